This is an optimization exercise on Yosys and OpenROAD, whose aim is small area, a short achievable clock period and few clock cycles per item, not a production implementation.
RTL that was checked went through simulation tests only; none was proved equivalent to the original.
The runs stand in the order in which they began. Some may have run side by side, so a run need not build on the results above it, and the first need not be the original design.
The series may have gaps, and a smaller design here may also do less where the tests do not look.
For runs 18, 21 to 26, 29, 30, 38, 43 and 44, only the layout was checked, not whether the RTL still works.
Power and IR drop assume default switching activity.

`flow/design.v`:
```
module tau_arith (
    input  wire        clk,
    input  wire        rst,           
    input  wire        in_valid,
    output wire        in_ready,
    input  wire        in_fn,         
    input  wire [63:0] in_a,
    input  wire [63:0] in_b,
    output reg         out_valid,
    output reg  [63:0] out_result,
    output reg         out_range
);
    localparam [29:0] NS_PER_SEC = 30'd1_000_000_000;
    localparam [64:0] K_NS       = 65'd9_223_372_037_000_000_000;
    localparam [31:0] K_LO       = 32'd633_437_445;           
    localparam        DIV_STEPS  = 65;
    wire [31:0] a_sec = in_a[63:32];
    wire [31:0] a_ns  = in_a[31:0];
    wire [31:0] b_sec = in_b[63:32];
    wire [31:0] b_ns  = in_b[31:0];
    wire a_bad = (a_ns >= {2'b00, NS_PER_SEC});
    wire b_bad = (b_ns >= {2'b00, NS_PER_SEC});
    wire range_err = in_fn ? (a_bad | b_bad) : a_bad;
    wire signed [31:0] d_sec  = a_sec - b_sec;
    wire signed [63:0] d_ns   = $signed({32'd0, a_ns}) - $signed({32'd0, b_ns});
    wire signed [63:0] diff_v = d_sec * $signed({34'd0, NS_PER_SEC}) + d_ns;
    localparam S_IDLE = 1'b0;
    localparam S_DIV  = 1'b1;
    reg        state;
    reg [6:0]  steps;
    reg [64:0] dividend;      
    reg [30:0] rem;           
    reg [31:0] quo;           
    reg [31:0] sec_base;
    wire [64:0] t_start = {33'd0, a_ns} + {in_b[63], in_b} + K_NS;
    wire [30:0] rem_shift = {rem[29:0], dividend[64]};
    wire        rem_ge    = (rem_shift >= {1'b0, NS_PER_SEC});
    wire [30:0] rem_next  = rem_ge ? (rem_shift - {1'b0, NS_PER_SEC}) : rem_shift;
    wire [31:0] quo_next  = {quo[30:0], rem_ge};
    assign in_ready = (state == S_IDLE);
    always @(posedge clk) begin
        if (rst) begin
            state      <= S_IDLE;
            steps      <= 7'd0;
            dividend   <= 65'd0;
            rem        <= 31'd0;
            quo        <= 32'd0;
            sec_base   <= 32'd0;
            out_valid  <= 1'b0;
            out_result <= 64'd0;
            out_range  <= 1'b0;
        end else begin
            out_valid <= 1'b0;
            case (state)
                S_IDLE: begin
                    if (in_valid) begin
                        if (range_err) begin
                            out_valid  <= 1'b1;
                            out_result <= 64'd0;
                            out_range  <= 1'b1;
                        end else if (in_fn) begin
                            out_valid  <= 1'b1;
                            out_result <= diff_v;
                            out_range  <= 1'b0;
                        end else begin
                            state    <= S_DIV;
                            steps    <= DIV_STEPS[6:0];
                            dividend <= t_start;
                            rem      <= 31'd0;
                            quo      <= 32'd0;
                            sec_base <= a_sec;
                        end
                    end
                end
                S_DIV: begin
                    dividend <= {dividend[63:0], 1'b0};
                    rem      <= rem_next;
                    quo      <= quo_next;
                    steps    <= steps - 7'd1;
                    if (steps == 7'd1) begin
                        state      <= S_IDLE;
                        out_valid  <= 1'b1;
                        out_result <= {sec_base + quo_next - K_LO, 1'b0, rem_next};
                        out_range  <= 1'b0;
                    end
                end
            endcase
        end
    end
endmodule
```
`flow/run.sh`:
```
#!/bin/bash
# synth_recipe.tcl (not shown) runs the flow's synth.tcl, then flattens the netlist and writes it again
# the make line also repeats each setting of config.mk as NAME=value (left out here)
make -C /OpenROAD-flow-scripts/flow DESIGN_CONFIG=/design/flow/config.mk WORK_HOME=/design/flow/orfs CLKGATE_MAP_FILE= SYNTH_SCRIPT=/design/flow/synth_recipe.tcl finish
```
`flow/config.mk`:
```
export PLATFORM = sky130hd
export DESIGN_NAME = tau_arith
export DESIGN_NICKNAME = tau_arith
export VERILOG_FILES = /design/flow/design.v
export SDC_FILE = /design/flow/constraint.sdc
export NUM_CORES = 4
export LEC_CHECK = 0
export CAP_MARGIN = 20
export CORE_MARGIN = 2
export CORE_UTILIZATION = 40
export SLEW_MARGIN = 20
```
`flow/constraint.sdc`:
```
create_clock -name core_clock -period 14.0 [get_ports {clk}]
set_input_delay 2.8000 -clock core_clock [delete_from_list [all_inputs] [get_ports {clk}]]
set_output_delay 2.8000 -clock core_clock [all_outputs]
set_load 0.01 [all_outputs]
```
==> metrics.csv, run 1 <==
stage;metric;value;unit
outcome;status;finished clean;
critical_path;Required @ worst endpoint;14.41;ns
clocking;clk root buf;clkbuf_16;
floorplan;Die W;296;um
critical_path;Arr. time, crit path;13.80;ns
floorplan;I/O Pins;199;
clocking;Post-CTS Setup Bufs;0;
drt;total iterations of the first detailed-routing run;6;
logic_synthesis;post-synth top area cell;fa_1;
timing;Fin. Hold Viols;0;
clocking;CTS tree;done;
critical_path;max incr delay on CP;0.56;ns
grt;first-pass GRT wire length;173;mm
logic_synthesis;most numerous cell in the Yosys netlist;inv_1;
timing;fmax;0.0746;GHz
logic_synthesis;EDFF count, synth;0;
logic_synthesis;share of the synthesized area in the top cell type;20.7;%
clocking;clock sink count;232;
cells_and_area;Final #Nets;5259;
logic_synthesis;Async S/R FF share, synth;0;%
drt;WL final;113;mm
drt;WL per Instance;20.5;um
timing;Tmin final;13.40;ns
grt;GRT Total Usage;25.7;%
grt;grt ovf;0;
grt;vias in the first global route;29300;
logic_synthesis;largest cells by area after synthesis;fa_1 21%, ha_1 16%, dfxtp_1 14%, inv_1 7.4%, a21oi_1 5.3%;
critical_path;Crit Path Max Fanout;5;
logic_synthesis;Distinct cells, synth;83;
clocking;Inserted Clock Buffers;26;
logic_synthesis;Gate Count Post-Synth;4164;
timing;Worst Skew;0.0353;ns
timing;RSZ-0062 raised after global routing;false;
timing;final slew viol count;0;
timing;Slew @ Worst Pin;1.09;ns
critical_path;Crit Path Category;in2reg;
timing;Rel. slew slack;25.5;%
critical_path;Worst setup SP type;primary input;
place;DP Wirelength;94.5;mm
timing;post-route clock period utilization;95.7;%
clocking;Clock Tree Buf Depth;3;
place;GPL Wtd Cong;0.982;
drt;Residual DRC;0;
timing;setup ws final;0.602;ns
grt;initial antenna violation count;4;
critical_path;Critical Path End Type;flip-flop;
drt;via count;29700;
logic_synthesis;main flop type after synthesis;dfxtp_1;
worst_hold_path;Hold Path Class;reg2reg;
clocking;# H-tree levels;1;
logic_synthesis;Post-Syn Area per Cell;8.17;um^2
critical_path;Top cell by count, worst path;a21oi_1;
clocking;clock latency (worst-skew pair);0.57;ns
critical_path;slowest CP cell;fa_1;
logic_synthesis;Synth Net Count;5086;
run;max-cap violations;0;
logic_synthesis;most frequent cells after synthesis;670 x inv_1, 439 x ha_1, 360 x a21oi_1;
place;PortBufs;198;
place;dpl ws;0.000798;ns
grt;largest net degree at the start of global routing;105;
clocking;Clock Pin Slew Worst Setup and Hold Paths;0.06;ns
logic_synthesis;number of synthesis warnings;1;
floorplan;core area;0.0840;mm^2
cells_and_area;Final Util;46.0;%
floorplan;Die Ht;296;um
timing;Setup TNS;0;ns
timing;worst hold slack;0.451;ns
drt;Final ANT Viol Nets;0;
logic_synthesis;synthesized cell area;0.0340;mm^2
floorplan;Die Footprint;0.0874;mm^2
logic_synthesis;#FFs+latches synth;232;
timing;setup violators final;0;
drt;vias per std cell;5.40;
cells_and_area;synthesis-to-finish area growth;13.4;%
logic_synthesis;register area share after synthesis;13.7;%
cells_and_area;share of cells above drive strength 1;4.68;%
floorplan;Initial Utilization;40.5;%
drt;DRT iter0 DRCs;2219;
floorplan;FP Rows;106;
path summary, 6_finish.rpt:
| check | from | to | slack (ns) | depth (start not counted) |
|---|---|---|---|---|
| worst max-delay path | in_a[32] | out_result[62]$_SDFFE_PP0P_ | 0.60 | 47 |
| worst min-delay path | out_result[31]$_SDFFE_PP0P_ | out_result[31]$_SDFFE_PP0P_ | 0.45 | 2 |
| worst min register to register | out_result[31]$_SDFFE_PP0P_ | out_result[31]$_SDFFE_PP0P_ | 0.45 | 2 |
| worst max register to register | rem[8]$_SDFFE_PP0P_ | out_result[63]$_SDFFE_PP0P_ | 7.87 | 26 |
cell usage in the layout (no fill, tap or decap), drive strengths merged, types with 99 or more instances in the layout:
| master | synthesis | final |
|---|---|---|
| a21o | 127 | 127 |
| a21oi | 362 | 362 |
| buf | 12 | 99 |
| clkdlybuf4s50 | 0 | 197 |
| dfxtp | 232 | 232 |
| fa | 351 | 351 |
| ha | 439 | 439 |
| inv | 672 | 671 |
| nand2 | 277 | 277 |
| nor2 | 333 | 333 |
| o21ai | 206 | 206 |
| xnor2 | 185 | 185 |
per-stage QoR:
stage,instance area (um^2),std cells
2_1_floorplan,34000,4164
3_3_place_gp,37600,5443
3_5_place_dp,37600,5443
4_1_cts,38500,5489
5_1_grt,38600,5489
6_report,38600,5493
final cells by class:
cell class	instances	area (um^2)
Multi-Input combinational cell	3109	26400
Inverter	672	2520
Tap cell	1134	1420
Clock buffer	33	727
Fill cell	8437	45400
Antenna cell	4	10.0
Clock inverter	13	175
Sequential cell	232	4650
Timing Repair Buffer	296	2720
registers in the layout, indices dropped and copies added (netlist names):
register / count
dividend: 65
out_range: 1
out_result: 64
out_valid: 1
quo: 31
rem: 30
sec_base: 32
state: 1
steps: 7
per-layer routing:
metal / GRT usage (%) / up-vias / share of wire, %
li1: - / 14400 / -
met1: 35.8 / 14300 / 45
met2: 41.7 / 864 / 45
met3: 2.91 / 143 / 6.2
met4: 8.11 / 2 / 3.5
met5: 0 / - / 0.015
critical path: cells and delay by family:
| kind | cells | cell delay [ns] |
|---|---|---|
| XOR/XNOR | 2 | 0.63 |
| AO/OA/AOI/OAI | 24 | 4.34 |
| AND/OR/NAND/NOR | 2 | 0.13 |
| multiplexers | 1 | 0.35 |
| adder cells (fa/ha/maj) | 11 | 4.42 |
| buffers and inverters | 7 | 1.12 |
kinds of logic after synthesis:
group	after synthesis	share of synthesized area, %
XOR/XNOR	278	7.23
adder cells (fa/ha/maj)	790	36.8
buffers and inverters	823	9.11
AND/OR/NAND/NOR	991	13.5
AO/OA/AOI/OAI	1044	19.5
flip-flops	232	13.7
multiplexers	6	0.177
repair_timing:
action	CTS	global route
gates resized for setup	0	6
endpoints found under the setup margin	0	17
hold buffers	0	0
Testbench counts, summed over its fixed seeds: cycles 542,183, items 16,000.
Power of run 1 is left out: the tool's default activity adds up to more than one toggle a clock period on the data nets, which glitch-free logic cannot reach.
==> run 2: changes to the inputs <==
==> flow/design.v (replaced) <==
module tau_arith (
    input  wire        clk,
    input  wire        rst,           
    input  wire        in_valid,
    output wire        in_ready,
    input  wire        in_fn,         
    input  wire [63:0] in_a,
    input  wire [63:0] in_b,
    output reg         out_valid,
    output reg  [63:0] out_result,
    output reg         out_range
);
    localparam [29:0] NS_PER_SEC = 30'd1_000_000_000;
    localparam [24:0] D5         = 25'd1_953_125;           
    reg        s1_v;
    reg        s1_fn;
    reg [63:0] s1_a, s1_b;
    reg        busy;              
    reg  [3:0] cnt;               
    reg        neg;               
    reg [35:0] dq;                
    assign in_ready = !s1_v || !busy;
    always @(posedge clk) begin
        if (in_ready) begin
            s1_fn <= in_fn;
            s1_a  <= in_a;
            s1_b  <= in_b;
        end
        if (rst)
            s1_v <= 1'b0;
        else if (in_ready)
            s1_v <= in_valid;
    end
    wire [31:0] a_sec = s1_a[63:32];
    wire [31:0] a_ns  = s1_a[31:0];
    wire [31:0] b_sec = s1_b[63:32];
    wire [31:0] b_ns  = s1_b[31:0];
    wire a_bad = (a_ns >= {2'b00, NS_PER_SEC});
    wire b_bad = (b_ns >= {2'b00, NS_PER_SEC});
    wire range_err = s1_fn ? (a_bad | b_bad) : a_bad;
    wire [31:0] dsec = a_sec - b_sec;
    wire [54:0] ds   = {{23{dsec[31]}}, dsec};
    wire [54:0] dm5  = ds + (ds << 2) - (ds << 5) - (ds << 7) - (ds << 9)
                     + (ds << 12) - (ds << 14) - (ds << 17) + (ds << 21);
    wire [63:0] nsd  = {34'd0, a_ns[29:0]} - {34'd0, b_ns[29:0]};
    wire [63:0] diff_v = {dm5, 9'd0} + nsd;
    wire [64:0] t_v  = {s1_b[63], s1_b} + {35'd0, a_ns[29:0]};
    wire        t_neg = t_v[64];
    wire [54:0] u_v  = t_v[63:9] ^ {55{t_neg}};
    wire        u_lt32 = ~|u_v[54:32];
    wire        u_lt24 = ~|u_v[31:24];
    reg  [20:0] r_init;
    reg  [35:0] dq_init;
    reg  [3:0]  cnt_init;
    always @(*) begin
        if (u_lt32 && u_lt24) begin
            r_init   = {1'b0, u_v[23:4]};
            dq_init  = {u_v[3:0], 32'd0};
            cnt_init = 4'd1;
        end else if (u_lt32) begin
            r_init   = {1'b0, u_v[31:12]};
            dq_init  = {u_v[11:0], 24'd0};
            cnt_init = 4'd3;
        end else begin
            r_init   = {2'b0, u_v[54:36]};
            dq_init  = u_v[35:0];
            cnt_init = 4'd9;
        end
    end
    wire [20:0] rem = out_result[29:9];
    wire [24:0] rp  = {rem, dq[35:32]};
    wire        last = (cnt == 4'd1);
    wire        fneg = neg & last;   
    reg [3:0] d;
    integer j;
    always @(*) begin
        d = 4'd0;
        for (j = 1; j < 16; j = j + 1)
            if (rp >= j * D5) d = j[3:0];
    end
    reg [24:0] kpos, kneg;
    always @(*) begin
        kpos = -(d * D5);
        kneg = ({21'd0, d} + 25'd1) * D5;
    end
    wire [24:0] r_step = (rp ^ {25{fneg}}) + (fneg ? kneg : kpos);
    wire [31:0] sec_b = out_result[63:32];
    wire [27:0] qh    = dq[27:0] ^ {28{neg}};
    wire [3:0]  ql    = d ^ {4{neg}};
    wire [27:0] ph0   = sec_b[31:4] + qh;
    wire [27:0] ph1   = sec_b[31:4] + qh + 28'd1;
    wire [4:0]  pl    = {1'b0, sec_b[3:0]} + {1'b0, ql};
    wire [31:0] sec_v = {pl[4] ? ph1 : ph0, pl[3:0]};
    always @(posedge clk) begin
        if (rst) begin
            busy      <= 1'b0;
            out_valid <= 1'b0;
        end else if (busy) begin
            dq  <= {dq[31:0], d};
            cnt <= cnt - 4'd1;
            out_result[29:9] <= r_step[20:0];
            if (last) begin
                busy      <= 1'b0;
                out_valid <= 1'b1;
                out_range <= 1'b0;
                out_result[63:32] <= sec_v;
            end else begin
                out_valid <= 1'b0;
            end
        end else if (s1_v) begin
            if (range_err) begin
                out_valid  <= 1'b1;
                out_result <= 64'd0;
                out_range  <= 1'b1;
            end else if (s1_fn) begin
                out_valid  <= 1'b1;
                out_result <= diff_v;
                out_range  <= 1'b0;
            end else begin
                out_valid  <= 1'b0;
                busy       <= 1'b1;
                neg        <= t_neg;
                cnt        <= cnt_init;
                dq         <= dq_init;
                out_result <= {a_sec, 2'b00, r_init, t_v[8:0]};
            end
        end else begin
            out_valid <= 1'b0;
        end
    end
endmodule
==> run 2 against run 1 <==
  * Still clean
  * First-iteration DRC count increased by 40%
  * Utilization down 0.57 points
  * Setup slack improved by 1.2 ns
  * Critical path depth down 1
  * Register-to-register slack lost 6.1 ns
  * Cell area rose by 1.9%
  * Routed wire length increased by 7.6%
  * Maximum frequency is 9.4% higher
  * Die area up 2.5%
  * Count of clock-buffer cells in the layout fell by 3
  * Critical path type is now reg2reg
  * Largest cell class unchanged
==> metrics.csv, run 2 <==
stage;metric;value;unit;change
floorplan;core area;0.0866;mm^2;+3.2%
critical_path;Required @ worst endpoint;14.34;ns;-0.07 ns
clocking;Clock Pin Slew Worst Setup and Hold Paths;0.07;ns;about the same
timing;Worst Skew;0.0249;ns;-0.0104 ns
clocking;hold_buf cts;0;;unchanged
floorplan;Die W;299;um;+1.2%
logic_synthesis;number of synthesis warnings;1;;unchanged
place;GPL Wtd Cong;0.972;;-0.99%
drt;WL per Instance;22.9;um;+12%
critical_path;max incr delay on CP;0.97;ns;+0.41 ns
timing;Fin. Hold Viols;0;;unchanged
cells_and_area;multi-input logic area;0.0257;mm^2;-2.6%
logic_synthesis;synthesized cell area;0.0349;mm^2;+2.5%
logic_synthesis;Distinct cells, synth;95;;+14%
critical_path;Worst setup SP type;flip-flop;;
floorplan;Die Ht;299;um;+1.2%
timing;Tmin final;12.24;ns;-1.15 ns
critical_path;Crit Path Max Fanout;7;;+2
cells_and_area;commonest non-fill, non-tap cell in the layout;inv_1;;
floorplan;FP Rows;108;;+1.9%
clocking;Inserted Clock Buffers;28;;+7.7%
clocking;# H-tree levels;1;;unchanged
clocking;CTS tree;done;;
cells_and_area;FF+latch area;0.00712;mm^2;+53%
critical_path;Top cell by count, worst path;a21o_1;;
critical_path;Crit Path Category;reg2reg;;
drt;via count;30600;;+3.0%
grt;vias in the first global route;29500;;+0.77%
clocking;Gates resized, CTS repair;0;;unchanged
drt;DRT iter0 DRCs;3098;;+40%
critical_path;Arr. time, crit path;12.59;ns;-1.21 ns
clocking;clock latency (worst-skew pair);0.60;ns;+0.03 ns
logic_synthesis;Post-Syn Area per Cell;8.84;um^2;+8.2%
logic_synthesis;largest cells by area after synthesis;edfxtp_1 20%, ha_1 14%, fa_1 14%, xnor2_1 6.9%, inv_1 4.7%;;
grt;initial antenna violation count;8;;+4
timing;Setup TNS;0;ns;unchanged
timing;RSZ-0062 raised after global routing;false;;
place;DP Wirelength;98.4;mm;+4.1%
drt;Residual DRC;0;;unchanged
drt;total iterations of the first detailed-routing run;5;;-1
drt;WL final;121;mm;+7.6%
logic_synthesis;share of the synthesized area in the top cell type;20.2;%;-0.43 points
grt;GRT Total Usage;26.6;%;+0.88 points
worst_hold_path;Hold Path Class;reg2reg;;
logic_synthesis;register area share after synthesis;20.4;%;+6.7 points
timing;final slew viol count;0;;unchanged
cells_and_area;synthesis-to-finish area growth;12.7;%;
outcome;status;finished clean;;
timing;post-route clock period utilization;87.5;%;-8.2 points
clocking;Clock Tree Buf Depth;3;;unchanged
cells_and_area;Final #Nets;4868;;-7.4%
drt;vias per std cell;5.79;;+7.1%
logic_synthesis;most numerous cell in the Yosys netlist;inv_1;;
run;max-cap violations;0;;unchanged
floorplan;Die Footprint;0.0896;mm^2;+2.5%
logic_synthesis;Gate Count Post-Synth;3948;;-5.2%
place;PortBufs;198;;unchanged
timing;setup violators final;0;;unchanged
clocking;clk root buf;clkbuf_16;;
logic_synthesis;main flop type after synthesis;edfxtp_1;;
clocking;clock sink count;238;;+2.6%
cells_and_area;FILL cells;8504;;+0.79%
floorplan;I/O Pins;199;;unchanged
floorplan;Initial Utilization;40.3;%;-0.25 points
logic_synthesis;most frequent cells after synthesis;437 x inv_1, 388 x ha_1, 277 x a21oi_1;;
timing;Slew @ Worst Pin;1.13;ns;+0.0447 ns
timing;Rel. slew slack;23.8;%;-1.6 points
logic_synthesis;Async S/R FF share, synth;0;%;unchanged
grt;first-pass GRT wire length;183;mm;+5.4%
logic_synthesis;EDFF count, synth;235;;+235
critical_path;slowest CP cell;o311ai_0;;
cells_and_area;biggest regs;out_result x64, s1_a x64, s1_b x64;;
drt;Final ANT Viol Nets;0;;unchanged
logic_synthesis;#FFs+latches synth;238;;+2.6%
logic_synthesis;post-synth top area cell;edfxtp_1;;
timing;fmax;0.0817;GHz;+9.4%
grt;grt ovf;0;;unchanged
logic_synthesis;Synth Net Count;4709;;-7.4%
clocking;Post-CTS Setup Bufs;0;;unchanged
critical_path;Critical Path End Type;flip-flop;;
cells_and_area;share of cells above drive strength 1;4.53;%;-0.15 points
cells_and_area;most frequent cells in the layout;437 x inv_1, 388 x ha_1, 276 x a21oi_1, 271 x xnor2_1, 262 x nor2_1;;
grt;largest net degree at the start of global routing;73;;-30%
-- run 2: changes by cell type in the layout (fill, tap and decap cells not counted), moves of 51 or more --
cell      previous run  this run
a21oi_1            358       276
dfxtp_1            231         2
edfxtp_1             0       235
fa_1               351       241
ha_1               439       388
inv_1              670       437
nor2_1             330       262
xnor2_1            183       271
-- run 2: path summary, 6_finish.rpt --
| path | startpoint | slack, ns | cells past startpoint | to |
|---|---|---|---|---|
| worst max-delay path | s1_b[32]$_DFFE_PP_ | 1.76 | 46 | out_result[60]$_DFFE_PP_ |
| worst min-delay path | dq[29]$_DFFE_PP_ | 0.54 | 2 | dq[33]$_DFFE_PP_ |
| worst max register to register | s1_b[32]$_DFFE_PP_ | 1.76 | 46 | out_result[60]$_DFFE_PP_ |
| worst min register to register | dq[29]$_DFFE_PP_ | 0.54 | 2 | dq[33]$_DFFE_PP_ |
-- run 2: per-stage QoR --
step                      utilization, %  std cells  hold slack (ns)  worst slack (ns)  cell area (um^2)
after floorplan                        -       3948            0.497              2.57             34900
after global placement              44.3       5231            0.538              2.09             38300
after detailed placement            44.3       5231            0.531              1.94             38300
after CTS                           45.4       5282            0.542              1.90             39300
after global routing                45.4       5283            0.604             0.933             39300
final                               45.4       5285            0.544              1.76             39300
-- run 2: cells by family (layout without fill, tap and decap cells) --
| family | count (synthesis) | count (layout) | synth area share, % |
|---|---|---|---|
| xor+xnor | 389 | 389 | 9.77 |
| simple gates | 1058 | 1058 | 15.2 |
| flops | 238 | 238 | 20.4 |
| compound gates | 1017 | 1017 | 19.4 |
| fa+ha+maj | 629 | 629 | 27.7 |
| mux | 44 | 44 | 1.28 |
| buf+inv | 573 | 753 | 6.26 |
| other cells | 0 | 2 | 0 |
-- run 2: worst max-delay path, delay by kind of cell (launching register included) --
family / cells / cell delay (ns)
AOI/OAI and AO/OA: 28 / 6.88
buffers and inverters: 3 / 0.16
xor gates and xnor gates: 3 / 0.98
adders and majority gates: 8 / 3.21
DFF: 1 / 0.47
and+or+nand+nor: 4 / 0.30
-- run 2: metal layers --
layer	vias to the layer above	wire length (um)	GRT usage [%]
met5	-	0	0
met4	0	5000	9.82
met3	182	10100	3.41
met2	1245	52800	41.1
met1	14800	53200	38.0
li1	14400	-	-
-- run 2: cell type report --
cell class	count	share of cell area [%]
clock inverter	21	0.582
antenna	2	0.0127
sequential	238	18.1
inverter	439	4.19
tap	1155	3.68
clock buffer	30	1.80
multi-input combinational	3137	65.3
timing repair buffer	263	6.31
Testbench counts for the RTL of run 2, summed over its fixed seeds: cycles 44,291, items 16,000.
Power of run 2 is left out for the same reason.
==> run 3: changes to the inputs <==
==> flow/design.v (replaced) <==
module tau_arith (
    input  wire        clk,
    input  wire        rst,           
    input  wire        in_valid,
    output wire        in_ready,
    input  wire        in_fn,         
    input  wire [63:0] in_a,
    input  wire [63:0] in_b,
    output reg         out_valid,
    output reg  [63:0] out_result,
    output reg         out_range
);
    localparam [31:0] NS_PER_SEC = 32'd1_000_000_000;
    localparam [24:0] D5         = 25'd1_953_125;           
    reg        s1_v;
    reg        s1_fn;
    reg        s1_rng;            
    reg [31:0] s1_ahi;            
    reg [29:0] s1_alo;            
    reg [63:0] s1_x;              
    reg        busy;              
    reg  [3:0] cnt;               
    reg        neg;               
    reg [35:0] dq;                
    assign in_ready = !s1_v || !busy;
    wire in_abad = (in_a[31:0] >= NS_PER_SEC);
    wire in_bbad = (in_b[31:0] >= NS_PER_SEC);
    always @(posedge clk) begin
        if (in_ready) begin
            s1_fn  <= in_fn;
            s1_rng <= in_abad | (in_fn & in_bbad);
            s1_ahi <= in_a[63:32];
            s1_alo <= in_fn ? 30'd0 : in_a[29:0];
            s1_x[63:32] <= in_fn ? (in_a[63:32] - in_b[63:32]) : in_b[63:32];
            s1_x[31:0]  <= in_fn ? (in_a[31:0] - in_b[31:0]) : in_b[31:0];
        end
        if (rst)
            s1_v <= 1'b0;
        else if (in_ready)
            s1_v <= in_valid;
    end
    wire        g  = s1_fn;
    wire [31:0] du = s1_x[63:32] & {32{g}};
    wire [31:0] dn = ~s1_x[63:32] & {32{g}};
    reg  [63:0] kd;
    always @(*) begin
        case ({g, s1_x[63], s1_x[31]})
            3'b100:  kd = 64'hfb7ac00004854000;
            3'b101:  kd = 64'hfb7abfff04854000;
            3'b110:  kd = 64'hbfdff60004854000;
            3'b111:  kd = 64'hbfdff5ff04854000;
            default: kd = 64'd0;
        endcase
    end
    wire [63:0] xrow = {s1_x[63:32] & {32{~g}}, s1_x[31:0]};
    wire [63:0] sum  = kd + xrow + {34'd0, s1_alo}
        + {23'd0, du, 9'd0} + {21'd0, du, 11'd0} + {18'd0, dn, 14'd0}
        + {16'd0, dn, 16'd0} + {14'd0, dn, 18'd0} + {11'd0, du, 21'd0}
        + {9'd0, dn, 23'd0}  + {6'd0, dn, 26'd0}  + {2'd0, du, 30'd0};
    wire        t_neg = s1_x[63] & sum[63];
    wire [54:0] u_v   = sum[63:9] ^ {55{t_neg}};
    wire        m_one   = (&s1_x[63:31]) | ~(|s1_x[63:31]);    
    wire        m_three = (&s1_x[63:40]) | ~(|s1_x[63:40]);    
    reg  [20:0] r_init;
    reg  [35:0] dq_init;
    reg  [3:0]  cnt_init;
    always @(*) begin
        if (m_one) begin
            r_init   = {1'b0, u_v[23:4]};
            dq_init  = {u_v[3:0], 32'd0};
            cnt_init = 4'd1;
        end else if (m_three) begin
            r_init   = {1'b0, u_v[31:12]};
            dq_init  = {u_v[11:0], 24'd0};
            cnt_init = 4'd3;
        end else begin
            r_init   = {2'b0, u_v[54:36]};
            dq_init  = u_v[35:0];
            cnt_init = 4'd9;
        end
    end
    wire [20:0] rem  = out_result[29:9];
    wire [24:0] rp   = {rem, dq[35:32]};
    wire        last = (cnt == 4'd1);
    wire        fneg = neg & last;   
    wire [16:0] ge;
    genvar gi;
    assign ge[0]  = 1'b1;
    assign ge[16] = 1'b0;
    generate
        for (gi = 1; gi < 16; gi = gi + 1) begin : g_cmp
            assign ge[gi] = (rp >= gi * D5);
        end
    endgenerate
    wire [15:0] sel = ge[15:0] & ~ge[16:1];
    reg [3:0]  d;
    reg [24:0] k, kp, kn;
    integer j;
    always @(*) begin
        d = 4'd0;
        k = 25'd0;
        for (j = 0; j < 16; j = j + 1) begin
            case (j)
                4'd0: begin kp = 25'd0; kn = 25'd1953125; end
                4'd1: begin kp = 25'd31601307; kn = 25'd3906250; end
                4'd2: begin kp = 25'd29648182; kn = 25'd5859375; end
                4'd3: begin kp = 25'd27695057; kn = 25'd7812500; end
                4'd4: begin kp = 25'd25741932; kn = 25'd9765625; end
                4'd5: begin kp = 25'd23788807; kn = 25'd11718750; end
                4'd6: begin kp = 25'd21835682; kn = 25'd13671875; end
                4'd7: begin kp = 25'd19882557; kn = 25'd15625000; end
                4'd8: begin kp = 25'd17929432; kn = 25'd17578125; end
                4'd9: begin kp = 25'd15976307; kn = 25'd19531250; end
                4'd10: begin kp = 25'd14023182; kn = 25'd21484375; end
                4'd11: begin kp = 25'd12070057; kn = 25'd23437500; end
                4'd12: begin kp = 25'd10116932; kn = 25'd25390625; end
                4'd13: begin kp = 25'd8163807; kn = 25'd27343750; end
                4'd14: begin kp = 25'd6210682; kn = 25'd29296875; end
                4'd15: begin kp = 25'd4257557; kn = 25'd31250000; end
                default: begin kp = 25'd0; kn = 25'd0; end
            endcase
            if (sel[j]) begin
                d = d | j[3:0];
                k = k | (fneg ? kn : kp);
            end
        end
    end
    wire [20:0] r_step = (rp[20:0] ^ {21{fneg}}) + k[20:0];
    wire [31:0] sec_b = out_result[63:32];
    wire [27:0] qh    = dq[27:0] ^ {28{neg}};
    wire [3:0]  ql    = d ^ {4{neg}};
    wire [27:0] ph0   = sec_b[31:4] + qh;
    wire [27:0] ph1   = ph0 + 28'd1;
    wire [4:0]  pl    = {1'b0, sec_b[3:0]} + {1'b0, ql};
    wire [31:0] sec_v = {pl[4] ? ph1 : ph0, pl[3:0]};
    always @(posedge clk) begin
        if (rst) begin
            busy      <= 1'b0;
            out_valid <= 1'b0;
        end else if (busy) begin
            dq  <= {dq[31:0], d};
            cnt <= cnt - 4'd1;
            out_result[29:9] <= r_step;
            if (last) begin
                busy      <= 1'b0;
                out_valid <= 1'b1;
                out_range <= 1'b0;
                out_result[63:32] <= sec_v;
            end else begin
                out_valid <= 1'b0;
            end
        end else if (s1_v) begin
            if (s1_rng) begin
                out_valid  <= 1'b1;
                out_result <= 64'd0;
                out_range  <= 1'b1;
            end else if (s1_fn) begin
                out_valid  <= 1'b1;
                out_result <= sum;
                out_range  <= 1'b0;
            end else begin
                out_valid  <= 1'b0;
                busy       <= 1'b1;
                neg        <= t_neg;
                cnt        <= cnt_init;
                dq         <= dq_init;
                out_result <= {s1_ahi, 2'b00, r_init, sum[8:0]};
            end
        end else begin
            out_valid <= 1'b0;
        end
    end
endmodule
==> run 3 against run 2 <==
  * Area after synthesis decreased by 7.9%
  * Clock skew increased by 0.011 ns
  * Cell area decreased by 8.1%
  * Via count decreased by 11%
  * Flip-flop and latch count decreased by 1
  * Synthesized cell count decreased by 12%
  * Count of clock-buffer cells in the layout increased by 5
  * Register-to-register slack improved by 3.9 ns
  * Routed wire length decreased by 7.2%
  * Critical path type unchanged
  * Critical endpoint is now dq[33]$_DFFE_PP_
  * Largest cell class unchanged
==> metrics.csv, run 3 <==
stage;metric;value;unit;change
outcome;status;finished clean;;
logic_synthesis;largest cells by area after synthesis;edfxtp_1 22%, fa_1 18%, ha_1 12%, xnor2_1 4.5%, inv_1 3.9%;;
grt;vias in the first global route;26600;;-9.9%
timing;setup ws final;5.70;ns;+3.94 ns
logic_synthesis;xor-xnor portion of the synthesized cell area;7.36;%;-2.4 points
timing;Worst Skew;0.0363;ns;+0.0114 ns
clocking;clock sink count;237;;-0.42%
drt;via count;27300;;-11%
critical_path;Crit Path Max Fanout;58;;+51
timing;RSZ-0062 raised after global routing;false;;
logic_synthesis;Distinct cells, synth;97;;+2.1%
drt;WL per Instance;24.2;um;+5.7%
timing;setup violators final;0;;unchanged
logic_synthesis;largest family of logic cells by synthesized area;adder cells;;
floorplan;Die Footprint;0.0827;mm^2;-7.7%
clocking;clock latency (worst-skew pair);0.61;ns;about the same
timing;Tmin final;8.30;ns;-3.94 ns
logic_synthesis;register area share after synthesis;22.0;%;+1.6 points
clocking;CTS tree;done;;
logic_synthesis;number of synthesis warnings;1;;unchanged
logic_synthesis;main flop type after synthesis;edfxtp_1;;
timing;Slew @ Worst Pin;1.34;ns;+0.206 ns
grt;GRT Total Usage;26.8;%;+0.22 points
critical_path;Worst setup SP type;flip-flop;;
critical_path;CP Cell Sequence;buf_4 > inv_2 > buf_4 > nor2_1 > fa_1 > fa_1 > fa_1 > fa_1 > fa_1 > ha_1 > a21oi_1 > o21ai_0 > nor2_1 > and3_1 > a21bo_2 > o31a_1 > o31a_1 > nand4b_1 > buf_4 > inv_2 > xnor2_1 > mux2_2;;
critical_path;CP Buf/Inv Count;5;;+2
critical_path;slowest CP cell;buf_4;;
cells_and_area;multi-input logic area;0.0233;mm^2;-9.4%
clocking;Inserted Clock Buffers;29;;+3.6%
timing;post-route clock period utilization;59.3;%;-28 points
logic_synthesis;share of the synthesized area in the top cell type;21.9;%;+1.6 points
run;max-cap violations;0;;unchanged
drt;vias per std cell;5.87;;+1.5%
critical_path;CP top delay family;adder cells;;
cells_and_area;most frequent cells in the layout;330 x inv_1, 308 x ha_1, 297 x fa_1, 248 x nand2_1, 234 x edfxtp_1;;
place;dpl ws;5.75;ns;+3.81 ns
timing;Setup TNS;0;ns;unchanged
grt;initial antenna violation count;0;;-8
logic_synthesis;Post-Syn Area per Cell;9.30;um^2;+5.3%
place;GPL Wtd Cong;1.01;;+4.0%
critical_path;Arr. time, crit path;8.65;ns;-3.94 ns
cells_and_area;FF+latch area;0.00709;mm^2;-0.46%
grt;largest net degree at the start of global routing;75;;+2.7%
cells_and_area;Final #Nets;4305;;-12%
critical_path;Top cell by count, worst path;fa_1;;
floorplan;I/O Pins;199;;unchanged
cells_and_area;Final Util;45.6;%;+0.20 points
drt;WL final;112;mm;-7.2%
critical_path;Crit Path Category;reg2reg;;
clocking;Post-CTS Setup Bufs;0;;unchanged
grt;first-pass GRT wire length;168;mm;-8.0%
logic_synthesis;Gate Count Post-Synth;3456;;-12%
logic_synthesis;synthesized cell area;0.0321;mm^2;-7.9%
drt;Residual DRC;0;;unchanged
cells_and_area;biggest regs;out_result x64, s1_x x64, dq x36;;
cells_and_area;synthesis-to-finish area growth;12.4;%;
place;PortBufs;198;;unchanged
cells_and_area;ant diodes;0;;-2
worst_hold_path;Hold Path Class;reg2reg;;
drt;Final ANT Viol Nets;0;;unchanged
clocking;Clock Pin Slew Worst Setup and Hold Paths;0.07;ns;about the same
critical_path;Required @ worst endpoint;14.35;ns;about the same
floorplan;Die Ht;287;um;-4.0%
cells_and_area;FILL cells;7706;;-9.4%
clocking;# H-tree levels;1;;unchanged
logic_synthesis;EDFF count, synth;234;;-0.43%
logic_synthesis;#FFs+latches synth;237;;-0.42%
logic_synthesis;Simple-Gate Fraction of Synth Area;15.3;%;+0.16 points
timing;Rel. slew slack;10.0;%;-14 points
drt;DRT iter0 DRCs;2486;;-20%
grt;grt ovf;0;;unchanged
logic_synthesis;most frequent cells after synthesis;331 x inv_1, 308 x ha_1, 297 x fa_1;;
timing;final slew viol count;0;;unchanged
logic_synthesis;Synth Net Count;4193;;-11%
critical_path;Critical Path End Type;flip-flop;;
logic_synthesis;post-synth top area cell;edfxtp_1;;
clocking;Clock Tree Buf Depth;3;;unchanged
critical_path;max incr delay on CP;0.67;ns;-0.30 ns
logic_synthesis;most numerous cell in the Yosys netlist;inv_1;;
timing;Fin. Hold Viols;0;;unchanged
clocking;hold_buf cts;0;;unchanged
place;DP Wirelength;91.6;mm;-6.9%
floorplan;core area;0.0793;mm^2;-8.5%
clocking;Gates resized, CTS repair;0;;unchanged
logic_synthesis;adder-cell share of the synthesized area;30.5;%;+2.7 points
timing;fmax;0.120;GHz;+48%
floorplan;FP Rows;103;;-4.6%
cells_and_area;share of cells above drive strength 1;3.70;%;-0.83 points
floorplan;Die W;287;um;-4.0%
clocking;clk root buf;clkbuf_16;;
floorplan;Initial Utilization;40.6;%;+0.28 points
cells_and_area;commonest non-fill, non-tap cell in the layout;inv_1;;
logic_synthesis;mux cell area share after synthesis;1.62;%;+0.34 points
drt;total iterations of the first detailed-routing run;6;;+1
logic_synthesis;Async S/R FF share, synth;0;%;unchanged
logic_synthesis;post-synthesis compound-gate area fraction;17.5;%;-1.9 points
[run 3: metal layers]
layer | global-route usage [%] | vias to the layer above | routed length (um)
met1 | 37.3 | 13200 | 48800
li1 | - | 12600 | -
met2 | 42.2 | 1219 | 50200
met5 | 0 | - | 0
met3 | 4.20 | 225 | 8660
met4 | 9.45 | 0 | 4710
[run 3: path summary, 6_finish.rpt]
check	startpoint	depth (start not counted)	slack [ns]	endpoint
worst min-delay path	dq[28]$_DFFE_PP_	1	0.57	dq[32]$_DFFE_PP_
worst max-delay path	s1_fn$_DFFE_PP_	22	5.70	dq[33]$_DFFE_PP_
worst max register to register	s1_fn$_DFFE_PP_	22	5.70	dq[33]$_DFFE_PP_
worst min register to register	dq[28]$_DFFE_PP_	1	0.57	dq[32]$_DFFE_PP_
[run 3: layout make-up]
class | count | area share, %
clock inverters | 18 | 0.540
multi-input cells | 2740 | 64.4
flip-flops and latches | 237 | 19.6
repair buffers | 228 | 6.27
clock buffers | 35 | 2.07
well taps | 1050 | 3.64
inverters | 332 | 3.45
[run 3: worst reg2reg max path, stage by stage (launching register included)]
cell and delay [ns]:
edfxtp_1 0.32, buf_4 0.46, inv_2 0.16, buf_4 0.36
nor2_1 0.63, fa_1 0.56, fa_1 0.54, fa_1 0.44
fa_1 0.55, fa_1 0.51, ha_1 0.50, a21oi_1 0.12
o21ai_0 0.25, nor2_1 0.09, and3_1 0.18, a21bo_2 0.24
o31a_1 0.40, o31a_1 0.33, nand4b_1 0.09, buf_4 0.67
inv_2 0.23, xnor2_1 0.19, mux2_2 0.26
[run 3: logic make-up after synthesis]
family          after synthesis
simple gates                963
compound gates              851
fa+ha+maj                   605
buf+inv                     479
xor+xnor                    270
flops                       237
mux                          51
[run 3: through the flow]
| stage | cell area (um^2) | instances | hold slack, ns |
|---|---|---|---|
| floorplan | 32100 | 3456 | 0.505 |
| global placement | 35100 | 4584 | 0.530 |
| detailed placement | 35200 | 4587 | 0.542 |
| CTS | 36100 | 4640 | 0.562 |
| global route | 36100 | 4640 | 0.580 |
| finish | 36100 | 4640 | 0.567 |
Testbench counts for the RTL of run 3, summed over its fixed seeds: cycles 44,315, items 16,000.
Power of run 3 is left out for the same reason.
==> run 4: changes to the inputs <==
--- a/flow/design.v
+++ b/flow/design.v
@@ -16,55 +16,64 @@
     reg        s1_fn;
     reg        s1_rng;            
+    reg        s1_neg;            
+    reg  [4:0] s1_kf;             
     reg [31:0] s1_ahi;            
+    reg [31:0] s1_d;              
+    reg [31:0] s1_bhi;            
+    reg [31:0] s1_xlo;            
     reg [29:0] s1_alo;            
-    reg [63:0] s1_x;              
     reg        busy;              
     reg  [3:0] cnt;               
     reg        neg;               
     reg [35:0] dq;                
-    assign in_ready = !s1_v || !busy;
-    wire in_abad = (in_a[31:0] >= NS_PER_SEC);
-    wire in_bbad = (in_b[31:0] >= NS_PER_SEC);
+    wire last = (cnt == 4'd1);
+    assign in_ready = busy ? last : !(s1_v && !s1_fn && !s1_rng);
+    wire        in_abad = (in_a[31:0] >= NS_PER_SEC);
+    wire        in_bbad = (in_b[31:0] >= NS_PER_SEC);
+    wire [31:0] in_d    = in_a[63:32] - in_b[63:32];
+    wire        in_c30  = ({1'b0, in_b[29:0]} + {1'b0, in_a[29:0]}) >> 30;
+    wire        in_tneg = in_b[63] & ~(&in_b[62:30] & in_c30);
+    wire [63:0] in_bx   = in_b ^ {64{in_tneg}};
     always @(posedge clk) begin
-        if (in_ready) begin
-            s1_fn  <= in_fn;
-            s1_rng <= in_abad | (in_fn & in_bbad);
-            s1_ahi <= in_a[63:32];
-            s1_alo <= in_fn ? 30'd0 : in_a[29:0];
-            s1_x[63:32] <= in_fn ? (in_a[63:32] - in_b[63:32]) : in_b[63:32];
-            s1_x[31:0]  <= in_fn ? (in_a[31:0] - in_b[31:0]) : in_b[31:0];
-        end
+        s1_fn  <= in_fn;
+        s1_rng <= in_abad | (in_fn & in_bbad);
+        s1_neg <= ~in_fn & in_tneg;
+        s1_kf[0] <= in_fn | in_tneg;
+        s1_kf[1] <= ~in_fn & in_tneg;
+        s1_kf[2] <= in_fn ? ~in_d[31] : in_tneg;
+        s1_kf[3] <= in_fn ? in_d[31] : ~in_tneg;
+        s1_kf[4] <= in_fn & in_d[31];
+        s1_ahi <= in_a[63:32];
+        s1_d   <= in_fn ? in_d : 32'd0;
+        s1_bhi <= in_fn ? 32'd0 : in_bx[63:32];
+        s1_xlo <= in_fn ? ~in_b[31:0] : in_bx[31:0];
+        s1_alo <= in_a[29:0] ^ {30{~in_fn & in_tneg}};
         if (rst)
             s1_v <= 1'b0;
-        else if (in_ready)
-            s1_v <= in_valid;
+        else
+            s1_v <= in_valid & in_ready;
     end
-    wire        g  = s1_fn;
-    wire [31:0] du = s1_x[63:32] & {32{g}};
-    wire [31:0] dn = ~s1_x[63:32] & {32{g}};
-    reg  [63:0] kd;
-    always @(*) begin
-        case ({g, s1_x[63], s1_x[31]})
-            3'b100:  kd = 64'hfb7ac00004854000;
-            3'b101:  kd = 64'hfb7abfff04854000;
-            3'b110:  kd = 64'hbfdff60004854000;
-            3'b111:  kd = 64'hbfdff5ff04854000;
-            default: kd = 64'd0;
-        endcase
-    end
-    wire [63:0] xrow = {s1_x[63:32] & {32{~g}}, s1_x[31:0]};
-    wire [63:0] sum  = kd + xrow + {34'd0, s1_alo}
+    wire [31:0] du = s1_d;
+    wire [31:0] dn = ~s1_d;
+    wire [63:0] kc = {1'b1, ~s1_kf[4], 1'b1, 1'b1, 1'b1, s1_kf[4], 1'b1, 1'b1,
+                       s1_kf[4], 1'b1, ~s1_kf[4], 1'b1, 1'b1, s1_kf[4], 1'b1, s1_kf[4],
+                       1'b1, s1_kf[3], s1_kf[0], s1_kf[0], s1_kf[2], s1_kf[0], s1_kf[2], s1_kf[0],
+                       s1_kf[0], s1_kf[0], s1_kf[0], s1_kf[0], s1_kf[0], s1_kf[0], s1_kf[0], s1_kf[0],
+                       s1_kf[1], s1_kf[1], 1'b0, 1'b0, 1'b0, 1'b1, 1'b0, 1'b0,
+                       1'b1, 1'b0, 1'b0, 1'b0, 1'b0, 1'b1, 1'b0, 1'b1,
+                       1'b0, 1'b1, 1'b0, 1'b0, 1'b0, 1'b0, 1'b0, 1'b0,
+                       1'b0, 1'b0, 1'b0, 1'b0, 1'b0, 1'b0, 1'b0, s1_kf[0]};
+    wire [63:0] sum  = kc + {s1_bhi, s1_xlo} + {34'd0, s1_alo}
         + {23'd0, du, 9'd0} + {21'd0, du, 11'd0} + {18'd0, dn, 14'd0}
         + {16'd0, dn, 16'd0} + {14'd0, dn, 18'd0} + {11'd0, du, 21'd0}
         + {9'd0, dn, 23'd0}  + {6'd0, dn, 26'd0}  + {2'd0, du, 30'd0};
-    wire        t_neg = s1_x[63] & sum[63];
-    wire [54:0] u_v   = sum[63:9] ^ {55{t_neg}};
-    wire        m_one   = (&s1_x[63:31]) | ~(|s1_x[63:31]);    
-    wire        m_three = (&s1_x[63:40]) | ~(|s1_x[63:40]);    
+    wire [54:0] u_v     = sum[63:9];
+    wire        m_one   = (&s1_bhi) | ~(|s1_bhi) ;                    
+    wire        m_three = (&s1_bhi[31:8]) | ~(|s1_bhi[31:8]);        
     reg  [20:0] r_init;
     reg  [35:0] dq_init;
     reg  [3:0]  cnt_init;
     always @(*) begin
-        if (m_one) begin
+        if (m_one && (s1_bhi[0] == s1_xlo[31])) begin
             r_init   = {1'b0, u_v[23:4]};
             dq_init  = {u_v[3:0], 32'd0};
@@ -82,5 +91,4 @@
     wire [20:0] rem  = out_result[29:9];
     wire [24:0] rp   = {rem, dq[35:32]};
-    wire        last = (cnt == 4'd1);
     wire        fneg = neg & last;   
     wire [16:0] ge;
@@ -128,10 +136,5 @@
     wire [20:0] r_step = (rp[20:0] ^ {21{fneg}}) + k[20:0];
     wire [31:0] sec_b = out_result[63:32];
-    wire [27:0] qh    = dq[27:0] ^ {28{neg}};
-    wire [3:0]  ql    = d ^ {4{neg}};
-    wire [27:0] ph0   = sec_b[31:4] + qh;
-    wire [27:0] ph1   = ph0 + 28'd1;
-    wire [4:0]  pl    = {1'b0, sec_b[3:0]} + {1'b0, ql};
-    wire [31:0] sec_v = {pl[4] ? ph1 : ph0, pl[3:0]};
+    wire [31:0] sec_v = sec_b + ({dq[27:0], d} ^ {32{neg}});
     always @(posedge clk) begin
         if (rst) begin
@@ -162,8 +165,8 @@
                 out_valid  <= 1'b0;
                 busy       <= 1'b1;
-                neg        <= t_neg;
+                neg        <= s1_neg;
                 cnt        <= cnt_init;
                 dq         <= dq_init;
-                out_result <= {s1_ahi, 2'b00, r_init, sum[8:0]};
+                out_result <= {s1_ahi, 2'b00, r_init, sum[8:0] ^ {9{s1_neg}}};
             end
         end else begin
==> run 4 against run 3 <==
  * Maximum frequency grew 16%
  * First-iteration DRC count shrank 14%
  * Clock skew grew 0.0020 ns
  * Non-clock buffer count shrank 7
  * Final cell count shrank 9.6%
  * Highest routed layer is now met5
  * Routed wire length shrank 13%
  * Register-to-register slack gained 1.2 ns
  * Critical path depth shrank 2
  * Global-route usage shrank 0.77 points
  * Flip-flop and latch count grew 37
  * Count of clock-buffer cells in the layout grew 3
==> metrics.csv, run 4 <==
stage;metric;value;unit;change
grt;largest net degree at the start of global routing;61;;-19%
timing;post-route clock period utilization;51.0;%;-8.3 points
logic_synthesis;largest family of logic cells by synthesized area;adder cells;;
cells_and_area;Finished Layout Cells;4193;;-9.6%
logic_synthesis;number of synthesis warnings;1;;unchanged
timing;Slew @ Worst Pin;1.09;ns;-0.249 ns
timing;final slew viol count;0;;unchanged
cells_and_area;share of cells above drive strength 1;4.29;%;+0.58 points
grt;initial antenna violation count;3;;+3
drt;via count;24000;;-12%
logic_synthesis;post-synth top area cell;fa_1;;
logic_synthesis;#FFs+latches synth;274;;+16%
worst_hold_path;Hold Path Class;reg2reg;;
logic_synthesis;Gate Count Post-Synth;3082;;-11%
logic_synthesis;EDFF count, synth;106;;-55%
worst_hold_path;Hold Startpoint;s1_ahi[29]$_DFF_P_;;
clocking;clock sink count;274;;+16%
floorplan;Die W;274;um;-4.7%
logic_synthesis;most numerous cell in the Yosys netlist;ha_1;;
critical_path;Crit Path Category;reg2reg;;
critical_path;Critical Path End Type;flip-flop;;
clocking;CTS tree;done;;
drt;DRT iter0 DRCs;2134;;-14%
floorplan;Initial Utilization;40.6;%;about the same
run;max-cap violations;0;;unchanged
drt;Final ANT Viol Nets;0;;unchanged
critical_path;Crit Path Max Fanout;18;;-69%
place;Placed Cells;4132;;-9.9%
floorplan;core area;0.0719;mm^2;-9.3%
clocking;Gates resized, CTS repair;0;;unchanged
logic_synthesis;Post-Syn Area per Cell;9.46;um^2;+1.7%
logic_synthesis;adder-cell share of the synthesized area;33.0;%;+2.6 points
logic_synthesis;largest cells by area after synthesis;fa_1 19%, ha_1 14%, dfxtp_1 12%, edfxtp_1 11%, xnor2_1 6.2%;;
critical_path;worst r2r path cells;20;;-9.1%
logic_synthesis;mux cell area share after synthesis;0.425;%;-1.2 points
logic_synthesis;Distinct cells, synth;96;;-1.0%
critical_path;flop2flop setup slack;6.86;ns;+1.16 ns
logic_synthesis;share of the synthesized area in the top cell type;19.4;%;-2.4 points
critical_path;worst flop-to-flop path endpoint;out_result[51]$_DFFE_PP_;;
drt;vias per std cell;5.72;;-2.7%
cells_and_area;Most flops, register;out_result;;
critical_path;Arr. time, crit path;7.43;ns;-1.22 ns
logic_synthesis;most frequent cells after synthesis;317 x ha_1, 307 x inv_1, 283 x fa_1;;
grt;first-pass GRT wire length;149;mm;-11%
timing;Rel. slew slack;26.7;%;+17 points
clocking;Clock Pin Slew Worst Setup and Hold Paths;0.07;ns;about the same
worst_hold_path;Worst Hold End;out_result[61]$_DFFE_PP_;;
cells_and_area;biggest regs;out_result x64, dq x36;;
cells_and_area;ant diodes;0;;unchanged
cells_and_area;most frequent cells in the layout;317 x ha_1, 307 x inv_1, 283 x fa_1, 206 x xnor2_1, 201 x nor2_1;;
clocking;Post-CTS Setup Bufs;0;;unchanged
timing;Tmin final;7.14;ns;-1.16 ns
logic_synthesis;Async S/R FF share, synth;0;%;unchanged
timing;setup violators final;0;;unchanged
place;DP Wirelength;80.5;mm;-12%
critical_path;Worst setup SP type;flip-flop;;
cells_and_area;synthesis-to-finish area growth;13.7;%;
critical_path;worst reg2reg startpoint;out_result[14]$_DFFE_PP_;;
floorplan;FP Rows;98;;-4.9%
cells_and_area;Final #Nets;3951;;-8.2%
drt;total iterations of the first detailed-routing run;6;;unchanged
grt;grt ovf;0;;unchanged
clocking;Clock Tree Buf Depth;3;;unchanged
worst_hold_path;Hold Crit Depth;2;;+1
logic_synthesis;synthesized cell area;0.0292;mm^2;-9.3%
cells_and_area;number of flip-flops in the largest register;64;;
clocking;Inserted Clock Buffers;34;;+17%
grt;GRT Total Usage;26.0;%;-0.77 points
logic_synthesis;xor-xnor portion of the synthesized cell area;8.53;%;+1.2 points
clocking;clock latency (worst-skew pair);0.56;ns;-0.05 ns
place;GPL Wtd Cong;0.975;;-3.6%
cells_and_area;commonest non-fill, non-tap cell in the layout;ha_1;;
drt;WL final;98.2;mm;-13%
timing;RSZ-0062 raised after global routing;false;;
floorplan;Die Ht;274;um;-4.7%
logic_synthesis;Simple-Gate Fraction of Synth Area;12.5;%;-2.8 points
clocking;# H-tree levels;2;;+1
logic_synthesis;Synth Net Count;3814;;-9.0%
logic_synthesis;post-synthesis compound-gate area fraction;17.3;%;-0.18 points
logic_synthesis;main flop type after synthesis;dfxtp_1;;
timing;fmax;0.140;GHz;+16%
outcome;status;finished clean;;
floorplan;Die Footprint;0.0751;mm^2;-9.2%
clocking;hold_buf cts;0;;unchanged
place;PortBufs;198;;unchanged
timing;Fin. Hold Viols;0;;unchanged
grt;vias in the first global route;24300;;-8.7%
critical_path;Required @ worst endpoint;14.29;ns;-0.06 ns
timing;Worst Skew;0.0383;ns;+0.00204 ns
floorplan;I/O Pins;199;;unchanged
clocking;clk root buf;clkbuf_16;;
logic_synthesis;register area share after synthesis;22.5;%;+0.41 points
timing;Setup TNS;0;ns;unchanged
drt;Residual DRC;0;;unchanged
drt;WL per Instance;23.4;um;-3.3%
==> run 4: cell count changes after synthesis, sizes merged, moves of 28 or more <==
cell    delta
nand2     -81
o21ai     -52
dfxtp    +165
and2      -30
edfxtp   -128
clkbuf    -41
mux2i     -35
xnor2     +42
nor2b     -58
xor2      -28
==> run 4: worst max-delay path by stage <==
stage / start / end / slack [ns] / cells past startpoint
2_1_floorplan: s1_d[6]$_SDFF_PN0_ / out_result[46]$_DFFE_PP_ / 8.05 / 20
3_3_place_gp: out_result[14]$_DFFE_PP_ / out_result[62]$_DFFE_PP_ / 7.13 / 21
6_report: out_result[14]$_DFFE_PP_ / out_result[51]$_DFFE_PP_ / 6.86 / 20
3_5_place_dp: out_result[14]$_DFFE_PP_ / out_result[62]$_DFFE_PP_ / 7.10 / 21
5_1_grt: out_result[14]$_DFFE_PP_ / out_result[51]$_DFFE_PP_ / 6.40 / 20
4_1_cts: out_result[14]$_DFFE_PP_ / out_result[62]$_DFFE_PP_ / 7.06 / 21
==> run 4: cell type report <==
| cell class | count | area, um^2 |
|---|---|---|
| fill | 6893 | 38700 |
| timing repair buffer | 221 | 2170 |
| sequential | 274 | 6550 |
| clock buffer | 38 | 876 |
| inverter | 309 | 1160 |
| tap | 950 | 1190 |
| multi-input combinational | 2379 | 21000 |
| clock inverter | 22 | 200 |
==> run 4: stage by stage <==
stage          hold WS (ns)  cell area (um^2)  setup slack (ns)  utilization, %
6_report              0.538             33100              6.86            46.1
5_1_grt               0.535             33100              6.40            46.1
4_1_cts               0.536             33100              7.06            46.1
3_5_place_dp          0.516             32000              7.10            44.6
3_3_place_gp          0.509             32000              7.13            44.6
2_1_floorplan         0.467             29200              8.05               -
==> run 4: routing by layer <==
layer	GRT usage (%)	wire [um]	vias to the layer above
li1	-	-	11100
met4	11.8	5210	2
met3	4.30	6810	267
met2	43.0	45200	1021
met5	0	12	-
met1	33.4	41000	11500
==> run 4: cell families (layout without fill, tap and decap cells) <==
logic type | after synthesis | after routing
AOI/OAI and AO/OA | 748 | 748
xor gates and xnor gates | 284 | 284
adders and majority gates | 600 | 600
buffers and inverters | 429 | 590
DFF | 274 | 274
muxes | 12 | 12
and+or+nand+nor | 735 | 735
==> run 4: critical path, stage by stage (launching register included) <==
cell and delay [ns]:
edfxtp_1 0.83, nand3b_1 0.27, a211oi_1 0.29, or4_1 0.17
a211o_1 0.43, or3b_1 0.41, nand2_1 0.14, nor2_1 0.21
nor4b_1 0.81, xnor2_1 0.15, ha_1 0.26, a211oi_1 0.34
o211ai_1 0.18, a2111oi_0 0.43, nor3_1 0.23, a311oi_2 0.57
o21ai_1 0.16, a2111oi_0 0.45, nor3_1 0.12, xnor2_1 0.30
o21ai_1 0.09
Testbench counts for the RTL of run 4, summed over its fixed seeds: cycles 44,315, items 16,000.
Power of run 4 is left out for the same reason.
==> run 5: changes to the inputs <==
==> flow/design.v (replaced) <==
module tau_arith (
    input  wire        clk,
    input  wire        rst,           
    input  wire        in_valid,
    output wire        in_ready,
    input  wire        in_fn,         
    input  wire [63:0] in_a,
    input  wire [63:0] in_b,
    output reg         out_valid,
    output reg  [63:0] out_result,
    output reg         out_range
);
    localparam [31:0] NS_PER_SEC = 32'd1_000_000_000;
    localparam [24:0] D5         = 25'd1_953_125;           
    reg        s1_v;
    reg        s1_fn;
    reg        s1_rng;            
    reg        s1_m1, s1_m3;      
    reg  [4:0] s1_k;              
    reg [31:0] s1_ahi;            
    reg [31:0] s1_d;              
    reg [31:0] s1_bhi;            
    reg [31:0] s1_xlo;            
    reg [29:0] s1_alo;            
    reg        busy;              
    reg  [3:0] cnt;               
    reg        first;             
    reg        one;               
    reg        kbig;              
    reg [35:0] dq;                
    wire last = (cnt == 4'd1);
    assign in_ready = busy ? last : !(s1_v && !s1_fn && !s1_rng);
    wire        in_abad = (in_a[31:0] >= NS_PER_SEC);
    wire        in_bbad = (in_b[31:0] >= NS_PER_SEC);
    wire [31:0] in_d    = in_a[63:32] - in_b[63:32];
    wire        in_m1   = (&in_b[63:31]) | ~(|in_b[63:31]);    
    wire        in_m3   = (&in_b[63:40]) | ~(|in_b[63:40]);    
    always @(posedge clk) begin
        s1_fn  <= in_fn;
        s1_rng <= in_abad | (in_fn & in_bbad);
        s1_m1  <= in_m1;
        s1_m3  <= in_m3;
        s1_k[0] <= ~in_fn & in_m1;
        s1_k[1] <= ~in_fn & ~in_m1 & in_m3;
        s1_k[2] <= ~in_fn & ~in_m3;
        s1_k[3] <= in_fn & ~in_d[31];
        s1_k[4] <= in_fn & in_d[31];
        s1_ahi <= in_a[63:32];
        s1_d   <= in_fn ? in_d : 32'd0;
        s1_bhi <= in_fn ? 32'd0 : in_b[63:32];
        s1_xlo <= in_fn ? ~in_b[31:0] : in_b[31:0];
        s1_alo <= in_a[29:0];
        if (rst)
            s1_v <= 1'b0;
        else
            s1_v <= in_valid & in_ready;
    end
    wire [31:0] du = s1_d;
    wire [31:0] dn = ~s1_d;
    wire [64:0] kc = {~(s1_k[2]), ~(s1_k[2]), ~(s1_k[4]), 1'b1, 1'b1, 1'b1,
        (s1_k[4]), 1'b1, 1'b1, (s1_k[4]), 1'b1, ~(s1_k[4]),
        1'b1, 1'b1, (s1_k[4]), 1'b1, (s1_k[4]), 1'b1,
        ~(s1_k[3]), (s1_k[3] | s1_k[4]), (s1_k[3] | s1_k[4]), (s1_k[3]), (s1_k[3] | s1_k[4]), (s1_k[3]),
        ~(s1_k[0] | s1_k[2]), (s1_k[3] | s1_k[4]), (s1_k[3] | s1_k[4]), (s1_k[3] | s1_k[4]), (s1_k[3] | s1_k[4]), (s1_k[3] | s1_k[4]),
        (s1_k[3] | s1_k[4]), (s1_k[3] | s1_k[4]), ~(s1_k[1] | s1_k[2]), 1'b0, 1'b0, (s1_k[0] | s1_k[1]),
        1'b0, (s1_k[0] | s1_k[2]), ~(s1_k[1]), (s1_k[0]), (s1_k[1] | s1_k[2]), ~(s1_k[2]),
        1'b0, (s1_k[1] | s1_k[2]), 1'b0, (s1_k[0] | s1_k[2]), ~(s1_k[0] | s1_k[1]), (s1_k[0]),
        1'b1, 1'b0, (s1_k[3] | s1_k[4]), ~(s1_k[3] | s1_k[4]), ~(s1_k[3] | s1_k[4]), (s1_k[1]),
        1'b0, (s1_k[0] | s1_k[2]), 1'b0, 1'b0, 1'b0, 1'b0,
        1'b0, 1'b0, 1'b0, 1'b0, (s1_k[3] | s1_k[4])};
    wire [64:0] sum  = kc + {s1_bhi[31], s1_bhi, s1_xlo} + {35'd0, s1_alo}
        + {24'd0, du, 9'd0} + {22'd0, du, 11'd0} + {19'd0, dn, 14'd0}
        + {17'd0, dn, 16'd0} + {15'd0, dn, 18'd0} + {12'd0, du, 21'd0}
        + {10'd0, dn, 23'd0} + {7'd0, dn, 26'd0} + {3'd0, du, 30'd0};
    wire [55:0] u_v = sum[64:9];
    reg  [20:0] r_init;
    reg  [35:0] dq_init;
    reg  [3:0]  cnt_init;
    always @(*) begin
        if (s1_m1) begin
            r_init   = u_v[24:4];
            dq_init  = {u_v[3:0], 32'd0};
            cnt_init = 4'd1;
        end else if (s1_m3) begin
            r_init   = u_v[32:12];
            dq_init  = {u_v[11:0], 24'd0};
            cnt_init = 4'd3;
        end else begin
            r_init   = {1'b0, u_v[55:36]};
            dq_init  = u_v[35:0];
            cnt_init = 4'd9;
        end
    end
    wire [20:0] rem  = out_result[29:9];
    wire [24:0] rp   = {rem, dq[35:32]};
    wire [16:0] ge;
    genvar gi;
    assign ge[0]  = 1'b1;
    assign ge[16] = 1'b0;
    generate
        for (gi = 1; gi < 16; gi = gi + 1) begin : g_cmp
            assign ge[gi] = (rp >= gi * D5);
        end
    endgenerate
    wire [15:0] sel = ge[15:0] & ~ge[16:1];
    reg [3:0]  d;
    reg [20:0] k, kp;
    integer j;
    always @(*) begin
        d = 4'd0;
        k = 21'd0;
        for (j = 0; j < 16; j = j + 1) begin
            case (j)
                4'd0: kp = 21'd0;
                4'd1: kp = 21'd144027;
                4'd2: kp = 21'd288054;
                4'd3: kp = 21'd432081;
                4'd4: kp = 21'd576108;
                4'd5: kp = 21'd720135;
                4'd6: kp = 21'd864162;
                4'd7: kp = 21'd1008189;
                4'd8: kp = 21'd1152216;
                4'd9: kp = 21'd1296243;
                4'd10: kp = 21'd1440270;
                4'd11: kp = 21'd1584297;
                4'd12: kp = 21'd1728324;
                4'd13: kp = 21'd1872351;
                4'd14: kp = 21'd2016378;
                4'd15: kp = 21'd63253;
                default: kp = 21'd0;
            endcase
            if (sel[j]) begin
                d = d | j[3:0];
                k = k | kp;
            end
        end
    end
    wire [20:0] r_step = rp[20:0] + k;
    wire [31:0] sec_b = out_result[63:32];
    reg  [31:0] sec_add;
    always @(*) begin
        if (!last)
            sec_add = kbig ? -32'd633437445 : -32'd1100;
        else if (one)
            sec_add = {{28{d < 4'd5}}, d - 4'd5};
        else
            sec_add = {dq[27:0], d};
    end
    wire [31:0] sec_v = sec_b + sec_add;
    always @(posedge clk) begin
        if (rst) begin
            busy      <= 1'b0;
            out_valid <= 1'b0;
        end else if (busy) begin
            dq    <= {dq[31:0], d};
            cnt   <= cnt - 4'd1;
            first <= 1'b0;
            out_result[29:9] <= r_step;
            if (first || last)
                out_result[63:32] <= sec_v;
            if (last) begin
                busy      <= 1'b0;
                out_valid <= 1'b1;
                out_range <= 1'b0;
            end else begin
                out_valid <= 1'b0;
            end
        end else if (s1_v) begin
            if (s1_rng) begin
                out_valid  <= 1'b1;
                out_result <= 64'd0;
                out_range  <= 1'b1;
            end else if (s1_fn) begin
                out_valid  <= 1'b1;
                out_result <= sum[63:0];
                out_range  <= 1'b0;
            end else begin
                out_valid  <= 1'b0;
                busy       <= 1'b1;
                first      <= 1'b1;
                one        <= s1_m1;
                kbig       <= ~s1_m3;
                cnt        <= cnt_init;
                dq         <= dq_init;
                out_result <= {s1_ahi, 2'b00, r_init, sum[8:0]};
            end
        end else begin
            out_valid <= 1'b0;
        end
    end
endmodule
==> run 5 against run 4 <==
  * Still clean on timing, DRC and antenna
  * Global-route usage is 1.6 points higher
  * First-iteration DRC count grew 1.6%
  * Count of clock-buffer cells in the layout up 10
  * Flip-flop and latch count is 4 higher
  * Maximum frequency down 10%
  * Register-to-register slack worse by 0.81 ns
  * Routed wire length up 1.2%
  * Final cell count decreased by 2.3%
  * Utilization rose by 0.40 points
  * Area after synthesis is 4.1% lower
  * Largest cell class unchanged
==> metrics.csv, run 5 <==
stage;metric;value;unit;change
cells_and_area;share of cells above drive strength 1;3.66;%;-0.62 points
cells_and_area;Most flops, register;out_result;;
grt;met2 usage;45.5;%;+2.4 points
clocking;clock sink count;278;;+1.5%
place;GPL Wtd Cong;0.943;;-3.3%
logic_synthesis;mux cell area share after synthesis;1.14;%;+0.72 points
clocking;hold_buf cts;0;;unchanged
floorplan;Die Ht;268;um;-2.0%
logic_synthesis;adder-cell share of the synthesized area;34.2;%;+1.1 points
logic_synthesis;Async S/R FF share, synth;0;%;unchanged
timing;Setup TNS;0;ns;unchanged
logic_synthesis;register area share after synthesis;23.8;%;+1.3 points
logic_synthesis;share of the synthesized area in the top cell type;21.3;%;+1.8 points
critical_path;Critical Path End Type;flip-flop;;
logic_synthesis;EDFF count, synth;108;;+1.9%
worst_hold_path;Worst Hold End;out_result[62]$_DFFE_PP_;;
clocking;Post-CTS Setup Bufs;0;;unchanged
logic_synthesis;Distinct cells, synth;97;;+1.0%
worst_hold_path;Hold Crit Depth;2;;unchanged
logic_synthesis;Gate Count Post-Synth;2987;;-3.1%
grt;grt ovf;0;;unchanged
grt;first-pass GRT wire length;149;mm;about the same
timing;setup violators final;0;;unchanged
critical_path;worst reg2reg startpoint;out_result[26]$_DFFE_PP_;;
cells_and_area;number of flip-flops in the largest register;64;;unchanged
cells_and_area;biggest regs;out_result x64, dq x36;;
timing;Rel. slew slack;24.1;%;-2.6 points
logic_synthesis;most numerous cell in the Yosys netlist;inv_1;;
cells_and_area;ant diodes;0;;unchanged
clocking;Clock Tree Buf Depth;3;;unchanged
grt;grt met1 use;37.4;%;+4.1 points
critical_path;Worst setup SP type;flip-flop;;
logic_synthesis;most frequent cells after synthesis;420 x inv_1, 297 x fa_1, 288 x ha_1;;
worst_hold_path;Hold Path Class;reg2reg;;
floorplan;Initial Utilization;40.5;%;about the same
critical_path;Crit Path Category;reg2reg;;
logic_synthesis;post-synth top area cell;fa_1;;
logic_synthesis;number of synthesis warnings;1;;unchanged
timing;Tmin final;7.95;ns;+0.813 ns
cells_and_area;synthesis-to-finish area growth;14.7;%;
logic_synthesis;largest family of logic cells by synthesized area;adder cells;;
place;PortBufs;198;;unchanged
cells_and_area;commonest non-fill, non-tap cell in the layout;inv_1;;
drt;WL final;99.4;mm;+1.2%
clocking;Inserted Clock Buffers;36;;+5.9%
drt;Residual DRC;0;;unchanged
timing;fmax;0.126;GHz;-10%
run;max-cap violations;0;;unchanged
critical_path;Arr. time, crit path;8.25;ns;+0.82 ns
critical_path;worst flop-to-flop path endpoint;out_result[60]$_DFFE_PP_;;
floorplan;FP Rows;96;;-2.0%
grt;largest net degree at the start of global routing;54;;-11%
grt;vias in the first global route;23600;;-2.8%
logic_synthesis;#FFs+latches synth;278;;+1.5%
critical_path;flop2flop setup slack;6.05;ns;-0.81 ns
clocking;clock latency (worst-skew pair);0.59;ns;+0.03 ns
cells_and_area;most frequent cells in the layout;420 x inv_1, 297 x fa_1, 288 x ha_1, 200 x nand2_1, 197 x clkdlybuf4s50_1;;
drt;DRT iter0 DRCs;2169;;+1.6%
drt;vias per std cell;5.67;;-0.78%
logic_synthesis;Synth Net Count;3704;;-2.9%
timing;Slew @ Worst Pin;1.13;ns;+0.0390 ns
critical_path;Crit Path Max Fanout;27;;+9
critical_path;Required @ worst endpoint;14.31;ns;+0.02 ns
logic_synthesis;Simple-Gate Fraction of Synth Area;12.9;%;+0.39 points
floorplan;I/O Pins;199;;unchanged
critical_path;worst r2r path cells;27;;+35%
drt;Final ANT Viol Nets;0;;unchanged
cells_and_area;Final #Nets;3855;;-2.4%
logic_synthesis;synthesized cell area;0.0280;mm^2;-4.1%
grt;Most Crowded Layer GR;met2;;
drt;WL per Instance;24.3;um;+3.6%
logic_synthesis;post-synthesis compound-gate area fraction;15.9;%;-1.3 points
timing;Worst Skew;0.0557;ns;+0.0173 ns
logic_synthesis;xor-xnor portion of the synthesized cell area;4.98;%;-3.6 points
logic_synthesis;largest cells by area after synthesis;fa_1 21%, ha_1 13%, dfxtp_1 12%, edfxtp_1 12%, inv_1 5.6%;;
grt;GRT met3 Usage;3.64;%;-0.66 points
drt;total iterations of the first detailed-routing run;6;;unchanged
outcome;status;finished clean;;
clocking;clk root buf;clkbuf_16;;
logic_synthesis;main flop type after synthesis;dfxtp_1;;
clocking;Clock Pin Slew Worst Setup and Hold Paths;0.06;ns;about the same
timing;Fin. Hold Viols;0;;unchanged
drt;via count;23200;;-3.1%
timing;RSZ-0062 raised after global routing;false;;
floorplan;Die Footprint;0.0720;mm^2;-4.0%
timing;final slew viol count;0;;unchanged
clocking;# H-tree levels;2;;unchanged
worst_hold_path;Hold Startpoint;s1_ahi[30]$_DFF_P_;;
clocking;CTS tree;done;;
logic_synthesis;Post-Syn Area per Cell;9.36;um^2;-1.1%
floorplan;Die W;268;um;-2.0%
grt;initial antenna violation count;3;;unchanged
clocking;Gates resized, CTS repair;0;;unchanged
floorplan;core area;0.0689;mm^2;-4.0%
timing;post-route clock period utilization;56.8;%;+5.8 points
grt;GRT Total Usage;27.6;%;+1.6 points
place;DP Wirelength;81.9;mm;+1.7%
cells_and_area;FILL cells;6622;;-3.9%
==> run 5: cell types whose count changed after synthesis, sizes merged, moves of 17 or more <==
cell | before | now
and3 | 17 | 34
buf | 46 | 14
ha | 317 | 288
inv | 307 | 420
nand2 | 169 | 200
xnor2 | 206 | 75
==> run 5: cell families after synthesis <==
family	count (synthesis)
muxes	31
AOI/OAI and AO/OA	671
adders and majority gates	585
buffers and inverters	524
xor gates and xnor gates	158
and+or+nand+nor	740
DFF	278
==> run 5: layout make-up <==
class	count	area, um^2	share of cell area, %
Tap cell	931	1160	3.63
Sequential cell	278	6650	20.7
Multi-Input combinational cell	2185	19300	60.3
Inverter	420	1580	4.92
Timing Repair Buffer	217	2120	6.62
Clock inverter	18	228	0.710
Clock buffer	48	987	3.08
==> run 5: worst max-delay path, cell delays in order, from the launching register on <==
cell	delay, ns
edfxtp_1	0.78
or4_1	0.62
nor4_1	0.35
nand4_1	0.18
o311ai_1	0.35
a41oi_1	0.12
nand2b_1	0.33
nand2_1	0.14
and4b_1	0.21
nand2_1	0.14
inv_1	0.08
ha_1	0.21
nand2_1	0.06
o21ai_0	0.12
a21oi_4	0.55
a21oi_1	0.16
ha_1	0.37
a21o_1	0.19
a21o_1	0.18
a2111oi_0	0.40
o21ai_0	0.16
a21oi_1	0.31
o21ai_0	0.18
a2111oi_0	0.74
nor3_1	0.19
a21oi_1	0.22
mux2i_1	0.20
o211ai_1	0.11
==> run 5: stage by stage <==
| step | hold slack, ns | instance area (um^2) | std cells | setup slack (ns) | utilization [%] |
|---|---|---|---|---|---|
| final | 0.525 | 32100 | 4097 | 6.05 | 46.5 |
| after CTS | 0.529 | 32100 | 4097 | 6.15 | 46.5 |
| after global routing | 0.552 | 32100 | 4097 | 5.44 | 46.5 |
| after global placement | 0.511 | 30900 | 4031 | 6.23 | 44.8 |
| after detailed placement | 0.510 | 30900 | 4031 | 6.19 | 44.8 |
| after floorplan | 0.482 | 28000 | 2987 | 7.93 | - |
==> run 5: worst max-delay path by stage <==
stage,start,to,cells after the start
floorplan,out_result[22]$_DFFE_PP_,out_result[60]$_DFFE_PP_,28
global placement,s1_k[4]$_DFF_P_,out_result[20]$_DFFE_PP_,21
detailed placement,s1_k[4]$_DFF_P_,out_result[56]$_DFFE_PP_,21
CTS,out_result[26]$_DFFE_PP_,out_result[60]$_DFFE_PP_,27
global route,out_result[25]$_DFFE_PP_,out_result[60]$_DFFE_PP_,27
finish,out_result[26]$_DFFE_PP_,out_result[60]$_DFFE_PP_,27
==> run 5: layer usage <==
| layer | vias to the layer above | part of all wire, % |
|---|---|---|
| met3 | 173 | 6.0 |
| met2 | 899 | 47 |
| li1 | 10600 | - |
| met4 | 0 | 3.5 |
| met5 | - | 0 |
| met1 | 11600 | 44 |
Testbench counts for the RTL of run 5, summed over its fixed seeds: cycles 44,315, items 16,000.
Power of run 5 is left out for the same reason.
==> run 6: changes to the inputs <==
--- a/flow/config.mk
+++ b/flow/config.mk
@@ -8,4 +8,5 @@
 export CAP_MARGIN = 20
 export CORE_MARGIN = 2
-export CORE_UTILIZATION = 40
+export CORE_UTILIZATION = 65
+export PLACE_DENSITY = 0.75
 export SLEW_MARGIN = 20
==> run 6 against run 5 <==
  * First-iteration DRC count is 75% higher
  * Non-clock buffer count stayed put
  * Register-to-register slack worse by 0.12 ns
  * Routed wire length is 2.6% higher
  * Hold slack better by 0.015 ns
==> metrics.csv, run 6 <==
stage;metric;value;unit;change
clocking;Gates resized, CTS repair;0;;unchanged
drt;WL per Instance;27.5;um;+14%
grt;first-pass GRT wire length;154;mm;+3.3%
timing;Fin. Hold Viols;0;;unchanged
timing;Slew @ Worst Pin;1.33;ns;+0.199 ns
grt;GRT Total Usage;46.2;%;+19 points
cells_and_area;biggest regs;out_result x64, dq x36;;
logic_synthesis;Distinct cells, synth;97;;unchanged
critical_path;Crit Path Max Fanout;27;;unchanged
critical_path;Worst setup SP type;flip-flop;;
logic_synthesis;Synth Net Count;3704;;unchanged
logic_synthesis;EDFF count, synth;108;;unchanged
logic_synthesis;Post-Syn Area per Cell;9.36;um^2;unchanged
cells_and_area;share of cells above drive strength 1;3.45;%;-0.22 points
floorplan;Die Footprint;0.0447;mm^2;-38%
logic_synthesis;number of synthesis warnings;1;;unchanged
logic_synthesis;main flop type after synthesis;dfxtp_1;;
timing;RSZ-0062 raised after global routing;false;;
logic_synthesis;largest cells by area after synthesis;fa_1 21%, ha_1 13%, dfxtp_1 12%, edfxtp_1 12%, inv_1 5.6%;;
floorplan;Initial Utilization;66.2;%;+26 points
grt;initial antenna violation count;6;;+3
cells_and_area;Most flops, register;out_result;;
cells_and_area;most frequent cells in the layout;420 x inv_1, 297 x fa_1, 288 x ha_1, 200 x nand2_1, 197 x clkdlybuf4s50_1;;
clocking;clock latency (worst-skew pair);0.58;ns;about the same
logic_synthesis;synthesized cell area;0.0280;mm^2;unchanged
clocking;Post-CTS Setup Bufs;0;;unchanged
logic_synthesis;share of the synthesized area in the top cell type;21.3;%;unchanged
timing;post-route clock period utilization;57.7;%;+0.89 points
logic_synthesis;most numerous cell in the Yosys netlist;inv_1;;
timing;Rel. slew slack;11.1;%;-13 points
critical_path;slowest CP cell;edfxtp_1;;
clocking;Inserted Clock Buffers;34;;-5.6%
drt;Residual DRC;0;;unchanged
drt;WL final;102;mm;+2.6%
grt;grt met1 use;52.7;%;+15 points
logic_synthesis;#FFs+latches synth;278;;unchanged
critical_path;worst r2r path cells;27;;unchanged
worst_hold_path;Hold Crit Depth;2;;unchanged
clocking;Clock Pin Slew Worst Setup and Hold Paths;0.06;ns;about the same
grt;largest net degree at the start of global routing;66;;+22%
grt;vias in the first global route;26600;;+13%
cells_and_area;Final #Nets;3853;;-0.052%
logic_synthesis;most frequent cells after synthesis;420 x inv_1, 297 x fa_1, 288 x ha_1;;
grt;GRT met3 Usage;13.9;%;+10 points
floorplan;core area;0.0422;mm^2;-39%
place;GPL Wtd Cong;1.02;;+7.9%
floorplan;FP Rows;75;;-22%
grt;grt ovf;0;;unchanged
clocking;hold_buf cts;0;;unchanged
grt;Most Crowded Layer GR;met2;;
logic_synthesis;Gate Count Post-Synth;2987;;unchanged
run;max-cap violations;0;;unchanged
drt;total iterations of the first detailed-routing run;12;;+6
timing;worst hold slack;0.539;ns;+0.0146 ns
critical_path;Arr. time, crit path;8.34;ns;+0.09 ns
place;DP Wirelength;79.0;mm;-3.6%
grt;met2 usage;73.4;%;+28 points
logic_synthesis;Async S/R FF share, synth;0;%;unchanged
cells_and_area;Final Util;74.6;%;+28 points
critical_path;Critical Path End Type;flip-flop;;
drt;via count;25500;;+9.8%
place;Placed Cells;3639;;-9.7%
place;PortBufs;198;;unchanged
drt;vias per std cell;6.89;;+22%
logic_synthesis;register area share after synthesis;23.8;%;unchanged
clocking;clk root buf;clkbuf_16;;
timing;fmax;0.124;GHz;-1.5%
cells_and_area;commonest non-fill, non-tap cell in the layout;inv_1;;
logic_synthesis;post-synth top area cell;fa_1;;
cells_and_area;synthesis-to-finish area growth;12.6;%;
clocking;clock sink count;278;;unchanged
clocking;CTS tree;done;;
clocking;# H-tree levels;2;;unchanged
cells_and_area;number of flip-flops in the largest register;64;;unchanged
timing;Tmin final;8.07;ns;+0.124 ns
outcome;status;finished clean;;
timing;Worst Skew;0.0295;ns;-0.0262 ns
floorplan;I/O Pins;199;;unchanged
critical_path;flop2flop setup slack;5.93;ns;-0.12 ns
timing;final slew viol count;0;;unchanged
worst_hold_path;Hold Path Class;reg2reg;;
cells_and_area;Finished Layout Cells;3701;;-9.7%
critical_path;Crit Path Category;reg2reg;;
critical_path;max incr delay on CP;0.83;ns;+0.05 ns
floorplan;Die W;211;um;-21%
clocking;Clock Tree Buf Depth;3;;unchanged
timing;setup violators final;0;;unchanged
drt;Final ANT Viol Nets;0;;unchanged
critical_path;Required @ worst endpoint;14.27;ns;-0.04 ns
timing;Setup TNS;0;ns;unchanged
floorplan;Die Ht;211;um;-21%
drt;DRT iter0 DRCs;3790;;+75%
-- run 6: cell types whose count changed in the layout (fill, tap and decap cells not counted), moves of 2 or more --
cell and delta:
clkinv_1 +2, clkinv_2 -3, clkinv_4 -2, inv_6 +2
-- run 6: metal layers --
layer  wire, um  vias up
met2      46200     2136
met4       9420        8
met5         59        -
met3      12600      697
li1           -    10600
met1      33600    12100
-- run 6: logic make-up (layout without fill, tap and decap cells) --
logic type,count (synthesis),after routing,synth area share (%)
other cells,0,1,0
fa+ha+maj,585,585,34.2
flops,278,278,23.8
simple gates,740,740,12.9
compound gates,671,671,15.9
mux,31,31,1.14
xor+xnor,158,158,4.98
buf+inv,524,698,7.08
-- run 6: path summary, 6_finish.rpt --
check / from / endpoint
worst max-delay path: out_result[21]$_DFFE_PP_ / out_result[60]$_DFFE_PP_
worst min-delay path: dq[30]$_DFFE_PP_ / dq[34]$_DFFE_PP_
worst max register to register: out_result[21]$_DFFE_PP_ / out_result[60]$_DFFE_PP_
worst min register to register: dq[30]$_DFFE_PP_ / dq[34]$_DFFE_PP_
-- run 6: layout make-up --
| class | count | area [um^2] |
|---|---|---|
| Antenna cell | 1 | 2.50 |
| Inverter | 420 | 1580 |
| Multi-Input combinational cell | 2185 | 19300 |
| Clock buffer | 46 | 958 |
| Fill cell | 2783 | 10700 |
| Clock inverter | 15 | 166 |
| Timing Repair Buffer | 217 | 2120 |
| Tap cell | 539 | 674 |
| Sequential cell | 278 | 6650 |
-- run 6: per-stage QoR --
step | area [um^2] | worst slack [ns]
2_1_floorplan | 28000 | 7.93
3_3_place_gp | 30400 | 6.43
3_5_place_dp | 30400 | 6.20
4_1_cts | 31500 | 6.17
5_1_grt | 31500 | 5.42
6_report | 31500 | 5.93
-- run 6: critical path, delay by kind of cell (launching register included) --
kind                     cells  cell delay [ns]
adder cells (fa/ha/maj)      2             0.58
AO/OA/AOI/OAI               15             4.31
flip-flops                   1             0.83
buffers and inverters        2             0.32
AND/OR/NAND/NOR              7             1.54
multiplexers                 1             0.19
Power of run 6 is left out for the same reason.
## Run 7: large edit since run 6, in outline
flow/design.v: 191 -> 2056 lines; modules unchanged: 0
  tau_arith: edited, 191 -> 2056 lines, shown in part
==> module tau_arith as of run 7, first 48 of 2056 lines <==
module tau_arith (
    input  wire        clk,
    input  wire        rst,           
    input  wire        in_valid,
    output wire        in_ready,
    input  wire        in_fn,         
    input  wire [63:0] in_a,
    input  wire [63:0] in_b,
    output reg         out_valid,
    output reg  [63:0] out_result,
    output reg         out_range
);
    localparam [31:0] NS_PER_SEC = 32'd1_000_000_000;
    localparam [24:0] D5         = 25'd1_953_125;           
    reg        s1_v;
    reg        s1_fn;
    reg        s1_rng;            
    reg        s1_m1, s1_m3;      
    reg [15:0] s1_kc;            
    reg [31:0] s1_ahi;            
    reg [31:0] s1_d;              
    reg [31:0] s1_bhi;            
    reg [31:0] s1_xlo;            
    reg [29:0] s1_alo;            
    reg        busy;              
    reg  [3:0] cnt;               
    reg [35:0] dq;                
    wire last = (cnt == 4'd1);
    assign in_ready = busy ? last : !(s1_v && !s1_fn && !s1_rng);
    wire [20:0] rem  = out_result[29:9];
    wire [24:0] rp   = {rem, dq[35:32]};
    wire [16:0] ge;
    genvar gi;
    assign ge[0]  = 1'b1;
    assign ge[16] = 1'b0;
    generate
        for (gi = 1; gi < 16; gi = gi + 1) begin : g_cmp
            assign ge[gi] = (rp >= gi * D5);
        end
    endgenerate
    wire [15:0] sel = ge[15:0] & ~ge[16:1];
    reg [3:0]  d;
    reg [20:0] k, kp;
    integer j;
    always @(*) begin
        d = 4'd0;
        k = 21'd0;
        for (j = 0; j < 16; j = j + 1) begin
--- a/flow/config.mk
+++ b/flow/config.mk
@@ -8,5 +8,4 @@
 export CAP_MARGIN = 20
 export CORE_MARGIN = 2
-export CORE_UTILIZATION = 65
-export PLACE_DENSITY = 0.75
+export CORE_UTILIZATION = 40
 export SLEW_MARGIN = 20
==> run 7 against run 6 <==
  * Cell area down 3.5%
  * First-iteration DRC count fell by 58%
  * Largest cell class unchanged
  * Area after synthesis fell by 5.6%
  * Critical path depth decreased by 1
  * Synthesized cell count down 10%
  * Sequential share of layout area is 1.2 points higher
  * Non-clock buffer count unchanged
  * Final cell count grew 0.95%
  * Global-route usage down 20 points
  * Routed wire length decreased by 14%
  * Highest routed layer is now met4
  * Still clean on timing, DRC and antenna
  * Flip-flop and latch count is 8 higher
==> metrics.csv, run 7 <==
stage;metric;value;unit;change
cells_and_area;most frequent cells in the layout;521 x inv_1, 362 x fa_1, 216 x ha_1, 201 x nor2_1, 197 x clkdlybuf4s50_1;;
run;max-cap violations;0;;unchanged
logic_synthesis;Synth Net Count;3384;;-8.6%
logic_synthesis;synthesized cell area;0.0264;mm^2;-5.6%
critical_path;critical path depth;26;;-3.7%
critical_path;Top cell by count, worst path;fa_1;;
cells_and_area;multi-input logic area;0.0173;mm^2;-11%
drt;via count;19800;;-22%
drt;total iterations of the first detailed-routing run;6;;-6
critical_path;slowest CP cell;fa_1;;
timing;setup violators final;0;;unchanged
floorplan;Die W;261;um;+23%
cells_and_area;Final Util;46.4;%;-28 points
grt;first-pass GRT wire length;132;mm;-14%
critical_path;max incr delay on CP;0.58;ns;-0.25 ns
clocking;CTS tree;done;;
clocking;Clock Tree Buf Depth;3;;unchanged
critical_path;Crit Path Max Fanout;8;;-70%
floorplan;Die Footprint;0.0680;mm^2;+52%
logic_synthesis;register area share after synthesis;25.7;%;+1.9 points
floorplan;FP Rows;94;;+25%
clocking;# H-tree levels;2;;unchanged
logic_synthesis;EDFF count, synth;105;;-2.8%
logic_synthesis;Async S/R FF share, synth;0;%;unchanged
critical_path;worst r2r path cells;26;;-3.7%
timing;final slew viol count;0;;unchanged
timing;Setup TNS;0;ns;unchanged
grt;largest net degree at the start of global routing;65;;-1.5%
clocking;Post-CTS Setup Bufs;0;;unchanged
worst_hold_path;Hold Path Class;reg2reg;;
worst_hold_path;Hold Crit Depth;1;;-1
cells_and_area;number of flip-flops in the largest register;64;;unchanged
place;PortBufs;198;;unchanged
cells_and_area;biggest regs;out_result x64, dq x36;;
logic_synthesis;share of the synthesized area in the top cell type;27.5;%;+6.2 points
critical_path;Critical Path End Type;flip-flop;;
timing;RSZ-0062 raised after global routing;false;;
clocking;clock latency (worst-skew pair);0.58;ns;about the same
critical_path;Arr. time, crit path;7.73;ns;-0.61 ns
cells_and_area;synthesis-to-finish area growth;15.2;%;
critical_path;flop2flop setup slack;6.55;ns;+0.62 ns
grt;initial antenna violation count;1;;-5
cells_and_area;Final #Nets;3558;;-7.7%
drt;Final ANT Viol Nets;0;;unchanged
cells_and_area;ant diodes;0;;-1
timing;Tmin final;7.45;ns;-0.621 ns
timing;worst hold slack;0.539;ns;-0.000687 ns
logic_synthesis;#FFs+latches synth;286;;+2.9%
logic_synthesis;Gate Count Post-Synth;2674;;-10%
timing;setup ws final;6.55;ns;+0.621 ns
clocking;clock sink count;286;;+2.9%
floorplan;I/O Pins;199;;unchanged
cells_and_area;Most flops, register;out_result;;
critical_path;Crit Path Category;reg2reg;;
place;DP Wirelength;72.9;mm;-7.6%
logic_synthesis;Distinct cells, synth;91;;-6.2%
floorplan;Die Ht;261;um;+23%
clocking;hold_buf cts;0;;unchanged
grt;GRT Total Usage;26.3;%;-20 points
drt;DRT iter0 DRCs;1583;;-58%
timing;post-route clock period utilization;53.2;%;-4.4 points
place;dpl ws;6.52;ns;+0.312 ns
critical_path;Worst setup SP type;flip-flop;;
drt;WL final;87.5;mm;-14%
drt;vias per std cell;5.30;;-23%
timing;Rel. slew slack;26.5;%;+15 points
cells_and_area;commonest non-fill, non-tap cell in the layout;inv_1;;
place;GPL Wtd Cong;0.929;;-8.7%
outcome;status;finished clean;;
clocking;Clock Pin Slew Worst Setup and Hold Paths;0.06;ns;about the same
timing;Slew @ Worst Pin;1.09;ns;-0.234 ns
logic_synthesis;most frequent cells after synthesis;521 x inv_1, 362 x fa_1, 216 x ha_1;;
timing;fmax;0.134;GHz;+8.3%
cells_and_area;FF+latch area;0.00678;mm^2;+2.0%
clocking;clk root buf;clkbuf_16;;
critical_path;CP Buf/Inv Count;2;;unchanged
cells_and_area;share of cells above drive strength 1;4.49;%;+1.0 points
grt;vias in the first global route;21100;;-20%
floorplan;core area;0.0655;mm^2;+55%
logic_synthesis;most numerous cell in the Yosys netlist;inv_1;;
clocking;Inserted Clock Buffers;35;;+2.9%
drt;WL per Instance;23.4;um;-15%
timing;Fin. Hold Viols;0;;unchanged
cells_and_area;FILL cells;6207;;+120%
logic_synthesis;Post-Syn Area per Cell;9.87;um^2;+5.4%
logic_synthesis;post-synth top area cell;fa_1;;
grt;grt ovf;0;;unchanged
timing;Worst Skew;0.0323;ns;+0.00287 ns
critical_path;Required @ worst endpoint;14.28;ns;about the same
drt;Residual DRC;0;;unchanged
logic_synthesis;largest cells by area after synthesis;fa_1 27%, dfxtp_1 14%, edfxtp_1 12%, ha_1 10%, inv_1 7.4%;;
critical_path;CP top delay family;adder cells;;
clocking;Gates resized, CTS repair;0;;unchanged
logic_synthesis;main flop type after synthesis;dfxtp_1;;
floorplan;Initial Utilization;40.3;%;-26 points
logic_synthesis;number of synthesis warnings;1;;unchanged
## run 7: worst register-to-register path, cell delays in order, from the launching register on
cell and delay (ns):
dfxtp_1 0.57, inv_1 0.44, fa_1 0.58, fa_1 0.52
inv_1 0.05, fa_1 0.39, fa_1 0.56, fa_1 0.44
ha_1 0.35, a21oi_1 0.13, o21ai_0 0.14, o31a_1 0.35
a31oi_4 0.31, nor2_1 0.12, o21a_1 0.18, or3_1 0.38
a21o_1 0.19, a21oi_1 0.20, fa_1 0.21, xor2_1 0.32
nor2_1 0.12, a21oi_1 0.16, nor2_1 0.06, a21oi_1 0.13
nor2_1 0.05, a21oi_1 0.15, o22ai_1 0.08
## run 7: cell families (layout without fill, tap and decap cells)
group                      count (synthesis)  after routing  synth area share (%)
xor gates and xnor gates                 136            136                  4.51
DFF                                      286            286                  25.7
muxes                                     31             31                  1.25
buffers and inverters                    606            804                  8.76
adders and majority gates                578            578                  37.7
AOI/OAI and AO/OA                        455            455                  11.3
and+or+nand+nor                          582            582                  10.8
## run 7: path summary, 6_finish.rpt
kind / startpoint / to
hold reg to reg: dq[31]$_DFFE_PP_ / dq[35]$_DFFE_PP_
setup reg to reg: s1_d[17]$_SDFF_PN0_ / out_result[19]$_DFFE_PP_
hold / removal: dq[31]$_DFFE_PP_ / dq[35]$_DFFE_PP_
setup / recovery: s1_d[17]$_SDFF_PN0_ / out_result[19]$_DFFE_PP_
## run 7: metrics by stage
stage | cell area, um^2 | cells
final | 30400 | 3736
after global routing | 30400 | 3736
after CTS | 30400 | 3736
after detailed placement | 29300 | 3675
after global placement | 29300 | 3675
after floorplan | 26400 | 2674
## run 7: layer usage
layer | up-vias | global-route usage (%) | wire length [um]
met4 | 0 | 7.83 | 2720
li1 | 9118 | - | -
met5 | - | 0 | 0
met1 | 9965 | 35.3 | 38400
met2 | 596 | 43.4 | 41100
met3 | 131 | 4.43 | 5260
## run 7: cell type report
class                           instances  area share, %
Timing Repair Buffer                  217           6.98
Multi-Input combinational cell       1782           56.9
Sequential cell                       286           22.3
Tap cell                              864           3.56
Clock inverter                         18          0.716
Clock buffer                           43           3.01
Inverter                              526           6.49
Testbench counts for the RTL of run 7, summed over its fixed seeds: cycles 44,315, items 16,000.
Power of run 7 is left out for the same reason.
==> run 8: too many edits to list; what changed since run 7 <==
flow/design.v: 2056 -> 2046 lines; modules unchanged: 0
  tau_arith: edited, 2056 -> 2046 lines, shown in part
==> module tau_arith as of run 8, first 54 of 2046 lines <==
module tau_arith (
    input  wire        clk,
    input  wire        rst,           
    input  wire        in_valid,
    output wire        in_ready,
    input  wire        in_fn,         
    input  wire [63:0] in_a,
    input  wire [63:0] in_b,
    output reg         out_valid,
    output reg  [63:0] out_result,
    output reg         out_range
);
    localparam [31:0] NS_PER_SEC = 32'd1_000_000_000;
    localparam [24:0] D5         = 25'd1_953_125;           
    reg        s1_v;
    reg        s1_fn;
    reg        s1_rng;            
    reg        s1_m1, s1_m3;      
    reg [10:0] s1_kc;            
    reg [31:0] s1_ahi;            
    reg [31:0] s1_d;              
    reg [31:0] s1_bhi;            
    reg [31:0] s1_xlo;            
    reg [29:0] s1_alo;            
    reg        busy;              
    reg  [3:0] cnt;               
    reg [35:0] dq;                
    wire last = (cnt == 4'd1);
    assign in_ready = busy ? last : !(s1_v && !s1_fn && !s1_rng);
    wire [20:0] rem  = out_result[29:9];
    wire [24:0] rp   = {rem, dq[35:32]};
    wire [16:0] ge;
    genvar gi;
    assign ge[0]  = 1'b1;
    assign ge[16] = 1'b0;
    generate
        for (gi = 1; gi < 16; gi = gi + 1) begin : g_cmp
            assign ge[gi] = (rp >= gi * D5);
        end
    endgenerate
    wire [15:0] sel = ge[15:0] & ~ge[16:1];
    reg [3:0]  d;
    reg [20:0] k, kp;
    integer j;
    always @(*) begin
        d = 4'd0;
        k = 21'd0;
        for (j = 0; j < 16; j = j + 1) begin
            case (j)
                4'd0: kp = 21'd0;
                4'd1: kp = 21'd144027;
                4'd2: kp = 21'd288054;
                4'd3: kp = 21'd432081;
                4'd4: kp = 21'd576108;
==> run 8 against run 7 <==
  * Global-route usage increased by 0.71 points
  * Flip-flop and latch count down 6
  * Maximum frequency up 0.40%
  * Critical path type unchanged
  * Synthesized cell count is 0.37% lower
  * Critical path depth is 1 higher
  * Via count rose by 2.4%
  * Cell area shrank 0.71%
  * Highest routed layer is now met5
  * Final cell count is 0.46% lower
  * Hold slack got worse by 0.0073 ns
==> metrics.csv, run 8 <==
stage;metric;value;unit;change
cells_and_area;number of flip-flops in the largest register;64;;unchanged
cells_and_area;Final #Nets;3549;;-0.25%
critical_path;Required @ worst endpoint;14.27;ns;about the same
grt;GRT Total Usage;27.0;%;+0.71 points
drt;WL final;90.4;mm;+3.4%
logic_synthesis;register area share after synthesis;25.4;%;-0.27 points
timing;Slew @ Worst Pin;1.15;ns;+0.0555 ns
timing;post-route clock period utilization;53.0;%;-0.21 points
timing;final slew viol count;0;;unchanged
grt;grt ovf;0;;unchanged
clocking;clk root buf;clkbuf_16;;
logic_synthesis;number of synthesis warnings;1;;unchanged
clocking;Clock Pin Slew Worst Setup and Hold Paths;0.06;ns;about the same
timing;Fin. Hold Viols;0;;unchanged
cells_and_area;FF+latch area;0.00666;mm^2;-1.8%
cells_and_area;Finished Layout Cells;3719;;-0.46%
timing;RSZ-0062 raised after global routing;false;;
critical_path;Crit Path Max Fanout;5;;-3
cells_and_area;commonest non-fill, non-tap cell in the layout;inv_1;;
floorplan;core area;0.0646;mm^2;-1.4%
clocking;hold_buf cts;0;;unchanged
clocking;Inserted Clock Buffers;36;;+2.9%
floorplan;Initial Utilization;40.6;%;+0.28 points
floorplan;Die W;260;um;-0.36%
critical_path;Critical Path End Type;flip-flop;;
drt;DRT iter0 DRCs;1604;;+1.3%
logic_synthesis;share of the synthesized area in the top cell type;27.7;%;+0.20 points
logic_synthesis;synthesized cell area;0.0262;mm^2;-0.74%
cells_and_area;FILL cells;6091;;-1.9%
cells_and_area;synthesis-to-finish area growth;15.3;%;about the same
critical_path;worst r2r path cells;27;;+3.8%
drt;Final ANT Viol Nets;0;;unchanged
critical_path;Worst setup SP type;flip-flop;;
logic_synthesis;Synth Net Count;3373;;-0.33%
outcome;status;finished clean;;
drt;vias per std cell;5.45;;+2.8%
logic_synthesis;Distinct cells, synth;76;;-16%
clocking;CTS tree;done;;
clocking;# H-tree levels;2;;unchanged
worst_hold_path;Hold Crit Depth;2;;+1
clocking;clock latency (worst-skew pair);0.56;ns;-0.02 ns
cells_and_area;Most flops, register;out_result;;
grt;vias in the first global route;21400;;+1.3%
cells_and_area;ant diodes;0;;unchanged
floorplan;FP Rows;93;;-1.1%
place;Placed Cells;3657;;-0.49%
cells_and_area;most frequent cells in the layout;518 x inv_1, 362 x fa_1, 215 x ha_1, 197 x nor2_1, 197 x clkdlybuf4s50_1;;
timing;Rel. slew slack;23.1;%;-3.4 points
clocking;clock sink count;280;;-2.1%
critical_path;Arr. time, crit path;7.69;ns;-0.04 ns
place;PortBufs;198;;unchanged
critical_path;worst reg2reg startpoint;s1_d[11]$_SDFF_PN0_;;
place;GPL Wtd Cong;0.991;;+6.7%
worst_hold_path;Worst Hold End;dq[34]$_DFFE_PP_;;
logic_synthesis;EDFF count, synth;105;;unchanged
logic_synthesis;Post-Syn Area per Cell;9.83;um^2;-0.36%
critical_path;slowest CP cell;fa_1;;
run;max-cap violations;0;;unchanged
logic_synthesis;most frequent cells after synthesis;519 x inv_1, 362 x fa_1, 215 x ha_1;;
logic_synthesis;post-synth top area cell;fa_1;;
floorplan;I/O Pins;199;;unchanged
logic_synthesis;Async S/R FF share, synth;0;%;unchanged
timing;Worst Skew;0.0259;ns;-0.00643 ns
worst_hold_path;Hold Path Class;reg2reg;;
floorplan;Die Footprint;0.0675;mm^2;-0.72%
timing;worst hold slack;0.531;ns;-0.00732 ns
timing;fmax;0.135;GHz;+0.40%
timing;Setup TNS;0;ns;unchanged
place;DP Wirelength;74.9;mm;+2.6%
drt;WL per Instance;24.3;um;+3.8%
logic_synthesis;most numerous cell in the Yosys netlist;inv_1;;
place;Placed Instance Area;0.0291;mm^2;-0.55%
worst_hold_path;Hold Startpoint;dq[30]$_DFFE_PP_;;
logic_synthesis;Gate Count Post-Synth;2664;;-0.37%
critical_path;worst flop-to-flop path endpoint;out_result[14]$_DFFE_PP_;;
logic_synthesis;largest cells by area after synthesis;fa_1 28%, dfxtp_1 13%, edfxtp_1 12%, ha_1 10%, inv_1 7.4%;;
clocking;Gates resized, CTS repair;0;;unchanged
drt;Residual DRC;0;;unchanged
grt;largest net degree at the start of global routing;79;;+22%
floorplan;Die Ht;260;um;-0.36%
critical_path;Crit Path Category;reg2reg;;
clocking;Clock Tree Buf Depth;3;;unchanged
timing;setup violators final;0;;unchanged
critical_path;flop2flop setup slack;6.58;ns;+0.03 ns
grt;first-pass GRT wire length;135;mm;+2.3%
cells_and_area;biggest regs;out_result x64, dq x36;;
logic_synthesis;#FFs+latches synth;280;;-2.1%
timing;Tmin final;7.42;ns;-0.0298 ns
grt;initial antenna violation count;2;;+1
cells_and_area;multi-input logic area;0.0173;mm^2;-0.14%
cells_and_area;share of cells above drive strength 1;3.95;%;-0.55 points
cells_and_area;post-route design area;0.0302;mm^2;-0.71%
drt;total iterations of the first detailed-routing run;5;;-1
critical_path;max incr delay on CP;0.58;ns;about the same
clocking;Post-CTS Setup Bufs;0;;unchanged
logic_synthesis;main flop type after synthesis;dfxtp_1;;
drt;via count;20300;;+2.4%
==> run 8: worst max-delay path: cells and delay by family (launching register included) <==
kind                       cells  cell delay (ns)
adders and majority gates      7             3.21
AOI/OAI and AO/OA             12             2.49
buffers and inverters          6             0.64
DFF                            1             0.57
muxes                          1             0.13
and+or+nand+nor                1             0.10
==> run 8: how the worst max path moves through the flow <==
stage | slack [ns] | to | depth (start not counted) | startpoint
final | 6.58 | out_result[14]$_DFFE_PP_ | 27 | s1_d[11]$_SDFF_PN0_
after global routing | 6.10 | out_result[14]$_DFFE_PP_ | 27 | s1_d[11]$_SDFF_PN0_
after CTS | 6.64 | out_result[14]$_DFFE_PP_ | 27 | s1_d[11]$_SDFF_PN0_
after detailed placement | 6.70 | out_result[14]$_DFFE_PP_ | 27 | s1_d[11]$_SDFF_PN0_
after global placement | 6.83 | out_result[14]$_DFFE_PP_ | 27 | s1_d[11]$_SDFF_PN0_
after floorplan | 7.28 | out_result[27]$_DFFE_PP_ | 28 | s1_kc[0]$_DFF_P_
==> run 8: logic make-up (layout without fill, tap and decap cells) <==
family,after synthesis,count (layout),synth area share (%)
AOI/OAI and AO/OA,481,481,12.1
and+or+nand+nor,567,567,10.5
muxes,21,21,0.836
adders and majority gates,577,577,37.9
xor gates and xnor gates,136,136,4.55
buffers and inverters,602,802,8.69
DFF,280,280,25.4
==> run 8: layer usage <==
metal	global-route usage, %	vias to the layer above	wire [um]
met4	9.08	2	3250
met5	0	-	7
met1	34.9	10200	37300
li1	-	9147	-
met2	46.2	766	44300
met3	3.93	156	5470
==> run 8: area by class of cell <==
| cell class | instances | area share, % |
|---|---|---|
| tap | 855 | 3.54 |
| clock inverter | 14 | 0.298 |
| timing repair buffer | 219 | 7.08 |
| inverter | 521 | 6.48 |
| clock buffer | 48 | 3.27 |
| sequential | 280 | 22.1 |
| multi-input combinational | 1782 | 57.3 |
==> run 8: stage by stage <==
| stage | utilization, % | setup WS, ns |
|---|---|---|
| 2_1_floorplan | - | 7.28 |
| 3_5_place_dp | 45.1 | 6.70 |
| 4_1_cts | 46.7 | 6.64 |
| 5_1_grt | 46.7 | 6.10 |
| 3_3_place_gp | 45.1 | 6.83 |
| 6_report | 46.7 | 6.58 |
Testbench counts for the RTL of run 8, summed over its fixed seeds: cycles 44,315, items 16,000.
Power of run 8 is left out for the same reason.
==> run 9: changes to the inputs <==
==> flow/design.v: back to that of run 7 <==
==> flow/flow/run.sh (new file) <==
#!/bin/bash
# The standard layout, with repair_timing asked for more setup slack than the
# clock period needs, so that it sizes the critical paths up.
set -euo pipefail
bash standard.sh SETUP_SLACK_MARGIN=8 finish > standard_make.log 2>&1
==> flow/standard.sh (new file) <==
#!/bin/bash
# synth_recipe.tcl (not shown) runs the flow's synth.tcl, then flattens the netlist and writes it again
# the make line also repeats each setting of config.mk as NAME=value (left out here)
make -C /OpenROAD-flow-scripts/flow DESIGN_CONFIG=/design/flow/config.mk WORK_HOME=/design/flow/orfs CLKGATE_MAP_FILE= SYNTH_SCRIPT=/design/flow/synth_recipe.tcl "${@:-finish}"
removed: flow/run.sh
==> run 9 against run 8 <==
  * Hold slack improved by 0.018 ns
  * Non-clock buffer count increased by 219
  * Setup slack improved by 0.94 ns
  * Still clean on timing, DRC and antenna
  * Critical path type unchanged
  * Area after synthesis increased by 0.74%
  * First-iteration DRC count decreased by 3.2%
  * Sequential share of layout area decreased by 1.6 points
  * Final cell count increased by 6.5%
  * Via count increased by 3.8%
==> metrics.csv, run 9 <==
stage;metric;value;unit;change
logic_synthesis;share of the synthesized area in the top cell type;27.5;%;-0.20 points
logic_synthesis;synthesized cell area;0.0264;mm^2;+0.74%
timing;Worst Skew;0.0410;ns;+0.0151 ns
floorplan;Die W;261;um;+0.36%
logic_synthesis;largest cells by area after synthesis;fa_1 27%, dfxtp_1 14%, edfxtp_1 12%, ha_1 10%, inv_1 7.4%;;
clocking;Clock Pin Slew Worst Setup and Hold Paths;0.06;ns;about the same
critical_path;Arr. time, crit path;6.78;ns;-0.91 ns
grt;first-pass GRT wire length;139;mm;+2.6%
critical_path;worst r2r path cells;31;;+15%
floorplan;Die Footprint;0.0680;mm^2;+0.73%
worst_hold_path;Hold Crit Depth;1;;-1
drt;WL final;92.9;mm;+2.8%
critical_path;Top cell by count, worst path;buf_4;;
floorplan;core area;0.0655;mm^2;+1.4%
logic_synthesis;register area share after synthesis;25.7;%;+0.27 points
cells_and_area;Most flops, register;out_result;;
grt;GRT Total Usage;27.4;%;+0.41 points
grt;grt ovf;0;;unchanged
timing;Tmin final;6.48;ns;-0.938 ns
place;PortBufs;198;;unchanged
floorplan;I/O Pins;199;;unchanged
clocking;CTS tree;done;;
logic_synthesis;Gate Count Post-Synth;2674;;+0.38%
drt;DRT iter0 DRCs;1552;;-3.2%
drt;via count;21100;;+3.8%
logic_synthesis;most frequent cells after synthesis;521 x inv_1, 362 x fa_1, 216 x ha_1;;
critical_path;slowest CP cell;fa_2;;
clocking;Inserted Clock Buffers;35;;-2.8%
clocking;clk root buf;clkbuf_16;;
timing;Fin. Hold Viols;0;;unchanged
drt;Final ANT Viol Nets;0;;unchanged
logic_synthesis;post-synth top area cell;fa_1;;
logic_synthesis;main flop type after synthesis;dfxtp_1;;
clocking;clock latency (worst-skew pair);0.58;ns;+0.02 ns
grt;largest net degree at the start of global routing;70;;-11%
timing;fmax;0.154;GHz;+14%
logic_synthesis;number of synthesis warnings;1;;unchanged
timing;RSZ-0062 raised after global routing;true;;
cells_and_area;number of flip-flops in the largest register;64;;unchanged
outcome;status;finished clean;;
critical_path;Required @ worst endpoint;14.30;ns;+0.03 ns
logic_synthesis;#FFs+latches synth;286;;+2.1%
place;DP Wirelength;72.5;mm;-3.1%
clocking;# H-tree levels;2;;unchanged
timing;post-route clock period utilization;46.3;%;-6.7 points
timing;Rel. slew slack;17.8;%;-5.3 points
logic_synthesis;most numerous cell in the Yosys netlist;inv_1;;
critical_path;Crit Path Category;reg2reg;;
drt;total iterations of the first detailed-routing run;5;;unchanged
timing;Setup TNS;0;ns;unchanged
run;max-cap violations;0;;unchanged
cells_and_area;biggest regs;out_result x64, dq x36;;
cells_and_area;share of cells above drive strength 1;20.6;%;+17 points
floorplan;Initial Utilization;40.3;%;-0.28 points
cells_and_area;most frequent cells in the layout;473 x inv_1, 318 x fa_1, 218 x buf_4, 190 x ha_1, 188 x clkdlybuf4s50_1;;
timing;Slew @ Worst Pin;1.22;ns;+0.0743 ns
logic_synthesis;EDFF count, synth;105;;unchanged
floorplan;Die Ht;261;um;+0.36%
worst_hold_path;Hold Path Class;reg2reg;;
clocking;clock sink count;286;;+2.1%
floorplan;FP Rows;94;;+1.1%
grt;initial antenna violation count;5;;+3
timing;final slew viol count;0;;unchanged
cells_and_area;Final #Nets;3779;;+6.5%
logic_synthesis;Async S/R FF share, synth;0;%;unchanged
logic_synthesis;Post-Syn Area per Cell;9.87;um^2;+0.36%
logic_synthesis;Synth Net Count;3384;;+0.33%
drt;vias per std cell;5.32;;-2.5%
drt;WL per Instance;23.5;um;-3.5%
clocking;Clock Tree Buf Depth;3;;unchanged
logic_synthesis;Distinct cells, synth;91;;+20%
critical_path;Worst setup SP type;flip-flop;;
cells_and_area;commonest non-fill, non-tap cell in the layout;inv_1;;
critical_path;Critical Path End Type;flip-flop;;
place;GPL Wtd Cong;0.958;;-3.4%
grt;vias in the first global route;22300;;+4.4%
drt;Residual DRC;0;;unchanged
timing;setup violators final;0;;unchanged
critical_path;max incr delay on CP;0.52;ns;-0.06 ns
cells_and_area;synthesis-to-finish area growth;27.9;%;
critical_path;Crit Path Max Fanout;3;;-2
==> run 9: changes by cell type after synthesis, moves of 8 or more <==
cell      delta
o21ai_0     -27
a21oi_1     +19
o22ai_1     +17
a211oi_1    -16
a21o_1      -12
buf_1       -10
buf_2       +10
nand2_1     +10
nand2b_1    +10
or3_1       +10
mux2_2       +9
o21a_1       +9
o221ai_1     -8
==> run 9: final cells by class <==
cell class | instances | area [um^2]
multi-input combinational | 1782 | 18600
fill | 5864 | 31800
inverter | 526 | 2100
tap | 864 | 1080
timing repair buffer | 438 | 3900
clock inverter | 18 | 203
sequential | 286 | 6890
antenna | 3 | 7.51
clock buffer | 45 | 973
==> run 9: cell families after synthesis <==
group	share of synthesized area, %
AO/OA/AOI/OAI	11.3
adder cells (fa/ha/maj)	37.7
multiplexers	1.25
AND/OR/NAND/NOR	10.8
flip-flops	25.7
XOR/XNOR	4.51
buffers and inverters	8.76
==> run 9: critical path: cells and delay by family, from the launching register on <==
family	cells	cell delay, ns
DFF	1	0.38
buffers and inverters	11	1.09
xor gates and xnor gates	1	0.18
AOI/OAI and AO/OA	10	1.67
adders and majority gates	7	2.78
and+or+nand+nor	2	0.12
==> run 9: path summary, 6_finish.rpt <==
check / to / slack (ns) / startpoint
setup / recovery: dq[34]$_DFFE_PP_ / 7.52 / s1_d[16]$_SDFF_PN0_
hold reg to reg: dq[35]$_DFFE_PP_ / 0.55 / dq[31]$_DFFE_PP_
hold / removal: dq[35]$_DFFE_PP_ / 0.55 / dq[31]$_DFFE_PP_
setup reg to reg: dq[34]$_DFFE_PP_ / 7.52 / s1_d[16]$_SDFF_PN0_
==> run 9: stage by stage <==
stage | cell area (um^2) | std cells | util [%] | hold slack, ns | worst slack (ns)
after floorplan | 26400 | 2674 | - | 0.496 | 7.96
after global placement | 29300 | 3676 | 44.7 | 0.534 | 6.66
after detailed placement | 29300 | 3676 | 44.7 | 0.527 | 6.60
after CTS | 32700 | 3908 | 49.9 | 0.546 | 7.54
after global routing | 33800 | 3961 | 51.5 | 0.559 | 7.26
final | 33800 | 3962 | 51.5 | 0.550 | 7.52
==> run 9: repair_timing <==
item | in CTS | in global routing
cloned | 0 | 0
setup endpoints to repair | 74 | 63
setup buffers | 169 | 51
resized for setup | 233 | 170
pin swaps | 70 | 86
hold buffers | 0 | 0
==> run 9: layer usage <==
layer	part of all wire (%)	routed length [um]	vias up	global-route usage, %
met2	48	44400	735	45.8
met4	3.7	3460	0	8.62
met1	42	39100	10600	36.5
li1	-	-	9588	-
met3	6.4	5930	162	4.08
met5	0	0	-	0
Testbench counts for the RTL of run 9, summed over its fixed seeds: cycles 44,315, items 16,000.
Power of run 9 is left out for the same reason.
==> run 10: changes to the inputs <==
==> flow/design.v: back to that of run 8 <==
==> flow/flow/run.sh (replaced) <==
#!/bin/bash
# The standard layout, with repair_timing asked for more setup slack than the
# clock period needs, so that it sizes the critical paths up.
set -euo pipefail
bash standard.sh SETUP_SLACK_MARGIN=7 finish > standard_make.log 2>&1
==> run 10 against run 9 <==
  * Cell area shrank 8.8%
  * Area after synthesis shrank 0.74%
  * Maximum frequency shrank 5.1%
  * Die area shrank 0.72%
  * Highest routed layer is now met5
  * Routed wire length shrank 1.9%
  * Setup slack lost 0.35 ns
  * Count of clock-buffer cells in the layout grew 3
  * Clock skew shrank 0.016 ns
==> metrics.csv, run 10 <==
stage;metric;value;unit;change
place;DP Wirelength;74.9;mm;+3.2%
logic_synthesis;main flop type after synthesis;dfxtp_1;;
grt;grt ovf;0;;unchanged
cells_and_area;share of cells above drive strength 1;7.76;%;-13 points
critical_path;Crit Path Category;reg2reg;;
drt;WL final;91.2;mm;-1.9%
logic_synthesis;Async S/R FF share, synth;0;%;unchanged
logic_synthesis;synthesized cell area;0.0262;mm^2;-0.74%
grt;vias in the first global route;21500;;-3.8%
critical_path;Worst setup SP type;flip-flop;;
logic_synthesis;register area share after synthesis;25.4;%;-0.27 points
logic_synthesis;Gate Count Post-Synth;2664;;-0.37%
floorplan;Die Ht;260;um;-0.36%
drt;Residual DRC;0;;unchanged
grt;largest net degree at the start of global routing;79;;+13%
clocking;# H-tree levels;2;;unchanged
worst_hold_path;Hold Path Class;reg2reg;;
logic_synthesis;EDFF count, synth;105;;unchanged
clocking;clock sink count;280;;-2.1%
cells_and_area;Finished Layout Cells;3767;;-4.9%
run;max-cap violations;0;;unchanged
outcome;status;finished clean;;
floorplan;I/O Pins;199;;unchanged
drt;vias per std cell;5.45;;+2.5%
floorplan;FP Rows;93;;-1.1%
critical_path;critical path startpoint;s1_d[18]$_SDFF_PN0_;;
place;PortBufs;198;;unchanged
place;GPL Wtd Cong;0.991;;+3.5%
place;Placed Cells;3657;;-0.52%
critical_path;worst flop-to-flop path endpoint;out_result[22]$_DFFE_PP_;;
logic_synthesis;#FFs+latches synth;280;;-2.1%
critical_path;Crit Path Max Fanout;6;;+3
cells_and_area;commonest non-fill, non-tap cell in the layout;inv_1;;
timing;Slew @ Worst Pin;1.19;ns;-0.0374 ns
logic_synthesis;share of the synthesized area in the top cell type;27.7;%;+0.20 points
clocking;clock latency (worst-skew pair);0.56;ns;-0.02 ns
timing;Rel. slew slack;20.6;%;+2.8 points
drt;Final ANT Viol Nets;0;;unchanged
drt;WL per Instance;24.2;um;+3.2%
logic_synthesis;Synth Net Count;3373;;-0.33%
timing;setup violators final;0;;unchanged
timing;RSZ-0062 raised after global routing;false;;
logic_synthesis;number of synthesis warnings;1;;unchanged
logic_synthesis;post-synth top area cell;fa_1;;
grt;first-pass GRT wire length;136;mm;-2.2%
clocking;Clock Tree Buf Depth;3;;unchanged
clocking;Inserted Clock Buffers;36;;+2.9%
timing;final slew viol count;0;;unchanged
drt;via count;20500;;-2.6%
critical_path;Arr. time, crit path;7.10;ns;+0.32 ns
critical_path;Critical Path End Type;flip-flop;;
timing;Worst Skew;0.0247;ns;-0.0163 ns
logic_synthesis;largest cells by area after synthesis;fa_1 28%, dfxtp_1 13%, edfxtp_1 12%, ha_1 10%, inv_1 7.4%;;
cells_and_area;synthesis-to-finish area growth;17.5;%;
cells_and_area;biggest regs;out_result x64, dq x36;;
cells_and_area;most frequent cells in the layout;502 x inv_1, 356 x fa_1, 215 x ha_1, 197 x nor2_1, 197 x clkdlybuf4s50_1;;
cells_and_area;Most flops, register;out_result;;
cells_and_area;ant diodes;0;;-3
floorplan;core area;0.0646;mm^2;-1.4%
floorplan;Die Footprint;0.0675;mm^2;-0.72%
grt;GRT Total Usage;27.1;%;-0.28 points
clocking;clk root buf;clkbuf_16;;
logic_synthesis;most frequent cells after synthesis;519 x inv_1, 362 x fa_1, 215 x ha_1;;
timing;fmax;0.146;GHz;-5.1%
critical_path;worst r2r path cells;23;;-26%
drt;DRT iter0 DRCs;1775;;+14%
drt;total iterations of the first detailed-routing run;5;;unchanged
critical_path;worst reg2reg startpoint;s1_d[18]$_SDFF_PN0_;;
cells_and_area;Final #Nets;3597;;-4.8%
logic_synthesis;Post-Syn Area per Cell;9.83;um^2;-0.36%
grt;initial antenna violation count;2;;-3
logic_synthesis;Distinct cells, synth;76;;-16%
cells_and_area;number of flip-flops in the largest register;64;;unchanged
critical_path;CP Capture Point;out_result[22]$_DFFE_PP_;;
timing;Fin. Hold Viols;0;;unchanged
floorplan;Die W;260;um;-0.36%
clocking;Clock Pin Slew Worst Setup and Hold Paths;0.06;ns;about the same
timing;Setup TNS;0;ns;unchanged
cells_and_area;Final Util;47.7;%;-3.9 points
logic_synthesis;most numerous cell in the Yosys netlist;inv_1;;
floorplan;Initial Utilization;40.6;%;+0.28 points
critical_path;Required @ worst endpoint;14.27;ns;-0.03 ns
timing;Tmin final;6.83;ns;+0.346 ns
clocking;CTS tree;done;;
critical_path;flop2flop setup slack;7.17;ns;-0.35 ns
timing;post-route clock period utilization;48.8;%;+2.5 points
run 10: cell types whose count changed in the layout (fill, tap and decap cells not counted), moves of 20 or more:
cell     change
dfxtp_4     -21
ha_1        +25
ha_4        -21
a21oi_2     -28
fa_1        +38
fa_2        -38
o21ai_0     +41
buf_4      -149
inv_2       -20
inv_1       +29
run 10: stage by stage:
stage | instance area (um^2) | worst slack, ns | hold WS (ns)
floorplan | 26200 | 7.28 | 0.496
global placement | 29100 | 6.83 | 0.525
global route | 30800 | 7.00 | 0.544
CTS | 30300 | 6.98 | 0.529
finish | 30800 | 7.17 | 0.534
detailed placement | 29100 | 6.70 | 0.522
run 10: how the worst min path moves through the flow:
| stage | endpoint | from | slack (ns) | depth (start not counted) |
|---|---|---|---|---|
| after floorplan | dq[34]$_DFFE_PP_ | dq[30]$_DFFE_PP_ | 0.50 | 2 |
| after global placement | dq[34]$_DFFE_PP_ | dq[30]$_DFFE_PP_ | 0.53 | 2 |
| final | dq[34]$_DFFE_PP_ | dq[30]$_DFFE_PP_ | 0.53 | 2 |
| after detailed placement | dq[34]$_DFFE_PP_ | dq[30]$_DFFE_PP_ | 0.52 | 2 |
| after CTS | dq[34]$_DFFE_PP_ | dq[30]$_DFFE_PP_ | 0.53 | 2 |
| after global routing | dq[34]$_DFFE_PP_ | dq[30]$_DFFE_PP_ | 0.54 | 2 |
run 10: area by class of cell:
| class | instances | area (um^2) |
|---|---|---|
| Fill cell | 6034 | 33800 |
| Multi-Input combinational cell | 1782 | 17400 |
| Sequential cell | 280 | 6710 |
| Timing Repair Buffer | 267 | 2510 |
| Inverter | 521 | 2010 |
| Tap cell | 855 | 1070 |
| Clock buffer | 48 | 987 |
| Clock inverter | 14 | 90.1 |
run 10: worst max-delay path, stage by stage (launching register included):
cell	delay [ns]
dfxtp_4	0.40
clkinvlp_4	0.14
buf_4	0.21
fa_1	0.52
inv_1	0.05
fa_1	0.47
inv_1	0.05
fa_1	0.40
fa_1	0.59
fa_1	0.43
ha_1	0.36
a21o_1	0.18
a21o_1	0.17
a21oi_1	0.22
o21a_1	0.17
nor4b_1	0.06
or3b_4	0.45
a21o_1	0.20
a21o_1	0.18
fa_1	0.55
o21ai_0	0.20
mux2i_1	0.10
a211oi_1	0.39
a21oi_1	0.08
run 10: metal layers:
layer  GRT usage, %  routed length (um)  vias to the layer above
met5              0                   7                        -
met4           9.42                3410                        2
li1               -                   -                     9237
met2           46.3               44700                      794
met3           4.06                5440                      162
met1           34.9               37600                    10300
run 10: cell families (layout without fill, tap and decap cells):
logic type      Yosys count  in the layout  synth area share, %
simple gates            567            567                 10.5
mux                      21             21                0.836
buf+inv                 602            850                 8.69
flops                   280            280                 25.4
fa+ha+maj               577            577                 37.9
xor+xnor                136            136                 4.55
compound gates          481            481                 12.1
run 10: what timing repair did:
item / CTS / global route
setup buffers: 12 / 36
hold buffers: 0 / 0
setup endpoints to repair: 24 / 26
resized for setup: 26 / 53
pin swaps: 0 / 8
Testbench counts for the RTL of run 10, summed over its fixed seeds: cycles 44,315, items 16,000.
Power of run 10 is left out for the same reason.
==> run 11: changes to the inputs <==
==> flow/flow/run.sh (replaced) <==
#!/bin/bash
# The standard layout, with repair_timing asked for more setup slack than the
# clock period needs, so that it sizes the critical paths up.
set -euo pipefail
bash standard.sh SETUP_SLACK_MARGIN=9 finish > standard_make.log 2>&1
==> run 11 against run 10 <==
  * Highest routed layer is now met4
  * Final cell count up 3.3%
  * Largest cell class unchanged
  * Clock skew up 0.012 ns
  * Still clean
  * Global-route usage about the same
==> metrics.csv, run 11 <==
stage;metric;value;unit;change
clocking;hold_buf cts;0;;unchanged
logic_synthesis;Async S/R FF share, synth;0;%;unchanged
worst_hold_path;Hold Path Class;reg2reg;;
floorplan;core area;0.0646;mm^2;unchanged
critical_path;Critical Path End Type;flip-flop;;
logic_synthesis;synthesized cell area;0.0262;mm^2;unchanged
critical_path;Crit Path Category;reg2reg;;
drt;WL final;91.5;mm;+0.42%
logic_synthesis;share of the synthesized area in the top cell type;27.7;%;unchanged
critical_path;Arr. time, crit path;6.81;ns;-0.29 ns
grt;grt ovf;0;;unchanged
drt;Final ANT Viol Nets;0;;unchanged
timing;setup violators final;0;;unchanged
floorplan;Die Ht;260;um;unchanged
critical_path;Required @ worst endpoint;14.29;ns;+0.02 ns
place;GPL Wtd Cong;0.945;;-4.6%
drt;via count;21200;;+3.2%
place;DP Wirelength;71.8;mm;-4.1%
floorplan;I/O Pins;199;;unchanged
cells_and_area;post-route design area;0.0332;mm^2;+7.8%
critical_path;Top cell by count, worst path;fa_1;;
logic_synthesis;register area share after synthesis;25.4;%;unchanged
critical_path;Worst setup SP type;flip-flop;;
floorplan;Die W;260;um;unchanged
timing;RSZ-0062 raised after global routing;true;;
grt;initial antenna violation count;1;;-1
place;Placed Instance Area;0.0293;mm^2;+0.60%
clocking;clock latency (worst-skew pair);0.57;ns;about the same
place;PortBufs;198;;unchanged
cells_and_area;share of cells above drive strength 1;18.5;%;+11 points
logic_synthesis;Synth Net Count;3373;;unchanged
timing;Worst Skew;0.0366;ns;+0.0119 ns
drt;DRT iter0 DRCs;1824;;+2.8%
timing;Rel. slew slack;20.9;%;+0.36 points
drt;WL per Instance;23.5;um;-2.8%
timing;fmax;0.153;GHz;+4.8%
clocking;clock sink count;280;;unchanged
cells_and_area;synthesis-to-finish area growth;26.6;%;
timing;final slew viol count;0;;unchanged
cells_and_area;Most flops, register;out_result;;
cells_and_area;most frequent cells in the layout;478 x inv_1, 324 x fa_1, 192 x ha_1, 190 x nor2_1, 177 x buf_4;;
cells_and_area;commonest non-fill, non-tap cell in the layout;inv_1;;
logic_synthesis;main flop type after synthesis;dfxtp_1;;
timing;Tmin final;6.52;ns;-0.313 ns
cells_and_area;biggest regs;out_result x64, dq x36;;
clocking;Clock Tree Buf Depth;3;;unchanged
clocking;CTS tree;done;;
timing;Slew @ Worst Pin;1.18;ns;-0.00573 ns
grt;first-pass GRT wire length;137;mm;+0.94%
clocking;Inserted Clock Buffers;34;;-5.6%
logic_synthesis;post-synth top area cell;fa_1;;
drt;total iterations of the first detailed-routing run;5;;unchanged
critical_path;CP Buf/Inv Count;4;;unchanged
grt;vias in the first global route;22000;;+2.6%
timing;Setup TNS;0;ns;unchanged
drt;vias per std cell;5.44;;about the same
logic_synthesis;most frequent cells after synthesis;519 x inv_1, 362 x fa_1, 215 x ha_1;;
logic_synthesis;Distinct cells, synth;76;;unchanged
critical_path;Crit Path Max Fanout;4;;-2
logic_synthesis;largest cells by area after synthesis;fa_1 28%, dfxtp_1 13%, edfxtp_1 12%, ha_1 10%, inv_1 7.4%;;
logic_synthesis;EDFF count, synth;105;;unchanged
cells_and_area;FILL cells;5847;;-3.1%
floorplan;FP Rows;93;;unchanged
clocking;Clock Pin Slew Worst Setup and Hold Paths;0.06;ns;about the same
grt;GRT Total Usage;27.1;%;about the same
floorplan;Die Footprint;0.0675;mm^2;unchanged
critical_path;slowest CP cell;fa_1;;
logic_synthesis;Post-Syn Area per Cell;9.83;um^2;unchanged
outcome;status;finished clean;;
run;max-cap violations;0;;unchanged
floorplan;Initial Utilization;40.6;%;unchanged
cells_and_area;Final #Nets;3720;;+3.4%
cells_and_area;number of flip-flops in the largest register;64;;unchanged
logic_synthesis;#FFs+latches synth;280;;unchanged
drt;Residual DRC;0;;unchanged
timing;Fin. Hold Viols;0;;unchanged
logic_synthesis;Gate Count Post-Synth;2664;;unchanged
critical_path;CP top delay family;adder cells;;
logic_synthesis;most numerous cell in the Yosys netlist;inv_1;;
clocking;clk root buf;clkbuf_16;;
grt;largest net degree at the start of global routing;70;;-11%
critical_path;max incr delay on CP;0.53;ns;-0.06 ns
timing;post-route clock period utilization;46.5;%;-2.2 points
logic_synthesis;number of synthesis warnings;1;;unchanged
clocking;# H-tree levels;2;;unchanged
[run 11: routing by layer]
layer / vias up / wire length, um / track usage [%]
met2: 898 / 43700 / 45.9
li1: 9486 / - / -
met1: 10500 / 36500 / 34.1
met5: - / 0 / 0
met4: 0 / 5640 / 12.5
met3: 258 / 5660 / 3.94
[run 11: through the flow]
stage / hold WS (ns) / setup WS [ns] / cells / utilization, %
after floorplan: 0.496 / 7.94 / 2664 / -
after global placement: 0.530 / 7.04 / 3654 / 45.3
after detailed placement: 0.532 / 7.06 / 3654 / 45.3
after CTS: 0.546 / 7.53 / 3842 / 50.1
after global routing: 0.600 / 7.23 / 3891 / 51.4
final: 0.554 / 7.48 / 3892 / 51.4
[run 11: layout make-up]
cell class                      instances  area (um^2)  area share, %
Tap cell                              855         1070           3.23
Timing Repair Buffer                  392         3540           10.7
Clock inverter                         20          234          0.705
Antenna cell                            1         2.50        0.00755
Inverter                              521         2070           6.25
Sequential cell                       280         6770           20.4
Multi-Input combinational cell       1782        18500           55.9
Clock buffer                           41          927           2.80
[run 11: timing repair]
action | 4_1_cts | 5_1_grt
pin swaps | 64 | 66
setup buffers | 126 | 49
endpoints found under the hold margin | 0 | 0
cloned | 1 | 0
resized for setup | 264 | 110
setup endpoints to repair | 105 | 89
[run 11: final timing paths]
path,depth (start not counted),end,slack (ns),from
setup / recovery,27,out_result[27]$_DFFE_PP_,7.48,s1_d[16]$_SDFF_PN0_
hold / removal,2,dq[35]$_DFFE_PP_,0.55,dq[31]$_DFFE_PP_
setup reg to reg,27,out_result[27]$_DFFE_PP_,7.48,s1_d[16]$_SDFF_PN0_
hold reg to reg,2,dq[35]$_DFFE_PP_,0.55,dq[31]$_DFFE_PP_
[run 11: cell families after synthesis]
kind of cell / after synthesis / synth area share [%]
adder cells (fa/ha/maj): 577 / 37.9
buffers and inverters: 602 / 8.69
AND/OR/NAND/NOR: 567 / 10.5
XOR/XNOR: 136 / 4.55
flip-flops: 280 / 25.4
AO/OA/AOI/OAI: 481 / 12.1
multiplexers: 21 / 0.836
[run 11: tightest hold or removal path: cells and delay by family, from the launching register on]
family           cells  cell delay [ns]
AND/OR/NAND/NOR      1             0.06
flip-flops           1             0.33
AO/OA/AOI/OAI        1             0.06
Power of run 11 is left out for the same reason.
--- run 12: outline of the changes from run 11 ---
flow/design.v: 2046 -> 2052 lines; modules unchanged: 0
  tau_arith: edited, 2046 -> 2052 lines, shown in part
==> module tau_arith, changes in run 12, first 46 of 546 lines <==
@@ -25,47 +25,63 @@
     reg        busy;              
     reg  [3:0] cnt;               
-    reg [35:0] dq;                
+    reg [34:0] dq;                
     wire last = (cnt == 4'd1);
     assign in_ready = busy ? last : !(s1_v && !s1_fn && !s1_rng);
     wire [20:0] rem  = out_result[29:9];
-    wire [24:0] rp   = {rem, dq[35:32]};
-    wire [16:0] ge;
+    wire [25:0] rp   = {rem, dq[34:30]};
+    wire [32:0] ge;
     genvar gi;
     assign ge[0]  = 1'b1;
-    assign ge[16] = 1'b0;
+    assign ge[32] = 1'b0;
     generate
-        for (gi = 1; gi < 16; gi = gi + 1) begin : g_cmp
+        for (gi = 1; gi < 32; gi = gi + 1) begin : g_cmp
             assign ge[gi] = (rp >= gi * D5);
         end
     endgenerate
-    wire [15:0] sel = ge[15:0] & ~ge[16:1];
-    reg [3:0]  d;
+    wire [31:0] sel = ge[31:0] & ~ge[32:1];
+    reg [4:0]  d;
     reg [20:0] k, kp;
     integer j;
     always @(*) begin
-        d = 4'd0;
+        d = 5'd0;
         k = 21'd0;
-        for (j = 0; j < 16; j = j + 1) begin
+        for (j = 0; j < 32; j = j + 1) begin
             case (j)
-                4'd0: kp = 21'd0;
-                4'd1: kp = 21'd144027;
-                4'd2: kp = 21'd288054;
-                4'd3: kp = 21'd432081;
-                4'd4: kp = 21'd576108;
-                4'd5: kp = 21'd720135;
-                4'd6: kp = 21'd864162;
-                4'd7: kp = 21'd1008189;
-                4'd8: kp = 21'd1152216;
-                4'd9: kp = 21'd1296243;
-                4'd10: kp = 21'd1440270;
==> flow/flow/run.sh (replaced) <==
#!/bin/bash
# The standard layout, with repair_timing asked for more setup slack than the
# clock period needs, so that it sizes the critical paths up.
set -euo pipefail
bash standard.sh SETUP_SLACK_MARGIN=7 finish > standard_make.log 2>&1
==> run 12 against run 11 <==
  * Still clean
  * Area after synthesis up 6.1%
  * Die area up 6.0%
  * Synthesized cell count up 9.5%
  * Clock skew down 0.020 ns
  * Maximum frequency down 4.9%
  * Hold slack worse by 0.027 ns
  * Via count up 7.9%
  * Global-route usage up 0.83 points
  * Routed wire length up 9.0%
==> metrics.csv, run 12 <==
stage;metric;value;unit;change
logic_synthesis;Post-Syn Area per Cell;9.53;um^2;-3.1%
logic_synthesis;register area share after synthesis;23.8;%;-1.6 points
drt;via count;22800;;+7.9%
floorplan;Initial Utilization;40.4;%;-0.11 points
place;Placed Cells;3980;;+8.9%
logic_synthesis;Simple-Gate Fraction of Synth Area;13.8;%;+3.3 points
grt;largest net degree at the start of global routing;62;;-11%
logic_synthesis;Synth Net Count;3626;;+7.5%
grt;first-pass GRT wire length;149;mm;+9.0%
cells_and_area;synthesis-to-finish area growth;17.2;%;
grt;vias in the first global route;23600;;+7.0%
cells_and_area;ant diodes;0;;-1
cells_and_area;commonest non-fill, non-tap cell in the layout;inv_1;;
cells_and_area;number of flip-flops in the largest register;64;;unchanged
worst_hold_path;Hold Startpoint;dq[29]$_DFFE_PP_;;
grt;GRT Total Usage;27.9;%;+0.83 points
cells_and_area;most frequent cells in the layout;477 x inv_1, 361 x fa_1, 225 x nor2_1, 214 x ha_1, 197 x clkdlybuf4s50_1;;
floorplan;FP Rows;96;;+3.2%
drt;WL final;99.8;mm;+9.0%
logic_synthesis;Gate Count Post-Synth;2917;;+9.5%
grt;grt ovf;0;;unchanged
place;PortBufs;198;;unchanged
critical_path;Worst setup SP type;flip-flop;;
cells_and_area;Final #Nets;3840;;+3.2%
critical_path;worst flop-to-flop path endpoint;out_result[56]$_DFFE_PP_;;
drt;vias per std cell;5.59;;+2.8%
timing;Setup TNS;0;ns;unchanged
clocking;Inserted Clock Buffers;30;;-12%
critical_path;flop2flop setup slack;7.15;ns;-0.34 ns
logic_synthesis;post-synth top area cell;fa_1;;
floorplan;Die Footprint;0.0716;mm^2;+6.0%
logic_synthesis;number of synthesis warnings;1;;unchanged
drt;Residual DRC;0;;unchanged
place;GPL Wtd Cong;1.00;;+6.0%
drt;WL per Instance;24.4;um;+3.9%
critical_path;Arr. time, crit path;7.17;ns;+0.36 ns
logic_synthesis;share of the synthesized area in the top cell type;26.1;%;-1.6 points
cells_and_area;Most flops, register;out_result;;
critical_path;CP top delay family;compound AO/OA/AOI/OAI gates;;
timing;final slew viol count;0;;unchanged
logic_synthesis;Distinct cells, synth;94;;+24%
cells_and_area;Finished Layout Cells;4085;;+5.0%
grt;initial antenna violation count;0;;-1
critical_path;CP Buf/Inv Count;1;;-3
clocking;clock latency (worst-skew pair);0.59;ns;+0.02 ns
logic_synthesis;adder-cell share of the synthesized area;35.8;%;-2.2 points
cells_and_area;biggest regs;out_result x64, dq x35;;
drt;Final ANT Viol Nets;0;;unchanged
timing;setup violators final;0;;unchanged
timing;Worst Skew;0.0165;ns;-0.0202 ns
clocking;clock sink count;279;;-0.36%
logic_synthesis;post-synthesis compound-gate area fraction;13.4;%;+1.3 points
worst_hold_path;Hold Crit Depth;2;;unchanged
critical_path;Required @ worst endpoint;14.31;ns;+0.02 ns
floorplan;Die W;268;um;+3.0%
timing;fmax;0.146;GHz;-4.9%
place;DP Wirelength;81.4;mm;+13%
logic_synthesis;synthesized cell area;0.0278;mm^2;+6.1%
timing;Tmin final;6.85;ns;+0.337 ns
logic_synthesis;mux cell area share after synthesis;0.567;%;-0.27 points
critical_path;CP Cell Sequence;buf_4 > nand4b_1 > a311oi_1 > o21ai_0 > a211o_1 > and3_1 > or4_4 > or4_4 > ha_1 > a21o_1 > a21o_1 > a2111oi_1 > or4b_2 > o21ai_1 > a2111oi_2 > o41ai_1 > a21oi_1 > xor2_1 > o22ai_1;;
clocking;Clock Tree Buf Depth;3;;unchanged
timing;Fin. Hold Viols;0;;unchanged
critical_path;worst reg2reg startpoint;out_result[16]$_DFFE_PP_;;
floorplan;I/O Pins;199;;unchanged
clocking;# H-tree levels;1;;-1
worst_hold_path;Hold Path Class;reg2reg;;
cells_and_area;Final Util;47.4;%;-4.0 points
logic_synthesis;most numerous cell in the Yosys netlist;inv_1;;
cells_and_area;share of cells above drive strength 1;8.31;%;-10 points
clocking;clk root buf;clkbuf_16;;
logic_synthesis;Async S/R FF share, synth;0;%;unchanged
timing;Slew @ Worst Pin;1.06;ns;-0.126 ns
outcome;status;finished clean;;
logic_synthesis;xor-xnor portion of the synthesized cell area;4.34;%;-0.21 points
timing;RSZ-0062 raised after global routing;true;;
logic_synthesis;largest family of logic cells by synthesized area;adder cells;;
critical_path;Crit Path Category;reg2reg;;
timing;worst hold slack;0.527;ns;-0.0273 ns
critical_path;max incr delay on CP;0.71;ns;+0.18 ns
drt;total iterations of the first detailed-routing run;6;;+1
critical_path;Crit Path Max Fanout;31;;+27
run;max-cap violations;0;;unchanged
logic_synthesis;EDFF count, synth;104;;-0.95%
timing;Rel. slew slack;29.4;%;+8.4 points
logic_synthesis;largest cells by area after synthesis;fa_1 26%, dfxtp_1 13%, edfxtp_1 11%, ha_1 9.7%, inv_1 6.7%;;
drt;DRT iter0 DRCs;2214;;+21%
logic_synthesis;#FFs+latches synth;279;;-0.36%
critical_path;slowest CP cell;or4b_2;;
floorplan;Die Ht;268;um;+3.0%
worst_hold_path;Worst Hold End;dq[34]$_DFFE_PP_;;
timing;post-route clock period utilization;49.0;%;+2.4 points
clocking;CTS tree;done;;
floorplan;core area;0.0687;mm^2;+6.4%
critical_path;worst r2r path cells;19;;-30%
logic_synthesis;most frequent cells after synthesis;493 x inv_1, 362 x fa_1, 226 x nor2_1;;
logic_synthesis;main flop type after synthesis;dfxtp_1;;
clocking;Clock Pin Slew Worst Setup and Hold Paths;0.07;ns;about the same
critical_path;Critical Path End Type;flip-flop;;
run 12: area by class of cell:
type | count | area, um^2
fillers | 6623 | 36100
inverters | 497 | 1930
well taps | 931 | 1160
flip-flops and latches | 279 | 6680
multi-input cells | 2034 | 19000
clock buffers | 45 | 972
clock inverters | 10 | 85.1
repair buffers | 289 | 2700
run 12: worst register-to-register path, cell delays in order (launching register included):
cell       delay, ns
edfxtp_1        0.32
buf_4           0.38
nand4b_1        0.30
a311oi_1        0.58
o21ai_0         0.25
a211o_1         0.42
and3_1          0.26
or4_4           0.52
or4_4           0.56
ha_1            0.29
a21o_1          0.12
a21o_1          0.17
a2111oi_1       0.12
or4b_2          0.71
o21ai_1         0.46
a2111oi_2       0.16
o41ai_1         0.54
a21oi_1         0.16
xor2_1          0.17
o22ai_1         0.10
run 12: worst max path at each step:
stage / start / endpoint / slack, ns / depth (start not counted)
global placement: s1_d[14]$_SDFF_PN0_ / out_result[26]$_DFFE_PP_ / 6.56 / 24
floorplan: s1_kc[0]$_DFF_P_ / out_result[26]$_DFFE_PP_ / 7.45 / 25
detailed placement: s1_d[19]$_SDFF_PN0_ / out_result[26]$_DFFE_PP_ / 6.59 / 23
global route: s1_d[18]$_SDFF_PN0_ / out_result[26]$_DFFE_PP_ / 6.92 / 24
CTS: s1_d[19]$_SDFF_PN0_ / out_result[26]$_DFFE_PP_ / 7.00 / 23
finish: out_result[16]$_DFFE_PP_ / out_result[56]$_DFFE_PP_ / 7.15 / 19
run 12: kinds of logic (layout without fill, tap and decap cells):
family / after synthesis / in the layout
multiplexers: 15 / 15
flip-flops: 279 / 279
AO/OA/AOI/OAI: 558 / 558
buffers and inverters: 604 / 841
AND/OR/NAND/NOR: 748 / 748
XOR/XNOR: 136 / 136
adder cells (fa/ha/maj): 577 / 577
run 12: timing repair:
item,CTS,global route
hold buffers,0,0
setup buffers,12,38
setup endpoints to repair,28,32
endpoints found under the hold margin,0,0
gates resized for setup,25,57
pin swaps,0,3
run 12: per-layer routing:
| layer | part of all wire (%) | up-vias | track usage [%] |
|---|---|---|---|
| met1 | 39 | 11300 | 34.9 |
| met2 | 49 | 1001 | 48.2 |
| met4 | 5.7 | 0 | 13.1 |
| met5 | 0 | - | 0 |
| met3 | 6.2 | 250 | 3.06 |
| li1 | - | 10300 | - |
run 12: metrics by stage:
step / cell area [um^2] / setup slack, ns
after floorplan: 27800 / 7.45
after global placement: 30800 / 6.56
after detailed placement: 30800 / 6.59
after CTS: 32000 / 7.00
after global routing: 32600 / 6.92
final: 32600 / 7.15
Testbench counts for the RTL of run 12, summed over its fixed seeds: cycles 40,239, items 16,000.
Power of run 12 is left out for the same reason.
==> run 13: changes to the inputs <==
==> flow/run.sh (new file) <==
#!/bin/bash
# synth_recipe.tcl (not shown) runs the flow's synth.tcl, then flattens the netlist and writes it again
# the make line also repeats each setting of config.mk as NAME=value (left out here)
make -C /OpenROAD-flow-scripts/flow DESIGN_CONFIG=/design/flow/config.mk WORK_HOME=/design/flow/orfs CLKGATE_MAP_FILE= SYNTH_SCRIPT=/design/flow/synth_recipe.tcl finish
removed: flow/flow/run.sh
removed: flow/standard.sh
==> run 13 against run 12 <==
  * Still clean
  * Via count decreased by 1.1%
  * Global-route usage decreased by 0.084 points
  * Synthesized cell count unchanged
  * Utilization decreased by 1.0 points
  * Critical path depth increased by 5
  * Clock skew increased by 0.0020 ns
  * First-iteration DRC count increased by 6.7%
  * Critical endpoint is now out_result[24]$_DFFE_PP_
  * Highest routed layer unchanged
==> metrics.csv, run 13 <==
stage;metric;value;unit;change
outcome;status;finished clean;;
drt;WL final;99.3;mm;-0.53%
timing;Fin. Hold Viols;0;;unchanged
logic_synthesis;EDFF count, synth;104;;unchanged
cells_and_area;most frequent cells in the layout;493 x inv_1, 362 x fa_1, 226 x nor2_1, 215 x ha_1, 197 x clkdlybuf4s50_1;;
logic_synthesis;Gate Count Post-Synth;2917;;unchanged
floorplan;core area;0.0687;mm^2;unchanged
cells_and_area;commonest non-fill, non-tap cell in the layout;inv_1;;
cells_and_area;share of cells above drive strength 1;4.83;%;-3.5 points
critical_path;Required @ worst endpoint;14.43;ns;+0.12 ns
cells_and_area;Final #Nets;3790;;-1.3%
drt;total iterations of the first detailed-routing run;8;;+2
logic_synthesis;most numerous cell in the Yosys netlist;inv_1;;
logic_synthesis;Post-Syn Area per Cell;9.53;um^2;unchanged
cells_and_area;biggest regs;out_result x64, dq x35;;
logic_synthesis;synthesized cell area;0.0278;mm^2;unchanged
floorplan;FP Rows;96;;unchanged
clocking;hold_buf cts;0;;unchanged
timing;Rel. slew slack;14.9;%;-14 points
grt;largest net degree at the start of global routing;62;;unchanged
timing;Slew @ Worst Pin;1.27;ns;+0.218 ns
drt;via count;22600;;-1.1%
clocking;CTS tree;done;;
critical_path;Crit Path Category;reg2reg;;
floorplan;I/O Pins;199;;unchanged
critical_path;Worst setup SP type;flip-flop;;
logic_synthesis;number of synthesis warnings;1;;unchanged
floorplan;Die Ht;268;um;unchanged
critical_path;CP Capture Point;out_result[24]$_DFFE_PP_;;
floorplan;Initial Utilization;40.4;%;unchanged
clocking;clock sink count;279;;unchanged
timing;Tmin final;7.49;ns;+0.638 ns
cells_and_area;Most flops, register;out_result;;
cells_and_area;number of flip-flops in the largest register;64;;unchanged
clocking;Inserted Clock Buffers;30;;unchanged
logic_synthesis;largest cells by area after synthesis;fa_1 26%, dfxtp_1 13%, edfxtp_1 11%, ha_1 9.7%, inv_1 6.7%;;
critical_path;critical path startpoint;s1_d[14]$_SDFF_PN0_;;
critical_path;worst reg2reg startpoint;s1_d[14]$_SDFF_PN0_;;
place;PortBufs;198;;unchanged
logic_synthesis;most frequent cells after synthesis;493 x inv_1, 362 x fa_1, 226 x nor2_1;;
drt;vias per std cell;5.60;;+0.15%
clocking;# H-tree levels;1;;unchanged
clocking;clk root buf;clkbuf_16;;
critical_path;Critical Path End Type;flip-flop;;
logic_synthesis;Async S/R FF share, synth;0;%;unchanged
critical_path;worst flop-to-flop path endpoint;out_result[24]$_DFFE_PP_;;
floorplan;Die W;268;um;unchanged
timing;final slew viol count;0;;unchanged
timing;Worst Skew;0.0185;ns;+0.00205 ns
clocking;Clock Tree Buf Depth;3;;unchanged
grt;GRT Total Usage;27.8;%;-0.084 points
floorplan;Die Footprint;0.0716;mm^2;unchanged
grt;first-pass GRT wire length;149;mm;-0.31%
logic_synthesis;share of the synthesized area in the top cell type;26.1;%;unchanged
clocking;Post-CTS Setup Bufs;0;;-12
grt;initial antenna violation count;0;;unchanged
worst_hold_path;Hold Path Class;reg2reg;;
timing;fmax;0.133;GHz;-8.5%
logic_synthesis;#FFs+latches synth;279;;unchanged
logic_synthesis;Synth Net Count;3626;;unchanged
timing;RSZ-0062 raised after global routing;false;;
clocking;Clock Pin Slew Worst Setup and Hold Paths;0.07;ns;about the same
grt;vias in the first global route;23500;;-0.44%
critical_path;Arr. time, crit path;7.92;ns;+0.75 ns
critical_path;flop2flop setup slack;6.51;ns;-0.64 ns
logic_synthesis;main flop type after synthesis;dfxtp_1;;
logic_synthesis;Distinct cells, synth;94;;unchanged
timing;Setup TNS;0;ns;unchanged
place;DP Wirelength;81.4;mm;unchanged
cells_and_area;synthesis-to-finish area growth;14.7;%;
place;GPL Wtd Cong;1.00;;unchanged
drt;Residual DRC;0;;unchanged
timing;setup violators final;0;;unchanged
logic_synthesis;register area share after synthesis;23.8;%;unchanged
drt;Final ANT Viol Nets;0;;unchanged
clocking;clock latency (worst-skew pair);0.59;ns;about the same
timing;post-route clock period utilization;53.5;%;+4.6 points
cells_and_area;ant diodes;0;;unchanged
drt;WL per Instance;24.6;um;+0.70%
drt;DRT iter0 DRCs;2362;;+6.7%
logic_synthesis;post-synth top area cell;fa_1;;
run;max-cap violations;0;;unchanged
grt;grt ovf;0;;unchanged
critical_path;Crit Path Max Fanout;6;;-81%
clocking;Gates resized, CTS repair;0;;-100%
critical_path;worst r2r path cells;24;;+5
run 13: cell types whose count changed in the layout (fill, tap and decap cells not counted), moves of 8 or more:
cell        delta
buf_4         -47
clkinvlp_4    -16
dfxtp_1       +23
dfxtp_2       -15
dfxtp_4        -8
inv_1         +16
run 13: layout make-up:
class | count | area [um^2]
fill | 6670 | 36800
clock inverter | 10 | 85.1
tap | 931 | 1160
multi-input combinational | 2034 | 18900
timing repair buffer | 239 | 2290
clock buffer | 45 | 972
inverter | 497 | 1870
sequential | 279 | 6630
run 13: kinds of logic after synthesis:
family          count (synthesis)  synth area share, %
flops                         279                 23.8
compound gates                558                 13.4
simple gates                  748                 13.8
buf+inv                       604                 8.35
fa+ha+maj                     577                 35.8
mux                            15                0.567
xor+xnor                      136                 4.34
run 13: how the worst min path moves through the flow:
stage | start | endpoint | slack [ns] | cells after the start
6_report | dq[29]$_DFFE_PP_ | dq[34]$_DFFE_PP_ | 0.53 | 2
5_1_grt | dq[27]$_DFFE_PP_ | dq[32]$_DFFE_PP_ | 0.60 | 2
4_1_cts | dq[29]$_DFFE_PP_ | dq[34]$_DFFE_PP_ | 0.53 | 2
3_5_place_dp | dq[27]$_DFFE_PP_ | dq[32]$_DFFE_PP_ | 0.52 | 2
3_3_place_gp | dq[29]$_DFFE_PP_ | dq[34]$_DFFE_PP_ | 0.52 | 2
2_1_floorplan | dq[27]$_DFFE_PP_ | dq[32]$_DFFE_PP_ | 0.50 | 2
run 13: worst max-delay path, cell delays in order, from the launching register on:
cell and delay (ns):
dfxtp_1 0.59, inv_1 0.33, fa_1 0.60, inv_1 0.05
fa_1 0.47, inv_1 0.05, fa_1 0.38, fa_1 0.55
fa_1 0.43, ha_1 0.38, a21o_1 0.19, a21o_1 0.18
a21oi_1 0.13, o21ai_0 0.20, a21oi_1 0.21, o21ai_0 0.16
a31o_2 0.32, a41o_1 0.30, a31o_2 0.27, fa_1 0.37
xor2_1 0.56, o21ai_0 0.14, o21ai_0 0.17, o21ai_0 0.10
o22ai_1 0.17
run 13: through the flow:
step                hold WS [ns]  instances  setup WS (ns)  util, %  cell area, um^2
floorplan                  0.500       2917           7.45        -            27800
global placement           0.523       3980           6.56     44.8            30800
detailed placement         0.521       3980           6.59     44.9            30800
CTS                        0.534       4035           6.54     46.4            31900
global route               0.597       4035           6.09     46.4            31900
finish                     0.525       4035           6.51     46.4            31900
run 13: routing by layer:
layer	wire length (um)	GRT usage, %	vias to the layer above	share of wire, %
li1	-	-	10200	-
met1	39700	34.8	11200	40
met2	48600	48.2	986	49
met3	5830	2.95	234	5.9
met4	5240	12.8	0	5.3
met5	0	0	-	0
Power of run 13 is left out for the same reason.
==> run 14: too many edits to list; what changed since run 13 <==
flow/design.v: 2052 -> 2515 lines; modules unchanged: 0
  tau_arith: edited, 2052 -> 2515 lines, shown in part
==> module tau_arith as of run 14, first 36 of 2515 lines <==
module tau_arith (
    input  wire        clk,
    input  wire        rst,           
    input  wire        in_valid,
    output wire        in_ready,
    input  wire        in_fn,         
    input  wire [63:0] in_a,
    input  wire [63:0] in_b,
    output reg         out_valid,
    output reg  [63:0] out_result,
    output reg         out_range
);
    localparam [31:0] NS_PER_SEC = 32'd1_000_000_000;
    localparam [24:0] D5         = 25'd1_953_125;           
    reg        s1_v;
    reg        s1_fn;
    reg        s1_rng;            
    reg        s1_m1, s1_m3;      
    reg [10:0] s1_kc;            
    reg [31:0] s1_ahi;            
    reg [31:0] s1_d;              
    reg [31:0] s1_bhi;            
    reg [31:0] s1_xlo;            
    reg [29:0] s1_alo;            
    reg        busy;              
    reg  [3:0] cnt;               
    reg [34:0] dq;                
    wire last = (cnt == 4'd1);
    assign in_ready = busy ? last : !(s1_v && !s1_fn && !s1_rng);
    wire [20:0] rem  = out_result[29:9];
    wire [25:0] rp   = {rem, dq[34:30]};
    wire [32:0] ge;
    genvar gi;
    assign ge[0]  = 1'b1;
    assign ge[32] = 1'b0;
    generate
removed: flow/run.sh
==> flow/flow/run.sh (new file) <==
#!/bin/bash
# The standard layout, with repair_timing asked for more setup slack than the
# clock period needs, so that it sizes the critical paths up.
set -euo pipefail
bash standard.sh SETUP_SLACK_MARGIN=7 finish > standard_make.log 2>&1
==> flow/standard.sh (new file) <==
#!/bin/bash
# synth_recipe.tcl (not shown) runs the flow's synth.tcl, then flattens the netlist and writes it again
# the make line also repeats each setting of config.mk as NAME=value (left out here)
make -C /OpenROAD-flow-scripts/flow DESIGN_CONFIG=/design/flow/config.mk WORK_HOME=/design/flow/orfs CLKGATE_MAP_FILE= SYNTH_SCRIPT=/design/flow/synth_recipe.tcl "${@:-finish}"
==> run 14 against run 13 <==
  * Routed wire length up 5.4%
  * First-iteration DRC count up 10%
  * Via count increased by 9.7%
  * Hold slack improved by 0.018 ns
  * Register-to-register slack improved by 0.74 ns
  * Critical path type unchanged
  * Clock skew up 0.0033 ns
  * Maximum frequency increased by 11%
  * Still clean
  * Flip-flop and latch count did not move
==> metrics.csv, run 14 <==
stage;metric;value;unit;change
outcome;status;finished clean;;
clocking;# H-tree levels;2;;+1
floorplan;Initial Utilization;40.3;%;-0.19 points
logic_synthesis;number of synthesis warnings;1;;unchanged
grt;initial antenna violation count;1;;+1
critical_path;Arr. time, crit path;7.04;ns;-0.88 ns
clocking;clk root buf;clkbuf_16;;
critical_path;CP Capture Point;out_result[27]$_DFFE_PP_;;
clocking;Clock Pin Slew Worst Setup and Hold Paths;0.06;ns;about the same
worst_hold_path;Hold Crit Depth;1;;-1
drt;vias per std cell;5.77;;+2.9%
floorplan;Die W;272;um;+1.6%
drt;WL final;105;mm;+5.4%
grt;vias in the first global route;25200;;+7.4%
cells_and_area;post-route design area;0.0329;mm^2;+3.2%
grt;largest net degree at the start of global routing;48;;-23%
floorplan;core area;0.0712;mm^2;+3.7%
timing;Worst Skew;0.0218;ns;+0.00330 ns
cells_and_area;FILL cells;7031;;+5.4%
drt;DRT iter0 DRCs;2610;;+10%
floorplan;Die Footprint;0.0739;mm^2;+3.2%
logic_synthesis;most frequent cells after synthesis;428 x inv_1, 316 x fa_1, 260 x nor2_1;;
logic_synthesis;largest cells by area after synthesis;fa_1 22%, dfxtp_1 12%, edfxtp_1 11%, ha_1 9.5%, inv_1 5.6%;;
critical_path;worst r2r path cells;18;;-25%
critical_path;Required @ worst endpoint;14.28;ns;-0.15 ns
logic_synthesis;largest family of logic cells by synthesized area;adder cells;;
cells_and_area;number of flip-flops in the largest register;64;;unchanged
clocking;CTS tree;done;;
cells_and_area;biggest regs;out_result x64, dq x35;;
critical_path;CP Cell Sequence;inv_1 > fa_1 > fa_1 > fa_1 > fa_1 > fa_1 > ha_1 > a21o_1 > a21o_1 > a21o_1 > a311o_1 > a21boi_1 > o21ai_0 > a21oi_1 > o221ai_2 > a31oi_1 > xor2_1 > o221ai_1;;
timing;fmax;0.148;GHz;+11%
floorplan;FP Rows;98;;+2.1%
clocking;clock sink count;279;;unchanged
floorplan;I/O Pins;199;;unchanged
critical_path;critical path startpoint;s1_d[16]$_SDFF_PN0_;;
worst_hold_path;Hold Path Class;reg2reg;;
cells_and_area;commonest non-fill, non-tap cell in the layout;inv_1;;
critical_path;CP Buf/Inv Count;1;;-2
logic_synthesis;adder-cell share of the synthesized area;31.6;%;-4.2 points
critical_path;CP top delay family;adder cells;;
grt;first-pass GRT wire length;157;mm;+5.7%
grt;grt ovf;0;;unchanged
logic_synthesis;main flop type after synthesis;dfxtp_1;;
logic_synthesis;Post-Syn Area per Cell;9.08;um^2;-4.6%
logic_synthesis;Async S/R FF share, synth;0;%;unchanged
place;GPL Wtd Cong;1.03;;+2.4%
critical_path;flop2flop setup slack;7.25;ns;+0.74 ns
logic_synthesis;Simple-Gate Fraction of Synth Area;15.5;%;+1.8 points
drt;Residual DRC;0;;unchanged
critical_path;max incr delay on CP;0.60;ns;about the same
drt;Final ANT Viol Nets;0;;unchanged
timing;RSZ-0062 raised after global routing;true;;
floorplan;Die Ht;272;um;+1.6%
clocking;Inserted Clock Buffers;34;;+13%
logic_synthesis;post-synthesis compound-gate area fraction;16.7;%;+3.4 points
critical_path;Worst setup SP type;flip-flop;;
drt;WL per Instance;24.3;um;-1.2%
critical_path;Crit Path Max Fanout;9;;+3
timing;Fin. Hold Viols;0;;unchanged
critical_path;worst reg2reg startpoint;s1_d[16]$_SDFF_PN0_;;
logic_synthesis;synthesized cell area;0.0287;mm^2;+3.2%
timing;Slew @ Worst Pin;1.07;ns;-0.207 ns
place;PortBufs;198;;unchanged
timing;post-route clock period utilization;48.2;%;-5.3 points
run;max-cap violations;0;;unchanged
critical_path;Crit Path Category;reg2reg;;
logic_synthesis;share of the synthesized area in the top cell type;22.1;%;-4.0 points
cells_and_area;Most flops, register;out_result;;
drt;via count;24800;;+9.7%
logic_synthesis;#FFs+latches synth;279;;unchanged
cells_and_area;ant diodes;0;;unchanged
critical_path;slowest CP cell;fa_1;;
timing;Rel. slew slack;28.8;%;+14 points
timing;Tmin final;6.75;ns;-0.738 ns
logic_synthesis;register area share after synthesis;23.1;%;-0.74 points
logic_synthesis;Gate Count Post-Synth;3157;;+8.2%
timing;Setup TNS;0;ns;unchanged
timing;final slew viol count;0;;unchanged
clocking;clock latency (worst-skew pair);0.57;ns;-0.02 ns
cells_and_area;Final #Nets;3996;;+5.4%
logic_synthesis;Synth Net Count;3823;;+5.4%
drt;total iterations of the first detailed-routing run;8;;unchanged
logic_synthesis;mux cell area share after synthesis;0.493;%;-0.074 points
critical_path;worst flop-to-flop path endpoint;out_result[27]$_DFFE_PP_;;
cells_and_area;synthesis-to-finish area growth;14.7;%;about the same
cells_and_area;FF+latch area;0.00663;mm^2;about the same
logic_synthesis;Distinct cells, synth;104;;+11%
logic_synthesis;EDFF count, synth;104;;unchanged
timing;setup violators final;0;;unchanged
place;DP Wirelength;85.5;mm;+5.0%
critical_path;Critical Path End Type;flip-flop;;
critical_path;critical path depth;18;;-25%
logic_synthesis;post-synth top area cell;fa_1;;
logic_synthesis;most numerous cell in the Yosys netlist;inv_1;;
grt;GRT Total Usage;28.1;%;+0.29 points
critical_path;Top cell by count, worst path;fa_1;;
cells_and_area;most frequent cells in the layout;423 x inv_1, 316 x fa_1, 258 x nor2_1, 218 x ha_1, 211 x nand2_1;;
place;Placed Instance Area;0.0317;mm^2;+2.9%
clocking;Clock Tree Buf Depth;3;;unchanged
cells_and_area;share of cells above drive strength 1;5.19;%;+0.36 points
logic_synthesis;xor-xnor portion of the synthesized cell area;5.15;%;+0.81 points
cells_and_area;multi-input logic area;0.0200;mm^2;+5.9%
[run 14: cell types whose count changed in the layout (fill, tap and decap cells not counted), sizes merged, moves of 33 or more]
cell and change:
nor2 +36, fa -46, inv -67, nand2 +62, a21oi +33, o21ai +36
[run 14: final cells by class]
class	instances	area share [%]
flip-flops and latches	279	20.2
clock buffers	44	2.80
well taps	950	3.61
repair buffers	248	7.22
multi-input cells	2332	60.7
inverters	435	5.02
clock inverters	13	0.445
[run 14: stage by stage]
step | setup WS, ns | std cells | utilization (%) | hold slack (ns)
2_1_floorplan | 8.18 | 3157 | - | 0.497
3_3_place_gp | 6.98 | 4234 | 44.5 | 0.524
3_5_place_dp | 6.94 | 4235 | 44.5 | 0.521
4_1_cts | 7.10 | 4292 | 46.0 | 0.541
5_1_grt | 6.92 | 4301 | 46.2 | 0.549
6_report | 7.25 | 4301 | 46.2 | 0.543
[run 14: what timing repair did]
action | CTS | global route
resized for setup | 2 | 12
setup endpoints to repair | 3 | 10
setup buffers | 0 | 9
hold buffers | 0 | 0
pin swaps | 0 | 1
[run 14: how the worst min path moves through the flow]
| stage | start | to | slack [ns] |
|---|---|---|---|
| final | dq[27]$_DFFE_PP_ | dq[32]$_DFFE_PP_ | 0.54 |
| after global routing | dq[27]$_DFFE_PP_ | dq[32]$_DFFE_PP_ | 0.55 |
| after CTS | dq[27]$_DFFE_PP_ | dq[32]$_DFFE_PP_ | 0.54 |
| after detailed placement | dq[27]$_DFFE_PP_ | dq[32]$_DFFE_PP_ | 0.52 |
| after global placement | dq[27]$_DFFE_PP_ | dq[32]$_DFFE_PP_ | 0.52 |
| after floorplan | dq[27]$_DFFE_PP_ | dq[32]$_DFFE_PP_ | 0.50 |
[run 14: kinds of logic (layout without fill, tap and decap cells)]
group                    count (synthesis)  after routing
flip-flops                             279            279
XOR/XNOR                               167            167
adder cells (fa/ha/maj)                534            534
AO/OA/AOI/OAI                          718            718
AND/OR/NAND/NOR                        899            899
multiplexers                            14             14
buffers and inverters                  546            740
[run 14: per-layer routing]
layer / wire length, um / track usage, %
met4: 7040 / 15.9
met3: 7690 / 4.54
met5: 0 / 0
met2: 47800 / 45.9
met1: 42100 / 35.4
Testbench counts for the RTL of run 14, summed over its fixed seeds: cycles 40,239, items 16,000.
Power of run 14 is left out for the same reason.
==> run 15: changes to the inputs <==
==> flow/flow/run.sh (replaced) <==
#!/bin/bash
# The standard layout, with repair_timing asked for more setup slack than the
# clock period needs (so that it sizes the critical paths up), and the port
# buffers made with sky130_fd_sc_hd__buf_1.
set -euo pipefail
bash standard.sh SETUP_SLACK_MARGIN=7 "BUFFER_PORTS_ARGS=-buffer_cell sky130_fd_sc_hd__buf_1" finish > standard_make.log 2>&1
==> run 15 against run 14 <==
  * Critical path depth shrank 1
  * Final cell count grew 0.14%
  * Synthesized cell count is the same
  * Still clean
  * Largest cell class unchanged
  * First-iteration DRC count grew 1.2%
  * Sequential share of layout area grew 0.72 points
  * Count of clock-buffer cells in the layout shrank 1
  * Register-to-register slack lost 0.07 ns
==> metrics.csv, run 15 <==
stage;metric;value;unit;change
place;dpl ws;6.97;ns;+0.0337 ns
critical_path;Worst setup SP type;flip-flop;;
worst_hold_path;Hold Path Class;reg2reg;;
cells_and_area;Most flops, register;out_result;;
grt;first-pass GRT wire length;159;mm;+0.86%
floorplan;Die Footprint;0.0739;mm^2;unchanged
cells_and_area;share of cells above drive strength 1;5.36;%;+0.17 points
timing;post-route clock period utilization;48.7;%;+0.50 points
run;max-cap violations;0;;unchanged
logic_synthesis;largest cells by area after synthesis;fa_1 22%, dfxtp_1 12%, edfxtp_1 11%, ha_1 9.5%, inv_1 5.6%;;
cells_and_area;biggest regs;out_result x64, dq x35;;
logic_synthesis;main flop type after synthesis;dfxtp_1;;
drt;WL final;107;mm;+1.8%
place;GPL Wtd Cong;1.03;;+0.74%
logic_synthesis;synthesized cell area;0.0287;mm^2;unchanged
outcome;status;finished clean;;
floorplan;Initial Utilization;40.3;%;unchanged
clocking;# H-tree levels;2;;unchanged
logic_synthesis;EDFF count, synth;104;;unchanged
grt;largest net degree at the start of global routing;78;;+63%
clocking;CTS tree;done;;
drt;DRT iter0 DRCs;2642;;+1.2%
worst_hold_path;Worst Hold End;dq[32]$_DFFE_PP_;;
place;DP Wirelength;86.7;mm;+1.4%
worst_hold_path;Hold Crit Depth;1;;unchanged
floorplan;core area;0.0712;mm^2;unchanged
critical_path;Required @ worst endpoint;14.27;ns;about the same
critical_path;Critical Path End Type;flip-flop;;
critical_path;CP Buf/Inv Count;2;;+1
timing;fmax;0.147;GHz;-1.0%
critical_path;CP top delay family;adder cells;;
logic_synthesis;most frequent cells after synthesis;428 x inv_1, 316 x fa_1, 260 x nor2_1;;
logic_synthesis;Async S/R FF share, synth;0;%;unchanged
logic_synthesis;Distinct cells, synth;104;;unchanged
floorplan;I/O Pins;199;;unchanged
clocking;Inserted Clock Buffers;34;;unchanged
floorplan;Die Ht;272;um;unchanged
drt;via count;24900;;+0.22%
timing;Slew @ Worst Pin;0.999;ns;-0.0670 ns
critical_path;slowest CP cell;dfxtp_1;;
place;PortBufs;198;;unchanged
worst_hold_path;Hold Startpoint;dq[27]$_DFFE_PP_;;
cells_and_area;number of flip-flops in the largest register;64;;unchanged
cells_and_area;ant diodes;0;;unchanged
critical_path;Top cell by count, worst path;fa_1;;
clocking;clk root buf;clkbuf_16;;
critical_path;worst reg2reg startpoint;s1_d[15]$_SDFF_PN0_;;
floorplan;FP Rows;98;;unchanged
logic_synthesis;#FFs+latches synth;279;;unchanged
grt;GRT Total Usage;28.5;%;+0.41 points
logic_synthesis;post-synth top area cell;fa_1;;
clocking;clock sink count;279;;unchanged
cells_and_area;commonest non-fill, non-tap cell in the layout;inv_1;;
logic_synthesis;most numerous cell in the Yosys netlist;inv_1;;
logic_synthesis;Gate Count Post-Synth;3157;;unchanged
timing;Fin. Hold Viols;0;;unchanged
grt;grt ovf;0;;unchanged
place;Placed Cells;4235;;unchanged
timing;Rel. slew slack;33.2;%;+4.5 points
critical_path;worst r2r path cells;17;;-1
critical_path;CP Cell Sequence;clkinvlp_4 > buf_4 > fa_1 > fa_1 > fa_1 > fa_1 > fa_1 > ha_1 > and3_1 > nand2_1 > or3_1 > o211ai_1 > a31oi_1 > xnor2_1 > a221oi_2 > o221ai_1 > a21boi_0;;
drt;total iterations of the first detailed-routing run;6;;-2
critical_path;worst flop-to-flop path endpoint;out_result[26]$_DFFE_PP_;;
logic_synthesis;number of synthesis warnings;1;;unchanged
grt;vias in the first global route;24900;;-1.3%
critical_path;max incr delay on CP;0.66;ns;+0.06 ns
drt;WL per Instance;24.7;um;+1.7%
critical_path;Arr. time, crit path;7.09;ns;+0.05 ns
critical_path;critical path depth;17;;-1
floorplan;Die W;272;um;unchanged
cells_and_area;Finished Layout Cells;4307;;+0.14%
drt;Final ANT Viol Nets;0;;unchanged
logic_synthesis;Synth Net Count;3823;;unchanged
cells_and_area;most frequent cells in the layout;424 x inv_1, 316 x fa_1, 258 x nor2_1, 218 x ha_1, 211 x nand2_1;;
timing;final slew viol count;0;;unchanged
logic_synthesis;register area share after synthesis;23.1;%;unchanged
critical_path;Crit Path Category;reg2reg;;
cells_and_area;Final #Nets;3999;;+0.075%
timing;Tmin final;6.82;ns;+0.0696 ns
timing;RSZ-0062 raised after global routing;false;;
timing;setup violators final;0;;unchanged
cells_and_area;synthesis-to-finish area growth;10.8;%;
grt;initial antenna violation count;1;;unchanged
drt;Residual DRC;0;;unchanged
logic_synthesis;share of the synthesized area in the top cell type;22.1;%;unchanged
logic_synthesis;Post-Syn Area per Cell;9.08;um^2;unchanged
drt;vias per std cell;5.77;;about the same
timing;Worst Skew;0.0284;ns;+0.00663 ns
clocking;clock latency (worst-skew pair);0.56;ns;about the same
clocking;Clock Tree Buf Depth;3;;unchanged
clocking;Clock Pin Slew Worst Setup and Hold Paths;0.06;ns;about the same
critical_path;flop2flop setup slack;7.18;ns;-0.07 ns
timing;setup ws final;7.18;ns;-0.0696 ns
timing;Setup TNS;0;ns;unchanged
critical_path;Crit Path Max Fanout;8;;-1
cells_and_area;FILL cells;7136;;+1.5%
run 15: cell counts after synthesis:
Identical to the previous run, type by type.
run 15: final cells by class:
type	instances	area, um^2	share of cell area [%]
multi-input combinational	2332	20000	62.9
sequential	279	6630	20.9
inverter	435	1650	5.19
tap	950	1190	3.74
timing repair buffer	251	1180	3.71
clock buffer	43	967	3.04
clock inverter	17	178	0.559
run 15: timing repair:
action / in CTS / in global routing
hold endpoints to repair: 0 / 0
setup endpoints to repair: 2 / 12
setup buffers: 0 / 12
resized for setup: 2 / 11
hold buffers: 0 / 0
run 15: metal layers:
metal / vias to the layer above / part of all wire, % / routed length [um] / track usage (%)
met5: - / 0 / 0 / 0
met4: 0 / 5.6 / 5950 / 13.1
met3: 299 / 7.4 / 7830 / 4.13
met2: 1190 / 47 / 49600 / 47.5
met1: 12100 / 41 / 43200 / 36.6
li1: 11300 / - / - / -
run 15: worst max path at each step:
stage                                   from                       end  slack [ns]
global placement         s1_d[11]$_SDFF_PN0_  out_result[24]$_DFFE_PP_        6.94
detailed placement       s1_d[11]$_SDFF_PN0_  out_result[24]$_DFFE_PP_        6.97
finish                   s1_d[15]$_SDFF_PN0_  out_result[26]$_DFFE_PP_        7.18
floorplan                s1_d[11]$_SDFF_PN0_  out_result[28]$_DFFE_PP_        8.18
CTS                      s1_d[13]$_SDFF_PN0_  out_result[24]$_DFFE_PP_        7.07
global route        out_result[19]$_DFFE_PP_  out_result[29]$_DFFE_PP_        7.01
run 15: cell families (layout without fill, tap and decap cells):
logic type	count (synthesis)	count (layout)	synth area share, %
buf+inv	546	746	7.41
simple gates	899	899	15.5
xor+xnor	167	167	5.15
flops	279	279	23.1
mux	14	14	0.493
fa+ha+maj	534	534	31.6
compound gates	718	718	16.7
run 15: through the flow:
stage | cell area [um^2] | util (%) | hold WS (ns)
4_1_cts | 31600 | 44.4 | 0.550
2_1_floorplan | 28700 | - | 0.497
3_3_place_gp | 30400 | 42.7 | 0.520
3_5_place_dp | 30500 | 42.8 | 0.528
5_1_grt | 31800 | 44.6 | 0.581
6_report | 31800 | 44.6 | 0.555
run 15: worst register-to-register path, stage by stage, from the launching register on:
cell,delay [ns]
dfxtp_1,0.66
clkinvlp_4,0.32
buf_4,0.24
fa_1,0.47
fa_1,0.53
fa_1,0.41
fa_1,0.53
fa_1,0.41
ha_1,0.46
and3_1,0.29
nand2_1,0.07
or3_1,0.40
o211ai_1,0.44
a31oi_1,0.18
xnor2_1,0.23
a221oi_2,0.49
o221ai_1,0.26
a21boi_0,0.18
Power of run 15 is left out for the same reason.
==> run 16: changes to the inputs <==
==> flow/flow/run.sh (replaced) <==
#!/bin/bash
# The standard layout, with repair_timing asked for more setup slack than the
# clock period needs (so that it sizes the critical paths up), and the port
# buffers made with sky130_fd_sc_hd__buf_2.
set -euo pipefail
bash standard.sh SETUP_SLACK_MARGIN=7 "BUFFER_PORTS_ARGS=-buffer_cell sky130_fd_sc_hd__buf_2" finish > standard_make.log 2>&1
==> run 16 against run 15 <==
  * Still clean
  * Cell area grew 0.47%
  * Area after synthesis is the same
  * Hold slack lost 0.022 ns
  * Non-clock buffer count shrank 1
  * Register-to-register slack is essentially flat
  * Count of clock-buffer cells in the layout shrank 8
  * Global-route usage shrank 0.60 points
  * Flip-flop and latch count is the same
  * Synthesized cell count is the same
  * Die area is the same
  * Critical path type unchanged
  * Critical endpoint is now out_result[29]$_DFFE_PP_
==> metrics.csv, run 16 <==
stage;metric;value;unit;change
drt;DRT iter0 DRCs;2583;;-2.2%
floorplan;Die Ht;272;um;unchanged
critical_path;critical path startpoint;out_result[28]$_DFFE_PP_;;
floorplan;core area;0.0712;mm^2;unchanged
clocking;clk root buf;clkbuf_16;;
timing;Fin. Hold Viols;0;;unchanged
grt;initial antenna violation count;3;;+2
clocking;# H-tree levels;1;;-1
floorplan;Die Footprint;0.0739;mm^2;unchanged
logic_synthesis;Async S/R FF share, synth;0;%;unchanged
logic_synthesis;number of synthesis warnings;1;;unchanged
cells_and_area;multi-input logic area;0.0200;mm^2;about the same
critical_path;Arr. time, crit path;7.18;ns;+0.09 ns
timing;final slew viol count;0;;unchanged
place;DP Wirelength;84.6;mm;-2.3%
run;max-cap violations;0;;unchanged
critical_path;Worst setup SP type;flip-flop;;
drt;Final ANT Viol Nets;0;;unchanged
drt;vias per std cell;5.77;;about the same
cells_and_area;share of cells above drive strength 1;11.3;%;+5.9 points
timing;fmax;0.147;GHz;+0.20%
clocking;hold_buf cts;0;;unchanged
grt;vias in the first global route;25100;;+0.77%
cells_and_area;FF+latch area;0.00663;mm^2;unchanged
timing;setup violators final;0;;unchanged
drt;WL final;104;mm;-2.4%
timing;post-route clock period utilization;48.6;%;-0.095 points
logic_synthesis;most frequent cells after synthesis;428 x inv_1, 316 x fa_1, 260 x nor2_1;;
worst_hold_path;Hold Path Class;reg2reg;;
logic_synthesis;post-synth top area cell;fa_1;;
logic_synthesis;most numerous cell in the Yosys netlist;inv_1;;
critical_path;flop2flop setup slack;7.19;ns;about the same
critical_path;Crit Path Max Fanout;22;;+14
clocking;CTS tree;done;;
critical_path;Required @ worst endpoint;14.37;ns;+0.10 ns
place;PortBufs;198;;unchanged
cells_and_area;FILL cells;7141;;+0.070%
drt;Residual DRC;0;;unchanged
logic_synthesis;Synth Net Count;3823;;unchanged
timing;Slew @ Worst Pin;1.06;ns;+0.0607 ns
critical_path;Critical Path End Type;flip-flop;;
drt;via count;24900;;unchanged
logic_synthesis;register area share after synthesis;23.1;%;unchanged
timing;Setup TNS;0;ns;unchanged
logic_synthesis;Gate Count Post-Synth;3157;;unchanged
logic_synthesis;synthesized cell area;0.0287;mm^2;unchanged
grt;first-pass GRT wire length;156;mm;-1.4%
outcome;status;finished clean;;
clocking;Inserted Clock Buffers;31;;-8.8%
floorplan;FP Rows;98;;unchanged
cells_and_area;ant diodes;0;;unchanged
cells_and_area;Most flops, register;out_result;;
logic_synthesis;Post-Syn Area per Cell;9.08;um^2;unchanged
timing;RSZ-0062 raised after global routing;false;;
grt;GRT Total Usage;27.9;%;-0.60 points
critical_path;worst r2r path cells;23;;+6
logic_synthesis;main flop type after synthesis;dfxtp_1;;
floorplan;Initial Utilization;40.3;%;unchanged
cells_and_area;post-route design area;0.0319;mm^2;+0.47%
timing;Worst Skew;0.0214;ns;-0.00702 ns
logic_synthesis;#FFs+latches synth;279;;unchanged
place;GPL Wtd Cong;1.04;;+0.76%
logic_synthesis;EDFF count, synth;104;;unchanged
logic_synthesis;Distinct cells, synth;104;;unchanged
floorplan;I/O Pins;199;;unchanged
critical_path;worst reg2reg startpoint;out_result[28]$_DFFE_PP_;;
critical_path;CP Capture Point;out_result[29]$_DFFE_PP_;;
cells_and_area;Final #Nets;3995;;-0.10%
logic_synthesis;share of the synthesized area in the top cell type;22.1;%;unchanged
drt;WL per Instance;24.1;um;-2.4%
cells_and_area;number of flip-flops in the largest register;64;;unchanged
grt;largest net degree at the start of global routing;71;;-9.0%
timing;Tmin final;6.81;ns;-0.0133 ns
clocking;Clock Tree Buf Depth;3;;unchanged
cells_and_area;synthesis-to-finish area growth;11.3;%;
drt;total iterations of the first detailed-routing run;8;;+2
logic_synthesis;largest cells by area after synthesis;fa_1 22%, dfxtp_1 12%, edfxtp_1 11%, ha_1 9.5%, inv_1 5.6%;;
critical_path;Crit Path Category;reg2reg;;
clocking;clock sink count;279;;unchanged
place;Placed Instance Area;0.0307;mm^2;+0.62%
critical_path;worst flop-to-flop path endpoint;out_result[29]$_DFFE_PP_;;
clocking;clock latency (worst-skew pair);0.62;ns;+0.06 ns
cells_and_area;biggest regs;out_result x64, dq x35;;
clocking;Clock Pin Slew Worst Setup and Hold Paths;0.07;ns;about the same
floorplan;Die W;272;um;unchanged
cells_and_area;Final Util;44.8;%;+0.21 points
cells_and_area;commonest non-fill, non-tap cell in the layout;inv_1;;
timing;Rel. slew slack;29.2;%;-4.1 points
grt;grt ovf;0;;unchanged
cells_and_area;most frequent cells in the layout;424 x inv_1, 316 x fa_1, 258 x nor2_1, 218 x ha_1, 211 x nand2_1;;
-- run 16: cell counts after synthesis --
No cell type changed its count.
-- run 16: cell type report --
class / instances / share of cell area [%]
inverter: 435 / 5.16
clock inverter: 23 / 0.796
tap: 950 / 3.72
sequential: 279 / 20.8
timing repair buffer: 250 / 4.34
clock buffer: 35 / 2.57
multi-input combinational: 2332 / 62.6
-- run 16: what timing repair did --
| item | CTS | global route |
|---|---|---|
| endpoints found under the hold margin | 0 | 0 |
| setup buffers | 0 | 16 |
| pin swaps | 0 | 1 |
| gates resized for setup | 1 | 11 |
| gates cloned | 0 | 0 |
| setup endpoints to repair | 2 | 13 |
-- run 16: worst min path at each step --
stage | startpoint | to | slack (ns) | depth (start not counted)
after CTS | dq[27]$_DFFE_PP_ | dq[32]$_DFFE_PP_ | 0.53 | 1
final | dq[27]$_DFFE_PP_ | dq[32]$_DFFE_PP_ | 0.53 | 1
after floorplan | dq[27]$_DFFE_PP_ | dq[32]$_DFFE_PP_ | 0.50 | 1
after global routing | dq[27]$_DFFE_PP_ | dq[32]$_DFFE_PP_ | 0.57 | 1
after detailed placement | dq[27]$_DFFE_PP_ | dq[32]$_DFFE_PP_ | 0.52 | 1
after global placement | dq[27]$_DFFE_PP_ | dq[32]$_DFFE_PP_ | 0.52 | 1
-- run 16: metal layers --
metal	wire, um	part of all wire [%]	up-vias	track usage, %
li1	-	-	11300	-
met1	41100	40	12000	35.1
met2	48200	46	1233	46.2
met3	8700	8.4	318	5.61
met4	5870	5.6	6	12.8
met5	34	0.033	-	0
-- run 16: worst max-delay path, cell delays in order (launching register included) --
cell,delay (ns)
edfxtp_1,0.78
nor2b_1,0.62
nand2_1,0.11
nor4_1,0.28
nand2_1,0.10
o211ai_1,0.40
a21oi_1,0.24
or2_2,0.39
nor4_2,0.33
nand3_1,0.32
ha_1,0.29
inv_1,0.07
fa_1,0.15
inv_1,0.06
a21o_1,0.17
a21oi_1,0.27
o21ai_0,0.17
a221o_1,0.39
nand4_1,0.14
a31oi_1,0.13
a41o_1,0.29
o41a_1,0.33
xnor3_1,0.21
a211o_1,0.30
-- run 16: metrics by stage --
stage	std cells	setup slack, ns	hold WS (ns)
floorplan	3157	8.18	0.497
global placement	4230	6.93	0.516
detailed placement	4230	6.94	0.518
CTS	4288	7.03	0.534
global route	4304	7.03	0.567
finish	4304	7.19	0.532
-- run 16: cell families after synthesis --
family | count (synthesis) | synth area share, %
adder cells (fa/ha/maj) | 534 | 31.6
multiplexers | 14 | 0.493
AO/OA/AOI/OAI | 718 | 16.7
flip-flops | 279 | 23.1
buffers and inverters | 546 | 7.41
XOR/XNOR | 167 | 5.15
AND/OR/NAND/NOR | 899 | 15.5
Power of run 16 is left out for the same reason.
==> run 17: changes to the inputs <==
==> flow/flow/run.sh (replaced) <==
#!/bin/bash
# The standard layout, with repair_timing asked for more setup slack than the
# clock period needs (so that it sizes the critical paths up), and the port
# buffers made with sky130_fd_sc_hd__buf_2.
set -euo pipefail
bash standard.sh SETUP_SLACK_MARGIN=6.5 "BUFFER_PORTS_ARGS=-buffer_cell sky130_fd_sc_hd__buf_2" finish > standard_make.log 2>&1
==> run 17 against run 16 <==
  * Area after synthesis unchanged
  * Sequential share of layout area up 0.092 points
  * Routed wire length decreased by 0.20%
  * Clock skew decreased by 0.0019 ns
  * Highest routed layer unchanged
  * Via count hardly changed
  * Die area is the same
  * Flip-flop and latch count unchanged
  * Register-to-register slack got worse by 0.30 ns
  * Largest cell class unchanged
  * Global-route usage unchanged
  * Still clean
  * Hold slack about the same
==> metrics.csv, run 17 <==
stage;metric;value;unit;change
outcome;status;finished clean;;
logic_synthesis;EDFF count, synth;104;;unchanged
worst_hold_path;Hold Path Class;reg2reg;;
logic_synthesis;Gate Count Post-Synth;3157;;unchanged
drt;Residual DRC;0;;unchanged
floorplan;core area;0.0712;mm^2;unchanged
grt;grt ovf;0;;unchanged
grt;largest net degree at the start of global routing;71;;unchanged
cells_and_area;biggest regs;out_result x64, dq x35;;
cells_and_area;multi-input logic area;0.0200;mm^2;-0.13%
cells_and_area;most frequent cells in the layout;428 x inv_1, 316 x fa_1, 258 x nor2_1, 218 x ha_1, 211 x nand2_1;;
critical_path;Crit Path Max Fanout;8;;-64%
cells_and_area;post-route design area;0.0318;mm^2;-0.52%
clocking;Clock Pin Slew Worst Setup and Hold Paths;0.07;ns;about the same
logic_synthesis;Synth Net Count;3823;;unchanged
cells_and_area;synthesis-to-finish area growth;10.7;%;
logic_synthesis;number of synthesis warnings;1;;unchanged
logic_synthesis;synthesized cell area;0.0287;mm^2;unchanged
cells_and_area;ant diodes;0;;unchanged
logic_synthesis;main flop type after synthesis;dfxtp_1;;
clocking;clock latency (worst-skew pair);0.62;ns;about the same
critical_path;Critical Path End Type;flip-flop;;
timing;Tmin final;7.11;ns;+0.303 ns
timing;final slew viol count;0;;unchanged
logic_synthesis;Distinct cells, synth;104;;unchanged
timing;RSZ-0062 raised after global routing;false;;
timing;Setup TNS;0;ns;unchanged
floorplan;Initial Utilization;40.3;%;unchanged
clocking;Inserted Clock Buffers;31;;unchanged
cells_and_area;FF+latch area;0.00663;mm^2;about the same
grt;first-pass GRT wire length;156;mm;unchanged
drt;WL final;104;mm;-0.20%
drt;vias per std cell;5.79;;+0.31%
clocking;Gates resized, CTS repair;0;;-1
clocking;CTS tree;done;;
logic_synthesis;share of the synthesized area in the top cell type;22.1;%;unchanged
worst_hold_path;Hold Startpoint;dq[27]$_DFFE_PP_;;
timing;Slew @ Worst Pin;1.07;ns;+0.00638 ns
logic_synthesis;#FFs+latches synth;279;;unchanged
drt;DRT iter0 DRCs;2649;;+2.6%
place;PortBufs;198;;unchanged
floorplan;Die Footprint;0.0739;mm^2;unchanged
critical_path;Arr. time, crit path;7.47;ns;+0.29 ns
timing;setup violators final;0;;unchanged
cells_and_area;FILL cells;7149;;+0.11%
cells_and_area;Final #Nets;3979;;-0.40%
critical_path;Crit Path Category;reg2reg;;
logic_synthesis;most frequent cells after synthesis;428 x inv_1, 316 x fa_1, 260 x nor2_1;;
floorplan;FP Rows;98;;unchanged
timing;Worst Skew;0.0195;ns;-0.00191 ns
floorplan;Die Ht;272;um;unchanged
logic_synthesis;Post-Syn Area per Cell;9.08;um^2;unchanged
clocking;# H-tree levels;1;;unchanged
grt;GRT Total Usage;27.9;%;unchanged
timing;Rel. slew slack;28.8;%;-0.43 points
logic_synthesis;post-synth top area cell;fa_1;;
run;max-cap violations;0;;unchanged
cells_and_area;number of flip-flops in the largest register;64;;unchanged
grt;initial antenna violation count;2;;-1
critical_path;worst flop-to-flop path endpoint;out_result[24]$_DFFE_PP_;;
cells_and_area;Most flops, register;out_result;;
timing;post-route clock period utilization;50.8;%;+2.2 points
clocking;clk root buf;clkbuf_16;;
clocking;hold_buf cts;0;;unchanged
place;GPL Wtd Cong;1.04;;unchanged
logic_synthesis;register area share after synthesis;23.1;%;unchanged
critical_path;worst r2r path cells;18;;-22%
cells_and_area;Final Util;44.6;%;-0.23 points
place;Placed Instance Area;0.0307;mm^2;unchanged
timing;Fin. Hold Viols;0;;unchanged
critical_path;Required @ worst endpoint;14.36;ns;about the same
drt;Final ANT Viol Nets;0;;unchanged
clocking;Clock Tree Buf Depth;3;;unchanged
critical_path;Worst setup SP type;flip-flop;;
floorplan;Die W;272;um;unchanged
critical_path;flop2flop setup slack;6.89;ns;-0.30 ns
worst_hold_path;Hold Crit Depth;1;;unchanged
drt;via count;24800;;-0.060%
logic_synthesis;most numerous cell in the Yosys netlist;inv_1;;
clocking;Post-CTS Setup Bufs;0;;unchanged
cells_and_area;share of cells above drive strength 1;10.5;%;-0.78 points
critical_path;worst reg2reg startpoint;s1_d[11]$_SDFF_PN0_;;
grt;vias in the first global route;25100;;unchanged
place;DP Wirelength;84.6;mm;unchanged
worst_hold_path;Worst Hold End;dq[32]$_DFFE_PP_;;
timing;fmax;0.141;GHz;-4.3%
drt;WL per Instance;24.2;um;+0.17%
cells_and_area;commonest non-fill, non-tap cell in the layout;inv_1;;
drt;total iterations of the first detailed-routing run;8;;unchanged
logic_synthesis;largest cells by area after synthesis;fa_1 22%, dfxtp_1 12%, edfxtp_1 11%, ha_1 9.5%, inv_1 5.6%;;
floorplan;I/O Pins;199;;unchanged
clocking;clock sink count;279;;unchanged
logic_synthesis;Async S/R FF share, synth;0;%;unchanged
[run 17: stage by stage]
step	cells	worst slack, ns	hold slack (ns)
floorplan	3157	8.18	0.497
global placement	4230	6.93	0.516
detailed placement	4230	6.94	0.518
CTS	4288	6.92	0.534
global route	4288	6.59	0.567
finish	4288	6.89	0.533
[run 17: cells by family (layout without fill, tap and decap cells)]
logic type | count (synthesis) | after routing | synth area share [%]
AO/OA/AOI/OAI | 718 | 718 | 16.7
XOR/XNOR | 167 | 167 | 5.15
adder cells (fa/ha/maj) | 534 | 534 | 31.6
buffers and inverters | 546 | 727 | 7.41
flip-flops | 279 | 279 | 23.1
multiplexers | 14 | 14 | 0.493
AND/OR/NAND/NOR | 899 | 899 | 15.5
[run 17: worst max-delay path by stage]
stage,slack (ns),endpoint,startpoint
after floorplan,8.18,out_result[28]$_DFFE_PP_,s1_d[11]$_SDFF_PN0_
after global placement,6.93,out_result[24]$_DFFE_PP_,s1_d[11]$_SDFF_PN0_
after detailed placement,6.94,out_result[24]$_DFFE_PP_,s1_d[11]$_SDFF_PN0_
after CTS,6.92,out_result[24]$_DFFE_PP_,s1_d[11]$_SDFF_PN0_
after global routing,6.59,out_result[24]$_DFFE_PP_,s1_d[11]$_SDFF_PN0_
final,6.89,out_result[24]$_DFFE_PP_,s1_d[11]$_SDFF_PN0_
[run 17: cell type report]
cell class,count,area share (%)
Clock buffer,35,2.59
Timing Repair Buffer,234,3.98
Tap cell,950,3.74
Multi-Input combinational cell,2332,62.9
Inverter,435,5.14
Sequential cell,279,20.9
Clock inverter,23,0.800
[run 17: worst max-delay path: stages (launching register included)]
cell and delay (ns):
dfxtp_1 0.70, inv_1 0.34, fa_1 0.62, fa_1 0.43
fa_1 0.40, fa_1 0.53, fa_1 0.44, ha_1 0.42
a21o_1 0.24, a21o_1 0.18, a21o_1 0.20, a31oi_1 0.17
o22ai_1 0.13, a221oi_2 0.46, a21oi_1 0.20, o32ai_1 0.45
xor2_1 0.44, a21oi_1 0.20, a221o_1 0.30
[run 17: per-layer routing]
layer	GRT usage (%)	wire (um)
met5	0	25
met4	12.8	5760
met3	5.61	8460
met2	46.2	48100
met1	35.1	41400
Power of run 17 is left out for the same reason.
==> run 18: changes to the inputs <==
--- a/flow/design.v
+++ b/flow/design.v
@@ -24,9 +24,21 @@
     reg [29:0] s1_alo;            
     reg        busy;              
-    reg  [3:0] cnt;               
+    reg        wres;              
+    reg  [2:0] cnt;               
     reg [34:0] dq;                
-    wire last = (cnt == 4'd1);
-    assign in_ready = busy ? last : !(s1_v && !s1_fn && !s1_rng);
-    wire [20:0] rem  = out_result[29:9];
+    reg [20:0] w_r;               
+    reg [31:0] w_sec;             
+    reg  [8:0] w_lo;              
+    reg  [1:0] w_x;               
+    reg        w_rng;             
+    wire last  = busy & (cnt == 3'd1);
+    wire s2_add = s1_v & ~s1_fn & ~s1_rng;
+    wire s2_res = s1_v & (s1_fn | s1_rng);
+    wire [2:0] cnt_set = s1_m1 ? 3'd1 : s1_m3 ? 3'd3 : 3'd7;
+    wire busy_n  = s2_add | (busy & ~last);
+    wire last_n  = s2_add ? s1_m1 : (busy & (cnt == 3'd2));
+    wire wres_n  = s2_res & last;
+    assign in_ready = (~busy_n | last_n) & (~wres_n | last_n);
+    wire [20:0] rem  = w_r;
     wire [25:0] rp   = {rem, dq[34:30]};
     wire [32:0] ge;
@@ -89,5 +101,5 @@
     end
     wire [31:0] dn    = ~s1_d;
-    wire [31:0] sec_b = out_result[63:32];
+    wire [31:0] sec_b = w_sec;
     wire sdg_1 = in_a[32] & ~in_b[32];
     wire sdp_2 = in_a[32] ^ ~in_b[32];
@@ -2459,18 +2471,14 @@
     reg  [20:0] r_init;
     reg  [34:0] dq_init;
-    reg  [3:0]  cnt_init;
     always @(*) begin
         if (s1_m1) begin
             r_init   = {1'b0, u_v[24:5]};
             dq_init  = {u_v[4:0], 30'd0};
-            cnt_init = 4'd1;
         end else if (s1_m3) begin
             r_init   = {3'b0, u_v[32:15]};
             dq_init  = {u_v[14:0], 20'd0};
-            cnt_init = 4'd3;
         end else begin
             r_init   = u_v[55:35];
             dq_init  = u_v[34:0];
-            cnt_init = 4'd7;
         end
     end
@@ -2480,35 +2488,40 @@
         if (rst) begin
             busy      <= 1'b0;
+            wres      <= 1'b0;
             out_valid <= 1'b0;
-        end else if (busy) begin
-            dq  <= {dq[29:0], d};
-            cnt <= cnt - 4'd1;
-            out_result[29:9] <= r_step;
-            if (last) begin
-                out_result[63:32] <= sec_v;
-                busy      <= 1'b0;
-                out_valid <= 1'b1;
-                out_range <= 1'b0;
-            end else begin
-                out_valid <= 1'b0;
+        end else begin
+            if (busy) begin
+                dq  <= {dq[29:0], d};
+                cnt <= cnt - 3'd1;
+                w_r <= r_step;
             end
-        end else if (s1_v) begin
-            if (s1_rng) begin
+            out_range <= 1'b0;
+            if (last) begin
                 out_valid  <= 1'b1;
-                out_result <= 64'd0;
-                out_range  <= 1'b1;
-            end else if (s1_fn) begin
+                out_result <= {sec_v, 2'b00, r_step, w_lo};
+            end else if (wres) begin
                 out_valid  <= 1'b1;
-                out_result <= sum[63:0];
-                out_range  <= 1'b0;
+                out_result <= {w_sec, w_x, w_r, w_lo};
+                out_range  <= w_rng;
             end else begin
-                out_valid  <= 1'b0;
-                busy       <= 1'b1;
-                cnt        <= cnt_init;
-                dq         <= dq_init;
-                out_result <= {sec_k, 2'b00, r_init, sum[8:0]};
+                out_valid  <= s2_res;
+                out_result <= s1_rng ? 64'd0 : sum[63:0];
+                out_range  <= s1_rng;
+            end
+            busy <= busy_n;
+            wres <= wres_n;
+            if (s2_add) begin
+                cnt   <= cnt_set;
+                dq    <= dq_init;
+                w_r   <= r_init;
+                w_sec <= sec_k;
+                w_lo  <= sum[8:0];
+            end else if (wres_n) begin
+                w_sec <= s1_rng ? 32'd0 : sum[63:32];
+                w_x   <= s1_rng ? 2'd0 : sum[31:30];
+                w_r   <= s1_rng ? 21'd0 : sum[29:9];
+                w_lo  <= s1_rng ? 9'd0 : sum[8:0];
+                w_rng <= s1_rng;
             end
-        end else begin
-            out_valid <= 1'b0;
         end
     end
==> flow/flow/run.sh (replaced) <==
#!/bin/bash
# The standard layout, with repair_timing asked for more setup slack than the
# clock period needs (so that it sizes the critical paths up), and the port
# buffers made with sky130_fd_sc_hd__buf_2.
set -euo pipefail
bash standard.sh SETUP_SLACK_MARGIN=7 "BUFFER_PORTS_ARGS=-buffer_cell sky130_fd_sc_hd__buf_2" finish > standard_make.log 2>&1
==> run 18 against run 17 <==
  * Via count up 7.7%
  * Area after synthesis up 9.1%
  * Utilization up 1.2 points
  * Flip-flop and latch count up 65
  * Non-clock buffer count up 52
  * Routed wire length up 8.6%
  * Critical path depth up 6
  * Hold slack better by 0.022 ns
  * Critical endpoint is now w_r[14]$_DFFE_PP_
  * Largest cell class unchanged
==> metrics.csv, run 18 <==
stage;metric;value;unit;change
logic_synthesis;Distinct cells, synth;83;;-20%
place;PortBufs;198;;unchanged
logic_synthesis;share of the synthesized area in the top cell type;20.2;%;-1.8 points
timing;Fin. Hold Viols;0;;unchanged
place;Placed Instance Area;0.0334;mm^2;+8.9%
floorplan;Die Footprint;0.0805;mm^2;+9.0%
logic_synthesis;Post-Syn Area per Cell;9.29;um^2;+2.2%
drt;Final ANT Viol Nets;0;;unchanged
place;DP Wirelength;88.3;mm;+4.3%
clocking;Clock Pin Slew Worst Setup and Hold Paths;0.07;ns;about the same
timing;RSZ-0062 raised after global routing;true;;
logic_synthesis;Async S/R FF share, synth;0;%;unchanged
floorplan;Initial Utilization;40.4;%;+0.15 points
timing;post-route clock period utilization;48.7;%;-2.1 points
drt;met2 routed WL;50.9;mm;+5.9%
worst_hold_path;Hold Path Class;reg2reg;;
floorplan;FP Rows;102;;+4.1%
critical_path;Top cell by count, worst path;a21oi_1;;
cells_and_area;share of cells above drive strength 1;13.0;%;+2.4 points
floorplan;Die Ht;284;um;+4.4%
drt;wire length on met1;45.5;mm;+10%
worst_hold_path;Hold Startpoint;dq[27]$_DFFE_PP_;;
run;max-cap violations;0;;unchanged
clocking;clk root buf;clkbuf_16;;
logic_synthesis;#FFs+latches synth;344;;+23%
timing;Setup TNS;0;ns;unchanged
logic_synthesis;post-synth top area cell;fa_1;;
logic_synthesis;most numerous cell in the Yosys netlist;inv_1;;
clocking;# H-tree levels;2;;+1
place;GPL Wtd Cong;1.07;;+2.3%
place;Placed Cells;4498;;+6.3%
critical_path;max incr delay on CP;0.69;ns;about the same
critical_path;Crit Path Category;reg2reg;;
critical_path;Crit Path Max Fanout;8;;unchanged
grt;vias in the first global route;26500;;+5.8%
cells_and_area;post-route design area;0.0355;mm^2;+12%
grt;GRT Total Usage;27.4;%;-0.54 points
drt;WL per Instance;24.4;um;+0.70%
timing;Slew @ Worst Pin;1.18;ns;+0.112 ns
floorplan;I/O Pins;199;;unchanged
critical_path;slowest CP cell;o311ai_0;;
logic_synthesis;Gate Count Post-Synth;3371;;+6.8%
cells_and_area;Most flops, register;out_result;;
logic_synthesis;number of synthesis warnings;1;;unchanged
cells_and_area;commonest non-fill, non-tap cell in the layout;inv_1;;
grt;initial antenna violation count;1;;-1
timing;worst hold slack;0.555;ns;+0.0225 ns
critical_path;Required @ worst endpoint;14.45;ns;+0.09 ns
drt;vias per std cell;5.79;;about the same
clocking;Inserted Clock Buffers;42;;+35%
timing;Worst Skew;0.0314;ns;+0.0118 ns
cells_and_area;Final #Nets;4216;;+6.0%
cells_and_area;most frequent cells in the layout;414 x inv_1, 316 x fa_1, 230 x nand2_1, 229 x a21oi_1, 229 x nor2_1;;
floorplan;Die W;284;um;+4.4%
logic_synthesis;main flop type after synthesis;dfxtp_1;;
timing;setup violators final;0;;unchanged
grt;grt ovf;0;;unchanged
outcome;status;finished clean;;
drt;via count;26800;;+7.7%
timing;Tmin final;6.81;ns;-0.298 ns
critical_path;CP Buf/Inv Count;1;;unchanged
cells_and_area;number of flip-flops in the largest register;64;;unchanged
critical_path;Arr. time, crit path;7.26;ns;-0.21 ns
critical_path;Worst setup SP type;flip-flop;;
critical_path;Critical Path End Type;flip-flop;;
floorplan;core area;0.0775;mm^2;+8.7%
drt;DRT iter0 DRCs;2873;;+8.5%
timing;final slew viol count;0;;unchanged
grt;first-pass GRT wire length;168;mm;+7.2%
timing;Rel. slew slack;20.9;%;-7.9 points
clocking;CTS tree;done;;
clocking;clock latency (worst-skew pair);0.60;ns;-0.02 ns
drt;met3 WL;9.51;mm;+12%
logic_synthesis;register area share after synthesis;27.4;%;+4.3 points
cells_and_area;synthesis-to-finish area growth;13.3;%;
critical_path;CP top delay family;compound AO/OA/AOI/OAI gates;;
logic_synthesis;EDFF count, synth;168;;+62%
cells_and_area;biggest regs;out_result x64, dq x35;;
logic_synthesis;largest cells by area after synthesis;fa_1 20%, edfxtp_1 16%, dfxtp_1 11%, ha_1 8.8%, inv_1 5.0%;;
clocking;hold_buf cts;0;;unchanged
drt;top routing layer in use;met4;;
logic_synthesis;Synth Net Count;4038;;+5.6%
cells_and_area;ant diodes;0;;unchanged
clocking;clock sink count;344;;+23%
logic_synthesis;most frequent cells after synthesis;418 x inv_1, 316 x fa_1, 238 x nor2_1;;
critical_path;worst reg2reg startpoint;dq[34]$_DFFE_PP_;;
critical_path;CP Cell Sequence;buf_4 > nor2_1 > a21oi_1 > o311ai_0 > a21oi_1 > o21ai_0 > nand2_1 > a31oi_1 > nand4_1 > or4_1 > ha_1 > nand2b_1 > a21oi_1 > or4_1 > a21o_1 > a21oi_2 > o21bai_1 > nor2b_1 > or3_1 > fa_1 > o22ai_1 > a211oi_1 > o21ai_0 > a21oi_1;;
grt;largest net degree at the start of global routing;84;;+18%
critical_path;critical path startpoint;dq[34]$_DFFE_PP_;;
drt;Residual DRC;0;;unchanged
cells_and_area;Finished Layout Cells;4623;;+7.8%
drt;total iterations of the first detailed-routing run;7;;-1
logic_synthesis;synthesized cell area;0.0313;mm^2;+9.1%
drt;WL final;113;mm;+8.6%
clocking;Clock Tree Buf Depth;3;;unchanged
timing;fmax;0.147;GHz;+4.4%
[run 18: changes by cell type after synthesis, sizes merged, moves of 25 or more]
cell	previous run	this run
edfxtp	104	168
clkbuf	75	134
a21oi	175	232
o21ai	153	181
a211oi	27	52
a21o	61	86
[run 18: path summary, 6_finish.rpt]
path,endpoint,slack (ns),depth (start not counted)
hold / removal,dq[32]$_DFFE_PP_,0.56,2
setup / recovery,w_r[14]$_DFFE_PP_,7.19,24
setup reg to reg,w_r[14]$_DFFE_PP_,7.19,24
hold reg to reg,dq[32]$_DFFE_PP_,0.56,2
[run 18: tightest hold or removal path, cell delays in order, from the launching register on]
cell and delay, ns:
edfxtp_1 0.32, nand2_1 0.05, nand2_1 0.07
[run 18: layout make-up]
cell class / count / area (um^2)
multi-input cells: 2455 / 20800
flip-flops and latches: 344 / 8580
clock buffers: 56 / 1220
clock inverters: 22 / 269
well taps: 1040 / 1300
fillers: 7490 / 42000
inverters: 420 / 1590
repair buffers: 286 / 1700
[run 18: kinds of logic after synthesis]
| group | count (synthesis) | share of synthesized area, % |
|---|---|---|
| xor+xnor | 167 | 4.72 |
| flops | 344 | 27.4 |
| simple gates | 899 | 14.1 |
| compound gates | 831 | 17.2 |
| mux | 23 | 0.767 |
| buf+inv | 572 | 6.86 |
| fa+ha+maj | 535 | 29.0 |
[run 18: per-layer routing]
metal  up-vias  global-route usage (%)
met5         -                       0
met4         0                    13.2
li1      12100                       -
met1     12900                    35.4
met2      1394                    44.1
met3       364                    5.09
[run 18: per-stage QoR]
step / worst slack (ns) / util [%]
after floorplan: 7.89 / -
after global placement: 6.48 / 43.1
after detailed placement: 6.65 / 43.1
after CTS: 6.97 / 45.1
after global routing: 6.94 / 45.8
final: 7.19 / 45.8
[run 18: what timing repair did]
action / in CTS / in global routing
pin swaps: 0 / 7
setup endpoints to repair: 21 / 42
resized for setup: 2 / 48
setup buffers: 9 / 38
Power of run 18 is left out for the same reason.
==> run 19: changes to the inputs <==
==> flow/design.v: back to that of run 14 <==
==> flow/flow/run.sh (replaced) <==
#!/bin/bash
# The standard layout, with repair_timing asked for more setup slack than the
# clock period needs (so that it sizes the critical paths up), and the port
# buffers made with sky130_fd_sc_hd__buf_2.
set -euo pipefail
bash standard.sh SETUP_SLACK_MARGIN=7 TNS_END_PERCENT=5 "BUFFER_PORTS_ARGS=-buffer_cell sky130_fd_sc_hd__buf_2" finish > standard_make.log 2>&1
==> run 19 against run 18 <==
  * Still clean on timing, DRC and antenna
  * Setup slack worse by 0.073 ns
  * Clock skew down 0.011 ns
  * Hold slack got worse by 0.023 ns
  * Flip-flop and latch count fell by 65
  * Non-clock buffer count shrank 46
  * Utilization decreased by 1.1 points
  * Global-route usage is 0.54 points higher
  * Count of clock-buffer cells in the layout decreased by 21
  * Register-to-register slack got worse by 0.07 ns
==> metrics.csv, run 19 <==
stage;metric;value;unit;change
timing;final slew viol count;0;;unchanged
cells_and_area;commonest non-fill, non-tap cell in the layout;inv_1;;
critical_path;CP Cell Sequence;inv_1 > fa_1 > fa_1 > fa_1 > fa_1 > fa_1 > ha_1 > a21o_1 > a21o_1 > a21o_1 > a311o_1 > a21boi_1 > o21ai_0 > a21oi_1 > o221ai_2 > a31oi_1 > xor2_1 > o221ai_1;;
logic_synthesis;share of the synthesized area in the top cell type;22.1;%;+1.8 points
clocking;Clock Tree Buf Depth;3;;unchanged
clocking;Inserted Clock Buffers;31;;-26%
cells_and_area;Most flops, register;out_result;;
drt;DRT iter0 DRCs;2706;;-5.8%
critical_path;max incr delay on CP;0.60;ns;-0.09 ns
logic_synthesis;number of synthesis warnings;1;;unchanged
logic_synthesis;main flop type after synthesis;dfxtp_1;;
floorplan;Die W;272;um;-4.2%
grt;initial antenna violation count;3;;+2
grt;first-pass GRT wire length;156;mm;-6.7%
logic_synthesis;post-synth top area cell;fa_1;;
timing;Slew @ Worst Pin;1.05;ns;-0.125 ns
place;dpl ws;6.94;ns;+0.294 ns
logic_synthesis;Async S/R FF share, synth;0;%;unchanged
timing;Rel. slew slack;29.6;%;+8.7 points
logic_synthesis;EDFF count, synth;104;;-38%
grt;GRT Total Usage;27.9;%;+0.54 points
timing;Tmin final;6.89;ns;+0.0725 ns
cells_and_area;biggest regs;out_result x64, dq x35;;
clocking;hold_buf cts;0;;unchanged
logic_synthesis;xor-xnor portion of the synthesized cell area;5.15;%;+0.43 points
floorplan;FP Rows;98;;-3.9%
timing;post-route clock period utilization;49.2;%;+0.52 points
timing;setup ws final;7.11;ns;-0.0725 ns
timing;setup violators final;0;;unchanged
floorplan;core area;0.0712;mm^2;-8.0%
timing;Setup TNS;0;ns;unchanged
outcome;status;finished clean;;
critical_path;slowest CP cell;dfxtp_1;;
drt;WL per Instance;24.2;um;-0.51%
clocking;clock latency (worst-skew pair);0.62;ns;+0.02 ns
logic_synthesis;post-synthesis compound-gate area fraction;16.7;%;-0.45 points
timing;worst hold slack;0.532;ns;-0.0227 ns
place;GPL Wtd Cong;1.04;;-2.3%
timing;RSZ-0062 raised after global routing;true;;
drt;Residual DRC;0;;unchanged
logic_synthesis;register area share after synthesis;23.1;%;-4.3 points
clocking;CTS tree;done;;
logic_synthesis;Synth Net Count;3823;;-5.3%
run;max-cap violations;0;;unchanged
grt;grt ovf;0;;unchanged
floorplan;Die Ht;272;um;-4.2%
logic_synthesis;#FFs+latches synth;279;;-19%
logic_synthesis;Gate Count Post-Synth;3157;;-6.3%
critical_path;Arr. time, crit path;7.22;ns;-0.04 ns
drt;Final ANT Viol Nets;0;;unchanged
logic_synthesis;Distinct cells, synth;104;;+25%
logic_synthesis;largest cells by area after synthesis;fa_1 22%, dfxtp_1 12%, edfxtp_1 11%, ha_1 9.5%, inv_1 5.6%;;
cells_and_area;synthesis-to-finish area growth;11.0;%;
logic_synthesis;Simple-Gate Fraction of Synth Area;15.5;%;+1.4 points
logic_synthesis;most frequent cells after synthesis;428 x inv_1, 316 x fa_1, 260 x nor2_1;;
grt;vias in the first global route;25100;;-5.4%
cells_and_area;share of cells above drive strength 1;10.9;%;-2.0 points
worst_hold_path;Hold Path Class;reg2reg;;
clocking;Clock Pin Slew Worst Setup and Hold Paths;0.07;ns;about the same
drt;total iterations of the first detailed-routing run;7;;unchanged
logic_synthesis;synthesized cell area;0.0287;mm^2;-8.4%
critical_path;Critical Path End Type;flip-flop;;
drt;vias per std cell;5.79;;about the same
timing;Fin. Hold Viols;0;;unchanged
cells_and_area;number of flip-flops in the largest register;64;;unchanged
clocking;# H-tree levels;1;;-1
grt;largest net degree at the start of global routing;71;;-15%
drt;via count;24900;;-7.0%
place;PortBufs;198;;unchanged
logic_synthesis;Post-Syn Area per Cell;9.08;um^2;-2.2%
critical_path;Crit Path Max Fanout;9;;+1
drt;WL final;104;mm;-7.6%
timing;Worst Skew;0.0204;ns;-0.0110 ns
floorplan;I/O Pins;199;;unchanged
critical_path;Top cell by count, worst path;fa_1;;
cells_and_area;most frequent cells in the layout;426 x inv_1, 316 x fa_1, 258 x nor2_1, 218 x ha_1, 211 x nand2_1;;
logic_synthesis;adder-cell share of the synthesized area;31.6;%;+2.6 points
logic_synthesis;mux cell area share after synthesis;0.493;%;-0.27 points
critical_path;Worst setup SP type;flip-flop;;
floorplan;Initial Utilization;40.3;%;-0.15 points
clocking;clk root buf;clkbuf_16;;
timing;fmax;0.145;GHz;-1.1%
floorplan;Die Footprint;0.0739;mm^2;-8.3%
place;DP Wirelength;84.6;mm;-4.1%
clocking;clock sink count;279;;-19%
logic_synthesis;most numerous cell in the Yosys netlist;inv_1;;
cells_and_area;Final #Nets;3985;;-5.5%
logic_synthesis;largest family of logic cells by synthesized area;adder cells;;
critical_path;Required @ worst endpoint;14.34;ns;-0.11 ns
critical_path;Crit Path Category;reg2reg;;
## run 19: cell families after synthesis
family | Yosys count
muxes | 14
and+or+nand+nor | 899
DFF | 279
buffers and inverters | 546
xor gates and xnor gates | 167
AOI/OAI and AO/OA | 718
adders and majority gates | 534
## run 19: metrics by stage
stage / instance area, um^2 / std cells / util [%]
6_report: 31800 / 4295 / 44.7
3_3_place_gp: 30700 / 4230 / 43.0
4_1_cts: 31700 / 4288 / 44.6
3_5_place_dp: 30700 / 4230 / 43.0
2_1_floorplan: 28700 / 3157 / -
5_1_grt: 31800 / 4294 / 44.7
## run 19: critical path: cells and delay by family (launching register included)
kind                       cells  cell delay [ns]
AOI/OAI and AO/OA             10             2.29
xor gates and xnor gates       1             0.44
adders and majority gates      6             2.87
buffers and inverters          1             0.38
DFF                            1             0.60
## run 19: worst paths after layout
kind                                    to  cells after the start  slack (ns)           startpoint
setup reg to reg  out_result[27]$_DFFE_PP_                     18        7.11  s1_d[16]$_SDFF_PN0_
setup / recovery  out_result[27]$_DFFE_PP_                     18        7.11  s1_d[16]$_SDFF_PN0_
hold reg to reg           dq[32]$_DFFE_PP_                      1        0.53     dq[27]$_DFFE_PP_
hold / removal            dq[32]$_DFFE_PP_                      1        0.53     dq[27]$_DFFE_PP_
## run 19: routing by layer
metal	global-route usage (%)	routed length (um)	share of wire, %	up-vias
li1	-	-	-	11300
met1	35.1	41400	40	12100
met2	46.2	48300	46	1216
met3	5.61	8550	8.2	316
met4	12.8	5820	5.6	4
met5	0	21	0.020	-
## run 19: area by class of cell
cell class                 instances  area [um^2]
inverter                         435         1640
fill                            7145        39400
multi-input combinational       2332        20000
antenna                            1         2.50
tap                              950         1190
clock buffer                      35          821
timing repair buffer             240         1310
sequential                       279         6630
clock inverter                    23          254
## run 19: repair_timing
action	CTS	global route
pin swaps	0	1
gates resized for setup	1	7
setup endpoints to repair	2	13
setup buffers	0	6
Testbench counts for the RTL of run 19, summed over its fixed seeds: cycles 40,239, items 16,000.
Power of run 19 is left out for the same reason.
==> run 20: changes to the inputs <==
==> flow/flow/run.sh (replaced) <==
#!/bin/bash
# The standard layout, with repair_timing asked for more setup slack than the
# clock period needs (so that it sizes the critical paths up), and the port
# buffers made with sky130_fd_sc_hd__buf_2.
set -euo pipefail
bash standard.sh SETUP_SLACK_MARGIN=7 TNS_END_PERCENT=30 "BUFFER_PORTS_ARGS=-buffer_cell sky130_fd_sc_hd__buf_2" finish > standard_make.log 2>&1
==> run 20 against run 19 <==
  * Flip-flop and latch count is the same
  * Area after synthesis unchanged
  * Via count down 0.16%
  * First-iteration DRC count is 0.33% lower
  * Utilization barely moved
  * Critical endpoint unchanged
  * Critical path depth unchanged
  * Final cell count about the same
  * Setup slack better by 0.037 ns
  * Sequential share of layout area hardly changed
==> metrics.csv, run 20 <==
stage;metric;value;unit;change
timing;setup ws final;7.15;ns;+0.0369 ns
place;GPL Wtd Cong;1.04;;unchanged
clocking;# H-tree levels;1;;unchanged
logic_synthesis;number of synthesis warnings;1;;unchanged
timing;Setup TNS;0;ns;unchanged
critical_path;critical path startpoint;s1_d[18]$_SDFF_PN0_;;
logic_synthesis;#FFs+latches synth;279;;unchanged
clocking;clock latency (worst-skew pair);0.62;ns;about the same
clocking;clock sink count;279;;unchanged
cells_and_area;FILL cells;7144;;-0.014%
grt;GRT Total Usage;27.9;%;unchanged
timing;Fin. Hold Viols;0;;unchanged
place;dpl ws;6.94;ns;unchanged
timing;Rel. slew slack;29.3;%;-0.29 points
logic_synthesis;Async S/R FF share, synth;0;%;unchanged
logic_synthesis;synthesized cell area;0.0287;mm^2;unchanged
drt;Residual DRC;0;;unchanged
timing;final slew viol count;0;;unchanged
cells_and_area;most frequent cells in the layout;425 x inv_1, 316 x fa_1, 258 x nor2_1, 218 x ha_1, 211 x nand2_1;;
floorplan;Initial Utilization;40.3;%;unchanged
timing;RSZ-0062 raised after global routing;true;;
timing;setup violators final;0;;unchanged
worst_hold_path;Hold Path Class;reg2reg;;
logic_synthesis;post-synth top area cell;fa_1;;
logic_synthesis;most frequent cells after synthesis;428 x inv_1, 316 x fa_1, 260 x nor2_1;;
drt;vias per std cell;5.78;;-0.23%
timing;post-route clock period utilization;48.9;%;-0.26 points
logic_synthesis;share of the synthesized area in the top cell type;22.1;%;unchanged
cells_and_area;Finished Layout Cells;4298;;+0.070%
drt;Final ANT Viol Nets;0;;unchanged
place;DP Wirelength;84.6;mm;unchanged
cells_and_area;FF+latch area;0.00663;mm^2;unchanged
grt;vias in the first global route;25100;;unchanged
drt;DRT iter0 DRCs;2697;;-0.33%
floorplan;core area;0.0712;mm^2;unchanged
cells_and_area;share of cells above drive strength 1;11.0;%;+0.083 points
timing;Worst Skew;0.0186;ns;-0.00177 ns
clocking;Inserted Clock Buffers;31;;unchanged
timing;Tmin final;6.85;ns;-0.0369 ns
drt;total iterations of the first detailed-routing run;6;;-1
critical_path;worst reg2reg startpoint;s1_d[18]$_SDFF_PN0_;;
floorplan;Die Footprint;0.0739;mm^2;unchanged
run;max-cap violations;0;;unchanged
floorplan;Die W;272;um;unchanged
drt;WL final;104;mm;-0.23%
clocking;clk root buf;clkbuf_16;;
logic_synthesis;register area share after synthesis;23.1;%;unchanged
floorplan;Die Ht;272;um;unchanged
clocking;Clock Tree Buf Depth;3;;unchanged
cells_and_area;biggest regs;out_result x64, dq x35;;
clocking;Clock Pin Slew Worst Setup and Hold Paths;0.07;ns;about the same
floorplan;I/O Pins;199;;unchanged
cells_and_area;multi-input logic area;0.0200;mm^2;unchanged
grt;initial antenna violation count;3;;unchanged
logic_synthesis;largest cells by area after synthesis;fa_1 22%, dfxtp_1 12%, edfxtp_1 11%, ha_1 9.5%, inv_1 5.6%;;
place;Placed Cells;4230;;unchanged
logic_synthesis;EDFF count, synth;104;;unchanged
logic_synthesis;Distinct cells, synth;104;;unchanged
critical_path;Critical Path End Type;flip-flop;;
drt;via count;24800;;-0.16%
grt;first-pass GRT wire length;156;mm;unchanged
grt;largest net degree at the start of global routing;71;;unchanged
cells_and_area;number of flip-flops in the largest register;64;;unchanged
critical_path;Crit Path Category;reg2reg;;
floorplan;FP Rows;98;;unchanged
outcome;status;finished clean;;
drt;WL per Instance;24.2;um;-0.30%
cells_and_area;Most flops, register;out_result;;
critical_path;Crit Path Max Fanout;9;;unchanged
place;PortBufs;198;;unchanged
critical_path;Worst setup SP type;flip-flop;;
logic_synthesis;most numerous cell in the Yosys netlist;inv_1;;
logic_synthesis;main flop type after synthesis;dfxtp_1;;
clocking;hold_buf cts;0;;unchanged
grt;grt ovf;0;;unchanged
timing;Slew @ Worst Pin;1.06;ns;+0.00431 ns
cells_and_area;Final #Nets;3987;;+0.050%
logic_synthesis;Post-Syn Area per Cell;9.08;um^2;unchanged
cells_and_area;synthesis-to-finish area growth;11.0;%;about the same
worst_hold_path;Hold Startpoint;dq[27]$_DFFE_PP_;;
timing;fmax;0.146;GHz;+0.54%
clocking;CTS tree;done;;
cells_and_area;commonest non-fill, non-tap cell in the layout;inv_1;;
logic_synthesis;Gate Count Post-Synth;3157;;unchanged
critical_path;Required @ worst endpoint;14.34;ns;about the same
logic_synthesis;Synth Net Count;3823;;unchanged
critical_path;Arr. time, crit path;7.19;ns;-0.03 ns
## run 20: cell types whose count changed in the layout (fill, tap and decap cells not counted)
cell,previous run,this run
buf_4,43,45
clkinvlp_4,4,5
diode_2,1,2
inv_1,426,425
## run 20: through the flow
stage                     util (%)  cell area, um^2  hold WS, ns
after global routing          44.7            31800        0.567
after CTS                     44.6            31700        0.534
final                         44.7            31800        0.531
after floorplan                  -            28700        0.497
after global placement        43.0            30700        0.516
after detailed placement      43.0            30700        0.518
## run 20: cells by family (layout without fill, tap and decap cells)
logic type	after synthesis	count (layout)	share of synthesized area (%)
buffers and inverters	546	735	7.41
DFF	279	279	23.1
muxes	14	14	0.493
AOI/OAI and AO/OA	718	718	16.7
and+or+nand+nor	899	899	15.5
adders and majority gates	534	534	31.6
other	0	2	0
xor gates and xnor gates	167	167	5.15
## run 20: cell type report
class | count | share of cell area, %
inverter | 435 | 5.16
antenna | 2 | 0.0157
tap | 950 | 3.73
timing repair buffer | 242 | 4.16
sequential | 279 | 20.8
multi-input combinational | 2332 | 62.7
clock buffer | 35 | 2.58
clock inverter | 23 | 0.798
## run 20: worst max-delay path: stages (launching register included)
cell      delay, ns
dfxtp_1        0.59
inv_1          0.34
fa_1           0.60
fa_1           0.46
fa_1           0.43
fa_1           0.54
fa_1           0.41
ha_1           0.45
a21o_1         0.28
a21o_1         0.20
a21o_1         0.19
a311o_1        0.39
a21boi_1       0.14
o21ai_0        0.08
a21oi_1        0.35
o221ai_2       0.23
a31oi_1        0.23
xor2_1         0.44
o221ai_1       0.21
## run 20: path summary, 6_finish.rpt
kind                                    to  slack, ns  depth (start not counted)
hold / removal            dq[32]$_DFFE_PP_       0.53                          1
hold reg to reg           dq[32]$_DFFE_PP_       0.53                          1
setup reg to reg  out_result[27]$_DFFE_PP_       7.15                         18
setup / recovery  out_result[27]$_DFFE_PP_       7.15                         18
## run 20: per-layer routing
| metal | routed length, um | global-route usage, % | up-vias |
|---|---|---|---|
| met4 | 5930 | 12.8 | 4 |
| met1 | 41400 | 35.1 | 12000 |
| met3 | 8370 | 5.61 | 328 |
| li1 | - | - | 11300 |
| met5 | 23 | 0 | - |
| met2 | 48100 | 46.2 | 1225 |
## run 20: what timing repair did
action | 4_1_cts | 5_1_grt
setup buffers | 0 | 8
pin swaps | 0 | 1
gates resized for setup | 1 | 8
setup endpoints to repair | 2 | 13
Power of run 20 is left out for the same reason.
==> run 21: changes to the inputs <==
--- a/flow/design.v
+++ b/flow/design.v
@@ -23,9 +23,15 @@
     reg [31:0] s1_xlo;            
     reg [29:0] s1_alo;            
+    reg        s2_v;              
+    reg        s2_fn, s2_rng, s2_m1, s2_m3;
+    reg [31:0] s2_ahi;
+    reg [64:0] s2_a, s2_b;        
     reg        busy;              
     reg  [3:0] cnt;               
     reg [34:0] dq;                
-    wire last = (cnt == 4'd1);
-    assign in_ready = busy ? last : !(s1_v && !s1_fn && !s1_rng);
+    wire last   = (cnt == 4'd1);
+    wire s1_add = s1_v & ~s1_fn & ~s1_rng;
+    wire s2_add = s2_v & ~s2_fn & ~s2_rng;
+    assign in_ready = ~s1_add & (s2_add ? s2_m1 : (~busy | (cnt <= 4'd2)));
     wire [20:0] rem  = out_result[29:9];
     wire [25:0] rp   = {rem, dq[34:30]};
@@ -1094,134 +1100,136 @@
     wire mc_1002 = s1_bhi[31] & s1_kc[7];
     wire ms_1003 = s1_bhi[31] ^ s1_kc[7];
-    wire msg_1004 = s1_kc[0] & ms_875;
-    wire msp_1005 = s1_kc[0] ^ ms_875;
-    wire msg_1006 = mc_876 & ms_877;
-    wire msp_1007 = mc_876 ^ ms_877;
-    wire msg_1008 = mc_878 & ms_879;
-    wire msp_1009 = mc_878 ^ ms_879;
-    wire msg_1010 = mc_880 & ms_881;
-    wire msp_1011 = mc_880 ^ ms_881;
-    wire msg_1012 = mc_882 & ms_883;
-    wire msp_1013 = mc_882 ^ ms_883;
-    wire msg_1014 = mc_884 & ms_885;
-    wire msp_1015 = mc_884 ^ ms_885;
-    wire msg_1016 = mc_886 & ms_887;
-    wire msp_1017 = mc_886 ^ ms_887;
-    wire msg_1018 = mc_888 & ms_889;
-    wire msp_1019 = mc_888 ^ ms_889;
-    wire msg_1020 = mc_890 & ms_891;
-    wire msp_1021 = mc_890 ^ ms_891;
-    wire msg_1022 = mc_892 & ms_893;
-    wire msp_1023 = mc_892 ^ ms_893;
-    wire msg_1024 = mc_894 & ms_895;
-    wire msp_1025 = mc_894 ^ ms_895;
-    wire msg_1026 = mc_896 & ms_897;
-    wire msp_1027 = mc_896 ^ ms_897;
-    wire msg_1028 = mc_898 & ms_899;
-    wire msp_1029 = mc_898 ^ ms_899;
-    wire msg_1030 = mc_900 & ms_901;
-    wire msp_1031 = mc_900 ^ ms_901;
-    wire msg_1032 = mc_902 & ms_903;
-    wire msp_1033 = mc_902 ^ ms_903;
-    wire msg_1034 = mc_904 & ms_905;
-    wire msp_1035 = mc_904 ^ ms_905;
-    wire msg_1036 = mc_906 & ms_907;
-    wire msp_1037 = mc_906 ^ ms_907;
-    wire msg_1038 = mc_908 & ms_909;
-    wire msp_1039 = mc_908 ^ ms_909;
-    wire msg_1040 = mc_910 & ms_911;
-    wire msp_1041 = mc_910 ^ ms_911;
-    wire msg_1042 = mc_912 & ms_913;
-    wire msp_1043 = mc_912 ^ ms_913;
-    wire msg_1044 = mc_914 & ms_915;
-    wire msp_1045 = mc_914 ^ ms_915;
-    wire msg_1046 = mc_916 & ms_917;
-    wire msp_1047 = mc_916 ^ ms_917;
-    wire msg_1048 = mc_918 & ms_919;
-    wire msp_1049 = mc_918 ^ ms_919;
-    wire msg_1050 = mc_920 & ms_921;
-    wire msp_1051 = mc_920 ^ ms_921;
-    wire msg_1052 = mc_922 & ms_923;
-    wire msp_1053 = mc_922 ^ ms_923;
-    wire msg_1054 = mc_924 & ms_925;
-    wire msp_1055 = mc_924 ^ ms_925;
-    wire msg_1056 = mc_926 & ms_927;
-    wire msp_1057 = mc_926 ^ ms_927;
-    wire msg_1058 = mc_928 & ms_929;
-    wire msp_1059 = mc_928 ^ ms_929;
-    wire msg_1060 = mc_930 & ms_931;
-    wire msp_1061 = mc_930 ^ ms_931;
-    wire msg_1062 = mc_932 & ms_933;
-    wire msp_1063 = mc_932 ^ ms_933;
-    wire msg_1064 = mc_934 & ms_935;
-    wire msp_1065 = mc_934 ^ ms_935;
-    wire msg_1066 = mc_936 & ms_937;
-    wire msp_1067 = mc_936 ^ ms_937;
-    wire msg_1068 = mc_938 & ms_939;
-    wire msp_1069 = mc_938 ^ ms_939;
-    wire msg_1070 = mc_940 & ms_941;
-    wire msp_1071 = mc_940 ^ ms_941;
-    wire msg_1072 = mc_942 & ms_943;
-    wire msp_1073 = mc_942 ^ ms_943;
-    wire msg_1074 = mc_944 & ms_945;
-    wire msp_1075 = mc_944 ^ ms_945;
-    wire msg_1076 = mc_946 & ms_947;
-    wire msp_1077 = mc_946 ^ ms_947;
-    wire msg_1078 = mc_948 & ms_949;
-    wire msp_1079 = mc_948 ^ ms_949;
-    wire msg_1080 = mc_950 & ms_951;
-    wire msp_1081 = mc_950 ^ ms_951;
-    wire msg_1082 = mc_952 & ms_953;
-    wire msp_1083 = mc_952 ^ ms_953;
-    wire msg_1084 = mc_954 & ms_955;
-    wire msp_1085 = mc_954 ^ ms_955;
-    wire msg_1086 = mc_956 & ms_957;
-    wire msp_1087 = mc_956 ^ ms_957;
-    wire msg_1088 = mc_958 & ms_959;
-    wire msp_1089 = mc_958 ^ ms_959;
-    wire msg_1090 = mc_960 & ms_961;
-    wire msp_1091 = mc_960 ^ ms_961;
-    wire msg_1092 = mc_962 & ms_963;
-    wire msp_1093 = mc_962 ^ ms_963;
-    wire msg_1094 = mc_964 & ms_965;
-    wire msp_1095 = mc_964 ^ ms_965;
-    wire msg_1096 = mc_966 & ms_967;
-    wire msp_1097 = mc_966 ^ ms_967;
-    wire msg_1098 = mc_968 & ms_969;
-    wire msp_1099 = mc_968 ^ ms_969;
-    wire msg_1100 = mc_970 & ms_971;
-    wire msp_1101 = mc_970 ^ ms_971;
-    wire msg_1102 = mc_972 & ms_973;
-    wire msp_1103 = mc_972 ^ ms_973;
-    wire msg_1104 = mc_974 & ms_975;
-    wire msp_1105 = mc_974 ^ ms_975;
-    wire msg_1106 = mc_976 & ms_977;
-    wire msp_1107 = mc_976 ^ ms_977;
-    wire msg_1108 = mc_978 & ms_979;
-    wire msp_1109 = mc_978 ^ ms_979;
-    wire msg_1110 = mc_980 & ms_981;
-    wire msp_1111 = mc_980 ^ ms_981;
-    wire msg_1112 = mc_982 & ms_983;
-    wire msp_1113 = mc_982 ^ ms_983;
-    wire msg_1114 = mc_984 & ms_985;
-    wire msp_1115 = mc_984 ^ ms_985;
-    wire msg_1116 = mc_986 & ms_987;
-    wire msp_1117 = mc_986 ^ ms_987;
-    wire msg_1118 = mc_988 & ms_989;
-    wire msp_1119 = mc_988 ^ ms_989;
-    wire msg_1120 = mc_990 & ms_991;
-    wire msp_1121 = mc_990 ^ ms_991;
-    wire msg_1122 = mc_992 & ms_993;
-    wire msp_1123 = mc_992 ^ ms_993;
-    wire msg_1124 = mc_994 & ms_995;
-    wire msp_1125 = mc_994 ^ ms_995;
-    wire msg_1126 = mc_996 & ms_997;
-    wire msp_1127 = mc_996 ^ ms_997;
-    wire msg_1128 = mc_998 & ms_999;
-    wire msp_1129 = mc_998 ^ ms_999;
-    wire msg_1130 = mc_1000 & ms_1001;
-    wire msp_1131 = mc_1000 ^ ms_1001;
-    wire msg_1132 = mc_1002 & ms_1003;
-    wire msp_1133 = mc_1002 ^ ms_1003;
+    wire [64:0] csa_a = {mc_1002, mc_1000, mc_998, mc_996, mc_994, mc_992, mc_990, mc_988, mc_986, mc_984, mc_982, mc_980, mc_978, mc_976, mc_974, mc_972, mc_970, mc_968, mc_966, mc_964, mc_962, mc_960, mc_958, mc_956, mc_954, mc_952, mc_950, mc_948, mc_946, mc_944, mc_942, mc_940, mc_938, mc_936, mc_934, mc_932, mc_930, mc_928, mc_926, mc_924, mc_922, mc_920, mc_918, mc_916, mc_914, mc_912, mc_910, mc_908, mc_906, mc_904, mc_902, mc_900, mc_898, mc_896, mc_894, mc_892, mc_890, mc_888, mc_886, mc_884, mc_882, mc_880, mc_878, mc_876, s1_kc[0]};
+    wire [64:0] csa_b = {ms_1003, ms_1001, ms_999, ms_997, ms_995, ms_993, ms_991, ms_989, ms_987, ms_985, ms_983, ms_981, ms_979, ms_977, ms_975, ms_973, ms_971, ms_969, ms_967, ms_965, ms_963, ms_961, ms_959, ms_957, ms_955, ms_953, ms_951, ms_949, ms_947, ms_945, ms_943, ms_941, ms_939, ms_937, ms_935, ms_933, ms_931, ms_929, ms_927, ms_925, ms_923, ms_921, ms_919, ms_917, ms_915, ms_913, ms_911, ms_909, ms_907, ms_905, ms_903, ms_901, ms_899, ms_897, ms_895, ms_893, ms_891, ms_889, ms_887, ms_885, ms_883, ms_881, ms_879, ms_877, ms_875};
+    wire msg_1004 = s2_a[0] & s2_b[0];
+    wire msp_1005 = s2_a[0] ^ s2_b[0];
+    wire msg_1006 = s2_a[1] & s2_b[1];
+    wire msp_1007 = s2_a[1] ^ s2_b[1];
+    wire msg_1008 = s2_a[2] & s2_b[2];
+    wire msp_1009 = s2_a[2] ^ s2_b[2];
+    wire msg_1010 = s2_a[3] & s2_b[3];
+    wire msp_1011 = s2_a[3] ^ s2_b[3];
+    wire msg_1012 = s2_a[4] & s2_b[4];
+    wire msp_1013 = s2_a[4] ^ s2_b[4];
+    wire msg_1014 = s2_a[5] & s2_b[5];
+    wire msp_1015 = s2_a[5] ^ s2_b[5];
+    wire msg_1016 = s2_a[6] & s2_b[6];
+    wire msp_1017 = s2_a[6] ^ s2_b[6];
+    wire msg_1018 = s2_a[7] & s2_b[7];
+    wire msp_1019 = s2_a[7] ^ s2_b[7];
+    wire msg_1020 = s2_a[8] & s2_b[8];
+    wire msp_1021 = s2_a[8] ^ s2_b[8];
+    wire msg_1022 = s2_a[9] & s2_b[9];
+    wire msp_1023 = s2_a[9] ^ s2_b[9];
+    wire msg_1024 = s2_a[10] & s2_b[10];
+    wire msp_1025 = s2_a[10] ^ s2_b[10];
+    wire msg_1026 = s2_a[11] & s2_b[11];
+    wire msp_1027 = s2_a[11] ^ s2_b[11];
+    wire msg_1028 = s2_a[12] & s2_b[12];
+    wire msp_1029 = s2_a[12] ^ s2_b[12];
+    wire msg_1030 = s2_a[13] & s2_b[13];
+    wire msp_1031 = s2_a[13] ^ s2_b[13];
+    wire msg_1032 = s2_a[14] & s2_b[14];
+    wire msp_1033 = s2_a[14] ^ s2_b[14];
+    wire msg_1034 = s2_a[15] & s2_b[15];
+    wire msp_1035 = s2_a[15] ^ s2_b[15];
+    wire msg_1036 = s2_a[16] & s2_b[16];
+    wire msp_1037 = s2_a[16] ^ s2_b[16];
+    wire msg_1038 = s2_a[17] & s2_b[17];
+    wire msp_1039 = s2_a[17] ^ s2_b[17];
+    wire msg_1040 = s2_a[18] & s2_b[18];
+    wire msp_1041 = s2_a[18] ^ s2_b[18];
+    wire msg_1042 = s2_a[19] & s2_b[19];
+    wire msp_1043 = s2_a[19] ^ s2_b[19];
+    wire msg_1044 = s2_a[20] & s2_b[20];
+    wire msp_1045 = s2_a[20] ^ s2_b[20];
+    wire msg_1046 = s2_a[21] & s2_b[21];
+    wire msp_1047 = s2_a[21] ^ s2_b[21];
+    wire msg_1048 = s2_a[22] & s2_b[22];
+    wire msp_1049 = s2_a[22] ^ s2_b[22];
+    wire msg_1050 = s2_a[23] & s2_b[23];
+    wire msp_1051 = s2_a[23] ^ s2_b[23];
+    wire msg_1052 = s2_a[24] & s2_b[24];
+    wire msp_1053 = s2_a[24] ^ s2_b[24];
+    wire msg_1054 = s2_a[25] & s2_b[25];
+    wire msp_1055 = s2_a[25] ^ s2_b[25];
+    wire msg_1056 = s2_a[26] & s2_b[26];
+    wire msp_1057 = s2_a[26] ^ s2_b[26];
+    wire msg_1058 = s2_a[27] & s2_b[27];
+    wire msp_1059 = s2_a[27] ^ s2_b[27];
+    wire msg_1060 = s2_a[28] & s2_b[28];
+    wire msp_1061 = s2_a[28] ^ s2_b[28];
+    wire msg_1062 = s2_a[29] & s2_b[29];
+    wire msp_1063 = s2_a[29] ^ s2_b[29];
+    wire msg_1064 = s2_a[30] & s2_b[30];
+    wire msp_1065 = s2_a[30] ^ s2_b[30];
+    wire msg_1066 = s2_a[31] & s2_b[31];
+    wire msp_1067 = s2_a[31] ^ s2_b[31];
+    wire msg_1068 = s2_a[32] & s2_b[32];
+    wire msp_1069 = s2_a[32] ^ s2_b[32];
+    wire msg_1070 = s2_a[33] & s2_b[33];
+    wire msp_1071 = s2_a[33] ^ s2_b[33];
+    wire msg_1072 = s2_a[34] & s2_b[34];
+    wire msp_1073 = s2_a[34] ^ s2_b[34];
+    wire msg_1074 = s2_a[35] & s2_b[35];
+    wire msp_1075 = s2_a[35] ^ s2_b[35];
+    wire msg_1076 = s2_a[36] & s2_b[36];
+    wire msp_1077 = s2_a[36] ^ s2_b[36];
+    wire msg_1078 = s2_a[37] & s2_b[37];
+    wire msp_1079 = s2_a[37] ^ s2_b[37];
+    wire msg_1080 = s2_a[38] & s2_b[38];
+    wire msp_1081 = s2_a[38] ^ s2_b[38];
+    wire msg_1082 = s2_a[39] & s2_b[39];
+    wire msp_1083 = s2_a[39] ^ s2_b[39];
+    wire msg_1084 = s2_a[40] & s2_b[40];
+    wire msp_1085 = s2_a[40] ^ s2_b[40];
+    wire msg_1086 = s2_a[41] & s2_b[41];
+    wire msp_1087 = s2_a[41] ^ s2_b[41];
+    wire msg_1088 = s2_a[42] & s2_b[42];
+    wire msp_1089 = s2_a[42] ^ s2_b[42];
+    wire msg_1090 = s2_a[43] & s2_b[43];
+    wire msp_1091 = s2_a[43] ^ s2_b[43];
+    wire msg_1092 = s2_a[44] & s2_b[44];
+    wire msp_1093 = s2_a[44] ^ s2_b[44];
+    wire msg_1094 = s2_a[45] & s2_b[45];
+    wire msp_1095 = s2_a[45] ^ s2_b[45];
+    wire msg_1096 = s2_a[46] & s2_b[46];
+    wire msp_1097 = s2_a[46] ^ s2_b[46];
+    wire msg_1098 = s2_a[47] & s2_b[47];
+    wire msp_1099 = s2_a[47] ^ s2_b[47];
+    wire msg_1100 = s2_a[48] & s2_b[48];
+    wire msp_1101 = s2_a[48] ^ s2_b[48];
+    wire msg_1102 = s2_a[49] & s2_b[49];
+    wire msp_1103 = s2_a[49] ^ s2_b[49];
+    wire msg_1104 = s2_a[50] & s2_b[50];
+    wire msp_1105 = s2_a[50] ^ s2_b[50];
+    wire msg_1106 = s2_a[51] & s2_b[51];
+    wire msp_1107 = s2_a[51] ^ s2_b[51];
+    wire msg_1108 = s2_a[52] & s2_b[52];
+    wire msp_1109 = s2_a[52] ^ s2_b[52];
+    wire msg_1110 = s2_a[53] & s2_b[53];
+    wire msp_1111 = s2_a[53] ^ s2_b[53];
+    wire msg_1112 = s2_a[54] & s2_b[54];
+    wire msp_1113 = s2_a[54] ^ s2_b[54];
+    wire msg_1114 = s2_a[55] & s2_b[55];
+    wire msp_1115 = s2_a[55] ^ s2_b[55];
+    wire msg_1116 = s2_a[56] & s2_b[56];
+    wire msp_1117 = s2_a[56] ^ s2_b[56];
+    wire msg_1118 = s2_a[57] & s2_b[57];
+    wire msp_1119 = s2_a[57] ^ s2_b[57];
+    wire msg_1120 = s2_a[58] & s2_b[58];
+    wire msp_1121 = s2_a[58] ^ s2_b[58];
+    wire msg_1122 = s2_a[59] & s2_b[59];
+    wire msp_1123 = s2_a[59] ^ s2_b[59];
+    wire msg_1124 = s2_a[60] & s2_b[60];
+    wire msp_1125 = s2_a[60] ^ s2_b[60];
+    wire msg_1126 = s2_a[61] & s2_b[61];
+    wire msp_1127 = s2_a[61] ^ s2_b[61];
+    wire msg_1128 = s2_a[62] & s2_b[62];
+    wire msp_1129 = s2_a[62] ^ s2_b[62];
+    wire msg_1130 = s2_a[63] & s2_b[63];
+    wire msp_1131 = s2_a[63] ^ s2_b[63];
+    wire msg_1132 = s2_a[64] & s2_b[64];
+    wire msp_1133 = s2_a[64] ^ s2_b[64];
     wire msg_1134 = msg_1006 | (msp_1007 & msg_1004);
     wire msg_1135 = msg_1008 | (msp_1009 & msg_1006);
@@ -2014,68 +2022,68 @@
     wire rsx_1921 = rsp_1832 ^ rsg_1871;
     wire [20:0] r_step = {rsx_1921, rsx_1920, rsx_1919, rsx_1918, rsx_1917, rsx_1916, rsx_1915, rsx_1914, rsx_1913, rsx_1912, rsx_1911, rsx_1910, rsx_1909, rsx_1908, rsx_1907, rsx_1906, rsx_1905, rsx_1904, rsx_1903, rsx_1902, rsx_1901};
-    wire skg_1922 = s1_ahi[0] & ~(~s1_m1 & s1_m3);
-    wire skp_1923 = s1_ahi[0] ^ ~(~s1_m1 & s1_m3);
-    wire skg_1924 = s1_ahi[1] & ~(~s1_m1 & s1_m3);
-    wire skp_1925 = s1_ahi[1] ^ ~(~s1_m1 & s1_m3);
-    wire skg_1926 = s1_ahi[2] & (~s1_m1 & s1_m3);
-    wire skp_1927 = s1_ahi[2] ^ (~s1_m1 & s1_m3);
-    wire skg_1928 = s1_ahi[3] & ~(~s1_m1 & s1_m3);
-    wire skp_1929 = s1_ahi[3] ^ ~(~s1_m1 & s1_m3);
-    wire skg_1930 = s1_ahi[4] & 1'b1;
-    wire skp_1931 = s1_ahi[4] ^ 1'b1;
-    wire skg_1932 = s1_ahi[5] & 1'b1;
-    wire skp_1933 = s1_ahi[5] ^ 1'b1;
-    wire skg_1934 = s1_ahi[6] & ~(~s1_m1 & s1_m3);
-    wire skp_1935 = s1_ahi[6] ^ ~(~s1_m1 & s1_m3);
-    wire skg_1936 = s1_ahi[7] & 1'b1;
-    wire skp_1937 = s1_ahi[7] ^ 1'b1;
-    wire skg_1938 = s1_ahi[8] & s1_m3;
-    wire skp_1939 = s1_ahi[8] ^ s1_m3;
-    wire skg_1940 = s1_ahi[9] & 1'b1;
-    wire skp_1941 = s1_ahi[9] ^ 1'b1;
-    wire skg_1942 = s1_ahi[10] & s1_m1;
-    wire skp_1943 = s1_ahi[10] ^ s1_m1;
-    wire skg_1944 = s1_ahi[11] & s1_m3;
-    wire skp_1945 = s1_ahi[11] ^ s1_m3;
-    wire skg_1946 = s1_ahi[12] & s1_m3;
-    wire skp_1947 = s1_ahi[12] ^ s1_m3;
-    wire skg_1948 = s1_ahi[13] & s1_m3;
-    wire skp_1949 = s1_ahi[13] ^ s1_m3;
-    wire skg_1950 = s1_ahi[14] & s1_m3;
-    wire skp_1951 = s1_ahi[14] ^ s1_m3;
-    wire skg_1952 = s1_ahi[15] & 1'b1;
-    wire skp_1953 = s1_ahi[15] ^ 1'b1;
-    wire skg_1954 = s1_ahi[16] & s1_m3;
-    wire skp_1955 = s1_ahi[16] ^ s1_m3;
-    wire skg_1956 = s1_ahi[17] & 1'b1;
-    wire skp_1957 = s1_ahi[17] ^ 1'b1;
-    wire skg_1958 = s1_ahi[18] & 1'b1;
-    wire skp_1959 = s1_ahi[18] ^ 1'b1;
-    wire skg_1960 = s1_ahi[19] & 1'b1;
-    wire skp_1961 = s1_ahi[19] ^ 1'b1;
-    wire skg_1962 = s1_ahi[20] & 1'b1;
-    wire skp_1963 = s1_ahi[20] ^ 1'b1;
-    wire skg_1964 = s1_ahi[21] & 1'b1;
-    wire skp_1965 = s1_ahi[21] ^ 1'b1;
-    wire skg_1966 = s1_ahi[22] & s1_m3;
-    wire skp_1967 = s1_ahi[22] ^ s1_m3;
-    wire skg_1968 = s1_ahi[23] & s1_m3;
-    wire skp_1969 = s1_ahi[23] ^ s1_m3;
-    wire skg_1970 = s1_ahi[24] & s1_m3;
-    wire skp_1971 = s1_ahi[24] ^ s1_m3;
-    wire skg_1972 = s1_ahi[25] & 1'b1;
-    wire skp_1973 = s1_ahi[25] ^ 1'b1;
-    wire skg_1974 = s1_ahi[26] & s1_m3;
-    wire skp_1975 = s1_ahi[26] ^ s1_m3;
-    wire skg_1976 = s1_ahi[27] & 1'b1;
-    wire skp_1977 = s1_ahi[27] ^ 1'b1;
-    wire skg_1978 = s1_ahi[28] & 1'b1;
-    wire skp_1979 = s1_ahi[28] ^ 1'b1;
-    wire skg_1980 = s1_ahi[29] & s1_m3;
-    wire skp_1981 = s1_ahi[29] ^ s1_m3;
-    wire skg_1982 = s1_ahi[30] & 1'b1;
-    wire skp_1983 = s1_ahi[30] ^ 1'b1;
-    wire skg_1984 = s1_ahi[31] & 1'b1;
-    wire skp_1985 = s1_ahi[31] ^ 1'b1;
+    wire skg_1922 = s2_ahi[0] & ~(~s2_m1 & s2_m3);
+    wire skp_1923 = s2_ahi[0] ^ ~(~s2_m1 & s2_m3);
+    wire skg_1924 = s2_ahi[1] & ~(~s2_m1 & s2_m3);
+    wire skp_1925 = s2_ahi[1] ^ ~(~s2_m1 & s2_m3);
+    wire skg_1926 = s2_ahi[2] & (~s2_m1 & s2_m3);
+    wire skp_1927 = s2_ahi[2] ^ (~s2_m1 & s2_m3);
+    wire skg_1928 = s2_ahi[3] & ~(~s2_m1 & s2_m3);
+    wire skp_1929 = s2_ahi[3] ^ ~(~s2_m1 & s2_m3);
+    wire skg_1930 = s2_ahi[4] & 1'b1;
+    wire skp_1931 = s2_ahi[4] ^ 1'b1;
+    wire skg_1932 = s2_ahi[5] & 1'b1;
+    wire skp_1933 = s2_ahi[5] ^ 1'b1;
+    wire skg_1934 = s2_ahi[6] & ~(~s2_m1 & s2_m3);
+    wire skp_1935 = s2_ahi[6] ^ ~(~s2_m1 & s2_m3);
+    wire skg_1936 = s2_ahi[7] & 1'b1;
+    wire skp_1937 = s2_ahi[7] ^ 1'b1;
+    wire skg_1938 = s2_ahi[8] & s2_m3;
+    wire skp_1939 = s2_ahi[8] ^ s2_m3;
+    wire skg_1940 = s2_ahi[9] & 1'b1;
+    wire skp_1941 = s2_ahi[9] ^ 1'b1;
+    wire skg_1942 = s2_ahi[10] & s2_m1;
+    wire skp_1943 = s2_ahi[10] ^ s2_m1;
+    wire skg_1944 = s2_ahi[11] & s2_m3;
+    wire skp_1945 = s2_ahi[11] ^ s2_m3;
+    wire skg_1946 = s2_ahi[12] & s2_m3;
+    wire skp_1947 = s2_ahi[12] ^ s2_m3;
+    wire skg_1948 = s2_ahi[13] & s2_m3;
+    wire skp_1949 = s2_ahi[13] ^ s2_m3;
+    wire skg_1950 = s2_ahi[14] & s2_m3;
+    wire skp_1951 = s2_ahi[14] ^ s2_m3;
+    wire skg_1952 = s2_ahi[15] & 1'b1;
+    wire skp_1953 = s2_ahi[15] ^ 1'b1;
+    wire skg_1954 = s2_ahi[16] & s2_m3;
+    wire skp_1955 = s2_ahi[16] ^ s2_m3;
+    wire skg_1956 = s2_ahi[17] & 1'b1;
+    wire skp_1957 = s2_ahi[17] ^ 1'b1;
+    wire skg_1958 = s2_ahi[18] & 1'b1;
+    wire skp_1959 = s2_ahi[18] ^ 1'b1;
+    wire skg_1960 = s2_ahi[19] & 1'b1;
+    wire skp_1961 = s2_ahi[19] ^ 1'b1;
+    wire skg_1962 = s2_ahi[20] & 1'b1;
+    wire skp_1963 = s2_ahi[20] ^ 1'b1;
+    wire skg_1964 = s2_ahi[21] & 1'b1;
+    wire skp_1965 = s2_ahi[21] ^ 1'b1;
+    wire skg_1966 = s2_ahi[22] & s2_m3;
+    wire skp_1967 = s2_ahi[22] ^ s2_m3;
+    wire skg_1968 = s2_ahi[23] & s2_m3;
+    wire skp_1969 = s2_ahi[23] ^ s2_m3;
+    wire skg_1970 = s2_ahi[24] & s2_m3;
+    wire skp_1971 = s2_ahi[24] ^ s2_m3;
+    wire skg_1972 = s2_ahi[25] & 1'b1;
+    wire skp_1973 = s2_ahi[25] ^ 1'b1;
+    wire skg_1974 = s2_ahi[26] & s2_m3;
+    wire skp_1975 = s2_ahi[26] ^ s2_m3;
+    wire skg_1976 = s2_ahi[27] & 1'b1;
+    wire skp_1977 = s2_ahi[27] ^ 1'b1;
+    wire skg_1978 = s2_ahi[28] & 1'b1;
+    wire skp_1979 = s2_ahi[28] ^ 1'b1;
+    wire skg_1980 = s2_ahi[29] & s2_m3;
+    wire skp_1981 = s2_ahi[29] ^ s2_m3;
+    wire skg_1982 = s2_ahi[30] & 1'b1;
+    wire skp_1983 = s2_ahi[30] ^ 1'b1;
+    wire skg_1984 = s2_ahi[31] & 1'b1;
+    wire skp_1985 = s2_ahi[31] ^ 1'b1;
     wire skg_1986 = skg_1924 | (skp_1925 & skg_1922);
     wire skp_1987 = skp_1925 & skp_1923;
@@ -2456,4 +2464,17 @@
             s1_v <= in_valid & in_ready;
     end
+    always @(posedge clk) begin
+        s2_fn  <= s1_fn;
+        s2_rng <= s1_rng;
+        s2_m1  <= s1_m1;
+        s2_m3  <= s1_m3;
+        s2_ahi <= s1_ahi;
+        s2_a   <= csa_a;
+        s2_b   <= csa_b;
+        if (rst)
+            s2_v <= 1'b0;
+        else
+            s2_v <= s1_v;
+    end
     wire [55:0] u_v = sum[64:9];
     reg  [20:0] r_init;
@@ -2461,9 +2482,9 @@
     reg  [3:0]  cnt_init;
     always @(*) begin
-        if (s1_m1) begin
+        if (s2_m1) begin
             r_init   = {1'b0, u_v[24:5]};
             dq_init  = {u_v[4:0], 30'd0};
             cnt_init = 4'd1;
-        end else if (s1_m3) begin
+        end else if (s2_m3) begin
             r_init   = {3'b0, u_v[32:15]};
             dq_init  = {u_v[14:0], 20'd0};
@@ -2493,10 +2514,10 @@
                 out_valid <= 1'b0;
             end
-        end else if (s1_v) begin
-            if (s1_rng) begin
+        end else if (s2_v) begin
+            if (s2_rng) begin
                 out_valid  <= 1'b1;
                 out_result <= 64'd0;
                 out_range  <= 1'b1;
-            end else if (s1_fn) begin
+            end else if (s2_fn) begin
                 out_valid  <= 1'b1;
                 out_result <= sum[63:0];
==> flow/flow/run.sh (replaced) <==
#!/bin/bash
# The standard layout, with repair_timing asked for more setup slack than the
# clock period needs (so that it sizes the critical paths up), and the port
# buffers made with sky130_fd_sc_hd__buf_2.
set -euo pipefail
bash standard.sh SETUP_SLACK_MARGIN=7.5 "BUFFER_PORTS_ARGS=-buffer_cell sky130_fd_sc_hd__buf_2" finish > standard_make.log 2>&1
==> run 21 against run 20 <==
  * Area after synthesis is 15% higher
  * Sequential share of layout area rose by 5.9 points
  * Clock skew increased by 0.0060 ns
  * Flip-flop and latch count grew 165
  * Maximum frequency is 9.9% higher
  * First-iteration DRC count shrank 10%
  * Critical path depth is 4 higher
  * Global-route usage shrank 1.2 points
==> metrics.csv, run 21 <==
stage;metric;value;unit;change
cells_and_area;synthesis-to-finish area growth;12.8;%;
clocking;Clock Pin Slew Worst Setup and Hold Paths;0.06;ns;about the same
cells_and_area;share of cells above drive strength 1;11.2;%;+0.23 points
worst_hold_path;Hold Path Class;reg2reg;;
timing;fmax;0.160;GHz;+9.9%
logic_synthesis;register area share after synthesis;30.2;%;+7.1 points
timing;Worst Skew;0.0246;ns;+0.00601 ns
pwr;leakage power;16.4;nW;
logic_synthesis;#FFs+latches synth;444;;+59%
grt;grt ovf;0;;unchanged
floorplan;Die W;291;um;+7.0%
logic_synthesis;Synth Net Count;4161;;+8.8%
cells_and_area;number of flip-flops in the largest register;65;;+1.6%
outcome;status;finished clean;;
logic_synthesis;synthesized cell area;0.0329;mm^2;+15%
drt;met2 routed WL;52.1;mm;+8.2%
clocking;CTS tree;done;;
critical_path;Worst setup SP type;flip-flop;;
grt;vias in the first global route;27200;;+8.4%
timing;setup violators final;0;;unchanged
logic_synthesis;post-synth top area cell;dfxtp_1;;
timing;Slew @ Worst Pin;1.05;ns;-0.00478 ns
critical_path;CP Capture Point;out_result[24]$_DFFE_PP_;;
logic_synthesis;share of the synthesized area in the top cell type;20.7;%;-1.4 points
critical_path;worst reg2reg startpoint;out_result[18]$_DFFE_PP_;;
critical_path;Required @ worst endpoint;14.33;ns;about the same
grt;GRT Total Usage;26.7;%;-1.2 points
cells_and_area;commonest non-fill, non-tap cell in the layout;inv_1;;
drt;Residual DRC;0;;unchanged
clocking;clock latency (worst-skew pair);0.61;ns;about the same
timing;RSZ-0062 raised after global routing;false;;
critical_path;Critical Path End Type;flip-flop;;
logic_synthesis;EDFF count, synth;104;;unchanged
cells_and_area;FILL cells;7991;;+12%
drt;WL final;115;mm;+10%
floorplan;FP Rows;105;;+7.1%
cells_and_area;multi-input logic area;0.0207;mm^2;+3.6%
cells_and_area;Final #Nets;4341;;+8.9%
cells_and_area;Final Util;45.4;%;+0.74 points
place;DP Wirelength;90.8;mm;+7.3%
floorplan;Die Footprint;0.0846;mm^2;+15%
run;max-cap violations;0;;unchanged
logic_synthesis;Distinct cells, synth;98;;-5.8%
timing;post-route clock period utilization;44.5;%;-4.4 points
pwr;maximum VDD drop;123;uV;
grt;first-pass GRT wire length;172;mm;+10%
critical_path;critical path startpoint;out_result[18]$_DFFE_PP_;;
drt;top routing layer in use;met5;;
critical_path;Crit Path Max Fanout;21;;+12
timing;Tmin final;6.23;ns;-0.616 ns
place;PortBufs;198;;unchanged
drt;DRT iter0 DRCs;2425;;-10%
logic_synthesis;most numerous cell in the Yosys netlist;inv_1;;
critical_path;Crit Path Category;reg2reg;;
pwr;cell area power density;205;mW/mm^2;
place;GPL Wtd Cong;1.00;;-3.6%
logic_synthesis;Async S/R FF share, synth;0;%;unchanged
timing;Setup TNS;0;ns;unchanged
logic_synthesis;number of synthesis warnings;1;;unchanged
drt;via count;27100;;+9.1%
grt;largest net degree at the start of global routing;56;;-21%
drt;Final ANT Viol Nets;0;;unchanged
drt;WL per Instance;23.9;um;-0.95%
logic_synthesis;most frequent cells after synthesis;479 x inv_1, 340 x dfxtp_1, 316 x fa_1;;
critical_path;Arr. time, crit path;6.57;ns;-0.62 ns
timing;final slew viol count;0;;unchanged
drt;wire length on met1;48.5;mm;+17%
logic_synthesis;main flop type after synthesis;dfxtp_1;;
floorplan;I/O Pins;199;;unchanged
grt;initial antenna violation count;5;;+2
logic_synthesis;Gate Count Post-Synth;3494;;+11%
timing;Fin. Hold Viols;0;;unchanged
clocking;clock sink count;444;;+59%
logic_synthesis;Post-Syn Area per Cell;9.42;um^2;+3.7%
timing;Rel. slew slack;29.6;%;+0.27 points
clocking;Clock Tree Buf Depth;3;;unchanged
logic_synthesis;largest cells by area after synthesis;dfxtp_1 21%, fa_1 19%, edfxtp_1 9.5%, ha_1 8.3%, inv_1 5.5%;;
critical_path;flop2flop setup slack;7.77;ns;+0.62 ns
drt;met3 WL;7.89;mm;-5.8%
drt;total iterations of the first detailed-routing run;6;;unchanged
clocking;# H-tree levels;2;;+1
clocking;Inserted Clock Buffers;48;;+55%
critical_path;worst flop-to-flop path endpoint;out_result[24]$_DFFE_PP_;;
floorplan;Initial Utilization;40.3;%;about the same
floorplan;core area;0.0817;mm^2;+15%
drt;vias per std cell;5.66;;-2.0%
clocking;clk root buf;clkbuf_16;;
cells_and_area;biggest regs;s2_a x65, out_result x64, s2_b x64;;
cells_and_area;most frequent cells in the layout;479 x inv_1, 339 x dfxtp_1, 316 x fa_1, 248 x nor2_1, 219 x ha_1;;
cells_and_area;FF+latch area;0.00993;mm^2;+50%
clocking;hold_buf cts;0;;unchanged
floorplan;Die Ht;291;um;+7.0%
cells_and_area;Most flops, register;s2_a;;
critical_path;worst r2r path cells;22;;+4
run 21: area by class of cell:
| class | instances | share of cell area, % |
|---|---|---|
| Clock buffer | 61 | 3.84 |
| Sequential cell | 444 | 26.8 |
| Clock inverter | 29 | 0.930 |
| Inverter | 482 | 4.87 |
| Tap cell | 1070 | 3.61 |
| Multi-Input combinational cell | 2428 | 55.7 |
| Timing Repair Buffer | 270 | 4.24 |
| Antenna cell | 1 | 0.00674 |
run 21: metrics by stage:
step           cells  setup slack (ns)  power (W)  cell area [um^2]  hold WS (ns)
4_1_cts         4765              7.54    0.00755             36900         0.326
3_3_place_gp    4664              7.23    0.00606             35000         0.312
5_1_grt         4784              7.49    0.00818             37100         0.330
6_report        4785              7.77    0.00762             37100         0.325
2_1_floorplan   3494              7.93    0.00466             32900         0.310
3_5_place_dp    4664              7.25    0.00614             35000         0.312
run 21: worst min path at each step:
stage	start	depth (start not counted)	end	slack [ns]
after floorplan	s1_ahi[0]$_DFF_P_	0	s2_ahi[0]$_DFF_P_	0.31
after CTS	s1_ahi[25]$_DFF_P_	0	s2_ahi[25]$_DFF_P_	0.33
after global routing	s1_ahi[26]$_DFF_P_	0	s2_ahi[26]$_DFF_P_	0.33
final	s1_ahi[25]$_DFF_P_	0	s2_ahi[25]$_DFF_P_	0.33
after detailed placement	s1_ahi[25]$_DFF_P_	0	s2_ahi[25]$_DFF_P_	0.31
after global placement	s1_ahi[26]$_DFF_P_	0	s2_ahi[26]$_DFF_P_	0.31
run 21: kinds of logic (layout without fill, tap and decap cells):
family	Yosys count	in the layout	share of synthesized area (%)
DFF	444	444	30.2
adders and majority gates	535	535	27.6
other	0	1	0
xor gates and xnor gates	162	162	4.31
muxes	22	22	0.684
AOI/OAI and AO/OA	791	791	16.0
and+or+nand+nor	918	918	14.0
buffers and inverters	622	842	7.26
run 21: power by group:
group          total [W]  switching (W)  internal, W
sequential       0.00178       0.000134      0.00165
combinational    0.00445        0.00283      0.00161
clock            0.00139       0.000568     0.000826
total            0.00762        0.00354      0.00409
run 21: critical path: stages, from the launching register on:
cell	delay, ns
edfxtp_1	0.32
buf_4	0.33
inv_1	0.24
or3_1	0.48
a2111oi_1	0.55
o21ai_1	0.22
nand3_1	0.23
nand3_1	0.22
nor4b_1	0.66
nand4_1	0.26
ha_1	0.38
o21a_1	0.18
nor2_1	0.08
a21oi_1	0.08
o221ai_2	0.20
nand2b_1	0.08
a21o_1	0.21
a21o_1	0.20
a21o_1	0.21
fa_1	0.38
xor2_1	0.16
a211oi_1	0.23
a21oi_1	0.07
run 21: repair_timing:
item,in CTS,in global routing
pin swaps,0,2
endpoints found under the hold margin,0,0
endpoints found under the setup margin,10,24
setup buffers,11,19
resized for setup,3,14
run 21: layer usage:
layer,vias to the layer above,track usage [%]
met3,284,3.59
met2,1237,43.6
met5,-,0
li1,12400,-
met1,13100,35.4
met4,2,12.1
==> run 22: changes to the inputs <==
==> flow/flow/run.sh (replaced) <==
#!/bin/bash
# The standard layout, with repair_timing asked for more setup slack than the
# clock period needs (so that it sizes the critical paths up), and the port
# buffers made with sky130_fd_sc_hd__buf_2.
set -euo pipefail
bash standard.sh SETUP_SLACK_MARGIN=8 "BUFFER_PORTS_ARGS=-buffer_cell sky130_fd_sc_hd__buf_2" finish > standard_make.log 2>&1
==> run 22 against run 21 <==
  * Die area unchanged
  * Cell area is 1.5% higher
  * Area after synthesis is the same
  * Combinational power hardly changed
  * Critical path type unchanged
  * Largest power group unchanged
  * Still clean on timing, DRC and antenna
==> metrics.csv, run 22 <==
stage;metric;value;unit;change
outcome;status;finished clean;;
logic_synthesis;most frequent cells after synthesis;479 x inv_1, 340 x dfxtp_1, 316 x fa_1;;
timing;Slew @ Worst Pin;1.01;ns;-0.0412 ns
timing;setup ws final;8.19;ns;+0.427 ns
worst_hold_path;Hold Startpoint;s1_ahi[30]$_DFF_P_;;
logic_synthesis;Distinct cells, synth;98;;unchanged
timing;setup violators final;0;;unchanged
grt;grt ovf;0;;unchanged
critical_path;worst flop-to-flop path endpoint;out_result[24]$_DFFE_PP_;;
critical_path;Critical Path End Type;flip-flop;;
place;GPL Wtd Cong;0.984;;-2.0%
critical_path;CP Buf/Inv Count;2;;unchanged
logic_synthesis;share of the synthesized area in the top cell type;20.7;%;unchanged
clocking;Clock Tree Buf Depth;3;;unchanged
drt;via count;27200;;+0.46%
critical_path;worst reg2reg startpoint;out_result[14]$_DFFE_PP_;;
clocking;clk root buf;clkbuf_16;;
logic_synthesis;EDFF count, synth;104;;unchanged
drt;WL final;116;mm;+1.6%
floorplan;Die W;291;um;unchanged
cells_and_area;synthesis-to-finish area growth;14.5;%;
critical_path;flop2flop setup slack;8.19;ns;+0.43 ns
drt;total iterations of the first detailed-routing run;6;;unchanged
place;PortBufs;198;;unchanged
cells_and_area;number of flip-flops in the largest register;65;;unchanged
worst_hold_path;Hold Crit Depth;0;;unchanged
critical_path;Crit Path Max Fanout;14;;-33%
grt;vias in the first global route;27300;;+0.54%
critical_path;Crit Path Category;reg2reg;;
floorplan;FP Rows;105;;unchanged
cells_and_area;Final #Nets;4375;;+0.78%
floorplan;Initial Utilization;40.3;%;unchanged
critical_path;worst r2r path cells;24;;+9.1%
drt;Final ANT Viol Nets;0;;unchanged
drt;vias per std cell;5.65;;-0.19%
cells_and_area;Most flops, register;s2_a;;
logic_synthesis;most numerous cell in the Yosys netlist;inv_1;;
cells_and_area;commonest non-fill, non-tap cell in the layout;inv_1;;
timing;Setup TNS;0;ns;unchanged
logic_synthesis;main flop type after synthesis;dfxtp_1;;
cells_and_area;share of cells above drive strength 1;13.4;%;+2.2 points
clocking;clock latency (worst-skew pair);0.62;ns;about the same
clocking;# H-tree levels;2;;unchanged
pwr;leakage power;16.6;nW;+1.2%
timing;post-route clock period utilization;41.5;%;-3.0 points
drt;Residual DRC;0;;unchanged
logic_synthesis;Async S/R FF share, synth;0;%;unchanged
clocking;Clock Pin Slew Worst Setup and Hold Paths;0.06;ns;about the same
logic_synthesis;Gate Count Post-Synth;3494;;unchanged
logic_synthesis;synthesized cell area;0.0329;mm^2;unchanged
grt;GRT Total Usage;27.3;%;+0.57 points
logic_synthesis;Synth Net Count;4161;;unchanged
drt;DRT iter0 DRCs;2406;;-0.78%
critical_path;Top cell by count, worst path;a21o_1;;
clocking;CTS tree;done;;
timing;Tmin final;5.81;ns;-0.427 ns
critical_path;critical path startpoint;out_result[14]$_DFFE_PP_;;
pwr;maximum VDD drop;131;uV;+6.7%
floorplan;I/O Pins;199;;unchanged
logic_synthesis;register area share after synthesis;30.2;%;unchanged
logic_synthesis;number of synthesis warnings;1;;unchanged
cells_and_area;biggest regs;s2_a x65, out_result x64, s2_b x64;;
drt;WL per Instance;24.2;um;+0.97%
critical_path;max incr delay on CP;0.58;ns;-0.08 ns
grt;initial antenna violation count;4;;-1
clocking;Inserted Clock Buffers;50;;+4.2%
logic_synthesis;Post-Syn Area per Cell;9.42;um^2;unchanged
timing;Fin. Hold Viols;0;;unchanged
logic_synthesis;#FFs+latches synth;444;;unchanged
run;max-cap violations;0;;unchanged
critical_path;Arr. time, crit path;6.15;ns;-0.42 ns
timing;Worst Skew;0.0273;ns;+0.00265 ns
critical_path;CP Cell Sequence;buf_4 > nor4_2 > o211ai_1 > a31oi_1 > nand2b_1 > nor2_1 > inv_1 > nand2_1 > nor3b_1 > nand3_1 > or4_4 > ha_1 > o21a_1 > o21ai_2 > a21oi_1 > o221ai_2 > nand2b_1 > a21o_1 > a21o_1 > a21o_1 > fa_1 > xor2_1 > a211oi_2 > a21oi_1;;
place;dpl ws;6.96;ns;-0.284 ns
worst_hold_path;Hold Path Class;reg2reg;;
critical_path;slowest CP cell;nor4_2;;
pwr;cell area power density;199;mW/mm^2;-2.9%
critical_path;Worst setup SP type;flip-flop;;
cells_and_area;most frequent cells in the layout;479 x inv_1, 339 x dfxtp_1, 316 x fa_1, 246 x nor2_1, 219 x ha_1;;
place;DP Wirelength;91.7;mm;+0.94%
logic_synthesis;largest cells by area after synthesis;dfxtp_1 21%, fa_1 19%, edfxtp_1 9.5%, ha_1 8.3%, inv_1 5.5%;;
clocking;clock sink count;444;;unchanged
timing;RSZ-0062 raised after global routing;false;;
clocking;hold_buf cts;0;;unchanged
grt;largest net degree at the start of global routing;68;;+21%
timing;fmax;0.172;GHz;+7.4%
floorplan;core area;0.0817;mm^2;unchanged
critical_path;CP top delay family;compound AO/OA/AOI/OAI gates;;
timing;Rel. slew slack;32.4;%;+2.9 points
floorplan;Die Ht;291;um;unchanged
timing;final slew viol count;0;;unchanged
critical_path;Required @ worst endpoint;14.34;ns;about the same
grt;first-pass GRT wire length;175;mm;+1.8%
logic_synthesis;post-synth top area cell;dfxtp_1;;
floorplan;Die Footprint;0.0846;mm^2;unchanged
worst_hold_path;Worst Hold End;s2_ahi[30]$_DFF_P_;;
run 22: cell count changes in the layout (fill, tap and decap cells not counted), sizes merged:
cell,previous run,this run
buf,269,302
inv,488,486
clkbuf,62,69
bufinv,5,1
clkinv,16,13
run 22: worst max-delay path by stage:
stage | endpoint | slack (ns) | cells past startpoint
after global placement | out_result[24]$_DFFE_PP_ | 7.08 | 25
after CTS | out_result[24]$_DFFE_PP_ | 7.94 | 25
after detailed placement | out_result[24]$_DFFE_PP_ | 6.96 | 25
after global routing | out_result[63]$_DFFE_PP_ | 7.98 | 23
after floorplan | out_range$_SDFFCE_PP0P_ | 8.61 | 3
final | out_result[24]$_DFFE_PP_ | 8.19 | 24
run 22: metrics by stage:
stage / util (%) / area [um^2] / hold slack [ns] / std cells / total power [W]
floorplan: - / 32900 / 0.310 / 3494 / 0.00466
CTS: 45.5 / 37200 / 0.326 / 4800 / 0.00746
detailed placement: 42.8 / 35000 / 0.312 / 4664 / 0.00613
finish: 46.1 / 37700 / 0.325 / 4816 / 0.00751
global placement: 42.8 / 35000 / 0.311 / 4664 / 0.00609
global route: 46.1 / 37700 / 0.330 / 4815 / 0.00809
run 22: area by class of cell:
type                    instances  area (um^2)
diodes                          1         2.50
clock buffers                  69         1460
clock inverters                20          194
fillers                      7971        44000
inverters                     482         1810
multi-input cells            2428        21100
flip-flops and latches        444         9930
well taps                    1070         1340
repair buffers                302         1840
run 22: logic make-up (layout without fill, tap and decap cells):
logic type | Yosys count | count (layout) | share of synthesized area (%)
simple gates | 918 | 918 | 14.0
flops | 444 | 444 | 30.2
mux | 22 | 22 | 0.684
buf+inv | 622 | 873 | 7.26
compound gates | 791 | 791 | 16.0
fa+ha+maj | 535 | 535 | 27.6
xor+xnor | 162 | 162 | 4.31
other cells | 0 | 1 | 0
run 22: per-layer routing:
layer  vias to the layer above  wire [um]  GRT usage (%)
met3                       318       8340           4.12
met1                     13100      48500           35.8
met2                      1274      52600           44.0
met5                         -         17              0
li1                      12500          -              -
met4                         4       6930           13.6
run 22: repair_timing:
item                       CTS  global route
resized for setup           25            87
setup endpoints to repair   37            29
setup buffers               47            15
pin swaps                    1            17
cloned                       0             0
run 22: power by group:
| group | total (W) | switching, W | internal [W] |
|---|---|---|---|
| Clock | 0.00131 | 0.000555 | 0.000753 |
| Sequential | 0.00178 | 0.000131 | 0.00165 |
| Combinational | 0.00443 | 0.00281 | 0.00162 |
==> run 23: changes to the inputs <==
==> flow/flow/run.sh (replaced) <==
#!/bin/bash
# The standard layout, with repair_timing asked for more setup slack than the
# clock period needs (so that it sizes the critical paths up), and the port
# buffers made with sky130_fd_sc_hd__buf_2.
set -euo pipefail
bash standard.sh SETUP_SLACK_MARGIN=9 "BUFFER_PORTS_ARGS=-buffer_cell sky130_fd_sc_hd__buf_2" finish > standard_make.log 2>&1
==> run 23 against run 22 <==
  * Routed wire length up 2.8%
  * Critical path type unchanged
  * Utilization grew 2.3 points
  * Non-clock buffer count increased by 71
  * Largest cell class unchanged
  * Hold slack about the same
  * Die area unchanged
==> metrics.csv, run 23 <==
stage;metric;value;unit;change
outcome;status;finished clean;;
pwr;cell area power density;193;mW/mm^2;-3.2%
clocking;clock latency (worst-skew pair);0.61;ns;about the same
floorplan;Die Footprint;0.0846;mm^2;unchanged
cells_and_area;multi-input logic area;0.0220;mm^2;+4.2%
critical_path;worst reg2reg startpoint;dq[31]$_DFFE_PP_;;
cells_and_area;synthesis-to-finish area growth;20.1;%;
logic_synthesis;most numerous cell in the Yosys netlist;inv_1;;
logic_synthesis;mux cell area share after synthesis;0.684;%;unchanged
logic_synthesis;most frequent cells after synthesis;479 x inv_1, 340 x dfxtp_1, 316 x fa_1;;
timing;post-route clock period utilization;39.8;%;-1.6 points
cells_and_area;number of flip-flops in the largest register;65;;unchanged
floorplan;Initial Utilization;40.3;%;unchanged
clocking;Clock Pin Slew Worst Setup and Hold Paths;0.06;ns;about the same
critical_path;worst r2r path cells;23;;-4.2%
logic_synthesis;Distinct cells, synth;98;;unchanged
timing;RSZ-0062 raised after global routing;true;;
critical_path;CP Buf/Inv Count;3;;+1
critical_path;Critical Path End Type;flip-flop;;
cells_and_area;commonest non-fill, non-tap cell in the layout;inv_1;;
pwr;switching fraction of total power;46.5;%;about the same
critical_path;Crit Path Max Fanout;11;;-3
logic_synthesis;Post-Syn Area per Cell;9.42;um^2;unchanged
timing;Fin. Hold Viols;0;;unchanged
critical_path;CP Capture Point;out_result[25]$_DFFE_PP_;;
timing;Tmin final;5.58;ns;-0.229 ns
logic_synthesis;synthesized cell area;0.0329;mm^2;unchanged
critical_path;max incr delay on CP;0.53;ns;-0.05 ns
worst_hold_path;Hold Crit Depth;0;;unchanged
drt;Residual DRC;0;;unchanged
clocking;Clock Tree Buf Depth;3;;unchanged
cells_and_area;post-route design area;0.0395;mm^2;+4.9%
timing;final slew viol count;0;;unchanged
floorplan;I/O Pins;199;;unchanged
logic_synthesis;post-synth top area cell;dfxtp_1;;
logic_synthesis;Async S/R FF share, synth;0;%;unchanged
pwr;Flop pwr share;23.3;%;-0.4 points
pwr;switching pwr;0.00355;W;+1.6%
cells_and_area;share of cells above drive strength 1;18.8;%;+5.4 points
logic_synthesis;Gate Count Post-Synth;3494;;unchanged
place;DP Wirelength;92.6;mm;+0.98%
grt;GRT Total Usage;28.0;%;+0.70 points
logic_synthesis;largest family of logic cells by synthesized area;adder cells;;
logic_synthesis;number of synthesis warnings;1;;unchanged
critical_path;Required @ worst endpoint;14.33;ns;about the same
logic_synthesis;#FFs+latches synth;444;;unchanged
logic_synthesis;adder-cell share of the synthesized area;27.6;%;unchanged
clocking;clock sink count;444;;unchanged
worst_hold_path;Hold Startpoint;s1_ahi[31]$_DFF_P_;;
logic_synthesis;share of the synthesized area in the top cell type;20.7;%;unchanged
pwr;leakage power;17.3;nW;+4.4%
drt;total iterations of the first detailed-routing run;6;;unchanged
cells_and_area;Most flops, register;s2_a;;
grt;first-pass GRT wire length;180;mm;+2.7%
cells_and_area;Final #Nets;4444;;+1.6%
place;Placed Instance Area;0.0352;mm^2;+0.48%
grt;vias in the first global route;28000;;+2.3%
drt;WL per Instance;24.5;um;+1.2%
critical_path;critical path depth;23;;-4.2%
critical_path;Crit Path Category;reg2reg;;
floorplan;core area;0.0817;mm^2;unchanged
pwr;clock power share;17.8;%;+0.4 points
clocking;# H-tree levels;2;;unchanged
critical_path;CP top delay family;simple AND/OR/NAND/NOR gates;;
pwr;Pint;0.00408;W;+1.5%
cells_and_area;FF+latch area;0.00993;mm^2;unchanged
timing;Rel. slew slack;27.3;%;-5.2 points
timing;Setup TNS;0;ns;unchanged
clocking;CTS tree;done;;
critical_path;Arr. time, crit path;5.91;ns;-0.24 ns
timing;Worst Skew;0.0380;ns;+0.0107 ns
critical_path;slowest CP cell;fa_2;;
clocking;hold_buf cts;0;;unchanged
drt;vias per std cell;5.69;;+0.58%
logic_synthesis;register area share after synthesis;30.2;%;unchanged
logic_synthesis;Synth Net Count;4161;;unchanged
floorplan;Die W;291;um;unchanged
run;max-cap violations;0;;unchanged
cells_and_area;FILL cells;7802;;-2.1%
critical_path;CP Cell Sequence;buf_4 > nand2b_2 > nor4b_4 > nand4_1 > nand3_2 > nor2_1 > inv_1 > nand2_1 > nor3b_2 > nand3_1 > or4_4 > ha_4 > o21a_1 > o21ai_2 > a21oi_2 > o221ai_2 > buf_4 > nor3_4 > nor2_1 > fa_2 > o22ai_1 > o21bai_1 > a21boi_1;;
pwr;maximum VDD drop;119;uV;-9.1%
drt;WL final;120;mm;+2.8%
timing;Slew @ Worst Pin;1.08;ns;+0.0710 ns
grt;largest net degree at the start of global routing;58;;-15%
drt;DRT iter0 DRCs;2367;;-1.6%
timing;setup violators final;0;;unchanged
critical_path;critical path startpoint;dq[31]$_DFFE_PP_;;
critical_path;flop2flop setup slack;8.42;ns;+0.23 ns
logic_synthesis;xor-xnor portion of the synthesized cell area;4.31;%;unchanged
clocking;clk root buf;clkbuf_16;;
grt;initial antenna violation count;1;;-3
drt;Final ANT Viol Nets;0;;unchanged
timing;fmax;0.179;GHz;+4.1%
clocking;Inserted Clock Buffers;48;;-4.0%
place;PortBufs;198;;unchanged
floorplan;FP Rows;105;;unchanged
pwr;combinational power share;58.8;%;about the same
logic_synthesis;main flop type after synthesis;dfxtp_1;;
critical_path;Worst setup SP type;flip-flop;;
logic_synthesis;largest cells by area after synthesis;dfxtp_1 21%, fa_1 19%, edfxtp_1 9.5%, ha_1 8.3%, inv_1 5.5%;;
drt;via count;27800;;+2.1%
logic_synthesis;EDFF count, synth;104;;unchanged
floorplan;Die Ht;291;um;unchanged
worst_hold_path;Hold Path Class;reg2reg;;
critical_path;worst flop-to-flop path endpoint;out_result[25]$_DFFE_PP_;;
cells_and_area;most frequent cells in the layout;473 x inv_1, 339 x dfxtp_1, 308 x fa_1, 232 x nor2_1, 215 x ha_1;;
cells_and_area;biggest regs;s2_a x65, out_result x64, s2_b x64;;
logic_synthesis;post-synthesis compound-gate area fraction;16.0;%;unchanged
logic_synthesis;Simple-Gate Fraction of Synth Area;14.0;%;unchanged
grt;grt ovf;0;;unchanged
place;GPL Wtd Cong;1.01;;+2.9%
run 23: power groups by stage:
stage	clock [W]	sequential [W]	combinational, W
6_report	0.00136	0.00178	0.00449
3_3_place_gp	0	0.00181	0.00427
2_1_floorplan	0	0.00175	0.00291
3_5_place_dp	0	0.00181	0.00431
4_1_cts	0.00138	0.00178	0.00439
5_1_grt	0.00143	0.00180	0.00496
run 23: logic make-up (layout without fill, tap and decap cells):
kind of cell / Yosys count / count (layout)
buf+inv: 622 / 945
other cells: 0 / 1
simple gates: 918 / 918
mux: 22 / 22
compound gates: 791 / 791
fa+ha+maj: 535 / 535
xor+xnor: 162 / 162
flops: 444 / 444
run 23: final cells by class:
| cell class | instances | area share, % |
|---|---|---|
| Clock inverter | 33 | 0.921 |
| Clock buffer | 57 | 3.41 |
| Multi-Input combinational cell | 2428 | 55.6 |
| Tap cell | 1070 | 3.39 |
| Antenna cell | 1 | 0.00633 |
| Timing Repair Buffer | 373 | 6.86 |
| Sequential cell | 444 | 25.1 |
| Inverter | 482 | 4.64 |
run 23: per-stage QoR:
step	cells	hold slack, ns	setup WS (ns)	utilization (%)	power [W]
2_1_floorplan	3494	0.310	8.93	-	0.00467
3_3_place_gp	4664	0.313	7.26	43.0	0.00608
3_5_place_dp	4664	0.312	7.32	43.0	0.00612
4_1_cts	4859	0.326	8.62	47.6	0.00756
5_1_grt	4887	0.330	8.32	48.4	0.00819
6_report	4888	0.325	8.42	48.4	0.00763
run 23: what timing repair did:
action                                  in CTS  in global routing
endpoints found under the setup margin      54                 54
gates resized for setup                    238                 82
pin swaps                                   73                 36
setup buffers                               98                 28
cloned                                       7                  0
run 23: worst reg2reg max path, cell delays in order (launching register included):
cell      delay [ns]
edfxtp_1        0.39
buf_4           0.22
nand2b_2        0.29
nor4b_4         0.27
nand4_1         0.37
nand3_2         0.26
nor2_1          0.16
inv_1           0.12
nand2_1         0.09
nor3b_2         0.24
nand3_1         0.15
or4_4           0.49
ha_4            0.30
o21a_1          0.15
o21ai_2         0.07
a21oi_2         0.19
o221ai_2        0.13
buf_4           0.16
nor3_4          0.19
nor2_1          0.08
fa_2            0.53
o22ai_1         0.09
o21bai_1        0.22
a21boi_1        0.16
run 23: routing by layer:
| layer | routed length [um] | track usage [%] | vias to the layer above |
|---|---|---|---|
| met2 | 54100 | 44.8 | 1312 |
| met1 | 49100 | 36.5 | 13500 |
| li1 | - | - | 12600 |
| met3 | 8540 | 4.31 | 357 |
| met5 | 0 | 0 | - |
| met4 | 7780 | 15.2 | 0 |
run 23: worst min path at each step:
stage | slack (ns) | endpoint
finish | 0.33 | s2_ahi[31]$_DFF_P_
global route | 0.33 | s2_ahi[21]$_DFF_P_
CTS | 0.33 | s2_ahi[25]$_DFF_P_
detailed placement | 0.31 | s2_ahi[23]$_DFF_P_
global placement | 0.31 | s2_ahi[25]$_DFF_P_
floorplan | 0.31 | s2_ahi[0]$_DFF_P_
==> run 24: changes to the inputs <==
==> flow/flow/run.sh (replaced) <==
#!/bin/bash
# The standard layout, with repair_timing asked for more setup slack than the
# clock period needs (so that it sizes the critical paths up), and the port
# buffers made with sky130_fd_sc_hd__buf_2.
set -euo pipefail
bash standard.sh SETUP_SLACK_MARGIN=10 "BUFFER_PORTS_ARGS=-buffer_cell sky130_fd_sc_hd__buf_2" finish > standard_make.log 2>&1
==> run 24 against run 23 <==
  * Still clean
  * Combinational power rose by 3%
  * Via count rose by 1.4%
  * Clock skew rose by 0.016 ns
  * Sequential power barely moved
  * Global-route usage rose by 1.1 points
  * Sequential share of layout area fell by 0.74 points
  * Flip-flop and latch count did not move
  * Final cell count rose by 0.94%
  * Critical path type unchanged
==> metrics.csv, run 24 <==
stage;metric;value;unit;change
outcome;status;finished clean;;
logic_synthesis;number of synthesis warnings;1;;unchanged
critical_path;max incr delay on CP;0.62;ns;+0.09 ns
floorplan;Die W;291;um;unchanged
clocking;Clock Tree Buf Depth;3;;unchanged
logic_synthesis;Synth Net Count;4161;;unchanged
critical_path;CP top delay family;simple AND/OR/NAND/NOR gates;;
logic_synthesis;largest cells by area after synthesis;dfxtp_1 21%, fa_1 19%, edfxtp_1 9.5%, ha_1 8.3%, inv_1 5.5%;;
floorplan;Die Ht;291;um;unchanged
logic_synthesis;synthesized cell area;0.0329;mm^2;unchanged
drt;WL final;125;mm;+4.9%
worst_hold_path;Worst Hold End;s2_ahi[1]$_DFF_P_;;
pwr;switching fraction of total power;46.6;%;+0.072 points
cells_and_area;share of cells above drive strength 1;21.4;%;+2.6 points
logic_synthesis;#FFs+latches synth;444;;unchanged
pwr;switching pwr;0.00363;W;+2.4%
clocking;Clock Pin Slew Worst Setup and Hold Paths;0.06;ns;about the same
grt;grt met1 use;38.0;%;+1.5 points
logic_synthesis;post-synth top area cell;dfxtp_1;;
cells_and_area;ant diodes;0;;-1
timing;post-route clock period utilization;39.5;%;-0.31 points
pwr;Tot Pwr;0.00780;W;+2.2%
drt;via count;28200;;+1.4%
critical_path;Crit Path Max Fanout;12;;+1
timing;RSZ-0062 raised after global routing;true;;
cells_and_area;Final #Nets;4489;;+1.0%
clocking;CTS tree;done;;
grt;first-pass GRT wire length;185;mm;+2.7%
floorplan;core area;0.0817;mm^2;unchanged
drt;Residual DRC;0;;unchanged
logic_synthesis;Distinct cells, synth;98;;unchanged
pwr;leakage power;17.7;nW;+2.4%
drt;vias per std cell;5.71;;+0.44%
grt;GRT Total Usage;29.1;%;+1.1 points
timing;Setup TNS;0;ns;unchanged
worst_hold_path;Hold Path Class;reg2reg;;
run;max-cap violations;0;;unchanged
timing;Worst Skew;0.0543;ns;+0.0163 ns
pwr;combinational power share;59.3;%;+0.5 points
clocking;# H-tree levels;2;;unchanged
drt;total iterations of the first detailed-routing run;6;;unchanged
drt;Final ANT Viol Nets;0;;unchanged
grt;grt ovf;0;;unchanged
critical_path;worst reg2reg startpoint;out_result[11]$_DFFE_PP_;;
critical_path;worst r2r path cells;24;;+4.3%
place;PortBufs;198;;unchanged
cells_and_area;Final Util;49.9;%;+1.5 points
logic_synthesis;Post-Syn Area per Cell;9.42;um^2;unchanged
cells_and_area;FILL cells;7628;;-2.2%
grt;largest net degree at the start of global routing;55;;-5.2%
worst_hold_path;Hold Startpoint;s1_ahi[1]$_DFF_P_;;
pwr;Flop pwr share;22.8;%;-0.5 points
critical_path;flop2flop setup slack;8.46;ns;+0.04 ns
grt;Most Crowded Layer GR;met2;;
pwr;maximum VDD drop;144;uV;+21%
cells_and_area;synthesis-to-finish area growth;23.8;%;
timing;setup violators final;0;;unchanged
critical_path;CP Buf/Inv Count;2;;-1
critical_path;Arr. time, crit path;5.88;ns;-0.03 ns
floorplan;Die Footprint;0.0846;mm^2;unchanged
cells_and_area;Finished Layout Cells;4934;;+0.94%
critical_path;Critical Path End Type;flip-flop;;
timing;Fin. Hold Viols;0;;unchanged
critical_path;worst flop-to-flop path endpoint;out_result[25]$_DFFE_PP_;;
grt;GRT met3 Usage;4.86;%;+0.55 points
timing;Tmin final;5.54;ns;-0.0431 ns
place;DP Wirelength;95.6;mm;+3.2%
critical_path;Crit Path Category;reg2reg;;
logic_synthesis;main flop type after synthesis;dfxtp_1;;
timing;Slew @ Worst Pin;1.00;ns;-0.0797 ns
critical_path;Required @ worst endpoint;14.34;ns;about the same
floorplan;Initial Utilization;40.3;%;unchanged
timing;fmax;0.181;GHz;+0.78%
drt;DRT iter0 DRCs;2337;;-1.3%
critical_path;CP Cell Sequence;buf_12 > or3_4 > a211oi_4 > o21ai_2 > nand4b_1 > a21boi_2 > or4_4 > nor2b_4 > nand3b_1 > nor4_1 > and2_1 > fa_2 > nor2b_1 > o21a_1 > o21ai_2 > a21oi_2 > o221ai_4 > buf_6 > nor3_4 > nor2_2 > fa_2 > o22ai_1 > o21bai_1 > a21boi_1;;
pwr;cell area power density;191;mW/mm^2;-0.86%
timing;final slew viol count;0;;unchanged
logic_synthesis;share of the synthesized area in the top cell type;20.7;%;unchanged
logic_synthesis;EDFF count, synth;104;;unchanged
cells_and_area;biggest regs;s2_a x65, out_result x64, s2_b x64;;
critical_path;slowest CP cell;or4_4;;
floorplan;FP Rows;105;;unchanged
worst_hold_path;Hold Crit Depth;0;;unchanged
clocking;Inserted Clock Buffers;51;;+6.3%
clocking;clk root buf;clkbuf_16;;
logic_synthesis;Async S/R FF share, synth;0;%;unchanged
grt;vias in the first global route;28300;;+1.1%
critical_path;Worst setup SP type;flip-flop;;
logic_synthesis;most frequent cells after synthesis;479 x inv_1, 340 x dfxtp_1, 316 x fa_1;;
place;GPL Wtd Cong;0.988;;-2.5%
logic_synthesis;register area share after synthesis;30.2;%;unchanged
cells_and_area;most frequent cells in the layout;466 x inv_1, 338 x dfxtp_1, 304 x fa_1, 228 x nor2_1, 206 x ha_1;;
clocking;clock sink count;444;;unchanged
clocking;clock latency (worst-skew pair);0.63;ns;+0.02 ns
floorplan;I/O Pins;199;;unchanged
cells_and_area;commonest non-fill, non-tap cell in the layout;inv_1;;
pwr;Pint;0.00416;W;+2.1%
logic_synthesis;Gate Count Post-Synth;3494;;unchanged
cells_and_area;Most flops, register;s2_a;;
place;Placed Cells;4667;;+0.064%
timing;Rel. slew slack;32.9;%;+5.6 points
pwr;clock power share;17.9;%;about the same
grt;initial antenna violation count;5;;+4
drt;WL per Instance;25.4;um;+3.9%
timing;worst hold slack;0.325;ns;-0.000264 ns
grt;met2 usage;46.9;%;+2.1 points
cells_and_area;number of flip-flops in the largest register;65;;unchanged
logic_synthesis;most numerous cell in the Yosys netlist;inv_1;;
-- run 24: cell counts after synthesis --
No cell type changed its count.
-- run 24: worst max-delay path by stage --
stage | slack, ns | start | endpoint | cells past startpoint
2_1_floorplan | 8.97 | in_a[32] | s1_d[28]$_SDFF_PN0_ | 13
3_3_place_gp | 7.66 | out_result[16]$_DFFE_PP_ | out_result[24]$_DFFE_PP_ | 23
3_5_place_dp | 7.78 | out_result[17]$_DFFE_PP_ | out_result[24]$_DFFE_PP_ | 21
4_1_cts | 8.53 | dq[34]$_DFFE_PP_ | out_result[24]$_DFFE_PP_ | 20
5_1_grt | 8.28 | out_result[11]$_DFFE_PP_ | out_result[25]$_DFFE_PP_ | 24
6_report | 8.46 | out_result[11]$_DFFE_PP_ | out_result[25]$_DFFE_PP_ | 24
-- run 24: area by class of cell --
cell class / instances / area [um^2] / share of cell area, %
Timing Repair Buffer: 413 / 3360 / 8.26
Sequential cell: 444 / 9940 / 24.4
Clock inverter: 26 / 270 / 0.663
Tap cell: 1070 / 1340 / 3.29
Inverter: 482 / 1840 / 4.53
Clock buffer: 69 / 1480 / 3.63
Multi-Input combinational cell: 2430 / 22500 / 55.2
-- run 24: repair_timing --
action                     CTS  global route
resized for setup          294           144
pin swaps                   86            70
setup endpoints to repair  177           126
setup buffers              104            54
hold buffers                 0             0
hold endpoints to repair     0             0
gates cloned                10             4
-- run 24: per-layer routing --
layer,part of all wire (%),up-vias,wire [um]
li1,-,12700,-
met1,41,13800,51900
met2,46,1306,57100
met3,7.1,367,8960
met4,5.9,4,7360
met5,0.028,-,35
-- run 24: cells by family after synthesis --
logic type	Yosys count	share of synthesized area (%)
buffers and inverters	622	7.26
xor gates and xnor gates	162	4.31
muxes	22	0.684
adders and majority gates	535	27.6
and+or+nand+nor	918	14.0
DFF	444	30.2
AOI/OAI and AO/OA	791	16.0
-- run 24: worst register-to-register path, delay by kind of cell, from the launching register on --
family / cells / cell delay (ns)
adders and majority gates: 2 / 0.89
DFF: 1 / 0.43
AOI/OAI and AO/OA: 10 / 1.53
buffers and inverters: 2 / 0.33
and+or+nand+nor: 10 / 2.11
-- run 24: stage by stage --
| stage | area, um^2 | worst slack [ns] |
|---|---|---|
| finish | 40700 | 8.46 |
| global route | 40700 | 8.28 |
| CTS | 39500 | 8.53 |
| detailed placement | 35400 | 7.78 |
| global placement | 35400 | 7.66 |
| floorplan | 33400 | 8.97 |
-- run 24: power by group through the flow --
stage	Clock, W	Sequential (W)	Combinational (W)
6_report	0.00139	0.00178	0.00463
5_1_grt	0.00147	0.00180	0.00510
4_1_cts	0.00142	0.00178	0.00447
3_5_place_dp	0	0.00181	0.00436
3_3_place_gp	0	0.00181	0.00430
2_1_floorplan	0	0.00175	0.00293
--- run 25: outline of the changes from run 24 ---
flow/design.v: 2536 -> 2528 lines; modules unchanged: 0
  tau_arith: edited, 2536 -> 2528 lines, shown in part
==> module tau_arith, changes in run 25, first 37 of 548 lines <==
@@ -23,16 +23,22 @@
     reg [31:0] s1_xlo;            
     reg [29:0] s1_alo;            
-    reg        s2_v;              
-    reg        s2_fn, s2_rng, s2_m1, s2_m3;
-    reg [31:0] s2_ahi;
-    reg [64:0] s2_a, s2_b;        
     reg        busy;              
-    reg  [3:0] cnt;               
+    reg        wres;              
+    reg  [2:0] cnt;               
     reg [34:0] dq;                
-    wire last   = (cnt == 4'd1);
-    wire s1_add = s1_v & ~s1_fn & ~s1_rng;
-    wire s2_add = s2_v & ~s2_fn & ~s2_rng;
-    assign in_ready = ~s1_add & (s2_add ? s2_m1 : (~busy | (cnt <= 4'd2)));
-    wire [20:0] rem  = out_result[29:9];
+    reg [20:0] w_r;               
+    reg [31:0] w_sec;             
+    reg  [8:0] w_lo;              
+    reg  [1:0] w_x;               
+    reg        w_rng;             
+    wire last  = busy & (cnt == 3'd1);
+    wire s2_add = s1_v & ~s1_fn & ~s1_rng;
+    wire s2_res = s1_v & (s1_fn | s1_rng);
+    wire [2:0] cnt_set = s1_m1 ? 3'd1 : s1_m3 ? 3'd3 : 3'd7;
+    wire busy_n  = s2_add | (busy & ~last);
+    wire last_n  = s2_add ? s1_m1 : (busy & (cnt == 3'd2));
+    wire wres_n  = s2_res & last;
+    assign in_ready = (~busy_n | last_n) & (~wres_n | last_n);
+    wire [20:0] rem  = w_r;
     wire [25:0] rp   = {rem, dq[34:30]};
     wire [32:0] ge;
@@ -95,5 +101,5 @@
     end
     wire [31:0] dn    = ~s1_d;
-    wire [31:0] sec_b = out_result[63:32];
==> flow/flow/run.sh (replaced) <==
#!/bin/bash
# The standard layout, with repair_timing asked for more setup slack than the
# clock period needs (so that it sizes the critical paths up), and the port
# buffers made with sky130_fd_sc_hd__buf_2.
set -euo pipefail
bash standard.sh SETUP_SLACK_MARGIN=8 "BUFFER_PORTS_ARGS=-buffer_cell sky130_fd_sc_hd__buf_2" finish > standard_make.log 2>&1
==> run 25 against run 24 <==
  * First-iteration DRC count is 49% higher
  * Critical path depth grew 1
  * Routed wire length shrank 2.1%
  * Area after synthesis decreased by 4.8%
  * Final cell count fell by 2.4%
  * Synthesized cell count down 1.4%
  * Flip-flop and latch count down 100
  * Die area fell by 4.8%
  * Critical path type unchanged
  * Count of clock-buffer cells in the layout decreased by 10
  * Highest routed layer unchanged
  * Setup slack worse by 0.80 ns
  * Clock skew is 0.019 ns lower
  * Maximum frequency is 13% lower
  * Still clean on timing, DRC and antenna
==> metrics.csv, run 25 <==
stage;metric;value;unit;change
place;DP Wirelength;93.7;mm;-1.9%
clocking;hold_buf cts;0;;unchanged
logic_synthesis;share of the synthesized area in the top cell type;20.2;%;-0.49 points
grt;grt ovf;0;;unchanged
logic_synthesis;main flop type after synthesis;dfxtp_1;;
clocking;# H-tree levels;2;;unchanged
critical_path;worst reg2reg startpoint;dq[30]$_DFFE_PP_;;
floorplan;Die Footprint;0.0806;mm^2;-4.8%
drt;wire length on met1;48.4;mm;-6.8%
logic_synthesis;Synth Net Count;4111;;-1.2%
critical_path;Arr. time, crit path;6.74;ns;+0.86 ns
timing;Slew @ Worst Pin;1.28;ns;+0.275 ns
critical_path;Critical Path End Type;flip-flop;;
cells_and_area;most frequent cells in the layout;409 x inv_1, 303 x fa_1, 225 x nand2_1, 213 x nor2_1, 206 x dfxtp_1;;
critical_path;max incr delay on CP;0.56;ns;-0.06 ns
place;PortBufs;198;;unchanged
logic_synthesis;Distinct cells, synth;94;;-4.1%
cells_and_area;Final Util;48.7;%;-1.1 points
grt;initial antenna violation count;3;;-2
drt;met3 WL;11.1;mm;+23%
drt;vias per std cell;5.91;;+3.5%
cells_and_area;Final #Nets;4408;;-1.8%
critical_path;worst flop-to-flop path endpoint;w_r[13]$_DFFE_PP_;;
cells_and_area;biggest regs;out_result x64, dq x35;;
cells_and_area;share of cells above drive strength 1;20.5;%;-0.91 points
run;max-cap violations;0;;unchanged
floorplan;Initial Utilization;40.4;%;+0.16 points
timing;Tmin final;6.34;ns;+0.801 ns
worst_hold_path;Hold Startpoint;w_lo[6]$_DFFE_PP_;;
drt;Residual DRC;0;;unchanged
logic_synthesis;Post-Syn Area per Cell;9.09;um^2;-3.4%
drt;total iterations of the first detailed-routing run;8;;+2
drt;met2 routed WL;55.3;mm;-3.1%
timing;Setup TNS;0;ns;unchanged
floorplan;Die W;284;um;-2.4%
critical_path;Crit Path Category;reg2reg;;
timing;worst hold slack;0.440;ns;+0.116 ns
timing;setup violators final;0;;unchanged
worst_hold_path;Worst Hold End;out_result[6]$_DFF_P_;;
timing;fmax;0.158;GHz;-13%
logic_synthesis;Async S/R FF share, synth;0;%;unchanged
clocking;clk root buf;clkbuf_16;;
cells_and_area;Finished Layout Cells;4814;;-2.4%
critical_path;slowest CP cell;or4b_4;;
clocking;Clock Pin Slew Worst Setup and Hold Paths;0.07;ns;about the same
critical_path;Crit Path Max Fanout;3;;-9
clocking;clock latency (worst-skew pair);0.60;ns;-0.03 ns
grt;largest net degree at the start of global routing;84;;+53%
critical_path;flop2flop setup slack;7.66;ns;-0.80 ns
drt;Final ANT Viol Nets;0;;unchanged
worst_hold_path;Hold Path Class;reg2reg;;
timing;Rel. slew slack;14.2;%;-19 points
worst_hold_path;Hold Crit Depth;2;;+2
clocking;Clock Tree Buf Depth;3;;unchanged
clocking;Inserted Clock Buffers;41;;-20%
clocking;clock sink count;344;;-23%
grt;first-pass GRT wire length;181;mm;-1.8%
place;Placed Cells;4572;;-2.0%
drt;WL final;123;mm;-2.1%
cells_and_area;synthesis-to-finish area growth;20.5;%;
logic_synthesis;most numerous cell in the Yosys netlist;inv_1;;
drt;top routing layer in use;met5;;
drt;via count;28500;;+0.99%
outcome;status;finished clean;;
logic_synthesis;largest cells by area after synthesis;fa_1 20%, dfxtp_1 15%, edfxtp_1 9.9%, ha_1 8.7%, inv_1 5.2%;;
logic_synthesis;post-synth top area cell;fa_1;;
timing;post-route clock period utilization;45.3;%;+5.7 points
logic_synthesis;#FFs+latches synth;344;;-23%
logic_synthesis;Gate Count Post-Synth;3444;;-1.4%
floorplan;core area;0.0775;mm^2;-5.2%
critical_path;worst r2r path cells;25;;+4.2%
cells_and_area;number of flip-flops in the largest register;64;;-1.5%
logic_synthesis;synthesized cell area;0.0313;mm^2;-4.8%
critical_path;Required @ worst endpoint;14.40;ns;+0.06 ns
drt;WL per Instance;25.5;um;+0.34%
floorplan;FP Rows;102;;-2.9%
timing;Fin. Hold Viols;0;;unchanged
grt;GRT Total Usage;29.7;%;+0.66 points
clocking;CTS tree;done;;
logic_synthesis;EDFF count, synth;103;;-0.96%
timing;RSZ-0062 raised after global routing;true;;
drt;DRT iter0 DRCs;3490;;+49%
floorplan;I/O Pins;199;;unchanged
cells_and_area;commonest non-fill, non-tap cell in the layout;inv_1;;
place;GPL Wtd Cong;1.10;;+11%
logic_synthesis;most frequent cells after synthesis;432 x inv_1, 316 x fa_1, 241 x dfxtp_1;;
critical_path;Worst setup SP type;flip-flop;;
logic_synthesis;number of synthesis warnings;1;;unchanged
timing;final slew viol count;0;;unchanged
floorplan;Die Ht;284;um;-2.4%
timing;Worst Skew;0.0348;ns;-0.0195 ns
logic_synthesis;register area share after synthesis;25.3;%;-4.9 points
cells_and_area;Most flops, register;out_result;;
grt;vias in the first global route;28300;;+0.060%
run 25: cell count changes in the layout (fill, tap and decap cells not counted), moves of 23 or more:
cell / previous run / this run
buf_6: 40 / 14
o31ai_1: 9 / 40
buf_4: 157 / 190
inv_1: 466 / 409
dfxtp_1: 338 / 206
a21oi_1: 165 / 203
nand2_1: 202 / 225
run 25: area by class of cell:
type / instances / area (um^2)
Timing Repair Buffer: 410 / 2770
Multi-Input combinational cell: 2509 / 22600
Inverter: 435 / 1700
Antenna cell: 2 / 5.00
Fill cell: 7412 / 39700
Clock buffer: 59 / 1210
Clock inverter: 15 / 186
Sequential cell: 344 / 8010
Tap cell: 1040 / 1300
run 25: worst max path at each step:
stage,from,endpoint,slack (ns),cells past startpoint
after global placement,s1_d[11]$_SDFF_PN0_,w_r[11]$_DFFE_PP_,6.44,15
final,dq[30]$_DFFE_PP_,w_r[13]$_DFFE_PP_,7.66,25
after global routing,w_r[8]$_DFFE_PP_,w_r[15]$_DFFE_PP_,7.59,25
after CTS,s1_d[15]$_SDFF_PN0_,out_result[63]$_DFF_P_,7.95,18
after detailed placement,s1_kc[0]$_DFF_P_,w_sec[27]$_DFFE_PP_,6.70,18
after floorplan,s1_d[11]$_SDFF_PN0_,out_result[63]$_DFF_P_,8.03,18
run 25: timing repair:
item | 4_1_cts | 5_1_grt
setup buffers | 106 | 58
pin swaps | 36 | 61
cloned | 2 | 0
gates resized for setup | 214 | 148
setup endpoints to repair | 106 | 82
run 25: kinds of logic after synthesis:
family / Yosys count / synth area share [%]
compound gates: 833 / 17.8
xor+xnor: 155 / 4.33
fa+ha+maj: 535 / 28.9
buf+inv: 591 / 7.23
flops: 344 / 25.3
mux: 30 / 0.995
simple gates: 956 / 15.4
run 25: metrics by stage:
step	worst slack, ns	cell area [um^2]
detailed placement	6.70	33400
global placement	6.44	33400
floorplan	8.03	31300
CTS	7.95	36500
global route	7.59	37700
finish	7.66	37700
run 25: worst max-delay path: cells and delay by family (launching register included):
kind | cells | cell delay [ns]
DFF | 1 | 0.51
buffers and inverters | 5 | 0.57
and+or+nand+nor | 7 | 2.05
xor gates and xnor gates | 1 | 0.16
adders and majority gates | 3 | 0.77
AOI/OAI and AO/OA | 9 | 2.04
run 25: per-layer routing:
layer  track usage, %  up-vias
met5                0        -
met4             16.1        4
met3             6.41      451
met2             47.2     1626
met1             37.8    13700
li1                 -    12600
Power of run 25 is left out: the tool's default activity adds up to more than one toggle a clock period on the data nets, which glitch-free logic cannot reach.
==> run 26: changes to the inputs <==
==> flow/flow/run.sh (replaced) <==
#!/bin/bash
# The standard layout, with repair_timing asked for more setup slack than the
# clock period needs (so that it sizes the critical paths up), and the port
# buffers made with sky130_fd_sc_hd__buf_2.
set -euo pipefail
bash standard.sh SETUP_SLACK_MARGIN=9 "BUFFER_PORTS_ARGS=-buffer_cell sky130_fd_sc_hd__buf_2" finish > standard_make.log 2>&1
==> run 26 against run 25 <==
  * Die area is the same
  * Global-route usage up 0.60 points
  * Largest cell class unchanged
  * First-iteration DRC count shrank 16%
==> metrics.csv, run 26 <==
stage;metric;value;unit;change
logic_synthesis;number of synthesis warnings;1;;unchanged
logic_synthesis;most frequent cells after synthesis;432 x inv_1, 316 x fa_1, 241 x dfxtp_1;;
grt;largest net degree at the start of global routing;64;;-24%
drt;via count;29500;;+3.5%
floorplan;core area;0.0775;mm^2;unchanged
floorplan;Die Ht;284;um;unchanged
logic_synthesis;most numerous cell in the Yosys netlist;inv_1;;
floorplan;I/O Pins;199;;unchanged
timing;Slew @ Worst Pin;1.13;ns;-0.151 ns
logic_synthesis;share of the synthesized area in the top cell type;20.2;%;unchanged
critical_path;Required @ worst endpoint;14.35;ns;-0.05 ns
timing;Worst Skew;0.0323;ns;-0.00251 ns
logic_synthesis;register area share after synthesis;25.3;%;unchanged
floorplan;Initial Utilization;40.4;%;unchanged
timing;Setup TNS;0;ns;unchanged
cells_and_area;Final #Nets;4560;;+3.4%
logic_synthesis;Gate Count Post-Synth;3444;;unchanged
drt;Final ANT Viol Nets;0;;unchanged
clocking;# H-tree levels;2;;unchanged
critical_path;Crit Path Category;reg2reg;;
place;PortBufs;198;;unchanged
critical_path;Crit Path Max Fanout;5;;+2
place;DP Wirelength;93.9;mm;+0.18%
logic_synthesis;Async S/R FF share, synth;0;%;unchanged
timing;fmax;0.159;GHz;+0.97%
outcome;status;finished clean;;
cells_and_area;commonest non-fill, non-tap cell in the layout;inv_1;;
cells_and_area;number of flip-flops in the largest register;64;;unchanged
run;max-cap violations;0;;unchanged
grt;initial antenna violation count;4;;+1
timing;Fin. Hold Viols;0;;unchanged
clocking;hold_buf cts;0;;unchanged
drt;Residual DRC;0;;unchanged
logic_synthesis;largest cells by area after synthesis;fa_1 20%, dfxtp_1 15%, edfxtp_1 9.9%, ha_1 8.7%, inv_1 5.2%;;
cells_and_area;FF+latch area;0.00803;mm^2;+0.28%
timing;setup violators final;0;;unchanged
timing;Rel. slew slack;24.6;%;+10 points
floorplan;FP Rows;102;;unchanged
grt;grt ovf;0;;unchanged
cells_and_area;most frequent cells in the layout;386 x inv_1, 280 x fa_1, 255 x buf_4, 209 x nand2_1, 204 x dfxtp_1;;
logic_synthesis;synthesized cell area;0.0313;mm^2;unchanged
place;GPL Wtd Cong;0.999;;-8.9%
logic_synthesis;main flop type after synthesis;dfxtp_1;;
clocking;clock sink count;344;;unchanged
grt;vias in the first global route;29200;;+3.2%
critical_path;Worst setup SP type;flip-flop;;
critical_path;Arr. time, crit path;6.62;ns;-0.12 ns
clocking;Clock Pin Slew Worst Setup and Hold Paths;0.07;ns;about the same
drt;WL final;128;mm;+4.0%
clocking;Inserted Clock Buffers;41;;unchanged
critical_path;Critical Path End Type;flip-flop;;
drt;WL per Instance;25.7;um;+0.79%
grt;first-pass GRT wire length;186;mm;+2.4%
logic_synthesis;post-synth top area cell;fa_1;;
clocking;clk root buf;clkbuf_16;;
timing;final slew viol count;0;;unchanged
critical_path;slowest CP cell;edfxtp_1;;
cells_and_area;Most flops, register;out_result;;
worst_hold_path;Hold Path Class;reg2reg;;
clocking;CTS tree;done;;
timing;RSZ-0062 raised after global routing;true;;
drt;DRT iter0 DRCs;2932;;-16%
drt;total iterations of the first detailed-routing run;9;;+1
drt;vias per std cell;5.93;;+0.34%
floorplan;Die Footprint;0.0806;mm^2;unchanged
logic_synthesis;Distinct cells, synth;94;;unchanged
grt;GRT Total Usage;30.3;%;+0.60 points
timing;post-route clock period utilization;44.8;%;-0.44 points
cells_and_area;synthesis-to-finish area growth;32.6;%;
floorplan;Die W;284;um;unchanged
logic_synthesis;#FFs+latches synth;344;;unchanged
cells_and_area;biggest regs;out_result x64, dq x35;;
logic_synthesis;Post-Syn Area per Cell;9.09;um^2;unchanged
cells_and_area;share of cells above drive strength 1;31.0;%;+11 points
cells_and_area;multi-input logic area;0.0247;mm^2;+9.6%
logic_synthesis;EDFF count, synth;103;;unchanged
logic_synthesis;Synth Net Count;4111;;unchanged
clocking;clock latency (worst-skew pair);0.60;ns;about the same
timing;Tmin final;6.28;ns;-0.0611 ns
critical_path;max incr delay on CP;0.45;ns;-0.11 ns
cells_and_area;FILL cells;6931;;-6.5%
clocking;Clock Tree Buf Depth;3;;unchanged
-- run 26: cells by family after synthesis --
logic type | after synthesis | share of synthesized area [%]
flip-flops | 344 | 25.3
XOR/XNOR | 155 | 4.33
AO/OA/AOI/OAI | 833 | 17.8
buffers and inverters | 591 | 7.23
multiplexers | 30 | 0.995
AND/OR/NAND/NOR | 956 | 15.4
adder cells (fa/ha/maj) | 535 | 28.9
-- run 26: critical path, delay by kind of cell (launching register included) --
| family | cells | cell delay (ns) |
|---|---|---|
| AOI/OAI and AO/OA | 9 | 1.57 |
| xor gates and xnor gates | 1 | 0.20 |
| adders and majority gates | 3 | 0.88 |
| buffers and inverters | 6 | 0.69 |
| DFF | 1 | 0.45 |
| and+or+nand+nor | 10 | 2.19 |
-- run 26: path summary, 6_finish.rpt --
| path | startpoint | end | slack [ns] | depth (start not counted) |
|---|---|---|---|---|
| setup / recovery | dq[32]$_DFFE_PP_ | w_r[19]$_DFFE_PP_ | 7.72 | 29 |
| hold / removal | w_lo[6]$_DFFE_PP_ | out_result[6]$_DFF_P_ | 0.45 | 2 |
| setup reg to reg | dq[32]$_DFFE_PP_ | w_r[19]$_DFFE_PP_ | 7.72 | 29 |
| hold reg to reg | w_lo[6]$_DFFE_PP_ | out_result[6]$_DFF_P_ | 0.45 | 2 |
-- run 26: final cells by class --
cell class | instances | share of cell area, %
multi-input combinational | 2509 | 59.5
sequential | 344 | 19.3
timing repair buffer | 562 | 10.6
inverter | 435 | 4.17
tap | 1040 | 3.13
clock buffer | 56 | 2.78
clock inverter | 18 | 0.413
antenna | 2 | 0.0121
-- run 26: routing by layer --
layer  GRT usage [%]  up-vias  part of all wire, %
li1                -    13000                    -
met1            37.0    14300                   38
met2            49.4     1673                   46
met3            6.32      540                  8.3
met4            18.3        2                  7.8
met5               0        -                0.010
-- run 26: timing repair --
item	CTS	global route
setup buffers	186	126
gates resized for setup	520	305
gates cloned	1	5
endpoints found under the setup margin	137	132
pin swaps	166	194
-- run 26: stage by stage --
step                hold WS, ns  utilization, %  cells  worst slack (ns)  area (um^2)
CTS                       0.461            50.4   4833              7.97        39000
detailed placement        0.447            43.4   4572              6.90        33700
finish                    0.454            53.6   4966              7.72        41500
global route              0.473            53.6   4965              7.65        41500
global placement          0.427            43.4   4572              6.91        33700
floorplan                 0.418               -   3444              8.48        31600
Power of run 26 is left out for the same reason.
==> run 27: changes to the inputs <==
--- a/flow/design.v
+++ b/flow/design.v
@@ -23,4 +23,8 @@
     reg [31:0] s1_xlo;            
     reg [29:0] s1_alo;            
+    reg        s2_v;              
+    reg        s2_fn, s2_rng, s2_m1, s2_m3;
+    reg [31:0] s2_ahi;
+    reg [64:0] s2_a, s2_b;        
     reg        busy;              
     reg        wres;              
@@ -33,11 +37,18 @@
     reg        w_rng;             
     wire last  = busy & (cnt == 3'd1);
-    wire s2_add = s1_v & ~s1_fn & ~s1_rng;
-    wire s2_res = s1_v & (s1_fn | s1_rng);
-    wire [2:0] cnt_set = s1_m1 ? 3'd1 : s1_m3 ? 3'd3 : 3'd7;
+    wire s2_add = s2_v & ~s2_fn & ~s2_rng;
+    wire s2_res = s2_v & (s2_fn | s2_rng);
+    wire [2:0] cnt_set = s2_m1 ? 3'd1 : s2_m3 ? 3'd3 : 3'd7;
     wire busy_n  = s2_add | (busy & ~last);
-    wire last_n  = s2_add ? s1_m1 : (busy & (cnt == 3'd2));
     wire wres_n  = s2_res & last;
-    assign in_ready = (~busy_n | last_n) & (~wres_n | last_n);
+    wire [2:0] cnt1  = s2_add ? cnt_set : (cnt - 3'd1);
+    wire       last1 = busy_n & (cnt1 == 3'd1);
+    wire s1_add = s1_v & ~s1_fn & ~s1_rng;
+    wire s1_res = s1_v & (s1_fn | s1_rng);
+    wire [2:0] cnt2  = s1_add ? (s1_m1 ? 3'd1 : s1_m3 ? 3'd3 : 3'd7) : (cnt1 - 3'd1);
+    wire busy2   = s1_add | (busy_n & ~last1);
+    wire last2   = busy2 & (cnt2 == 3'd1);
+    wire wres2   = s1_res & last1;
+    assign in_ready = (~busy2 | last2) & (~wres2 | last2);
     wire [20:0] rem  = w_r;
     wire [25:0] rp   = {rem, dq[34:30]};
@@ -1106,134 +1117,136 @@
     wire mc_1002 = s1_bhi[31] & s1_kc[7];
     wire ms_1003 = s1_bhi[31] ^ s1_kc[7];
-    wire msg_1004 = s1_kc[0] & ms_875;
-    wire msp_1005 = s1_kc[0] ^ ms_875;
-    wire msg_1006 = mc_876 & ms_877;
-    wire msp_1007 = mc_876 ^ ms_877;
-    wire msg_1008 = mc_878 & ms_879;
-    wire msp_1009 = mc_878 ^ ms_879;
-    wire msg_1010 = mc_880 & ms_881;
-    wire msp_1011 = mc_880 ^ ms_881;
-    wire msg_1012 = mc_882 & ms_883;
-    wire msp_1013 = mc_882 ^ ms_883;
-    wire msg_1014 = mc_884 & ms_885;
-    wire msp_1015 = mc_884 ^ ms_885;
-    wire msg_1016 = mc_886 & ms_887;
-    wire msp_1017 = mc_886 ^ ms_887;
-    wire msg_1018 = mc_888 & ms_889;
-    wire msp_1019 = mc_888 ^ ms_889;
-    wire msg_1020 = mc_890 & ms_891;
-    wire msp_1021 = mc_890 ^ ms_891;
-    wire msg_1022 = mc_892 & ms_893;
-    wire msp_1023 = mc_892 ^ ms_893;
-    wire msg_1024 = mc_894 & ms_895;
-    wire msp_1025 = mc_894 ^ ms_895;
-    wire msg_1026 = mc_896 & ms_897;
-    wire msp_1027 = mc_896 ^ ms_897;
-    wire msg_1028 = mc_898 & ms_899;
-    wire msp_1029 = mc_898 ^ ms_899;
-    wire msg_1030 = mc_900 & ms_901;
-    wire msp_1031 = mc_900 ^ ms_901;
-    wire msg_1032 = mc_902 & ms_903;
-    wire msp_1033 = mc_902 ^ ms_903;
-    wire msg_1034 = mc_904 & ms_905;
-    wire msp_1035 = mc_904 ^ ms_905;
-    wire msg_1036 = mc_906 & ms_907;
-    wire msp_1037 = mc_906 ^ ms_907;
-    wire msg_1038 = mc_908 & ms_909;
-    wire msp_1039 = mc_908 ^ ms_909;
-    wire msg_1040 = mc_910 & ms_911;
-    wire msp_1041 = mc_910 ^ ms_911;
-    wire msg_1042 = mc_912 & ms_913;
-    wire msp_1043 = mc_912 ^ ms_913;
-    wire msg_1044 = mc_914 & ms_915;
-    wire msp_1045 = mc_914 ^ ms_915;
-    wire msg_1046 = mc_916 & ms_917;
-    wire msp_1047 = mc_916 ^ ms_917;
-    wire msg_1048 = mc_918 & ms_919;
-    wire msp_1049 = mc_918 ^ ms_919;
-    wire msg_1050 = mc_920 & ms_921;
-    wire msp_1051 = mc_920 ^ ms_921;
-    wire msg_1052 = mc_922 & ms_923;
-    wire msp_1053 = mc_922 ^ ms_923;
-    wire msg_1054 = mc_924 & ms_925;
-    wire msp_1055 = mc_924 ^ ms_925;
-    wire msg_1056 = mc_926 & ms_927;
-    wire msp_1057 = mc_926 ^ ms_927;
-    wire msg_1058 = mc_928 & ms_929;
-    wire msp_1059 = mc_928 ^ ms_929;
-    wire msg_1060 = mc_930 & ms_931;
-    wire msp_1061 = mc_930 ^ ms_931;
-    wire msg_1062 = mc_932 & ms_933;
-    wire msp_1063 = mc_932 ^ ms_933;
-    wire msg_1064 = mc_934 & ms_935;
-    wire msp_1065 = mc_934 ^ ms_935;
-    wire msg_1066 = mc_936 & ms_937;
-    wire msp_1067 = mc_936 ^ ms_937;
-    wire msg_1068 = mc_938 & ms_939;
-    wire msp_1069 = mc_938 ^ ms_939;
-    wire msg_1070 = mc_940 & ms_941;
-    wire msp_1071 = mc_940 ^ ms_941;
-    wire msg_1072 = mc_942 & ms_943;
-    wire msp_1073 = mc_942 ^ ms_943;
-    wire msg_1074 = mc_944 & ms_945;
-    wire msp_1075 = mc_944 ^ ms_945;
-    wire msg_1076 = mc_946 & ms_947;
-    wire msp_1077 = mc_946 ^ ms_947;
-    wire msg_1078 = mc_948 & ms_949;
-    wire msp_1079 = mc_948 ^ ms_949;
-    wire msg_1080 = mc_950 & ms_951;
-    wire msp_1081 = mc_950 ^ ms_951;
-    wire msg_1082 = mc_952 & ms_953;
-    wire msp_1083 = mc_952 ^ ms_953;
-    wire msg_1084 = mc_954 & ms_955;
-    wire msp_1085 = mc_954 ^ ms_955;
-    wire msg_1086 = mc_956 & ms_957;
-    wire msp_1087 = mc_956 ^ ms_957;
-    wire msg_1088 = mc_958 & ms_959;
-    wire msp_1089 = mc_958 ^ ms_959;
-    wire msg_1090 = mc_960 & ms_961;
-    wire msp_1091 = mc_960 ^ ms_961;
-    wire msg_1092 = mc_962 & ms_963;
-    wire msp_1093 = mc_962 ^ ms_963;
-    wire msg_1094 = mc_964 & ms_965;
-    wire msp_1095 = mc_964 ^ ms_965;
-    wire msg_1096 = mc_966 & ms_967;
-    wire msp_1097 = mc_966 ^ ms_967;
-    wire msg_1098 = mc_968 & ms_969;
-    wire msp_1099 = mc_968 ^ ms_969;
-    wire msg_1100 = mc_970 & ms_971;
-    wire msp_1101 = mc_970 ^ ms_971;
-    wire msg_1102 = mc_972 & ms_973;
-    wire msp_1103 = mc_972 ^ ms_973;
-    wire msg_1104 = mc_974 & ms_975;
-    wire msp_1105 = mc_974 ^ ms_975;
-    wire msg_1106 = mc_976 & ms_977;
-    wire msp_1107 = mc_976 ^ ms_977;
-    wire msg_1108 = mc_978 & ms_979;
-    wire msp_1109 = mc_978 ^ ms_979;
-    wire msg_1110 = mc_980 & ms_981;
-    wire msp_1111 = mc_980 ^ ms_981;
-    wire msg_1112 = mc_982 & ms_983;
-    wire msp_1113 = mc_982 ^ ms_983;
-    wire msg_1114 = mc_984 & ms_985;
-    wire msp_1115 = mc_984 ^ ms_985;
-    wire msg_1116 = mc_986 & ms_987;
-    wire msp_1117 = mc_986 ^ ms_987;
-    wire msg_1118 = mc_988 & ms_989;
-    wire msp_1119 = mc_988 ^ ms_989;
-    wire msg_1120 = mc_990 & ms_991;
-    wire msp_1121 = mc_990 ^ ms_991;
-    wire msg_1122 = mc_992 & ms_993;
-    wire msp_1123 = mc_992 ^ ms_993;
-    wire msg_1124 = mc_994 & ms_995;
-    wire msp_1125 = mc_994 ^ ms_995;
-    wire msg_1126 = mc_996 & ms_997;
-    wire msp_1127 = mc_996 ^ ms_997;
-    wire msg_1128 = mc_998 & ms_999;
-    wire msp_1129 = mc_998 ^ ms_999;
-    wire msg_1130 = mc_1000 & ms_1001;
-    wire msp_1131 = mc_1000 ^ ms_1001;
-    wire msg_1132 = mc_1002 & ms_1003;
-    wire msp_1133 = mc_1002 ^ ms_1003;
+    wire [64:0] csa_a = {mc_1002, mc_1000, mc_998, mc_996, mc_994, mc_992, mc_990, mc_988, mc_986, mc_984, mc_982, mc_980, mc_978, mc_976, mc_974, mc_972, mc_970, mc_968, mc_966, mc_964, mc_962, mc_960, mc_958, mc_956, mc_954, mc_952, mc_950, mc_948, mc_946, mc_944, mc_942, mc_940, mc_938, mc_936, mc_934, mc_932, mc_930, mc_928, mc_926, mc_924, mc_922, mc_920, mc_918, mc_916, mc_914, mc_912, mc_910, mc_908, mc_906, mc_904, mc_902, mc_900, mc_898, mc_896, mc_894, mc_892, mc_890, mc_888, mc_886, mc_884, mc_882, mc_880, mc_878, mc_876, s1_kc[0]};
+    wire [64:0] csa_b = {ms_1003, ms_1001, ms_999, ms_997, ms_995, ms_993, ms_991, ms_989, ms_987, ms_985, ms_983, ms_981, ms_979, ms_977, ms_975, ms_973, ms_971, ms_969, ms_967, ms_965, ms_963, ms_961, ms_959, ms_957, ms_955, ms_953, ms_951, ms_949, ms_947, ms_945, ms_943, ms_941, ms_939, ms_937, ms_935, ms_933, ms_931, ms_929, ms_927, ms_925, ms_923, ms_921, ms_919, ms_917, ms_915, ms_913, ms_911, ms_909, ms_907, ms_905, ms_903, ms_901, ms_899, ms_897, ms_895, ms_893, ms_891, ms_889, ms_887, ms_885, ms_883, ms_881, ms_879, ms_877, ms_875};
+    wire msg_1004 = s2_a[0] & s2_b[0];
+    wire msp_1005 = s2_a[0] ^ s2_b[0];
+    wire msg_1006 = s2_a[1] & s2_b[1];
+    wire msp_1007 = s2_a[1] ^ s2_b[1];
+    wire msg_1008 = s2_a[2] & s2_b[2];
+    wire msp_1009 = s2_a[2] ^ s2_b[2];
+    wire msg_1010 = s2_a[3] & s2_b[3];
+    wire msp_1011 = s2_a[3] ^ s2_b[3];
+    wire msg_1012 = s2_a[4] & s2_b[4];
+    wire msp_1013 = s2_a[4] ^ s2_b[4];
+    wire msg_1014 = s2_a[5] & s2_b[5];
+    wire msp_1015 = s2_a[5] ^ s2_b[5];
+    wire msg_1016 = s2_a[6] & s2_b[6];
+    wire msp_1017 = s2_a[6] ^ s2_b[6];
+    wire msg_1018 = s2_a[7] & s2_b[7];
+    wire msp_1019 = s2_a[7] ^ s2_b[7];
+    wire msg_1020 = s2_a[8] & s2_b[8];
+    wire msp_1021 = s2_a[8] ^ s2_b[8];
+    wire msg_1022 = s2_a[9] & s2_b[9];
+    wire msp_1023 = s2_a[9] ^ s2_b[9];
+    wire msg_1024 = s2_a[10] & s2_b[10];
+    wire msp_1025 = s2_a[10] ^ s2_b[10];
+    wire msg_1026 = s2_a[11] & s2_b[11];
+    wire msp_1027 = s2_a[11] ^ s2_b[11];
+    wire msg_1028 = s2_a[12] & s2_b[12];
+    wire msp_1029 = s2_a[12] ^ s2_b[12];
+    wire msg_1030 = s2_a[13] & s2_b[13];
+    wire msp_1031 = s2_a[13] ^ s2_b[13];
+    wire msg_1032 = s2_a[14] & s2_b[14];
+    wire msp_1033 = s2_a[14] ^ s2_b[14];
+    wire msg_1034 = s2_a[15] & s2_b[15];
+    wire msp_1035 = s2_a[15] ^ s2_b[15];
+    wire msg_1036 = s2_a[16] & s2_b[16];
+    wire msp_1037 = s2_a[16] ^ s2_b[16];
+    wire msg_1038 = s2_a[17] & s2_b[17];
+    wire msp_1039 = s2_a[17] ^ s2_b[17];
+    wire msg_1040 = s2_a[18] & s2_b[18];
+    wire msp_1041 = s2_a[18] ^ s2_b[18];
+    wire msg_1042 = s2_a[19] & s2_b[19];
+    wire msp_1043 = s2_a[19] ^ s2_b[19];
+    wire msg_1044 = s2_a[20] & s2_b[20];
+    wire msp_1045 = s2_a[20] ^ s2_b[20];
+    wire msg_1046 = s2_a[21] & s2_b[21];
+    wire msp_1047 = s2_a[21] ^ s2_b[21];
+    wire msg_1048 = s2_a[22] & s2_b[22];
+    wire msp_1049 = s2_a[22] ^ s2_b[22];
+    wire msg_1050 = s2_a[23] & s2_b[23];
+    wire msp_1051 = s2_a[23] ^ s2_b[23];
+    wire msg_1052 = s2_a[24] & s2_b[24];
+    wire msp_1053 = s2_a[24] ^ s2_b[24];
+    wire msg_1054 = s2_a[25] & s2_b[25];
+    wire msp_1055 = s2_a[25] ^ s2_b[25];
+    wire msg_1056 = s2_a[26] & s2_b[26];
+    wire msp_1057 = s2_a[26] ^ s2_b[26];
+    wire msg_1058 = s2_a[27] & s2_b[27];
+    wire msp_1059 = s2_a[27] ^ s2_b[27];
+    wire msg_1060 = s2_a[28] & s2_b[28];
+    wire msp_1061 = s2_a[28] ^ s2_b[28];
+    wire msg_1062 = s2_a[29] & s2_b[29];
+    wire msp_1063 = s2_a[29] ^ s2_b[29];
+    wire msg_1064 = s2_a[30] & s2_b[30];
+    wire msp_1065 = s2_a[30] ^ s2_b[30];
+    wire msg_1066 = s2_a[31] & s2_b[31];
+    wire msp_1067 = s2_a[31] ^ s2_b[31];
+    wire msg_1068 = s2_a[32] & s2_b[32];
+    wire msp_1069 = s2_a[32] ^ s2_b[32];
+    wire msg_1070 = s2_a[33] & s2_b[33];
+    wire msp_1071 = s2_a[33] ^ s2_b[33];
+    wire msg_1072 = s2_a[34] & s2_b[34];
+    wire msp_1073 = s2_a[34] ^ s2_b[34];
+    wire msg_1074 = s2_a[35] & s2_b[35];
+    wire msp_1075 = s2_a[35] ^ s2_b[35];
+    wire msg_1076 = s2_a[36] & s2_b[36];
+    wire msp_1077 = s2_a[36] ^ s2_b[36];
+    wire msg_1078 = s2_a[37] & s2_b[37];
+    wire msp_1079 = s2_a[37] ^ s2_b[37];
+    wire msg_1080 = s2_a[38] & s2_b[38];
+    wire msp_1081 = s2_a[38] ^ s2_b[38];
+    wire msg_1082 = s2_a[39] & s2_b[39];
+    wire msp_1083 = s2_a[39] ^ s2_b[39];
+    wire msg_1084 = s2_a[40] & s2_b[40];
+    wire msp_1085 = s2_a[40] ^ s2_b[40];
+    wire msg_1086 = s2_a[41] & s2_b[41];
+    wire msp_1087 = s2_a[41] ^ s2_b[41];
+    wire msg_1088 = s2_a[42] & s2_b[42];
+    wire msp_1089 = s2_a[42] ^ s2_b[42];
+    wire msg_1090 = s2_a[43] & s2_b[43];
+    wire msp_1091 = s2_a[43] ^ s2_b[43];
+    wire msg_1092 = s2_a[44] & s2_b[44];
+    wire msp_1093 = s2_a[44] ^ s2_b[44];
+    wire msg_1094 = s2_a[45] & s2_b[45];
+    wire msp_1095 = s2_a[45] ^ s2_b[45];
+    wire msg_1096 = s2_a[46] & s2_b[46];
+    wire msp_1097 = s2_a[46] ^ s2_b[46];
+    wire msg_1098 = s2_a[47] & s2_b[47];
+    wire msp_1099 = s2_a[47] ^ s2_b[47];
+    wire msg_1100 = s2_a[48] & s2_b[48];
+    wire msp_1101 = s2_a[48] ^ s2_b[48];
+    wire msg_1102 = s2_a[49] & s2_b[49];
+    wire msp_1103 = s2_a[49] ^ s2_b[49];
+    wire msg_1104 = s2_a[50] & s2_b[50];
+    wire msp_1105 = s2_a[50] ^ s2_b[50];
+    wire msg_1106 = s2_a[51] & s2_b[51];
+    wire msp_1107 = s2_a[51] ^ s2_b[51];
+    wire msg_1108 = s2_a[52] & s2_b[52];
+    wire msp_1109 = s2_a[52] ^ s2_b[52];
+    wire msg_1110 = s2_a[53] & s2_b[53];
+    wire msp_1111 = s2_a[53] ^ s2_b[53];
+    wire msg_1112 = s2_a[54] & s2_b[54];
+    wire msp_1113 = s2_a[54] ^ s2_b[54];
+    wire msg_1114 = s2_a[55] & s2_b[55];
+    wire msp_1115 = s2_a[55] ^ s2_b[55];
+    wire msg_1116 = s2_a[56] & s2_b[56];
+    wire msp_1117 = s2_a[56] ^ s2_b[56];
+    wire msg_1118 = s2_a[57] & s2_b[57];
+    wire msp_1119 = s2_a[57] ^ s2_b[57];
+    wire msg_1120 = s2_a[58] & s2_b[58];
+    wire msp_1121 = s2_a[58] ^ s2_b[58];
+    wire msg_1122 = s2_a[59] & s2_b[59];
+    wire msp_1123 = s2_a[59] ^ s2_b[59];
+    wire msg_1124 = s2_a[60] & s2_b[60];
+    wire msp_1125 = s2_a[60] ^ s2_b[60];
+    wire msg_1126 = s2_a[61] & s2_b[61];
+    wire msp_1127 = s2_a[61] ^ s2_b[61];
+    wire msg_1128 = s2_a[62] & s2_b[62];
+    wire msp_1129 = s2_a[62] ^ s2_b[62];
+    wire msg_1130 = s2_a[63] & s2_b[63];
+    wire msp_1131 = s2_a[63] ^ s2_b[63];
+    wire msg_1132 = s2_a[64] & s2_b[64];
+    wire msp_1133 = s2_a[64] ^ s2_b[64];
     wire msg_1134 = msg_1006 | (msp_1007 & msg_1004);
     wire msg_1135 = msg_1008 | (msp_1009 & msg_1006);
@@ -2026,68 +2039,68 @@
     wire rsx_1921 = rsp_1832 ^ rsg_1871;
     wire [20:0] r_step = {rsx_1921, rsx_1920, rsx_1919, rsx_1918, rsx_1917, rsx_1916, rsx_1915, rsx_1914, rsx_1913, rsx_1912, rsx_1911, rsx_1910, rsx_1909, rsx_1908, rsx_1907, rsx_1906, rsx_1905, rsx_1904, rsx_1903, rsx_1902, rsx_1901};
-    wire skg_1922 = s1_ahi[0] & ~(~s1_m1 & s1_m3);
-    wire skp_1923 = s1_ahi[0] ^ ~(~s1_m1 & s1_m3);
-    wire skg_1924 = s1_ahi[1] & ~(~s1_m1 & s1_m3);
-    wire skp_1925 = s1_ahi[1] ^ ~(~s1_m1 & s1_m3);
-    wire skg_1926 = s1_ahi[2] & (~s1_m1 & s1_m3);
-    wire skp_1927 = s1_ahi[2] ^ (~s1_m1 & s1_m3);
-    wire skg_1928 = s1_ahi[3] & ~(~s1_m1 & s1_m3);
-    wire skp_1929 = s1_ahi[3] ^ ~(~s1_m1 & s1_m3);
-    wire skg_1930 = s1_ahi[4] & 1'b1;
-    wire skp_1931 = s1_ahi[4] ^ 1'b1;
-    wire skg_1932 = s1_ahi[5] & 1'b1;
-    wire skp_1933 = s1_ahi[5] ^ 1'b1;
-    wire skg_1934 = s1_ahi[6] & ~(~s1_m1 & s1_m3);
-    wire skp_1935 = s1_ahi[6] ^ ~(~s1_m1 & s1_m3);
-    wire skg_1936 = s1_ahi[7] & 1'b1;
-    wire skp_1937 = s1_ahi[7] ^ 1'b1;
-    wire skg_1938 = s1_ahi[8] & s1_m3;
-    wire skp_1939 = s1_ahi[8] ^ s1_m3;
-    wire skg_1940 = s1_ahi[9] & 1'b1;
-    wire skp_1941 = s1_ahi[9] ^ 1'b1;
-    wire skg_1942 = s1_ahi[10] & s1_m1;
-    wire skp_1943 = s1_ahi[10] ^ s1_m1;
-    wire skg_1944 = s1_ahi[11] & s1_m3;
-    wire skp_1945 = s1_ahi[11] ^ s1_m3;
-    wire skg_1946 = s1_ahi[12] & s1_m3;
-    wire skp_1947 = s1_ahi[12] ^ s1_m3;
-    wire skg_1948 = s1_ahi[13] & s1_m3;
-    wire skp_1949 = s1_ahi[13] ^ s1_m3;
-    wire skg_1950 = s1_ahi[14] & s1_m3;
-    wire skp_1951 = s1_ahi[14] ^ s1_m3;
-    wire skg_1952 = s1_ahi[15] & 1'b1;
-    wire skp_1953 = s1_ahi[15] ^ 1'b1;
-    wire skg_1954 = s1_ahi[16] & s1_m3;
-    wire skp_1955 = s1_ahi[16] ^ s1_m3;
-    wire skg_1956 = s1_ahi[17] & 1'b1;
-    wire skp_1957 = s1_ahi[17] ^ 1'b1;
-    wire skg_1958 = s1_ahi[18] & 1'b1;
-    wire skp_1959 = s1_ahi[18] ^ 1'b1;
-    wire skg_1960 = s1_ahi[19] & 1'b1;
-    wire skp_1961 = s1_ahi[19] ^ 1'b1;
-    wire skg_1962 = s1_ahi[20] & 1'b1;
-    wire skp_1963 = s1_ahi[20] ^ 1'b1;
-    wire skg_1964 = s1_ahi[21] & 1'b1;
-    wire skp_1965 = s1_ahi[21] ^ 1'b1;
-    wire skg_1966 = s1_ahi[22] & s1_m3;
-    wire skp_1967 = s1_ahi[22] ^ s1_m3;
-    wire skg_1968 = s1_ahi[23] & s1_m3;
-    wire skp_1969 = s1_ahi[23] ^ s1_m3;
-    wire skg_1970 = s1_ahi[24] & s1_m3;
-    wire skp_1971 = s1_ahi[24] ^ s1_m3;
-    wire skg_1972 = s1_ahi[25] & 1'b1;
-    wire skp_1973 = s1_ahi[25] ^ 1'b1;
-    wire skg_1974 = s1_ahi[26] & s1_m3;
-    wire skp_1975 = s1_ahi[26] ^ s1_m3;
-    wire skg_1976 = s1_ahi[27] & 1'b1;
-    wire skp_1977 = s1_ahi[27] ^ 1'b1;
-    wire skg_1978 = s1_ahi[28] & 1'b1;
-    wire skp_1979 = s1_ahi[28] ^ 1'b1;
-    wire skg_1980 = s1_ahi[29] & s1_m3;
-    wire skp_1981 = s1_ahi[29] ^ s1_m3;
-    wire skg_1982 = s1_ahi[30] & 1'b1;
-    wire skp_1983 = s1_ahi[30] ^ 1'b1;
-    wire skg_1984 = s1_ahi[31] & 1'b1;
-    wire skp_1985 = s1_ahi[31] ^ 1'b1;
+    wire skg_1922 = s2_ahi[0] & ~(~s2_m1 & s2_m3);
+    wire skp_1923 = s2_ahi[0] ^ ~(~s2_m1 & s2_m3);
+    wire skg_1924 = s2_ahi[1] & ~(~s2_m1 & s2_m3);
+    wire skp_1925 = s2_ahi[1] ^ ~(~s2_m1 & s2_m3);
+    wire skg_1926 = s2_ahi[2] & (~s2_m1 & s2_m3);
+    wire skp_1927 = s2_ahi[2] ^ (~s2_m1 & s2_m3);
+    wire skg_1928 = s2_ahi[3] & ~(~s2_m1 & s2_m3);
+    wire skp_1929 = s2_ahi[3] ^ ~(~s2_m1 & s2_m3);
+    wire skg_1930 = s2_ahi[4] & 1'b1;
+    wire skp_1931 = s2_ahi[4] ^ 1'b1;
+    wire skg_1932 = s2_ahi[5] & 1'b1;
+    wire skp_1933 = s2_ahi[5] ^ 1'b1;
+    wire skg_1934 = s2_ahi[6] & ~(~s2_m1 & s2_m3);
+    wire skp_1935 = s2_ahi[6] ^ ~(~s2_m1 & s2_m3);
+    wire skg_1936 = s2_ahi[7] & 1'b1;
+    wire skp_1937 = s2_ahi[7] ^ 1'b1;
+    wire skg_1938 = s2_ahi[8] & s2_m3;
+    wire skp_1939 = s2_ahi[8] ^ s2_m3;
+    wire skg_1940 = s2_ahi[9] & 1'b1;
+    wire skp_1941 = s2_ahi[9] ^ 1'b1;
+    wire skg_1942 = s2_ahi[10] & s2_m1;
+    wire skp_1943 = s2_ahi[10] ^ s2_m1;
+    wire skg_1944 = s2_ahi[11] & s2_m3;
+    wire skp_1945 = s2_ahi[11] ^ s2_m3;
+    wire skg_1946 = s2_ahi[12] & s2_m3;
+    wire skp_1947 = s2_ahi[12] ^ s2_m3;
+    wire skg_1948 = s2_ahi[13] & s2_m3;
+    wire skp_1949 = s2_ahi[13] ^ s2_m3;
+    wire skg_1950 = s2_ahi[14] & s2_m3;
+    wire skp_1951 = s2_ahi[14] ^ s2_m3;
+    wire skg_1952 = s2_ahi[15] & 1'b1;
+    wire skp_1953 = s2_ahi[15] ^ 1'b1;
+    wire skg_1954 = s2_ahi[16] & s2_m3;
+    wire skp_1955 = s2_ahi[16] ^ s2_m3;
+    wire skg_1956 = s2_ahi[17] & 1'b1;
+    wire skp_1957 = s2_ahi[17] ^ 1'b1;
+    wire skg_1958 = s2_ahi[18] & 1'b1;
+    wire skp_1959 = s2_ahi[18] ^ 1'b1;
+    wire skg_1960 = s2_ahi[19] & 1'b1;
+    wire skp_1961 = s2_ahi[19] ^ 1'b1;
+    wire skg_1962 = s2_ahi[20] & 1'b1;
+    wire skp_1963 = s2_ahi[20] ^ 1'b1;
+    wire skg_1964 = s2_ahi[21] & 1'b1;
+    wire skp_1965 = s2_ahi[21] ^ 1'b1;
+    wire skg_1966 = s2_ahi[22] & s2_m3;
+    wire skp_1967 = s2_ahi[22] ^ s2_m3;
+    wire skg_1968 = s2_ahi[23] & s2_m3;
+    wire skp_1969 = s2_ahi[23] ^ s2_m3;
+    wire skg_1970 = s2_ahi[24] & s2_m3;
+    wire skp_1971 = s2_ahi[24] ^ s2_m3;
+    wire skg_1972 = s2_ahi[25] & 1'b1;
+    wire skp_1973 = s2_ahi[25] ^ 1'b1;
+    wire skg_1974 = s2_ahi[26] & s2_m3;
+    wire skp_1975 = s2_ahi[26] ^ s2_m3;
+    wire skg_1976 = s2_ahi[27] & 1'b1;
+    wire skp_1977 = s2_ahi[27] ^ 1'b1;
+    wire skg_1978 = s2_ahi[28] & 1'b1;
+    wire skp_1979 = s2_ahi[28] ^ 1'b1;
+    wire skg_1980 = s2_ahi[29] & s2_m3;
+    wire skp_1981 = s2_ahi[29] ^ s2_m3;
+    wire skg_1982 = s2_ahi[30] & 1'b1;
+    wire skp_1983 = s2_ahi[30] ^ 1'b1;
+    wire skg_1984 = s2_ahi[31] & 1'b1;
+    wire skp_1985 = s2_ahi[31] ^ 1'b1;
     wire skg_1986 = skg_1924 | (skp_1925 & skg_1922);
     wire skp_1987 = skp_1925 & skp_1923;
@@ -2468,12 +2481,25 @@
             s1_v <= in_valid & in_ready;
     end
+    always @(posedge clk) begin
+        s2_fn  <= s1_fn;
+        s2_rng <= s1_rng;
+        s2_m1  <= s1_m1;
+        s2_m3  <= s1_m3;
+        s2_ahi <= s1_ahi;
+        s2_a   <= csa_a;
+        s2_b   <= csa_b;
+        if (rst)
+            s2_v <= 1'b0;
+        else
+            s2_v <= s1_v;
+    end
     wire [55:0] u_v = sum[64:9];
     reg  [20:0] r_init;
     reg  [34:0] dq_init;
     always @(*) begin
-        if (s1_m1) begin
+        if (s2_m1) begin
             r_init   = {1'b0, u_v[24:5]};
             dq_init  = {u_v[4:0], 30'd0};
-        end else if (s1_m3) begin
+        end else if (s2_m3) begin
             r_init   = {3'b0, u_v[32:15]};
             dq_init  = {u_v[14:0], 20'd0};
@@ -2493,6 +2519,6 @@
             out_range  <= w_rng;
         end else begin
-            out_result <= s1_rng ? 64'd0 : sum[63:0];
-            out_range  <= s1_rng;
+            out_result <= s2_rng ? 64'd0 : sum[63:0];
+            out_range  <= s2_rng;
         end
     end
@@ -2518,9 +2544,9 @@
                 w_lo  <= sum[8:0];
             end else if (wres_n) begin
-                w_sec <= s1_rng ? 32'd0 : sum[63:32];
-                w_x   <= s1_rng ? 2'd0 : sum[31:30];
-                w_r   <= s1_rng ? 21'd0 : sum[29:9];
-                w_lo  <= s1_rng ? 9'd0 : sum[8:0];
-                w_rng <= s1_rng;
+                w_sec <= s2_rng ? 32'd0 : sum[63:32];
+                w_x   <= s2_rng ? 2'd0 : sum[31:30];
+                w_r   <= s2_rng ? 21'd0 : sum[29:9];
+                w_lo  <= s2_rng ? 9'd0 : sum[8:0];
+                w_rng <= s2_rng;
             end
         end
==> run 27 against run 26 <==
  * Still clean on timing, DRC and antenna
  * Non-clock buffer count is 194 lower
  * Critical path depth is 5 lower
  * Synthesized cell count rose by 8.3%
  * Register-to-register slack gained 0.64 ns
  * Global-route usage down 2.0 points
  * Utilization decreased by 4.6 points
  * Flip-flop and latch count grew 165
  * Via count up 1.8%
  * Count of clock-buffer cells in the layout up 22
  * Sequential share of layout area increased by 7.0 points
  * Die area up 12%
  * Largest cell class unchanged
  * Highest routed layer unchanged
==> metrics.csv, run 27 <==
stage;metric;value;unit;change
timing;setup violators final;0;;unchanged
grt;grt ovf;0;;unchanged
cells_and_area;most frequent cells in the layout;461 x inv_1, 401 x dfxtp_1, 306 x fa_1, 239 x nor2_1, 227 x nand2_1;;
drt;Final ANT Viol Nets;0;;unchanged
timing;Worst Skew;0.0677;ns;+0.0354 ns
grt;initial antenna violation count;8;;+4
grt;GRT Total Usage;28.4;%;-2.0 points
grt;vias in the first global route;29400;;+0.63%
timing;Setup TNS;0;ns;unchanged
outcome;status;finished clean;;
clocking;# H-tree levels;2;;unchanged
grt;largest net degree at the start of global routing;70;;+9.4%
clocking;clk root buf;clkbuf_16;;
clocking;clock sink count;509;;+48%
floorplan;Initial Utilization;40.5;%;about the same
cells_and_area;share of cells above drive strength 1;20.0;%;-11 points
place;DP Wirelength;99.8;mm;+6.3%
logic_synthesis;share of the synthesized area in the top cell type;23.1;%;+2.9 points
cells_and_area;Final #Nets;4663;;+2.3%
drt;via count;30000;;+1.8%
logic_synthesis;most frequent cells after synthesis;470 x inv_1, 406 x dfxtp_1, 316 x fa_1;;
run;max-cap violations;0;;unchanged
critical_path;Arr. time, crit path;6.03;ns;-0.59 ns
critical_path;Required @ worst endpoint;14.39;ns;+0.04 ns
pwr;leakage power;18.4;nW;
cells_and_area;FILL cells;8301;;+20%
clocking;Inserted Clock Buffers;55;;+34%
floorplan;core area;0.0870;mm^2;+12%
grt;first-pass GRT wire length;192;mm;+3.5%
floorplan;FP Rows;108;;+5.9%
logic_synthesis;most numerous cell in the Yosys netlist;inv_1;;
drt;total iterations of the first detailed-routing run;8;;-1
critical_path;CP Cell Sequence;buf_4 > nand3_1 > a221oi_1 > o211a_1 > a21boi_0 > a31oi_4 > nand4_1 > ha_2 > inv_2 > fa_2 > nor2b_4 > o211ai_1 > nand3_1 > buf_4 > nand3_4 > a21oi_2 > nor2_2 > o21ai_2 > nor2_2 > fa_2 > a21oi_1 > a21oi_2 > nand2b_1 > o22ai_2;;
timing;RSZ-0062 raised after global routing;true;;
critical_path;worst reg2reg startpoint;dq[30]$_DFFE_PP_;;
critical_path;Critical Path End Type;flip-flop;;
timing;fmax;0.177;GHz;+11%
logic_synthesis;Post-Syn Area per Cell;9.44;um^2;+3.8%
place;GPL Wtd Cong;1.02;;+2.6%
cells_and_area;number of flip-flops in the largest register;65;;+1.6%
cells_and_area;biggest regs;s2_a x65, out_result x64, s2_b x64;;
drt;Residual DRC;0;;unchanged
logic_synthesis;largest cells by area after synthesis;dfxtp_1 23%, fa_1 18%, edfxtp_1 8.8%, ha_1 7.8%, inv_1 5.0%;;
critical_path;max incr delay on CP;0.65;ns;+0.20 ns
logic_synthesis;Async S/R FF share, synth;0;%;unchanged
timing;worst hold slack;0.326;ns;-0.128 ns
timing;post-route clock period utilization;40.3;%;-4.5 points
logic_synthesis;Distinct cells, synth;93;;-1.1%
critical_path;CP Buf/Inv Count;3;;-3
pwr;maximum VDD drop;176;uV;
drt;WL per Instance;25.0;um;-2.5%
drt;WL final;130;mm;+2.0%
floorplan;Die Ht;301;um;+6.0%
worst_hold_path;Hold Path Class;reg2reg;;
logic_synthesis;#FFs+latches synth;509;;+48%
logic_synthesis;number of synthesis warnings;1;;unchanged
critical_path;flop2flop setup slack;8.36;ns;+0.64 ns
place;PortBufs;198;;unchanged
logic_synthesis;EDFF count, synth;103;;unchanged
critical_path;Worst setup SP type;flip-flop;;
critical_path;worst r2r path cells;24;;-17%
floorplan;Die W;301;um;+6.0%
timing;Slew @ Worst Pin;1.31;ns;+0.179 ns
worst_hold_path;Hold Crit Depth;0;;-2
logic_synthesis;synthesized cell area;0.0352;mm^2;+12%
clocking;Clock Tree Buf Depth;3;;unchanged
logic_synthesis;Gate Count Post-Synth;3729;;+8.3%
floorplan;Die Footprint;0.0904;mm^2;+12%
floorplan;I/O Pins;199;;unchanged
logic_synthesis;register area share after synthesis;31.9;%;+6.6 points
timing;final slew viol count;0;;unchanged
timing;Fin. Hold Viols;0;;unchanged
worst_hold_path;Worst Hold End;s2_ahi[20]$_DFF_P_;;
cells_and_area;synthesis-to-finish area growth;21.1;%;
critical_path;Crit Path Max Fanout;20;;+15
clocking;Clock Pin Slew Worst Setup and Hold Paths;0.06;ns;about the same
clocking;clock latency (worst-skew pair);0.68;ns;+0.08 ns
timing;Tmin final;5.64;ns;-0.636 ns
critical_path;Crit Path Category;reg2reg;;
pwr;cell area power density;191;mW/mm^2;
worst_hold_path;Hold Startpoint;s1_ahi[20]$_DFF_P_;;
drt;vias per std cell;5.77;;-2.7%
critical_path;slowest CP cell;a21boi_0;;
logic_synthesis;main flop type after synthesis;dfxtp_1;;
cells_and_area;Most flops, register;s2_a;;
cells_and_area;commonest non-fill, non-tap cell in the layout;inv_1;;
timing;Rel. slew slack;12.4;%;-12 points
clocking;CTS tree;done;;
logic_synthesis;Synth Net Count;4397;;+7.0%
logic_synthesis;post-synth top area cell;dfxtp_1;;
clocking;hold_buf cts;0;;unchanged
drt;DRT iter0 DRCs;3154;;+7.6%
critical_path;CP top delay family;compound AO/OA/AOI/OAI gates;;
critical_path;worst flop-to-flop path endpoint;w_r[18]$_DFFE_PP_;;
==> run 27: routing by layer <==
metal | up-vias | global-route usage, % | share of wire [%]
li1 | 13500 | - | -
met1 | 14600 | 39.4 | 42
met2 | 1563 | 44.4 | 45
met3 | 347 | 5.31 | 8.8
met4 | 6 | 9.70 | 4.2
met5 | - | 0 | 0.046
==> run 27: cells by family (layout without fill, tap and decap cells) <==
group                    count (synthesis)  in the layout  share of synthesized area, %
flip-flops                             509            509                          31.9
multiplexers                            19             19                         0.579
adder cells (fa/ha/maj)                536            536                          25.8
XOR/XNOR                               157            157                          3.95
AO/OA/AOI/OAI                          857            857                          16.2
other                                    0              2                             0
buffers and inverters                  632            944                          6.91
AND/OR/NAND/NOR                       1019           1019                          14.7
==> run 27: final cells by class <==
class	count	area [um^2]	area share, %
clock inverter	25	323	0.757
clock buffer	78	1640	3.84
tap	1155	1450	3.39
sequential	509	11200	26.3
multi-input combinational	2588	23500	55.1
antenna	2	5.00	0.0117
inverter	473	1790	4.21
timing repair buffer	368	2710	6.36
==> run 27: worst max path at each step <==
| stage | start | depth (start not counted) | end |
|---|---|---|---|
| floorplan | in_a[32] | 13 | s1_d[30]$_SDFF_PN0_ |
| global placement | w_r[18]$_DFFE_PP_ | 26 | w_r[18]$_DFFE_PP_ |
| detailed placement | w_r[18]$_DFFE_PP_ | 26 | w_r[18]$_DFFE_PP_ |
| CTS | s2_a[0]$_DFF_P_ | 9 | in_ready |
| global route | w_r[7]$_DFFE_PP_ | 30 | w_r[11]$_DFFE_PP_ |
| finish | dq[30]$_DFFE_PP_ | 24 | w_r[18]$_DFFE_PP_ |
==> run 27: where the power goes <==
part | internal [W] | switching, W | total, W
sequential | 0.00181 | 0.000152 | 0.00196
clock | 0.000897 | 0.000640 | 0.00154
combinational | 0.00153 | 0.00311 | 0.00464
==> run 27: timing repair <==
item,4_1_cts,5_1_grt
endpoints found under the setup margin,77,70
gates cloned,7,0
setup buffers,75,36
pin swaps,96,95
gates resized for setup,309,134
==> run 27: stage by stage <==
| step | instance area (um^2) | util (%) | setup slack [ns] | power (W) | cells |
|---|---|---|---|---|---|
| after CTS | 41700 | 47.9 | 8.51 | 0.00802 | 5160 |
| after floorplan | 35400 | - | 8.61 | 0.00468 | 3729 |
| final | 42600 | 49.0 | 8.36 | 0.00814 | 5198 |
| after global placement | 37600 | 43.2 | 7.74 | 0.00641 | 4975 |
| after global routing | 42600 | 49.0 | 8.14 | 0.00864 | 5196 |
| after detailed placement | 37600 | 43.2 | 7.81 | 0.00645 | 4975 |
Testbench counts for the RTL of run 27, summed over its fixed seeds: cycles 36,108, items 16,000.
==> run 28: changes to the inputs <==
==> flow/flow/run.sh (replaced) <==
#!/bin/bash
# The standard layout, with repair_timing asked for more setup slack than the
# clock period needs (so that it sizes the critical paths up), and the port
# buffers made with sky130_fd_sc_hd__buf_2.
set -euo pipefail
bash standard.sh SETUP_SLACK_MARGIN=8 "BUFFER_PORTS_ARGS=-buffer_cell sky130_fd_sc_hd__buf_2" finish > standard_make.log 2>&1
==> run 28 against run 27 <==
  * Sequential share of layout area increased by 1.8 points
  * Combinational power decreased by 2%
  * Clock power about the same
  * Total power decreased by 1.4%
  * Critical path type is now reg2out
  * Largest cell class unchanged
==> metrics.csv, run 28 <==
stage;metric;value;unit;change
outcome;status;finished clean;;
floorplan;FP Rows;108;;unchanged
drt;total iterations of the first detailed-routing run;6;;-2
cells_and_area;Final #Nets;4574;;-1.9%
run;max-cap violations;0;;unchanged
pwr;maximum VDD drop;144;uV;-19%
floorplan;Initial Utilization;40.5;%;unchanged
clocking;clk root buf;clkbuf_16;;
pwr;leakage power;17.4;nW;-5.3%
logic_synthesis;synthesized cell area;0.0352;mm^2;unchanged
clocking;Clock Pin Slew Worst Setup and Hold Paths;0.06;ns;about the same
critical_path;Critical Path End Type;primary output;;
critical_path;slowest CP cell;buf_4;;
clocking;Clock Tree Buf Depth;3;;unchanged
critical_path;Required @ worst endpoint;11.20;ns;-3.19 ns
grt;grt ovf;0;;unchanged
logic_synthesis;xor-xnor portion of the synthesized cell area;3.95;%;unchanged
pwr;cell area power density;201;mW/mm^2;+5.3%
drt;via count;29200;;-2.7%
critical_path;Crit Path Max Fanout;53;;+170%
place;Placed Instance Area;0.0374;mm^2;-0.58%
place;DP Wirelength;98.8;mm;-0.93%
logic_synthesis;#FFs+latches synth;509;;unchanged
clocking;CTS tree;done;;
timing;Slew @ Worst Pin;1.16;ns;-0.144 ns
critical_path;CP top delay family;buffers and inverters;;
critical_path;Top cell by count, worst path;o21ai_0;;
grt;first-pass GRT wire length;187;mm;-3.0%
floorplan;I/O Pins;199;;unchanged
cells_and_area;post-route design area;0.0399;mm^2;-6.4%
logic_synthesis;largest family of logic cells by synthesized area;adder cells;;
logic_synthesis;share of the synthesized area in the top cell type;23.1;%;unchanged
logic_synthesis;Post-Syn Area per Cell;9.44;um^2;unchanged
floorplan;Die Ht;301;um;unchanged
logic_synthesis;most numerous cell in the Yosys netlist;inv_1;;
logic_synthesis;Gate Count Post-Synth;3729;;unchanged
grt;vias in the first global route;28700;;-2.4%
pwr;Tot Pwr;0.00803;W;-1.4%
cells_and_area;synthesis-to-finish area growth;13.4;%;
cells_and_area;most frequent cells in the layout;469 x inv_1, 402 x dfxtp_1, 316 x fa_1, 256 x nor2_1, 237 x nand2_1;;
timing;Setup TNS;0;ns;unchanged
place;PortBufs;198;;unchanged
timing;Fin. Hold Viols;0;;unchanged
place;GPL Wtd Cong;0.984;;-3.9%
grt;largest net degree at the start of global routing;75;;+7.1%
grt;initial antenna violation count;7;;-1
logic_synthesis;number of synthesis warnings;1;;unchanged
timing;fmax;0.170;GHz;-3.9%
timing;worst hold slack;0.311;ns;-0.0150 ns
clocking;clock latency (worst-skew pair);0.63;ns;-0.05 ns
clocking;clock sink count;509;;unchanged
logic_synthesis;post-synth top area cell;dfxtp_1;;
clocking;Inserted Clock Buffers;58;;+5.5%
critical_path;max incr delay on CP;0.52;ns;-0.13 ns
critical_path;CP Buf/Inv Count;3;;unchanged
cells_and_area;Finished Layout Cells;5108;;-1.7%
cells_and_area;share of cells above drive strength 1;12.4;%;-7.6 points
logic_synthesis;post-synthesis compound-gate area fraction;16.2;%;unchanged
logic_synthesis;Synth Net Count;4397;;unchanged
logic_synthesis;most frequent cells after synthesis;470 x inv_1, 406 x dfxtp_1, 316 x fa_1;;
place;Placed Cells;4967;;-0.16%
drt;WL per Instance;24.7;um;-1.5%
grt;GRT Total Usage;27.4;%;-0.95 points
cells_and_area;Most flops, register;s2_a;;
timing;Tmin final;5.87;ns;+0.231 ns
timing;setup violators final;0;;unchanged
drt;DRT iter0 DRCs;3125;;-0.92%
floorplan;Die Footprint;0.0904;mm^2;unchanged
logic_synthesis;main flop type after synthesis;dfxtp_1;;
cells_and_area;biggest regs;s2_a x65, out_result x64, s2_b x64;;
drt;Final ANT Viol Nets;0;;unchanged
logic_synthesis;largest cells by area after synthesis;dfxtp_1 23%, fa_1 18%, edfxtp_1 8.8%, ha_1 7.8%, inv_1 5.0%;;
logic_synthesis;register area share after synthesis;31.9;%;unchanged
logic_synthesis;Async S/R FF share, synth;0;%;unchanged
logic_synthesis;Simple-Gate Fraction of Synth Area;14.7;%;unchanged
logic_synthesis;adder-cell share of the synthesized area;25.8;%;unchanged
timing;final slew viol count;0;;unchanged
critical_path;CP Cell Sequence;buf_12 > nor2_1 > and2_2 > buf_4 > o21ai_0 > a31oi_1 > o21ai_0 > mux2_2 > buf_2;;
floorplan;core area;0.0870;mm^2;unchanged
timing;Rel. slew slack;22.0;%;+9.6 points
drt;WL final;126;mm;-3.2%
logic_synthesis;mux cell area share after synthesis;0.579;%;unchanged
logic_synthesis;EDFF count, synth;103;;unchanged
critical_path;Crit Path Category;reg2out;;
clocking;# H-tree levels;2;;unchanged
timing;Worst Skew;0.0354;ns;-0.0324 ns
critical_path;Arr. time, crit path;3.07;ns;-2.96 ns
floorplan;Die W;301;um;unchanged
cells_and_area;commonest non-fill, non-tap cell in the layout;inv_1;;
drt;Residual DRC;0;;unchanged
timing;post-route clock period utilization;41.9;%;+1.7 points
cells_and_area;FILL cells;8481;;+2.2%
cells_and_area;number of flip-flops in the largest register;65;;unchanged
logic_synthesis;Distinct cells, synth;93;;unchanged
worst_hold_path;Hold Path Class;reg2reg;;
timing;RSZ-0062 raised after global routing;true;;
drt;vias per std cell;5.72;;-0.96%
critical_path;Worst setup SP type;flip-flop;;
==> run 28: cell counts after synthesis <==
No cell type changed its count.
==> run 28: what timing repair did <==
action | in CTS | in global routing
setup buffers | 14 | 18
gates resized for setup | 10 | 59
pin swaps | 0 | 9
hold buffers | 0 | 0
endpoints found under the setup margin | 26 | 44
cloned | 0 | 2
==> run 28: report_power, final <==
part,switching (W),internal [W]
logic,0.00302,0.00150
registers,0.000154,0.00181
clock network,0.000632,0.000907
total,0.00381,0.00422
==> run 28: final timing paths <==
| kind | from | to | slack (ns) | cells past startpoint |
|---|---|---|---|---|
| worst max-delay path | s2_rng$_DFF_P_ | in_ready | 8.13 | 9 |
| worst min-delay path | s1_ahi[28]$_DFF_P_ | s2_ahi[28]$_DFF_P_ | 0.31 | 0 |
| worst max register to register | w_r[6]$_DFFE_PP_ | w_r[18]$_DFFE_PP_ | 8.16 | 22 |
| worst min register to register | s1_ahi[28]$_DFF_P_ | s2_ahi[28]$_DFF_P_ | 0.31 | 0 |
==> run 28: area by class of cell <==
class | instances | area, um^2 | share of cell area [%]
antenna | 2 | 5.00 | 0.0125
inverter | 473 | 1780 | 4.46
sequential | 509 | 11200 | 28.1
tap | 1155 | 1450 | 3.62
multi-input combinational | 2588 | 21800 | 54.7
clock buffer | 84 | 1760 | 4.40
clock inverter | 21 | 193 | 0.483
timing repair buffer | 276 | 1680 | 4.21
==> run 28: layer usage <==
layer	wire length [um]	share of wire [%]	vias to the layer above	global-route usage, %
met2	54900	44	1486	42.4
li1	-	-	13300	-
met5	26	0.021	-	0
met3	11200	8.9	299	4.99
met1	54800	44	14100	38.7
met4	5030	4.0	4	9.38
==> run 28: worst register-to-register path: cells and delay by family (launching register included) <==
| family | cells | cell delay (ns) |
|---|---|---|
| simple gates | 8 | 1.84 |
| compound gates | 10 | 2.21 |
| flops | 1 | 0.39 |
| buf+inv | 2 | 0.35 |
| fa+ha+maj | 2 | 0.87 |
==> run 28: logic make-up after synthesis <==
group                    count (synthesis)
multiplexers                            19
AND/OR/NAND/NOR                       1019
buffers and inverters                  632
adder cells (fa/ha/maj)                536
AO/OA/AOI/OAI                          857
XOR/XNOR                               157
flip-flops                             509
==> run 28: through the flow <==
step / util, % / setup slack [ns]
floorplan: - / 8.25
global placement: 42.9 / 7.62
detailed placement: 43.0 / 7.56
CTS: 45.4 / 7.99
global route: 45.9 / 7.84
finish: 45.9 / 8.13
==> run 29: changes to the inputs <==
--- a/flow/design.v
+++ b/flow/design.v
@@ -36,4 +36,8 @@
     reg  [1:0] w_x;               
     reg        w_rng;             
+    wire        in_abad = (in_a[31:0] >= NS_PER_SEC);
+    wire        in_bbad = (in_b[31:0] >= NS_PER_SEC);
+    wire        in_m1   = (&in_b[63:31]) | ~(|in_b[63:31]);    
+    wire        in_m3   = (&in_b[63:40]) | ~(|in_b[63:40]);    
     wire last  = busy & (cnt == 3'd1);
     wire s2_add = s2_v & ~s2_fn & ~s2_rng;
@@ -46,9 +50,24 @@
     wire s1_add = s1_v & ~s1_fn & ~s1_rng;
     wire s1_res = s1_v & (s1_fn | s1_rng);
-    wire [2:0] cnt2  = s1_add ? (s1_m1 ? 3'd1 : s1_m3 ? 3'd3 : 3'd7) : (cnt1 - 3'd1);
-    wire busy2   = s1_add | (busy_n & ~last1);
-    wire last2   = busy2 & (cnt2 == 3'd1);
-    wire wres2   = s1_res & last1;
-    assign in_ready = (~busy2 | last2) & (~wres2 | last2);
+    reg        rdy;
+    assign in_ready = rdy;
+    wire [2:0] n_cnt    = s2_add ? cnt_set : busy ? (cnt - 3'd1) : cnt;
+    wire       n_busy   = ~rst & busy_n;
+    wire       n_last   = n_busy & (n_cnt == 3'd1);
+    wire       n_s2_add = ~rst & s1_add;
+    wire [2:0] n_set2   = s1_m1 ? 3'd1 : s1_m3 ? 3'd3 : 3'd7;
+    wire       n_busy1  = n_s2_add | (n_busy & ~n_last);
+    wire [2:0] n_cnt1   = n_s2_add ? n_set2 : (n_cnt - 3'd1);
+    wire       n_last1  = n_busy1 & (n_cnt1 == 3'd1);
+    wire       n_s1_v   = ~rst & in_valid & rdy;
+    wire       n_s1_add = n_s1_v & ~in_fn & ~in_abad;
+    wire       n_s1_res = n_s1_v & (in_fn | in_abad);
+    wire [2:0] n_set1   = in_m1 ? 3'd1 : in_m3 ? 3'd3 : 3'd7;
+    wire [2:0] n_cnt2   = n_s1_add ? n_set1 : (n_cnt1 - 3'd1);
+    wire       n_busy2  = n_s1_add | (n_busy1 & ~n_last1);
+    wire       n_last2  = n_busy2 & (n_cnt2 == 3'd1);
+    wire       n_wres2  = n_s1_res & n_last1;
+    always @(posedge clk)
+        rdy <= (~n_busy2 | n_last2) & (~n_wres2 | n_last2);
     wire [20:0] rem  = w_r;
     wire [25:0] rp   = {rem, dq[34:30]};
@@ -2450,8 +2469,4 @@
     wire [26:0] ph0 = {shx_2302, shx_2301, shx_2300, shx_2299, shx_2298, shx_2297, shx_2296, shx_2295, shx_2294, shx_2293, shx_2292, shx_2291, shx_2290, shx_2289, shx_2288, shx_2287, shx_2286, shx_2285, shx_2284, shx_2283, shx_2282, shx_2281, shx_2280, shx_2279, shx_2278, shx_2277, shx_2276};
     wire [26:0] ph1 = {shy_2329, shy_2328, shy_2327, shy_2326, shy_2325, shy_2324, shy_2323, shy_2322, shy_2321, shy_2320, shy_2319, shy_2318, shy_2317, shy_2316, shy_2315, shy_2314, shy_2313, shy_2312, shy_2311, shy_2310, shy_2309, shy_2308, shy_2307, shy_2306, shy_2305, shy_2304, shy_2303};
-    wire        in_abad = (in_a[31:0] >= NS_PER_SEC);
-    wire        in_bbad = (in_b[31:0] >= NS_PER_SEC);
-    wire        in_m1   = (&in_b[63:31]) | ~(|in_b[63:31]);    
-    wire        in_m3   = (&in_b[63:40]) | ~(|in_b[63:40]);    
     wire [3:0]  in_k    = {in_fn, ~in_fn & ~in_m3, ~in_fn & ~in_m1 & in_m3, ~in_fn & in_m1};
     always @(posedge clk) begin
==> flow/flow/run.sh (replaced) <==
#!/bin/bash
# The standard layout, with repair_timing asked for more setup slack than the
# clock period needs (so that it sizes the critical paths up), and the port
# buffers made with sky130_fd_sc_hd__buf_2.
set -euo pipefail
bash standard.sh SETUP_SLACK_MARGIN=9 "BUFFER_PORTS_ARGS=-buffer_cell sky130_fd_sc_hd__buf_2" finish > standard_make.log 2>&1
==> run 29 against run 28 <==
  * Cell area up 4.9%
  * Utilization rose by 2.6 points
  * Register-to-register slack improved by 0.22 ns
  * Maximum frequency is 4.5% higher
  * Area after synthesis is 1.3% lower
  * Non-clock buffer count increased by 103
  * Hold slack improved by 0.014 ns
  * Flip-flop and latch count grew 1
  * Sequential share of layout area is 1.3 points lower
  * Largest cell class unchanged
==> metrics.csv, run 29 <==
stage;metric;value;unit;change
cells_and_area;Final #Nets;4615;;+0.90%
critical_path;flop2flop setup slack;8.38;ns;+0.22 ns
drt;WL per Instance;25.4;um;+3.1%
clocking;Inserted Clock Buffers;58;;unchanged
critical_path;Required @ worst endpoint;14.36;ns;+3.16 ns
critical_path;Worst setup SP type;flip-flop;;
grt;vias in the first global route;29100;;+1.5%
cells_and_area;post-route design area;0.0419;mm^2;+4.9%
critical_path;Crit Path Category;reg2reg;;
place;PortBufs;198;;unchanged
drt;Final ANT Viol Nets;0;;unchanged
pwr;Tot Pwr;0.00836;W;+4.0%
timing;Tmin final;5.62;ns;-0.251 ns
timing;Fin. Hold Viols;0;;unchanged
logic_synthesis;number of synthesis warnings;1;;unchanged
clocking;clk root buf;clkbuf_16;;
logic_synthesis;largest family of logic cells by synthesized area;adder cells;;
critical_path;Crit Path Max Fanout;9;;-83%
place;GPL Wtd Cong;1.01;;+2.3%
drt;WL final;131;mm;+3.9%
cells_and_area;number of flip-flops in the largest register;65;;unchanged
critical_path;worst flop-to-flop path endpoint;w_r[15]$_DFFE_PP_;;
grt;largest net degree at the start of global routing;57;;-24%
logic_synthesis;register area share after synthesis;32.3;%;+0.48 points
logic_synthesis;xor-xnor portion of the synthesized cell area;4.27;%;+0.33 points
timing;post-route clock period utilization;40.1;%;-1.8 points
run;max-cap violations;0;;unchanged
logic_synthesis;largest cells by area after synthesis;dfxtp_1 23%, fa_1 18%, edfxtp_1 8.9%, ha_1 8.0%, inv_1 5.1%;;
cells_and_area;commonest non-fill, non-tap cell in the layout;inv_1;;
timing;setup violators final;0;;unchanged
logic_synthesis;Simple-Gate Fraction of Synth Area;13.5;%;-1.2 points
critical_path;worst r2r path cells;22;;unchanged
clocking;Clock Pin Slew Worst Setup and Hold Paths;0.07;ns;about the same
outcome;status;finished clean;;
place;DP Wirelength;101;mm;+2.5%
logic_synthesis;post-synthesis compound-gate area fraction;16.3;%;+0.080 points
logic_synthesis;Gate Count Post-Synth;3663;;-1.8%
logic_synthesis;Async S/R FF share, synth;0;%;unchanged
grt;first-pass GRT wire length;191;mm;+2.5%
logic_synthesis;most frequent cells after synthesis;471 x inv_1, 407 x dfxtp_1, 316 x fa_1;;
cells_and_area;share of cells above drive strength 1;20.2;%;+7.8 points
clocking;Clock Tree Buf Depth;3;;unchanged
logic_synthesis;post-synth top area cell;dfxtp_1;;
cells_and_area;biggest regs;s2_a x65, out_result x64, s2_b x64;;
logic_synthesis;mux cell area share after synthesis;0.518;%;-0.061 points
floorplan;FP Rows;108;;unchanged
timing;Rel. slew slack;17.6;%;-4.4 points
logic_synthesis;main flop type after synthesis;dfxtp_1;;
cells_and_area;synthesis-to-finish area growth;20.5;%;
critical_path;Arr. time, crit path;5.98;ns;+2.91 ns
floorplan;Die W;299;um;-0.64%
critical_path;worst reg2reg startpoint;w_r[9]$_DFFE_PP_;;
drt;via count;29500;;+0.93%
floorplan;core area;0.0865;mm^2;-0.62%
worst_hold_path;Worst Hold End;s2_ahi[21]$_DFF_P_;;
grt;GRT Total Usage;28.5;%;+1.1 points
grt;initial antenna violation count;10;;+3
clocking;clock sink count;510;;+0.20%
cells_and_area;most frequent cells in the layout;465 x inv_1, 404 x dfxtp_1, 307 x fa_1, 232 x nor2_1, 219 x nand2_1;;
worst_hold_path;Hold Path Class;reg2reg;;
pwr;leakage power;18.3;nW;+5.1%
place;Placed Instance Area;0.0371;mm^2;-0.77%
timing;RSZ-0062 raised after global routing;true;;
timing;Setup TNS;0;ns;unchanged
cells_and_area;Most flops, register;s2_a;;
floorplan;I/O Pins;199;;unchanged
timing;Worst Skew;0.0278;ns;-0.00753 ns
clocking;hold_buf cts;0;;unchanged
drt;total iterations of the first detailed-routing run;6;;unchanged
logic_synthesis;Synth Net Count;4333;;-1.5%
logic_synthesis;EDFF count, synth;103;;unchanged
drt;Residual DRC;0;;unchanged
critical_path;Critical Path End Type;flip-flop;;
pwr;maximum VDD drop;154;uV;+7.2%
timing;Slew @ Worst Pin;1.23;ns;+0.0697 ns
worst_hold_path;Hold Startpoint;s1_ahi[21]$_DFF_P_;;
drt;vias per std cell;5.72;;+0.12%
logic_synthesis;synthesized cell area;0.0348;mm^2;-1.3%
place;Placed Cells;4906;;-1.2%
cells_and_area;Finished Layout Cells;5149;;+0.80%
clocking;CTS tree;done;;
clocking;# H-tree levels;2;;unchanged
logic_synthesis;adder-cell share of the synthesized area;26.2;%;+0.41 points
clocking;clock latency (worst-skew pair);0.64;ns;about the same
timing;final slew viol count;0;;unchanged
pwr;cell area power density;199;mW/mm^2;-0.85%
floorplan;Die Ht;299;um;-0.64%
timing;fmax;0.178;GHz;+4.5%
floorplan;Initial Utilization;40.2;%;-0.28 points
worst_hold_path;Hold Crit Depth;0;;unchanged
logic_synthesis;Post-Syn Area per Cell;9.49;um^2;+0.48%
floorplan;Die Footprint;0.0893;mm^2;-1.3%
drt;DRT iter0 DRCs;2748;;-12%
logic_synthesis;#FFs+latches synth;510;;+0.20%
grt;grt ovf;0;;unchanged
logic_synthesis;share of the synthesized area in the top cell type;23.4;%;+0.36 points
logic_synthesis;Distinct cells, synth;97;;+4.3%
logic_synthesis;most numerous cell in the Yosys netlist;inv_1;;
## run 29: cell types whose count changed in the layout (fill, tap and decap cells not counted), sizes merged, moves of 10 or more
cell    before  now
o41ai       15    3
nor3        84   62
nor4b       14    3
o21bai      22   32
xor2        76   96
buf        274  375
a21o        64   76
nand3       82   65
a31oi       40   28
## run 29: what timing repair did
item                                    in CTS  in global routing
pin swaps                                   71                 99
cloned                                       1                  2
resized for setup                          184                194
endpoints found under the setup margin      83                 69
setup buffers                               63                 68
hold endpoints to repair                     0                  0
## run 29: worst max path at each step
stage,start,to,slack [ns],cells after the start
final,w_r[9]$_DFFE_PP_,w_r[15]$_DFFE_PP_,8.38,22
after global routing,w_r[3]$_DFFE_PP_,w_r[19]$_DFFE_PP_,8.26,22
after CTS,w_r[4]$_DFFE_PP_,w_r[13]$_DFFE_PP_,8.41,23
after detailed placement,w_r[14]$_DFFE_PP_,w_r[19]$_DFFE_PP_,7.47,20
after global placement,w_r[14]$_DFFE_PP_,w_r[19]$_DFFE_PP_,7.34,20
after floorplan,w_r[7]$_DFFE_PP_,w_r[19]$_DFFE_PP_,8.94,20
## run 29: critical path, cell delays in order, from the launching register on
cell and delay, ns:
edfxtp_1 0.44, buf_12 0.18, or2_4 0.26, or3_4 0.37, o41ai_4 0.48, a2111oi_4 0.14
o21a_2 0.20, nor2_1 0.18, nand2_1 0.10, or4_4 0.53, ha_2 0.22, or4_4 0.52
o21ai_4 0.17, o21a_4 0.16, buf_4 0.11, buf_4 0.10, o31ai_2 0.05, a21o_1 0.22
fa_2 0.41, xnor2_2 0.18, o22ai_1 0.10, nor2_1 0.13, o211ai_1 0.10
## run 29: logic make-up after synthesis
group	after synthesis
AND/OR/NAND/NOR	947
buffers and inverters	631
adder cells (fa/ha/maj)	538
AO/OA/AOI/OAI	852
multiplexers	17
XOR/XNOR	168
flip-flops	510
## run 29: cell type report
class                           instances  area (um^2)
Antenna cell                            1         2.50
Clock buffer                           79         1700
Clock inverter                         29          349
Fill cell                            8206        44600
Inverter                              474         1800
Multi-Input combinational cell       2522        22700
Sequential cell                       510        11200
Tap cell                             1155         1450
Timing Repair Buffer                  379         2640
## run 29: power breakdown
group          internal [W]  total (W)  leakage (nW)  switching, W
Combinational       0.00153    0.00480          12.9       0.00327
Clock              0.000948    0.00160          1.02      0.000647
Sequential          0.00181    0.00196          4.34      0.000148
## run 29: metrics by stage
step           setup slack [ns]  utilization [%]  hold slack [ns]
2_1_floorplan              8.94                -            0.310
3_3_place_gp               7.34             42.9            0.311
3_5_place_dp               7.47             42.9            0.312
4_1_cts                    8.41             46.8            0.325
5_1_grt                    8.26             48.4            0.328
6_report                   8.38             48.4            0.325
## run 29: routing by layer
metal | GRT usage (%) | share of wire [%] | vias to the layer above
met5 | 0 | 0 | -
met3 | 4.98 | 8.2 | 394
met1 | 38.4 | 42 | 14400
li1 | - | - | 13200
met2 | 45.4 | 45 | 1503
met4 | 12.1 | 5.6 | 0
==> run 30: changes to the inputs <==
==> flow/flow/run.sh (replaced) <==
#!/bin/bash
# The standard layout, with repair_timing asked for more setup slack than the
# clock period needs (so that it sizes the critical paths up), and the port
# buffers made with sky130_fd_sc_hd__buf_2.
set -euo pipefail
bash standard.sh SETUP_SLACK_MARGIN=8 "BUFFER_PORTS_ARGS=-buffer_cell sky130_fd_sc_hd__buf_2" finish > standard_make.log 2>&1
==> run 30 against run 29 <==
  * Cell area is 4.7% lower
  * Global-route usage is 0.10 points lower
  * Sequential power is essentially flat
  * Non-clock buffer count fell by 87
  * Hold slack got worse by 0.022 ns
  * Clock power is 2% higher
  * Register-to-register slack lost 0.35 ns
  * Critical endpoint is now w_r[19]$_DFFE_PP_
  * Maximum frequency is 5.8% lower
  * Still clean
==> metrics.csv, run 30 <==
stage;metric;value;unit;change
outcome;status;finished clean;;
floorplan;Die W;299;um;unchanged
logic_synthesis;Distinct cells, synth;97;;unchanged
timing;final slew viol count;0;;unchanged
critical_path;CP Buf/Inv Count;1;;-2
drt;DRT iter0 DRCs;2879;;+4.8%
floorplan;core area;0.0865;mm^2;unchanged
critical_path;worst r2r path cells;21;;-4.5%
timing;RSZ-0062 raised after global routing;true;;
cells_and_area;commonest non-fill, non-tap cell in the layout;inv_1;;
logic_synthesis;register area share after synthesis;32.3;%;unchanged
floorplan;I/O Pins;199;;unchanged
place;DP Wirelength;102;mm;+0.33%
drt;Final ANT Viol Nets;0;;unchanged
drt;WL per Instance;25.5;um;+0.41%
floorplan;Initial Utilization;40.2;%;unchanged
cells_and_area;most frequent cells in the layout;470 x inv_1, 405 x dfxtp_1, 316 x fa_1, 249 x nor2_1, 234 x nand2_1;;
cells_and_area;post-route design area;0.0399;mm^2;-4.7%
cells_and_area;Final #Nets;4529;;-1.9%
logic_synthesis;#FFs+latches synth;510;;unchanged
clocking;CTS tree;done;;
timing;Rel. slew slack;11.9;%;-5.7 points
critical_path;Worst setup SP type;flip-flop;;
timing;Tmin final;5.97;ns;+0.349 ns
cells_and_area;ant diodes;0;;-1
run;max-cap violations;0;;unchanged
worst_hold_path;Hold Path Class;reg2reg;;
logic_synthesis;number of synthesis warnings;1;;unchanged
critical_path;Arr. time, crit path;6.39;ns;+0.41 ns
critical_path;slowest CP cell;or4_1;;
logic_synthesis;post-synthesis compound-gate area fraction;16.3;%;unchanged
place;PortBufs;198;;unchanged
critical_path;critical path depth;21;;-4.5%
clocking;# H-tree levels;2;;unchanged
critical_path;CP Cell Sequence;buf_12 > or4_1 > a41oi_2 > o21ai_1 > a21oi_2 > a211o_1 > o21ai_1 > nor3_2 > nand3_1 > or2_2 > ha_1 > nand2b_1 > a21oi_2 > o21ai_2 > o21a_2 > o311a_1 > o311a_1 > fa_1 > xnor2_1 > a222oi_1 > o21ai_1;;
critical_path;max incr delay on CP;0.57;ns;+0.04 ns
place;GPL Wtd Cong;0.997;;-1.0%
logic_synthesis;xor-xnor portion of the synthesized cell area;4.27;%;unchanged
cells_and_area;Most flops, register;s2_a;;
clocking;clock sink count;510;;unchanged
critical_path;Crit Path Max Fanout;30;;+21
drt;total iterations of the first detailed-routing run;7;;+1
cells_and_area;share of cells above drive strength 1;13.6;%;-6.5 points
critical_path;Required @ worst endpoint;14.42;ns;+0.06 ns
logic_synthesis;largest family of logic cells by synthesized area;adder cells;;
cells_and_area;FILL cells;8328;;+1.5%
timing;fmax;0.168;GHz;-5.8%
pwr;maximum VDD drop;183;uV;+19%
logic_synthesis;mux cell area share after synthesis;0.518;%;unchanged
logic_synthesis;Async S/R FF share, synth;0;%;unchanged
pwr;leakage power;17.6;nW;-3.9%
grt;largest net degree at the start of global routing;63;;+11%
logic_synthesis;Simple-Gate Fraction of Synth Area;13.5;%;unchanged
cells_and_area;number of flip-flops in the largest register;65;;unchanged
timing;worst hold slack;0.303;ns;-0.0222 ns
logic_synthesis;post-synth top area cell;dfxtp_1;;
grt;GRT Total Usage;28.4;%;-0.10 points
cells_and_area;synthesis-to-finish area growth;14.9;%;
critical_path;Critical Path End Type;flip-flop;;
logic_synthesis;synthesized cell area;0.0348;mm^2;unchanged
pwr;cell area power density;207;mW/mm^2;+3.9%
logic_synthesis;largest cells by area after synthesis;dfxtp_1 23%, fa_1 18%, edfxtp_1 8.9%, ha_1 8.0%, inv_1 5.1%;;
drt;WL final;129;mm;-1.2%
timing;post-route clock period utilization;42.6;%;+2.5 points
floorplan;Die Footprint;0.0893;mm^2;unchanged
timing;Worst Skew;0.0793;ns;+0.0515 ns
timing;Slew @ Worst Pin;1.31;ns;+0.0808 ns
logic_synthesis;Synth Net Count;4333;;unchanged
worst_hold_path;Hold Crit Depth;0;;unchanged
grt;first-pass GRT wire length;190;mm;-0.81%
timing;setup violators final;0;;unchanged
grt;initial antenna violation count;10;;unchanged
clocking;clock latency (worst-skew pair);0.68;ns;+0.04 ns
logic_synthesis;Post-Syn Area per Cell;9.49;um^2;unchanged
critical_path;Crit Path Category;reg2reg;;
logic_synthesis;EDFF count, synth;103;;unchanged
clocking;clk root buf;clkbuf_16;;
logic_synthesis;share of the synthesized area in the top cell type;23.4;%;unchanged
logic_synthesis;most numerous cell in the Yosys netlist;inv_1;;
logic_synthesis;Gate Count Post-Synth;3663;;unchanged
logic_synthesis;most frequent cells after synthesis;471 x inv_1, 407 x dfxtp_1, 316 x fa_1;;
grt;grt ovf;0;;unchanged
drt;Residual DRC;0;;unchanged
clocking;Clock Pin Slew Worst Setup and Hold Paths;0.07;ns;about the same
clocking;Clock Tree Buf Depth;3;;unchanged
logic_synthesis;adder-cell share of the synthesized area;26.2;%;unchanged
floorplan;Die Ht;299;um;unchanged
drt;vias per std cell;5.71;;-0.16%
place;Placed Instance Area;0.0369;mm^2;-0.46%
grt;vias in the first global route;28800;;-1.2%
clocking;hold_buf cts;0;;unchanged
cells_and_area;biggest regs;s2_a x65, out_result x64, s2_b x64;;
drt;via count;28900;;-1.8%
critical_path;CP top delay family;compound AO/OA/AOI/OAI gates;;
clocking;Inserted Clock Buffers;58;;unchanged
critical_path;Top cell by count, worst path;o21ai_1;;
timing;Fin. Hold Viols;0;;unchanged
logic_synthesis;main flop type after synthesis;dfxtp_1;;
floorplan;FP Rows;108;;unchanged
timing;Setup TNS;0;ns;unchanged
run 30: cell types whose count changed in the layout (fill, tap and decap cells not counted), moves of 14 or more:
cell and delta:
a21oi_1 +28, nand2_1 +15, nor2_1 +17, buf_6 -19
o21ai_0 +23, a21oi_2 -23, buf_4 -58, nand2_2 -14
run 30: per-stage QoR:
step,std cells,setup slack [ns],utilization [%],power [W]
after floorplan,3663,8.42,-,0.00466
after global placement,4901,7.03,42.7,0.00647
after detailed placement,4901,7.21,42.7,0.00651
after CTS,5048,7.98,45.6,0.00817
after global routing,5064,7.92,46.2,0.00876
final,5064,8.03,46.2,0.00828
run 30: per-layer routing:
metal  routed length, um  vias up  part of all wire [%]  track usage (%)
li1                    -    13000                     -                -
met2               58000     1477                    45             45.3
met5                  36        -                 0.028                0
met3               10100      358                   7.8             4.93
met1               54200    14100                    42             38.1
met4                6870        6                   5.3             12.5
run 30: power by group:
| part | switching (W) | internal (W) | leakage (nW) | total [W] |
|---|---|---|---|---|
| Clock | 0.000689 | 0.000947 | 1.02 | 0.00164 |
| Sequential | 0.000144 | 0.00181 | 4.34 | 0.00196 |
| Combinational | 0.00317 | 0.00151 | 12.2 | 0.00468 |
run 30: worst reg2reg max path, stage by stage, from the launching register on:
cell	delay (ns)
edfxtp_1	0.43
buf_12	0.19
or4_1	0.59
a41oi_2	0.30
o21ai_1	0.16
a21oi_2	0.25
a211o_1	0.21
o21ai_1	0.15
nor3_2	0.34
nand3_1	0.17
or2_2	0.36
ha_1	0.29
nand2b_1	0.09
a21oi_2	0.19
o21ai_2	0.11
o21a_2	0.24
o311a_1	0.37
o311a_1	0.40
fa_1	0.39
xnor2_1	0.16
a222oi_1	0.24
o21ai_1	0.11
run 30: layout make-up:
class	instances	area [um^2]	share of cell area, %
multi-input cells	2522	21600	54.1
flip-flops and latches	510	11200	28.1
inverters	474	1790	4.47
repair buffers	292	1780	4.45
clock buffers	73	1620	4.06
well taps	1155	1450	3.62
clock inverters	37	470	1.18
repair inverters	1	5.00	0.0125
run 30: what timing repair did:
action	CTS	global route
gates cloned	0	1
hold endpoints to repair	0	0
setup endpoints to repair	51	28
resized for setup	27	79
pin swaps	1	12
setup buffers	37	15
run 30: cell families after synthesis:
logic type / count (synthesis)
xor gates and xnor gates: 168
muxes: 17
AOI/OAI and AO/OA: 852
adders and majority gates: 538
buffers and inverters: 631
DFF: 510
and+or+nand+nor: 947
run 30: final timing paths:
check	from	to	slack, ns
max	w_r[9]$_DFFE_PP_	w_r[19]$_DFFE_PP_	8.03
min	s1_ahi[27]$_DFF_P_	s2_ahi[27]$_DFF_P_	0.30
max reg2reg	w_r[9]$_DFFE_PP_	w_r[19]$_DFFE_PP_	8.03
min reg2reg	s1_ahi[27]$_DFF_P_	s2_ahi[27]$_DFF_P_	0.30
==> run 31: changes to the inputs <==
--- a/flow/design.v
+++ b/flow/design.v
@@ -45,5 +45,5 @@
     wire [2:0] cnt_set = s2_m1 ? 3'd1 : s2_m3 ? 3'd3 : 3'd7;
     wire busy_n  = s2_add | (busy & ~last);
-    wire wres_n  = s2_res & last;
+    wire wres_n  = s2_res;
     wire [2:0] cnt1  = s2_add ? cnt_set : (cnt - 3'd1);
     wire       last1 = busy_n & (cnt1 == 3'd1);
@@ -62,12 +62,10 @@
     wire       n_s1_v   = ~rst & in_valid & rdy;
     wire       n_s1_add = n_s1_v & ~in_fn & ~in_abad;
-    wire       n_s1_res = n_s1_v & (in_fn | in_abad);
     wire [2:0] n_set1   = in_m1 ? 3'd1 : in_m3 ? 3'd3 : 3'd7;
     wire [2:0] n_cnt2   = n_s1_add ? n_set1 : (n_cnt1 - 3'd1);
     wire       n_busy2  = n_s1_add | (n_busy1 & ~n_last1);
     wire       n_last2  = n_busy2 & (n_cnt2 == 3'd1);
-    wire       n_wres2  = n_s1_res & n_last1;
     always @(posedge clk)
-        rdy <= (~n_busy2 | n_last2) & (~n_wres2 | n_last2);
+        rdy <= ~n_busy2 | n_last2;
     wire [20:0] rem  = w_r;
     wire [25:0] rp   = {rem, dq[34:30]};
@@ -2530,10 +2528,7 @@
             out_result <= {sec_v, 2'b00, r_step, w_lo};
             out_range  <= 1'b0;
-        end else if (wres) begin
+        end else begin
             out_result <= {w_sec, w_x, w_r, w_lo};
             out_range  <= w_rng;
-        end else begin
-            out_result <= s2_rng ? 64'd0 : sum[63:0];
-            out_range  <= s2_rng;
         end
     end
@@ -2549,5 +2544,5 @@
                 w_r <= r_step;
             end
-            out_valid <= last | wres | s2_res;
+            out_valid <= last | wres;
             busy <= busy_n;
             wres <= wres_n;
==> flow/flow/run.sh (replaced) <==
#!/bin/bash
# The standard layout, with repair_timing asked for more setup slack than the
# clock period needs (so that it sizes the critical paths up), and the port
# buffers made with sky130_fd_sc_hd__buf_2.
set -euo pipefail
bash standard.sh SETUP_SLACK_MARGIN=9 "BUFFER_PORTS_ARGS=-buffer_cell sky130_fd_sc_hd__buf_2" finish > standard_make.log 2>&1
==> run 31 against run 30 <==
  * Still clean
  * First-iteration DRC count fell by 25%
  * Register-to-register slack got worse by 0.15 ns
  * Die area fell by 2.3%
  * Utilization rose by 2.5 points
  * Cell area rose by 2.1%
  * Combinational power fell by 11%
  * Sequential power fell by 3%
  * Clock power fell by 5%
  * Sequential share of layout area fell by 0.57 points
  * Non-clock buffer count rose by 59
  * Largest cell class unchanged
==> metrics.csv, run 31 <==
stage;metric;value;unit;change
outcome;status;finished clean;;
drt;Residual DRC;0;;unchanged
logic_synthesis;number of synthesis warnings;1;;unchanged
logic_synthesis;most numerous cell in the Yosys netlist;inv_1;;
critical_path;Worst setup SP type;flip-flop;;
critical_path;CP Buf/Inv Count;4;;+3
floorplan;Die W;295;um;-1.2%
timing;Setup TNS;0;ns;unchanged
clocking;# H-tree levels;2;;unchanged
grt;GRT Total Usage;27.4;%;-1.0 points
pwr;cell area power density;187;mW/mm^2;-9.7%
critical_path;slowest CP cell;or4_1;;
place;Placed Instance Area;0.0362;mm^2;-1.9%
critical_path;Critical Path End Type;flip-flop;;
logic_synthesis;Async S/R FF share, synth;0;%;unchanged
floorplan;core area;0.0838;mm^2;-3.1%
grt;largest net degree at the start of global routing;80;;+27%
grt;initial antenna violation count;6;;-4
cells_and_area;FILL cells;8049;;-3.4%
critical_path;max incr delay on CP;0.61;ns;+0.04 ns
drt;vias per std cell;5.50;;-3.7%
logic_synthesis;Gate Count Post-Synth;3507;;-4.3%
clocking;Inserted Clock Buffers;57;;-1.7%
cells_and_area;Most flops, register;s2_a;;
logic_synthesis;Post-Syn Area per Cell;9.68;um^2;+2.0%
timing;fmax;0.163;GHz;-2.4%
cells_and_area;Final Util;48.6;%;+2.5 points
worst_hold_path;Hold Path Class;reg2reg;;
critical_path;CP top delay family;simple AND/OR/NAND/NOR gates;;
drt;Final ANT Viol Nets;0;;unchanged
critical_path;Arr. time, crit path;6.50;ns;+0.11 ns
critical_path;Crit Path Max Fanout;20;;-33%
critical_path;Required @ worst endpoint;14.39;ns;-0.03 ns
pwr;maximum VDD drop;143;uV;-22%
cells_and_area;commonest non-fill, non-tap cell in the layout;inv_1;;
place;Placed Cells;4753;;-3.0%
cells_and_area;Final #Nets;4458;;-1.6%
floorplan;Die Footprint;0.0872;mm^2;-2.3%
critical_path;Crit Path Category;reg2reg;;
logic_synthesis;Distinct cells, synth;89;;-8.2%
drt;total iterations of the first detailed-routing run;5;;-2
timing;Slew @ Worst Pin;1.04;ns;-0.272 ns
cells_and_area;biggest regs;s2_a x65, out_result x64, s2_b x64;;
timing;Fin. Hold Viols;0;;unchanged
logic_synthesis;main flop type after synthesis;dfxtp_1;;
grt;grt ovf;0;;unchanged
place;DP Wirelength;94.8;mm;-6.7%
timing;Worst Skew;0.0382;ns;-0.0411 ns
run;max-cap violations;0;;unchanged
timing;post-route clock period utilization;43.7;%;+1.1 points
clocking;CTS tree;done;;
cells_and_area;share of cells above drive strength 1;19.3;%;+5.7 points
cells_and_area;Finished Layout Cells;4974;;-1.8%
floorplan;I/O Pins;199;;unchanged
grt;vias in the first global route;27600;;-4.2%
floorplan;Die Ht;295;um;-1.2%
logic_synthesis;largest cells by area after synthesis;dfxtp_1 24%, fa_1 19%, edfxtp_1 9.1%, ha_1 8.2%, inv_1 5.1%;;
place;PortBufs;198;;unchanged
logic_synthesis;most frequent cells after synthesis;462 x inv_1, 407 x dfxtp_1, 316 x fa_1;;
timing;Rel. slew slack;30.4;%;+19 points
logic_synthesis;post-synth top area cell;dfxtp_1;;
cells_and_area;number of flip-flops in the largest register;65;;unchanged
clocking;hold_buf cts;0;;unchanged
cells_and_area;post-route design area;0.0408;mm^2;+2.1%
floorplan;Initial Utilization;40.5;%;+0.31 points
logic_synthesis;Synth Net Count;4177;;-3.6%
logic_synthesis;EDFF count, synth;103;;unchanged
timing;setup violators final;0;;unchanged
logic_synthesis;share of the synthesized area in the top cell type;24.0;%;+0.56 points
logic_synthesis;#FFs+latches synth;510;;unchanged
drt;WL final;121;mm;-6.7%
logic_synthesis;register area share after synthesis;33.1;%;+0.77 points
cells_and_area;synthesis-to-finish area growth;20.1;%;
cells_and_area;most frequent cells in the layout;456 x inv_1, 406 x dfxtp_1, 306 x fa_1, 229 x nand2_1, 212 x ha_1;;
clocking;clock latency (worst-skew pair);0.65;ns;-0.03 ns
timing;final slew viol count;0;;unchanged
logic_synthesis;synthesized cell area;0.0339;mm^2;-2.3%
drt;DRT iter0 DRCs;2147;;-25%
drt;via count;27400;;-5.4%
floorplan;FP Rows;106;;-1.9%
grt;first-pass GRT wire length;177;mm;-6.5%
timing;RSZ-0062 raised after global routing;true;;
pwr;leakage power;17.9;nW;+1.9%
clocking;clk root buf;clkbuf_16;;
clocking;clock sink count;510;;unchanged
clocking;Clock Pin Slew Worst Setup and Hold Paths;0.06;ns;about the same
timing;setup ws final;7.88;ns;-0.149 ns
clocking;Clock Tree Buf Depth;3;;unchanged
drt;WL per Instance;24.2;um;-5.0%
timing;Tmin final;6.12;ns;+0.149 ns
place;GPL Wtd Cong;1.00;;+0.58%
place;dpl ws;7.25;ns;+0.0337 ns
[run 31: changes by cell type in the layout (fill, tap and decap cells not counted), sizes merged, moves of 10 or more]
cell	delta
and4	-10
a221oi	-25
o221ai	-10
buf	+57
nor2	-31
a21oi	-47
nor3	+10
o21ai	+18
and3	-19
[run 31: metrics by stage]
stage / hold slack (ns) / total power [W]
global route: 0.327 / 0.00819
global placement: 0.310 / 0.00590
floorplan: 0.310 / 0.00453
CTS: 0.324 / 0.00754
detailed placement: 0.312 / 0.00593
finish: 0.326 / 0.00763
[run 31: worst register-to-register path, cell delays in order, from the launching register on]
cell	delay, ns
edfxtp_1	0.41
buf_12	0.19
nand2b_4	0.23
or4_1	0.61
o31ai_2	0.37
a31oi_4	0.11
nor4_4	0.50
or4_4	0.25
nor2_4	0.04
nand4_1	0.12
ha_2	0.19
inv_2	0.04
fa_2	0.33
nand2b_4	0.16
a21oi_2	0.15
o21ai_2	0.08
a21oi_2	0.19
o41ai_2	0.10
o21ai_1	0.25
buf_4	0.17
o41ai_4	0.06
buf_4	0.16
fa_2	0.60
o22ai_2	0.08
a221o_1	0.28
a211o_1	0.22
[run 31: logic make-up (layout without fill, tap and decap cells)]
kind of cell / Yosys count / in the layout / share of synthesized area [%]
AOI/OAI and AO/OA: 756 / 756 / 14.6
xor gates and xnor gates: 173 / 173 / 4.46
adders and majority gates: 538 / 538 / 26.8
buffers and inverters: 595 / 925 / 6.77
DFF: 510 / 510 / 33.1
muxes: 20 / 20 / 0.619
other: 0 / 3 / 0
and+or+nand+nor: 915 / 915 / 13.6
[run 31: power by group]
group	leakage, nW	internal (W)	switching, W
sequential	4.36	0.00178	0.000132
clock	0.987	0.000901	0.000653
combinational	12.5	0.00149	0.00267
[run 31: repair_timing]
action / in CTS / in global routing
cloned: 2 / 1
setup buffers: 64 / 43
gates resized for setup: 221 / 153
pin swaps: 35 / 77
setup endpoints to repair: 78 / 72
[run 31: final timing paths]
check | slack (ns) | cells after the start | start | end
worst max register to register | 7.88 | 25 | w_r[10]$_DFFE_PP_ | w_r[16]$_DFFE_PP_
worst min register to register | 0.33 | 0 | s1_ahi[31]$_DFF_P_ | s2_ahi[31]$_DFF_P_
worst min-delay path | 0.33 | 0 | s1_ahi[31]$_DFF_P_ | s2_ahi[31]$_DFF_P_
worst max-delay path | 7.88 | 25 | w_r[10]$_DFFE_PP_ | w_r[16]$_DFFE_PP_
[run 31: per-layer routing]
metal,global-route usage (%),wire [um]
met5,0,44
met4,14.8,7610
met3,4.06,7260
met2,46.1,56900
met1,34.0,48800
[run 31: area by class of cell]
cell class | count | area, um^2 | share of cell area, %
multi-input combinational | 2402 | 21900 | 53.8
sequential | 510 | 11200 | 27.6
timing repair buffer | 351 | 2440 | 5.97
inverter | 466 | 1760 | 4.32
clock buffer | 76 | 1670 | 4.08
tap | 1134 | 1420 | 3.48
clock inverter | 32 | 308 | 0.755
antenna | 3 | 7.51 | 0.0184
Testbench counts for the RTL of run 31, summed over its fixed seeds: cycles 32,160, items 16,000.
==> run 32: changes to the inputs <==
==> flow/flow/run.sh (replaced) <==
#!/bin/bash
# The standard layout, with repair_timing asked for more setup slack than the
# clock period needs (so that it sizes the critical paths up), and the port
# buffers made with sky130_fd_sc_hd__buf_2.
set -euo pipefail
bash standard.sh SETUP_SLACK_MARGIN=8 "BUFFER_PORTS_ARGS=-buffer_cell sky130_fd_sc_hd__buf_2" finish > standard_make.log 2>&1
==> run 32 against run 31 <==
  * Still clean
  * Combinational power down 1%
  * Flip-flop and latch count unchanged
  * Setup slack better by 0.14 ns
  * Register-to-register slack gained 0.14 ns
  * Global-route usage fell by 0.24 points
  * Non-clock buffer count is 53 lower
  * Synthesized cell count unchanged
  * Sequential power about the same
  * Final cell count down 1.1%
  * Hold slack got worse by 0.010 ns
  * Via count shrank 1.1%
  * Highest routed layer unchanged
==> metrics.csv, run 32 <==
stage;metric;value;unit;change
drt;Residual DRC;0;;unchanged
floorplan;Die Ht;295;um;unchanged
timing;fmax;0.167;GHz;+2.4%
timing;setup violators final;0;;unchanged
logic_synthesis;#FFs+latches synth;510;;unchanged
grt;initial antenna violation count;7;;+1
critical_path;Crit Path Max Fanout;4;;-80%
logic_synthesis;largest cells by area after synthesis;dfxtp_1 24%, fa_1 19%, edfxtp_1 9.1%, ha_1 8.2%, inv_1 5.1%;;
cells_and_area;Most flops, register;s2_a;;
grt;largest net degree at the start of global routing;74;;-7.5%
clocking;hold_buf cts;0;;unchanged
grt;first-pass GRT wire length;176;mm;-0.62%
logic_synthesis;main flop type after synthesis;dfxtp_1;;
logic_synthesis;Distinct cells, synth;89;;unchanged
floorplan;core area;0.0838;mm^2;unchanged
cells_and_area;share of cells above drive strength 1;15.8;%;-3.5 points
drt;vias per std cell;5.50;;about the same
clocking;# H-tree levels;2;;unchanged
timing;Fin. Hold Viols;0;;unchanged
floorplan;FP Rows;106;;unchanged
logic_synthesis;register area share after synthesis;33.1;%;unchanged
run;max-cap violations;0;;unchanged
logic_synthesis;synthesized cell area;0.0339;mm^2;unchanged
cells_and_area;number of flip-flops in the largest register;65;;unchanged
pwr;leakage power;17.5;nW;-2.4%
clocking;clock latency (worst-skew pair);0.66;ns;about the same
place;DP Wirelength;93.8;mm;-1.1%
timing;Rel. slew slack;23.6;%;-6.8 points
place;GPL Wtd Cong;1.04;;+3.9%
critical_path;Crit Path Category;reg2reg;;
timing;Worst Skew;0.0354;ns;-0.00285 ns
cells_and_area;Final #Nets;4405;;-1.2%
place;PortBufs;198;;unchanged
drt;via count;27100;;-1.1%
cells_and_area;biggest regs;s2_a x65, out_result x64, s2_b x64;;
timing;final slew viol count;0;;unchanged
cells_and_area;commonest non-fill, non-tap cell in the layout;inv_1;;
grt;grt ovf;0;;unchanged
cells_and_area;synthesis-to-finish area growth;16.8;%;
cells_and_area;Final Util;47.3;%;-1.3 points
drt;WL final;119;mm;-1.6%
critical_path;Critical Path End Type;flip-flop;;
logic_synthesis;most numerous cell in the Yosys netlist;inv_1;;
critical_path;Worst setup SP type;flip-flop;;
cells_and_area;most frequent cells in the layout;459 x inv_1, 406 x dfxtp_1, 314 x fa_1, 231 x nand2_1, 219 x ha_1;;
cells_and_area;FILL cells;8123;;+0.92%
logic_synthesis;Async S/R FF share, synth;0;%;unchanged
logic_synthesis;share of the synthesized area in the top cell type;24.0;%;unchanged
logic_synthesis;Gate Count Post-Synth;3507;;unchanged
drt;total iterations of the first detailed-routing run;5;;unchanged
clocking;CTS tree;done;;
grt;GRT Total Usage;27.2;%;-0.24 points
logic_synthesis;most frequent cells after synthesis;462 x inv_1, 407 x dfxtp_1, 316 x fa_1;;
pwr;cell area power density;190;mW/mm^2;+1.8%
timing;post-route clock period utilization;42.7;%;-1.0 points
clocking;clk root buf;clkbuf_16;;
clocking;Clock Tree Buf Depth;3;;unchanged
floorplan;Die Footprint;0.0872;mm^2;unchanged
clocking;clock sink count;510;;unchanged
logic_synthesis;number of synthesis warnings;1;;unchanged
timing;Slew @ Worst Pin;1.14;ns;+0.0981 ns
critical_path;Required @ worst endpoint;14.38;ns;about the same
grt;vias in the first global route;27500;;-0.26%
drt;Final ANT Viol Nets;0;;unchanged
floorplan;I/O Pins;199;;unchanged
logic_synthesis;post-synth top area cell;dfxtp_1;;
drt;DRT iter0 DRCs;2179;;+1.5%
drt;WL per Instance;24.1;um;-0.56%
outcome;status;finished clean;;
pwr;maximum VDD drop;143;uV;+0.33%
clocking;Clock Pin Slew Worst Setup and Hold Paths;0.07;ns;about the same
critical_path;Arr. time, crit path;6.36;ns;-0.14 ns
floorplan;Die W;295;um;unchanged
floorplan;Initial Utilization;40.5;%;unchanged
timing;RSZ-0062 raised after global routing;true;;
logic_synthesis;Synth Net Count;4177;;unchanged
logic_synthesis;EDFF count, synth;103;;unchanged
clocking;Inserted Clock Buffers;57;;unchanged
timing;Tmin final;5.98;ns;-0.141 ns
worst_hold_path;Hold Path Class;reg2reg;;
logic_synthesis;Post-Syn Area per Cell;9.68;um^2;unchanged
timing;Setup TNS;0;ns;unchanged
[run 32: cell counts after synthesis]
No cell type changed its count.
[run 32: final timing paths]
kind	from	to	slack, ns	cells after the start
worst max register to register	w_r[4]$_DFFE_PP_	w_r[15]$_DFFE_PP_	8.02	24
worst min-delay path	s1_ahi[9]$_DFF_P_	s2_ahi[9]$_DFF_P_	0.32	0
worst min register to register	s1_ahi[9]$_DFF_P_	s2_ahi[9]$_DFF_P_	0.32	0
worst max-delay path	w_r[4]$_DFFE_PP_	w_r[15]$_DFFE_PP_	8.02	24
[run 32: critical path, cell delays in order (launching register included)]
cell       delay [ns]
edfxtp_1         0.43
buf_12           0.16
nand4bb_4        0.24
buf_6            0.15
o2111ai_4        0.28
a21oi_2          0.10
or4_4            0.57
nand2_4          0.08
nor2_4           0.05
or4_4            0.53
nor2_4           0.15
nor4b_4          0.19
or4b_4           0.54
ha_4             0.23
o21ai_1          0.09
a21oi_2          0.06
o41ai_2          0.36
o21ai_2          0.10
or2_4            0.24
fa_2             0.38
xnor2_2          0.22
nor2_1           0.07
a221o_1          0.29
a21oi_2          0.10
o21ai_1          0.08
[run 32: logic make-up after synthesis]
family / count (synthesis) / synth area share [%]
compound gates: 756 / 14.6
xor+xnor: 173 / 4.46
fa+ha+maj: 538 / 26.8
buf+inv: 595 / 6.77
flops: 510 / 33.1
mux: 20 / 0.619
simple gates: 915 / 13.6
[run 32: routing by layer]
metal  vias up  GRT usage (%)  part of all wire [%]
met5         -              0                 0.013
met3       341           4.92                   7.2
met4         2           14.6                   6.2
met2      1185           44.3                    46
met1     13100           34.3                    41
li1      12500              -                     -
[run 32: what timing repair did]
| action | CTS | global route |
|---|---|---|
| gates resized for setup | 112 | 115 |
| pin swaps | 7 | 38 |
| endpoints found under the hold margin | 0 | 0 |
| endpoints found under the setup margin | 52 | 30 |
| gates cloned | 0 | 3 |
| setup buffers | 30 | 30 |
[run 32: layout make-up]
cell class / count / area (um^2) / share of cell area, %
antenna: 2 / 5.00 / 0.0126
clock buffer: 70 / 1560 / 3.93
clock inverter: 38 / 379 / 0.956
inverter: 466 / 1760 / 4.43
multi-input combinational: 2402 / 21400 / 53.8
sequential: 510 / 11200 / 28.3
tap: 1134 / 1420 / 3.58
timing repair buffer: 298 / 1950 / 4.92
[run 32: per-stage QoR]
stage	cell area, um^2	worst slack (ns)	hold WS [ns]	total power [W]	std cells
after CTS	38800	8.01	0.319	0.00747	4885
after detailed placement	36100	7.10	0.312	0.00593	4747
after floorplan	33900	8.57	0.310	0.00452	3507
after global placement	36100	6.97	0.310	0.00588	4747
final	39700	8.02	0.316	0.00755	4920
after global routing	39700	7.84	0.319	0.00812	4919
[run 32: power breakdown]
part / internal, W / switching (W)
combinational: 0.00144 / 0.00268
clock: 0.000861 / 0.000664
sequential: 0.00178 / 0.000131
==> run 33: changes to the inputs <==
==> flow/flow/run.sh (replaced) <==
#!/bin/bash
# The standard layout, with repair_timing asked for more setup slack than the
# clock period needs (so that it sizes the critical paths up), and the port
# buffers made with sky130_fd_sc_hd__buf_2.
set -euo pipefail
bash standard.sh SETUP_SLACK_MARGIN=7.5 "BUFFER_PORTS_ARGS=-buffer_cell sky130_fd_sc_hd__buf_2" finish > standard_make.log 2>&1
==> run 33 against run 32 <==
  * Still clean
  * Setup slack got worse by 0.37 ns
  * Sequential share of layout area rose by 0.73 points
  * Count of clock-buffer cells in the layout did not move
  * Final cell count fell by 0.71%
  * First-iteration DRC count fell by 2.7%
  * Combinational power barely moved
  * Routed wire length fell by 1.3%
  * Sequential power barely moved
  * Hold slack got worse by 0.0012 ns
  * Clock skew rose by 0.0036 ns
  * Critical path type unchanged
  * Highest routed layer unchanged
==> metrics.csv, run 33 <==
stage;metric;value;unit;change
clocking;CTS tree;done;;
pwr;combinational power share;54.4;%;-0.2 points
drt;DRT iter0 DRCs;2120;;-2.7%
grt;first-pass GRT wire length;176;mm;-0.43%
cells_and_area;FILL cells;8197;;+0.91%
worst_hold_path;Hold Crit Depth;0;;unchanged
drt;WL final;117;mm;-1.3%
pwr;Pint;0.00407;W;-0.32%
clocking;Clock Pin Slew Worst Setup and Hold Paths;0.07;ns;about the same
critical_path;Arr. time, crit path;6.71;ns;+0.35 ns
clocking;clock sink count;510;;unchanged
pwr;cell area power density;195;mW/mm^2;+2.2%
floorplan;FP Rows;106;;unchanged
timing;setup violators final;0;;unchanged
drt;vias per std cell;5.50;;about the same
pwr;switching fraction of total power;45.9;%;about the same
clocking;clk root buf;clkbuf_16;;
worst_hold_path;Hold Path Class;reg2reg;;
logic_synthesis;Gate Count Post-Synth;3507;;unchanged
timing;Rel. slew slack;20.4;%;-3.1 points
logic_synthesis;most numerous cell in the Yosys netlist;inv_1;;
clocking;Clock Tree Buf Depth;3;;unchanged
floorplan;Die Ht;295;um;unchanged
logic_synthesis;EDFF count, synth;103;;unchanged
cells_and_area;post-route design area;0.0387;mm^2;-2.5%
cells_and_area;synthesis-to-finish area growth;13.9;%;
floorplan;Die W;295;um;unchanged
critical_path;critical path startpoint;w_r[4]$_DFFE_PP_;;
timing;Fin. Hold Viols;0;;unchanged
cells_and_area;share of cells above drive strength 1;13.0;%;-2.8 points
run;max-cap violations;0;;unchanged
outcome;status;finished clean;;
critical_path;worst r2r path cells;25;;+4.2%
pwr;clock power share;20.3;%;about the same
logic_synthesis;Post-Syn Area per Cell;9.68;um^2;unchanged
drt;Residual DRC;0;;unchanged
clocking;Inserted Clock Buffers;57;;unchanged
critical_path;flop2flop setup slack;7.65;ns;-0.37 ns
clocking;# H-tree levels;2;;unchanged
grt;GRT Total Usage;27.0;%;-0.13 points
drt;WL per Instance;24.0;um;-0.59%
logic_synthesis;post-synth top area cell;dfxtp_1;;
logic_synthesis;number of synthesis warnings;1;;unchanged
grt;largest net degree at the start of global routing;74;;unchanged
cells_and_area;commonest non-fill, non-tap cell in the layout;inv_1;;
critical_path;Worst setup SP type;flip-flop;;
cells_and_area;number of flip-flops in the largest register;65;;unchanged
logic_synthesis;largest cells by area after synthesis;dfxtp_1 24%, fa_1 19%, edfxtp_1 9.1%, ha_1 8.2%, inv_1 5.1%;;
timing;setup ws final;7.65;ns;-0.373 ns
timing;final slew viol count;0;;unchanged
place;GPL Wtd Cong;1.04;;unchanged
cells_and_area;Final Util;46.1;%;-1.2 points
critical_path;Required @ worst endpoint;14.36;ns;-0.02 ns
critical_path;Critical Path End Type;flip-flop;;
place;PortBufs;198;;unchanged
clocking;clock latency (worst-skew pair);0.67;ns;about the same
critical_path;worst reg2reg startpoint;w_r[4]$_DFFE_PP_;;
timing;Worst Skew;0.0390;ns;+0.00362 ns
floorplan;I/O Pins;199;;unchanged
pwr;switching pwr;0.00345;W;-0.49%
clocking;hold_buf cts;0;;unchanged
timing;post-route clock period utilization;45.4;%;+2.7 points
critical_path;worst flop-to-flop path endpoint;w_r[15]$_DFFE_PP_;;
floorplan;Initial Utilization;40.5;%;unchanged
cells_and_area;Most flops, register;s2_a;;
logic_synthesis;Synth Net Count;4177;;unchanged
pwr;maximum VDD drop;144;uV;+0.58%
grt;initial antenna violation count;7;;unchanged
logic_synthesis;most frequent cells after synthesis;462 x inv_1, 407 x dfxtp_1, 316 x fa_1;;
logic_synthesis;Async S/R FF share, synth;0;%;unchanged
logic_synthesis;share of the synthesized area in the top cell type;24.0;%;unchanged
critical_path;Crit Path Max Fanout;25;;+21
drt;total iterations of the first detailed-routing run;6;;+1
drt;via count;26900;;-0.75%
logic_synthesis;#FFs+latches synth;510;;unchanged
floorplan;core area;0.0838;mm^2;unchanged
pwr;leakage power;17.1;nW;-2.1%
logic_synthesis;Distinct cells, synth;89;;unchanged
timing;fmax;0.157;GHz;-5.9%
place;DP Wirelength;93.8;mm;unchanged
grt;grt ovf;0;;unchanged
critical_path;Crit Path Category;reg2reg;;
cells_and_area;biggest regs;s2_a x65, out_result x64, s2_b x64;;
timing;Slew @ Worst Pin;1.19;ns;+0.0468 ns
cells_and_area;Final #Nets;4371;;-0.77%
floorplan;Die Footprint;0.0872;mm^2;unchanged
critical_path;CP Capture Point;w_r[15]$_DFFE_PP_;;
logic_synthesis;register area share after synthesis;33.1;%;unchanged
logic_synthesis;main flop type after synthesis;dfxtp_1;;
cells_and_area;most frequent cells in the layout;461 x inv_1, 406 x dfxtp_1, 316 x fa_1, 237 x nand2_1, 222 x ha_1;;
pwr;Flop pwr share;25.3;%;about the same
grt;vias in the first global route;27400;;-0.24%
drt;Final ANT Viol Nets;0;;unchanged
timing;Setup TNS;0;ns;unchanged
place;Placed Instance Area;0.0361;mm^2;unchanged
timing;RSZ-0062 raised after global routing;true;;
logic_synthesis;synthesized cell area;0.0339;mm^2;unchanged
place;dpl ws;7.10;ns;unchanged
timing;Tmin final;6.35;ns;+0.373 ns
==> run 33: cell count changes in the layout (fill, tap and decap cells not counted), sizes merged <==
cell      before  now
clkbuf        74   70
inv          472  473
clkinvlp       5    4
diode          2    1
buf          294  264
==> run 33: worst min-delay path by stage <==
stage	to	slack (ns)	start
floorplan	s2_ahi[0]$_DFF_P_	0.31	s1_ahi[0]$_DFF_P_
global placement	s2_ahi[28]$_DFF_P_	0.31	s1_ahi[28]$_DFF_P_
detailed placement	s2_ahi[23]$_DFF_P_	0.31	s1_ahi[23]$_DFF_P_
CTS	s2_ahi[23]$_DFF_P_	0.32	s1_ahi[23]$_DFF_P_
global route	s2_ahi[9]$_DFF_P_	0.32	s1_ahi[9]$_DFF_P_
finish	s2_ahi[9]$_DFF_P_	0.31	s1_ahi[9]$_DFF_P_
==> run 33: per-layer routing <==
metal | global-route usage (%) | vias to the layer above | wire (um)
li1 | - | 12400 | -
met1 | 34.2 | 13000 | 48000
met2 | 43.9 | 1185 | 53700
met3 | 4.83 | 317 | 8120
met4 | 14.7 | 4 | 7140
met5 | 0.0554 | - | 30
==> run 33: kinds of logic after synthesis <==
kind of cell / count (synthesis) / synth area share [%]
adders and majority gates: 538 / 26.8
and+or+nand+nor: 915 / 13.6
DFF: 510 / 33.1
xor gates and xnor gates: 173 / 4.46
AOI/OAI and AO/OA: 756 / 14.6
buffers and inverters: 595 / 6.77
muxes: 20 / 0.619
==> run 33: timing repair <==
item	4_1_cts	5_1_grt
gates cloned	0	0
resized for setup	25	54
setup buffers	16	13
pin swaps	0	6
setup endpoints to repair	20	26
==> run 33: stage by stage <==
stage	power (W)	hold WS [ns]	cells
after floorplan	0.00452	0.310	3507
after global placement	0.00588	0.310	4747
after detailed placement	0.00593	0.312	4747
after CTS	0.00746	0.319	4871
after global routing	0.00810	0.319	4885
final	0.00752	0.315	4885
==> run 33: power by group through the flow <==
| stage | clock network [W] | logic [W] | registers (W) |
|---|---|---|---|
| 2_1_floorplan | 0 | 0.00264 | 0.00189 |
| 6_report | 0.00153 | 0.00409 | 0.00191 |
| 3_5_place_dp | 0 | 0.00398 | 0.00194 |
| 3_3_place_gp | 0 | 0.00394 | 0.00194 |
| 5_1_grt | 0.00162 | 0.00455 | 0.00193 |
| 4_1_cts | 0.00156 | 0.00400 | 0.00191 |
==> run 33: final cells by class <==
class                           instances  area (um^2)  share of cell area, %
Clock inverter                         38          379                  0.980
Tap cell                             1134         1420                   3.67
Timing Repair Buffer                  264         1540                   3.99
Sequential cell                       510        11200                   29.1
Clock buffer                           70         1560                   4.03
Multi-Input combinational cell       2402        20800                   53.7
Antenna cell                            1         2.50                0.00647
Inverter                              466         1750                   4.53
==> run 33: worst max-delay path: stages, from the launching register on <==
cell,delay (ns)
edfxtp_1,0.32
buf_4,0.33
and2_1,0.38
nand3_1,0.15
nor4_1,0.53
a31oi_1,0.15
o21ai_1,0.22
nor2_1,0.18
or2_1,0.31
nor4_2,0.36
nand2_1,0.11
or3_1,0.35
ha_1,0.29
o21ai_0,0.08
a21oi_1,0.06
o21ai_1,0.17
a21oi_1,0.13
o41ai_2,0.26
o21ai_1,0.17
or2_2,0.31
fa_1,0.42
xnor2_2,0.20
nor2_1,0.06
a221o_1,0.27
a21oi_1,0.12
o21ai_0,0.12
==> run 34: changes to the inputs <==
==> flow/flow/run.sh (replaced) <==
#!/bin/bash
# The standard layout, with repair_timing asked for more setup slack than the
# clock period needs (so that it sizes the critical paths up), and the port
# buffers made with sky130_fd_sc_hd__buf_2.
set -euo pipefail
bash standard.sh SETUP_SLACK_MARGIN=8.5 "BUFFER_PORTS_ARGS=-buffer_cell sky130_fd_sc_hd__buf_2" finish > standard_make.log 2>&1
==> run 34 against run 33 <==
  * Utilization increased by 2.5 points
  * Sequential share of layout area decreased by 1.5 points
  * First-iteration DRC count increased by 5.8%
  * Final cell count increased by 1.8%
  * Register-to-register slack improved by 0.50 ns
  * Synthesized cell count unchanged
==> metrics.csv, run 34 <==
stage;metric;value;unit;change
timing;Tmin final;5.85;ns;-0.498 ns
place;dpl ws;7.10;ns;unchanged
clocking;CTS tree;done;;
logic_synthesis;most numerous cell in the Yosys netlist;inv_1;;
critical_path;Required @ worst endpoint;14.40;ns;+0.04 ns
floorplan;I/O Pins;199;;unchanged
timing;Worst Skew;0.0363;ns;-0.00272 ns
drt;Residual DRC;0;;unchanged
critical_path;Crit Path Max Fanout;6;;-76%
logic_synthesis;number of synthesis warnings;1;;unchanged
logic_synthesis;register area share after synthesis;33.1;%;unchanged
cells_and_area;synthesis-to-finish area growth;20.1;%;
timing;Slew @ Worst Pin;1.15;ns;-0.0333 ns
grt;GRT met3 Usage;4.77;%;-0.060 points
timing;final slew viol count;0;;unchanged
grt;first-pass GRT wire length;178;mm;+1.6%
clocking;clock sink count;510;;unchanged
grt;Most Crowded Layer GR;met2;;
logic_synthesis;Post-Syn Area per Cell;9.68;um^2;unchanged
cells_and_area;multi-input logic area;0.0219;mm^2;+5.6%
grt;grt met1 use;34.6;%;+0.36 points
outcome;status;finished clean;;
cells_and_area;commonest non-fill, non-tap cell in the layout;inv_1;;
logic_synthesis;post-synth top area cell;dfxtp_1;;
logic_synthesis;largest cells by area after synthesis;dfxtp_1 24%, fa_1 19%, edfxtp_1 9.1%, ha_1 8.2%, inv_1 5.1%;;
clocking;clk root buf;clkbuf_16;;
grt;met2 usage;44.8;%;+0.90 points
pwr;maximum VDD drop;143;uV;-0.85%
logic_synthesis;most frequent cells after synthesis;462 x inv_1, 407 x dfxtp_1, 316 x fa_1;;
cells_and_area;post-route design area;0.0408;mm^2;+5.4%
cells_and_area;biggest regs;s2_a x65, out_result x64, s2_b x64;;
cells_and_area;most frequent cells in the layout;459 x inv_1, 406 x dfxtp_1, 309 x fa_1, 229 x nand2_1, 213 x ha_1;;
drt;vias per std cell;5.50;;about the same
place;PortBufs;198;;unchanged
timing;fmax;0.171;GHz;+8.5%
timing;Rel. slew slack;23.0;%;+2.5 points
timing;worst hold slack;0.315;ns;+0.000430 ns
critical_path;Critical Path End Type;flip-flop;;
cells_and_area;share of cells above drive strength 1;19.3;%;+6.3 points
critical_path;Arr. time, crit path;6.26;ns;-0.45 ns
floorplan;Die W;295;um;unchanged
pwr;leakage power;17.9;nW;+4.6%
cells_and_area;number of flip-flops in the largest register;65;;unchanged
floorplan;Initial Utilization;40.5;%;unchanged
drt;Final ANT Viol Nets;0;;unchanged
logic_synthesis;Async S/R FF share, synth;0;%;unchanged
floorplan;Die Ht;295;um;unchanged
logic_synthesis;synthesized cell area;0.0339;mm^2;unchanged
drt;total iterations of the first detailed-routing run;7;;+1
cells_and_area;FILL cells;8033;;-2.0%
grt;initial antenna violation count;6;;-1
clocking;Clock Tree Buf Depth;3;;unchanged
logic_synthesis;EDFF count, synth;103;;unchanged
cells_and_area;Final Util;48.6;%;+2.5 points
drt;WL final;120;mm;+2.4%
timing;setup violators final;0;;unchanged
drt;DRT iter0 DRCs;2242;;+5.8%
clocking;Inserted Clock Buffers;57;;unchanged
timing;Fin. Hold Viols;0;;unchanged
cells_and_area;Most flops, register;s2_a;;
floorplan;core area;0.0838;mm^2;unchanged
drt;WL per Instance;24.1;um;+0.61%
grt;grt ovf;0;;unchanged
critical_path;Crit Path Category;reg2reg;;
logic_synthesis;share of the synthesized area in the top cell type;24.0;%;unchanged
drt;via count;27300;;+1.8%
place;GPL Wtd Cong;1.04;;unchanged
critical_path;Worst setup SP type;flip-flop;;
pwr;cell area power density;186;mW/mm^2;-4.1%
logic_synthesis;main flop type after synthesis;dfxtp_1;;
grt;GRT Total Usage;27.4;%;+0.39 points
grt;vias in the first global route;27900;;+1.6%
clocking;clock latency (worst-skew pair);0.67;ns;about the same
run;max-cap violations;0;;unchanged
cells_and_area;FF+latch area;0.0112;mm^2;unchanged
place;DP Wirelength;93.8;mm;unchanged
logic_synthesis;Gate Count Post-Synth;3507;;unchanged
timing;post-route clock period utilization;41.8;%;-3.6 points
logic_synthesis;Synth Net Count;4177;;unchanged
timing;RSZ-0062 raised after global routing;true;;
timing;setup ws final;8.15;ns;+0.498 ns
cells_and_area;Final #Nets;4459;;+2.0%
clocking;Clock Pin Slew Worst Setup and Hold Paths;0.07;ns;about the same
logic_synthesis;Distinct cells, synth;89;;unchanged
logic_synthesis;#FFs+latches synth;510;;unchanged
floorplan;Die Footprint;0.0872;mm^2;unchanged
grt;largest net degree at the start of global routing;74;;unchanged
floorplan;FP Rows;106;;unchanged
place;Placed Instance Area;0.0361;mm^2;unchanged
clocking;# H-tree levels;2;;unchanged
clocking;hold_buf cts;0;;unchanged
timing;Setup TNS;0;ns;unchanged
worst_hold_path;Hold Path Class;reg2reg;;
run 34: cell counts after synthesis:
No cell type changed its count.
run 34: logic make-up (layout without fill, tap and decap cells):
| kind of cell | count (synthesis) | in the layout | synth area share [%] |
|---|---|---|---|
| fa+ha+maj | 538 | 538 | 26.8 |
| flops | 510 | 510 | 33.1 |
| buf+inv | 595 | 926 | 6.77 |
| simple gates | 915 | 915 | 13.6 |
| mux | 20 | 20 | 0.619 |
| other cells | 0 | 1 | 0 |
| compound gates | 756 | 756 | 14.6 |
| xor+xnor | 173 | 173 | 4.46 |
run 34: area by class of cell:
cell class,instances,area share (%)
multi-input combinational,2402,53.8
clock buffer,70,3.82
inverter,466,4.31
timing repair buffer,352,6.03
clock inverter,38,0.930
antenna,1,0.00614
sequential,510,27.6
tap,1134,3.48
run 34: timing repair:
action	4_1_cts	5_1_grt
setup buffers	69	44
resized for setup	232	137
cloned	2	2
pin swaps	27	49
endpoints found under the setup margin	59	48
run 34: path summary, 6_finish.rpt:
path | endpoint | cells past startpoint | slack, ns | start
worst min-delay path | s2_ahi[9]$_DFF_P_ | 0 | 0.32 | s1_ahi[9]$_DFF_P_
worst max-delay path | w_r[16]$_DFFE_PP_ | 25 | 8.15 | w_r[2]$_DFFE_PP_
worst max register to register | w_r[16]$_DFFE_PP_ | 25 | 8.15 | w_r[2]$_DFFE_PP_
worst min register to register | s2_ahi[9]$_DFF_P_ | 0 | 0.32 | s1_ahi[9]$_DFF_P_
run 34: per-stage QoR:
step	std cells	total power (W)
2_1_floorplan	3507	0.00452
3_3_place_gp	4747	0.00588
3_5_place_dp	4747	0.00593
4_1_cts	4926	0.00749
5_1_grt	4973	0.00816
6_report	4973	0.00760
run 34: worst max-delay path: stages, from the launching register on:
cell and delay (ns):
edfxtp_1 0.43, buf_12 0.16, nand4bb_4 0.28, o31ai_1 0.28, nand2_1 0.13, a211oi_1 0.56
nor4b_1 0.14, nor2b_2 0.30, nor2_1 0.10, and4b_1 0.22, nand4_1 0.14, ha_2 0.19
inv_1 0.05, fa_2 0.33, nand2b_4 0.15, a21oi_2 0.13, o21ai_2 0.08, a21oi_2 0.21
o41ai_4 0.10, o21ai_2 0.19, buf_4 0.15, o41ai_4 0.08, fa_2 0.61, o22ai_1 0.08
a221o_1 0.30, a211o_1 0.23
run 34: metal layers:
metal	share of wire, %	wire, um	up-vias
met5	0.013	16	-
met4	6.7	7980	2
met3	7.2	8660	365
met2	46	54800	1220
met1	40	48300	13200
li1	-	-	12600
run 34: power breakdown:
| part | internal (W) | total [W] | switching [W] |
|---|---|---|---|
| clock | 0.000861 | 0.00153 | 0.000667 |
| combinational | 0.00147 | 0.00417 | 0.00270 |
| sequential | 0.00178 | 0.00191 | 0.000131 |
## Run 35: large edit since run 34, in outline
flow/design.v: 2564 -> 2525 lines; modules unchanged: 0
  tau_arith: edited, 2564 -> 2525 lines, shown in part
==> module tau_arith, changes in run 35, first 33 of 503 lines <==
@@ -23,8 +23,4 @@
     reg [31:0] s1_xlo;            
     reg [29:0] s1_alo;            
-    reg        s2_v;              
-    reg        s2_fn, s2_rng, s2_m1, s2_m3;
-    reg [31:0] s2_ahi;
-    reg [64:0] s2_a, s2_b;        
     reg        busy;              
     reg        wres;              
@@ -36,36 +32,12 @@
     reg  [1:0] w_x;               
     reg        w_rng;             
-    wire        in_abad = (in_a[31:0] >= NS_PER_SEC);
-    wire        in_bbad = (in_b[31:0] >= NS_PER_SEC);
-    wire        in_m1   = (&in_b[63:31]) | ~(|in_b[63:31]);    
-    wire        in_m3   = (&in_b[63:40]) | ~(|in_b[63:40]);    
     wire last  = busy & (cnt == 3'd1);
-    wire s2_add = s2_v & ~s2_fn & ~s2_rng;
-    wire s2_res = s2_v & (s2_fn | s2_rng);
-    wire [2:0] cnt_set = s2_m1 ? 3'd1 : s2_m3 ? 3'd3 : 3'd7;
+    wire s2_add = s1_v & ~s1_fn & ~s1_rng;
+    wire s2_res = s1_v & (s1_fn | s1_rng);
+    wire [2:0] cnt_set = s1_m1 ? 3'd1 : s1_m3 ? 3'd3 : 3'd7;
     wire busy_n  = s2_add | (busy & ~last);
+    wire last_n  = s2_add ? s1_m1 : (busy & (cnt == 3'd2));
     wire wres_n  = s2_res;
-    wire [2:0] cnt1  = s2_add ? cnt_set : (cnt - 3'd1);
-    wire       last1 = busy_n & (cnt1 == 3'd1);
-    wire s1_add = s1_v & ~s1_fn & ~s1_rng;
-    wire s1_res = s1_v & (s1_fn | s1_rng);
-    reg        rdy;
-    assign in_ready = rdy;
-    wire [2:0] n_cnt    = s2_add ? cnt_set : busy ? (cnt - 3'd1) : cnt;
==> flow/flow/run.sh (replaced) <==
#!/bin/bash
# The standard layout, with repair_timing asked for more setup slack than the
# clock period needs (so that it sizes the critical paths up), and the port
# buffers made with sky130_fd_sc_hd__buf_2.
set -euo pipefail
bash standard.sh SETUP_SLACK_MARGIN=7 "BUFFER_PORTS_ARGS=-buffer_cell sky130_fd_sc_hd__buf_2" finish > standard_make.log 2>&1
==> run 35 against run 34 <==
  * Still clean on timing, DRC and antenna
  * Routed wire length shrank 11%
  * Flip-flop and latch count shrank 166
  * Cell area shrank 16%
  * Area after synthesis shrank 9.7%
  * Hold slack improved by 0.027 ns
  * Utilization shrank 3.7 points
  * Count of clock-buffer cells in the layout decreased by 11
  * Register-to-register slack got worse by 0.98 ns
  * Clock skew increased by 0.0052 ns
  * Setup slack got worse by 0.98 ns
  * Critical path type unchanged
  * Critical endpoint is now w_r[4]$_DFFE_PP_
  * Highest routed layer unchanged
==> metrics.csv, run 35 <==
stage;metric;value;unit;change
outcome;status;finished clean;;
cells_and_area;synthesis-to-finish area growth;11.3;%;
logic_synthesis;number of synthesis warnings;1;;unchanged
logic_synthesis;register area share after synthesis;25.8;%;-7.3 points
clocking;CTS tree;done;;
floorplan;Die W;281;um;-4.9%
logic_synthesis;Gate Count Post-Synth;3342;;-4.7%
logic_synthesis;share of the synthesized area in the top cell type;20.6;%;-3.4 points
logic_synthesis;Simple-Gate Fraction of Synth Area;14.9;%;+1.3 points
logic_synthesis;EDFF count, synth;103;;unchanged
logic_synthesis;Post-Syn Area per Cell;9.17;um^2;-5.2%
drt;WL per Instance;23.5;um;-2.4%
clocking;Clock Pin Slew Worst Setup and Hold Paths;0.06;ns;about the same
clocking;clk root buf;clkbuf_16;;
drt;DRT iter0 DRCs;2646;;+18%
timing;RSZ-0062 raised after global routing;false;;
timing;Setup TNS;0;ns;unchanged
timing;Tmin final;6.83;ns;+0.981 ns
critical_path;Required @ worst endpoint;14.40;ns;about the same
timing;Worst Skew;0.0414;ns;+0.00517 ns
place;dpl ws;7.06;ns;-0.0352 ns
floorplan;FP Rows;101;;-4.7%
critical_path;Arr. time, crit path;7.23;ns;+0.97 ns
place;PortBufs;198;;unchanged
floorplan;core area;0.0759;mm^2;-9.4%
timing;Rel. slew slack;24.3;%;+1.4 points
drt;Final ANT Viol Nets;0;;unchanged
clocking;Inserted Clock Buffers;41;;-28%
logic_synthesis;post-synth top area cell;fa_1;;
cells_and_area;commonest non-fill, non-tap cell in the layout;inv_1;;
cells_and_area;share of cells above drive strength 1;10.5;%;-8.7 points
cells_and_area;Final #Nets;4147;;-7.0%
cells_and_area;Most flops, register;out_result;;
critical_path;Crit Path Max Fanout;13;;+7
cells_and_area;most frequent cells in the layout;415 x inv_1, 316 x fa_1, 240 x nor2_1, 240 x dfxtp_1, 237 x nand2_1;;
floorplan;Die Footprint;0.0789;mm^2;-9.5%
logic_synthesis;main flop type after synthesis;dfxtp_1;;
timing;post-route clock period utilization;48.8;%;+7.0 points
logic_synthesis;Distinct cells, synth;100;;+12%
logic_synthesis;largest family of logic cells by synthesized area;adder cells;;
grt;GRT Total Usage;27.0;%;-0.44 points
clocking;clock sink count;344;;-33%
logic_synthesis;most numerous cell in the Yosys netlist;inv_1;;
logic_synthesis;mux cell area share after synthesis;0.575;%;-0.044 points
drt;via count;26100;;-4.6%
floorplan;Die Ht;281;um;-4.9%
clocking;Clock Tree Buf Depth;3;;unchanged
drt;WL final;107;mm;-11%
critical_path;Worst setup SP type;flip-flop;;
floorplan;Initial Utilization;40.4;%;-0.13 points
grt;grt ovf;0;;unchanged
logic_synthesis;Async S/R FF share, synth;0;%;unchanged
drt;Residual DRC;0;;unchanged
logic_synthesis;most frequent cells after synthesis;415 x inv_1, 316 x fa_1, 243 x nor2_1;;
logic_synthesis;Synth Net Count;4009;;-4.0%
clocking;# H-tree levels;2;;unchanged
logic_synthesis;xor-xnor portion of the synthesized cell area;4.56;%;+0.099 points
timing;Slew @ Worst Pin;1.12;ns;-0.0282 ns
timing;setup ws final;7.17;ns;-0.981 ns
grt;initial antenna violation count;2;;-4
place;DP Wirelength;86.4;mm;-7.9%
logic_synthesis;largest cells by area after synthesis;fa_1 21%, dfxtp_1 16%, edfxtp_1 10%, ha_1 8.9%, inv_1 5.1%;;
logic_synthesis;synthesized cell area;0.0307;mm^2;-9.7%
worst_hold_path;Hold Path Class;reg2reg;;
critical_path;Critical Path End Type;flip-flop;;
place;GPL Wtd Cong;1.00;;-3.9%
grt;first-pass GRT wire length;161;mm;-9.9%
timing;Fin. Hold Viols;0;;unchanged
cells_and_area;biggest regs;out_result x64, dq x35;;
timing;final slew viol count;0;;unchanged
grt;largest net degree at the start of global routing;59;;-20%
cells_and_area;number of flip-flops in the largest register;64;;-1.5%
clocking;clock latency (worst-skew pair);0.61;ns;-0.06 ns
drt;total iterations of the first detailed-routing run;9;;+2
logic_synthesis;post-synthesis compound-gate area fraction;17.5;%;+2.9 points
drt;vias per std cell;5.74;;+4.4%
timing;fmax;0.146;GHz;-14%
logic_synthesis;#FFs+latches synth;344;;-33%
place;Placed Instance Area;0.0326;mm^2;-9.7%
grt;vias in the first global route;25800;;-7.3%
run;max-cap violations;0;;unchanged
logic_synthesis;adder-cell share of the synthesized area;29.6;%;+2.8 points
timing;setup violators final;0;;unchanged
critical_path;Crit Path Category;reg2reg;;
timing;worst hold slack;0.342;ns;+0.0268 ns
floorplan;I/O Pins;199;;unchanged
cells_and_area;post-route design area;0.0341;mm^2;-16%
## run 35: cell count changes in the layout (fill, tap and decap cells not counted), sizes merged, moves of 11 or more
cell    delta
dfxtp    -166
buf      -110
inv       -51
xnor2     -18
nor2      +17
a21o      +16
clkinv    -16
nand4     +16
a21oi     +15
and3      +13
nor4      -13
clkbuf    -12
nor3      -11
## run 35: final timing paths
kind                       startpoint                    end  slack, ns  cells after the start
setup / recovery  s1_d[19]$_SDFF_PN0_       w_r[4]$_DFFE_PP_       7.17                     15
hold / removal      w_lo[4]$_DFFE_PP_  out_result[4]$_DFF_P_       0.34                      0
setup reg to reg  s1_d[19]$_SDFF_PN0_       w_r[4]$_DFFE_PP_       7.17                     15
hold reg to reg     w_lo[4]$_DFFE_PP_  out_result[4]$_DFF_P_       0.34                      0
## run 35: what timing repair did
action                                  CTS  global route
hold buffers                              0             0
resized for setup                         0             2
setup buffers                             0             5
hold endpoints to repair                  0             0
endpoints found under the setup margin    0            13
## run 35: worst max-delay path, cell delays in order (launching register included)
cell,delay (ns)
dfxtp_1,0.78
inv_1,0.29
fa_1,0.60
fa_1,0.46
fa_1,0.41
fa_1,0.53
fa_1,0.42
ha_1,0.52
and3_1,0.28
nand4_1,0.13
or4_1,0.49
o21ai_1,0.53
a21oi_1,0.26
xnor2_1,0.46
a21oi_1,0.21
o21ai_0,0.28
## run 35: kinds of logic after synthesis
kind of cell	after synthesis
XOR/XNOR	158
AND/OR/NAND/NOR	925
adder cells (fa/ha/maj)	535
flip-flops	344
buffers and inverters	560
AO/OA/AOI/OAI	803
multiplexers	17
## run 35: final cells by class
class / count / area (um^2)
fillers: 7420 / 41800
multi-input cells: 2438 / 20600
flip-flops and latches: 344 / 7920
inverters: 416 / 1560
repair buffers: 239 / 1320
clock buffers: 59 / 1290
well taps: 1030 / 1290
clock inverters: 16 / 156
diodes: 1 / 2.50
## run 35: stage by stage
stage	util, %	cells
after floorplan	-	3342
after global placement	43.0	4462
after detailed placement	43.0	4462
after CTS	44.9	4537
after global routing	44.9	4542
final	44.9	4543
## run 35: metal layers
metal / global-route usage (%) / up-vias / wire [um]
met5: 0 / - / 30
met4: 13.6 / 4 / 6140
met3: 4.56 / 313 / 8330
met2: 43.6 / 1298 / 48600
met1: 34.9 / 12600 / 43800
li1: - / 11900 / -
Testbench counts for the RTL of run 35, summed over its fixed seeds: cycles 32,152, items 16,000.
Power of run 35 is left out: the tool's default activity adds up to more than one toggle a clock period on the data nets, which glitch-free logic cannot reach.
==> run 36: changes to the inputs <==
==> flow/flow/run.sh (replaced) <==
#!/bin/bash
# The standard layout, with repair_timing asked for more setup slack than the
# clock period needs (so that it sizes the critical paths up), and the port
# buffers made with sky130_fd_sc_hd__buf_2.
set -euo pipefail
bash standard.sh SETUP_SLACK_MARGIN=8 "BUFFER_PORTS_ARGS=-buffer_cell sky130_fd_sc_hd__buf_2" finish > standard_make.log 2>&1
==> run 36 against run 35 <==
  * Still clean
  * Non-clock buffer count rose by 106
  * Routed wire length grew 2.0%
  * Count of clock-buffer cells in the layout stayed put
  * Utilization rose by 2.4 points
  * Register-to-register slack gained 0.94 ns
  * Area after synthesis stayed put
  * Cell area grew 5.3%
  * Maximum frequency rose by 16%
  * Critical endpoint is now w_r[18]$_DFFE_PP_
==> metrics.csv, run 36 <==
stage;metric;value;unit;change
clocking;Clock Pin Slew Worst Setup and Hold Paths;0.06;ns;about the same
logic_synthesis;post-synth top area cell;fa_1;;
critical_path;Crit Path Category;reg2reg;;
cells_and_area;number of flip-flops in the largest register;64;;unchanged
drt;via count;26600;;+2.0%
clocking;clock sink count;344;;unchanged
grt;initial antenna violation count;2;;unchanged
floorplan;Initial Utilization;40.4;%;unchanged
logic_synthesis;Post-Syn Area per Cell;9.17;um^2;unchanged
critical_path;Critical Path End Type;flip-flop;;
timing;Worst Skew;0.0461;ns;+0.00464 ns
timing;post-route clock period utilization;42.1;%;-6.7 points
clocking;Inserted Clock Buffers;41;;unchanged
cells_and_area;ant diodes;0;;-1
grt;largest net degree at the start of global routing;59;;unchanged
timing;Rel. slew slack;39.0;%;+15 points
logic_synthesis;Async S/R FF share, synth;0;%;unchanged
grt;grt ovf;0;;unchanged
clocking;Clock Tree Buf Depth;3;;unchanged
clocking;clock latency (worst-skew pair);0.61;ns;about the same
critical_path;Crit Path Max Fanout;8;;-5
timing;RSZ-0062 raised after global routing;true;;
logic_synthesis;most numerous cell in the Yosys netlist;inv_1;;
cells_and_area;biggest regs;out_result x64, dq x35;;
outcome;status;finished clean;;
cells_and_area;commonest non-fill, non-tap cell in the layout;inv_1;;
cells_and_area;synthesis-to-finish area growth;17.2;%;
logic_synthesis;largest cells by area after synthesis;fa_1 21%, dfxtp_1 16%, edfxtp_1 10%, ha_1 8.9%, inv_1 5.1%;;
cells_and_area;share of cells above drive strength 1;18.2;%;+7.6 points
critical_path;Worst setup SP type;flip-flop;;
drt;WL per Instance;23.4;um;-0.30%
logic_synthesis;Synth Net Count;4009;;unchanged
grt;vias in the first global route;26300;;+1.7%
drt;Final ANT Viol Nets;0;;unchanged
timing;fmax;0.170;GHz;+16%
clocking;hold_buf cts;0;;unchanged
critical_path;Required @ worst endpoint;14.36;ns;-0.04 ns
cells_and_area;Most flops, register;out_result;;
logic_synthesis;synthesized cell area;0.0307;mm^2;unchanged
drt;vias per std cell;5.72;;-0.34%
floorplan;I/O Pins;199;;unchanged
place;GPL Wtd Cong;1.00;;unchanged
run;max-cap violations;0;;unchanged
critical_path;CP Cell Sequence;buf_6 > a211o_1 > nor4_2 > o31ai_1 > a21o_1 > a311oi_2 > nor2b_2 > buf_4 > buf_4 > nor4_1 > nand4b_1 > nor3_1 > nand3_1 > ha_1 > o2111a_1 > o31ai_4 > o21ai_1 > o31ai_2 > o21a_1 > fa_1 > nor2_1 > a221o_1 > a221o_1;;
drt;DRT iter0 DRCs;2683;;+1.4%
floorplan;Die W;281;um;unchanged
timing;final slew viol count;0;;unchanged
timing;Slew @ Worst Pin;0.908;ns;-0.216 ns
cells_and_area;Final #Nets;4253;;+2.6%
worst_hold_path;Hold Path Class;reg2reg;;
critical_path;Arr. time, crit path;6.25;ns;-0.98 ns
timing;Fin. Hold Viols;0;;unchanged
clocking;clk root buf;clkbuf_16;;
logic_synthesis;#FFs+latches synth;344;;unchanged
clocking;# H-tree levels;2;;unchanged
logic_synthesis;Distinct cells, synth;100;;unchanged
critical_path;max incr delay on CP;0.53;ns;-0.25 ns
floorplan;Die Footprint;0.0789;mm^2;unchanged
logic_synthesis;register area share after synthesis;25.8;%;unchanged
logic_synthesis;number of synthesis warnings;1;;unchanged
drt;WL final;109;mm;+2.0%
place;dpl ws;7.06;ns;unchanged
logic_synthesis;main flop type after synthesis;dfxtp_1;;
logic_synthesis;EDFF count, synth;103;;unchanged
grt;GRT Total Usage;27.4;%;+0.38 points
place;DP Wirelength;86.4;mm;unchanged
place;PortBufs;198;;unchanged
floorplan;core area;0.0759;mm^2;unchanged
cells_and_area;most frequent cells in the layout;395 x inv_1, 316 x fa_1, 236 x nand2_1, 229 x nor2_1, 210 x dfxtp_1;;
timing;setup ws final;8.11;ns;+0.942 ns
logic_synthesis;Gate Count Post-Synth;3342;;unchanged
timing;Tmin final;5.89;ns;-0.942 ns
timing;setup violators final;0;;unchanged
logic_synthesis;share of the synthesized area in the top cell type;20.6;%;unchanged
timing;Setup TNS;0;ns;unchanged
drt;Residual DRC;0;;unchanged
floorplan;Die Ht;281;um;unchanged
clocking;CTS tree;done;;
logic_synthesis;most frequent cells after synthesis;415 x inv_1, 316 x fa_1, 243 x nor2_1;;
critical_path;slowest CP cell;fa_1;;
drt;total iterations of the first detailed-routing run;6;;-3
grt;first-pass GRT wire length;163;mm;+1.5%
floorplan;FP Rows;101;;unchanged
run 36: cell type report:
type                    instances  area [um^2]
inverters                     416         1640
fillers                      7307        40000
clock buffers                  59         1290
repair buffers                345         2160
well taps                    1030         1290
clock inverters                16          156
flip-flops and latches        344         7990
multi-input cells            2438        21400
run 36: what timing repair did:
item                                    in CTS  in global routing
setup buffers                               39                 71
resized for setup                           88                171
endpoints found under the setup margin      87                 72
pin swaps                                    2                 38
cloned                                       0                  1
run 36: kinds of logic after synthesis:
family          after synthesis  share of synthesized area, %
compound gates              803                          17.5
xor+xnor                    158                          4.56
fa+ha+maj                   535                          29.6
buf+inv                     560                          7.10
flops                       344                          25.8
mux                          17                         0.575
simple gates                925                          14.9
run 36: worst paths after layout:
check | start | endpoint | slack [ns] | cells past startpoint
worst max-delay path | dq[30]$_DFFE_PP_ | w_r[18]$_DFFE_PP_ | 8.11 | 23
worst min-delay path | w_lo[4]$_DFFE_PP_ | out_result[4]$_DFF_P_ | 0.34 | 0
worst max register to register | dq[30]$_DFFE_PP_ | w_r[18]$_DFFE_PP_ | 8.11 | 23
worst min register to register | w_lo[4]$_DFFE_PP_ | out_result[4]$_DFF_P_ | 0.34 | 0
run 36: layer usage:
layer | global-route usage (%) | wire [um]
met1 | 35.1 | 44700
met2 | 43.9 | 49100
met3 | 4.94 | 8090
met4 | 14.8 | 7030
met5 | 0 | 28
run 36: per-stage QoR:
step	hold WS, ns	utilization (%)	instance area [um^2]	cells
2_1_floorplan	0.323	-	30700	3342
3_3_place_gp	0.328	43.0	32600	4462
3_5_place_dp	0.331	43.0	32600	4462
4_1_cts	0.345	45.7	34700	4576
5_1_grt	0.357	47.3	35900	4648
6_report	0.342	47.3	35900	4648
run 36: worst max-delay path, delay by kind of cell, from the launching register on:
family / cells / cell delay (ns)
compound gates: 11 / 2.38
simple gates: 7 / 1.41
fa+ha+maj: 2 / 0.92
buf+inv: 3 / 0.47
flops: 1 / 0.46
Power of run 36 is left out for the same reason.
==> run 37: changes to the inputs <==
==> flow/flow/run.sh (replaced) <==
#!/bin/bash
# The standard layout, with repair_timing asked for more setup slack than the
# clock period needs (so that it sizes the critical paths up), and the port
# buffers made with sky130_fd_sc_hd__buf_2.
set -euo pipefail
bash standard.sh SETUP_SLACK_MARGIN=9 "BUFFER_PORTS_ARGS=-buffer_cell sky130_fd_sc_hd__buf_2" finish > standard_make.log 2>&1
==> run 37 against run 36 <==
  * Still clean on timing, DRC and antenna
  * Setup slack better by 0.13 ns
  * Critical path depth up 2
  * Maximum frequency up 2.2%
  * Die area unchanged
  * Flip-flop and latch count unchanged
  * Synthesized cell count unchanged
  * Area after synthesis unchanged
  * Clock skew down 0.025 ns
  * Count of clock-buffer cells in the layout down 8
  * Utilization up 5.8 points
  * Global-route usage up 2.4 points
  * Non-clock buffer count up 195
  * Critical path type unchanged
==> metrics.csv, run 37 <==
stage;metric;value;unit;change
floorplan;core area;0.0759;mm^2;unchanged
logic_synthesis;largest cells by area after synthesis;fa_1 21%, dfxtp_1 16%, edfxtp_1 10%, ha_1 8.9%, inv_1 5.1%;;
timing;Worst Skew;0.0212;ns;-0.0249 ns
floorplan;Die Ht;281;um;unchanged
drt;Final ANT Viol Nets;0;;unchanged
cells_and_area;share of cells above drive strength 1;31.7;%;+14 points
clocking;clock sink count;344;;unchanged
timing;fmax;0.173;GHz;+2.2%
timing;Fin. Hold Viols;0;;unchanged
cells_and_area;most frequent cells in the layout;371 x inv_1, 265 x buf_4, 263 x fa_1, 221 x nor2_1, 220 x nand2_1;;
grt;GRT Total Usage;29.8;%;+2.4 points
cells_and_area;biggest regs;out_result x64, dq x35;;
timing;Tmin final;5.76;ns;-0.127 ns
logic_synthesis;Synth Net Count;4009;;unchanged
clocking;Inserted Clock Buffers;43;;+4.9%
cells_and_area;synthesis-to-finish area growth;31.6;%;
worst_hold_path;Hold Path Class;reg2reg;;
clocking;Clock Tree Buf Depth;3;;unchanged
timing;Slew @ Worst Pin;1.00;ns;+0.0958 ns
timing;final slew viol count;0;;unchanged
logic_synthesis;register area share after synthesis;25.8;%;unchanged
drt;DRT iter0 DRCs;2723;;+1.5%
critical_path;slowest CP cell;fa_2;;
logic_synthesis;Post-Syn Area per Cell;9.17;um^2;unchanged
grt;GRT met3 Usage;5.40;%;+0.47 points
grt;vias in the first global route;28400;;+8.0%
logic_synthesis;most frequent cells after synthesis;415 x inv_1, 316 x fa_1, 243 x nor2_1;;
clocking;Clock Pin Slew Worst Setup and Hold Paths;0.06;ns;about the same
floorplan;Initial Utilization;40.4;%;unchanged
drt;WL per Instance;24.7;um;+5.6%
floorplan;Die W;281;um;unchanged
drt;total iterations of the first detailed-routing run;6;;unchanged
place;DP Wirelength;89.0;mm;+3.1%
grt;Most Crowded Layer GR;met2;;
critical_path;Worst setup SP type;flip-flop;;
critical_path;critical path startpoint;w_r[4]$_DFFE_PP_;;
drt;via count;28300;;+6.4%
grt;first-pass GRT wire length;176;mm;+8.1%
critical_path;Top cell by count, worst path;buf_4;;
logic_synthesis;EDFF count, synth;103;;unchanged
logic_synthesis;Async S/R FF share, synth;0;%;unchanged
grt;grt met1 use;36.4;%;+1.4 points
logic_synthesis;main flop type after synthesis;dfxtp_1;;
logic_synthesis;#FFs+latches synth;344;;unchanged
critical_path;Critical Path End Type;flip-flop;;
logic_synthesis;Distinct cells, synth;100;;unchanged
cells_and_area;commonest non-fill, non-tap cell in the layout;inv_1;;
place;Placed Cells;4461;;-0.022%
grt;initial antenna violation count;4;;+2
logic_synthesis;post-synth top area cell;fa_1;;
worst_hold_path;Hold Startpoint;w_lo[4]$_DFFE_PP_;;
cells_and_area;Most flops, register;out_result;;
critical_path;Crit Path Max Fanout;13;;+5
logic_synthesis;synthesized cell area;0.0307;mm^2;unchanged
floorplan;FP Rows;101;;unchanged
place;PortBufs;198;;unchanged
logic_synthesis;share of the synthesized area in the top cell type;20.6;%;unchanged
run;max-cap violations;0;;unchanged
critical_path;Required @ worst endpoint;14.32;ns;-0.04 ns
grt;met2 usage;49.2;%;+5.3 points
outcome;status;finished clean;;
drt;WL final;120;mm;+10%
place;GPL Wtd Cong;0.968;;-3.3%
cells_and_area;Finished Layout Cells;4847;;+4.3%
grt;grt ovf;0;;unchanged
drt;Residual DRC;0;;unchanged
timing;setup violators final;0;;unchanged
grt;largest net degree at the start of global routing;76;;+29%
logic_synthesis;Gate Count Post-Synth;3342;;unchanged
critical_path;max incr delay on CP;0.45;ns;-0.08 ns
clocking;# H-tree levels;2;;unchanged
drt;vias per std cell;5.83;;+2.0%
critical_path;worst reg2reg startpoint;w_r[4]$_DFFE_PP_;;
clocking;clock latency (worst-skew pair);0.61;ns;about the same
cells_and_area;Final #Nets;4450;;+4.6%
cells_and_area;number of flip-flops in the largest register;64;;unchanged
floorplan;Die Footprint;0.0789;mm^2;unchanged
critical_path;CP top delay family;compound AO/OA/AOI/OAI gates;;
critical_path;Arr. time, crit path;6.08;ns;-0.17 ns
logic_synthesis;most numerous cell in the Yosys netlist;inv_1;;
timing;post-route clock period utilization;41.2;%;-0.90 points
clocking;clk root buf;clkbuf_16;;
critical_path;Crit Path Category;reg2reg;;
floorplan;I/O Pins;199;;unchanged
clocking;hold_buf cts;0;;unchanged
timing;Setup TNS;0;ns;unchanged
clocking;CTS tree;done;;
timing;RSZ-0062 raised after global routing;true;;
timing;Rel. slew slack;33.1;%;-5.9 points
cells_and_area;FILL cells;6705;;-8.2%
critical_path;CP Buf/Inv Count;5;;+2
logic_synthesis;number of synthesis warnings;1;;unchanged
==> run 37: cell types whose count changed in the layout (fill, tap and decap cells not counted), sizes merged <==
cell      before  now
clkbuf        62   52
inv          401  411
bufinv         1    2
bufbuf         0    1
buf          342  538
clkinvlp      22   15
clkinv         8   15
diode          0    1
==> run 37: layout make-up <==
type	count	area, um^2	area share (%)
multi-input combinational	2438	24000	59.5
sequential	344	8040	19.9
timing repair buffer	540	3960	9.83
inverter	416	1660	4.11
tap	1030	1290	3.19
clock buffer	51	1110	2.75
clock inverter	27	269	0.667
antenna	1	2.50	0.00620
==> run 37: logic make-up after synthesis <==
logic type | after synthesis | synth area share [%]
buffers and inverters | 560 | 7.10
DFF | 344 | 25.8
adders and majority gates | 535 | 29.6
AOI/OAI and AO/OA | 803 | 17.5
and+or+nand+nor | 925 | 14.9
xor gates and xnor gates | 158 | 4.56
muxes | 17 | 0.575
==> run 37: per-layer routing <==
metal  vias to the layer above  share of wire (%)
li1                      12500                  -
met3                       456                7.9
met1                     13800                 39
met4                         2                7.4
met2                      1506                 46
met5                         -              0.011
==> run 37: worst paths after layout <==
kind	end	slack [ns]	depth (start not counted)
setup reg to reg	w_r[12]$_DFFE_PP_	8.24	25
hold / removal	out_result[4]$_DFF_P_	0.34	0
setup / recovery	w_r[12]$_DFFE_PP_	8.24	25
hold reg to reg	out_result[4]$_DFF_P_	0.34	0
==> run 37: worst reg2reg max path, stage by stage (launching register included) <==
cell and delay [ns]:
edfxtp_1 0.39, buf_4 0.13, bufbuf_16 0.28, nand4_1 0.10, or3_4 0.37, nor4_4 0.35
a211o_1 0.20, buf_4 0.13, a21oi_4 0.04, a41oi_2 0.28, buf_4 0.18, nand4_1 0.12
or3_4 0.38, ha_1 0.19, inv_1 0.08, fa_2 0.21, nor2b_1 0.06, o21ai_2 0.17
a21boi_2 0.11, o31ai_4 0.26, nand2_2 0.11, a21o_1 0.20, a21o_1 0.20, fa_2 0.45
a222oi_1 0.32, o221ai_1 0.17
==> run 37: through the flow <==
step | util (%) | hold WS, ns | area, um^2 | setup slack [ns]
2_1_floorplan | - | 0.323 | 30900 | 8.82
3_3_place_gp | 43.2 | 0.330 | 32800 | 6.87
3_5_place_dp | 43.2 | 0.331 | 32800 | 7.01
4_1_cts | 50.9 | 0.344 | 38600 | 8.35
5_1_grt | 53.1 | 0.350 | 40300 | 8.12
6_report | 53.1 | 0.342 | 40300 | 8.24
==> run 37: repair_timing <==
item                       in CTS  in global routing
gates resized for setup       591                241
gates cloned                    1                  0
setup endpoints to repair     131                124
pin swaps                     157                158
setup buffers                 223                 83
Power of run 37 is left out for the same reason.
==> run 38: changes to the inputs <==
--- a/flow/design.v
+++ b/flow/design.v
@@ -32,4 +32,8 @@
     reg  [1:0] w_x;               
     reg        w_rng;             
+    wire        in_abad = (in_a[31:0] >= NS_PER_SEC);
+    wire        in_bbad = (in_b[31:0] >= NS_PER_SEC);
+    wire        in_m1   = (&in_b[63:31]) | ~(|in_b[63:31]);    
+    wire        in_m3   = (&in_b[63:40]) | ~(|in_b[63:40]);    
     wire last  = busy & (cnt == 3'd1);
     wire s2_add = s1_v & ~s1_fn & ~s1_rng;
@@ -39,5 +43,14 @@
     wire last_n  = s2_add ? s1_m1 : (busy & (cnt == 3'd2));
     wire wres_n  = s2_res;
-    assign in_ready = ~busy_n | last_n;
+    reg        rdy;
+    assign in_ready = rdy;
+    wire [2:0] n_cnt    = s2_add ? cnt_set : busy ? (cnt - 3'd1) : cnt;
+    wire       n_busy   = ~rst & busy_n;
+    wire       n_last   = n_busy & (n_cnt == 3'd1);
+    wire       n_s1_add = ~rst & in_valid & rdy & ~in_fn & ~in_abad;
+    wire       n_busy_n = n_s1_add | (n_busy & ~n_last);
+    wire       n_last_n = n_s1_add ? in_m1 : (n_busy & (n_cnt == 3'd2));
+    always @(posedge clk)
+        rdy <= ~n_busy_n | n_last_n;
     wire [20:0] rem  = w_r;
     wire [25:0] rp   = {rem, dq[34:30]};
@@ -2437,8 +2450,4 @@
     wire [26:0] ph0 = {shx_2302, shx_2301, shx_2300, shx_2299, shx_2298, shx_2297, shx_2296, shx_2295, shx_2294, shx_2293, shx_2292, shx_2291, shx_2290, shx_2289, shx_2288, shx_2287, shx_2286, shx_2285, shx_2284, shx_2283, shx_2282, shx_2281, shx_2280, shx_2279, shx_2278, shx_2277, shx_2276};
     wire [26:0] ph1 = {shy_2329, shy_2328, shy_2327, shy_2326, shy_2325, shy_2324, shy_2323, shy_2322, shy_2321, shy_2320, shy_2319, shy_2318, shy_2317, shy_2316, shy_2315, shy_2314, shy_2313, shy_2312, shy_2311, shy_2310, shy_2309, shy_2308, shy_2307, shy_2306, shy_2305, shy_2304, shy_2303};
-    wire        in_abad = (in_a[31:0] >= NS_PER_SEC);
-    wire        in_bbad = (in_b[31:0] >= NS_PER_SEC);
-    wire        in_m1   = (&in_b[63:31]) | ~(|in_b[63:31]);    
-    wire        in_m3   = (&in_b[63:40]) | ~(|in_b[63:40]);    
     wire [3:0]  in_k    = {in_fn, ~in_fn & ~in_m3, ~in_fn & ~in_m1 & in_m3, ~in_fn & in_m1};
     always @(posedge clk) begin
==> flow/flow/run.sh (replaced) <==
#!/bin/bash
# The standard layout, with repair_timing asked for more setup slack than the
# clock period needs (so that it sizes the critical paths up), and the port
# buffers made with sky130_fd_sc_hd__buf_2.
set -euo pipefail
bash standard.sh SETUP_SLACK_MARGIN=8 "BUFFER_PORTS_ARGS=-buffer_cell sky130_fd_sc_hd__buf_2" finish > standard_make.log 2>&1
==> run 38 against run 37 <==
  * Maximum frequency shrank 6.5%
  * Register-to-register slack lost 0.40 ns
  * First-iteration DRC count shrank 0.22%
  * Highest routed layer is now met4
==> metrics.csv, run 38 <==
stage;metric;value;unit;change
timing;Fin. Hold Viols;0;;unchanged
cells_and_area;Final #Nets;4247;;-4.6%
critical_path;Required @ worst endpoint;14.34;ns;+0.02 ns
clocking;Clock Pin Slew Worst Setup and Hold Paths;0.06;ns;about the same
drt;WL per Instance;24.3;um;-1.8%
outcome;status;finished clean;;
drt;via count;26300;;-6.9%
timing;RSZ-0062 raised after global routing;true;;
clocking;Inserted Clock Buffers;41;;-4.7%
drt;DRT iter0 DRCs;2717;;-0.22%
timing;fmax;0.162;GHz;-6.5%
timing;Setup TNS;0;ns;unchanged
cells_and_area;Most flops, register;out_result;;
logic_synthesis;most numerous cell in the Yosys netlist;inv_1;;
logic_synthesis;Gate Count Post-Synth;3294;;-1.4%
grt;initial antenna violation count;1;;-3
cells_and_area;synthesis-to-finish area growth;19.2;%;
timing;Rel. slew slack;24.6;%;-8.5 points
critical_path;Crit Path Max Fanout;7;;-6
run;max-cap violations;0;;unchanged
logic_synthesis;Synth Net Count;3960;;-1.2%
floorplan;core area;0.0746;mm^2;-1.8%
clocking;# H-tree levels;2;;unchanged
cells_and_area;commonest non-fill, non-tap cell in the layout;inv_1;;
cells_and_area;biggest regs;out_result x64, dq x35;;
cells_and_area;multi-input logic area;0.0212;mm^2;-12%
worst_hold_path;Hold Path Class;reg2reg;;
critical_path;Critical Path End Type;flip-flop;;
cells_and_area;FF+latch area;0.00803;mm^2;-0.12%
logic_synthesis;main flop type after synthesis;dfxtp_1;;
logic_synthesis;share of the synthesized area in the top cell type;21.0;%;+0.32 points
clocking;hold_buf cts;0;;unchanged
clocking;clock sink count;345;;+0.29%
drt;total iterations of the first detailed-routing run;6;;unchanged
cells_and_area;share of cells above drive strength 1;19.9;%;-12 points
floorplan;FP Rows;100;;-0.99%
logic_synthesis;most frequent cells after synthesis;413 x inv_1, 316 x fa_1, 242 x dfxtp_1;;
timing;Tmin final;6.17;ns;+0.403 ns
grt;first-pass GRT wire length;166;mm;-5.8%
floorplan;Die Footprint;0.0777;mm^2;-1.5%
logic_synthesis;register area share after synthesis;26.3;%;+0.47 points
grt;GRT Total Usage;28.3;%;-1.5 points
logic_synthesis;post-synth top area cell;fa_1;;
logic_synthesis;largest cells by area after synthesis;fa_1 21%, dfxtp_1 16%, edfxtp_1 10%, ha_1 9.0%, inv_1 5.1%;;
critical_path;Crit Path Category;reg2reg;;
logic_synthesis;Async S/R FF share, synth;0;%;unchanged
clocking;clk root buf;clkbuf_16;;
place;Placed Instance Area;0.0321;mm^2;-2.1%
place;DP Wirelength;86.5;mm;-2.9%
logic_synthesis;number of synthesis warnings;1;;unchanged
floorplan;I/O Pins;199;;unchanged
floorplan;Die W;279;um;-0.77%
timing;post-route clock period utilization;44.1;%;+2.9 points
cells_and_area;FILL cells;7139;;+6.5%
drt;Final ANT Viol Nets;0;;unchanged
timing;setup violators final;0;;unchanged
cells_and_area;post-route design area;0.0360;mm^2;-11%
place;GPL Wtd Cong;0.964;;-0.34%
cells_and_area;number of flip-flops in the largest register;64;;unchanged
drt;vias per std cell;5.74;;-1.6%
place;PortBufs;198;;unchanged
grt;grt ovf;0;;unchanged
place;dpl ws;6.92;ns;-0.0942 ns
clocking;CTS tree;done;;
logic_synthesis;synthesized cell area;0.0302;mm^2;-1.6%
timing;Slew @ Worst Pin;1.13;ns;+0.123 ns
cells_and_area;most frequent cells in the layout;391 x inv_1, 306 x fa_1, 225 x nand2_1, 211 x nor2_1, 210 x dfxtp_1;;
logic_synthesis;Distinct cells, synth;77;;-23%
clocking;clock latency (worst-skew pair);0.61;ns;about the same
timing;final slew viol count;0;;unchanged
timing;Worst Skew;0.0177;ns;-0.00349 ns
drt;Residual DRC;0;;unchanged
critical_path;Arr. time, crit path;6.51;ns;+0.43 ns
grt;vias in the first global route;26500;;-6.5%
floorplan;Initial Utilization;40.5;%;+0.11 points
logic_synthesis;EDFF count, synth;103;;unchanged
critical_path;Worst setup SP type;flip-flop;;
floorplan;Die Ht;279;um;-0.77%
logic_synthesis;#FFs+latches synth;345;;+0.29%
timing;setup ws final;7.83;ns;-0.403 ns
drt;WL final;111;mm;-7.1%
clocking;Clock Tree Buf Depth;3;;unchanged
logic_synthesis;Post-Syn Area per Cell;9.16;um^2;-0.12%
grt;largest net degree at the start of global routing;101;;+33%
==> run 38: kinds of logic after synthesis <==
group,share of synthesized area (%)
compound gates,16.1
xor+xnor,5.02
fa+ha+maj,30.0
buf+inv,6.86
flops,26.3
mux,0.634
simple gates,15.1
==> run 38: final timing paths <==
kind,slack [ns],end,from,depth (start not counted)
setup / recovery,7.83,w_r[19]$_DFFE_PP_,dq[32]$_DFFE_PP_,27
hold / removal,0.34,out_result[3]$_DFF_P_,w_lo[3]$_DFFE_PP_,0
setup reg to reg,7.83,w_r[19]$_DFFE_PP_,dq[32]$_DFFE_PP_,27
hold reg to reg,0.34,out_result[3]$_DFF_P_,w_lo[3]$_DFFE_PP_,0
==> run 38: critical path, cell delays in order, from the launching register on <==
cell,delay [ns]
edfxtp_1,0.48
buf_12,0.19
buf_2,0.18
a31oi_1,0.17
o21ai_0,0.10
a21oi_1,0.20
o21ai_0,0.22
a211oi_1,0.58
or2_2,0.29
o21ai_0,0.22
or4_4,0.48
nor3_4,0.26
fa_2,0.28
nor2b_2,0.05
o211ai_1,0.22
nand3_1,0.14
a31oi_2,0.23
o21ai_2,0.09
buf_4,0.15
nand3_2,0.07
o211ai_1,0.15
o41ai_2,0.24
buf_4,0.17
fa_2,0.21
xor2_2,0.17
o21ai_1,0.08
a21bo_2,0.23
a21oi_2,0.03
==> run 38: layout make-up <==
cell class | instances | share of cell area, %
inverter | 416 | 4.55
antenna | 1 | 0.00695
timing repair buffer | 379 | 6.86
sequential | 345 | 22.3
clock buffer | 52 | 3.23
tap | 969 | 3.37
clock inverter | 23 | 0.806
multi-input combinational | 2398 | 58.9
==> run 38: timing repair <==
item	in CTS	in global routing
pin swaps	35	44
cloned	1	1
setup endpoints to repair	81	55
setup buffers	106	46
resized for setup	169	142
==> run 38: metrics by stage <==
stage                     util, %  hold WS [ns]  instances
after floorplan                 -         0.323       3294
after global placement       43.1         0.324       4353
after detailed placement     43.1         0.330       4353
after CTS                    47.0         0.343       4535
after global routing         48.3         0.349       4582
final                        48.3         0.341       4583
==> run 38: per-layer routing <==
metal  wire length, um  GRT usage (%)
met1             44100           35.6
met5                 0              0
met2             51400           46.7
met4              7090           14.6
met3              8810           5.00
Power of run 38 is left out for the same reason.
==> run 39: changes to the inputs <==
--- a/flow/design.v
+++ b/flow/design.v
@@ -32,8 +32,4 @@
     reg  [1:0] w_x;               
     reg        w_rng;             
-    wire        in_abad = (in_a[31:0] >= NS_PER_SEC);
-    wire        in_bbad = (in_b[31:0] >= NS_PER_SEC);
-    wire        in_m1   = (&in_b[63:31]) | ~(|in_b[63:31]);    
-    wire        in_m3   = (&in_b[63:40]) | ~(|in_b[63:40]);    
     wire last  = busy & (cnt == 3'd1);
     wire s2_add = s1_v & ~s1_fn & ~s1_rng;
@@ -43,14 +39,5 @@
     wire last_n  = s2_add ? s1_m1 : (busy & (cnt == 3'd2));
     wire wres_n  = s2_res;
-    reg        rdy;
-    assign in_ready = rdy;
-    wire [2:0] n_cnt    = s2_add ? cnt_set : busy ? (cnt - 3'd1) : cnt;
-    wire       n_busy   = ~rst & busy_n;
-    wire       n_last   = n_busy & (n_cnt == 3'd1);
-    wire       n_s1_add = ~rst & in_valid & rdy & ~in_fn & ~in_abad;
-    wire       n_busy_n = n_s1_add | (n_busy & ~n_last);
-    wire       n_last_n = n_s1_add ? in_m1 : (n_busy & (n_cnt == 3'd2));
-    always @(posedge clk)
-        rdy <= ~n_busy_n | n_last_n;
+    assign in_ready = ~busy_n | last_n;
     wire [20:0] rem  = w_r;
     wire [25:0] rp   = {rem, dq[34:30]};
@@ -2450,4 +2437,8 @@
     wire [26:0] ph0 = {shx_2302, shx_2301, shx_2300, shx_2299, shx_2298, shx_2297, shx_2296, shx_2295, shx_2294, shx_2293, shx_2292, shx_2291, shx_2290, shx_2289, shx_2288, shx_2287, shx_2286, shx_2285, shx_2284, shx_2283, shx_2282, shx_2281, shx_2280, shx_2279, shx_2278, shx_2277, shx_2276};
     wire [26:0] ph1 = {shy_2329, shy_2328, shy_2327, shy_2326, shy_2325, shy_2324, shy_2323, shy_2322, shy_2321, shy_2320, shy_2319, shy_2318, shy_2317, shy_2316, shy_2315, shy_2314, shy_2313, shy_2312, shy_2311, shy_2310, shy_2309, shy_2308, shy_2307, shy_2306, shy_2305, shy_2304, shy_2303};
+    wire        in_abad = (in_a[31:0] >= NS_PER_SEC);
+    wire        in_bbad = (in_b[31:0] >= NS_PER_SEC);
+    wire        in_m1   = (&in_b[63:31]) | ~(|in_b[63:31]);    
+    wire        in_m3   = (&in_b[63:40]) | ~(|in_b[63:40]);    
     wire [3:0]  in_k    = {in_fn, ~in_fn & ~in_m3, ~in_fn & ~in_m1 & in_m3, ~in_fn & in_m1};
     always @(posedge clk) begin
==> flow/flow/run.sh (replaced) <==
#!/bin/bash
# The standard layout, with repair_timing asked for more setup slack than the
# clock period needs (so that it sizes the critical paths up), and the port
# buffers made with sky130_fd_sc_hd__buf_2.
set -euo pipefail
bash standard.sh SETUP_SLACK_MARGIN=7.5 "BUFFER_PORTS_ARGS=-buffer_cell sky130_fd_sc_hd__buf_2" finish > standard_make.log 2>&1
==> run 39 against run 38 <==
  * First-iteration DRC count shrank 2.1%
  * Routed wire length shrank 3.8%
  * Highest routed layer is now met5
  * Utilization is 2.7 points lower
  * Cell area decreased by 3.9%
  * Critical path depth decreased by 6
  * Non-clock buffer count down 107
  * Critical endpoint is now w_r[18]$_DFFE_PP_
  * Global-route usage shrank 1.3 points
  * Sequential share of layout area rose by 0.64 points
  * Maximum frequency decreased by 3.4%
  * Hold slack improved by 0.0012 ns
  * Setup slack lost 0.22 ns
==> metrics.csv, run 39 <==
stage;metric;value;unit;change
logic_synthesis;post-synth top area cell;fa_1;;
clocking;clock sink count;344;;-0.29%
logic_synthesis;Simple-Gate Fraction of Synth Area;14.9;%;-0.19 points
drt;WL final;107;mm;-3.8%
cells_and_area;synthesis-to-finish area growth;12.8;%;
drt;Residual DRC;0;;unchanged
clocking;hold_buf cts;0;;unchanged
floorplan;Die Footprint;0.0789;mm^2;+1.6%
critical_path;slowest CP cell;edfxtp_1;;
drt;Final ANT Viol Nets;0;;unchanged
timing;setup ws final;7.62;ns;-0.218 ns
place;GPL Wtd Cong;1.00;;+3.8%
logic_synthesis;Distinct cells, synth;100;;+30%
logic_synthesis;EDFF count, synth;103;;unchanged
logic_synthesis;adder-cell share of the synthesized area;29.6;%;-0.42 points
timing;Fin. Hold Viols;0;;unchanged
clocking;clock latency (worst-skew pair);0.61;ns;about the same
logic_synthesis;Async S/R FF share, synth;0;%;unchanged
critical_path;Required @ worst endpoint;14.36;ns;+0.02 ns
timing;Rel. slew slack;35.3;%;+11 points
timing;final slew viol count;0;;unchanged
logic_synthesis;share of the synthesized area in the top cell type;20.6;%;-0.32 points
clocking;Inserted Clock Buffers;41;;unchanged
logic_synthesis;mux cell area share after synthesis;0.575;%;-0.059 points
logic_synthesis;synthesized cell area;0.0307;mm^2;+1.6%
drt;total iterations of the first detailed-routing run;6;;unchanged
critical_path;Top cell by count, worst path;o21ai_0;;
drt;DRT iter0 DRCs;2660;;-2.1%
drt;via count;26200;;-0.51%
floorplan;FP Rows;101;;+1.0%
drt;vias per std cell;5.72;;-0.34%
grt;vias in the first global route;25900;;-2.3%
grt;GRT Total Usage;27.1;%;-1.3 points
clocking;clk root buf;clkbuf_16;;
outcome;status;finished clean;;
grt;initial antenna violation count;2;;+1
logic_synthesis;xor-xnor portion of the synthesized cell area;4.56;%;-0.46 points
grt;largest net degree at the start of global routing;59;;-42%
critical_path;Arr. time, crit path;6.74;ns;+0.23 ns
logic_synthesis;register area share after synthesis;25.8;%;-0.47 points
critical_path;CP Cell Sequence;buf_6 > a41oi_1 > o21ai_0 > a31oi_1 > o21ai_0 > nor2_1 > nor2_1 > nand2_1 > or4_1 > ha_1 > o21ai_0 > nand2b_1 > o2111a_1 > o31ai_2 > o21ai_0 > o31ai_1 > o21a_1 > fa_1 > nor2_1 > a221o_1 > a221o_1;;
timing;Tmin final;6.38;ns;+0.218 ns
logic_synthesis;most frequent cells after synthesis;415 x inv_1, 316 x fa_1, 243 x nor2_1;;
cells_and_area;Finished Layout Cells;4575;;-0.17%
clocking;Clock Tree Buf Depth;3;;unchanged
timing;fmax;0.157;GHz;-3.4%
logic_synthesis;post-synthesis compound-gate area fraction;17.5;%;+1.4 points
floorplan;Die Ht;281;um;+0.77%
cells_and_area;biggest regs;out_result x64, dq x35;;
critical_path;max incr delay on CP;0.70;ns;+0.12 ns
timing;Setup TNS;0;ns;unchanged
cells_and_area;number of flip-flops in the largest register;64;;unchanged
logic_synthesis;Gate Count Post-Synth;3342;;+1.5%
logic_synthesis;largest family of logic cells by synthesized area;adder cells;;
cells_and_area;Most flops, register;out_result;;
grt;first-pass GRT wire length;161;mm;-2.9%
floorplan;core area;0.0759;mm^2;+1.8%
logic_synthesis;main flop type after synthesis;dfxtp_1;;
clocking;CTS tree;done;;
drt;WL per Instance;23.4;um;-3.6%
cells_and_area;commonest non-fill, non-tap cell in the layout;inv_1;;
clocking;# H-tree levels;2;;unchanged
critical_path;Crit Path Category;reg2reg;;
logic_synthesis;most numerous cell in the Yosys netlist;inv_1;;
timing;Worst Skew;0.0436;ns;+0.0258 ns
place;PortBufs;198;;unchanged
grt;grt ovf;0;;unchanged
timing;post-route clock period utilization;45.6;%;+1.6 points
place;DP Wirelength;86.4;mm;-0.10%
logic_synthesis;#FFs+latches synth;344;;-0.29%
worst_hold_path;Hold Path Class;reg2reg;;
place;Placed Cells;4462;;+2.5%
critical_path;Worst setup SP type;flip-flop;;
cells_and_area;Final #Nets;4180;;-1.6%
timing;Slew @ Worst Pin;0.958;ns;-0.169 ns
cells_and_area;share of cells above drive strength 1;12.7;%;-7.2 points
critical_path;Crit Path Max Fanout;15;;+8
logic_synthesis;number of synthesis warnings;1;;unchanged
place;dpl ws;7.06;ns;+0.145 ns
cells_and_area;ant diodes;0;;-1
run;max-cap violations;0;;unchanged
timing;setup violators final;0;;unchanged
floorplan;Die W;281;um;+0.77%
critical_path;Critical Path End Type;flip-flop;;
timing;RSZ-0062 raised after global routing;true;;
cells_and_area;most frequent cells in the layout;407 x inv_1, 316 x fa_1, 237 x nand2_1, 237 x nor2_1, 226 x dfxtp_1;;
logic_synthesis;largest cells by area after synthesis;fa_1 21%, dfxtp_1 16%, edfxtp_1 10%, ha_1 8.9%, inv_1 5.1%;;
clocking;Clock Pin Slew Worst Setup and Hold Paths;0.06;ns;about the same
logic_synthesis;Post-Syn Area per Cell;9.17;um^2;+0.12%
logic_synthesis;Synth Net Count;4009;;+1.2%
floorplan;Initial Utilization;40.4;%;-0.11 points
floorplan;I/O Pins;199;;unchanged
==> run 39: worst paths after layout <==
path / start / to / slack, ns / depth (start not counted)
worst max-delay path: w_r[1]$_DFFE_PP_ / w_r[18]$_DFFE_PP_ / 7.62 / 21
worst min-delay path: w_lo[4]$_DFFE_PP_ / out_result[4]$_DFF_P_ / 0.34 / 0
worst max register to register: w_r[1]$_DFFE_PP_ / w_r[18]$_DFFE_PP_ / 7.62 / 21
worst min register to register: w_lo[4]$_DFFE_PP_ / out_result[4]$_DFF_P_ / 0.34 / 0
==> run 39: stage by stage <==
stage	util, %	hold slack [ns]	instance area, um^2
after floorplan	-	0.323	30700
after global placement	43.0	0.328	32600
after detailed placement	43.0	0.331	32600
after CTS	45.0	0.345	34100
after global routing	45.6	0.357	34600
final	45.6	0.342	34600
==> run 39: repair_timing <==
item / 4_1_cts / 5_1_grt
setup buffers: 6 / 32
hold endpoints to repair: 0 / 0
endpoints found under the setup margin: 20 / 55
resized for setup: 7 / 51
pin swaps: 0 / 1
==> run 39: routing by layer <==
metal  wire (um)  track usage, %
met1       43700            34.9
met2       48400            43.7
met3        8410            4.72
met4        6610            13.7
met5          30               0
==> run 39: final cells by class <==
type	instances	area (um^2)
clock buffer	59	1290
tap	1030	1290
clock inverter	16	156
inverter	416	1590
timing repair buffer	272	1590
multi-input combinational	2438	20700
fill	7412	41300
sequential	344	7940
==> run 39: critical path: cells and delay by family, from the launching register on <==
kind                     cells  cell delay (ns)
buffers and inverters        1             0.26
AO/OA/AOI/OAI               12             2.84
adder cells (fa/ha/maj)      2             0.92
flip-flops                   1             0.70
AND/OR/NAND/NOR              6             1.41
==> run 39: cell families after synthesis <==
| group | Yosys count |
|---|---|
| buffers and inverters | 560 |
| flip-flops | 344 |
| multiplexers | 17 |
| AO/OA/AOI/OAI | 803 |
| adder cells (fa/ha/maj) | 535 |
| AND/OR/NAND/NOR | 925 |
| XOR/XNOR | 158 |
Testbench counts for the RTL of run 39, summed over its fixed seeds: cycles 32,152, items 16,000.
Power of run 39 is left out for the same reason.
==> run 40: changes to the inputs <==
==> flow/flow/run.sh (replaced) <==
#!/bin/bash
# The standard layout, with repair_timing asked for more setup slack than the
# clock period needs (so that it sizes the critical paths up), and the port
# buffers made with sky130_fd_sc_hd__buf_2.
set -euo pipefail
bash standard.sh SETUP_SLACK_MARGIN=8.5 "BUFFER_PORTS_ARGS=-buffer_cell sky130_fd_sc_hd__buf_2" finish > standard_make.log 2>&1
==> run 40 against run 39 <==
  * Still clean on timing, DRC and antenna
  * Critical path depth rose by 2
  * Non-clock buffer count rose by 205
  * Global-route usage rose by 1.1 points
  * Synthesized cell count did not move
  * Highest routed layer unchanged
  * Register-to-register slack improved by 0.54 ns
  * Die area did not move
==> metrics.csv, run 40 <==
stage;metric;value;unit;change
logic_synthesis;largest cells by area after synthesis;fa_1 21%, dfxtp_1 16%, edfxtp_1 10%, ha_1 8.9%, inv_1 5.1%;;
cells_and_area;multi-input logic area;0.0230;mm^2;+11%
cells_and_area;commonest non-fill, non-tap cell in the layout;inv_1;;
cells_and_area;Most flops, register;out_result;;
place;Placed Cells;4466;;+0.090%
logic_synthesis;register area share after synthesis;25.8;%;unchanged
floorplan;Initial Utilization;40.4;%;unchanged
timing;Rel. slew slack;26.2;%;-9.1 points
floorplan;core area;0.0759;mm^2;unchanged
outcome;status;finished clean;;
grt;largest net degree at the start of global routing;79;;+34%
cells_and_area;FILL cells;7050;;-4.9%
drt;vias per std cell;5.78;;+0.95%
timing;RSZ-0062 raised after global routing;true;;
logic_synthesis;main flop type after synthesis;dfxtp_1;;
logic_synthesis;number of synthesis warnings;1;;unchanged
critical_path;Critical Path End Type;flip-flop;;
clocking;Clock Tree Buf Depth;3;;unchanged
logic_synthesis;Gate Count Post-Synth;3342;;unchanged
drt;DRT iter0 DRCs;3074;;+16%
cells_and_area;biggest regs;out_result x64, dq x35;;
run;max-cap violations;0;;unchanged
clocking;# H-tree levels;2;;unchanged
timing;fmax;0.171;GHz;+9.2%
place;PortBufs;198;;unchanged
drt;WL final;114;mm;+6.1%
logic_synthesis;most frequent cells after synthesis;415 x inv_1, 316 x fa_1, 243 x nor2_1;;
logic_synthesis;#FFs+latches synth;344;;unchanged
grt;first-pass GRT wire length;168;mm;+4.4%
drt;WL per Instance;23.8;um;+1.5%
worst_hold_path;Hold Crit Depth;0;;unchanged
drt;Residual DRC;0;;unchanged
critical_path;Arr. time, crit path;6.20;ns;-0.54 ns
logic_synthesis;post-synth top area cell;fa_1;;
logic_synthesis;Synth Net Count;4009;;unchanged
floorplan;Die W;281;um;unchanged
cells_and_area;FF+latch area;0.00803;mm^2;+1.2%
logic_synthesis;Distinct cells, synth;100;;unchanged
clocking;CTS tree;done;;
drt;Final ANT Viol Nets;0;;unchanged
clocking;clock sink count;344;;unchanged
critical_path;Crit Path Max Fanout;6;;-9
timing;worst hold slack;0.346;ns;+0.00426 ns
critical_path;Worst setup SP type;flip-flop;;
drt;total iterations of the first detailed-routing run;7;;+1
drt;via count;27600;;+5.5%
cells_and_area;Finished Layout Cells;4782;;+4.5%
timing;Setup TNS;0;ns;unchanged
cells_and_area;most frequent cells in the layout;377 x inv_1, 284 x fa_1, 237 x buf_4, 227 x nand2_1, 221 x nor2_1;;
cells_and_area;number of flip-flops in the largest register;64;;unchanged
grt;GRT Total Usage;28.2;%;+1.1 points
logic_synthesis;synthesized cell area;0.0307;mm^2;unchanged
floorplan;FP Rows;101;;unchanged
clocking;hold_buf cts;0;;unchanged
logic_synthesis;Async S/R FF share, synth;0;%;unchanged
clocking;clk root buf;clkbuf_16;;
logic_synthesis;EDFF count, synth;103;;unchanged
floorplan;Die Footprint;0.0789;mm^2;unchanged
clocking;Inserted Clock Buffers;42;;+2.4%
grt;vias in the first global route;27300;;+5.5%
timing;post-route clock period utilization;41.7;%;-3.9 points
timing;Worst Skew;0.0226;ns;-0.0210 ns
grt;initial antenna violation count;2;;unchanged
cells_and_area;Final #Nets;4386;;+4.9%
worst_hold_path;Hold Path Class;reg2reg;;
critical_path;worst r2r path cells;23;;+9.5%
floorplan;Die Ht;281;um;unchanged
critical_path;Required @ worst endpoint;14.35;ns;about the same
logic_synthesis;most numerous cell in the Yosys netlist;inv_1;;
logic_synthesis;share of the synthesized area in the top cell type;20.6;%;unchanged
place;GPL Wtd Cong;0.996;;-0.53%
place;DP Wirelength;87.0;mm;+0.70%
floorplan;I/O Pins;199;;unchanged
cells_and_area;synthesis-to-finish area growth;26.3;%;
cells_and_area;ant diodes;0;;unchanged
grt;grt ovf;0;;unchanged
clocking;clock latency (worst-skew pair);0.61;ns;about the same
timing;Fin. Hold Viols;0;;unchanged
timing;Slew @ Worst Pin;1.10;ns;+0.141 ns
timing;final slew viol count;0;;unchanged
timing;setup violators final;0;;unchanged
clocking;Clock Pin Slew Worst Setup and Hold Paths;0.07;ns;about the same
timing;Tmin final;5.84;ns;-0.540 ns
critical_path;Crit Path Category;reg2reg;;
cells_and_area;share of cells above drive strength 1;26.9;%;+14 points
logic_synthesis;Post-Syn Area per Cell;9.17;um^2;unchanged
## run 40: final cells by class
cell class,count,area share [%]
Sequential cell,344,20.7
Tap cell,1030,3.33
Timing Repair Buffer,477,8.82
Inverter,416,4.27
Multi-Input combinational cell,2438,59.3
Clock buffer,56,2.99
Clock inverter,21,0.559
## run 40: logic make-up (layout without fill, tap and decap cells)
kind of cell / count (synthesis) / count (layout) / share of synthesized area, %
AOI/OAI and AO/OA: 803 / 803 / 17.5
xor gates and xnor gates: 158 / 158 / 4.56
adders and majority gates: 535 / 535 / 29.6
buffers and inverters: 560 / 970 / 7.10
DFF: 344 / 344 / 25.8
muxes: 17 / 17 / 0.575
and+or+nand+nor: 925 / 925 / 14.9
## run 40: path summary, 6_finish.rpt
check	from	end	slack, ns
max	w_r[2]$_DFFE_PP_	w_r[18]$_DFFE_PP_	8.16
min	w_lo[3]$_DFFE_PP_	out_result[3]$_DFF_P_	0.35
max reg2reg	w_r[2]$_DFFE_PP_	w_r[18]$_DFFE_PP_	8.16
min reg2reg	w_lo[3]$_DFFE_PP_	out_result[3]$_DFF_P_	0.35
## run 40: layer usage
layer | track usage, % | vias up | routed length (um)
met1 | 35.6 | 13300 | 45000
met3 | 5.64 | 441 | 9930
met4 | 13.7 | 6 | 7240
li1 | - | 12400 | -
met5 | 0 | - | 34
met2 | 46.1 | 1566 | 51500
## run 40: repair_timing
item | CTS | global route
pin swaps | 47 | 165
setup buffers | 103 | 131
resized for setup | 327 | 301
endpoints found under the setup margin | 113 | 89
cloned | 0 | 5
## run 40: critical path, stage by stage, from the launching register on
cell and delay, ns:
edfxtp_1 0.53, buf_12 0.20, or4_4 0.53, o31ai_4 0.25, a21oi_2 0.07, o21ai_2 0.14, a21oi_2 0.10, or4b_4 0.55
buf_4 0.18, nand2_1 0.09, nor3_1 0.09, and4_4 0.18, fa_1 0.41, nor2b_1 0.19, o21ai_2 0.09, a21boi_2 0.22
o31ai_4 0.11, o21ai_2 0.20, o31ai_4 0.09, o21a_1 0.23, fa_2 0.56, nor2_1 0.06, a221o_1 0.26, a221o_1 0.25
## run 40: per-stage QoR
| step | util [%] | setup WS [ns] | cell area, um^2 |
|---|---|---|---|
| floorplan | - | 8.50 | 30700 |
| global placement | 43.0 | 7.20 | 32700 |
| detailed placement | 43.0 | 7.26 | 32700 |
| CTS | 47.7 | 8.27 | 36200 |
| global route | 51.0 | 8.03 | 38700 |
| finish | 51.0 | 8.16 | 38700 |
Power of run 40 is left out for the same reason.
==> run 41: changes to the inputs <==
==> flow/flow/run.sh (replaced) <==
#!/bin/bash
# The standard layout, with repair_timing asked for more setup slack than the
# clock period needs (so that it sizes the critical paths up), and the port
# buffers made with sky130_fd_sc_hd__buf_2.
set -euo pipefail
bash standard.sh SETUP_SLACK_MARGIN=8 ABC_AREA=1 "BUFFER_PORTS_ARGS=-buffer_cell sky130_fd_sc_hd__buf_2" finish > standard_make.log 2>&1
==> run 41 against run 40 <==
  * Utilization is 5.8 points lower
  * Clock skew rose by 0.020 ns
  * Critical path type unchanged
  * Via count is 10% higher
  * Highest routed layer unchanged
  * Cell area decreased by 6.4%
==> metrics.csv, run 41 <==
stage;metric;value;unit;change
drt;total iterations of the first detailed-routing run;8;;+1
floorplan;Die W;288;um;+2.6%
logic_synthesis;most frequent cells after synthesis;844 x nand2_1, 768 x inv_1, 469 x nor2_1;;
logic_synthesis;most numerous cell in the Yosys netlist;nand2_1;;
cells_and_area;most frequent cells in the layout;843 x nand2_1, 759 x inv_1, 466 x nor2_1, 316 x fa_1, 256 x a21oi_1;;
timing;RSZ-0062 raised after global routing;false;;
cells_and_area;synthesis-to-finish area growth;12.1;%;
floorplan;Die Footprint;0.0831;mm^2;+5.4%
timing;Worst Skew;0.0422;ns;+0.0196 ns
logic_synthesis;largest cells by area after synthesis;fa_1 20%, dfxtp_1 15%, nand2_1 9.8%, edfxtp_1 9.6%, inv_1 8.9%;;
logic_synthesis;Distinct cells, synth;61;;-39%
drt;Final ANT Viol Nets;0;;unchanged
clocking;clock latency (worst-skew pair);0.61;ns;about the same
floorplan;I/O Pins;199;;unchanged
clocking;CTS tree;done;;
critical_path;Crit Path Category;reg2reg;;
drt;vias per std cell;5.44;;-5.8%
logic_synthesis;Synth Net Count;4934;;+23%
critical_path;max incr delay on CP;0.58;ns;+0.02 ns
timing;Rel. slew slack;23.4;%;-2.8 points
worst_hold_path;Hold Path Class;reg2reg;;
cells_and_area;commonest non-fill, non-tap cell in the layout;nand2_1;;
drt;DRT iter0 DRCs;3016;;-1.9%
floorplan;FP Rows;104;;+3.0%
run;max-cap violations;0;;unchanged
critical_path;Crit Path Max Fanout;8;;+2
clocking;# H-tree levels;2;;unchanged
critical_path;CP Cell Sequence;inv_1 > nand2_1 > nor2_1 > nand2_1 > nor2_1 > nand2_1 > nand3_1 > nand2_1 > nor4_1 > nand3_1 > ha_1 > nand2_1 > o21ai_0 > inv_1 > o221a_2 > nand2_1 > inv_1 > o21a_1 > fa_1 > xnor2_1 > nand2_1 > o21ai_0 > nand2_1 > nand2_1;;
worst_hold_path;Hold Startpoint;w_lo[8]$_DFFE_PP_;;
critical_path;critical path startpoint;w_r[6]$_DFFE_PP_;;
place;DP Wirelength;117;mm;+34%
drt;via count;30400;;+10%
logic_synthesis;register area share after synthesis;24.5;%;-1.3 points
grt;initial antenna violation count;4;;+2
logic_synthesis;number of synthesis warnings;1;;unchanged
logic_synthesis;#FFs+latches synth;344;;unchanged
timing;Setup TNS;0;ns;unchanged
drt;WL final;137;mm;+20%
timing;setup violators final;0;;unchanged
floorplan;Die Ht;288;um;+2.6%
clocking;hold_buf cts;0;;unchanged
logic_synthesis;Gate Count Post-Synth;4267;;+28%
critical_path;Worst setup SP type;flip-flop;;
clocking;Inserted Clock Buffers;42;;unchanged
timing;Fin. Hold Viols;0;;unchanged
cells_and_area;Final #Nets;5158;;+18%
logic_synthesis;share of the synthesized area in the top cell type;19.6;%;-1.1 points
critical_path;Top cell by count, worst path;nand2_1;;
grt;vias in the first global route;30500;;+12%
clocking;clk root buf;clkbuf_16;;
drt;Residual DRC;0;;unchanged
timing;Tmin final;5.94;ns;+0.0981 ns
logic_synthesis;synthesized cell area;0.0323;mm^2;+5.4%
logic_synthesis;post-synth top area cell;fa_1;;
critical_path;slowest CP cell;edfxtp_1;;
grt;GRT Total Usage;33.0;%;+4.8 points
critical_path;worst reg2reg startpoint;w_r[6]$_DFFE_PP_;;
logic_synthesis;main flop type after synthesis;dfxtp_1;;
clocking;clock sink count;344;;unchanged
place;PortBufs;198;;unchanged
outcome;status;finished clean;;
critical_path;Arr. time, crit path;6.42;ns;+0.22 ns
grt;largest net degree at the start of global routing;67;;-15%
clocking;Clock Pin Slew Worst Setup and Hold Paths;0.07;ns;about the same
grt;first-pass GRT wire length;200;mm;+19%
place;GPL Wtd Cong;1.03;;+3.7%
critical_path;Required @ worst endpoint;14.48;ns;+0.13 ns
timing;post-route clock period utilization;42.4;%;+0.70 points
floorplan;core area;0.0803;mm^2;+5.7%
cells_and_area;Most flops, register;out_result;;
cells_and_area;FILL cells;8204;;+16%
critical_path;Critical Path End Type;flip-flop;;
cells_and_area;biggest regs;out_result x64, dq x35;;
logic_synthesis;Async S/R FF share, synth;0;%;unchanged
timing;final slew viol count;0;;unchanged
drt;WL per Instance;24.5;um;+3.1%
cells_and_area;number of flip-flops in the largest register;64;;unchanged
logic_synthesis;Post-Syn Area per Cell;7.58;um^2;-17%
clocking;Clock Tree Buf Depth;3;;unchanged
floorplan;Initial Utilization;40.3;%;-0.10 points
timing;fmax;0.168;GHz;-1.7%
grt;grt ovf;0;;unchanged
cells_and_area;share of cells above drive strength 1;9.44;%;-17 points
logic_synthesis;EDFF count, synth;103;;unchanged
timing;Slew @ Worst Pin;1.14;ns;+0.0462 ns
==> run 41: cell types whose count changed in the layout (fill, tap and decap cells not counted), moves of 30 or more <==
cell / delta
ha_1: +30
inv_1: +382
nand2b_1: -30
fa_2: -32
nor2_1: +245
o21ai_0: +110
nand2_1: +616
nand3_1: +180
a21o_1: -71
fa_1: +32
buf_4: -196
a21oi_1: +99
==> run 41: routing by layer <==
layer  track usage [%]  wire length (um)  vias to the layer above
li1                  -                 -                    14100
met5                 0                13                        -
met4              19.7              9900                        2
met1              39.3             53500                    14600
met3              4.07              7720                      385
met2              57.0             65900                     1304
==> run 41: critical path: cells and delay by family, from the launching register on <==
kind            cells  cell delay (ns)
xor+xnor            1             0.28
flops               1             0.58
compound gates      4             0.76
fa+ha+maj           2             0.79
buf+inv             3             0.53
simple gates       14             2.83
==> run 41: area by class of cell <==
class / instances / area (um^2) / area share [%]
inverter: 786 / 2980 / 8.22
tap: 1060 / 1330 / 3.66
multi-input combinational: 3078 / 21300 / 58.7
clock inverter: 23 / 195 / 0.538
timing repair buffer: 239 / 1310 / 3.62
clock buffer: 54 / 1200 / 3.31
sequential: 344 / 7950 / 21.9
antenna: 2 / 5.00 / 0.0138
==> run 41: worst paths after layout <==
path,cells after the start,slack [ns],endpoint
worst max-delay path,24,8.06,w_r[19]$_DFFE_PP_
worst min-delay path,0,0.33,out_result[8]$_DFF_P_
worst max register to register,24,8.06,w_r[19]$_DFFE_PP_
worst min register to register,0,0.33,out_result[8]$_DFF_P_
==> run 41: kinds of logic after synthesis <==
kind of cell	count (synthesis)	share of synthesized area, %
AOI/OAI and AO/OA	657	11.4
xor gates and xnor gates	104	2.82
adders and majority gates	535	28.0
buffers and inverters	845	9.90
DFF	344	24.5
and+or+nand+nor	1782	23.4
==> run 41: metrics by stage <==
stage / cells / utilization (%) / setup slack [ns] / instance area, um^2 / hold WS (ns)
3_3_place_gp: 5487 / 43.1 / 7.77 / 34600 / 0.328
5_1_grt: 5584 / 45.1 / 8.00 / 36200 / 0.335
4_1_cts: 5570 / 44.9 / 8.02 / 36100 / 0.331
3_5_place_dp: 5487 / 43.1 / 7.80 / 34600 / 0.327
6_report: 5586 / 45.1 / 8.06 / 36200 / 0.334
2_1_floorplan: 4267 / - / 8.71 / 32300 / 0.323
==> run 41: what timing repair did <==
| item | CTS | global route |
|---|---|---|
| setup endpoints to repair | 10 | 43 |
| setup buffers | 6 | 14 |
| gates cloned | 0 | 0 |
| resized for setup | 11 | 30 |
Power of run 41 is left out for the same reason.
==> run 42: changes to the inputs <==
==> flow/flow/run.sh (replaced) <==
#!/bin/bash
# The standard layout, with repair_timing asked for more setup slack than the
# clock period needs (so that it sizes the critical paths up), and the port
# buffers made with sky130_fd_sc_hd__buf_2.
set -euo pipefail
bash standard.sh SETUP_SLACK_MARGIN=8 CORE_UTILIZATION=50 "BUFFER_PORTS_ARGS=-buffer_cell sky130_fd_sc_hd__buf_2" finish > standard_make.log 2>&1
==> run 42 against run 41 <==
  * Largest cell class unchanged
  * Critical path type unchanged
  * Die area fell by 24%
  * Area after synthesis fell by 5.2%
  * Synthesized cell count fell by 22%
  * Via count fell by 9.5%
  * Still clean
  * Critical endpoint is now w_r[2]$_DFFE_PP_
  * Cell area fell by 1.5%
  * Critical path depth fell by 6
  * Global-route usage rose by 2.6 points
==> metrics.csv, run 42 <==
stage;metric;value;unit;change
critical_path;CP top delay family;compound AO/OA/AOI/OAI gates;;
critical_path;max incr delay on CP;0.91;ns;+0.33 ns
timing;Setup TNS;0;ns;unchanged
critical_path;CP Buf/Inv Count;5;;+2
logic_synthesis;Gate Count Post-Synth;3342;;-22%
logic_synthesis;EDFF count, synth;103;;unchanged
logic_synthesis;post-synth top area cell;fa_1;;
critical_path;Required @ worst endpoint;14.36;ns;-0.12 ns
logic_synthesis;#FFs+latches synth;344;;unchanged
drt;WL final;115;mm;-16%
cells_and_area;biggest regs;out_result x64, dq x35;;
grt;largest net degree at the start of global routing;79;;+18%
logic_synthesis;share of the synthesized area in the top cell type;20.6;%;+1.1 points
timing;fmax;0.168;GHz;-0.29%
floorplan;FP Rows;90;;-13%
logic_synthesis;Distinct cells, synth;100;;+64%
grt;initial antenna violation count;1;;-3
drt;via count;27500;;-9.5%
clocking;clock latency (worst-skew pair);0.60;ns;about the same
place;PortBufs;198;;unchanged
critical_path;CP Cell Sequence;clkinvlp_4 > buf_4 > fa_1 > inv_1 > fa_1 > inv_1 > fa_1 > inv_1 > ha_1 > a21o_1 > a21o_1 > a221o_1 > a221o_1 > a21oi_2 > o21ai_0 > xor2_1 > mux2i_1 > o21ai_0;;
drt;DRT iter0 DRCs;3040;;+0.80%
logic_synthesis;number of synthesis warnings;1;;unchanged
timing;worst hold slack;0.335;ns;+0.00167 ns
cells_and_area;most frequent cells in the layout;395 x inv_1, 316 x fa_1, 235 x nand2_1, 232 x nor2_1, 210 x dfxtp_1;;
logic_synthesis;synthesized cell area;0.0307;mm^2;-5.2%
critical_path;Crit Path Category;reg2reg;;
critical_path;Crit Path Max Fanout;7;;-1
clocking;Clock Tree Buf Depth;3;;unchanged
cells_and_area;Most flops, register;out_result;;
clocking;hold_buf cts;0;;unchanged
logic_synthesis;largest cells by area after synthesis;fa_1 21%, dfxtp_1 16%, edfxtp_1 10%, ha_1 8.9%, inv_1 5.1%;;
logic_synthesis;Synth Net Count;4009;;-19%
clocking;clock sink count;344;;unchanged
timing;setup violators final;0;;unchanged
timing;Rel. slew slack;18.9;%;-4.5 points
place;GPL Wtd Cong;1.04;;+0.56%
floorplan;Initial Utilization;50.7;%;+10 points
grt;first-pass GRT wire length;169;mm;-15%
floorplan;core area;0.0605;mm^2;-25%
cells_and_area;number of flip-flops in the largest register;64;;unchanged
timing;post-route clock period utilization;42.6;%;+0.12 points
clocking;CTS tree;done;;
floorplan;Die W;252;um;-13%
critical_path;slowest CP cell;xor2_1;;
run;max-cap violations;0;;unchanged
timing;Fin. Hold Viols;0;;unchanged
cells_and_area;share of cells above drive strength 1;18.4;%;+8.9 points
logic_synthesis;most frequent cells after synthesis;415 x inv_1, 316 x fa_1, 243 x nor2_1;;
logic_synthesis;Post-Syn Area per Cell;9.17;um^2;+21%
timing;Worst Skew;0.0323;ns;-0.00992 ns
cells_and_area;Final #Nets;4244;;-18%
floorplan;Die Footprint;0.0633;mm^2;-24%
timing;RSZ-0062 raised after global routing;true;;
logic_synthesis;Async S/R FF share, synth;0;%;unchanged
logic_synthesis;main flop type after synthesis;dfxtp_1;;
critical_path;Worst setup SP type;flip-flop;;
drt;vias per std cell;6.26;;+15%
timing;Tmin final;5.96;ns;+0.0171 ns
place;DP Wirelength;90.2;mm;-23%
critical_path;Critical Path End Type;flip-flop;;
logic_synthesis;most numerous cell in the Yosys netlist;inv_1;;
clocking;# H-tree levels;2;;unchanged
floorplan;I/O Pins;199;;unchanged
drt;WL per Instance;26.1;um;+6.4%
floorplan;Die Ht;252;um;-13%
outcome;status;finished clean;;
cells_and_area;synthesis-to-finish area growth;16.5;%;
logic_synthesis;register area share after synthesis;25.8;%;+1.3 points
grt;vias in the first global route;26800;;-12%
drt;Residual DRC;0;;unchanged
drt;Final ANT Viol Nets;0;;unchanged
critical_path;Arr. time, crit path;6.32;ns;-0.10 ns
timing;final slew viol count;0;;unchanged
cells_and_area;commonest non-fill, non-tap cell in the layout;inv_1;;
timing;Slew @ Worst Pin;1.21;ns;+0.0628 ns
clocking;Clock Pin Slew Worst Setup and Hold Paths;0.06;ns;about the same
grt;GRT Total Usage;35.6;%;+2.6 points
grt;grt ovf;0;;unchanged
worst_hold_path;Hold Path Class;reg2reg;;
clocking;clk root buf;clkbuf_16;;
drt;total iterations of the first detailed-routing run;6;;-2
clocking;Inserted Clock Buffers;40;;-4.8%
[run 42: changes by cell type after synthesis, sizes merged, moves of 32 or more]
cell / change
inv: -369
clkbuf: +54
nor2b: +32
nand3: -176
nand2b: +33
o21ai: -70
nor2: -244
a21o: +71
nand2: -621
a21oi: -65
[run 42: area by class of cell]
class	count	area (um^2)
clock inverters	22	284
well taps	782	978
clock buffers	52	1090
flip-flops and latches	344	7990
diodes	2	5.00
inverters	416	1640
fillers	5260	24800
repair buffers	337	2170
multi-input cells	2438	21600
[run 42: final timing paths]
path                      endpoint  cells past startpoint  slack [ns]          startpoint
max               w_r[2]$_DFFE_PP_                     18        8.04  s1_d[4]$_SDFF_PN0_
min          out_result[3]$_DFF_P_                      0        0.34   w_lo[3]$_DFFE_PP_
min reg2reg  out_result[3]$_DFF_P_                      0        0.34   w_lo[3]$_DFFE_PP_
max reg2reg       w_r[2]$_DFFE_PP_                     18        8.04  s1_d[4]$_SDFF_PN0_
[run 42: repair_timing]
action                                  4_1_cts  5_1_grt
resized for setup                           111      177
setup buffers                                76       28
endpoints found under the setup margin       82       77
endpoints found under the hold margin         0        0
pin swaps                                     4       26
[run 42: worst reg2reg max path: stages, from the launching register on]
cell and delay, ns:
dfxtp_1 0.55, clkinvlp_4 0.22, buf_4 0.21, fa_1 0.44, inv_1 0.09, fa_1 0.16, inv_1 0.05, fa_1 0.52
inv_1 0.05, ha_1 0.39, a21o_1 0.22, a21o_1 0.17, a221o_1 0.38, a221o_1 0.32, a21oi_2 0.23, o21ai_0 0.17
xor2_1 0.91, mux2i_1 0.26, o21ai_0 0.39
[run 42: metrics by stage]
step,worst slack [ns],utilization [%],instance area [um^2],std cells
finish,8.04,59.1,35700,4393
global route,7.84,59.0,35700,4391
CTS,7.98,57.4,34700,4363
detailed placement,7.12,53.4,32300,4213
global placement,7.13,53.4,32300,4213
floorplan,8.36,-,30700,3342
[run 42: logic make-up (layout without fill, tap and decap cells)]
kind of cell / after synthesis / in the layout / synth area share (%)
other: 0 / 2 / 0
adder cells (fa/ha/maj): 535 / 535 / 29.6
AO/OA/AOI/OAI: 803 / 803 / 17.5
multiplexers: 17 / 17 / 0.575
AND/OR/NAND/NOR: 925 / 925 / 14.9
buffers and inverters: 560 / 827 / 7.10
flip-flops: 344 / 344 / 25.8
XOR/XNOR: 158 / 158 / 4.56
[run 42: layer usage]
metal / vias up / GRT usage, % / share of wire (%)
met4: 0 / 13.6 / 4.8
met3: 376 / 7.47 / 9.8
li1: 12100 / - / -
met5: - / 0 / 0
met1: 13400 / 47.6 / 40
met2: 1644 / 56.9 / 45
Power of run 42 is left out for the same reason.
==> run 43: changes to the inputs <==
--- a/flow/design.v
+++ b/flow/design.v
@@ -2483,6 +2483,7 @@
         end
     end
-    wire [5:0]  pl    = {1'b0, sec_b[4:0]} + {1'b0, d};
-    wire [31:0] sec_v = {pl[5] ? ph1 : ph0, pl[4:0]};
+    wire [4:0]  pl    = sec_b[4:0] + d;
+    wire        pcy   = ge[6'd32 - {1'b0, sec_b[4:0]}];
+    wire [31:0] sec_v = {pcy ? ph1 : ph0, pl};
     always @(posedge clk) begin
         if (last) begin
==> flow/flow/run.sh (replaced) <==
#!/bin/bash
# The standard layout, with repair_timing asked for more setup slack than the
# clock period needs (so that it sizes the critical paths up), and the port
# buffers made with sky130_fd_sc_hd__buf_2.
set -euo pipefail
bash standard.sh SETUP_SLACK_MARGIN=8 "BUFFER_PORTS_ARGS=-buffer_cell sky130_fd_sc_hd__buf_2" finish > standard_make.log 2>&1
==> run 43 against run 42 <==
  * Cell area rose by 2.9%
  * Synthesized cell count fell by 2.2%
  * First-iteration DRC count fell by 3.8%
  * Utilization fell by 9.9 points
  * Maximum frequency fell by 1.2%
  * Critical endpoint is now w_r[8]$_DFFE_PP_
==> metrics.csv, run 43 <==
stage;metric;value;unit;change
critical_path;worst reg2reg startpoint;s1_d[15]$_SDFF_PN0_;;
floorplan;Die Ht;279;um;+11%
timing;Slew @ Worst Pin;1.14;ns;-0.0718 ns
timing;RSZ-0062 raised after global routing;true;;
critical_path;Critical Path End Type;flip-flop;;
clocking;Inserted Clock Buffers;43;;+7.5%
drt;total iterations of the first detailed-routing run;9;;+3
drt;WL per Instance;24.2;um;-7.1%
clocking;hold_buf cts;0;;unchanged
critical_path;Worst setup SP type;flip-flop;;
floorplan;Initial Utilization;40.5;%;-10 points
drt;via count;26400;;-4.1%
critical_path;Required @ worst endpoint;14.29;ns;-0.07 ns
clocking;CTS tree;done;;
cells_and_area;biggest regs;out_result x64, dq x35;;
logic_synthesis;main flop type after synthesis;dfxtp_1;;
floorplan;Die Footprint;0.0781;mm^2;+23%
place;PortBufs;198;;unchanged
clocking;Clock Pin Slew Worst Setup and Hold Paths;0.06;ns;about the same
logic_synthesis;Gate Count Post-Synth;3269;;-2.2%
logic_synthesis;share of the synthesized area in the top cell type;20.9;%;+0.22 points
run;max-cap violations;0;;unchanged
clocking;# H-tree levels;2;;unchanged
outcome;status;finished clean;;
floorplan;core area;0.0748;mm^2;+24%
worst_hold_path;Worst Hold End;out_result[4]$_DFF_P_;;
worst_hold_path;Hold Path Class;reg2reg;;
cells_and_area;synthesis-to-finish area growth;21.2;%;
critical_path;Crit Path Max Fanout;5;;-2
critical_path;worst flop-to-flop path endpoint;w_r[8]$_DFFE_PP_;;
cells_and_area;number of flip-flops in the largest register;64;;unchanged
timing;post-route clock period utilization;43.1;%;+0.52 points
drt;WL final;111;mm;-3.1%
timing;Setup TNS;0;ns;unchanged
logic_synthesis;post-synth top area cell;fa_1;;
drt;Final ANT Viol Nets;0;;unchanged
logic_synthesis;most numerous cell in the Yosys netlist;inv_1;;
logic_synthesis;EDFF count, synth;103;;unchanged
place;DP Wirelength;86.2;mm;-4.4%
timing;setup violators final;0;;unchanged
logic_synthesis;Distinct cells, synth;96;;-4.0%
drt;Residual DRC;0;;unchanged
timing;Fin. Hold Viols;0;;unchanged
grt;GRT Total Usage;28.1;%;-7.6 points
floorplan;I/O Pins;199;;unchanged
grt;vias in the first global route;26500;;-1.2%
place;GPL Wtd Cong;1.02;;-1.6%
critical_path;Arr. time, crit path;6.32;ns;about the same
grt;initial antenna violation count;5;;+4
logic_synthesis;Async S/R FF share, synth;0;%;unchanged
logic_synthesis;#FFs+latches synth;344;;unchanged
cells_and_area;post-route design area;0.0368;mm^2;+2.9%
cells_and_area;most frequent cells in the layout;400 x inv_1, 293 x fa_1, 208 x nand2_1, 208 x dfxtp_1, 203 x nor2_1;;
logic_synthesis;number of synthesis warnings;1;;unchanged
timing;Tmin final;6.03;ns;+0.0724 ns
timing;Worst Skew;0.0230;ns;-0.00931 ns
logic_synthesis;Post-Syn Area per Cell;9.28;um^2;+1.2%
clocking;clk root buf;clkbuf_16;;
place;Placed Instance Area;0.0323;mm^2;about the same
cells_and_area;commonest non-fill, non-tap cell in the layout;inv_1;;
timing;final slew viol count;0;;unchanged
clocking;clock sink count;344;;unchanged
drt;DRT iter0 DRCs;2926;;-3.8%
drt;vias per std cell;5.76;;-8.1%
critical_path;flop2flop setup slack;7.97;ns;-0.07 ns
cells_and_area;Final #Nets;4244;;unchanged
critical_path;worst r2r path cells;21;;+3
clocking;Clock Tree Buf Depth;3;;unchanged
cells_and_area;Most flops, register;out_result;;
grt;first-pass GRT wire length;165;mm;-2.4%
logic_synthesis;register area share after synthesis;26.1;%;+0.28 points
logic_synthesis;most frequent cells after synthesis;429 x inv_1, 316 x fa_1, 241 x dfxtp_1;;
cells_and_area;share of cells above drive strength 1;22.4;%;+4.1 points
floorplan;Die W;279;um;+11%
logic_synthesis;largest cells by area after synthesis;fa_1 21%, dfxtp_1 16%, edfxtp_1 10%, ha_1 9.0%, inv_1 5.3%;;
floorplan;FP Rows;100;;+11%
timing;fmax;0.166;GHz;-1.2%
grt;largest net degree at the start of global routing;97;;+23%
logic_synthesis;synthesized cell area;0.0303;mm^2;-1.1%
timing;Rel. slew slack;24.0;%;+5.1 points
clocking;clock latency (worst-skew pair);0.59;ns;about the same
critical_path;Crit Path Category;reg2reg;;
worst_hold_path;Hold Crit Depth;0;;unchanged
worst_hold_path;Hold Startpoint;w_lo[4]$_DFFE_PP_;;
logic_synthesis;Synth Net Count;3936;;-1.8%
grt;grt ovf;0;;unchanged
run 43: stage by stage:
step	util [%]	hold WS, ns	std cells	worst slack [ns]
3_3_place_gp	43.1	0.325	4339	6.72
4_1_cts	47.1	0.348	4513	7.91
3_5_place_dp	43.1	0.328	4339	6.72
5_1_grt	49.1	0.352	4580	7.83
6_report	49.1	0.345	4581	7.97
2_1_floorplan	-	0.323	3269	8.06
run 43: logic make-up (layout without fill, tap and decap cells):
family,after synthesis,count (layout),synth area share [%]
DFF,344,344,26.1
adders and majority gates,535,535,29.9
buffers and inverters,565,907,7.16
muxes,20,20,0.709
other,0,1,0
AOI/OAI and AO/OA,762,762,16.7
xor gates and xnor gates,172,172,4.97
and+or+nand+nor,871,871,14.4
run 43: final cells by class:
cell class	instances	area [um^2]
diodes	1	2.50
clock buffers	63	1340
clock inverters	16	218
fillers	7103	38100
inverters	434	1720
multi-input cells	2360	21600
flip-flops and latches	344	8010
well taps	969	1210
repair buffers	394	2690
run 43: how the worst max path moves through the flow:
stage	slack, ns	depth (start not counted)	start	to
6_report	7.97	21	s1_d[15]$_SDFF_PN0_	w_r[8]$_DFFE_PP_
5_1_grt	7.83	27	w_r[9]$_DFFE_PP_	w_r[16]$_DFFE_PP_
4_1_cts	7.91	22	s1_d[17]$_SDFF_PN0_	w_r[20]$_DFFE_PP_
3_5_place_dp	6.72	18	s1_d[18]$_SDFF_PN0_	w_r[20]$_DFFE_PP_
3_3_place_gp	6.72	18	s1_d[14]$_SDFF_PN0_	w_r[20]$_DFFE_PP_
2_1_floorplan	8.06	19	s1_d[14]$_SDFF_PN0_	w_sec[28]$_DFFE_PP_
run 43: repair_timing:
item	CTS	global route
setup endpoints to repair	75	60
pin swaps	30	97
resized for setup	166	232
setup buffers	95	65
cloned	0	2
run 43: metal layers:
metal  share of wire [%]  vias to the layer above  wire length (um)  track usage, %
li1                    -                    11900                 -               -
met1                  39                    12700             42700            34.4
met2                  47                     1359             52100            47.1
met3                 8.2                      401              9140            5.35
met4                 6.3                        0              7020            14.3
met5                   0                        -                 0               0
run 43: critical path, stage by stage (launching register included):
cell,delay [ns]
dfxtp_4,0.36
buf_6,0.13
fa_1,0.51
inv_2,0.04
fa_2,0.53
inv_2,0.05
fa_2,0.36
fa_2,0.55
fa_1,0.47
ha_4,0.27
a21oi_2,0.12
o21ai_1,0.07
a21o_1,0.19
a21oi_2,0.17
o21ai_1,0.09
a221o_1,0.37
a31oi_4,0.31
o21ai_4,0.13
a21oi_1,0.29
o31ai_1,0.15
xnor2_2,0.35
o221ai_1,0.21
Power of run 43 is left out for the same reason.
## Run 44: large edit since run 43, in outline
flow/design.v: 2526 -> 2514 lines; modules unchanged: 0
  tau_arith: edited, 2526 -> 2514 lines, not shown
==> run 44 against run 43 <==
  * Global-route usage is 0.87 points lower
  * Routed wire length rose by 1.1%
  * Flip-flop and latch count up 32
  * Critical endpoint is now w_r[12]$_DFFE_PP_
  * Sequential share of layout area grew 1.8 points
  * First-iteration DRC count decreased by 11%
  * Setup slack improved by 0.034 ns
  * Clock skew increased by 0.0099 ns
==> metrics.csv, run 44 <==
stage;metric;value;unit;change
outcome;status;finished clean;;
cells_and_area;most frequent cells in the layout;450 x inv_1, 319 x fa_1, 258 x dfxtp_1, 216 x nand2_1, 209 x nor2_1;;
logic_synthesis;Async S/R FF share, synth;0;%;unchanged
floorplan;I/O Pins;199;;unchanged
cells_and_area;Final Util;46.8;%;-2.4 points
logic_synthesis;post-synthesis compound-gate area fraction;16.6;%;-0.18 points
grt;grt ovf;0;;unchanged
place;Placed Cells;4528;;+4.4%
place;GPL Wtd Cong;1.01;;-1.5%
cells_and_area;Final #Nets;4255;;+0.26%
place;DP Wirelength;89.0;mm;+3.2%
critical_path;worst reg2reg startpoint;w_r[12]$_DFFE_PP_;;
timing;Rel. slew slack;27.9;%;+3.9 points
timing;final slew viol count;0;;unchanged
timing;Fin. Hold Viols;0;;unchanged
clocking;Inserted Clock Buffers;44;;+2.3%
clocking;Clock Tree Buf Depth;3;;unchanged
drt;total iterations of the first detailed-routing run;6;;-3
logic_synthesis;register area share after synthesis;27.2;%;+1.1 points
drt;vias per std cell;5.71;;-0.81%
drt;Residual DRC;0;;unchanged
cells_and_area;Most flops, register;out_result;;
logic_synthesis;xor-xnor portion of the synthesized cell area;4.93;%;-0.040 points
timing;Worst Skew;0.0329;ns;+0.00995 ns
logic_synthesis;Distinct cells, synth;99;;+3.1%
logic_synthesis;Gate Count Post-Synth;3399;;+4.0%
clocking;hold_buf cts;0;;unchanged
logic_synthesis;EDFF count, synth;103;;unchanged
critical_path;Crit Path Max Fanout;15;;+10
floorplan;Initial Utilization;40.5;%;-0.053 points
drt;WL per Instance;24.0;um;-0.92%
floorplan;Die Ht;285;um;+1.8%
grt;first-pass GRT wire length;167;mm;+1.2%
grt;largest net degree at the start of global routing;103;;+6.2%
timing;Setup TNS;0;ns;unchanged
logic_synthesis;most frequent cells after synthesis;452 x inv_1, 319 x fa_1, 273 x dfxtp_1;;
logic_synthesis;Post-Syn Area per Cell;9.26;um^2;-0.23%
run;max-cap violations;0;;unchanged
cells_and_area;synthesis-to-finish area growth;15.5;%;
critical_path;Critical Path End Type;flip-flop;;
worst_hold_path;Hold Path Class;reg2reg;;
logic_synthesis;#FFs+latches synth;376;;+9.3%
logic_synthesis;post-synth top area cell;fa_1;;
clocking;clock latency (worst-skew pair);0.62;ns;+0.03 ns
drt;WL final;112;mm;+1.1%
drt;DRT iter0 DRCs;2596;;-11%
worst_hold_path;Hold Startpoint;w_lo[6]$_DFFE_PP_;;
clocking;clock sink count;376;;+9.3%
cells_and_area;share of cells above drive strength 1;15.9;%;-6.5 points
timing;post-route clock period utilization;42.8;%;-0.24 points
clocking;clk root buf;clkbuf_16;;
timing;Tmin final;6.00;ns;-0.0340 ns
critical_path;critical path startpoint;w_r[12]$_DFFE_PP_;;
drt;via count;26700;;+1.2%
logic_synthesis;adder-cell share of the synthesized area;28.6;%;-1.3 points
critical_path;Required @ worst endpoint;14.35;ns;+0.06 ns
clocking;CTS tree;done;;
logic_synthesis;Synth Net Count;4058;;+3.1%
logic_synthesis;main flop type after synthesis;dfxtp_1;;
logic_synthesis;most numerous cell in the Yosys netlist;inv_1;;
floorplan;Die Footprint;0.0809;mm^2;+3.7%
timing;Slew @ Worst Pin;1.07;ns;-0.0617 ns
timing;fmax;0.167;GHz;+0.57%
critical_path;Arr. time, crit path;6.35;ns;+0.03 ns
grt;initial antenna violation count;2;;-3
cells_and_area;Finished Layout Cells;4674;;+2.0%
drt;Final ANT Viol Nets;0;;unchanged
cells_and_area;number of flip-flops in the largest register;64;;unchanged
timing;setup violators final;0;;unchanged
logic_synthesis;largest cells by area after synthesis;fa_1 20%, dfxtp_1 17%, edfxtp_1 9.8%, ha_1 8.3%, inv_1 5.4%;;
clocking;Clock Pin Slew Worst Setup and Hold Paths;0.06;ns;about the same
floorplan;Die W;285;um;+1.8%
place;PortBufs;198;;unchanged
grt;vias in the first global route;26400;;-0.39%
logic_synthesis;mux cell area share after synthesis;0.700;%;-0.0097 points
clocking;# H-tree levels;2;;unchanged
logic_synthesis;number of synthesis warnings;1;;unchanged
critical_path;Crit Path Category;reg2reg;;
cells_and_area;biggest regs;out_result x64, dq x35;;
timing;RSZ-0062 raised after global routing;true;;
grt;GRT Total Usage;27.2;%;-0.87 points
logic_synthesis;largest family of logic cells by synthesized area;adder cells;;
floorplan;core area;0.0777;mm^2;+3.9%
logic_synthesis;share of the synthesized area in the top cell type;20.3;%;-0.56 points
logic_synthesis;Simple-Gate Fraction of Synth Area;14.6;%;+0.21 points
logic_synthesis;synthesized cell area;0.0315;mm^2;+3.7%
floorplan;FP Rows;102;;+2.0%
cells_and_area;commonest non-fill, non-tap cell in the layout;inv_1;;
critical_path;Worst setup SP type;flip-flop;;
## run 44: cell types whose count changed after synthesis, moves of 11 or more
cell / delta
dfxtp_1: +32
inv_1: +23
a21oi_1: +21
and2_1: +21
nand4_1: +14
o21a_1: +14
nor3_1: +12
ha_1: -11
## run 44: area by class of cell
class | count | area (um^2)
clock buffers | 51 | 1170
inverters | 455 | 1720
repair buffers | 292 | 1810
diodes | 2 | 5.00
well taps | 1040 | 1300
fillers | 7497 | 41400
multi-input cells | 2427 | 21400
clock inverters | 31 | 348
flip-flops and latches | 376 | 8580
## run 44: final timing paths
check / end / slack, ns / cells past startpoint
setup / recovery: w_r[12]$_DFFE_PP_ / 8.00 / 21
hold / removal: out_result[6]$_DFF_P_ / 0.34 / 0
setup reg to reg: w_r[12]$_DFFE_PP_ / 8.00 / 21
hold reg to reg: out_result[6]$_DFF_P_ / 0.34 / 0
## run 44: critical path, stage by stage, from the launching register on
cell       delay [ns]
edfxtp_1         0.44
buf_4            0.19
clkbuf_16        0.19
or4_4            0.53
o211ai_1         0.42
a31oi_2          0.22
or3_4            0.46
or4_4            0.57
ha_1             0.29
nand2_1          0.10
a21oi_2          0.07
nor3_2           0.13
o21bai_2         0.11
a21oi_2          0.17
o21bai_1         0.08
a21o_1           0.20
a21o_1           0.18
a21o_1           0.19
fa_1             0.48
nor2b_1          0.16
a221o_1          0.29
a221o_1          0.27
## run 44: timing repair
action,in CTS,in global routing
gates cloned,0,1
resized for setup,53,156
pin swaps,5,29
setup endpoints to repair,65,63
setup buffers,35,26
## run 44: stage by stage
stage                     setup WS (ns)  hold slack, ns  instance area [um^2]
after global placement             6.80           0.327                 33400
after global routing               7.85           0.350                 36300
after floorplan                    8.18           0.323                 31500
final                              8.00           0.339                 36300
after detailed placement           7.00           0.333                 33400
after CTS                          7.91           0.344                 35400
## run 44: cells by family after synthesis
kind of cell,Yosys count
xor+xnor,177
simple gates,910
fa+ha+maj,527
compound gates,792
mux,21
buf+inv,596
flops,376
## run 44: per-layer routing
layer  part of all wire [%]  up-vias  track usage, %
met5                  0.021        -               0
met4                    5.0        4            11.3
met3                    7.8      298            4.91
met2                     46     1271            44.1
met1                     41    13000            35.7
li1                       -    12100               -
Power of run 44 is left out for the same reason.

==> afterwards: timing with drivers on the ports <==
Ports are ideal in the flow. The routed layouts listed here were re-timed in OpenROAD.
Step 1 sets driving cells, clkbuf_16 on the clock port and buf_2 on the other inputs (assumed; they add their load-dependent delay and slew).
Step 2 adds t to the input delays and takes it off the output delays; t is the mean of the earliest and latest rising clock arrival at the registers after step 1. Input paths then give back, and output paths get back, about the clock's delay inside the block.
Slacks: ideal ports / drivers / drivers and shift; pairs: ideal ports / drivers.
| run | t (ns) | setup slack, ns | pins driven straight from the clock port |
|---|---|---|---|
| run 1 | 0.615 | 0.602 / 0.637 / 0.022 | 1 |
| run 2 | 0.641 | 1.756 / 1.756 / 1.756 | 1 |
| run 3 | 0.651 | 5.700 / 5.700 / 5.700 | 1 |
| run 4 | 0.607 | 6.864 / 6.864 / 6.864 | 1 |
| run 5 | 0.623 | 6.051 / 6.051 / 6.051 | 1 |
| run 6 | 0.621 | 5.927 / 5.927 / 5.927 | 1 |
| run 7 | 0.623 | 6.548 / 6.548 / 6.548 | 1 |
| run 8 | 0.604 | 6.578 / 6.578 / 6.578 | 1 |
| run 9 | 0.621 | 7.516 / 7.516 / 7.516 | 1 |
| run 10 | 0.606 | 7.170 / 7.170 / 7.165 | 1 |
| run 11 | 0.612 | 7.483 / 7.483 / 7.483 | 1 |
| run 12 | 0.647 | 7.146 / 7.146 / 6.968 | 1 |
| run 13 | 0.646 | 6.508 / 6.508 / 6.508 | 1 |
| run 14 | 0.617 | 7.247 / 7.247 / 7.247 | 1 |
| run 15 | 0.607 | 7.177 / 7.177 / 7.177 | 1 |
| run 16 | 0.674 | 7.190 / 7.190 / 7.190 | 1 |
| run 17 | 0.674 | 6.888 / 6.888 / 6.888 | 1 |
| run 18 | 0.649 | 7.185 / 7.185 / 7.185 | 1 |
| run 19 | 0.674 | 7.113 / 7.113 / 7.113 | 1 |
| run 20 | 0.675 | 7.150 / 7.150 / 7.150 | 1 |
| run 21 | 0.656 | 7.766 / 7.766 / 7.500 | 1 |
| run 22 | 0.663 | 8.192 / 8.192 / 7.671 | 1 |
| run 23 | 0.648 | 8.422 / 8.422 / 8.422 | 1 |
| run 24 | 0.664 | 8.465 / 8.465 / 8.465 | 1 |
| run 25 | 0.647 | 7.664 / 7.664 / 7.664 | 1 |
| run 26 | 0.659 | 7.725 / 7.725 / 7.725 | 1 |
| run 27 | 0.718 | 8.360 / 8.360 / 8.360 | 1 |
| run 28 | 0.678 | 8.129 / 8.063 / 7.566 | 1 |
| run 29 | 0.698 | 8.381 / 8.381 / 8.381 | 1 |
| run 30 | 0.712 | 8.032 / 8.032 / 7.998 | 1 |
| run 31 | 0.700 | 7.883 / 7.883 / 7.883 | 1 |
| run 32 | 0.714 | 8.023 / 8.023 / 7.964 | 1 |
| run 33 | 0.712 | 7.650 / 7.650 / 7.650 | 1 |
| run 34 | 0.714 | 8.148 / 8.148 / 8.148 | 1 |
| run 35 | 0.661 | 7.167 / 7.167 / 7.167 | 1 |
| run 36 | 0.651 | 8.109 / 8.109 / 7.746 | 1 |
| run 37 | 0.669 | 8.236 / 8.236 / 8.236 | 1 |
| run 38 | 0.667 | 7.833 / 7.833 / 7.631 | 1 |
| run 39 | 0.656 | 7.615 / 7.615 / 7.615 | 1 |
| run 40 | 0.661 | 8.155 / 8.155 / 8.127 | 1 |
| run 41 | 0.651 | 8.057 / 8.057 / 8.057 | 1 |
| run 42 | 0.653 | 8.040 / 8.040 / 7.605 | 1 |
| run 43 | 0.651 | 7.967 / 7.967 / 7.581 | 1 |
| run 44 | 0.665 | 8.001 / 7.999 / 7.917 | 1 |
After both steps every run listed still meets setup and hold. The setup slack of run 1, which loses most, moves by +0.035 ns with the drivers and by -0.580 ns with both steps.
